This design comes from an exercise in tuning for small area, a short achievable clock period and few clock cycles on the open sky130 flow, not from production work. Function was checked by simulation only, so behaviour that the tests miss may differ from the original. Order is by start time. A run may have started before the one above it ended, and the first run may already hold edits. The series may have gaps, and a smaller design here may also do less where the tests do not look.

===== flow/run.sh =====
#!/bin/bash
# synth_recipe.tcl (not shown) runs the flow's synth.tcl, then flattens the netlist and writes it again
# the make line also repeats each setting of config.mk as NAME=value (left out here)
make -C /OpenROAD-flow-scripts/flow DESIGN_CONFIG=/design/flow/config.mk WORK_HOME=/design/flow/orfs CLKGATE_MAP_FILE= SYNTH_SCRIPT=/design/flow/synth_recipe.tcl finish

===== flow/config.mk =====
export PLATFORM = sky130hd
export DESIGN_NAME = csl_rs_decoder
export DESIGN_NICKNAME = csl_rs_decoder
export VERILOG_FILES = /design/flow/design.v
export SDC_FILE = /design/flow/constraint.sdc
export NUM_CORES = 4
export LEC_CHECK = 0
export CAP_MARGIN = 20
export CORE_MARGIN = 2
export CORE_UTILIZATION = 40
export PLACE_DENSITY = 0.6
export SLEW_MARGIN = 20

===== flow/constraint.sdc =====
create_clock -name core_clock -period 10.0 [get_ports {clk}]
set_input_delay 2.0000 -clock core_clock [delete_from_list [all_inputs] [get_ports {clk}]]
set_output_delay 2.0000 -clock core_clock [all_outputs]
set_load 0.01 [all_outputs]

===== flow/design.v =====
module csl_rs_decoder (
    input  wire        clk,
    input  wire        rst,
    input  wire        in_valid,
    output wire        in_ready,
    input  wire [7:0]  in_data,
    input  wire        in_last,
    output wire        out_valid,
    input  wire        out_ready,
    output wire        out_uncorr,
    output wire [3:0]  out_nerr,
    output wire [63:0] out_pos,
    output wire [63:0] out_val
);
  function [7:0] gf_mul;
    input [7:0] a;
    input [7:0] b;
    integer i;
    reg [7:0] p;
    reg [7:0] s;
    begin
      p = 8'h00;
      s = a;
      for (i = 0; i < 8; i = i + 1) begin
        if (b[i]) p = p ^ s;
        s = {s[6:0], 1'b0} ^ (s[7] ? 8'h1D : 8'h00);
      end
      gf_mul = p;
    end
  endfunction
  function [7:0] gf_inv;
    input [7:0] a;
    begin
      case (a)
      8'h00: gf_inv = 8'h00;
      8'h01: gf_inv = 8'h01;
      8'h02: gf_inv = 8'h8E;
      8'h03: gf_inv = 8'hF4;
      8'h04: gf_inv = 8'h47;
      8'h05: gf_inv = 8'hA7;
      8'h06: gf_inv = 8'h7A;
      8'h07: gf_inv = 8'hBA;
      8'h08: gf_inv = 8'hAD;
      8'h09: gf_inv = 8'h9D;
      8'h0A: gf_inv = 8'hDD;
      8'h0B: gf_inv = 8'h98;
      8'h0C: gf_inv = 8'h3D;
      8'h0D: gf_inv = 8'hAA;
      8'h0E: gf_inv = 8'h5D;
      8'h0F: gf_inv = 8'h96;
      8'h10: gf_inv = 8'hD8;
      8'h11: gf_inv = 8'h72;
      8'h12: gf_inv = 8'hC0;
      8'h13: gf_inv = 8'h58;
      8'h14: gf_inv = 8'hE0;
      8'h15: gf_inv = 8'h3E;
      8'h16: gf_inv = 8'h4C;
      8'h17: gf_inv = 8'h66;
      8'h18: gf_inv = 8'h90;
      8'h19: gf_inv = 8'hDE;
      8'h1A: gf_inv = 8'h55;
      8'h1B: gf_inv = 8'h80;
      8'h1C: gf_inv = 8'hA0;
      8'h1D: gf_inv = 8'h83;
      8'h1E: gf_inv = 8'h4B;
      8'h1F: gf_inv = 8'h2A;
      8'h20: gf_inv = 8'h6C;
      8'h21: gf_inv = 8'hED;
      8'h22: gf_inv = 8'h39;
      8'h23: gf_inv = 8'h51;
      8'h24: gf_inv = 8'h60;
      8'h25: gf_inv = 8'h56;
      8'h26: gf_inv = 8'h2C;
      8'h27: gf_inv = 8'h8A;
      8'h28: gf_inv = 8'h70;
      8'h29: gf_inv = 8'hD0;
      8'h2A: gf_inv = 8'h1F;
      8'h2B: gf_inv = 8'h4A;
      8'h2C: gf_inv = 8'h26;
      8'h2D: gf_inv = 8'h8B;
      8'h2E: gf_inv = 8'h33;
      8'h2F: gf_inv = 8'h6E;
      8'h30: gf_inv = 8'h48;
      8'h31: gf_inv = 8'h89;
      8'h32: gf_inv = 8'h6F;
      8'h33: gf_inv = 8'h2E;
      8'h34: gf_inv = 8'hA4;
      8'h35: gf_inv = 8'hC3;
      8'h36: gf_inv = 8'h40;
      8'h37: gf_inv = 8'h5E;
      8'h38: gf_inv = 8'h50;
      8'h39: gf_inv = 8'h22;
      8'h3A: gf_inv = 8'hCF;
      8'h3B: gf_inv = 8'hA9;
      8'h3C: gf_inv = 8'hAB;
      8'h3D: gf_inv = 8'h0C;
      8'h3E: gf_inv = 8'h15;
      8'h3F: gf_inv = 8'hE1;
      8'h40: gf_inv = 8'h36;
      8'h41: gf_inv = 8'h5F;
      8'h42: gf_inv = 8'hF8;
      8'h43: gf_inv = 8'hD5;
      8'h44: gf_inv = 8'h92;
      8'h45: gf_inv = 8'h4E;
      8'h46: gf_inv = 8'hA6;
      8'h47: gf_inv = 8'h04;
      8'h48: gf_inv = 8'h30;
      8'h49: gf_inv = 8'h88;
      8'h4A: gf_inv = 8'h2B;
      8'h4B: gf_inv = 8'h1E;
      8'h4C: gf_inv = 8'h16;
      8'h4D: gf_inv = 8'h67;
      8'h4E: gf_inv = 8'h45;
      8'h4F: gf_inv = 8'h93;
      8'h50: gf_inv = 8'h38;
      8'h51: gf_inv = 8'h23;
      8'h52: gf_inv = 8'h68;
      8'h53: gf_inv = 8'h8C;
      8'h54: gf_inv = 8'h81;
      8'h55: gf_inv = 8'h1A;
      8'h56: gf_inv = 8'h25;
      8'h57: gf_inv = 8'h61;
      8'h58: gf_inv = 8'h13;
      8'h59: gf_inv = 8'hC1;
      8'h5A: gf_inv = 8'hCB;
      8'h5B: gf_inv = 8'h63;
      8'h5C: gf_inv = 8'h97;
      8'h5D: gf_inv = 8'h0E;
      8'h5E: gf_inv = 8'h37;
      8'h5F: gf_inv = 8'h41;
      8'h60: gf_inv = 8'h24;
      8'h61: gf_inv = 8'h57;
      8'h62: gf_inv = 8'hCA;
      8'h63: gf_inv = 8'h5B;
      8'h64: gf_inv = 8'hB9;
      8'h65: gf_inv = 8'hC4;
      8'h66: gf_inv = 8'h17;
      8'h67: gf_inv = 8'h4D;
      8'h68: gf_inv = 8'h52;
      8'h69: gf_inv = 8'h8D;
      8'h6A: gf_inv = 8'hEF;
      8'h6B: gf_inv = 8'hB3;
      8'h6C: gf_inv = 8'h20;
      8'h6D: gf_inv = 8'hEC;
      8'h6E: gf_inv = 8'h2F;
      8'h6F: gf_inv = 8'h32;
      8'h70: gf_inv = 8'h28;
      8'h71: gf_inv = 8'hD1;
      8'h72: gf_inv = 8'h11;
      8'h73: gf_inv = 8'hD9;
      8'h74: gf_inv = 8'hE9;
      8'h75: gf_inv = 8'hFB;
      8'h76: gf_inv = 8'hDA;
      8'h77: gf_inv = 8'h79;
      8'h78: gf_inv = 8'hDB;
      8'h79: gf_inv = 8'h77;
      8'h7A: gf_inv = 8'h06;
      8'h7B: gf_inv = 8'hBB;
      8'h7C: gf_inv = 8'h84;
      8'h7D: gf_inv = 8'hCD;
      8'h7E: gf_inv = 8'hFE;
      8'h7F: gf_inv = 8'hFC;
      8'h80: gf_inv = 8'h1B;
      8'h81: gf_inv = 8'h54;
      8'h82: gf_inv = 8'hA1;
      8'h83: gf_inv = 8'h1D;
      8'h84: gf_inv = 8'h7C;
      8'h85: gf_inv = 8'hCC;
      8'h86: gf_inv = 8'hE4;
      8'h87: gf_inv = 8'hB0;
      8'h88: gf_inv = 8'h49;
      8'h89: gf_inv = 8'h31;
      8'h8A: gf_inv = 8'h27;
      8'h8B: gf_inv = 8'h2D;
      8'h8C: gf_inv = 8'h53;
      8'h8D: gf_inv = 8'h69;
      8'h8E: gf_inv = 8'h02;
      8'h8F: gf_inv = 8'hF5;
      8'h90: gf_inv = 8'h18;
      8'h91: gf_inv = 8'hDF;
      8'h92: gf_inv = 8'h44;
      8'h93: gf_inv = 8'h4F;
      8'h94: gf_inv = 8'h9B;
      8'h95: gf_inv = 8'hBC;
      8'h96: gf_inv = 8'h0F;
      8'h97: gf_inv = 8'h5C;
      8'h98: gf_inv = 8'h0B;
      8'h99: gf_inv = 8'hDC;
      8'h9A: gf_inv = 8'hBD;
      8'h9B: gf_inv = 8'h94;
      8'h9C: gf_inv = 8'hAC;
      8'h9D: gf_inv = 8'h09;
      8'h9E: gf_inv = 8'hC7;
      8'h9F: gf_inv = 8'hA2;
      8'hA0: gf_inv = 8'h1C;
      8'hA1: gf_inv = 8'h82;
      8'hA2: gf_inv = 8'h9F;
      8'hA3: gf_inv = 8'hC6;
      8'hA4: gf_inv = 8'h34;
      8'hA5: gf_inv = 8'hC2;
      8'hA6: gf_inv = 8'h46;
      8'hA7: gf_inv = 8'h05;
      8'hA8: gf_inv = 8'hCE;
      8'hA9: gf_inv = 8'h3B;
      8'hAA: gf_inv = 8'h0D;
      8'hAB: gf_inv = 8'h3C;
      8'hAC: gf_inv = 8'h9C;
      8'hAD: gf_inv = 8'h08;
      8'hAE: gf_inv = 8'hBE;
      8'hAF: gf_inv = 8'hB7;
      8'hB0: gf_inv = 8'h87;
      8'hB1: gf_inv = 8'hE5;
      8'hB2: gf_inv = 8'hEE;
      8'hB3: gf_inv = 8'h6B;
      8'hB4: gf_inv = 8'hEB;
      8'hB5: gf_inv = 8'hF2;
      8'hB6: gf_inv = 8'hBF;
      8'hB7: gf_inv = 8'hAF;
      8'hB8: gf_inv = 8'hC5;
      8'hB9: gf_inv = 8'h64;
      8'hBA: gf_inv = 8'h07;
      8'hBB: gf_inv = 8'h7B;
      8'hBC: gf_inv = 8'h95;
      8'hBD: gf_inv = 8'h9A;
      8'hBE: gf_inv = 8'hAE;
      8'hBF: gf_inv = 8'hB6;
      8'hC0: gf_inv = 8'h12;
      8'hC1: gf_inv = 8'h59;
      8'hC2: gf_inv = 8'hA5;
      8'hC3: gf_inv = 8'h35;
      8'hC4: gf_inv = 8'h65;
      8'hC5: gf_inv = 8'hB8;
      8'hC6: gf_inv = 8'hA3;
      8'hC7: gf_inv = 8'h9E;
      8'hC8: gf_inv = 8'hD2;
      8'hC9: gf_inv = 8'hF7;
      8'hCA: gf_inv = 8'h62;
      8'hCB: gf_inv = 8'h5A;
      8'hCC: gf_inv = 8'h85;
      8'hCD: gf_inv = 8'h7D;
      8'hCE: gf_inv = 8'hA8;
      8'hCF: gf_inv = 8'h3A;
      8'hD0: gf_inv = 8'h29;
      8'hD1: gf_inv = 8'h71;
      8'hD2: gf_inv = 8'hC8;
      8'hD3: gf_inv = 8'hF6;
      8'hD4: gf_inv = 8'hF9;
      8'hD5: gf_inv = 8'h43;
      8'hD6: gf_inv = 8'hD7;
      8'hD7: gf_inv = 8'hD6;
      8'hD8: gf_inv = 8'h10;
      8'hD9: gf_inv = 8'h73;
      8'hDA: gf_inv = 8'h76;
      8'hDB: gf_inv = 8'h78;
      8'hDC: gf_inv = 8'h99;
      8'hDD: gf_inv = 8'h0A;
      8'hDE: gf_inv = 8'h19;
      8'hDF: gf_inv = 8'h91;
      8'hE0: gf_inv = 8'h14;
      8'hE1: gf_inv = 8'h3F;
      8'hE2: gf_inv = 8'hE6;
      8'hE3: gf_inv = 8'hF0;
      8'hE4: gf_inv = 8'h86;
      8'hE5: gf_inv = 8'hB1;
      8'hE6: gf_inv = 8'hE2;
      8'hE7: gf_inv = 8'hF1;
      8'hE8: gf_inv = 8'hFA;
      8'hE9: gf_inv = 8'h74;
      8'hEA: gf_inv = 8'hF3;
      8'hEB: gf_inv = 8'hB4;
      8'hEC: gf_inv = 8'h6D;
      8'hED: gf_inv = 8'h21;
      8'hEE: gf_inv = 8'hB2;
      8'hEF: gf_inv = 8'h6A;
      8'hF0: gf_inv = 8'hE3;
      8'hF1: gf_inv = 8'hE7;
      8'hF2: gf_inv = 8'hB5;
      8'hF3: gf_inv = 8'hEA;
      8'hF4: gf_inv = 8'h03;
      8'hF5: gf_inv = 8'h8F;
      8'hF6: gf_inv = 8'hD3;
      8'hF7: gf_inv = 8'hC9;
      8'hF8: gf_inv = 8'h42;
      8'hF9: gf_inv = 8'hD4;
      8'hFA: gf_inv = 8'hE8;
      8'hFB: gf_inv = 8'h75;
      8'hFC: gf_inv = 8'h7F;
      8'hFD: gf_inv = 8'hFF;
      8'hFE: gf_inv = 8'h7E;
      8'hFF: gf_inv = 8'hFD;
      default: gf_inv = 8'h00;
      endcase
    end
  endfunction
  function [7:0] alpha_pow;
    input [3:0] j;
    begin
      case (j)
        4'd0:  alpha_pow = 8'h01;  4'd1:  alpha_pow = 8'h02;
        4'd2:  alpha_pow = 8'h04;  4'd3:  alpha_pow = 8'h08;
        4'd4:  alpha_pow = 8'h10;  4'd5:  alpha_pow = 8'h20;
        4'd6:  alpha_pow = 8'h40;  4'd7:  alpha_pow = 8'h80;
        4'd8:  alpha_pow = 8'h1D;  4'd9:  alpha_pow = 8'h3A;
        4'd10: alpha_pow = 8'h74;  4'd11: alpha_pow = 8'hE8;
        4'd12: alpha_pow = 8'hCD;  4'd13: alpha_pow = 8'h87;
        4'd14: alpha_pow = 8'h13;  default: alpha_pow = 8'h26;
      endcase
    end
  endfunction
  function [7:0] alpha_neg;
    input [3:0] i;
    begin
      case (i)
        4'd0: alpha_neg = 8'h01;  4'd1: alpha_neg = 8'h8E;
        4'd2: alpha_neg = 8'h47;  4'd3: alpha_neg = 8'hAD;
        4'd4: alpha_neg = 8'hD8;  4'd5: alpha_neg = 8'h6C;
        4'd6: alpha_neg = 8'h36;  4'd7: alpha_neg = 8'h1B;
        default: alpha_neg = 8'h83;
      endcase
    end
  endfunction
  localparam [2:0] ST_IN    = 3'd0,
                   ST_BM    = 3'd1,
                   ST_OMEGA = 3'd2,
                   ST_CHIEN = 3'd3,
                   ST_OUT   = 3'd4;
  reg [2:0]  state;
  reg [7:0]  cnt;         
  reg [7:0]  nlen;        
  reg [4:0]  step;        
  reg [7:0]  deg;         
  reg [7:0]  syn   [0:15];
  reg [7:0]  lam   [0:8];    
  reg [7:0]  bpol  [0:8];    
  reg [7:0]  omg   [0:7];    
  reg [7:0]  gamma;
  reg [4:0]  lfsr_len;       
  reg [3:0]  nfound;
  reg [7:0]  pos_q [0:7];
  reg [7:0]  val_q [0:7];
  reg        uncorr;
  integer i;
  reg [7:0] conv;
  reg [4:0] sidx;
  always @(*) begin
    conv = 8'h00;
    for (i = 0; i <= 8; i = i + 1) begin
      sidx = step - i;
      if (step >= i)
        conv = conv ^ gf_mul(lam[i], syn[sidx[3:0]]);
    end
  end
  wire [7:0] delta = conv;
  wire       bm_swap = (delta != 8'h00) && ({lfsr_len, 1'b0} <= {1'b0, step});
  reg [7:0] lam_eval, lam_odd, omg_eval;
  always @(*) begin
    lam_eval = 8'h00;
    lam_odd  = 8'h00;
    omg_eval = 8'h00;
    for (i = 0; i <= 8; i = i + 1) begin
      lam_eval = lam_eval ^ lam[i];
      if (i % 2 == 1) lam_odd = lam_odd ^ lam[i];
    end
    for (i = 0; i < 8; i = i + 1)
      omg_eval = omg_eval ^ omg[i];
  end
  wire       root      = (lam_eval == 8'h00);
  wire [7:0] err_value = gf_mul(omg_eval, gf_inv(lam_odd));
  wire [7:0] err_pos   = nlen - 8'd1 - deg;
  wire [3:0] nfound_nx = nfound + (root ? 4'd1 : 4'd0);
  always @(posedge clk) begin
    if (rst) begin
      state <= ST_IN;
      cnt   <= 8'd0;
    end else begin
      case (state)
        ST_IN: begin
          if (in_valid) begin
            for (i = 0; i < 16; i = i + 1)
              syn[i] <= ((cnt == 8'd0) ? 8'h00 : gf_mul(syn[i], alpha_pow(i))) ^ in_data;
            cnt <= cnt + 8'd1;
            if (in_last) begin
              nlen     <= cnt + 8'd1;
              state    <= ST_BM;
              step     <= 5'd0;
              gamma    <= 8'h01;
              lfsr_len <= 5'd0;
              for (i = 0; i <= 8; i = i + 1) begin
                lam[i]  <= (i == 0) ? 8'h01 : 8'h00;
                bpol[i] <= (i == 0) ? 8'h01 : 8'h00;
              end
            end
          end
        end
        ST_BM: begin
          for (i = 0; i <= 8; i = i + 1)
            lam[i] <= gf_mul(gamma, lam[i]) ^ ((i == 0) ? 8'h00 : gf_mul(delta, bpol[i-1]));
          if (bm_swap) begin
            for (i = 0; i <= 8; i = i + 1)
              bpol[i] <= lam[i];
            lfsr_len <= step + 5'd1 - lfsr_len;
            gamma    <= delta;
          end else begin
            for (i = 0; i <= 8; i = i + 1)
              bpol[i] <= (i == 0) ? 8'h00 : bpol[i-1];
          end
          step <= step + 5'd1;
          if (step == 5'd15) begin
            step <= 5'd0;
            state <= ST_OMEGA;
          end
        end
        ST_OMEGA: begin
          if (lfsr_len > 5'd8) begin
            uncorr <= 1'b1;
            nfound <= 4'd0;
            for (i = 0; i < 8; i = i + 1) begin
              pos_q[i] <= 8'h00;
              val_q[i] <= 8'h00;
            end
            state <= ST_OUT;
          end else begin
            omg[step[2:0]] <= conv;
            step <= step + 5'd1;
            if (step == 5'd7) begin
              state  <= ST_CHIEN;
              deg    <= 8'd0;
              nfound <= 4'd0;
              for (i = 0; i < 8; i = i + 1) begin
                pos_q[i] <= 8'h00;
                val_q[i] <= 8'h00;
              end
            end
          end
        end
        ST_CHIEN: begin
          if (root) begin
            pos_q[0] <= err_pos;
            val_q[0] <= err_value;
            for (i = 1; i < 8; i = i + 1) begin
              pos_q[i] <= pos_q[i-1];
              val_q[i] <= val_q[i-1];
            end
          end
          nfound <= nfound_nx;
          for (i = 0; i <= 8; i = i + 1)
            lam[i] <= gf_mul(lam[i], alpha_neg(i));
          for (i = 0; i < 8; i = i + 1)
            omg[i] <= gf_mul(omg[i], alpha_neg(i));
          deg <= deg + 8'd1;
          if (deg == nlen - 8'd1) begin
            state <= ST_OUT;
            if ({1'b0, nfound_nx} != lfsr_len) begin
              uncorr <= 1'b1;
              nfound <= 4'd0;
              for (i = 0; i < 8; i = i + 1) begin
                pos_q[i] <= 8'h00;
                val_q[i] <= 8'h00;
              end
            end else begin
              uncorr <= 1'b0;
            end
          end
        end
        ST_OUT: begin
          if (out_ready) begin
            state <= ST_IN;
            cnt   <= 8'd0;
          end
        end
        default: state <= ST_IN;
      endcase
    end
  end
  assign in_ready   = (state == ST_IN);
  assign out_valid  = (state == ST_OUT);
  assign out_uncorr = uncorr;
  assign out_nerr   = nfound;
  genvar g;
  generate
    for (g = 0; g < 8; g = g + 1) begin : g_out
      assign out_pos[8*g +: 8] = pos_q[g];
      assign out_val[8*g +: 8] = val_q[g];
    end
  endgenerate
endmodule

==> results of run 1 <==
==> routing by layer <==
| layer | global-route usage | vias to the layer above |
|---|---|---|
| met5 | 0 | - |
| met4 | 0.214 | 6 |
| met3 | 0.0959 | 1089 |
| met2 | 0.520 | 5042 |
| met1 | 0.491 | 33969 |
| li1 | - | 30278 |
==> synthesized netlist by cell type (all sizes together), types with 48 or more instances <==
| cell type | count |
|---|---|
| a211oi | 72 |
| a21oi | 460 |
| a221oi | 62 |
| a222oi | 49 |
| a22oi | 237 |
| a32oi | 48 |
| buf | 286 |
| clkbuf | 629 |
| edfxtp | 495 |
| inv | 102 |
| mux2i | 202 |
| nand2 | 1841 |
| nand2b | 73 |
| nand3 | 177 |
| nor2 | 594 |
| nor3 | 81 |
| o211ai | 57 |
| o21ai | 378 |
| o22ai | 127 |
| xnor2 | 1693 |
| xnor3 | 88 |
| xor2 | 423 |
==> registers in the layout, summed over array words and instances, names as in the netlist, 8 cells and up <==
| signal | flops |
|---|---|
| omg | 64 |
| pos_q | 64 |
| bpol | 64 |
| cnt | 8 |
| syn | 128 |
| lam | 72 |
| gamma | 8 |
| deg | 8 |
| val_q | 64 |
| nlen | 8 |
==> cells by family after synthesis <==
group / after synthesis / share of synthesized area
AOI/OAI and AO/OA: 1888 / 0.183
xor gates and xnor gates: 2208 / 0.301
adders and majority gates: 49 / 0.00909
buffers and inverters: 1029 / 0.0606
DFF: 506 / 0.218
muxes: 260 / 0.0407
and+or+nand+nor: 3075 / 0.188
==> final timing paths <==
kind	from	end	depth (start not counted)
max	step[1]	lam[4][4]	22
min reg2reg	cnt[1]	cnt[1]	2
min	cnt[1]	cnt[1]	2
max reg2reg	step[1]	lam[4][4]	22
==> through the flow <==
step	std cells	setup WS, ns	utilization	cell area, sq um	hold WS, ns
6_report	11026	0.595	0.438	75100	0.565
5_1_grt	11021	0.499	0.438	75100	0.598
4_1_cts	11020	1.04	0.438	75100	0.569
3_5_place_dp	10892	1.13	0.424	72700	0.546
3_3_place_gp	10890	1.16	0.424	72700	0.529
2_1_floorplan	9015	1.53	-	69100	0.491
==> tightest hold or removal path, cell delays in order, from the launching register on <==
cell	delay, ns
sky130_fd_sc_hd__dfxtp_1	0.37
sky130_fd_sc_hd__a22oi_1	0.08
sky130_fd_sc_hd__nor2_1	0.08
==> area by class of cell <==
cell class	count	area [sq um]	area share
clock buffers	90	1910	0.0254
flip-flops and latches	506	15100	0.201
diodes	5	12.5	0.000167
multi-input cells	7480	50300	0.670
well taps	2310	2890	0.0385
clock inverters	38	464	0.00618
inverters	114	430	0.00573
repair buffers	483	4030	0.0536
==> report_table.html, run 1 <==
<table>
<tr><th>Metric</th><th>Value</th></tr>
<tr><th colspan="2">Status</th></tr>
<tr><td>Outcome</td><td>complete, no violations</td></tr>
<tr><th colspan="2">Place</th></tr>
<tr><td>I/O Buffers</td><td>147</td></tr>
<tr><td>HPWL Detailed</td><td>232 mm</td></tr>
<tr><td>Routability congestion estimate from global placement</td><td>1.06</td></tr>
<tr><th colspan="2">Clock network</th></tr>
<tr><td>Clock Sinks</td><td>506</td></tr>
<tr><td>Root Buffer Master</td><td>sky130_fd_sc_hd__clkbuf_16</td></tr>
<tr><td>Number of buffers on the longest clock path</td><td>3</td></tr>
<tr><td>TritonCTS clock tree</td><td>done</td></tr>
<tr><td>Hold bufs inserted after CTS</td><td>0</td></tr>
<tr><td>Post-CTS Setup Repair Bufs</td><td>0</td></tr>
<tr><td>Post-CTS resize count</td><td>0</td></tr>
<tr><td>H-tree depth</td><td>3</td></tr>
<tr><td>Number of buffers inserted during clock tree synthesis</td><td>70</td></tr>
<tr><td>Clock-pin slew on the worst setup and hold paths</td><td>0.06 ns</td></tr>
<tr><td>Clock insertion delay at the later pin of the skew report</td><td>0.73 ns</td></tr>
<tr><th colspan="2">STA</th></tr>
<tr><td>Final hold violation count</td><td>0</td></tr>
<tr><td>Share of the cycle needed by the critical path after routing</td><td>0.940</td></tr>
<tr><td>Min Clock Period, post-route</td><td>9.40 ns</td></tr>
<tr><td>Number of max-slew violations in the final report</td><td>0</td></tr>
<tr><td>Transition time at the pin with the least slew margin</td><td>1.27 ns</td></tr>
<tr><td>Total setup violations reported at the end of the flow</td><td>0</td></tr>
<tr><td>Final setup TNS</td><td>0 ns</td></tr>
<tr><td>RSZ-0062 raised after global routing</td><td>false</td></tr>
<tr><td>Clock tree skew after final layout</td><td>0.0614 ns</td></tr>
<tr><td>Fmax achieved</td><td>106 MHz</td></tr>
<tr><td>Worst slew margin relative to its limit</td><td>0.152</td></tr>
<tr><th colspan="2">Worst setup path</th></tr>
<tr><td>Maximum fanout along the worst path</td><td>59</td></tr>
<tr><td>Crit path buf inv count</td><td>2</td></tr>
<tr><td>CP endpoint kind</td><td>register</td></tr>
<tr><td>Signal arrival time at the worst endpoint</td><td>9.78 ns</td></tr>
<tr><td>Register-to-register setup slack</td><td>0.60 ns</td></tr>
<tr><td>Slowest cell on the critical path</td><td>sky130_fd_sc_hd__a2111oi_2</td></tr>
<tr><td>Worst-path cell chain</td><td>inv_1, ha_4, buf_4, a222oi_1, a211oi_1, a2111oi_2, nor2_1, and2_1, a21oi_1, o211ai_1, xnor2_1, xnor2_1, xnor2_1, o22ai_1, xnor3_2, xnor2_4, xnor2_2, nor4b_1, a221oi_1, xnor3_1, xnor2_1, o22ai_1</td></tr>
<tr><td>Critical path's top delay family</td><td>compound AO/OA/AOI/OAI gates</td></tr>
<tr><td>Crit-path most repeated cell</td><td>sky130_fd_sc_hd__xnor2_1</td></tr>
<tr><td>Type of the worst setup path</td><td>register to register</td></tr>
<tr><td>Largest stage delay on the critical path</td><td>1.02 ns</td></tr>
<tr><td>Worst setup SP type</td><td>register</td></tr>
<tr><td>Required arrival time at the worst endpoint</td><td>10.37 ns</td></tr>
<tr><th colspan="2">Logic synthesis</th></tr>
<tr><td>Post-synth ARST share</td><td>0</td></tr>
<tr><td>Most area-hungry cell type in the Yosys netlist</td><td>sky130_fd_sc_hd__edfxtp_1</td></tr>
<tr><td>Number of unique standard cell types used by synthesis</td><td>110</td></tr>
<tr><td>Area share of the largest cell type after synthesis</td><td>0.215</td></tr>
<tr><td>Most instantiated flip-flop cell in the synthesis netlist</td><td>sky130_fd_sc_hd__edfxtp_1</td></tr>
<tr><td>Syn Std Cell Area</td><td>69,100 sq um</td></tr>
<tr><td>Number of synthesized flops with an enable pin</td><td>495</td></tr>
<tr><td>#FFs+latches synth</td><td>506</td></tr>
<tr><td>Mapped Cells</td><td>9,015</td></tr>
<tr><td>Number of warnings printed during yosys synthesis</td><td>6</td></tr>
<tr><td>Dominant cells by area after synthesis</td><td>sky130_fd_sc_hd__edfxtp_1 22%, sky130_fd_sc_hd__xnor2_1 21%, sky130_fd_sc_hd__nand2_1 10%</td></tr>
<tr><td>Number of nets produced by synthesis</td><td>9,077</td></tr>
<tr><td>Synthesized area divided by synthesized cell count</td><td>7.67 sq um</td></tr>
<tr><td>Post-synthesis sequential area ratio</td><td>0.218</td></tr>
<tr><th colspan="2">GRT</th></tr>
<tr><td>First-pass GRT wire length</td><td>473 mm</td></tr>
<tr><td>GRT Total Usage</td><td>0.364</td></tr>
<tr><td>Total global routing overflow</td><td>0</td></tr>
<tr><td>Vias in the first global route</td><td>64,849</td></tr>
<tr><td>Pin count of the biggest net entering global routing</td><td>111</td></tr>
<tr><td>Number of antenna violations at the first check in global routing</td><td>8</td></tr>
<tr><th colspan="2">Floorplanning</th></tr>
<tr><td>Die Y-Extent</td><td>420 microns</td></tr>
<tr><td>Full die area</td><td>176,000 sq um</td></tr>
<tr><td>Effective utilization at floorplan</td><td>0.403</td></tr>
<tr><td>X dimension of the die</td><td>420 microns</td></tr>
<tr><td>Std cell rows</td><td>152</td></tr>
<tr><td>Area of the core region</td><td>172,000 sq um</td></tr>
<tr><td>Number of I/O pins</td><td>148</td></tr>
<tr><th colspan="2">Cells and area</th></tr>
<tr><td>Total Nets Final</td><td>8,717</td></tr>
<tr><td>Synth-to-layout area growth</td><td>8.74%</td></tr>
<tr><td>Most frequent standard cell in the layout excluding fill and tap cells</td><td>sky130_fd_sc_hd__nand2_1</td></tr>
<tr><td>Highest-count cells in the layout ignoring fill and taps</td><td>1,836 x sky130_fd_sc_hd__nand2_1, 1,666 x sky130_fd_sc_hd__xnor2_1, 587 x sky130_fd_sc_hd__nor2_1, 495 x sky130_fd_sc_hd__edfxtp_1, 456 x sky130_fd_sc_hd__a21oi_1</td></tr>
<tr><td>Number of fillers in the final layout</td><td>17,230</td></tr>
<tr><td>Share of final-layout standard cells stronger than drive strength 1</td><td>0.0723</td></tr>
<tr><th colspan="2">Flow run</th></tr>
<tr><td>Number of max-cap violations</td><td>0</td></tr>
<tr><th colspan="2">Route</th></tr>
<tr><td>Top layer used by detailed routing</td><td>met5</td></tr>
<tr><td>Met3 routed wirelength</td><td>42.5 mm</td></tr>
<tr><td>Metal-1 WL</td><td>132 mm</td></tr>
<tr><td>Number of design rule violations left after detail routing</td><td>0</td></tr>
<tr><td>Met2 wirelength from detailed routing</td><td>135 mm</td></tr>
<tr><td>Routed wire length</td><td>333 mm</td></tr>
<tr><td>Vias</td><td>70,384</td></tr>
<tr><td>Iter 0 DRT Violations</td><td>11,730</td></tr>
<tr><td>Count of TritonRoute iterations in the first routing pass</td><td>9</td></tr>
<tr><td>Average detailed-routed wire length per instance</td><td>30.2 microns</td></tr>
<tr><td>Post-detailed-route count of antenna-violating nets</td><td>0</td></tr>
<tr><td>Per-cell via count in the routed design</td><td>6.38</td></tr>
<tr><th colspan="2">Min path</th></tr>
<tr><td>Kind of path behind the tightest hold check</td><td>register to register</td></tr>
</table>
Testbench counts, summed over its fixed seeds: cycles 150,682.
Power of run 1 is not shown: default switching activity piles up to over one toggle a cycle in this logic, so the estimate is an artifact.
==> run 2, diff against run 1 <==
--- a/flow/design.v
+++ b/flow/design.v
@@ -17,3 +17,3 @@
     input [7:0] b;
-    integer i;
+    integer k;
     reg [7:0] p;
@@ -23,4 +23,4 @@
       s = a;
-      for (i = 0; i < 8; i = i + 1) begin
-        if (b[i]) p = p ^ s;
+      for (k = 0; k < 8; k = k + 1) begin
+        if (b[k]) p = p ^ s;
         s = {s[6:0], 1'b0} ^ (s[7] ? 8'h1D : 8'h00);
@@ -321,158 +321,271 @@
   endfunction
-  localparam [2:0] ST_IN    = 3'd0,
-                   ST_BM    = 3'd1,
-                   ST_OMEGA = 3'd2,
-                   ST_CHIEN = 3'd3,
-                   ST_OUT   = 3'd4;
-  reg [2:0]  state;
-  reg [7:0]  cnt;         
-  reg [7:0]  nlen;        
-  reg [4:0]  step;        
-  reg [7:0]  deg;         
-  reg [7:0]  syn   [0:15];
-  reg [7:0]  lam   [0:8];    
-  reg [7:0]  bpol  [0:8];    
-  reg [7:0]  omg   [0:7];    
-  reg [7:0]  gamma;
-  reg [4:0]  lfsr_len;       
-  reg [3:0]  nfound;
-  reg [7:0]  pos_q [0:7];
-  reg [7:0]  val_q [0:7];
-  reg        uncorr;
   integer i;
-  reg [7:0] conv;
-  reg [4:0] sidx;
+  reg        rdy;           
+  reg        iv_q;          
+  reg        il_q;
+  reg [7:0]  id_q;
+  reg [7:0]  acc [0:15];    
+  reg        first;         
+  reg [7:0]  cnt;           
+  reg [7:0]  acc_nx [0:15];
   always @(*) begin
-    conv = 8'h00;
-    for (i = 0; i <= 8; i = i + 1) begin
-      sidx = step - i;
-      if (step >= i)
-        conv = conv ^ gf_mul(lam[i], syn[sidx[3:0]]);
-    end
+    for (i = 0; i < 16; i = i + 1)
+      acc_nx[i] = (first ? 8'h00 : gf_mul(acc[i], alpha_pow(i))) ^ id_q;
   end
-  wire [7:0] delta = conv;
-  wire       bm_swap = (delta != 8'h00) && ({lfsr_len, 1'b0} <= {1'b0, step});
-  reg [7:0] lam_eval, lam_odd, omg_eval;
+  localparam [2:0] BM_IDLE = 3'd0,
+                   BM_DEC  = 3'd1,
+                   BM_PASS = 3'd2,
+                   BM_FIN  = 3'd3,
+                   BM_OPAS = 3'd4,
+                   BM_OFIN = 3'd5,
+                   BM_DONE = 3'd6;
+  reg [2:0]  bst;
+  reg [7:0]  sc   [0:15];   
+  reg [7:0]  cp   [0:8];    
+  reg [7:0]  bs   [0:8];    
+  reg [7:0]  gam;
+  reg [7:0]  dlt;           
+  reg [7:0]  dacc;          
+  reg [3:0]  bl;            
+  reg [4:0]  bm_m;          
+  reg [3:0]  br;            
+  reg [3:0]  bi;            
+  reg [5:0]  bj;            
+  reg [4:0]  bsx;           
+  reg        bswap;
+  reg [7:0]  pipe;          
+  reg [4:0]  pipe_s;
+  reg        pipe_v;
+  reg [3:0]  bk;            
+  reg        b_unc;         
+  reg [7:0]  b_nm1;         
+  wire       bm_idle   = (bst == BM_IDLE);
+  wire [7:0] c_rd  = (bi > 4'd8) ? 8'h00 : cp[bi];
+  wire [7:0] b_rd  = (bj[5] || bj[3:0] > 4'd8) ? 8'h00 : bs[bj[3:0]];
+  wire [7:0] s_rd  = pipe_s[4] ? 8'h00 : sc[pipe_s[3:0]];
+  wire [7:0] newc  = gf_mul(gam, c_rd) ^ gf_mul(dlt, b_rd);
+  wire [7:0] prod  = pipe_v ? gf_mul(pipe, s_rd) : 8'h00;
+  wire [7:0] dsum  = dacc ^ prod;
+  wire       d_nz   = (dlt != 8'h00);
+  wire       d_swap = d_nz && ({bl, 1'b0} <= {1'b0, br});
+  wire [4:0] d_lnew = d_swap ? ({1'b0, br} + 5'd1 - {1'b0, bl}) : {1'b0, bl};
+  reg        cact;           
+  reg [7:0]  lc   [0:8];
+  reg [7:0]  oc   [0:7];
+  reg [3:0]  c_l;
+  reg        c_unc;
+  reg [7:0]  c_pos;
+  reg [3:0]  nfound;
+  reg [1:0]  cdrain;         
+  reg        cfin;           
+  reg        s2_v, s3_v;
+  reg [7:0]  s2_lo, s2_om, s2_p;
+  reg [7:0]  s3_inv, s3_om, s3_p;
+  reg [7:0]  pos_q [0:7];
+  reg [7:0]  val_q [0:7];
+  reg        ovalid;
+  reg        ounc;
+  reg [7:0] lam_ev, lam_od, omg_ev;
   always @(*) begin
-    lam_eval = 8'h00;
-    lam_odd  = 8'h00;
-    omg_eval = 8'h00;
+    lam_ev = 8'h00;
+    lam_od = 8'h00;
+    omg_ev = 8'h00;
     for (i = 0; i <= 8; i = i + 1) begin
-      lam_eval = lam_eval ^ lam[i];
-      if (i % 2 == 1) lam_odd = lam_odd ^ lam[i];
+      if (i % 2 == 1) lam_od = lam_od ^ lc[i];
+      else            lam_ev = lam_ev ^ lc[i];
     end
     for (i = 0; i < 8; i = i + 1)
-      omg_eval = omg_eval ^ omg[i];
+      omg_ev = omg_ev ^ oc[i];
   end
-  wire       root      = (lam_eval == 8'h00);
-  wire [7:0] err_value = gf_mul(omg_eval, gf_inv(lam_odd));
-  wire [7:0] err_pos   = nlen - 8'd1 - deg;
-  wire [3:0] nfound_nx = nfound + (root ? 4'd1 : 4'd0);
+  wire       root      = cact && ((lam_ev ^ lam_od) == 8'h00);
+  wire [3:0] nfound_nx = nfound + {3'd0, root};
+  wire       c_stop    = (nfound_nx == c_l) || (c_pos == 8'd0);
+  wire       chien_free = !cact && !cfin && !ovalid;
+  wire       bm_hand    = (bst == BM_DONE) && chien_free;
+  wire consume = iv_q && (!il_q || bm_idle);
+  wire hand    = iv_q && il_q && bm_idle;
+  wire acc_in  = in_valid && rdy;
+  wire iv_nx   = acc_in || (iv_q && !consume);
+  wire il_nx   = acc_in ? in_last : il_q;
+  wire bm_idle_nx = bm_hand || (bm_idle && !hand);
   always @(posedge clk) begin
     if (rst) begin
-      state <= ST_IN;
+      rdy   <= 1'b0;
+      iv_q  <= 1'b0;
+      il_q  <= 1'b0;
+      first <= 1'b1;
       cnt   <= 8'd0;
     end else begin
-      case (state)
-        ST_IN: begin
-          if (in_valid) begin
-            for (i = 0; i < 16; i = i + 1)
-              syn[i] <= ((cnt == 8'd0) ? 8'h00 : gf_mul(syn[i], alpha_pow(i))) ^ in_data;
-            cnt <= cnt + 8'd1;
-            if (in_last) begin
-              nlen     <= cnt + 8'd1;
-              state    <= ST_BM;
-              step     <= 5'd0;
-              gamma    <= 8'h01;
-              lfsr_len <= 5'd0;
-              for (i = 0; i <= 8; i = i + 1) begin
-                lam[i]  <= (i == 0) ? 8'h01 : 8'h00;
-                bpol[i] <= (i == 0) ? 8'h01 : 8'h00;
-              end
-            end
-          end
-        end
-        ST_BM: begin
-          for (i = 0; i <= 8; i = i + 1)
-            lam[i] <= gf_mul(gamma, lam[i]) ^ ((i == 0) ? 8'h00 : gf_mul(delta, bpol[i-1]));
-          if (bm_swap) begin
-            for (i = 0; i <= 8; i = i + 1)
-              bpol[i] <= lam[i];
-            lfsr_len <= step + 5'd1 - lfsr_len;
-            gamma    <= delta;
-          end else begin
-            for (i = 0; i <= 8; i = i + 1)
-              bpol[i] <= (i == 0) ? 8'h00 : bpol[i-1];
-          end
-          step <= step + 5'd1;
-          if (step == 5'd15) begin
-            step <= 5'd0;
-            state <= ST_OMEGA;
-          end
-        end
-        ST_OMEGA: begin
-          if (lfsr_len > 5'd8) begin
-            uncorr <= 1'b1;
-            nfound <= 4'd0;
-            for (i = 0; i < 8; i = i + 1) begin
-              pos_q[i] <= 8'h00;
-              val_q[i] <= 8'h00;
-            end
-            state <= ST_OUT;
-          end else begin
-            omg[step[2:0]] <= conv;
-            step <= step + 5'd1;
-            if (step == 5'd7) begin
-              state  <= ST_CHIEN;
-              deg    <= 8'd0;
-              nfound <= 4'd0;
-              for (i = 0; i < 8; i = i + 1) begin
-                pos_q[i] <= 8'h00;
-                val_q[i] <= 8'h00;
-              end
-            end
-          end
-        end
-        ST_CHIEN: begin
-          if (root) begin
-            pos_q[0] <= err_pos;
-            val_q[0] <= err_value;
-            for (i = 1; i < 8; i = i + 1) begin
-              pos_q[i] <= pos_q[i-1];
-              val_q[i] <= val_q[i-1];
-            end
-          end
-          nfound <= nfound_nx;
-          for (i = 0; i <= 8; i = i + 1)
-            lam[i] <= gf_mul(lam[i], alpha_neg(i));
-          for (i = 0; i < 8; i = i + 1)
-            omg[i] <= gf_mul(omg[i], alpha_neg(i));
-          deg <= deg + 8'd1;
-          if (deg == nlen - 8'd1) begin
-            state <= ST_OUT;
-            if ({1'b0, nfound_nx} != lfsr_len) begin
-              uncorr <= 1'b1;
-              nfound <= 4'd0;
-              for (i = 0; i < 8; i = i + 1) begin
-                pos_q[i] <= 8'h00;
-                val_q[i] <= 8'h00;
-              end
-            end else begin
-              uncorr <= 1'b0;
-            end
+      rdy  <= !(iv_nx && il_nx && !bm_idle_nx);
+      iv_q <= iv_nx;
+      il_q <= il_nx;
+      if (consume) begin
+        first <= il_q;
+        cnt   <= il_q ? 8'd0 : cnt + 8'd1;
+      end
+    end
+    if (acc_in) id_q <= in_data;
+    if (consume)
+      for (i = 0; i < 16; i = i + 1)
+        acc[i] <= acc_nx[i];
+  end
+  always @(posedge clk) begin
+    if (rst) begin
+      bst <= BM_IDLE;
+    end else begin
+      case (bst)
+        BM_IDLE: if (hand) bst <= BM_DEC;
+        BM_DEC:  bst <= (d_lnew > 5'd8) ? BM_DONE : BM_PASS;
+        BM_PASS: if (bi == 4'd0) bst <= BM_FIN;
+        BM_FIN:  bst <= (br == 4'd15) ? ((bl == 4'd0) ? BM_DONE : BM_OPAS) : BM_DEC;
+        BM_OPAS: if (bi == 4'd0) bst <= BM_OFIN;
+        BM_OFIN: bst <= (bk + 4'd1 == bl) ? BM_DONE : BM_OPAS;
+        BM_DONE: if (chien_free) bst <= BM_IDLE;
+        default: bst <= BM_IDLE;
+      endcase
+    end
+    if (hand) begin
+      for (i = 0; i < 16; i = i + 1)
+        sc[i] <= acc_nx[i];
+      for (i = 0; i <= 8; i = i + 1) begin
+        cp[i] <= (i == 0) ? 8'h01 : 8'h00;
+        bs[i] <= (i == 0) ? 8'h01 : 8'h00;
+      end
+      dlt   <= acc_nx[0];
+      gam   <= 8'h01;
+      bl    <= 4'd0;
+      bm_m  <= 5'd1;
+      br    <= 4'd0;
+      b_unc <= 1'b0;
+      b_nm1 <= cnt;
+    end
+    pipe_v <= 1'b0;
+    case (bst)
+      BM_DEC: begin
+        bswap <= d_swap;
+        bi    <= d_lnew[3:0];
+        bj    <= {1'b0, d_lnew} - {1'b0, bm_m};
+        bsx   <= {1'b0, br} + 5'd1 - d_lnew;
+        dacc  <= 8'h00;
+        if (d_lnew > 5'd8) b_unc <= 1'b1;
+        else bl <= d_lnew[3:0];
+      end
+      BM_PASS: begin
+        for (i = 0; i <= 8; i = i + 1)
+          if (bi == i) begin
+            cp[i] <= newc;
+            if (bswap) bs[i] <= c_rd;
           end
+        pipe   <= newc;
+        pipe_s <= bsx;
+        pipe_v <= 1'b1;
+        dacc   <= dsum;
+        bi     <= bi - 4'd1;
+        bj     <= bj - 6'd1;
+        bsx    <= bsx + 5'd1;
+        if (bi == 4'd0) begin
+          if (bswap) begin
+            gam  <= dlt;
+            bm_m <= 5'd1;
+          end else
+            bm_m <= bm_m + 5'd1;
         end
-        ST_OUT: begin
-          if (out_ready) begin
-            state <= ST_IN;
-            cnt   <= 8'd0;
-          end
+      end
+      BM_FIN: begin
+        dlt  <= dsum;
+        dacc <= 8'h00;
+        br   <= br + 4'd1;
+        bk   <= 4'd0;
+        bi   <= 4'd0;
+        bsx  <= 5'd0;
+      end
+      BM_OPAS: begin
+        pipe   <= c_rd;
+        pipe_s <= bsx;
+        pipe_v <= 1'b1;
+        dacc   <= dsum;
+        bi     <= bi - 4'd1;
+        bsx    <= bsx + 5'd1;
+      end
+      BM_OFIN: begin
+        for (i = 0; i < 8; i = i + 1)
+          if (bk == i) bs[i] <= dsum;
+        dacc   <= 8'h00;
+        bk     <= bk + 4'd1;
+        bi     <= bk + 4'd1;
+        bsx    <= 5'd0;
+      end
+      default: ;
+    endcase
+  end
+  always @(posedge clk) begin
+    if (rst) begin
+      cact   <= 1'b0;
+      cfin   <= 1'b0;
+      ovalid <= 1'b0;
+      s2_v   <= 1'b0;
+      s3_v   <= 1'b0;
+    end else begin
+      s2_v <= root;
+      s3_v <= s2_v;
+      if (bm_hand) begin
+        cact   <= !b_unc && (bl != 4'd0);
+        cfin   <= 1'b1;
+        cdrain <= 2'd1;
+      end else if (cact) begin
+        if (c_stop) cact <= 1'b0;
+      end else if (cfin) begin
+        cdrain <= cdrain - 2'd1;
+        if (cdrain == 2'd0) begin
+          cfin   <= 1'b0;
+          ovalid <= 1'b1;
         end
-        default: state <= ST_IN;
-      endcase
+      end
+      if (ovalid && out_ready) ovalid <= 1'b0;
+    end
+    if (bm_hand) begin
+      for (i = 0; i <= 8; i = i + 1) lc[i] <= cp[i];
+      for (i = 0; i < 8; i = i + 1)  oc[i] <= bs[i];
+      c_l    <= bl;
+      c_unc  <= b_unc;
+      c_pos  <= b_nm1;
+      nfound <= 4'd0;
+    end else if (cact) begin
+      for (i = 0; i <= 8; i = i + 1) lc[i] <= gf_mul(lc[i], alpha_neg(i));
+      for (i = 0; i < 8; i = i + 1)  oc[i] <= gf_mul(oc[i], alpha_neg(i));
+      c_pos  <= c_pos - 8'd1;
+      nfound <= nfound_nx;
+    end
+    s2_lo <= lam_od;
+    s2_om <= omg_ev;
+    s2_p  <= c_pos;
+    s3_inv <= gf_inv(s2_lo);
+    s3_om  <= s2_om;
+    s3_p   <= s2_p;
+    if (rst || bm_hand) begin
+      for (i = 0; i < 8; i = i + 1) begin
+        pos_q[i] <= 8'h00;
+        val_q[i] <= 8'h00;
+      end
+    end else if (cfin && cdrain == 2'd0 && (c_unc || nfound != c_l)) begin
+      for (i = 0; i < 8; i = i + 1) begin
+        pos_q[i] <= 8'h00;
+        val_q[i] <= 8'h00;
+      end
+    end else if (s3_v) begin
+      pos_q[0] <= s3_p;
+      val_q[0] <= gf_mul(s3_om, s3_inv);
+      for (i = 1; i < 8; i = i + 1) begin
+        pos_q[i] <= pos_q[i-1];
+        val_q[i] <= val_q[i-1];
+      end
+    end
+    if (!rst && !cact && cfin && cdrain == 2'd0) begin
+      ounc <= c_unc || (nfound != c_l);
+      if (c_unc || nfound != c_l) nfound <= 4'd0;
     end
   end
-  assign in_ready   = (state == ST_IN);
-  assign out_valid  = (state == ST_OUT);
-  assign out_uncorr = uncorr;
+  assign in_ready   = rdy;
+  assign out_valid  = ovalid;
+  assign out_uncorr = ounc;
   assign out_nerr   = nfound;
==> run 2 against run 1 <==
- via count fell by 50%
- critical endpoint is now pipe[6]
- largest cell class unchanged
- die area is 32% lower
- setup slack better by 4.4 ns
- non-clock buffer count down 295
- sequential cell count grew 334
- sequential share of layout area is 21 points higher
- core utilization grew 1.2 points
- highest routed layer is now met4
- wire length down 59%
- design area is 31% lower
- area after synthesis is 33% lower
- worst hold slack lost 0.24 ns
==> report_table.html, run 2 <==
<table>
<tr><th>Metric</th><th>Value</th></tr>
<tr><th colspan="2">Worst setup path</th></tr>
<tr><td>Register-to-register setup slack</td><td>5.01 ns</td></tr>
<tr><td>Crit-path most repeated cell</td><td>sky130_fd_sc_hd__xnor2_1</td></tr>
<tr><td>Timing startpoint of the critical path</td><td>bi[0]</td></tr>
<tr><td>Type of the worst setup path</td><td>register to register</td></tr>
<tr><td>Maximum fanout along the worst path</td><td>21</td></tr>
<tr><td>Signal arrival time at the worst endpoint</td><td>5.37 ns</td></tr>
<tr><td>Cell depth of the worst flop-to-flop path</td><td>11</td></tr>
<tr><td>CP endpoint kind</td><td>register</td></tr>
<tr><td>Largest stage delay on the critical path</td><td>0.82 ns</td></tr>
<tr><td>Slowest cell on the critical path</td><td>sky130_fd_sc_hd__xnor2_1</td></tr>
<tr><td>Worst-path cell chain</td><td>inv_1, ha_1, nor2b_1, nor2_1, o22a_1, nand2b_1, xnor2_1, xnor2_1, xnor3_1, xnor2_1, mux2i_1</td></tr>
<tr><td>Worst setup SP type</td><td>register</td></tr>
<tr><td>Required arrival time at the worst endpoint</td><td>10.38 ns</td></tr>
<tr><td>Crit path capture</td><td>pipe[6]</td></tr>
<tr><td>R2R Path Start</td><td>bi[0]</td></tr>
<tr><td>Worst R2R End</td><td>pipe[6]</td></tr>
<tr><th colspan="2">Min path</th></tr>
<tr><td>Worst hold stages</td><td>0</td></tr>
<tr><td>Kind of path behind the tightest hold check</td><td>register to register</td></tr>
<tr><th colspan="2">Cells and area</th></tr>
<tr><td>Most frequent standard cell in the layout excluding fill and tap cells</td><td>sky130_fd_sc_hd__xnor2_1</td></tr>
<tr><td>Final Core Density</td><td>0.450</td></tr>
<tr><td>Total Nets Final</td><td>4,771</td></tr>
<tr><td>Share of final-layout standard cells stronger than drive strength 1</td><td>0.0610</td></tr>
<tr><td>Synth-to-layout area growth</td><td>11.8%</td></tr>
<tr><td>Biggest registers after layout</td><td>acc: 128 flops, sc: 128 flops</td></tr>
<tr><td>Highest-count cells in the layout ignoring fill and taps</td><td>579 x sky130_fd_sc_hd__xnor2_1, 512 x sky130_fd_sc_hd__nand2_1, 486 x sky130_fd_sc_hd__nor2_1, 477 x sky130_fd_sc_hd__edfxtp_1, 360 x sky130_fd_sc_hd__xor2_1</td></tr>
<tr><td>Number of fillers in the final layout</td><td>11,012</td></tr>
<tr><td>Number of antenna diodes</td><td>0</td></tr>
<tr><td>Final non-filler cell total</td><td>6,309</td></tr>
<tr><th colspan="2">Route</th></tr>
<tr><td>Met3 routed wirelength</td><td>9.40 mm</td></tr>
<tr><td>Vias</td><td>35,038</td></tr>
<tr><td>Metal-1 WL</td><td>63.5 mm</td></tr>
<tr><td>Count of TritonRoute iterations in the first routing pass</td><td>7</td></tr>
<tr><td>Post-detailed-route count of antenna-violating nets</td><td>0</td></tr>
<tr><td>Met2 wirelength from detailed routing</td><td>61.5 mm</td></tr>
<tr><td>Iter 0 DRT Violations</td><td>3,780</td></tr>
<tr><td>Routed wire length</td><td>137 mm</td></tr>
<tr><td>Number of design rule violations left after detail routing</td><td>0</td></tr>
<tr><td>Top layer used by detailed routing</td><td>met4</td></tr>
<tr><td>Per-cell via count in the routed design</td><td>5.55</td></tr>
<tr><td>Average detailed-routed wire length per instance</td><td>21.7 microns</td></tr>
<tr><th colspan="2">STA</th></tr>
<tr><td>Fmax achieved</td><td>200 MHz</td></tr>
<tr><td>RSZ-0062 raised after global routing</td><td>false</td></tr>
<tr><td>Worst hold margin</td><td>0.323 ns</td></tr>
<tr><td>Min Clock Period, post-route</td><td>4.99 ns</td></tr>
<tr><td>Total setup violations reported at the end of the flow</td><td>0</td></tr>
<tr><td>Number of max-slew violations in the final report</td><td>0</td></tr>
<tr><td>Share of the cycle needed by the critical path after routing</td><td>0.499</td></tr>
<tr><td>Transition time at the pin with the least slew margin</td><td>1.09 ns</td></tr>
<tr><td>Final hold violation count</td><td>0</td></tr>
<tr><td>Final setup TNS</td><td>0 ns</td></tr>
<tr><td>Clock tree skew after final layout</td><td>0.0367 ns</td></tr>
<tr><td>Worst slew margin relative to its limit</td><td>0.275</td></tr>
<tr><th colspan="2">Floorplanning</th></tr>
<tr><td>Effective utilization at floorplan</td><td>0.402</td></tr>
<tr><td>Die Y-Extent</td><td>345 microns</td></tr>
<tr><td>X dimension of the die</td><td>345 microns</td></tr>
<tr><td>Full die area</td><td>119,000 sq um</td></tr>
<tr><td>Number of I/O pins</td><td>148</td></tr>
<tr><td>Area of the core region</td><td>116,000 sq um</td></tr>
<tr><td>Std cell rows</td><td>125</td></tr>
<tr><th colspan="2">Place</th></tr>
<tr><td>Placed cells</td><td>6,135</td></tr>
<tr><td>Routability congestion estimate from global placement</td><td>0.931</td></tr>
<tr><td>I/O Buffers</td><td>147</td></tr>
<tr><td>HPWL Detailed</td><td>94.0 mm</td></tr>
<tr><th colspan="2">Clock network</th></tr>
<tr><td>Clock-pin slew on the worst setup and hold paths</td><td>0.07 ns</td></tr>
<tr><td>Clock insertion delay at the later pin of the skew report</td><td>0.70 ns</td></tr>
<tr><td>Number of buffers inserted during clock tree synthesis</td><td>92</td></tr>
<tr><td>H-tree depth</td><td>3</td></tr>
<tr><td>Post-CTS resize count</td><td>0</td></tr>
<tr><td>TritonCTS clock tree</td><td>done</td></tr>
<tr><td>Post-CTS Setup Repair Bufs</td><td>0</td></tr>
<tr><td>Clock Sinks</td><td>840</td></tr>
<tr><td>Number of buffers on the longest clock path</td><td>3</td></tr>
<tr><td>Root Buffer Master</td><td>sky130_fd_sc_hd__clkbuf_16</td></tr>
<tr><td>Hold bufs inserted after CTS</td><td>0</td></tr>
<tr><th colspan="2">GRT</th></tr>
<tr><td>Number of antenna violations at the first check in global routing</td><td>1</td></tr>
<tr><td>Total global routing overflow</td><td>0</td></tr>
<tr><td>Pin count of the biggest net entering global routing</td><td>105</td></tr>
<tr><td>Vias in the first global route</td><td>33,061</td></tr>
<tr><td>First-pass GRT wire length</td><td>208 mm</td></tr>
<tr><td>GRT Total Usage</td><td>0.222</td></tr>
<tr><th colspan="2">Logic synthesis</th></tr>
<tr><td>Most instantiated flip-flop cell in the synthesis netlist</td><td>sky130_fd_sc_hd__edfxtp_1</td></tr>
<tr><td>Syn Std Cell Area</td><td>46,600 sq um</td></tr>
<tr><td>Number of nets produced by synthesis</td><td>4,819</td></tr>
<tr><td>#FFs+latches synth</td><td>840</td></tr>
<tr><td>Number of warnings printed during yosys synthesis</td><td>10</td></tr>
<tr><td>Synthesized area divided by synthesized cell count</td><td>9.80 sq um</td></tr>
<tr><td>Most area-hungry cell type in the Yosys netlist</td><td>sky130_fd_sc_hd__edfxtp_1</td></tr>
<tr><td>Dominant cells by area after synthesis</td><td>sky130_fd_sc_hd__edfxtp_1 31%, sky130_fd_sc_hd__dfxtp_1 16%, sky130_fd_sc_hd__xnor2_1 11%</td></tr>
<tr><td>Most common cell in the synthesized netlist</td><td>sky130_fd_sc_hd__xnor2_1</td></tr>
<tr><td>Number of unique standard cell types used by synthesis</td><td>102</td></tr>
<tr><td>Number of synthesized flops with an enable pin</td><td>477</td></tr>
<tr><td>Post-synthesis sequential area ratio</td><td>0.463</td></tr>
<tr><td>Mapped Cells</td><td>4,753</td></tr>
<tr><td>Post-synth ARST share</td><td>0</td></tr>
<tr><td>Area share of the largest cell type after synthesis</td><td>0.307</td></tr>
<tr><td>Most instantiated cells after synthesis</td><td>583 x sky130_fd_sc_hd__xnor2_1, 513 x sky130_fd_sc_hd__nand2_1, 486 x sky130_fd_sc_hd__nor2_1</td></tr>
<tr><th colspan="2">Flow run</th></tr>
<tr><td>Number of max-cap violations</td><td>0</td></tr>
<tr><th colspan="2">Status</th></tr>
<tr><td>Outcome</td><td>complete, no violations</td></tr>
</table>
[run 2: worst min path at each step]
| stage | end | startpoint |
|---|---|---|
| 5_1_grt | s3_p[3] | s2_p[3] |
| 2_1_floorplan | s3_om[0] | s2_om[0] |
| 3_5_place_dp | s3_p[5] | s2_p[5] |
| 4_1_cts | s3_p[4] | s2_p[4] |
| 6_report | s3_p[4] | s2_p[4] |
| 3_3_place_gp | s3_p[2] | s2_p[2] |
[run 2: kinds of logic after synthesis]
group	synth area share
XOR/XNOR	0.183
multiplexers	0.0498
flip-flops	0.463
AND/OR/NAND/NOR	0.131
buffers and inverters	0.0355
AO/OA/AOI/OAI	0.123
adder cells (fa/ha/maj)	0.0147
[run 2: critical path: cells and delay by family, from the launching register on]
kind / cells / cell delay, ns
adder cells (fa/ha/maj): 1 / 0.71
buffers and inverters: 1 / 0.13
XOR/XNOR: 4 / 1.51
flip-flops: 1 / 0.44
multiplexers: 1 / 0.16
AND/OR/NAND/NOR: 3 / 1.07
AO/OA/AOI/OAI: 1 / 0.64
[run 2: metal layers]
layer / vias up / track usage
met4: 0 / 0.0552
li1: 16453 / -
met5: - / 0
met1: 17148 / 0.325
met3: 181 / 0.0332
met2: 1256 / 0.344
[run 2: final cells by class]
cell class	instances	area, sq um	share of cell area
timing repair buffer	188	1780	0.0341
multi-input combinational	3504	23400	0.449
clock buffer	129	2650	0.0509
sequential	840	21600	0.415
inverter	79	312	0.00598
tap	1524	1910	0.0366
clock inverter	45	434	0.00833
[run 2: per-stage QoR]
step           setup slack, ns  area [sq um]
3_3_place_gp              5.11         49000
2_1_floorplan             3.96         46600
4_1_cts                   5.02         52100
3_5_place_dp              4.95         49000
6_report                  5.01         52100
5_1_grt                   4.67         52100
Testbench counts for the RTL of run 2, summed over its fixed seeds: cycles 72,865.
Power of run 2 is not shown: the default activity estimate is doubtful for this run.
==> run 3, diff against run 2 <==
--- a/flow/config.mk
+++ b/flow/config.mk
@@ -11,2 +11,3 @@
 export PLACE_DENSITY = 0.6
+export SETUP_SLACK_MARGIN = 5
 export SLEW_MARGIN = 20
==> run 3 against run 2 <==
- via count up 0.12%
- worst hold slack got worse by 0.021 ns
- count of clock-buffer cells in the layout is 3 lower
- core utilization up 0.23 points
- global-route usage up 0.12 points
- critical path depth is 2 higher
- sequential share of layout area is 0.21 points lower
==> report_table.html, run 3 <==
<table>
<tr><th>Metric</th><th>Value</th></tr>
<tr><th colspan="2">Cells and area</th></tr>
<tr><td>Storage cell area</td><td>21,600 sq um</td></tr>
<tr><td>Share of final-layout standard cells stronger than drive strength 1</td><td>0.0632</td></tr>
<tr><td>Area occupied by multi-input gates</td><td>23,400 sq um</td></tr>
<tr><td>Number of fillers in the final layout</td><td>10,943</td></tr>
<tr><td>Final Core Density</td><td>0.452</td></tr>
<tr><td>Synth-to-layout area growth</td><td>12.4%</td></tr>
<tr><td>Biggest registers after layout</td><td>acc: 128 flops, sc: 128 flops</td></tr>
<tr><td>Most frequent standard cell in the layout excluding fill and tap cells</td><td>sky130_fd_sc_hd__xnor2_1</td></tr>
<tr><td>Total Nets Final</td><td>4,777</td></tr>
<tr><td>Final non-filler cell total</td><td>6,319</td></tr>
<tr><td>Highest-count cells in the layout ignoring fill and taps</td><td>579 x sky130_fd_sc_hd__xnor2_1, 512 x sky130_fd_sc_hd__nand2_1, 486 x sky130_fd_sc_hd__nor2_1, 477 x sky130_fd_sc_hd__edfxtp_1, 360 x sky130_fd_sc_hd__xor2_1</td></tr>
<tr><th colspan="2">GRT</th></tr>
<tr><td>Vias in the first global route</td><td>33,192</td></tr>
<tr><td>Total global routing overflow</td><td>0</td></tr>
<tr><td>GRT Total Usage</td><td>0.224</td></tr>
<tr><td>Pin count of the biggest net entering global routing</td><td>94</td></tr>
<tr><td>First-pass GRT wire length</td><td>210 mm</td></tr>
<tr><td>Number of antenna violations at the first check in global routing</td><td>3</td></tr>
<tr><th colspan="2">Floorplanning</th></tr>
<tr><td>X dimension of the die</td><td>345 microns</td></tr>
<tr><td>Std cell rows</td><td>125</td></tr>
<tr><td>Full die area</td><td>119,000 sq um</td></tr>
<tr><td>Die Y-Extent</td><td>345 microns</td></tr>
<tr><td>Area of the core region</td><td>116,000 sq um</td></tr>
<tr><td>Effective utilization at floorplan</td><td>0.402</td></tr>
<tr><td>Number of I/O pins</td><td>148</td></tr>
<tr><th colspan="2">Logic synthesis</th></tr>
<tr><td>Mapped Cells</td><td>4,753</td></tr>
<tr><td>Dominant cells by area after synthesis</td><td>sky130_fd_sc_hd__edfxtp_1 31%, sky130_fd_sc_hd__dfxtp_1 16%, sky130_fd_sc_hd__xnor2_1 11%</td></tr>
<tr><td>Number of warnings printed during yosys synthesis</td><td>10</td></tr>
<tr><td>Post-synthesis sequential area ratio</td><td>0.463</td></tr>
<tr><td>#FFs+latches synth</td><td>840</td></tr>
<tr><td>Most instantiated cells after synthesis</td><td>583 x sky130_fd_sc_hd__xnor2_1, 513 x sky130_fd_sc_hd__nand2_1, 486 x sky130_fd_sc_hd__nor2_1</td></tr>
<tr><td>Most common cell in the synthesized netlist</td><td>sky130_fd_sc_hd__xnor2_1</td></tr>
<tr><td>Syn Std Cell Area</td><td>46,600 sq um</td></tr>
<tr><td>Number of nets produced by synthesis</td><td>4,819</td></tr>
<tr><td>Synthesized area divided by synthesized cell count</td><td>9.80 sq um</td></tr>
<tr><td>Post-synth ARST share</td><td>0</td></tr>
<tr><td>Number of synthesized flops with an enable pin</td><td>477</td></tr>
<tr><td>Number of unique standard cell types used by synthesis</td><td>102</td></tr>
<tr><td>Most area-hungry cell type in the Yosys netlist</td><td>sky130_fd_sc_hd__edfxtp_1</td></tr>
<tr><td>Most instantiated flip-flop cell in the synthesis netlist</td><td>sky130_fd_sc_hd__edfxtp_1</td></tr>
<tr><td>Area share of the largest cell type after synthesis</td><td>0.307</td></tr>
<tr><th colspan="2">Clock network</th></tr>
<tr><td>Number of buffers on the longest clock path</td><td>3</td></tr>
<tr><td>H-tree depth</td><td>3</td></tr>
<tr><td>Clock insertion delay at the later pin of the skew report</td><td>0.73 ns</td></tr>
<tr><td>Post-CTS Setup Repair Bufs</td><td>0</td></tr>
<tr><td>TritonCTS clock tree</td><td>done</td></tr>
<tr><td>Clock Sinks</td><td>840</td></tr>
<tr><td>Post-CTS resize count</td><td>0</td></tr>
<tr><td>Hold bufs inserted after CTS</td><td>0</td></tr>
<tr><td>Root Buffer Master</td><td>sky130_fd_sc_hd__clkbuf_16</td></tr>
<tr><td>Number of buffers inserted during clock tree synthesis</td><td>94</td></tr>
<tr><td>Clock-pin slew on the worst setup and hold paths</td><td>0.06 ns</td></tr>
<tr><th colspan="2">Route</th></tr>
<tr><td>Count of TritonRoute iterations in the first routing pass</td><td>6</td></tr>
<tr><td>Iter 0 DRT Violations</td><td>3,693</td></tr>
<tr><td>Average detailed-routed wire length per instance</td><td>21.7 microns</td></tr>
<tr><td>Number of design rule violations left after detail routing</td><td>0</td></tr>
<tr><td>Vias</td><td>35,080</td></tr>
<tr><td>Post-detailed-route count of antenna-violating nets</td><td>0</td></tr>
<tr><td>Per-cell via count in the routed design</td><td>5.55</td></tr>
<tr><td>Routed wire length</td><td>137 mm</td></tr>
<tr><th colspan="2">Worst setup path</th></tr>
<tr><td>CP endpoint kind</td><td>register</td></tr>
<tr><td>Maximum fanout along the worst path</td><td>19</td></tr>
<tr><td>Type of the worst setup path</td><td>register to register</td></tr>
<tr><td>Largest stage delay on the critical path</td><td>0.73 ns</td></tr>
<tr><td>Timing startpoint of the critical path</td><td>bi[0]</td></tr>
<tr><td>Worst-path cell chain</td><td>inv_1, ha_1, nor2b_1, nand2b_1, and3_1, a211o_1, o22a_1, nor2_1, a211oi_2, xnor2_1, xnor2_1, xnor3_1, a21oi_1</td></tr>
<tr><td>Worst setup SP type</td><td>register</td></tr>
<tr><td>Slowest cell on the critical path</td><td>sky130_fd_sc_hd__ha_1</td></tr>
<tr><td>Signal arrival time at the worst endpoint</td><td>5.21 ns</td></tr>
<tr><td>R2R Path Start</td><td>bi[0]</td></tr>
<tr><td>Required arrival time at the worst endpoint</td><td>10.43 ns</td></tr>
<tr><td>Crit-path most repeated cell</td><td>sky130_fd_sc_hd__xnor2_1</td></tr>
<tr><th colspan="2">Status</th></tr>
<tr><td>Outcome</td><td>complete, no violations</td></tr>
<tr><th colspan="2">Flow run</th></tr>
<tr><td>Number of max-cap violations</td><td>0</td></tr>
<tr><th colspan="2">Min path</th></tr>
<tr><td>Kind of path behind the tightest hold check</td><td>register to register</td></tr>
<tr><td>Worst min-delay path startpoint</td><td>s2_p[1]</td></tr>
<tr><th colspan="2">Place</th></tr>
<tr><td>Placed cells</td><td>6,138</td></tr>
<tr><td>I/O Buffers</td><td>147</td></tr>
<tr><td>Routability congestion estimate from global placement</td><td>0.944</td></tr>
<tr><td>HPWL Detailed</td><td>94.7 mm</td></tr>
<tr><th colspan="2">STA</th></tr>
<tr><td>Transition time at the pin with the least slew margin</td><td>1.05 ns</td></tr>
<tr><td>Total setup violations reported at the end of the flow</td><td>0</td></tr>
<tr><td>Fmax achieved</td><td>210 MHz</td></tr>
<tr><td>Worst slew margin relative to its limit</td><td>0.300</td></tr>
<tr><td>Min Clock Period, post-route</td><td>4.77 ns</td></tr>
<tr><td>Final setup TNS</td><td>0 ns</td></tr>
<tr><td>RSZ-0062 raised after global routing</td><td>false</td></tr>
<tr><td>Final hold violation count</td><td>0</td></tr>
<tr><td>Number of max-slew violations in the final report</td><td>0</td></tr>
<tr><td>Clock tree skew after final layout</td><td>0.0707 ns</td></tr>
<tr><td>Share of the cycle needed by the critical path after routing</td><td>0.477</td></tr>
</table>
-- run 3: final cells by class --
class / count / area share
Multi-Input combinational cell: 3504 / 0.447
Tap cell: 1524 / 0.0364
Clock buffer: 126 / 0.0513
Inverter: 79 / 0.00595
Timing Repair Buffer: 192 / 0.0346
Clock inverter: 52 / 0.0121
Antenna cell: 2 / 0.0000956
Sequential cell: 840 / 0.413
-- run 3: path summary, 6_finish.rpt --
check | to | slack, ns | depth (start not counted)
hold / removal | s3_p[1] | 0.30 | 0
setup reg to reg | pipe[3] | 5.23 | 13
setup / recovery | pipe[3] | 5.23 | 13
hold reg to reg | s3_p[1] | 0.30 | 0
-- run 3: per-stage QoR --
| step | cell area (sq um) | hold WS [ns] | setup slack (ns) |
|---|---|---|---|
| floorplan | 46600 | 0.310 | 5.65 |
| global placement | 49000 | 0.311 | 5.20 |
| detailed placement | 49000 | 0.312 | 5.17 |
| CTS | 52300 | 0.307 | 5.17 |
| global route | 52400 | 0.309 | 5.01 |
| finish | 52400 | 0.301 | 5.23 |
-- run 3: cells by family after synthesis --
group                      after synthesis  synth area share
and+or+nand+nor                       1398             0.131
xor gates and xnor gates               957             0.183
AOI/OAI and AO/OA                      889             0.123
DFF                                    840             0.463
buffers and inverters                  409            0.0355
muxes                                  207            0.0498
adders and majority gates               53            0.0147
-- run 3: critical path, delay by kind of cell, from the launching register on --
kind                       cells  cell delay [ns]
adders and majority gates      1             0.73
AOI/OAI and AO/OA              4             1.09
DFF                            1             0.43
xor gates and xnor gates       3             1.06
and+or+nand+nor                4             1.08
buffers and inverters          1             0.13
-- run 3: layer usage --
layer / GRT usage / part of all wire / vias to the layer above
met1: 0.327 / 0.46 / 17051
li1: - / - / 16466
met4: 0.0644 / 0.025 / 0
met2: 0.343 / 0.44 / 1366
met3: 0.0316 / 0.074 / 197
met5: 0 / 0 / -
Power of run 3 is not shown: the default activity estimate is doubtful for this run.
==> run 4, diff against run 3 <==
==> flow/design.v (replaced) <==
module csl_rs_decoder (
    input  wire        clk,
    input  wire        rst,
    input  wire        in_valid,
    output wire        in_ready,
    input  wire [7:0]  in_data,
    input  wire        in_last,
    output wire        out_valid,
    input  wire        out_ready,
    output wire        out_uncorr,
    output wire [3:0]  out_nerr,
    output wire [63:0] out_pos,
    output wire [63:0] out_val
);
  function [7:0] gf_mul;
    input [7:0] a;
    input [7:0] b;
    integer k;
    reg [7:0] p;
    reg [7:0] s;
    begin
      p = 8'h00;
      s = a;
      for (k = 0; k < 8; k = k + 1) begin
        if (b[k]) p = p ^ s;
        s = {s[6:0], 1'b0} ^ (s[7] ? 8'h1D : 8'h00);
      end
      gf_mul = p;
    end
  endfunction
  function [3:0] g16_mul;
    input [3:0] a;
    input [3:0] b;
    reg [6:0] p;
    begin
      p = ({7{b[0]}} & {3'b000, a}) ^ ({7{b[1]}} & {2'b00, a, 1'b0}) ^
          ({7{b[2]}} & {1'b0, a, 2'b00}) ^ ({7{b[3]}} & {a, 3'b000});
      g16_mul = p[3:0] ^ {p[6:4], 1'b0} ^ {1'b0, p[6:4]};
    end
  endfunction
  function [3:0] g16_inv;
    input [3:0] a;
    begin
      case (a)
        4'h0: g16_inv = 4'h0;  4'h1: g16_inv = 4'h1;  4'h2: g16_inv = 4'h9;  4'h3: g16_inv = 4'hE;
        4'h4: g16_inv = 4'hD;  4'h5: g16_inv = 4'hB;  4'h6: g16_inv = 4'h7;  4'h7: g16_inv = 4'h6;
        4'h8: g16_inv = 4'hF;  4'h9: g16_inv = 4'h2;  4'hA: g16_inv = 4'hC;  4'hB: g16_inv = 4'h5;
        4'hC: g16_inv = 4'hA;  4'hD: g16_inv = 4'h4;  4'hE: g16_inv = 4'h3;  default: g16_inv = 4'h8;
      endcase
    end
  endfunction
  function [7:0] to_comp;
    input [7:0] x;
    begin
      to_comp = ({8{x[0]}} & 8'd1)  ^ ({8{x[1]}} & 8'd43) ^ ({8{x[2]}} & 8'd64)  ^ ({8{x[3]}} & 8'd33) ^
                ({8{x[4]}} & 8'd50) ^ ({8{x[5]}} & 8'd193) ^ ({8{x[6]}} & 8'd72) ^ ({8{x[7]}} & 8'd22);
    end
  endfunction
  function [7:0] from_comp;
    input [7:0] x;
    begin
      from_comp = ({8{x[0]}} & 8'd1)   ^ ({8{x[1]}} & 8'd78) ^ ({8{x[2]}} & 8'd153) ^ ({8{x[3]}} & 8'd68) ^
                  ({8{x[4]}} & 8'd87)  ^ ({8{x[5]}} & 8'd9)  ^ ({8{x[6]}} & 8'd4)   ^ ({8{x[7]}} & 8'd37);
    end
  endfunction
  function [7:0] gf_div;
    input [7:0] a;
    input [7:0] b;
    reg [7:0] ac, bc;
    reg [3:0] a1, a0, b1, b0, c0, hh, ll, mm, nrm, ni, p1, p0;
    begin
      ac = to_comp(a);
      bc = to_comp(b);
      a1 = ac[7:4]; a0 = ac[3:0];
      b1 = bc[7:4]; b0 = bc[3:0];
      c0  = b0 ^ b1;
      nrm = g16_mul(4'hF, g16_mul(b1, b1)) ^ g16_mul(b0, c0);
      ni  = g16_inv(nrm);
      hh = g16_mul(a1, b1);
      ll = g16_mul(a0, c0);
      mm = g16_mul(a1 ^ a0, b1 ^ c0);
      p1 = mm ^ ll;
      p0 = g16_mul(4'hF, hh) ^ ll;
      gf_div = from_comp({g16_mul(p1, ni), g16_mul(p0, ni)});
    end
  endfunction
  function [7:0] alpha_pow;
    input [3:0] j;
    begin
      case (j)
        4'd0:  alpha_pow = 8'h01;  4'd1:  alpha_pow = 8'h02;
        4'd2:  alpha_pow = 8'h04;  4'd3:  alpha_pow = 8'h08;
        4'd4:  alpha_pow = 8'h10;  4'd5:  alpha_pow = 8'h20;
        4'd6:  alpha_pow = 8'h40;  4'd7:  alpha_pow = 8'h80;
        4'd8:  alpha_pow = 8'h1D;  4'd9:  alpha_pow = 8'h3A;
        4'd10: alpha_pow = 8'h74;  4'd11: alpha_pow = 8'hE8;
        4'd12: alpha_pow = 8'hCD;  4'd13: alpha_pow = 8'h87;
        4'd14: alpha_pow = 8'h13;  default: alpha_pow = 8'h26;
      endcase
    end
  endfunction
  function [7:0] alpha_neg;
    input [3:0] i;
    begin
      case (i)
        4'd0: alpha_neg = 8'h01;  4'd1: alpha_neg = 8'h8E;
        4'd2: alpha_neg = 8'h47;  4'd3: alpha_neg = 8'hAD;
        4'd4: alpha_neg = 8'hD8;  4'd5: alpha_neg = 8'h6C;
        4'd6: alpha_neg = 8'h36;  4'd7: alpha_neg = 8'h1B;
        default: alpha_neg = 8'h83;
      endcase
    end
  endfunction
  integer i;
  reg        rdy;           
  reg        iv_q;          
  reg        il_q;
  reg [7:0]  id_q;
  reg [7:0]  acc [0:15];    
  reg        first;         
  reg [7:0]  cnt;           
  reg [7:0]  acc_nx [0:15];
  always @(*) begin
    for (i = 0; i < 16; i = i + 1)
      acc_nx[i] = (first ? 8'h00 : gf_mul(acc[i], alpha_pow(i))) ^ id_q;
  end
  localparam [3:0] BM_IDLE = 4'd0,
                   BM_INIT = 4'd1,
                   BM_DEC1 = 4'd2,
                   BM_DEC2 = 4'd3,
                   BM_PASS = 4'd4,
                   BM_FIN  = 4'd5,
                   BM_OPAS = 4'd6,
                   BM_OFIN = 4'd7,
                   BM_DONE = 4'd8;
  reg [3:0]  bst;
  reg [7:0]  sc   [0:15];   
  reg [7:0]  cp   [0:8];    
  reg [7:0]  bs   [0:8];    
  reg [7:0]  gam;
  reg [7:0]  dlt;           
  reg [7:0]  dacc;          
  reg [3:0]  bl;            
  reg [4:0]  bm_m;          
  reg [3:0]  br;            
  reg        bswap;
  reg [4:0]  blnew;
  reg [8:0]  bi_oh;         
  reg [8:0]  bj_oh;         
  reg [16:0] ps_oh;         
  reg [7:0]  pipe;          
  reg [3:0]  bk;            
  reg [7:0]  bk_oh;
  reg        b_unc;         
  reg [7:0]  b_nm1;         
  wire       bm_idle = (bst == BM_IDLE);
  reg [7:0] c_rd, b_rd, s_rd;
  always @(*) begin
    c_rd = 8'h00;
    b_rd = 8'h00;
    s_rd = 8'h00;
    for (i = 0; i <= 8; i = i + 1) begin
      c_rd = c_rd | ({8{bi_oh[i]}} & cp[i]);
      b_rd = b_rd | ({8{bj_oh[i]}} & bs[i]);
    end
    for (i = 0; i < 16; i = i + 1)
      s_rd = s_rd | ({8{ps_oh[i+1]}} & sc[i]);
  end
  wire [7:0] newc  = gf_mul(gam, c_rd) ^ gf_mul(dlt, b_rd);
  wire [7:0] dsum  = dacc ^ gf_mul(pipe, s_rd);
  wire       d_swap = (dlt != 8'h00) && ({bl, 1'b0} <= {1'b0, br});
  wire [4:0] d_lnew = d_swap ? ({1'b0, br} + 5'd1 - {1'b0, bl}) : {1'b0, bl};
  wire [5:0] d_j    = {1'b0, blnew} - {1'b0, bm_m};
  wire [4:0] d_s    = {1'b0, br} - blnew + 5'd1;       
  reg        xfer;           
  reg        cact;           
  reg        cfin;           
  reg [7:0]  lc   [0:8];
  reg [7:0]  oc   [0:7];
  reg [3:0]  c_rem;          
  reg        c_last;         
  reg        c_pz;           
  reg        c_bad;
  reg [7:0]  c_pos;
  reg [3:0]  nfound;
  reg        s2_v;           
  reg [3:0]  s2_p1, s2_p0;   
  reg [3:0]  s2_n;           
  reg [7:0]  s2_p;
  reg [7:0]  pos_q [0:7];
  reg [7:0]  val_q [0:7];
  reg        ovalid;
  reg        ounc;
  reg [7:0] lam_ev, lam_od, omg_ev;
  always @(*) begin
    lam_ev = 8'h00;
    lam_od = 8'h00;
    omg_ev = 8'h00;
    for (i = 0; i <= 8; i = i + 1) begin
      if (i % 2 == 1) lam_od = lam_od ^ lc[i];
      else            lam_ev = lam_ev ^ lc[i];
    end
    for (i = 0; i < 8; i = i + 1)
      omg_ev = omg_ev ^ oc[i];
  end
  wire       root   = cact && ((lam_ev ^ lam_od) == 8'h00);
  wire       c_stop = (root && c_last) || c_pz;
  wire [7:0] fy_a  = to_comp(omg_ev);
  wire [7:0] fy_b  = to_comp(lam_od);
  wire [3:0] fy_c0 = fy_b[3:0] ^ fy_b[7:4];
  wire [3:0] fy_n  = g16_mul(4'hF, g16_mul(fy_b[7:4], fy_b[7:4])) ^ g16_mul(fy_b[3:0], fy_c0);
  wire [3:0] fy_hh = g16_mul(fy_a[7:4], fy_b[7:4]);
  wire [3:0] fy_ll = g16_mul(fy_a[3:0], fy_c0);
  wire [3:0] fy_mm = g16_mul(fy_a[7:4] ^ fy_a[3:0], fy_b[7:4] ^ fy_c0);
  wire [3:0] fy_ni = g16_inv(s2_n);
  wire [7:0] fy_val = from_comp({g16_mul(s2_p1, fy_ni), g16_mul(s2_p0, fy_ni)});
  wire       chien_free = !cact && !cfin && !ovalid && !xfer;
  wire       cdone      = cfin && !cact;       
  wire consume    = iv_q && (!il_q || bm_idle);
  wire hand       = iv_q && il_q && bm_idle;
  wire acc_in     = in_valid && rdy;
  wire iv_nx      = acc_in || (iv_q && !consume);
  wire il_nx      = acc_in ? in_last : il_q;
  wire bm_idle_nx = ((bst == BM_DONE) && chien_free) || (bm_idle && !hand);
  always @(posedge clk) begin
    if (rst) begin
      rdy   <= 1'b0;
      iv_q  <= 1'b0;
      first <= 1'b1;
      cnt   <= 8'd0;
    end else begin
      rdy  <= !(iv_nx && il_nx && !bm_idle_nx);
      iv_q <= iv_nx;
      if (consume) begin
        first <= il_q;
        cnt   <= il_q ? 8'd0 : cnt + 8'd1;
      end
    end
    if (acc_in) begin
      id_q <= in_data;
      il_q <= in_last;
    end
    if (consume)
      for (i = 0; i < 16; i = i + 1)
        acc[i] <= acc_nx[i];
  end
  always @(posedge clk) begin
    if (rst) begin
      bst  <= BM_IDLE;
      xfer <= 1'b0;
    end else begin
      xfer <= (bst == BM_DONE) && chien_free;
      case (bst)
        BM_IDLE: if (hand) bst <= BM_INIT;
        BM_INIT: bst <= BM_DEC1;
        BM_DEC1: bst <= (d_lnew > 5'd8) ? BM_DONE : BM_DEC2;
        BM_DEC2: bst <= BM_PASS;
        BM_PASS: if (bi_oh[0]) bst <= BM_FIN;
        BM_FIN:  bst <= (br == 4'd15) ? ((bl == 4'd0) ? BM_DONE : BM_OPAS) : BM_DEC1;
        BM_OPAS: if (bi_oh[0]) bst <= BM_OFIN;
        BM_OFIN: bst <= (bk + 4'd1 == bl) ? BM_DONE : BM_OPAS;
        BM_DONE: if (chien_free) bst <= BM_IDLE;
        default: bst <= BM_IDLE;
      endcase
    end
    if (hand) begin
      for (i = 0; i < 16; i = i + 1)
        sc[i] <= acc_nx[i];
      dlt   <= acc_nx[0];
      b_nm1 <= cnt;
    end
    case (bst)
      BM_INIT: begin
        for (i = 0; i <= 8; i = i + 1) begin
          cp[i] <= (i == 0) ? 8'h01 : 8'h00;
          bs[i] <= (i == 0) ? 8'h01 : 8'h00;
        end
        gam   <= 8'h01;
        bl    <= 4'd0;
        bm_m  <= 5'd1;
        br    <= 4'd0;
        b_unc <= 1'b0;
      end
      BM_DEC1: begin
        bswap <= d_swap;
        blnew <= d_lnew;
        if (d_lnew > 5'd8) b_unc <= 1'b1;
      end
      BM_DEC2: begin
        bl   <= blnew[3:0];
        for (i = 0; i <= 8; i = i + 1) begin
          bi_oh[i] <= (blnew == i);
          bj_oh[i] <= (d_j == i);
        end
        for (i = 0; i < 17; i = i + 1)
          ps_oh[i] <= (d_s == i);
        pipe <= 8'h00;
        dacc <= 8'h00;
      end
      BM_PASS: begin
        for (i = 0; i <= 8; i = i + 1)
          if (bi_oh[i]) begin
            cp[i] <= newc;
            if (bswap) bs[i] <= c_rd;
          end
        pipe  <= newc;
        dacc  <= dsum;
        bi_oh <= {1'b0, bi_oh[8:1]};
        bj_oh <= {1'b0, bj_oh[8:1]};
        ps_oh <= {ps_oh[15:0], 1'b0};
        if (bi_oh[0]) begin
          if (bswap) begin
            gam  <= dlt;
            bm_m <= 5'd1;
          end else
            bm_m <= bm_m + 5'd1;
        end
      end
      BM_FIN: begin
        dlt   <= dsum;
        br    <= br + 4'd1;
        bk    <= 4'd0;
        bk_oh <= 8'd1;
        bi_oh <= 9'd1;
        ps_oh <= 17'd1;
        pipe  <= 8'h00;
        dacc  <= 8'h00;
      end
      BM_OPAS: begin
        pipe  <= c_rd;
        dacc  <= dsum;
        bi_oh <= {1'b0, bi_oh[8:1]};
        ps_oh <= {ps_oh[15:0], 1'b0};
      end
      BM_OFIN: begin
        for (i = 0; i < 8; i = i + 1)
          if (bk_oh[i]) bs[i] <= dsum;
        bk    <= bk + 4'd1;
        bk_oh <= {bk_oh[6:0], 1'b0};
        bi_oh <= {bk_oh, 1'b0};
        ps_oh <= 17'd1;
        pipe  <= 8'h00;
        dacc  <= 8'h00;
      end
      default: ;
    endcase
  end
  always @(posedge clk) begin
    if (rst) begin
      cact   <= 1'b0;
      cfin   <= 1'b0;
      ovalid <= 1'b0;
      s2_v   <= 1'b0;
    end else begin
      s2_v <= root;
      if (xfer) begin
        cact <= !b_unc && (bl != 4'd0);
        cfin <= 1'b1;
      end else if (cact) begin
        if (c_stop) cact <= 1'b0;
      end else if (cfin) begin
        cfin   <= 1'b0;
        ovalid <= 1'b1;
      end
      if (ovalid && out_ready) ovalid <= 1'b0;
    end
    for (i = 0; i <= 8; i = i + 1)
      lc[i] <= xfer ? cp[i] : gf_mul(lc[i], alpha_neg(i));
    for (i = 0; i < 8; i = i + 1)
      oc[i] <= xfer ? bs[i] : gf_mul(oc[i], alpha_neg(i));
    c_pos <= xfer ? b_nm1 : c_pos - 8'd1;
    c_pz  <= xfer ? 1'b0 : (c_pos == 8'd1);
    if (xfer) begin
      c_rem  <= bl;
      c_last <= (bl == 4'd1);
      c_bad  <= b_unc;
      nfound <= 4'd0;
    end else if (cact) begin
      if (root) begin
        c_rem  <= c_rem - 4'd1;
        c_last <= (c_rem == 4'd2);
        nfound <= nfound + 4'd1;
      end
      if (c_stop) c_bad <= !(root && c_last);
    end else if (cdone && c_bad) begin
      nfound <= 4'd0;
    end
    s2_p1 <= fy_mm ^ fy_ll;
    s2_p0 <= g16_mul(4'hF, fy_hh) ^ fy_ll;
    s2_n  <= fy_n;
    s2_p  <= c_pos;
    if (xfer || (cdone && c_bad)) begin
      for (i = 0; i < 8; i = i + 1) begin
        pos_q[i] <= 8'h00;
        val_q[i] <= 8'h00;
      end
    end else if (s2_v) begin
      pos_q[0] <= s2_p;
      val_q[0] <= fy_val;
      for (i = 1; i < 8; i = i + 1) begin
        pos_q[i] <= pos_q[i-1];
        val_q[i] <= val_q[i-1];
      end
    end
    if (cdone) ounc <= c_bad;
  end
  assign in_ready   = rdy;
  assign out_valid  = ovalid;
  assign out_uncorr = ounc;
  assign out_nerr   = nfound;
  genvar g;
  generate
    for (g = 0; g < 8; g = g + 1) begin : g_out
      assign out_pos[8*g +: 8] = pos_q[g];
      assign out_val[8*g +: 8] = val_q[g];
    end
  endgenerate
endmodule
--- a/flow/config.mk
+++ b/flow/config.mk
@@ -11,3 +11,2 @@
 export PLACE_DENSITY = 0.6
-export SETUP_SLACK_MARGIN = 5
 export SLEW_MARGIN = 20
==> run 4 against run 3 <==
- global-route usage shrank 2.4 points
- clock skew down 0.030 ns
- wire length fell by 20%
- critical path depth is 1 higher
- die area down 9.5%
- synthesized cell count is 22% lower
- highest routed layer unchanged
- still clean on timing, DRC and antenna
- critical endpoint is now fy_ni[0]
==> report_table.html, run 4 <==
<table>
<tr><th>Metric</th><th>Value</th></tr>
<tr><th colspan="2">Floorplanning</th></tr>
<tr><td>Std cell rows</td><td>119</td></tr>
<tr><td>X dimension of the die</td><td>328 microns</td></tr>
<tr><td>Full die area</td><td>108,000 sq um</td></tr>
<tr><td>Number of I/O pins</td><td>148</td></tr>
<tr><td>Die Y-Extent</td><td>328 microns</td></tr>
<tr><td>Effective utilization at floorplan</td><td>0.402</td></tr>
<tr><td>Area of the core region</td><td>105,000 sq um</td></tr>
<tr><th colspan="2">GRT</th></tr>
<tr><td>First-pass GRT wire length</td><td>165 mm</td></tr>
<tr><td>Vias in the first global route</td><td>26,330</td></tr>
<tr><td>Number of antenna violations at the first check in global routing</td><td>0</td></tr>
<tr><td>Total global routing overflow</td><td>0</td></tr>
<tr><td>Pin count of the biggest net entering global routing</td><td>102</td></tr>
<tr><td>GRT Total Usage</td><td>0.200</td></tr>
<tr><th colspan="2">Logic synthesis</th></tr>
<tr><td>Largest family of logic cells by synthesized area</td><td>XOR/XNOR gates</td></tr>
<tr><td>Number of synthesized flops with an enable pin</td><td>538</td></tr>
<tr><td>#FFs+latches synth</td><td>840</td></tr>
<tr><td>Fraction of synthesized area in multiplexers</td><td>0.0457</td></tr>
<tr><td>Area share of the largest cell type after synthesis</td><td>0.384</td></tr>
<tr><td>Number of warnings printed during yosys synthesis</td><td>10</td></tr>
<tr><td>Mapped Cells</td><td>3,715</td></tr>
<tr><td>Post-synthesis compound-gate area fraction</td><td>0.0724</td></tr>
<tr><td>Post-synthesis adder-cell area fraction</td><td>0.0139</td></tr>
<tr><td>Most common cell in the synthesized netlist</td><td>sky130_fd_sc_hd__xnor2_1</td></tr>
<tr><td>Synthesized area divided by synthesized cell count</td><td>11.3 sq um</td></tr>
<tr><td>Syn Std Cell Area</td><td>42,100 sq um</td></tr>
<tr><td>Area share of and/or/nand/nor cells after synthesis</td><td>0.0960</td></tr>
<tr><td>Most instantiated cells after synthesis</td><td>605 x sky130_fd_sc_hd__xnor2_1, 538 x sky130_fd_sc_hd__edfxtp_1, 440 x sky130_fd_sc_hd__nor2_1</td></tr>
<tr><td>Fraction of synthesized cell area in xor and xnor cells</td><td>0.221</td></tr>
<tr><td>Post-synthesis sequential area ratio</td><td>0.527</td></tr>
<tr><td>Post-synth ARST share</td><td>0</td></tr>
<tr><td>Most area-hungry cell type in the Yosys netlist</td><td>sky130_fd_sc_hd__edfxtp_1</td></tr>
<tr><td>Most instantiated flip-flop cell in the synthesis netlist</td><td>sky130_fd_sc_hd__edfxtp_1</td></tr>
<tr><td>Number of unique standard cell types used by synthesis</td><td>76</td></tr>
<tr><td>Dominant cells by area after synthesis</td><td>sky130_fd_sc_hd__edfxtp_1 38%, sky130_fd_sc_hd__dfxtp_1 14%, sky130_fd_sc_hd__xnor2_1 13%</td></tr>
<tr><td>Number of nets produced by synthesis</td><td>3,773</td></tr>
<tr><th colspan="2">Status</th></tr>
<tr><td>Outcome</td><td>complete, no violations</td></tr>
<tr><th colspan="2">Worst setup path</th></tr>
<tr><td>Type of the worst setup path</td><td>register to register</td></tr>
<tr><td>Worst-path cell chain</td><td>xor2_1, xnor2_2, xor2_1, xnor2_1, inv_1, ha_1, nor2_1, a21oi_1, xor2_1, xnor3_1, xnor2_2, inv_1, ha_1, mux4_2</td></tr>
<tr><td>Worst setup SP type</td><td>register</td></tr>
<tr><td>Critical path's top delay family</td><td>XOR/XNOR gates</td></tr>
<tr><td>Crit path buf inv count</td><td>2</td></tr>
<tr><td>Maximum fanout along the worst path</td><td>11</td></tr>
<tr><td>Required arrival time at the worst endpoint</td><td>10.54 ns</td></tr>
<tr><td>Timing startpoint of the critical path</td><td>lc[5][1]</td></tr>
<tr><td>Signal arrival time at the worst endpoint</td><td>4.89 ns</td></tr>
<tr><td>Slowest cell on the critical path</td><td>sky130_fd_sc_hd__ha_1</td></tr>
<tr><td>Largest stage delay on the critical path</td><td>0.51 ns</td></tr>
<tr><td>R2R Path Start</td><td>lc[5][1]</td></tr>
<tr><td>CP endpoint kind</td><td>register</td></tr>
<tr><td>Crit-path most repeated cell</td><td>sky130_fd_sc_hd__xor2_1</td></tr>
<tr><th colspan="2">Route</th></tr>
<tr><td>Metal-1 WL</td><td>47.7 mm</td></tr>
<tr><td>Number of design rule violations left after detail routing</td><td>0</td></tr>
<tr><td>Routed wire length</td><td>109 mm</td></tr>
<tr><td>Vias</td><td>27,113</td></tr>
<tr><td>Met2 wirelength from detailed routing</td><td>51.8 mm</td></tr>
<tr><td>Count of TritonRoute iterations in the first routing pass</td><td>8</td></tr>
<tr><td>Per-cell via count in the routed design</td><td>5.17</td></tr>
<tr><td>Average detailed-routed wire length per instance</td><td>20.8 microns</td></tr>
<tr><td>Post-detailed-route count of antenna-violating nets</td><td>0</td></tr>
<tr><td>Met3 routed wirelength</td><td>6.27 mm</td></tr>
<tr><td>Iter 0 DRT Violations</td><td>2,531</td></tr>
<tr><td>Top layer used by detailed routing</td><td>met4</td></tr>
<tr><th colspan="2">STA</th></tr>
<tr><td>Transition time at the pin with the least slew margin</td><td>1.16 ns</td></tr>
<tr><td>Fmax achieved</td><td>230 MHz</td></tr>
<tr><td>Final setup TNS</td><td>0 ns</td></tr>
<tr><td>Clock tree skew after final layout</td><td>0.0411 ns</td></tr>
<tr><td>Final hold violation count</td><td>0</td></tr>
<tr><td>RSZ-0062 raised after global routing</td><td>false</td></tr>
<tr><td>Number of max-slew violations in the final report</td><td>0</td></tr>
<tr><td>Worst path setup slack after routing</td><td>5.65 ns</td></tr>
<tr><td>Share of the cycle needed by the critical path after routing</td><td>0.435</td></tr>
<tr><td>Total setup violations reported at the end of the flow</td><td>0</td></tr>
<tr><td>Worst slew margin relative to its limit</td><td>0.218</td></tr>
<tr><td>Min Clock Period, post-route</td><td>4.35 ns</td></tr>
<tr><th colspan="2">Clock network</th></tr>
<tr><td>Clock Sinks</td><td>840</td></tr>
<tr><td>Clock insertion delay at the later pin of the skew report</td><td>0.68 ns</td></tr>
<tr><td>Number of buffers on the longest clock path</td><td>3</td></tr>
<tr><td>Root Buffer Master</td><td>sky130_fd_sc_hd__clkbuf_16</td></tr>
<tr><td>Hold bufs inserted after CTS</td><td>0</td></tr>
<tr><td>Clock-pin slew on the worst setup and hold paths</td><td>0.06 ns</td></tr>
<tr><td>Post-CTS Setup Repair Bufs</td><td>0</td></tr>
<tr><td>H-tree depth</td><td>3</td></tr>
<tr><td>TritonCTS clock tree</td><td>done</td></tr>
<tr><td>Number of buffers inserted during clock tree synthesis</td><td>91</td></tr>
<tr><td>Post-CTS resize count</td><td>0</td></tr>
<tr><th colspan="2">Cells and area</th></tr>
<tr><td>Biggest registers after layout</td><td>acc: 128 flops, sc: 128 flops</td></tr>
<tr><td>Share of final-layout standard cells stronger than drive strength 1</td><td>0.0700</td></tr>
<tr><td>Total Nets Final</td><td>3,839</td></tr>
<tr><td>Number of antenna diodes</td><td>0</td></tr>
<tr><td>Number of fillers in the final layout</td><td>9,567</td></tr>
<tr><td>Synth-to-layout area growth</td><td>13.7%</td></tr>
<tr><td>Highest-count cells in the layout ignoring fill and taps</td><td>605 x sky130_fd_sc_hd__xnor2_1, 538 x sky130_fd_sc_hd__edfxtp_1, 440 x sky130_fd_sc_hd__nor2_1, 332 x sky130_fd_sc_hd__xor2_1, 299 x sky130_fd_sc_hd__dfxtp_1</td></tr>
<tr><td>Area occupied by multi-input gates</td><td>18,900 sq um</td></tr>
<tr><td>Storage cell area</td><td>22,200 sq um</td></tr>
<tr><td>Most frequent standard cell in the layout excluding fill and tap cells</td><td>sky130_fd_sc_hd__xnor2_1</td></tr>
<tr><td>Final non-filler cell total</td><td>5,248</td></tr>
<tr><th colspan="2">Place</th></tr>
<tr><td>Worst slack at placement</td><td>5.64 ns</td></tr>
<tr><td>I/O Buffers</td><td>147</td></tr>
<tr><td>Routability congestion estimate from global placement</td><td>0.911</td></tr>
<tr><td>Placed cells</td><td>5,079</td></tr>
<tr><td>HPWL Detailed</td><td>77.5 mm</td></tr>
<tr><th colspan="2">Min path</th></tr>
<tr><td>Kind of path behind the tightest hold check</td><td>register to register</td></tr>
<tr><td>Worst min-delay path startpoint</td><td>c_pos[1]</td></tr>
<tr><th colspan="2">Flow run</th></tr>
<tr><td>Number of max-cap violations</td><td>0</td></tr>
</table>
==> run 4: cell types whose count changed in the layout (fill, tap and decap cells not counted), sizes merged, moves of 43 or more <==
cell,change
nor2,-48
dfxtp,-61
nand2,-224
o21ai,-175
edfxtp,+61
nand3,-96
a22o,+43
a21oi,-155
==> run 4: final timing paths <==
kind,endpoint,slack (ns),cells after the start
setup reg to reg,fy_ni[0],5.65,14
hold reg to reg,s2_p[1],0.38,0
hold / removal,s2_p[1],0.38,0
setup / recovery,fy_ni[0],5.65,14
==> run 4: area by class of cell <==
cell class,instances,share of cell area
Clock inverter,52,0.0121
Clock buffer,117,0.0520
Timing Repair Buffer,176,0.0353
Sequential cell,840,0.464
Tap cell,1391,0.0363
Multi-Input combinational cell,2606,0.395
Inverter,66,0.00533
==> run 4: stage by stage <==
| step | util | area [sq um] | hold slack (ns) |
|---|---|---|---|
| finish | 0.457 | 47900 | 0.378 |
| global route | 0.457 | 47900 | 0.389 |
| detailed placement | 0.428 | 44800 | 0.365 |
| global placement | 0.428 | 44800 | 0.365 |
| floorplan | - | 42100 | 0.351 |
| CTS | 0.457 | 47900 | 0.380 |
==> run 4: layer usage <==
| metal | GRT usage | vias to the layer above |
|---|---|---|
| met2 | 0.328 | 867 |
| met3 | 0.0308 | 177 |
| li1 | - | 12930 |
| met5 | 0 | - |
| met1 | 0.270 | 13139 |
| met4 | 0.0644 | 0 |
==> run 4: cells by family after synthesis <==
group / after synthesis
mux: 184
xor+xnor: 988
buf+inv: 269
simple gates: 946
fa+ha+maj: 45
compound gates: 443
flops: 840
Testbench counts for the RTL of run 4, summed over its fixed seeds: cycles 73,158.
Power of run 4 is left out: the tool's default activity adds up to more than one toggle a clock period on the data nets, which glitch-free logic cannot reach.
==> run 5, diff against run 4 <==
--- a/flow/config.mk
+++ b/flow/config.mk
@@ -9,4 +9,4 @@
 export CORE_MARGIN = 2
-export CORE_UTILIZATION = 40
-export PLACE_DENSITY = 0.6
+export CORE_UTILIZATION = 65
+export PLACE_DENSITY = 0.75
 export SLEW_MARGIN = 20
==> run 5 against run 4 <==
- sequential share of layout area rose by 0.80 points
- non-clock buffer count rose by 2
- largest cell class unchanged
- setup slack got worse by 0.12 ns
- maximum frequency fell by 2.6%
- register-to-register slack got worse by 0.12 ns
- die area fell by 38%
- critical endpoint unchanged
- still clean
- count of clock-buffer cells in the layout fell by 15
==> report_table.html, run 5 <==
<table>
<tr><th>Metric</th><th>Value</th></tr>
<tr><th colspan="2">Logic synthesis</th></tr>
<tr><td>Number of warnings printed during yosys synthesis</td><td>10</td></tr>
<tr><td>#FFs+latches synth</td><td>840</td></tr>
<tr><td>Most instantiated flip-flop cell in the synthesis netlist</td><td>sky130_fd_sc_hd__edfxtp_1</td></tr>
<tr><td>Number of nets produced by synthesis</td><td>3,773</td></tr>
<tr><td>Most area-hungry cell type in the Yosys netlist</td><td>sky130_fd_sc_hd__edfxtp_1</td></tr>
<tr><td>Most instantiated cells after synthesis</td><td>605 x sky130_fd_sc_hd__xnor2_1, 538 x sky130_fd_sc_hd__edfxtp_1, 440 x sky130_fd_sc_hd__nor2_1</td></tr>
<tr><td>Number of synthesized flops with an enable pin</td><td>538</td></tr>
<tr><td>Most common cell in the synthesized netlist</td><td>sky130_fd_sc_hd__xnor2_1</td></tr>
<tr><td>Syn Std Cell Area</td><td>42,100 sq um</td></tr>
<tr><td>Post-synth ARST share</td><td>0</td></tr>
<tr><td>Area share of the largest cell type after synthesis</td><td>0.384</td></tr>
<tr><td>Post-synthesis sequential area ratio</td><td>0.527</td></tr>
<tr><td>Dominant cells by area after synthesis</td><td>sky130_fd_sc_hd__edfxtp_1 38%, sky130_fd_sc_hd__dfxtp_1 14%, sky130_fd_sc_hd__xnor2_1 13%</td></tr>
<tr><td>Mapped Cells</td><td>3,715</td></tr>
<tr><td>Synthesized area divided by synthesized cell count</td><td>11.3 sq um</td></tr>
<tr><td>Number of unique standard cell types used by synthesis</td><td>76</td></tr>
<tr><th colspan="2">Cells and area</th></tr>
<tr><td>Final Core Density</td><td>0.733</td></tr>
<tr><td>Synth-to-layout area growth</td><td>11.8%</td></tr>
<tr><td>Most frequent standard cell in the layout excluding fill and tap cells</td><td>sky130_fd_sc_hd__xnor2_1</td></tr>
<tr><td>Number of fillers in the final layout</td><td>4,442</td></tr>
<tr><td>Biggest registers after layout</td><td>acc: 128 flops, sc: 128 flops</td></tr>
<tr><td>Number of antenna diodes</td><td>0</td></tr>
<tr><td>Total Nets Final</td><td>3,836</td></tr>
<tr><td>Storage cell area</td><td>22,200 sq um</td></tr>
<tr><td>Highest-count cells in the layout ignoring fill and taps</td><td>605 x sky130_fd_sc_hd__xnor2_1, 538 x sky130_fd_sc_hd__edfxtp_1, 440 x sky130_fd_sc_hd__nor2_1, 332 x sky130_fd_sc_hd__xor2_1, 299 x sky130_fd_sc_hd__dfxtp_1</td></tr>
<tr><td>Area occupied by multi-input gates</td><td>18,900 sq um</td></tr>
<tr><td>Share of final-layout standard cells stronger than drive strength 1</td><td>0.0687</td></tr>
<tr><th colspan="2">GRT</th></tr>
<tr><td>Vias in the first global route</td><td>27,741</td></tr>
<tr><td>Number of antenna violations at the first check in global routing</td><td>1</td></tr>
<tr><td>GRT Total Usage</td><td>0.328</td></tr>
<tr><td>First-pass GRT wire length</td><td>168 mm</td></tr>
<tr><td>Pin count of the biggest net entering global routing</td><td>115</td></tr>
<tr><td>Total global routing overflow</td><td>0</td></tr>
<tr><th colspan="2">Flow run</th></tr>
<tr><td>Number of max-cap violations</td><td>0</td></tr>
<tr><th colspan="2">Clock network</th></tr>
<tr><td>Number of buffers inserted during clock tree synthesis</td><td>86</td></tr>
<tr><td>Number of buffers on the longest clock path</td><td>3</td></tr>
<tr><td>Clock-pin slew on the worst setup and hold paths</td><td>0.06 ns</td></tr>
<tr><td>TritonCTS clock tree</td><td>done</td></tr>
<tr><td>Clock insertion delay at the later pin of the skew report</td><td>0.65 ns</td></tr>
<tr><td>Clock Sinks</td><td>840</td></tr>
<tr><td>Post-CTS Setup Repair Bufs</td><td>0</td></tr>
<tr><td>H-tree depth</td><td>3</td></tr>
<tr><td>Post-CTS resize count</td><td>0</td></tr>
<tr><td>Root Buffer Master</td><td>sky130_fd_sc_hd__clkbuf_16</td></tr>
<tr><td>Hold bufs inserted after CTS</td><td>0</td></tr>
<tr><th colspan="2">Worst setup path</th></tr>
<tr><td>Largest stage delay on the critical path</td><td>0.52 ns</td></tr>
<tr><td>Worst-path cell chain</td><td>xnor2_1, xnor2_2, xor2_1, xnor2_1, inv_1, ha_1, nor2_1, a21oi_1, xor2_1, xnor3_1, xnor2_2, inv_1, ha_1, mux4_2</td></tr>
<tr><td>Timing startpoint of the critical path</td><td>lc[3][1]</td></tr>
<tr><td>Count of cell instances traversed by the critical path</td><td>14</td></tr>
<tr><td>Maximum fanout along the worst path</td><td>11</td></tr>
<tr><td>Worst setup SP type</td><td>register</td></tr>
<tr><td>R2R Path Start</td><td>lc[3][1]</td></tr>
<tr><td>Crit path buf inv count</td><td>2</td></tr>
<tr><td>Signal arrival time at the worst endpoint</td><td>4.98 ns</td></tr>
<tr><td>Critical path's top delay family</td><td>XOR/XNOR gates</td></tr>
<tr><td>Required arrival time at the worst endpoint</td><td>10.51 ns</td></tr>
<tr><td>CP endpoint kind</td><td>register</td></tr>
<tr><td>Type of the worst setup path</td><td>register to register</td></tr>
<tr><td>Cell depth of the worst flop-to-flop path</td><td>14</td></tr>
<tr><td>Slowest cell on the critical path</td><td>sky130_fd_sc_hd__ha_1</td></tr>
<tr><th colspan="2">Route</th></tr>
<tr><td>Per-cell via count in the routed design</td><td>6.07</td></tr>
<tr><td>Number of design rule violations left after detail routing</td><td>0</td></tr>
<tr><td>Vias</td><td>28,548</td></tr>
<tr><td>Average detailed-routed wire length per instance</td><td>23.4 microns</td></tr>
<tr><td>Iter 0 DRT Violations</td><td>3,142</td></tr>
<tr><td>Routed wire length</td><td>110 mm</td></tr>
<tr><td>Post-detailed-route count of antenna-violating nets</td><td>0</td></tr>
<tr><td>Count of TritonRoute iterations in the first routing pass</td><td>10</td></tr>
<tr><th colspan="2">Place</th></tr>
<tr><td>Routability congestion estimate from global placement</td><td>0.960</td></tr>
<tr><td>I/O Buffers</td><td>147</td></tr>
<tr><td>HPWL Detailed</td><td>79.2 mm</td></tr>
<tr><th colspan="2">STA</th></tr>
<tr><td>RSZ-0062 raised after global routing</td><td>false</td></tr>
<tr><td>Final hold violation count</td><td>0</td></tr>
<tr><td>Min Clock Period, post-route</td><td>4.47 ns</td></tr>
<tr><td>Number of max-slew violations in the final report</td><td>0</td></tr>
<tr><td>Share of the cycle needed by the critical path after routing</td><td>0.447</td></tr>
<tr><td>Transition time at the pin with the least slew margin</td><td>1.11 ns</td></tr>
<tr><td>Final setup TNS</td><td>0 ns</td></tr>
<tr><td>Fmax achieved</td><td>224 MHz</td></tr>
<tr><td>Worst slew margin relative to its limit</td><td>0.262</td></tr>
<tr><td>Clock tree skew after final layout</td><td>0.0207 ns</td></tr>
<tr><td>Total setup violations reported at the end of the flow</td><td>0</td></tr>
<tr><th colspan="2">Floorplanning</th></tr>
<tr><td>Effective utilization at floorplan</td><td>0.656</td></tr>
<tr><td>Full die area</td><td>66,800 sq um</td></tr>
<tr><td>Die Y-Extent</td><td>259 microns</td></tr>
<tr><td>Number of I/O pins</td><td>148</td></tr>
<tr><td>X dimension of the die</td><td>259 microns</td></tr>
<tr><td>Area of the core region</td><td>64,200 sq um</td></tr>
<tr><td>Std cell rows</td><td>93</td></tr>
<tr><th colspan="2">Min path</th></tr>
<tr><td>Worst min-delay path startpoint</td><td>c_pos[7]</td></tr>
<tr><td>Kind of path behind the tightest hold check</td><td>register to register</td></tr>
<tr><td>Worst hold stages</td><td>0</td></tr>
<tr><th colspan="2">Status</th></tr>
<tr><td>Outcome</td><td>complete, no violations</td></tr>
</table>
## run 5: cell count changes in the layout (fill, tap and decap cells not counted), sizes merged
cell,previous run,this run
bufinv,10,13
clkbuf,117,102
buf,29,31
inv,72,69
clkinv,31,34
clkinvlp,5,3
## run 5: through the flow
step	worst slack [ns]	instance area, sq um	hold slack (ns)	instances
2_1_floorplan	5.77	42100	0.351	3715
3_3_place_gp	5.71	44200	0.367	4545
3_5_place_dp	5.51	44200	0.377	4545
4_1_cts	5.51	47100	0.385	4700
5_1_grt	5.16	47100	0.400	4700
6_report	5.53	47100	0.382	4700
## run 5: layout make-up
cell class | instances | share of cell area
Clock inverter | 53 | 0.0140
Inverter | 66 | 0.00537
Tap cell | 855 | 0.0227
Multi-Input combinational cell | 2606 | 0.402
Timing Repair Buffer | 178 | 0.0364
Clock buffer | 102 | 0.0481
Sequential cell | 840 | 0.472
## run 5: cell families (layout without fill, tap and decap cells)
| family | after synthesis | count (layout) | synth area share |
|---|---|---|---|
| and+or+nand+nor | 946 | 946 | 0.0960 |
| adders and majority gates | 45 | 45 | 0.0139 |
| xor gates and xnor gates | 988 | 988 | 0.221 |
| AOI/OAI and AO/OA | 443 | 443 | 0.0724 |
| buffers and inverters | 269 | 399 | 0.0242 |
| DFF | 840 | 840 | 0.527 |
| muxes | 184 | 184 | 0.0457 |
## run 5: metal layers
| metal | GRT usage | share of wire | vias up |
|---|---|---|---|
| met5 | 0 | 0.00010 | - |
| met4 | 0.0971 | 0.032 | 2 |
| met3 | 0.0618 | 0.095 | 241 |
| met2 | 0.522 | 0.46 | 1503 |
| met1 | 0.461 | 0.41 | 13892 |
| li1 | - | - | 12910 |
## run 5: worst paths after layout
kind              slack [ns]        to
hold reg to reg         0.38   s2_p[7]
hold / removal          0.38   s2_p[7]
setup / recovery        5.53  fy_ni[0]
setup reg to reg        5.53  fy_ni[0]
## run 5: worst register-to-register path: stages, from the launching register on
cell and delay, ns:
sky130_fd_sc_hd__dfxtp_1 0.46, sky130_fd_sc_hd__xnor2_1 0.16, sky130_fd_sc_hd__xnor2_2 0.40, sky130_fd_sc_hd__xor2_1 0.19, sky130_fd_sc_hd__xnor2_1 0.39, sky130_fd_sc_hd__inv_1 0.09, sky130_fd_sc_hd__ha_1 0.52, sky130_fd_sc_hd__nor2_1 0.09
sky130_fd_sc_hd__a21oi_1 0.17, sky130_fd_sc_hd__xor2_1 0.16, sky130_fd_sc_hd__xnor3_1 0.46, sky130_fd_sc_hd__xnor2_2 0.33, sky130_fd_sc_hd__inv_1 0.15, sky130_fd_sc_hd__ha_1 0.30, sky130_fd_sc_hd__mux4_2 0.46
Power of run 5 is left out for the same reason.
==> run 6, diff against run 5 <==
--- a/flow/design.v
+++ b/flow/design.v
@@ -113,2 +113,9 @@
   endfunction
+  function [7:0] comp_step;
+    input [7:0] x;
+    input [3:0] i;
+    begin
+      comp_step = to_comp(gf_mul(from_comp(x), alpha_neg(i)));
+    end
+  endfunction
   integer i;
@@ -149,2 +156,3 @@
   reg [8:0]  bj_oh;         
+  reg [8:0]  wi_oh;         
   reg [16:0] ps_oh;         
@@ -177,4 +185,4 @@
   reg        cfin;           
-  reg [7:0]  lc   [0:8];
-  reg [7:0]  oc   [0:7];
+  reg [7:0]  lc   [0:8];    
+  reg [7:0]  oc   [0:7];    
   reg [3:0]  c_rem;          
@@ -207,4 +215,4 @@
   wire       c_stop = (root && c_last) || c_pz;
-  wire [7:0] fy_a  = to_comp(omg_ev);
-  wire [7:0] fy_b  = to_comp(lam_od);
+  wire [7:0] fy_a  = omg_ev;
+  wire [7:0] fy_b  = lam_od;
   wire [3:0] fy_c0 = fy_b[3:0] ^ fy_b[7:4];
@@ -271,2 +279,5 @@
     end
+    for (i = 0; i <= 8; i = i + 1)
+      if (wi_oh[i]) cp[i] <= pipe;
+    wi_oh <= 9'd0;
     case (bst)
@@ -301,6 +312,4 @@
         for (i = 0; i <= 8; i = i + 1)
-          if (bi_oh[i]) begin
-            cp[i] <= newc;
-            if (bswap) bs[i] <= c_rd;
-          end
+          if (bi_oh[i] && bswap) bs[i] <= c_rd;
+        wi_oh <= bi_oh;
         pipe  <= newc;
@@ -367,5 +376,5 @@
     for (i = 0; i <= 8; i = i + 1)
-      lc[i] <= xfer ? cp[i] : gf_mul(lc[i], alpha_neg(i));
+      lc[i] <= xfer ? to_comp(cp[i]) : comp_step(lc[i], i);
     for (i = 0; i < 8; i = i + 1)
-      oc[i] <= xfer ? bs[i] : gf_mul(oc[i], alpha_neg(i));
+      oc[i] <= xfer ? to_comp(bs[i]) : comp_step(oc[i], i);
     c_pos <= xfer ? b_nm1 : c_pos - 8'd1;
--- a/flow/config.mk
+++ b/flow/config.mk
@@ -9,4 +9,4 @@
 export CORE_MARGIN = 2
-export CORE_UTILIZATION = 65
-export PLACE_DENSITY = 0.75
+export CORE_UTILIZATION = 40
+export PLACE_DENSITY = 0.6
 export SLEW_MARGIN = 20
==> run 6 against run 5 <==
- final cell count up 20%
- worst hold slack better by 0.011 ns
- first-iteration DRC count shrank 22%
- synthesized cell count is 11% higher
- count of clock-buffer cells in the layout is 31 higher
- highest routed layer unchanged
==> report_table.html, run 6 <==
<table>
<tr><th>Metric</th><th>Value</th></tr>
<tr><th colspan="2">Min path</th></tr>
<tr><td>Worst min-delay path startpoint</td><td>c_pos[6]</td></tr>
<tr><td>Worst hold endpoint</td><td>s2_p[6]</td></tr>
<tr><td>Worst hold stages</td><td>0</td></tr>
<tr><td>Kind of path behind the tightest hold check</td><td>register to register</td></tr>
<tr><th colspan="2">Worst setup path</th></tr>
<tr><td>Cell depth of the worst flop-to-flop path</td><td>12</td></tr>
<tr><td>Required arrival time at the worst endpoint</td><td>10.55 ns</td></tr>
<tr><td>Signal arrival time at the worst endpoint</td><td>4.65 ns</td></tr>
<tr><td>Worst setup SP type</td><td>register</td></tr>
<tr><td>CP endpoint kind</td><td>register</td></tr>
<tr><td>Type of the worst setup path</td><td>register to register</td></tr>
<tr><td>Maximum fanout along the worst path</td><td>11</td></tr>
<tr><td>R2R Path Start</td><td>lc[5][5]</td></tr>
<tr><td>Register-to-register setup slack</td><td>5.89 ns</td></tr>
<tr><td>Timing startpoint of the critical path</td><td>lc[5][5]</td></tr>
<tr><td>Worst R2R End</td><td>fy_ni[0]</td></tr>
<tr><th colspan="2">Floorplanning</th></tr>
<tr><td>X dimension of the die</td><td>335 microns</td></tr>
<tr><td>Full die area</td><td>113,000 sq um</td></tr>
<tr><td>Std cell rows</td><td>121</td></tr>
<tr><td>Area of the core region</td><td>109,000 sq um</td></tr>
<tr><td>Number of I/O pins</td><td>148</td></tr>
<tr><td>Die Y-Extent</td><td>335 microns</td></tr>
<tr><td>Effective utilization at floorplan</td><td>0.404</td></tr>
<tr><th colspan="2">Clock network</th></tr>
<tr><td>Clock-pin slew on the worst setup and hold paths</td><td>0.06 ns</td></tr>
<tr><td>Clock insertion delay at the later pin of the skew report</td><td>0.69 ns</td></tr>
<tr><td>Number of buffers inserted during clock tree synthesis</td><td>95</td></tr>
<tr><td>H-tree depth</td><td>3</td></tr>
<tr><td>TritonCTS clock tree</td><td>done</td></tr>
<tr><td>Number of buffers on the longest clock path</td><td>3</td></tr>
<tr><td>Clock Sinks</td><td>849</td></tr>
<tr><td>Post-CTS Setup Repair Bufs</td><td>0</td></tr>
<tr><td>Root Buffer Master</td><td>sky130_fd_sc_hd__clkbuf_16</td></tr>
<tr><td>Post-CTS resize count</td><td>0</td></tr>
<tr><td>Hold bufs inserted after CTS</td><td>0</td></tr>
<tr><th colspan="2">GRT</th></tr>
<tr><td>Pin count of the biggest net entering global routing</td><td>99</td></tr>
<tr><td>GRT Total Usage</td><td>0.201</td></tr>
<tr><td>Vias in the first global route</td><td>28,170</td></tr>
<tr><td>Number of antenna violations at the first check in global routing</td><td>1</td></tr>
<tr><td>Total global routing overflow</td><td>0</td></tr>
<tr><td>First-pass GRT wire length</td><td>176 mm</td></tr>
<tr><th colspan="2">STA</th></tr>
<tr><td>Share of the cycle needed by the critical path after routing</td><td>0.411</td></tr>
<tr><td>Worst slew margin relative to its limit</td><td>0.203</td></tr>
<tr><td>Clock tree skew after final layout</td><td>0.0506 ns</td></tr>
<tr><td>Fmax achieved</td><td>244 MHz</td></tr>
<tr><td>Number of max-slew violations in the final report</td><td>0</td></tr>
<tr><td>RSZ-0062 raised after global routing</td><td>false</td></tr>
<tr><td>Total setup violations reported at the end of the flow</td><td>0</td></tr>
<tr><td>Min Clock Period, post-route</td><td>4.11 ns</td></tr>
<tr><td>Final hold violation count</td><td>0</td></tr>
<tr><td>Transition time at the pin with the least slew margin</td><td>1.20 ns</td></tr>
<tr><td>Final setup TNS</td><td>0 ns</td></tr>
<tr><th colspan="2">Logic synthesis</th></tr>
<tr><td>Number of unique standard cell types used by synthesis</td><td>78</td></tr>
<tr><td>Synthesized area divided by synthesized cell count</td><td>10.7 sq um</td></tr>
<tr><td>Most area-hungry cell type in the Yosys netlist</td><td>sky130_fd_sc_hd__edfxtp_1</td></tr>
<tr><td>Syn Std Cell Area</td><td>44,000 sq um</td></tr>
<tr><td>Most instantiated cells after synthesis</td><td>779 x sky130_fd_sc_hd__xnor2_1, 561 x sky130_fd_sc_hd__nor2_1, 454 x sky130_fd_sc_hd__edfxtp_1</td></tr>
<tr><td>Number of nets produced by synthesis</td><td>4,178</td></tr>
<tr><td>Most common cell in the synthesized netlist</td><td>sky130_fd_sc_hd__xnor2_1</td></tr>
<tr><td>Area share of the largest cell type after synthesis</td><td>0.310</td></tr>
<tr><td>Mapped Cells</td><td>4,120</td></tr>
<tr><td>Number of warnings printed during yosys synthesis</td><td>10</td></tr>
<tr><td>Post-synthesis sequential area ratio</td><td>0.490</td></tr>
<tr><td>Number of synthesized flops with an enable pin</td><td>454</td></tr>
<tr><td>Post-synth ARST share</td><td>0</td></tr>
<tr><td>Most instantiated flip-flop cell in the synthesis netlist</td><td>sky130_fd_sc_hd__edfxtp_1</td></tr>
<tr><td>Dominant cells by area after synthesis</td><td>sky130_fd_sc_hd__edfxtp_1 31%, sky130_fd_sc_hd__dfxtp_1 18%, sky130_fd_sc_hd__xnor2_1 16%</td></tr>
<tr><td>#FFs+latches synth</td><td>849</td></tr>
<tr><th colspan="2">Route</th></tr>
<tr><td>Metal-1 WL</td><td>52.9 mm</td></tr>
<tr><td>Post-detailed-route count of antenna-violating nets</td><td>0</td></tr>
<tr><td>Met3 routed wirelength</td><td>7.47 mm</td></tr>
<tr><td>Met2 wirelength from detailed routing</td><td>52.8 mm</td></tr>
<tr><td>Count of TritonRoute iterations in the first routing pass</td><td>6</td></tr>
<tr><td>Top layer used by detailed routing</td><td>met5</td></tr>
<tr><td>Vias</td><td>29,416</td></tr>
<tr><td>Per-cell via count in the routed design</td><td>5.21</td></tr>
<tr><td>Iter 0 DRT Violations</td><td>2,466</td></tr>
<tr><td>Routed wire length</td><td>116 mm</td></tr>
<tr><td>Average detailed-routed wire length per instance</td><td>20.5 microns</td></tr>
<tr><td>Number of design rule violations left after detail routing</td><td>0</td></tr>
<tr><th colspan="2">Cells and area</th></tr>
<tr><td>Synth-to-layout area growth</td><td>13.4%</td></tr>
<tr><td>Highest-count cells in the layout ignoring fill and taps</td><td>779 x sky130_fd_sc_hd__xnor2_1, 559 x sky130_fd_sc_hd__nor2_1, 454 x sky130_fd_sc_hd__edfxtp_1, 392 x sky130_fd_sc_hd__dfxtp_1, 385 x sky130_fd_sc_hd__xor2_1</td></tr>
<tr><td>Biggest registers after layout</td><td>acc: 128 flops, sc: 128 flops</td></tr>
<tr><td>Total Nets Final</td><td>4,213</td></tr>
<tr><td>Share of final-layout standard cells stronger than drive strength 1</td><td>0.0600</td></tr>
<tr><td>Most frequent standard cell in the layout excluding fill and tap cells</td><td>sky130_fd_sc_hd__xnor2_1</td></tr>
<tr><td>Number of antenna diodes</td><td>0</td></tr>
<tr><th colspan="2">Place</th></tr>
<tr><td>I/O Buffers</td><td>147</td></tr>
<tr><td>Routability congestion estimate from global placement</td><td>0.911</td></tr>
<tr><td>HPWL Detailed</td><td>81.7 mm</td></tr>
<tr><th colspan="2">Status</th></tr>
<tr><td>Outcome</td><td>complete, no violations</td></tr>
<tr><th colspan="2">Flow run</th></tr>
<tr><td>Number of max-cap violations</td><td>0</td></tr>
</table>
==> run 6: through the flow <==
stage	cell area (sq um)	cells	hold WS (ns)	utilization	setup slack, ns
CTS	49800	5650	0.396	0.458	5.89
global placement	46500	5470	0.392	0.427	6.00
detailed placement	46500	5472	0.387	0.428	5.90
global route	49800	5650	0.408	0.458	5.49
floorplan	44000	4120	0.351	-	2.40
finish	49800	5650	0.393	0.458	5.89
==> run 6: cell type report <==
| type | count | area [sq um] |
|---|---|---|
| fillers | 10033 | 59000 |
| clock buffers | 133 | 2730 |
| inverters | 58 | 220 |
| clock inverters | 45 | 559 |
| well taps | 1414 | 1770 |
| multi-input cells | 2973 | 21300 |
| repair buffers | 178 | 1700 |
| flip-flops and latches | 849 | 21600 |
==> run 6: cell families (layout without fill, tap and decap cells) <==
family	Yosys count	count (layout)	share of synthesized area
buffers and inverters	298	414	0.0270
multiplexers	241	241	0.0563
flip-flops	849	849	0.490
AO/OA/AOI/OAI	468	468	0.0719
XOR/XNOR	1183	1183	0.241
adder cells (fa/ha/maj)	45	45	0.0133
AND/OR/NAND/NOR	1036	1036	0.100
==> run 6: worst max-delay path, cell delays in order, from the launching register on <==
cell,delay [ns]
sky130_fd_sc_hd__dfxtp_1,0.40
sky130_fd_sc_hd__xnor2_1,0.12
sky130_fd_sc_hd__xnor2_1,0.85
sky130_fd_sc_hd__ha_1,0.48
sky130_fd_sc_hd__nor2_1,0.16
sky130_fd_sc_hd__xnor2_1,0.16
sky130_fd_sc_hd__xnor2_1,0.18
sky130_fd_sc_hd__xnor2_1,0.10
sky130_fd_sc_hd__xnor2_1,0.52
sky130_fd_sc_hd__inv_1,0.19
sky130_fd_sc_hd__ha_1,0.32
sky130_fd_sc_hd__inv_1,0.04
sky130_fd_sc_hd__mux4_2,0.44
==> run 6: metal layers <==
layer / GRT usage / up-vias
met5: 0 / -
met3: 0.0321 / 192
met2: 0.321 / 907
met4: 0.0524 / 2
met1: 0.283 / 14262
li1: - / 14053
==> run 6: worst max-delay path by stage <==
stage,slack (ns),endpoint,cells past startpoint
after floorplan,2.40,cnt[2],7
after global placement,6.00,fy_ni[0],12
after detailed placement,5.90,fy_ni[0],13
after CTS,5.89,fy_ni[0],13
after global routing,5.49,fy_ni[0],13
final,5.89,fy_ni[0],12
Testbench counts for the RTL of run 6, summed over its fixed seeds: cycles 73,158.
Power of run 6 is left out for the same reason.
==> run 7, diff against run 6 <==
==> flow/flow/run.sh (new file) <==
#!/bin/bash
set -euo pipefail
bash standard.sh SETUP_SLACK_MARGIN=6.6 finish > layout_make.log 2>&1
==> flow/standard.sh (new file) <==
#!/bin/bash
# synth_recipe.tcl (not shown) runs the flow's synth.tcl, then flattens the netlist and writes it again
# the make line also repeats each setting of config.mk as NAME=value (left out here)
make -C /OpenROAD-flow-scripts/flow DESIGN_CONFIG=/design/flow/config.mk WORK_HOME=/design/flow/orfs CLKGATE_MAP_FILE= SYNTH_SCRIPT=/design/flow/synth_recipe.tcl "${@:-finish}"
removed: flow/run.sh
==> run 7 against run 6 <==
- die area is the same
- critical path depth shrank 11
- core utilization grew 0.39 points
- highest routed layer is now met4
- sequential share of layout area shrank 0.33 points
==> report_table.html, run 7 <==
<table>
<tr><th>Metric</th><th>Value</th></tr>
<tr><th colspan="2">Status</th></tr>
<tr><td>Outcome</td><td>complete, no violations</td></tr>
<tr><th colspan="2">Logic synthesis</th></tr>
<tr><td>Most area-hungry cell type in the Yosys netlist</td><td>sky130_fd_sc_hd__edfxtp_1</td></tr>
<tr><td>Most common cell in the synthesized netlist</td><td>sky130_fd_sc_hd__xnor2_1</td></tr>
<tr><td>Most instantiated cells after synthesis</td><td>779 x sky130_fd_sc_hd__xnor2_1, 561 x sky130_fd_sc_hd__nor2_1, 454 x sky130_fd_sc_hd__edfxtp_1</td></tr>
<tr><td>Number of warnings printed during yosys synthesis</td><td>10</td></tr>
<tr><td>Number of nets produced by synthesis</td><td>4,178</td></tr>
<tr><td>Syn Std Cell Area</td><td>44,000 sq um</td></tr>
<tr><td>Dominant cells by area after synthesis</td><td>sky130_fd_sc_hd__edfxtp_1 31%, sky130_fd_sc_hd__dfxtp_1 18%, sky130_fd_sc_hd__xnor2_1 16%</td></tr>
<tr><td>Number of unique standard cell types used by synthesis</td><td>78</td></tr>
<tr><td>Post-synthesis sequential area ratio</td><td>0.490</td></tr>
<tr><td>Synthesized area divided by synthesized cell count</td><td>10.7 sq um</td></tr>
<tr><td>Number of synthesized flops with an enable pin</td><td>454</td></tr>
<tr><td>Area share of the largest cell type after synthesis</td><td>0.310</td></tr>
<tr><td>Post-synth ARST share</td><td>0</td></tr>
<tr><td>Mapped Cells</td><td>4,120</td></tr>
<tr><td>Most instantiated flip-flop cell in the synthesis netlist</td><td>sky130_fd_sc_hd__edfxtp_1</td></tr>
<tr><td>#FFs+latches synth</td><td>849</td></tr>
<tr><th colspan="2">GRT</th></tr>
<tr><td>First-pass GRT wire length</td><td>178 mm</td></tr>
<tr><td>Pin count of the biggest net entering global routing</td><td>138</td></tr>
<tr><td>Number of antenna violations at the first check in global routing</td><td>2</td></tr>
<tr><td>GRT Total Usage</td><td>0.205</td></tr>
<tr><td>Total global routing overflow</td><td>0</td></tr>
<tr><td>Vias in the first global route</td><td>28,729</td></tr>
<tr><th colspan="2">Worst setup path</th></tr>
<tr><td>R2R Path Start</td><td>lc[1][2]</td></tr>
<tr><td>Largest stage delay on the critical path</td><td>0.38 ns</td></tr>
<tr><td>Crit path buf inv count</td><td>1</td></tr>
<tr><td>Worst R2R End</td><td>fy_ni[0]</td></tr>
<tr><td>Maximum fanout along the worst path</td><td>3</td></tr>
<tr><td>Worst-path cell chain</td><td>clkdlybuf4s15_1</td></tr>
<tr><td>Type of the worst setup path</td><td>register to primary output</td></tr>
<tr><td>Register-to-register setup slack</td><td>6.66 ns</td></tr>
<tr><td>Critical path's top delay family</td><td>flip-flops</td></tr>
<tr><td>Required arrival time at the worst endpoint</td><td>8.00 ns</td></tr>
<tr><td>CP endpoint kind</td><td>primary output</td></tr>
<tr><td>Signal arrival time at the worst endpoint</td><td>1.35 ns</td></tr>
<tr><td>Cell depth of the worst flop-to-flop path</td><td>13</td></tr>
<tr><td>Worst setup SP type</td><td>register</td></tr>
<tr><td>Slowest cell on the critical path</td><td>sky130_fd_sc_hd__dfxtp_1</td></tr>
<tr><th colspan="2">STA</th></tr>
<tr><td>Number of max-slew violations in the final report</td><td>0</td></tr>
<tr><td>Worst path setup slack after routing</td><td>6.65 ns</td></tr>
<tr><td>Total setup violations reported at the end of the flow</td><td>0</td></tr>
<tr><td>Final hold violation count</td><td>0</td></tr>
<tr><td>Share of the cycle needed by the critical path after routing</td><td>0.335</td></tr>
<tr><td>Clock tree skew after final layout</td><td>0.0665 ns</td></tr>
<tr><td>Min Clock Period, post-route</td><td>3.35 ns</td></tr>
<tr><td>Final setup TNS</td><td>0 ns</td></tr>
<tr><td>RSZ-0062 raised after global routing</td><td>true</td></tr>
<tr><td>Fmax achieved</td><td>299 MHz</td></tr>
<tr><td>Transition time at the pin with the least slew margin</td><td>1.13 ns</td></tr>
<tr><td>Worst slew margin relative to its limit</td><td>0.248</td></tr>
<tr><th colspan="2">Route</th></tr>
<tr><td>Vias</td><td>29,813</td></tr>
<tr><td>Per-cell via count in the routed design</td><td>5.23</td></tr>
<tr><td>Number of design rule violations left after detail routing</td><td>0</td></tr>
<tr><td>Post-detailed-route count of antenna-violating nets</td><td>0</td></tr>
<tr><td>Routed wire length</td><td>117 mm</td></tr>
<tr><td>Average detailed-routed wire length per instance</td><td>20.5 microns</td></tr>
<tr><td>Count of TritonRoute iterations in the first routing pass</td><td>6</td></tr>
<tr><td>Iter 0 DRT Violations</td><td>2,570</td></tr>
<tr><th colspan="2">Clock network</th></tr>
<tr><td>Clock insertion delay at the later pin of the skew report</td><td>0.70 ns</td></tr>
<tr><td>Number of buffers inserted during clock tree synthesis</td><td>93</td></tr>
<tr><td>Clock-pin slew on the worst setup and hold paths</td><td>0.06 ns</td></tr>
<tr><td>TritonCTS clock tree</td><td>done</td></tr>
<tr><td>Hold bufs inserted after CTS</td><td>0</td></tr>
<tr><td>H-tree depth</td><td>3</td></tr>
<tr><td>Number of buffers on the longest clock path</td><td>3</td></tr>
<tr><td>Root Buffer Master</td><td>sky130_fd_sc_hd__clkbuf_16</td></tr>
<tr><td>Clock Sinks</td><td>849</td></tr>
<tr><th colspan="2">Cells and area</th></tr>
<tr><td>Final Core Density</td><td>0.462</td></tr>
<tr><td>Most frequent standard cell in the layout excluding fill and tap cells</td><td>sky130_fd_sc_hd__xnor2_1</td></tr>
<tr><td>Highest-count cells in the layout ignoring fill and taps</td><td>767 x sky130_fd_sc_hd__xnor2_1, 553 x sky130_fd_sc_hd__nor2_1, 454 x sky130_fd_sc_hd__edfxtp_1, 383 x sky130_fd_sc_hd__xor2_1, 378 x sky130_fd_sc_hd__dfxtp_1</td></tr>
<tr><td>Biggest registers after layout</td><td>acc: 128 flops, sc: 128 flops</td></tr>
<tr><td>Number of antenna diodes</td><td>0</td></tr>
<tr><td>Fin area</td><td>50,300 sq um</td></tr>
<tr><td>Number of fillers in the final layout</td><td>10,086</td></tr>
<tr><td>Total Nets Final</td><td>4,267</td></tr>
<tr><td>Synth-to-layout area growth</td><td>14.3%</td></tr>
<tr><td>Share of final-layout standard cells stronger than drive strength 1</td><td>0.0898</td></tr>
<tr><th colspan="2">Floorplanning</th></tr>
<tr><td>Area of the core region</td><td>109,000 sq um</td></tr>
<tr><td>Std cell rows</td><td>121</td></tr>
<tr><td>X dimension of the die</td><td>335 microns</td></tr>
<tr><td>Number of I/O pins</td><td>148</td></tr>
<tr><td>Die Y-Extent</td><td>335 microns</td></tr>
<tr><td>Full die area</td><td>113,000 sq um</td></tr>
<tr><td>Effective utilization at floorplan</td><td>0.404</td></tr>
<tr><th colspan="2">Flow run</th></tr>
<tr><td>Number of max-cap violations</td><td>0</td></tr>
<tr><th colspan="2">Place</th></tr>
<tr><td>HPWL Detailed</td><td>82.4 mm</td></tr>
<tr><td>I/O Buffers</td><td>147</td></tr>
<tr><td>Routability congestion estimate from global placement</td><td>0.922</td></tr>
<tr><td>Worst slack at placement</td><td>6.13 ns</td></tr>
<tr><td>Placement Cell Area</td><td>46,600 sq um</td></tr>
<tr><th colspan="2">Min path</th></tr>
<tr><td>Worst min-delay path startpoint</td><td>c_pos[7]</td></tr>
<tr><td>Kind of path behind the tightest hold check</td><td>register to register</td></tr>
<tr><td>Worst hold stages</td><td>0</td></tr>
<tr><td>Worst hold endpoint</td><td>s2_p[7]</td></tr>
</table>
[run 7: cell counts after synthesis]
No cell type changed its count.
[run 7: metal layers]
metal	routed length [microns]	track usage	vias to the layer above
met5	0	0	-
met4	2920	0.0566	0
met2	54000	0.331	1008
li1	-	-	14198
met1	52300	0.284	14424
met3	7510	0.0313	183
[run 7: repair_timing]
item	CTS	global route
setup endpoints to repair	275	84
setup buffers	14	35
pin swaps	4	9
resized for setup	223	57
hold endpoints to repair	0	0
[run 7: area by class of cell]
type | instances | area [sq um] | area share
Sequential cell | 849 | 21600 | 0.429
Clock inverter | 64 | 603 | 0.0120
Multi-Input combinational cell | 2973 | 21600 | 0.429
Inverter | 58 | 223 | 0.00443
Timing Repair Buffer | 234 | 2070 | 0.0412
Clock buffer | 110 | 2460 | 0.0490
Tap cell | 1414 | 1770 | 0.0352
[run 7: logic make-up (layout without fill, tap and decap cells)]
family / Yosys count / after routing / synth area share
flip-flops: 849 / 849 / 0.490
adder cells (fa/ha/maj): 45 / 45 / 0.0133
XOR/XNOR: 1183 / 1183 / 0.241
buffers and inverters: 298 / 466 / 0.0270
multiplexers: 241 / 241 / 0.0563
AND/OR/NAND/NOR: 1036 / 1036 / 0.100
AO/OA/AOI/OAI: 468 / 468 / 0.0719
[run 7: worst max path at each step]
stage	to	depth (start not counted)	startpoint	slack, ns
2_1_floorplan	fy_ni[0]	14	lc[3][7]	6.60
3_3_place_gp	bs[2][7]	9	ps_oh[1]	6.21
3_5_place_dp	fy_ni[0]	12	lc[1][4]	6.13
4_1_cts	fy_ni[0]	12	lc[7][1]	6.47
5_1_grt	fy_ni[0]	12	lc[7][1]	6.48
6_report	out_nerr[2]	1	nfound[2]	6.65
[run 7: metrics by stage]
stage	hold slack, ns	cells
6_report	0.392	5702
5_1_grt	0.404	5702
4_1_cts	0.385	5667
3_5_place_dp	0.386	5479
3_3_place_gp	0.383	5473
2_1_floorplan	0.351	4120
Power of run 7 is left out for the same reason.
==> run 8, diff against run 7 <==
==> flow/flow/run.sh (replaced) <==
#!/bin/bash
set -euo pipefail
bash standard.sh SETUP_SLACK_MARGIN=7.2 finish > layout_make.log 2>&1
==> run 8 against run 7 <==
- core utilization rose by 4.4 points
- count of clock-buffer cells in the layout rose by 17
- still clean
- final cell count rose by 5.4%
- critical endpoint is now out_uncorr
- design area rose by 9.4%
- critical path type unchanged
==> report_table.html, run 8 <==
<table>
<tr><th>Metric</th><th>Value</th></tr>
<tr><th colspan="2">Min path</th></tr>
<tr><td>Worst hold endpoint</td><td>s2_p[6]</td></tr>
<tr><td>Kind of path behind the tightest hold check</td><td>register to register</td></tr>
<tr><td>Worst hold stages</td><td>0</td></tr>
<tr><td>Worst min-delay path startpoint</td><td>c_pos[6]</td></tr>
<tr><th colspan="2">Logic synthesis</th></tr>
<tr><td>Number of synthesized flops with an enable pin</td><td>454</td></tr>
<tr><td>Dominant cells by area after synthesis</td><td>sky130_fd_sc_hd__edfxtp_1 31%, sky130_fd_sc_hd__dfxtp_1 18%, sky130_fd_sc_hd__xnor2_1 16%</td></tr>
<tr><td>Area share of the largest cell type after synthesis</td><td>0.310</td></tr>
<tr><td>Number of warnings printed during yosys synthesis</td><td>10</td></tr>
<tr><td>Most common cell in the synthesized netlist</td><td>sky130_fd_sc_hd__xnor2_1</td></tr>
<tr><td>Post-synthesis sequential area ratio</td><td>0.490</td></tr>
<tr><td>Most instantiated flip-flop cell in the synthesis netlist</td><td>sky130_fd_sc_hd__edfxtp_1</td></tr>
<tr><td>Post-synth ARST share</td><td>0</td></tr>
<tr><td>Most instantiated cells after synthesis</td><td>779 x sky130_fd_sc_hd__xnor2_1, 561 x sky130_fd_sc_hd__nor2_1, 454 x sky130_fd_sc_hd__edfxtp_1</td></tr>
<tr><td>Synthesized area divided by synthesized cell count</td><td>10.7 sq um</td></tr>
<tr><td>Number of nets produced by synthesis</td><td>4,178</td></tr>
<tr><td>Syn Std Cell Area</td><td>44,000 sq um</td></tr>
<tr><td>Mapped Cells</td><td>4,120</td></tr>
<tr><td>Most area-hungry cell type in the Yosys netlist</td><td>sky130_fd_sc_hd__edfxtp_1</td></tr>
<tr><td>#FFs+latches synth</td><td>849</td></tr>
<tr><td>Number of unique standard cell types used by synthesis</td><td>78</td></tr>
<tr><th colspan="2">Worst setup path</th></tr>
<tr><td>Signal arrival time at the worst endpoint</td><td>1.23 ns</td></tr>
<tr><td>R2R Path Start</td><td>bj_oh[3]</td></tr>
<tr><td>Slowest cell on the critical path</td><td>sky130_fd_sc_hd__edfxtp_1</td></tr>
<tr><td>Required arrival time at the worst endpoint</td><td>8.00 ns</td></tr>
<tr><td>Type of the worst setup path</td><td>register to primary output</td></tr>
<tr><td>Timing startpoint of the critical path</td><td>ounc</td></tr>
<tr><td>Worst setup SP type</td><td>register</td></tr>
<tr><td>Worst-path cell chain</td><td>buf_6</td></tr>
<tr><td>Register-to-register setup slack</td><td>6.80 ns</td></tr>
<tr><td>CP endpoint kind</td><td>primary output</td></tr>
<tr><td>Crit path buf inv count</td><td>1</td></tr>
<tr><td>Largest stage delay on the critical path</td><td>0.40 ns</td></tr>
<tr><td>Cell depth of the worst flop-to-flop path</td><td>11</td></tr>
<tr><td>Worst R2R End</td><td>pipe[3]</td></tr>
<tr><td>Count of cell instances traversed by the critical path</td><td>1</td></tr>
<tr><td>Critical path's top delay family</td><td>flip-flops</td></tr>
<tr><td>Maximum fanout along the worst path</td><td>1</td></tr>
<tr><th colspan="2">Floorplanning</th></tr>
<tr><td>X dimension of the die</td><td>335 microns</td></tr>
<tr><td>Full die area</td><td>113,000 sq um</td></tr>
<tr><td>Die Y-Extent</td><td>335 microns</td></tr>
<tr><td>Effective utilization at floorplan</td><td>0.404</td></tr>
<tr><td>Area of the core region</td><td>109,000 sq um</td></tr>
<tr><td>Std cell rows</td><td>121</td></tr>
<tr><td>Number of I/O pins</td><td>148</td></tr>
<tr><th colspan="2">STA</th></tr>
<tr><td>Transition time at the pin with the least slew margin</td><td>1.09 ns</td></tr>
<tr><td>Final setup TNS</td><td>0 ns</td></tr>
<tr><td>Share of the cycle needed by the critical path after routing</td><td>0.323</td></tr>
<tr><td>Number of max-slew violations in the final report</td><td>0</td></tr>
<tr><td>Fmax achieved</td><td>310 MHz</td></tr>
<tr><td>Worst hold margin</td><td>0.371 ns</td></tr>
<tr><td>Final hold violation count</td><td>0</td></tr>
<tr><td>Min Clock Period, post-route</td><td>3.23 ns</td></tr>
<tr><td>Clock tree skew after final layout</td><td>0.0403 ns</td></tr>
<tr><td>RSZ-0062 raised after global routing</td><td>true</td></tr>
<tr><td>Total setup violations reported at the end of the flow</td><td>0</td></tr>
<tr><td>Worst slew margin relative to its limit</td><td>0.267</td></tr>
<tr><th colspan="2">Route</th></tr>
<tr><td>Count of TritonRoute iterations in the first routing pass</td><td>8</td></tr>
<tr><td>Vias</td><td>31,463</td></tr>
<tr><td>Post-detailed-route count of antenna-violating nets</td><td>0</td></tr>
<tr><td>Average detailed-routed wire length per instance</td><td>20.8 microns</td></tr>
<tr><td>Number of design rule violations left after detail routing</td><td>0</td></tr>
<tr><td>Per-cell via count in the routed design</td><td>5.24</td></tr>
<tr><td>Iter 0 DRT Violations</td><td>2,728</td></tr>
<tr><td>Routed wire length</td><td>125 mm</td></tr>
<tr><th colspan="2">Clock network</th></tr>
<tr><td>Hold bufs inserted after CTS</td><td>0</td></tr>
<tr><td>Number of buffers inserted during clock tree synthesis</td><td>94</td></tr>
<tr><td>Clock-pin slew on the worst setup and hold paths</td><td>0.06 ns</td></tr>
<tr><td>Root Buffer Master</td><td>sky130_fd_sc_hd__clkbuf_16</td></tr>
<tr><td>Clock insertion delay at the later pin of the skew report</td><td>0.68 ns</td></tr>
<tr><td>TritonCTS clock tree</td><td>done</td></tr>
<tr><td>Clock Sinks</td><td>849</td></tr>
<tr><td>H-tree depth</td><td>3</td></tr>
<tr><td>Number of buffers on the longest clock path</td><td>3</td></tr>
<tr><th colspan="2">Cells and area</th></tr>
<tr><td>Total Nets Final</td><td>4,573</td></tr>
<tr><td>Biggest registers after layout</td><td>acc: 128 flops, sc: 128 flops</td></tr>
<tr><td>Highest-count cells in the layout ignoring fill and taps</td><td>696 x sky130_fd_sc_hd__xnor2_1, 523 x sky130_fd_sc_hd__nor2_1, 454 x sky130_fd_sc_hd__edfxtp_1, 373 x sky130_fd_sc_hd__xor2_1, 328 x sky130_fd_sc_hd__buf_4</td></tr>
<tr><td>Share of final-layout standard cells stronger than drive strength 1</td><td>0.252</td></tr>
<tr><td>Synth-to-layout area growth</td><td>25.1%</td></tr>
<tr><td>Most frequent standard cell in the layout excluding fill and tap cells</td><td>sky130_fd_sc_hd__xnor2_1</td></tr>
<tr><td>Number of fillers in the final layout</td><td>9,569</td></tr>
<tr><td>Number of antenna diodes</td><td>0</td></tr>
<tr><th colspan="2">GRT</th></tr>
<tr><td>Pin count of the biggest net entering global routing</td><td>99</td></tr>
<tr><td>GRT Total Usage</td><td>0.216</td></tr>
<tr><td>Total global routing overflow</td><td>0</td></tr>
<tr><td>Number of antenna violations at the first check in global routing</td><td>1</td></tr>
<tr><td>Vias in the first global route</td><td>30,451</td></tr>
<tr><td>First-pass GRT wire length</td><td>188 mm</td></tr>
<tr><th colspan="2">Place</th></tr>
<tr><td>I/O Buffers</td><td>147</td></tr>
<tr><td>Routability congestion estimate from global placement</td><td>0.927</td></tr>
<tr><td>HPWL Detailed</td><td>82.8 mm</td></tr>
<tr><th colspan="2">Status</th></tr>
<tr><td>Outcome</td><td>complete, no violations</td></tr>
<tr><th colspan="2">Flow run</th></tr>
<tr><td>Number of max-cap violations</td><td>0</td></tr>
</table>
-- run 8: cell counts after synthesis --
No cell type changed its count.
-- run 8: cell type report --
class	instances	area, sq um	area share
Multi-Input combinational cell	2977	23100	0.420
Sequential cell	849	21800	0.396
Timing Repair Buffer	534	4860	0.0885
Clock buffer	127	2700	0.0492
Tap cell	1414	1770	0.0322
Clock inverter	50	542	0.00985
Inverter	58	230	0.00419
Timing Repair inverter	1	7.51	0.000137
-- run 8: worst max path at each step --
stage | to | slack, ns
floorplan | cnt[4] | 6.63
global placement | bs[5][4] | 5.99
detailed placement | bs[6][4] | 6.08
CTS | out_uncorr | 6.74
global route | out_uncorr | 6.73
finish | out_uncorr | 6.77
-- run 8: logic make-up (layout without fill, tap and decap cells) --
logic type,count (synthesis),after routing,synth area share
xor+xnor,1183,1183,0.241
simple gates,1036,1040,0.100
flops,849,849,0.490
compound gates,468,468,0.0719
buf+inv,298,770,0.0270
mux,241,241,0.0563
fa+ha+maj,45,45,0.0133
-- run 8: layer usage --
layer / GRT usage / share of wire / vias up
li1: - / - / 14796
met1: 0.297 / 0.44 / 15183
met2: 0.346 / 0.46 / 1209
met3: 0.0358 / 0.068 / 273
met4: 0.0694 / 0.034 / 2
met5: 0 / 0.00012 / -
-- run 8: worst reg2reg max path, cell delays in order (launching register included) --
cell	delay, ns
sky130_fd_sc_hd__edfxtp_1	0.45
sky130_fd_sc_hd__buf_6	0.18
sky130_fd_sc_hd__buf_6	0.12
sky130_fd_sc_hd__a222oi_1	0.37
sky130_fd_sc_hd__nand3_1	0.25
sky130_fd_sc_hd__or2_4	0.37
sky130_fd_sc_hd__nor3_1	0.18
sky130_fd_sc_hd__a311oi_1	0.07
sky130_fd_sc_hd__nand3_1	0.19
sky130_fd_sc_hd__xor3_1	0.44
sky130_fd_sc_hd__xnor3_1	0.22
sky130_fd_sc_hd__o22ai_2	0.08
-- run 8: timing repair --
| action | CTS | global route |
|---|---|---|
| pin swaps | 95 | 125 |
| setup endpoints to repair | 516 | 439 |
| gates cloned | 3 | 3 |
| resized for setup | 1069 | 154 |
| hold endpoints to repair | 0 | 0 |
| setup buffers | 269 | 81 |
-- run 8: through the flow --
stage               utilization  cell area, sq um  setup slack, ns  std cells
finish                    0.505             55000             6.77       6010
global route              0.505             55000             6.73       6010
CTS                       0.492             53500             6.74       5926
detailed placement        0.430             46800             6.08       5477
global placement          0.429             46700             5.99       5473
floorplan                     -             44200             6.63       4120
Power of run 8 is left out for the same reason.
==> run 9, diff against run 8 <==
--- a/flow/design.v
+++ b/flow/design.v
@@ -113,9 +113,2 @@
   endfunction
-  function [7:0] comp_step;
-    input [7:0] x;
-    input [3:0] i;
-    begin
-      comp_step = to_comp(gf_mul(from_comp(x), alpha_neg(i)));
-    end
-  endfunction
   integer i;
@@ -141,3 +134,4 @@
                    BM_OFIN = 4'd7,
-                   BM_DONE = 4'd8;
+                   BM_OWR  = 4'd8,
+                   BM_DONE = 4'd9;
   reg [3:0]  bst;
@@ -178,3 +172,3 @@
   wire [7:0] dsum  = dacc ^ gf_mul(pipe, s_rd);
-  wire       d_swap = (dlt != 8'h00) && ({bl, 1'b0} <= {1'b0, br});
+  wire       d_swap = (dacc != 8'h00) && ({bl, 1'b0} <= {1'b0, br});
   wire [4:0] d_lnew = d_swap ? ({1'b0, br} + 5'd1 - {1'b0, bl}) : {1'b0, bl};
@@ -185,14 +179,15 @@
   reg        cfin;           
-  reg [7:0]  lc   [0:8];    
-  reg [7:0]  oc   [0:7];    
+  reg [7:0]  lc   [0:8];
+  reg [7:0]  oc   [0:7];
   reg [3:0]  c_rem;          
   reg        c_last;         
+  reg        c_good;         
   reg        c_pz;           
-  reg        c_bad;
   reg [7:0]  c_pos;
   reg [3:0]  nfound;
-  reg        s2_v;           
-  reg [3:0]  s2_p1, s2_p0;   
-  reg [3:0]  s2_n;           
-  reg [7:0]  s2_p;
+  reg        s2_v, s2_z;     
+  reg [7:0]  s2_a, s2_b;     
+  reg        s3_v;           
+  reg [3:0]  s3_p1, s3_p0;   
+  reg [3:0]  s3_ni;          
   reg [7:0]  pos_q [0:7];
@@ -213,15 +208,13 @@
   end
-  wire       root   = cact && ((lam_ev ^ lam_od) == 8'h00);
+  wire       root   = s2_v && s2_z;
   wire       c_stop = (root && c_last) || c_pz;
-  wire [7:0] fy_a  = omg_ev;
-  wire [7:0] fy_b  = lam_od;
-  wire [3:0] fy_c0 = fy_b[3:0] ^ fy_b[7:4];
-  wire [3:0] fy_n  = g16_mul(4'hF, g16_mul(fy_b[7:4], fy_b[7:4])) ^ g16_mul(fy_b[3:0], fy_c0);
-  wire [3:0] fy_hh = g16_mul(fy_a[7:4], fy_b[7:4]);
-  wire [3:0] fy_ll = g16_mul(fy_a[3:0], fy_c0);
-  wire [3:0] fy_mm = g16_mul(fy_a[7:4] ^ fy_a[3:0], fy_b[7:4] ^ fy_c0);
-  wire [3:0] fy_ni = g16_inv(s2_n);
-  wire [7:0] fy_val = from_comp({g16_mul(s2_p1, fy_ni), g16_mul(s2_p0, fy_ni)});
+  wire [3:0] fy_c0 = s2_b[3:0] ^ s2_b[7:4];
+  wire [3:0] fy_n  = g16_mul(4'hF, g16_mul(s2_b[7:4], s2_b[7:4])) ^ g16_mul(s2_b[3:0], fy_c0);
+  wire [3:0] fy_hh = g16_mul(s2_a[7:4], s2_b[7:4]);
+  wire [3:0] fy_ll = g16_mul(s2_a[3:0], fy_c0);
+  wire [3:0] fy_mm = g16_mul(s2_a[7:4] ^ s2_a[3:0], s2_b[7:4] ^ fy_c0);
+  wire [7:0] fy_val = from_comp({g16_mul(s3_p1, s3_ni), g16_mul(s3_p0, s3_ni)});
+  wire [7:0] fy_pos = c_pos + 8'd2;         
   wire       chien_free = !cact && !cfin && !ovalid && !xfer;
-  wire       cdone      = cfin && !cact;       
+  wire       cdone      = cfin && !cact && !s2_v;    
   wire consume    = iv_q && (!il_q || bm_idle);
@@ -268,3 +261,4 @@
         BM_OPAS: if (bi_oh[0]) bst <= BM_OFIN;
-        BM_OFIN: bst <= (bk + 4'd1 == bl) ? BM_DONE : BM_OPAS;
+        BM_OFIN: bst <= BM_OWR;
+        BM_OWR:  bst <= (bk + 4'd1 == bl) ? BM_DONE : BM_OPAS;
         BM_DONE: if (chien_free) bst <= BM_IDLE;
@@ -276,3 +270,3 @@
         sc[i] <= acc_nx[i];
-      dlt   <= acc_nx[0];
+      dacc  <= acc_nx[0];
       b_nm1 <= cnt;
@@ -295,2 +289,3 @@
       BM_DEC1: begin
+        dlt   <= dacc;
         bswap <= d_swap;
@@ -328,3 +323,3 @@
       BM_FIN: begin
-        dlt   <= dsum;
+        dacc  <= (br == 4'd15) ? 8'h00 : dsum;
         br    <= br + 4'd1;
@@ -335,3 +330,2 @@
         pipe  <= 8'h00;
-        dacc  <= 8'h00;
       end
@@ -344,4 +338,7 @@
       BM_OFIN: begin
+        dacc  <= dsum;
+      end
+      BM_OWR: begin
         for (i = 0; i < 8; i = i + 1)
-          if (bk_oh[i]) bs[i] <= dsum;
+          if (bk_oh[i]) bs[i] <= dacc;
         bk    <= bk + 4'd1;
@@ -362,4 +359,6 @@
       s2_v   <= 1'b0;
+      s3_v   <= 1'b0;
     end else begin
-      s2_v <= root;
+      s2_v <= cact && !c_stop;
+      s3_v <= root;
       if (xfer) begin
@@ -369,3 +368,3 @@
         if (c_stop) cact <= 1'b0;
-      end else if (cfin) begin
+      end else if (cdone) begin
         cfin   <= 1'b0;
@@ -376,7 +375,12 @@
     for (i = 0; i <= 8; i = i + 1)
-      lc[i] <= xfer ? to_comp(cp[i]) : comp_step(lc[i], i);
+      lc[i] <= xfer ? cp[i] : gf_mul(lc[i], alpha_neg(i));
     for (i = 0; i < 8; i = i + 1)
-      oc[i] <= xfer ? to_comp(bs[i]) : comp_step(oc[i], i);
+      oc[i] <= xfer ? bs[i] : gf_mul(oc[i], alpha_neg(i));
     c_pos <= xfer ? b_nm1 : c_pos - 8'd1;
-    c_pz  <= xfer ? 1'b0 : (c_pos == 8'd1);
+    s2_z <= ((lam_ev ^ lam_od) == 8'h00);
+    s2_a <= to_comp(omg_ev);
+    s2_b <= to_comp(lam_od);
+    s3_p1 <= fy_mm ^ fy_ll;
+    s3_p0 <= g16_mul(4'hF, fy_hh) ^ fy_ll;
+    s3_ni <= g16_inv(fy_n);
     if (xfer) begin
@@ -384,5 +388,7 @@
       c_last <= (bl == 4'd1);
-      c_bad  <= b_unc;
+      c_good <= !b_unc && (bl == 4'd0);
+      c_pz   <= 1'b0;
       nfound <= 4'd0;
-    end else if (cact) begin
+    end else begin
+      if (cact) c_pz <= (c_pos == 8'd0);
       if (root) begin
@@ -391,12 +397,7 @@
         nfound <= nfound + 4'd1;
+        if (c_last) c_good <= 1'b1;
       end
-      if (c_stop) c_bad <= !(root && c_last);
-    end else if (cdone && c_bad) begin
-      nfound <= 4'd0;
+      if (cdone && !c_good) nfound <= 4'd0;
     end
-    s2_p1 <= fy_mm ^ fy_ll;
-    s2_p0 <= g16_mul(4'hF, fy_hh) ^ fy_ll;
-    s2_n  <= fy_n;
-    s2_p  <= c_pos;
-    if (xfer || (cdone && c_bad)) begin
+    if (xfer || (cdone && !c_good)) begin
       for (i = 0; i < 8; i = i + 1) begin
@@ -405,4 +406,4 @@
       end
-    end else if (s2_v) begin
-      pos_q[0] <= s2_p;
+    end else if (s3_v) begin
+      pos_q[0] <= fy_pos;
       val_q[0] <= fy_val;
@@ -413,3 +414,3 @@
     end
-    if (cdone) ounc <= c_bad;
+    if (cdone) ounc <= !c_good;
   end
==> flow/flow/run.sh (replaced) <==
#!/bin/bash
set -euo pipefail
bash standard.sh SETUP_SLACK_MARGIN=6.6 finish > layout_make.log 2>&1
==> run 9 against run 8 <==
- still clean on timing, DRC and antenna
- register-to-register slack worse by 0.06 ns
- critical endpoint is now out_val[22]
- die area down 2.0%
- area after synthesis down 2.1%
- design area fell by 11%
- wire length decreased by 11%
- non-clock buffer count down 340
- critical path type unchanged
- maximum frequency down 3.3%
- worst hold slack improved by 0.069 ns
- final cell count decreased by 8.7%
==> report_table.html, run 9 <==
<table>
<tr><th>Metric</th><th>Value</th></tr>
<tr><th colspan="2">Cells and area</th></tr>
<tr><td>Final Core Density</td><td>0.457</td></tr>
<tr><td>Highest-count cells in the layout ignoring fill and taps</td><td>644 x sky130_fd_sc_hd__xnor2_1, 466 x sky130_fd_sc_hd__edfxtp_1, 443 x sky130_fd_sc_hd__nor2_1, 373 x sky130_fd_sc_hd__dfxtp_1, 333 x sky130_fd_sc_hd__xor2_1</td></tr>
<tr><td>Number of fillers in the final layout</td><td>9,880</td></tr>
<tr><td>Total Nets Final</td><td>4,071</td></tr>
<tr><td>Biggest registers after layout</td><td>acc: 128 flops, sc: 128 flops</td></tr>
<tr><td>Synth-to-layout area growth</td><td>13.5%</td></tr>
<tr><td>Number of antenna diodes</td><td>0</td></tr>
<tr><td>Fin area</td><td>48,900 sq um</td></tr>
<tr><td>Most frequent standard cell in the layout excluding fill and tap cells</td><td>sky130_fd_sc_hd__xnor2_1</td></tr>
<tr><td>Share of final-layout standard cells stronger than drive strength 1</td><td>0.0808</td></tr>
<tr><td>Final non-filler cell total</td><td>5,489</td></tr>
<tr><th colspan="2">Logic synthesis</th></tr>
<tr><td>Largest family of logic cells by synthesized area</td><td>XOR/XNOR gates</td></tr>
<tr><td>Most area-hungry cell type in the Yosys netlist</td><td>sky130_fd_sc_hd__edfxtp_1</td></tr>
<tr><td>Most common cell in the synthesized netlist</td><td>sky130_fd_sc_hd__xnor2_1</td></tr>
<tr><td>Most instantiated cells after synthesis</td><td>645 x sky130_fd_sc_hd__xnor2_1, 466 x sky130_fd_sc_hd__edfxtp_1, 450 x sky130_fd_sc_hd__nor2_1</td></tr>
<tr><td>Dominant cells by area after synthesis</td><td>sky130_fd_sc_hd__edfxtp_1 33%, sky130_fd_sc_hd__dfxtp_1 18%, sky130_fd_sc_hd__xnor2_1 13%</td></tr>
<tr><td>Mapped Cells</td><td>3,965</td></tr>
<tr><td>Number of warnings printed during yosys synthesis</td><td>10</td></tr>
<tr><td>Post-synthesis compound-gate area fraction</td><td>0.0761</td></tr>
<tr><td>Post-synthesis sequential area ratio</td><td>0.508</td></tr>
<tr><td>Post-synth ARST share</td><td>0</td></tr>
<tr><td>#FFs+latches synth</td><td>859</td></tr>
<tr><td>Fraction of synthesized cell area in xor and xnor cells</td><td>0.208</td></tr>
<tr><td>Area share of and/or/nand/nor cells after synthesis</td><td>0.105</td></tr>
<tr><td>Post-synthesis adder-cell area fraction</td><td>0.0148</td></tr>
<tr><td>Fraction of synthesized area in multiplexers</td><td>0.0583</td></tr>
<tr><td>Synthesized area divided by synthesized cell count</td><td>10.9 sq um</td></tr>
<tr><td>Number of synthesized flops with an enable pin</td><td>466</td></tr>
<tr><td>Number of unique standard cell types used by synthesis</td><td>83</td></tr>
<tr><td>Syn Std Cell Area</td><td>43,000 sq um</td></tr>
<tr><td>Number of nets produced by synthesis</td><td>4,027</td></tr>
<tr><td>Area share of the largest cell type after synthesis</td><td>0.325</td></tr>
<tr><td>Most instantiated flip-flop cell in the synthesis netlist</td><td>sky130_fd_sc_hd__edfxtp_1</td></tr>
<tr><th colspan="2">Worst setup path</th></tr>
<tr><td>Required arrival time at the worst endpoint</td><td>8.00 ns</td></tr>
<tr><td>Signal arrival time at the worst endpoint</td><td>1.33 ns</td></tr>
<tr><td>Largest stage delay on the critical path</td><td>0.35 ns</td></tr>
<tr><td>Crit path buf inv count</td><td>1</td></tr>
<tr><td>Worst setup SP type</td><td>register</td></tr>
<tr><td>Maximum fanout along the worst path</td><td>3</td></tr>
<tr><td>Type of the worst setup path</td><td>register to primary output</td></tr>
<tr><td>Slowest cell on the critical path</td><td>sky130_fd_sc_hd__dfxtp_1</td></tr>
<tr><td>Critical path's top delay family</td><td>flip-flops</td></tr>
<tr><td>CP endpoint kind</td><td>primary output</td></tr>
<tr><td>Worst-path cell chain</td><td>dlygate4sd2_1</td></tr>
<tr><th colspan="2">STA</th></tr>
<tr><td>Fmax achieved</td><td>300 MHz</td></tr>
<tr><td>Worst slew margin relative to its limit</td><td>0.220</td></tr>
<tr><td>RSZ-0062 raised after global routing</td><td>false</td></tr>
<tr><td>Share of the cycle needed by the critical path after routing</td><td>0.333</td></tr>
<tr><td>Min Clock Period, post-route</td><td>3.33 ns</td></tr>
<tr><td>Transition time at the pin with the least slew margin</td><td>1.16 ns</td></tr>
<tr><td>Clock tree skew after final layout</td><td>0.0669 ns</td></tr>
<tr><td>Number of max-slew violations in the final report</td><td>0</td></tr>
<tr><td>Final hold violation count</td><td>0</td></tr>
<tr><td>Final setup TNS</td><td>0 ns</td></tr>
<tr><td>Total setup violations reported at the end of the flow</td><td>0</td></tr>
<tr><th colspan="2">Route</th></tr>
<tr><td>Average detailed-routed wire length per instance</td><td>20.3 microns</td></tr>
<tr><td>Number of design rule violations left after detail routing</td><td>0</td></tr>
<tr><td>Per-cell via count in the routed design</td><td>5.18</td></tr>
<tr><td>Vias</td><td>28,439</td></tr>
<tr><td>Iter 0 DRT Violations</td><td>2,621</td></tr>
<tr><td>Post-detailed-route count of antenna-violating nets</td><td>0</td></tr>
<tr><td>Count of TritonRoute iterations in the first routing pass</td><td>6</td></tr>
<tr><td>Routed wire length</td><td>111 mm</td></tr>
<tr><th colspan="2">Flow run</th></tr>
<tr><td>Number of max-cap violations</td><td>0</td></tr>
<tr><th colspan="2">Place</th></tr>
<tr><td>Placed cells</td><td>5,308</td></tr>
<tr><td>Routability congestion estimate from global placement</td><td>0.876</td></tr>
<tr><td>Placement Cell Area</td><td>45,600 sq um</td></tr>
<tr><td>I/O Buffers</td><td>147</td></tr>
<tr><td>HPWL Detailed</td><td>78.0 mm</td></tr>
<tr><th colspan="2">Clock network</th></tr>
<tr><td>Number of buffers on the longest clock path</td><td>3</td></tr>
<tr><td>Hold bufs inserted after CTS</td><td>0</td></tr>
<tr><td>Clock Sinks</td><td>859</td></tr>
<tr><td>TritonCTS clock tree</td><td>done</td></tr>
<tr><td>Root Buffer Master</td><td>sky130_fd_sc_hd__clkbuf_16</td></tr>
<tr><td>Number of buffers inserted during clock tree synthesis</td><td>94</td></tr>
<tr><td>Clock-pin slew on the worst setup and hold paths</td><td>0.06 ns</td></tr>
<tr><td>Clock insertion delay at the later pin of the skew report</td><td>0.69 ns</td></tr>
<tr><td>H-tree depth</td><td>3</td></tr>
<tr><th colspan="2">Floorplanning</th></tr>
<tr><td>Full die area</td><td>110,000 sq um</td></tr>
<tr><td>Effective utilization at floorplan</td><td>0.403</td></tr>
<tr><td>Number of I/O pins</td><td>148</td></tr>
<tr><td>X dimension of the die</td><td>332 microns</td></tr>
<tr><td>Area of the core region</td><td>107,000 sq um</td></tr>
<tr><td>Std cell rows</td><td>120</td></tr>
<tr><td>Die Y-Extent</td><td>332 microns</td></tr>
<tr><th colspan="2">GRT</th></tr>
<tr><td>Total global routing overflow</td><td>0</td></tr>
<tr><td>GRT Total Usage</td><td>0.198</td></tr>
<tr><td>First-pass GRT wire length</td><td>171 mm</td></tr>
<tr><td>Pin count of the biggest net entering global routing</td><td>96</td></tr>
<tr><td>Vias in the first global route</td><td>27,559</td></tr>
<tr><td>Number of antenna violations at the first check in global routing</td><td>3</td></tr>
<tr><th colspan="2">Status</th></tr>
<tr><td>Outcome</td><td>complete, no violations</td></tr>
<tr><th colspan="2">Min path</th></tr>
<tr><td>Kind of path behind the tightest hold check</td><td>register to register</td></tr>
</table>
## run 9: cell count changes after synthesis, moves of 38 or more
cell and change:
sky130_fd_sc_hd__a21oi_1 -53, sky130_fd_sc_hd__buf_2 +38, sky130_fd_sc_hd__nand2_1 +73, sky130_fd_sc_hd__nor2_1 -111
sky130_fd_sc_hd__xnor2_1 -134, sky130_fd_sc_hd__xor2_1 -51
## run 9: worst paths after layout
check | slack (ns) | from | depth (start not counted) | endpoint
max | 6.67 | val_q[2][6] | 1 | out_val[22]
min | 0.44 | bs[3][3] | 2 | oc[3][3]
max reg2reg | 6.74 | bi_oh[1] | 9 | pipe[7]
min reg2reg | 0.44 | bs[3][3] | 2 | oc[3][3]
## run 9: logic make-up after synthesis
kind of cell / after synthesis
buffers and inverters: 301
multiplexers: 245
AO/OA/AOI/OAI: 473
adder cells (fa/ha/maj): 49
XOR/XNOR: 999
AND/OR/NAND/NOR: 1039
flip-flops: 859
## run 9: metrics by stage
step                hold slack [ns]  worst slack (ns)
detailed placement            0.435              6.17
finish                        0.440              6.67
global route                  0.460              6.60
floorplan                     0.422              6.59
global placement              0.429              6.23
CTS                           0.424              6.60
## run 9: cell type report
type | count | area (sq um) | area share
Clock inverter | 53 | 732 | 0.0150
Timing Repair Buffer | 194 | 1720 | 0.0351
Clock buffer | 120 | 2540 | 0.0520
Tap cell | 1403 | 1760 | 0.0359
Sequential cell | 859 | 21900 | 0.448
Multi-Input combinational cell | 2805 | 20000 | 0.410
Inverter | 55 | 210 | 0.00430
## run 9: metal layers
metal	up-vias	GRT usage	wire, microns
met1	13828	0.280	51100
met4	6	0.0512	2860
met3	174	0.0315	6720
li1	13602	-	-
met2	829	0.315	50600
met5	-	0	27
## run 9: repair_timing
item	CTS	global route
setup buffers	0	6
setup endpoints to repair	335	226
gates resized for setup	170	36
pin swaps	0	1
Testbench counts for the RTL of run 9, summed over its fixed seeds: cycles 73,265.
Power of run 9 is not shown: the default activity estimate is doubtful for this run.
==> run 10, diff against run 9 <==
==> flow/flow/run.sh (replaced) <==
#!/bin/bash
set -euo pipefail
bash standard.sh SETUP_SLACK_MARGIN=6.6 "BUFFER_PORTS_ARGS=-buffer_cell sky130_fd_sc_hd__buf_2" finish > layout_make.log 2>&1
--- a/flow/config.mk
+++ b/flow/config.mk
@@ -9,4 +9,5 @@
 export CORE_MARGIN = 2
-export CORE_UTILIZATION = 40
-export PLACE_DENSITY = 0.6
+export CORE_UTILIZATION = 55
+export CTS_CLUSTER_SIZE = 30
+export PLACE_DENSITY = 0.65
 export SLEW_MARGIN = 20
==> run 10 against run 9 <==
- still clean on timing, DRC and antenna
- global-route usage rose by 6.7 points
- design area shrank 2.3%
- setup slack improved by 0.049 ns
- wire length shrank 2.9%
- core utilization up 16 points
- via count is 0.59% higher
- critical path type is now register to register
- critical endpoint is now pipe[5]
==> report_table.html, run 10 <==
<table>
<tr><th>Metric</th><th>Value</th></tr>
<tr><th colspan="2">Logic synthesis</th></tr>
<tr><td>Syn Std Cell Area</td><td>43,000 sq um</td></tr>
<tr><td>Number of unique standard cell types used by synthesis</td><td>83</td></tr>
<tr><td>Area share of the largest cell type after synthesis</td><td>0.325</td></tr>
<tr><td>#FFs+latches synth</td><td>859</td></tr>
<tr><td>Dominant cells by area after synthesis</td><td>sky130_fd_sc_hd__edfxtp_1 33%, sky130_fd_sc_hd__dfxtp_1 18%, sky130_fd_sc_hd__xnor2_1 13%</td></tr>
<tr><td>Number of nets produced by synthesis</td><td>4,027</td></tr>
<tr><td>Most instantiated cells after synthesis</td><td>645 x sky130_fd_sc_hd__xnor2_1, 466 x sky130_fd_sc_hd__edfxtp_1, 450 x sky130_fd_sc_hd__nor2_1</td></tr>
<tr><td>Most common cell in the synthesized netlist</td><td>sky130_fd_sc_hd__xnor2_1</td></tr>
<tr><td>Post-synth ARST share</td><td>0</td></tr>
<tr><td>Synthesized area divided by synthesized cell count</td><td>10.9 sq um</td></tr>
<tr><td>Post-synthesis sequential area ratio</td><td>0.508</td></tr>
<tr><td>Number of warnings printed during yosys synthesis</td><td>10</td></tr>
<tr><td>Number of synthesized flops with an enable pin</td><td>466</td></tr>
<tr><td>Mapped Cells</td><td>3,965</td></tr>
<tr><td>Most area-hungry cell type in the Yosys netlist</td><td>sky130_fd_sc_hd__edfxtp_1</td></tr>
<tr><td>Most instantiated flip-flop cell in the synthesis netlist</td><td>sky130_fd_sc_hd__edfxtp_1</td></tr>
<tr><th colspan="2">Floorplanning</th></tr>
<tr><td>Die Y-Extent</td><td>284 microns</td></tr>
<tr><td>Area of the core region</td><td>77,500 sq um</td></tr>
<tr><td>Full die area</td><td>80,500 sq um</td></tr>
<tr><td>Number of I/O pins</td><td>148</td></tr>
<tr><td>Effective utilization at floorplan</td><td>0.556</td></tr>
<tr><td>X dimension of the die</td><td>284 microns</td></tr>
<tr><td>Std cell rows</td><td>102</td></tr>
<tr><th colspan="2">GRT</th></tr>
<tr><td>GRT Total Usage</td><td>0.265</td></tr>
<tr><td>First-pass GRT wire length</td><td>167 mm</td></tr>
<tr><td>Total global routing overflow</td><td>0</td></tr>
<tr><td>Pin count of the biggest net entering global routing</td><td>106</td></tr>
<tr><td>Number of antenna violations at the first check in global routing</td><td>0</td></tr>
<tr><td>Vias in the first global route</td><td>27,314</td></tr>
<tr><th colspan="2">Worst setup path</th></tr>
<tr><td>Register-to-register setup slack</td><td>6.71 ns</td></tr>
<tr><td>Required arrival time at the worst endpoint</td><td>10.36 ns</td></tr>
<tr><td>Worst setup SP type</td><td>register</td></tr>
<tr><td>Cell depth of the worst flop-to-flop path</td><td>9</td></tr>
<tr><td>Slowest cell on the critical path</td><td>sky130_fd_sc_hd__a222oi_1</td></tr>
<tr><td>Worst R2R End</td><td>pipe[5]</td></tr>
<tr><td>Maximum fanout along the worst path</td><td>11</td></tr>
<tr><td>Crit-path most repeated cell</td><td>sky130_fd_sc_hd__xnor2_1</td></tr>
<tr><td>Largest stage delay on the critical path</td><td>0.60 ns</td></tr>
<tr><td>R2R Path Start</td><td>bi_oh[3]</td></tr>
<tr><td>Signal arrival time at the worst endpoint</td><td>3.65 ns</td></tr>
<tr><td>Type of the worst setup path</td><td>register to register</td></tr>
<tr><td>Worst-path cell chain</td><td>a222oi_1, nand3_2, o21ai_2, xnor2_1, xnor3_1, xnor3_1, xnor2_1, xnor2_1, o22ai_1</td></tr>
<tr><td>CP endpoint kind</td><td>register</td></tr>
<tr><th colspan="2">Route</th></tr>
<tr><td>Routed wire length</td><td>108 mm</td></tr>
<tr><td>Average detailed-routed wire length per instance</td><td>21.1 microns</td></tr>
<tr><td>Vias</td><td>28,608</td></tr>
<tr><td>Number of design rule violations left after detail routing</td><td>0</td></tr>
<tr><td>Count of TritonRoute iterations in the first routing pass</td><td>6</td></tr>
<tr><td>Iter 0 DRT Violations</td><td>2,583</td></tr>
<tr><td>Post-detailed-route count of antenna-violating nets</td><td>0</td></tr>
<tr><td>Per-cell via count in the routed design</td><td>5.59</td></tr>
<tr><th colspan="2">Clock network</th></tr>
<tr><td>Clock insertion delay at the later pin of the skew report</td><td>0.65 ns</td></tr>
<tr><td>Number of buffers inserted during clock tree synthesis</td><td>92</td></tr>
<tr><td>TritonCTS clock tree</td><td>done</td></tr>
<tr><td>Number of buffers on the longest clock path</td><td>3</td></tr>
<tr><td>H-tree depth</td><td>3</td></tr>
<tr><td>Root Buffer Master</td><td>sky130_fd_sc_hd__clkbuf_16</td></tr>
<tr><td>Clock Sinks</td><td>859</td></tr>
<tr><td>Hold bufs inserted after CTS</td><td>0</td></tr>
<tr><td>Clock-pin slew on the worst setup and hold paths</td><td>0.06 ns</td></tr>
<tr><th colspan="2">STA</th></tr>
<tr><td>Number of max-slew violations in the final report</td><td>0</td></tr>
<tr><td>Final hold violation count</td><td>0</td></tr>
<tr><td>Clock tree skew after final layout</td><td>0.0277 ns</td></tr>
<tr><td>Final setup TNS</td><td>0 ns</td></tr>
<tr><td>Fmax achieved</td><td>304 MHz</td></tr>
<tr><td>Share of the cycle needed by the critical path after routing</td><td>0.329</td></tr>
<tr><td>RSZ-0062 raised after global routing</td><td>false</td></tr>
<tr><td>Transition time at the pin with the least slew margin</td><td>1.18 ns</td></tr>
<tr><td>Worst slew margin relative to its limit</td><td>0.209</td></tr>
<tr><td>Min Clock Period, post-route</td><td>3.29 ns</td></tr>
<tr><td>Total setup violations reported at the end of the flow</td><td>0</td></tr>
<tr><th colspan="2">Cells and area</th></tr>
<tr><td>Total Nets Final</td><td>4,062</td></tr>
<tr><td>Highest-count cells in the layout ignoring fill and taps</td><td>642 x sky130_fd_sc_hd__xnor2_1, 466 x sky130_fd_sc_hd__edfxtp_1, 445 x sky130_fd_sc_hd__nor2_1, 389 x sky130_fd_sc_hd__dfxtp_1, 333 x sky130_fd_sc_hd__xor2_1</td></tr>
<tr><td>Share of final-layout standard cells stronger than drive strength 1</td><td>0.111</td></tr>
<tr><td>Synth-to-layout area growth</td><td>10.9%</td></tr>
<tr><td>Most frequent standard cell in the layout excluding fill and tap cells</td><td>sky130_fd_sc_hd__xnor2_1</td></tr>
<tr><td>Number of antenna diodes</td><td>0</td></tr>
<tr><td>Biggest registers after layout</td><td>acc: 128 flops, sc: 128 flops</td></tr>
<tr><th colspan="2">Min path</th></tr>
<tr><td>Worst hold stages</td><td>2</td></tr>
<tr><td>Worst min-delay path startpoint</td><td>b_nm1[0]</td></tr>
<tr><td>Worst hold endpoint</td><td>c_pos[0]</td></tr>
<tr><td>Kind of path behind the tightest hold check</td><td>register to register</td></tr>
<tr><th colspan="2">Status</th></tr>
<tr><td>Outcome</td><td>complete, no violations</td></tr>
<tr><th colspan="2">Flow run</th></tr>
<tr><td>Number of max-cap violations</td><td>0</td></tr>
<tr><th colspan="2">Place</th></tr>
<tr><td>HPWL Detailed</td><td>75.9 mm</td></tr>
<tr><td>I/O Buffers</td><td>147</td></tr>
<tr><td>Routability congestion estimate from global placement</td><td>0.925</td></tr>
</table>
[run 10: cell counts after synthesis]
No cell type changed its count.
[run 10: critical path: cells and delay by family, from the launching register on]
kind | cells | cell delay (ns)
flip-flops | 1 | 0.58
AND/OR/NAND/NOR | 1 | 0.27
XOR/XNOR | 5 | 1.24
AO/OA/AOI/OAI | 3 | 0.92
[run 10: worst max-delay path by stage]
stage / from / to / slack, ns / depth (start not counted)
2_1_floorplan: bst[3] / dacc[0] / 6.59 / 5
3_3_place_gp: bst[2] / gam[3] / 6.55 / 5
3_5_place_dp: bst[0] / bs[4][4] / 6.43 / 5
4_1_cts: bst[0] / bs[2][1] / 6.41 / 5
5_1_grt: bi_oh[3] / pipe[7] / 6.57 / 9
6_report: bi_oh[3] / pipe[5] / 6.71 / 9
[run 10: cell type report]
type                            instances  area, sq um
Clock inverter                         45          592
Fill cell                            6337        29700
Timing Repair Buffer                  187         1050
Inverter                               55          210
Multi-Input combinational cell       2805        20100
Sequential cell                       859        21900
Tap cell                             1040         1300
Clock buffer                          125         2680
[run 10: cells by family (layout without fill, tap and decap cells)]
group / count (synthesis) / in the layout / share of synthesized area
buffers and inverters: 301 / 412 / 0.0298
flip-flops: 859 / 859 / 0.508
XOR/XNOR: 999 / 999 / 0.208
multiplexers: 245 / 245 / 0.0583
AND/OR/NAND/NOR: 1039 / 1039 / 0.105
adder cells (fa/ha/maj): 49 / 49 / 0.0148
AO/OA/AOI/OAI: 473 / 473 / 0.0761
[run 10: through the flow]
step           utilization  setup WS (ns)  area [sq um]  hold slack (ns)  std cells
2_1_floorplan            -           6.59         43100            0.422       3965
3_3_place_gp         0.572           6.55         44300            0.430       4941
3_5_place_dp         0.572           6.43         44300            0.435       4941
4_1_cts              0.615           6.41         47600            0.445       5111
5_1_grt              0.616           6.57         47800            0.465       5116
6_report             0.616           6.71         47800            0.441       5116
[run 10: repair_timing]
item,4_1_cts,5_1_grt
setup endpoints to repair,90,70
pin swaps,0,1
gates resized for setup,3,12
setup buffers,0,4
hold endpoints to repair,0,0
[run 10: layer usage]
layer  routed length (microns)  share of wire  up-vias  GRT usage
met2                     48800           0.45     1084      0.412
li1                          -              -    13604          -
met4                      2440          0.023        0     0.0664
met1                     48900           0.45    13746      0.386
met3                      7940          0.073      174     0.0428
met5                         0              0        -          0
Power of run 10 is not shown: the default activity estimate is doubtful for this run.
==> run 11, diff against run 10 <==
--- a/flow/config.mk
+++ b/flow/config.mk
@@ -10,3 +10,2 @@
 export CORE_UTILIZATION = 55
-export CTS_CLUSTER_SIZE = 30
 export PLACE_DENSITY = 0.65
==> run 11 against run 10 <==
- wire length did not move
- critical path type unchanged
- worst hold slack unchanged
- sequential cell count stayed put
- clock skew did not move
- sequential share of layout area is the same
- die area is the same
- highest routed layer unchanged
- largest cell class unchanged
- register-to-register slack barely moved
- first-iteration DRC count did not move
- area after synthesis stayed put
- final cell count is the same
- count of clock-buffer cells in the layout is the same
==> report_table.html, run 11 <==
<table>
<tr><th>Metric</th><th>Value</th></tr>
<tr><th colspan="2">Logic synthesis</th></tr>
<tr><td>Syn Std Cell Area</td><td>43,000 sq um</td></tr>
<tr><td>Mapped Cells</td><td>3,965</td></tr>
<tr><td>Area share of the largest cell type after synthesis</td><td>0.325</td></tr>
<tr><td>Number of warnings printed during yosys synthesis</td><td>10</td></tr>
<tr><td>Most instantiated cells after synthesis</td><td>645 x sky130_fd_sc_hd__xnor2_1, 466 x sky130_fd_sc_hd__edfxtp_1, 450 x sky130_fd_sc_hd__nor2_1</td></tr>
<tr><td>Most instantiated flip-flop cell in the synthesis netlist</td><td>sky130_fd_sc_hd__edfxtp_1</td></tr>
<tr><td>#FFs+latches synth</td><td>859</td></tr>
<tr><td>Post-synthesis sequential area ratio</td><td>0.508</td></tr>
<tr><td>Synthesized area divided by synthesized cell count</td><td>10.9 sq um</td></tr>
<tr><td>Number of nets produced by synthesis</td><td>4,027</td></tr>
<tr><td>Number of unique standard cell types used by synthesis</td><td>83</td></tr>
<tr><td>Post-synth ARST share</td><td>0</td></tr>
<tr><td>Most area-hungry cell type in the Yosys netlist</td><td>sky130_fd_sc_hd__edfxtp_1</td></tr>
<tr><td>Most common cell in the synthesized netlist</td><td>sky130_fd_sc_hd__xnor2_1</td></tr>
<tr><td>Number of synthesized flops with an enable pin</td><td>466</td></tr>
<tr><td>Dominant cells by area after synthesis</td><td>sky130_fd_sc_hd__edfxtp_1 33%, sky130_fd_sc_hd__dfxtp_1 18%, sky130_fd_sc_hd__xnor2_1 13%</td></tr>
<tr><th colspan="2">Route</th></tr>
<tr><td>Average detailed-routed wire length per instance</td><td>21.1 microns</td></tr>
<tr><td>Routed wire length</td><td>108 mm</td></tr>
<tr><td>Per-cell via count in the routed design</td><td>5.59</td></tr>
<tr><td>Post-detailed-route count of antenna-violating nets</td><td>0</td></tr>
<tr><td>Count of TritonRoute iterations in the first routing pass</td><td>6</td></tr>
<tr><td>Number of design rule violations left after detail routing</td><td>0</td></tr>
<tr><td>Vias</td><td>28,608</td></tr>
<tr><td>Iter 0 DRT Violations</td><td>2,583</td></tr>
<tr><th colspan="2">STA</th></tr>
<tr><td>Share of the cycle needed by the critical path after routing</td><td>0.329</td></tr>
<tr><td>Min Clock Period, post-route</td><td>3.29 ns</td></tr>
<tr><td>Worst hold margin</td><td>0.441 ns</td></tr>
<tr><td>Transition time at the pin with the least slew margin</td><td>1.18 ns</td></tr>
<tr><td>Fmax achieved</td><td>304 MHz</td></tr>
<tr><td>Worst slew margin relative to its limit</td><td>0.209</td></tr>
<tr><td>Number of max-slew violations in the final report</td><td>0</td></tr>
<tr><td>Clock tree skew after final layout</td><td>0.0277 ns</td></tr>
<tr><td>Total setup violations reported at the end of the flow</td><td>0</td></tr>
<tr><td>Final setup TNS</td><td>0 ns</td></tr>
<tr><td>RSZ-0062 raised after global routing</td><td>false</td></tr>
<tr><td>Final hold violation count</td><td>0</td></tr>
<tr><th colspan="2">Clock network</th></tr>
<tr><td>Clock-pin slew on the worst setup and hold paths</td><td>0.06 ns</td></tr>
<tr><td>H-tree depth</td><td>3</td></tr>
<tr><td>Clock insertion delay at the later pin of the skew report</td><td>0.65 ns</td></tr>
<tr><td>Number of buffers inserted during clock tree synthesis</td><td>92</td></tr>
<tr><td>Clock Sinks</td><td>859</td></tr>
<tr><td>Hold bufs inserted after CTS</td><td>0</td></tr>
<tr><td>Root Buffer Master</td><td>sky130_fd_sc_hd__clkbuf_16</td></tr>
<tr><td>Number of buffers on the longest clock path</td><td>3</td></tr>
<tr><td>TritonCTS clock tree</td><td>done</td></tr>
<tr><th colspan="2">Cells and area</th></tr>
<tr><td>Biggest registers after layout</td><td>acc: 128 flops, sc: 128 flops</td></tr>
<tr><td>Area occupied by multi-input gates</td><td>20,100 sq um</td></tr>
<tr><td>Synth-to-layout area growth</td><td>10.9%</td></tr>
<tr><td>Storage cell area</td><td>21,900 sq um</td></tr>
<tr><td>Most frequent standard cell in the layout excluding fill and tap cells</td><td>sky130_fd_sc_hd__xnor2_1</td></tr>
<tr><td>Final non-filler cell total</td><td>5,116</td></tr>
<tr><td>Total Nets Final</td><td>4,062</td></tr>
<tr><td>Share of final-layout standard cells stronger than drive strength 1</td><td>0.111</td></tr>
<tr><td>Highest-count cells in the layout ignoring fill and taps</td><td>642 x sky130_fd_sc_hd__xnor2_1, 466 x sky130_fd_sc_hd__edfxtp_1, 445 x sky130_fd_sc_hd__nor2_1, 389 x sky130_fd_sc_hd__dfxtp_1, 333 x sky130_fd_sc_hd__xor2_1</td></tr>
<tr><td>Number of fillers in the final layout</td><td>6,337</td></tr>
<tr><td>Number of antenna diodes</td><td>0</td></tr>
<tr><th colspan="2">GRT</th></tr>
<tr><td>Vias in the first global route</td><td>27,314</td></tr>
<tr><td>Fraction of met3 tracks used by global routing</td><td>0.0428</td></tr>
<tr><td>Pin count of the biggest net entering global routing</td><td>106</td></tr>
<tr><td>Total global routing overflow</td><td>0</td></tr>
<tr><td>First-pass GRT wire length</td><td>167 mm</td></tr>
<tr><td>Met2 GRT Util</td><td>0.412</td></tr>
<tr><td>Number of antenna violations at the first check in global routing</td><td>0</td></tr>
<tr><td>Met1 track utilization from global routing</td><td>0.386</td></tr>
<tr><td>Busiest layer in global routing</td><td>met2</td></tr>
<tr><td>GRT Total Usage</td><td>0.265</td></tr>
<tr><th colspan="2">Place</th></tr>
<tr><td>Placed cells</td><td>4,941</td></tr>
<tr><td>Routability congestion estimate from global placement</td><td>0.925</td></tr>
<tr><td>HPWL Detailed</td><td>75.9 mm</td></tr>
<tr><td>I/O Buffers</td><td>147</td></tr>
<tr><th colspan="2">Worst setup path</th></tr>
<tr><td>Required arrival time at the worst endpoint</td><td>10.36 ns</td></tr>
<tr><td>Maximum fanout along the worst path</td><td>11</td></tr>
<tr><td>Critical path's top delay family</td><td>XOR/XNOR gates</td></tr>
<tr><td>Crit path buf inv count</td><td>0</td></tr>
<tr><td>Slowest cell on the critical path</td><td>sky130_fd_sc_hd__a222oi_1</td></tr>
<tr><td>Worst-path cell chain</td><td>a222oi_1, nand3_2, o21ai_2, xnor2_1, xnor3_1, xnor3_1, xnor2_1, xnor2_1, o22ai_1</td></tr>
<tr><td>Type of the worst setup path</td><td>register to register</td></tr>
<tr><td>Signal arrival time at the worst endpoint</td><td>3.65 ns</td></tr>
<tr><td>CP endpoint kind</td><td>register</td></tr>
<tr><td>Crit-path most repeated cell</td><td>sky130_fd_sc_hd__xnor2_1</td></tr>
<tr><td>Worst setup SP type</td><td>register</td></tr>
<tr><td>Largest stage delay on the critical path</td><td>0.60 ns</td></tr>
<tr><th colspan="2">Floorplanning</th></tr>
<tr><td>Effective utilization at floorplan</td><td>0.556</td></tr>
<tr><td>Full die area</td><td>80,500 sq um</td></tr>
<tr><td>Die Y-Extent</td><td>284 microns</td></tr>
<tr><td>Std cell rows</td><td>102</td></tr>
<tr><td>Area of the core region</td><td>77,500 sq um</td></tr>
<tr><td>Number of I/O pins</td><td>148</td></tr>
<tr><td>X dimension of the die</td><td>284 microns</td></tr>
<tr><th colspan="2">Min path</th></tr>
<tr><td>Kind of path behind the tightest hold check</td><td>register to register</td></tr>
<tr><th colspan="2">Flow run</th></tr>
<tr><td>Number of max-cap violations</td><td>0</td></tr>
<tr><th colspan="2">Status</th></tr>
<tr><td>Outcome</td><td>complete, no violations</td></tr>
</table>
[run 11: worst paths after layout]
check | slack, ns | endpoint | cells past startpoint | from
hold / removal | 0.44 | c_pos[0] | 2 | b_nm1[0]
setup reg to reg | 6.71 | pipe[5] | 9 | bi_oh[3]
hold reg to reg | 0.44 | c_pos[0] | 2 | b_nm1[0]
setup / recovery | 6.71 | pipe[5] | 9 | bi_oh[3]
[run 11: logic make-up after synthesis]
family | count (synthesis) | synth area share
flip-flops | 859 | 0.508
XOR/XNOR | 999 | 0.208
AND/OR/NAND/NOR | 1039 | 0.105
AO/OA/AOI/OAI | 473 | 0.0761
multiplexers | 245 | 0.0583
adder cells (fa/ha/maj) | 49 | 0.0148
buffers and inverters | 301 | 0.0298
[run 11: per-stage QoR]
step           setup slack (ns)  area [sq um]  utilization
2_1_floorplan              6.59         43100            -
3_3_place_gp               6.55         44300        0.572
5_1_grt                    6.57         47800        0.616
3_5_place_dp               6.43         44300        0.572
6_report                   6.71         47800        0.616
4_1_cts                    6.41         47600        0.615
[run 11: tightest hold or removal path, stage by stage (launching register included)]
cell	delay, ns
sky130_fd_sc_hd__edfxtp_1	0.32
sky130_fd_sc_hd__nand2_1	0.04
sky130_fd_sc_hd__o21ai_0	0.05
[run 11: per-layer routing]
| metal | wire, microns | up-vias |
|---|---|---|
| met5 | 0 | - |
| met4 | 2440 | 0 |
| met3 | 7940 | 174 |
| met2 | 48800 | 1084 |
| met1 | 48900 | 13746 |
| li1 | - | 13604 |
[run 11: timing repair]
action / in CTS / in global routing
endpoints found under the setup margin: 90 / 70
gates resized for setup: 3 / 12
pin swaps: 0 / 1
setup buffers: 0 / 4
[run 11: area by class of cell]
class                           instances  area share
Clock buffer                          125      0.0560
Clock inverter                         45      0.0124
Inverter                               55     0.00440
Multi-Input combinational cell       2805       0.420
Sequential cell                       859       0.458
Tap cell                             1040      0.0272
Timing Repair Buffer                  187      0.0220
Power of run 11 is not shown: the default activity estimate is doubtful for this run.
==> run 12, diff against run 11 <==
--- a/flow/config.mk
+++ b/flow/config.mk
@@ -10,2 +10,3 @@
 export CORE_UTILIZATION = 55
+export CTS_BUF_LIST = sky130_fd_sc_hd__clkbuf_8
 export PLACE_DENSITY = 0.65
==> run 12 against run 11 <==
- non-clock buffer count fell by 1
- clock skew increased by 0.0050 ns
- register-to-register slack is essentially flat
- wire length rose by 0.75%
- first-iteration DRC count increased by 4.4%
- core utilization fell by 0.55 points
- sequential cell count stayed put
- global-route usage is 0.29 points higher
- sequential share of layout area grew 0.45 points
- maximum frequency decreased by 1.1%
- design area fell by 0.89%
==> report_table.html, run 12 <==
<table>
<tr><th>Metric</th><th>Value</th></tr>
<tr><th colspan="2">Place</th></tr>
<tr><td>I/O Buffers</td><td>147</td></tr>
<tr><td>Routability congestion estimate from global placement</td><td>0.925</td></tr>
<tr><td>HPWL Detailed</td><td>75.9 mm</td></tr>
<tr><th colspan="2">GRT</th></tr>
<tr><td>Number of antenna violations at the first check in global routing</td><td>1</td></tr>
<tr><td>First-pass GRT wire length</td><td>167 mm</td></tr>
<tr><td>Vias in the first global route</td><td>27,735</td></tr>
<tr><td>Total global routing overflow</td><td>0</td></tr>
<tr><td>Pin count of the biggest net entering global routing</td><td>106</td></tr>
<tr><td>GRT Total Usage</td><td>0.268</td></tr>
<tr><th colspan="2">Logic synthesis</th></tr>
<tr><td>Mapped Cells</td><td>3,965</td></tr>
<tr><td>Number of nets produced by synthesis</td><td>4,027</td></tr>
<tr><td>Area share of and/or/nand/nor cells after synthesis</td><td>0.105</td></tr>
<tr><td>Fraction of synthesized cell area in xor and xnor cells</td><td>0.208</td></tr>
<tr><td>Fraction of synthesized area in multiplexers</td><td>0.0583</td></tr>
<tr><td>Number of synthesized flops with an enable pin</td><td>466</td></tr>
<tr><td>Number of warnings printed during yosys synthesis</td><td>10</td></tr>
<tr><td>Synthesized area divided by synthesized cell count</td><td>10.9 sq um</td></tr>
<tr><td>Most instantiated cells after synthesis</td><td>645 x sky130_fd_sc_hd__xnor2_1, 466 x sky130_fd_sc_hd__edfxtp_1, 450 x sky130_fd_sc_hd__nor2_1</td></tr>
<tr><td>Post-synthesis sequential area ratio</td><td>0.508</td></tr>
<tr><td>Most area-hungry cell type in the Yosys netlist</td><td>sky130_fd_sc_hd__edfxtp_1</td></tr>
<tr><td>#FFs+latches synth</td><td>859</td></tr>
<tr><td>Most common cell in the synthesized netlist</td><td>sky130_fd_sc_hd__xnor2_1</td></tr>
<tr><td>Largest family of logic cells by synthesized area</td><td>XOR/XNOR gates</td></tr>
<tr><td>Dominant cells by area after synthesis</td><td>sky130_fd_sc_hd__edfxtp_1 33%, sky130_fd_sc_hd__dfxtp_1 18%, sky130_fd_sc_hd__xnor2_1 13%</td></tr>
<tr><td>Post-synthesis adder-cell area fraction</td><td>0.0148</td></tr>
<tr><td>Post-synthesis compound-gate area fraction</td><td>0.0761</td></tr>
<tr><td>Most instantiated flip-flop cell in the synthesis netlist</td><td>sky130_fd_sc_hd__edfxtp_1</td></tr>
<tr><td>Number of unique standard cell types used by synthesis</td><td>83</td></tr>
<tr><td>Area share of the largest cell type after synthesis</td><td>0.325</td></tr>
<tr><td>Post-synth ARST share</td><td>0</td></tr>
<tr><td>Syn Std Cell Area</td><td>43,000 sq um</td></tr>
<tr><th colspan="2">Floorplanning</th></tr>
<tr><td>Number of I/O pins</td><td>148</td></tr>
<tr><td>Full die area</td><td>80,500 sq um</td></tr>
<tr><td>Area of the core region</td><td>77,500 sq um</td></tr>
<tr><td>Std cell rows</td><td>102</td></tr>
<tr><td>Die Y-Extent</td><td>284 microns</td></tr>
<tr><td>X dimension of the die</td><td>284 microns</td></tr>
<tr><td>Effective utilization at floorplan</td><td>0.556</td></tr>
<tr><th colspan="2">Clock network</th></tr>
<tr><td>Root Buffer Master</td><td>sky130_fd_sc_hd__clkbuf_8</td></tr>
<tr><td>Number of buffers inserted during clock tree synthesis</td><td>144</td></tr>
<tr><td>Hold bufs inserted after CTS</td><td>0</td></tr>
<tr><td>TritonCTS clock tree</td><td>done</td></tr>
<tr><td>Clock Sinks</td><td>859</td></tr>
<tr><td>Clock insertion delay at the later pin of the skew report</td><td>0.81 ns</td></tr>
<tr><td>Number of buffers on the longest clock path</td><td>3</td></tr>
<tr><td>Clock-pin slew on the worst setup and hold paths</td><td>0.06 ns</td></tr>
<tr><td>H-tree depth</td><td>4</td></tr>
<tr><th colspan="2">STA</th></tr>
<tr><td>Total setup violations reported at the end of the flow</td><td>0</td></tr>
<tr><td>Fmax achieved</td><td>301 MHz</td></tr>
<tr><td>Number of max-slew violations in the final report</td><td>0</td></tr>
<tr><td>RSZ-0062 raised after global routing</td><td>false</td></tr>
<tr><td>Final setup TNS</td><td>0 ns</td></tr>
<tr><td>Final hold violation count</td><td>0</td></tr>
<tr><td>Share of the cycle needed by the critical path after routing</td><td>0.332</td></tr>
<tr><td>Worst slew margin relative to its limit</td><td>0.179</td></tr>
<tr><td>Clock tree skew after final layout</td><td>0.0327 ns</td></tr>
<tr><td>Transition time at the pin with the least slew margin</td><td>1.22 ns</td></tr>
<tr><td>Min Clock Period, post-route</td><td>3.32 ns</td></tr>
<tr><th colspan="2">Cells and area</th></tr>
<tr><td>Share of final-layout standard cells stronger than drive strength 1</td><td>0.123</td></tr>
<tr><td>Total Nets Final</td><td>4,113</td></tr>
<tr><td>Number of fillers in the final layout</td><td>6,453</td></tr>
<tr><td>Biggest registers after layout</td><td>acc: 128 flops, sc: 128 flops</td></tr>
<tr><td>Highest-count cells in the layout ignoring fill and taps</td><td>643 x sky130_fd_sc_hd__xnor2_1, 466 x sky130_fd_sc_hd__edfxtp_1, 445 x sky130_fd_sc_hd__nor2_1, 373 x sky130_fd_sc_hd__dfxtp_1, 333 x sky130_fd_sc_hd__xor2_1</td></tr>
<tr><td>Synth-to-layout area growth</td><td>9.94%</td></tr>
<tr><td>Most frequent standard cell in the layout excluding fill and tap cells</td><td>sky130_fd_sc_hd__xnor2_1</td></tr>
<tr><th colspan="2">Route</th></tr>
<tr><td>Number of design rule violations left after detail routing</td><td>0</td></tr>
<tr><td>Iter 0 DRT Violations</td><td>2,696</td></tr>
<tr><td>Post-detailed-route count of antenna-violating nets</td><td>0</td></tr>
<tr><td>Count of TritonRoute iterations in the first routing pass</td><td>6</td></tr>
<tr><td>Routed wire length</td><td>109 mm</td></tr>
<tr><td>Per-cell via count in the routed design</td><td>5.55</td></tr>
<tr><td>Vias</td><td>28,874</td></tr>
<tr><td>Average detailed-routed wire length per instance</td><td>20.9 microns</td></tr>
<tr><th colspan="2">Flow run</th></tr>
<tr><td>Number of max-cap violations</td><td>0</td></tr>
<tr><th colspan="2">Worst setup path</th></tr>
<tr><td>Type of the worst setup path</td><td>register to primary output</td></tr>
<tr><td>Worst-path cell chain</td><td>buf_2</td></tr>
<tr><td>Critical path's top delay family</td><td>flip-flops</td></tr>
<tr><td>Largest stage delay on the critical path</td><td>0.36 ns</td></tr>
<tr><td>Count of cell instances traversed by the critical path</td><td>1</td></tr>
<tr><td>Signal arrival time at the worst endpoint</td><td>1.32 ns</td></tr>
<tr><td>Worst setup SP type</td><td>register</td></tr>
<tr><td>Required arrival time at the worst endpoint</td><td>8.00 ns</td></tr>
<tr><td>Slowest cell on the critical path</td><td>sky130_fd_sc_hd__dfxtp_1</td></tr>
<tr><td>CP endpoint kind</td><td>primary output</td></tr>
<tr><td>Cell depth of the worst flop-to-flop path</td><td>9</td></tr>
<tr><td>Crit path buf inv count</td><td>1</td></tr>
<tr><td>Maximum fanout along the worst path</td><td>3</td></tr>
<tr><th colspan="2">Status</th></tr>
<tr><td>Outcome</td><td>complete, no violations</td></tr>
<tr><th colspan="2">Min path</th></tr>
<tr><td>Worst hold stages</td><td>2</td></tr>
<tr><td>Kind of path behind the tightest hold check</td><td>register to register</td></tr>
</table>
## run 12: cell counts after synthesis
No cell type changed its count.
## run 12: metrics by stage
stage                     instances  setup slack (ns)  instance area (sq um)   util  hold slack (ns)
after global routing           5204              6.59                  47300  0.611            0.466
after CTS                      5199              6.42                  47200  0.609            0.425
final                          5204              6.68                  47300  0.611            0.433
after detailed placement       4941              6.43                  44300  0.572            0.435
after global placement         4941              6.55                  44300  0.572            0.430
after floorplan                3965              6.59                  43100      -            0.422
## run 12: cell families (layout without fill, tap and decap cells)
logic type,after synthesis,in the layout
multiplexers,245,245
buffers and inverters,301,499
XOR/XNOR,999,999
flip-flops,859,859
AND/OR/NAND/NOR,1039,1039
AO/OA/AOI/OAI,473,473
other,0,1
adder cells (fa/ha/maj),49,49
## run 12: area by class of cell
| class | count | area [sq um] | share of cell area |
|---|---|---|---|
| clock inverter | 93 | 557 | 0.0118 |
| antenna | 1 | 2.50 | 0.0000529 |
| tap | 1040 | 1300 | 0.0275 |
| inverter | 55 | 210 | 0.00444 |
| sequential | 859 | 21900 | 0.463 |
| multi-input combinational | 2805 | 20000 | 0.424 |
| timing repair buffer | 186 | 1050 | 0.0221 |
| clock buffer | 165 | 2270 | 0.0480 |
## run 12: final timing paths
path / start / to / slack (ns)
min reg2reg: b_nm1[7] / c_pos[7] / 0.43
min: b_nm1[7] / c_pos[7] / 0.43
max reg2reg: bj_oh[1] / pipe[5] / 6.72
max: val_q[6][4] / out_val[52] / 6.68
## run 12: metal layers
layer | vias to the layer above | track usage | part of all wire
met3 | 181 | 0.0510 | 0.075
met1 | 13872 | 0.386 | 0.45
li1 | 13723 | - | -
met2 | 1098 | 0.410 | 0.45
met5 | - | 0 | 0
met4 | 0 | 0.0808 | 0.023
## run 12: worst register-to-register path, cell delays in order (launching register included)
cell and delay [ns]:
sky130_fd_sc_hd__edfxtp_1 0.56, sky130_fd_sc_hd__a222oi_1 0.49, sky130_fd_sc_hd__nand3_1 0.24, sky130_fd_sc_hd__o21ai_1 0.33, sky130_fd_sc_hd__xnor2_1 0.22, sky130_fd_sc_hd__xnor3_1 0.46, sky130_fd_sc_hd__xnor3_1 0.20, sky130_fd_sc_hd__xnor2_1 0.15
sky130_fd_sc_hd__xnor2_1 0.24, sky130_fd_sc_hd__o22ai_1 0.11
## run 12: what timing repair did
| item | CTS | global route |
|---|---|---|
| gates cloned | 0 | 0 |
| setup buffers | 0 | 3 |
| gates resized for setup | 20 | 11 |
| pin swaps | 0 | 1 |
| setup endpoints to repair | 107 | 71 |
Power of run 12 is not shown: the default activity estimate is doubtful for this run.
==> run 13, diff against run 12 <==
--- a/flow/config.mk
+++ b/flow/config.mk
@@ -10,3 +10,3 @@
 export CORE_UTILIZATION = 55
-export CTS_BUF_LIST = sky130_fd_sc_hd__clkbuf_8
+export CTS_BUF_LIST = sky130_fd_sc_hd__clkbuf_4
 export PLACE_DENSITY = 0.65
==> run 13 against run 12 <==
- non-clock buffer count increased by 123
- maximum frequency shrank 8.3%
- worst hold slack improved by 0.0087 ns
- design area rose by 4.3%
- largest cell class unchanged
==> report_table.html, run 13 <==
<table>
<tr><th>Metric</th><th>Value</th></tr>
<tr><th colspan="2">Status</th></tr>
<tr><td>Outcome</td><td>complete, no violations</td></tr>
<tr><th colspan="2">Cells and area</th></tr>
<tr><td>Biggest registers after layout</td><td>acc: 128 flops, sc: 128 flops</td></tr>
<tr><td>Most frequent standard cell in the layout excluding fill and tap cells</td><td>sky130_fd_sc_hd__xnor2_1</td></tr>
<tr><td>Synth-to-layout area growth</td><td>14.7%</td></tr>
<tr><td>Total Nets Final</td><td>4,309</td></tr>
<tr><td>Final Core Density</td><td>0.637</td></tr>
<tr><td>Highest-count cells in the layout ignoring fill and taps</td><td>643 x sky130_fd_sc_hd__xnor2_1, 466 x sky130_fd_sc_hd__edfxtp_1, 446 x sky130_fd_sc_hd__nor2_1, 333 x sky130_fd_sc_hd__xor2_1, 325 x sky130_fd_sc_hd__clkbuf_4</td></tr>
<tr><td>Final non-filler cell total</td><td>5,472</td></tr>
<tr><td>Share of final-layout standard cells stronger than drive strength 1</td><td>0.204</td></tr>
<tr><th colspan="2">Clock network</th></tr>
<tr><td>Root Buffer Master</td><td>sky130_fd_sc_hd__clkbuf_4</td></tr>
<tr><td>Number of buffers inserted during clock tree synthesis</td><td>217</td></tr>
<tr><td>TritonCTS clock tree</td><td>done</td></tr>
<tr><td>H-tree depth</td><td>4</td></tr>
<tr><td>Number of buffers on the longest clock path</td><td>3</td></tr>
<tr><td>Clock Sinks</td><td>859</td></tr>
<tr><td>Clock-pin slew on the worst setup and hold paths</td><td>0.06 ns</td></tr>
<tr><td>Clock insertion delay at the later pin of the skew report</td><td>1.11 ns</td></tr>
<tr><th colspan="2">Worst setup path</th></tr>
<tr><td>Worst-path cell chain</td><td>buf_2</td></tr>
<tr><td>Largest stage delay on the critical path</td><td>0.37 ns</td></tr>
<tr><td>Type of the worst setup path</td><td>register to primary output</td></tr>
<tr><td>Critical path's top delay family</td><td>flip-flops</td></tr>
<tr><td>Slowest cell on the critical path</td><td>sky130_fd_sc_hd__edfxtp_1</td></tr>
<tr><td>Required arrival time at the worst endpoint</td><td>8.00 ns</td></tr>
<tr><td>Maximum fanout along the worst path</td><td>1</td></tr>
<tr><td>Cell depth of the worst flop-to-flop path</td><td>9</td></tr>
<tr><td>CP endpoint kind</td><td>primary output</td></tr>
<tr><td>Count of cell instances traversed by the critical path</td><td>1</td></tr>
<tr><td>Worst setup SP type</td><td>register</td></tr>
<tr><td>Crit path buf inv count</td><td>1</td></tr>
<tr><td>Signal arrival time at the worst endpoint</td><td>1.62 ns</td></tr>
<tr><th colspan="2">Logic synthesis</th></tr>
<tr><td>Most common cell in the synthesized netlist</td><td>sky130_fd_sc_hd__xnor2_1</td></tr>
<tr><td>Post-synth ARST share</td><td>0</td></tr>
<tr><td>Mapped Cells</td><td>3,965</td></tr>
<tr><td>Most instantiated cells after synthesis</td><td>645 x sky130_fd_sc_hd__xnor2_1, 466 x sky130_fd_sc_hd__edfxtp_1, 450 x sky130_fd_sc_hd__nor2_1</td></tr>
<tr><td>Number of synthesized flops with an enable pin</td><td>466</td></tr>
<tr><td>Most instantiated flip-flop cell in the synthesis netlist</td><td>sky130_fd_sc_hd__edfxtp_1</td></tr>
<tr><td>Most area-hungry cell type in the Yosys netlist</td><td>sky130_fd_sc_hd__edfxtp_1</td></tr>
<tr><td>#FFs+latches synth</td><td>859</td></tr>
<tr><td>Post-synthesis sequential area ratio</td><td>0.508</td></tr>
<tr><td>Number of unique standard cell types used by synthesis</td><td>83</td></tr>
<tr><td>Syn Std Cell Area</td><td>43,000 sq um</td></tr>
<tr><td>Synthesized area divided by synthesized cell count</td><td>10.9 sq um</td></tr>
<tr><td>Area share of the largest cell type after synthesis</td><td>0.325</td></tr>
<tr><td>Dominant cells by area after synthesis</td><td>sky130_fd_sc_hd__edfxtp_1 33%, sky130_fd_sc_hd__dfxtp_1 18%, sky130_fd_sc_hd__xnor2_1 13%</td></tr>
<tr><td>Number of nets produced by synthesis</td><td>4,027</td></tr>
<tr><td>Number of warnings printed during yosys synthesis</td><td>10</td></tr>
<tr><th colspan="2">Route</th></tr>
<tr><td>Met2 wirelength from detailed routing</td><td>51.9 mm</td></tr>
<tr><td>Per-cell via count in the routed design</td><td>5.53</td></tr>
<tr><td>Average detailed-routed wire length per instance</td><td>20.8 microns</td></tr>
<tr><td>Routed wire length</td><td>114 mm</td></tr>
<tr><td>Post-detailed-route count of antenna-violating nets</td><td>0</td></tr>
<tr><td>Metal-1 WL</td><td>49.2 mm</td></tr>
<tr><td>Count of TritonRoute iterations in the first routing pass</td><td>6</td></tr>
<tr><td>Iter 0 DRT Violations</td><td>2,630</td></tr>
<tr><td>Top layer used by detailed routing</td><td>met5</td></tr>
<tr><td>Met3 routed wirelength</td><td>9.54 mm</td></tr>
<tr><td>Vias</td><td>30,250</td></tr>
<tr><td>Number of design rule violations left after detail routing</td><td>0</td></tr>
<tr><th colspan="2">GRT</th></tr>
<tr><td>Total global routing overflow</td><td>0</td></tr>
<tr><td>Vias in the first global route</td><td>29,359</td></tr>
<tr><td>Pin count of the biggest net entering global routing</td><td>106</td></tr>
<tr><td>Number of antenna violations at the first check in global routing</td><td>3</td></tr>
<tr><td>GRT Total Usage</td><td>0.277</td></tr>
<tr><td>First-pass GRT wire length</td><td>173 mm</td></tr>
<tr><th colspan="2">STA</th></tr>
<tr><td>Clock tree skew after final layout</td><td>0.0747 ns</td></tr>
<tr><td>Share of the cycle needed by the critical path after routing</td><td>0.362</td></tr>
<tr><td>Total setup violations reported at the end of the flow</td><td>0</td></tr>
<tr><td>Fmax achieved</td><td>276 MHz</td></tr>
<tr><td>Final setup TNS</td><td>0 ns</td></tr>
<tr><td>Final hold violation count</td><td>0</td></tr>
<tr><td>Min Clock Period, post-route</td><td>3.62 ns</td></tr>
<tr><td>Number of max-slew violations in the final report</td><td>0</td></tr>
<tr><td>Transition time at the pin with the least slew margin</td><td>1.16 ns</td></tr>
<tr><td>RSZ-0062 raised after global routing</td><td>true</td></tr>
<tr><td>Worst slew margin relative to its limit</td><td>0.219</td></tr>
<tr><th colspan="2">Floorplanning</th></tr>
<tr><td>Std cell rows</td><td>102</td></tr>
<tr><td>Effective utilization at floorplan</td><td>0.556</td></tr>
<tr><td>X dimension of the die</td><td>284 microns</td></tr>
<tr><td>Die Y-Extent</td><td>284 microns</td></tr>
<tr><td>Number of I/O pins</td><td>148</td></tr>
<tr><td>Area of the core region</td><td>77,500 sq um</td></tr>
<tr><td>Full die area</td><td>80,500 sq um</td></tr>
<tr><th colspan="2">Flow run</th></tr>
<tr><td>Number of max-cap violations</td><td>0</td></tr>
<tr><th colspan="2">Place</th></tr>
<tr><td>HPWL Detailed</td><td>75.9 mm</td></tr>
<tr><td>Placed cells</td><td>4,941</td></tr>
<tr><td>Routability congestion estimate from global placement</td><td>0.925</td></tr>
<tr><td>I/O Buffers</td><td>147</td></tr>
<tr><th colspan="2">Min path</th></tr>
<tr><td>Kind of path behind the tightest hold check</td><td>register to register</td></tr>
<tr><td>Worst hold stages</td><td>2</td></tr>
</table>
## run 13: cell counts after synthesis
No cell type changed its count.
## run 13: area by class of cell
class	count	area, sq um
diodes	10	25.0
clock buffers	325	2440
clock inverters	69	474
fillers	6161	28100
inverters	55	210
multi-input cells	2805	20000
flip-flops and latches	859	22100
well taps	1040	1300
repair buffers	309	2810
## run 13: cells by family after synthesis
group	count (synthesis)	share of synthesized area
AOI/OAI and AO/OA	473	0.0761
xor gates and xnor gates	999	0.208
adders and majority gates	49	0.0148
buffers and inverters	301	0.0298
DFF	859	0.508
muxes	245	0.0583
and+or+nand+nor	1039	0.105
## run 13: repair_timing
item / 4_1_cts / 5_1_grt
pin swaps: 1 / 1
setup buffers: 103 / 22
resized for setup: 283 / 15
endpoints found under the setup margin: 224 / 201
hold buffers: 0 / 0
## run 13: final timing paths
check	start	to	slack, ns
worst max-delay path	ounc	out_uncorr	6.38
worst min-delay path	b_nm1[4]	c_pos[4]	0.44
worst max register to register	bi_oh[3]	pipe[5]	6.68
worst min register to register	b_nm1[4]	c_pos[4]	0.44
## run 13: worst reg2reg max path: stages (launching register included)
cell	delay, ns
sky130_fd_sc_hd__edfxtp_1	0.59
sky130_fd_sc_hd__a222oi_1	0.63
sky130_fd_sc_hd__nand3_2	0.30
sky130_fd_sc_hd__o21ai_2	0.21
sky130_fd_sc_hd__xnor2_1	0.19
sky130_fd_sc_hd__xnor3_1	0.47
sky130_fd_sc_hd__xnor3_1	0.20
sky130_fd_sc_hd__xnor2_1	0.15
sky130_fd_sc_hd__xnor2_1	0.23
sky130_fd_sc_hd__o22ai_1	0.11
## run 13: per-stage QoR
step	hold slack (ns)	instance area [sq um]	setup slack, ns
finish	0.442	49400	6.38
CTS	0.445	49100	6.27
floorplan	0.422	43100	6.59
global placement	0.430	44300	6.55
global route	0.467	49400	6.29
detailed placement	0.435	44300	6.43
## run 13: routing by layer
metal | up-vias | global-route usage
met5 | - | 0
met1 | 14439 | 0.380
met3 | 236 | 0.0641
li1 | 14272 | -
met4 | 2 | 0.101
met2 | 1301 | 0.429
Power of run 13 is not shown: the default activity estimate is doubtful for this run.
==> run 14, diff against run 13 <==
==> flow/flow/run.sh (replaced) <==
#!/bin/bash
set -euo pipefail
bash standard.sh SETUP_SLACK_MARGIN=6.8 "BUFFER_PORTS_ARGS=-buffer_cell sky130_fd_sc_hd__buf_2" finish > layout_make.log 2>&1
--- a/flow/config.mk
+++ b/flow/config.mk
@@ -10,3 +10,2 @@
 export CORE_UTILIZATION = 55
-export CTS_BUF_LIST = sky130_fd_sc_hd__clkbuf_4
 export PLACE_DENSITY = 0.65
==> run 14 against run 13 <==
- sequential cell count unchanged
- non-clock buffer count down 92
- worst hold slack better by 0.0020 ns
- synthesized cell count unchanged
- wire length down 4.8%
- core utilization down 1.6 points
- first-iteration DRC count about the same
- sequential share of layout area up 0.97 points
- die area unchanged
- critical path depth unchanged
- global-route usage down 1.2 points
- critical path type unchanged
- largest cell class unchanged
==> report_table.html, run 14 <==
<table>
<tr><th>Metric</th><th>Value</th></tr>
<tr><th colspan="2">GRT</th></tr>
<tr><td>Met1 track utilization from global routing</td><td>0.386</td></tr>
<tr><td>Vias in the first global route</td><td>27,553</td></tr>
<tr><td>First-pass GRT wire length</td><td>167 mm</td></tr>
<tr><td>Total global routing overflow</td><td>0</td></tr>
<tr><td>Busiest layer in global routing</td><td>met2</td></tr>
<tr><td>Fraction of met3 tracks used by global routing</td><td>0.0409</td></tr>
<tr><td>Pin count of the biggest net entering global routing</td><td>139</td></tr>
<tr><td>GRT Total Usage</td><td>0.265</td></tr>
<tr><td>Number of antenna violations at the first check in global routing</td><td>1</td></tr>
<tr><td>Met2 GRT Util</td><td>0.413</td></tr>
<tr><th colspan="2">Logic synthesis</th></tr>
<tr><td>Most common cell in the synthesized netlist</td><td>sky130_fd_sc_hd__xnor2_1</td></tr>
<tr><td>Area share of the largest cell type after synthesis</td><td>0.325</td></tr>
<tr><td>Number of nets produced by synthesis</td><td>4,027</td></tr>
<tr><td>Dominant cells by area after synthesis</td><td>sky130_fd_sc_hd__edfxtp_1 33%, sky130_fd_sc_hd__dfxtp_1 18%, sky130_fd_sc_hd__xnor2_1 13%</td></tr>
<tr><td>Post-synthesis compound-gate area fraction</td><td>0.0761</td></tr>
<tr><td>Post-synthesis adder-cell area fraction</td><td>0.0148</td></tr>
<tr><td>Most instantiated cells after synthesis</td><td>645 x sky130_fd_sc_hd__xnor2_1, 466 x sky130_fd_sc_hd__edfxtp_1, 450 x sky130_fd_sc_hd__nor2_1</td></tr>
<tr><td>Fraction of synthesized cell area in xor and xnor cells</td><td>0.208</td></tr>
<tr><td>Post-synthesis sequential area ratio</td><td>0.508</td></tr>
<tr><td>#FFs+latches synth</td><td>859</td></tr>
<tr><td>Syn Std Cell Area</td><td>43,000 sq um</td></tr>
<tr><td>Mapped Cells</td><td>3,965</td></tr>
<tr><td>Number of synthesized flops with an enable pin</td><td>466</td></tr>
<tr><td>Most instantiated flip-flop cell in the synthesis netlist</td><td>sky130_fd_sc_hd__edfxtp_1</td></tr>
<tr><td>Number of unique standard cell types used by synthesis</td><td>83</td></tr>
<tr><td>Synthesized area divided by synthesized cell count</td><td>10.9 sq um</td></tr>
<tr><td>Area share of and/or/nand/nor cells after synthesis</td><td>0.105</td></tr>
<tr><td>Largest family of logic cells by synthesized area</td><td>XOR/XNOR gates</td></tr>
<tr><td>Fraction of synthesized area in multiplexers</td><td>0.0583</td></tr>
<tr><td>Post-synth ARST share</td><td>0</td></tr>
<tr><td>Most area-hungry cell type in the Yosys netlist</td><td>sky130_fd_sc_hd__edfxtp_1</td></tr>
<tr><td>Number of warnings printed during yosys synthesis</td><td>10</td></tr>
<tr><th colspan="2">Route</th></tr>
<tr><td>Average detailed-routed wire length per instance</td><td>21.1 microns</td></tr>
<tr><td>Routed wire length</td><td>108 mm</td></tr>
<tr><td>Post-detailed-route count of antenna-violating nets</td><td>0</td></tr>
<tr><td>Iter 0 DRT Violations</td><td>2,632</td></tr>
<tr><td>Count of TritonRoute iterations in the first routing pass</td><td>6</td></tr>
<tr><td>Number of design rule violations left after detail routing</td><td>0</td></tr>
<tr><td>Vias</td><td>28,924</td></tr>
<tr><td>Per-cell via count in the routed design</td><td>5.62</td></tr>
<tr><th colspan="2">STA</th></tr>
<tr><td>Share of the cycle needed by the critical path after routing</td><td>0.317</td></tr>
<tr><td>Final setup TNS</td><td>0 ns</td></tr>
<tr><td>Transition time at the pin with the least slew margin</td><td>1.11 ns</td></tr>
<tr><td>Fmax achieved</td><td>315 MHz</td></tr>
<tr><td>Final hold violation count</td><td>0</td></tr>
<tr><td>RSZ-0062 raised after global routing</td><td>true</td></tr>
<tr><td>Total setup violations reported at the end of the flow</td><td>0</td></tr>
<tr><td>Clock tree skew after final layout</td><td>0.0232 ns</td></tr>
<tr><td>Number of max-slew violations in the final report</td><td>0</td></tr>
<tr><td>Worst slew margin relative to its limit</td><td>0.260</td></tr>
<tr><td>Min Clock Period, post-route</td><td>3.17 ns</td></tr>
<tr><th colspan="2">Worst setup path</th></tr>
<tr><td>Maximum fanout along the worst path</td><td>1</td></tr>
<tr><td>Largest stage delay on the critical path</td><td>0.37 ns</td></tr>
<tr><td>Critical path's top delay family</td><td>flip-flops</td></tr>
<tr><td>Signal arrival time at the worst endpoint</td><td>1.17 ns</td></tr>
<tr><td>Required arrival time at the worst endpoint</td><td>8.00 ns</td></tr>
<tr><td>Worst-path cell chain</td><td>buf_2</td></tr>
<tr><td>Crit path buf inv count</td><td>1</td></tr>
<tr><td>Type of the worst setup path</td><td>register to primary output</td></tr>
<tr><td>Slowest cell on the critical path</td><td>sky130_fd_sc_hd__edfxtp_1</td></tr>
<tr><td>Worst setup SP type</td><td>register</td></tr>
<tr><td>CP endpoint kind</td><td>primary output</td></tr>
<tr><th colspan="2">Floorplanning</th></tr>
<tr><td>Number of I/O pins</td><td>148</td></tr>
<tr><td>Full die area</td><td>80,500 sq um</td></tr>
<tr><td>Area of the core region</td><td>77,500 sq um</td></tr>
<tr><td>Std cell rows</td><td>102</td></tr>
<tr><td>X dimension of the die</td><td>284 microns</td></tr>
<tr><td>Die Y-Extent</td><td>284 microns</td></tr>
<tr><td>Effective utilization at floorplan</td><td>0.556</td></tr>
<tr><th colspan="2">Cells and area</th></tr>
<tr><td>Area occupied by multi-input gates</td><td>20,200 sq um</td></tr>
<tr><td>Biggest registers after layout</td><td>acc: 128 flops, sc: 128 flops</td></tr>
<tr><td>Number of fillers in the final layout</td><td>6,376</td></tr>
<tr><td>Synth-to-layout area growth</td><td>11.8%</td></tr>
<tr><td>Storage cell area</td><td>22,000 sq um</td></tr>
<tr><td>Total Nets Final</td><td>4,093</td></tr>
<tr><td>Highest-count cells in the layout ignoring fill and taps</td><td>641 x sky130_fd_sc_hd__xnor2_1, 466 x sky130_fd_sc_hd__edfxtp_1, 440 x sky130_fd_sc_hd__nor2_1, 333 x sky130_fd_sc_hd__xor2_1, 318 x sky130_fd_sc_hd__dfxtp_1</td></tr>
<tr><td>Share of final-layout standard cells stronger than drive strength 1</td><td>0.139</td></tr>
<tr><td>Number of antenna diodes</td><td>0</td></tr>
<tr><td>Most frequent standard cell in the layout excluding fill and tap cells</td><td>sky130_fd_sc_hd__xnor2_1</td></tr>
<tr><th colspan="2">Place</th></tr>
<tr><td>HPWL Detailed</td><td>74.8 mm</td></tr>
<tr><td>Routability congestion estimate from global placement</td><td>0.899</td></tr>
<tr><td>I/O Buffers</td><td>147</td></tr>
<tr><th colspan="2">Clock network</th></tr>
<tr><td>Clock insertion delay at the later pin of the skew report</td><td>0.65 ns</td></tr>
<tr><td>Clock Sinks</td><td>859</td></tr>
<tr><td>H-tree depth</td><td>3</td></tr>
<tr><td>Clock-pin slew on the worst setup and hold paths</td><td>0.06 ns</td></tr>
<tr><td>Number of buffers inserted during clock tree synthesis</td><td>91</td></tr>
<tr><td>TritonCTS clock tree</td><td>done</td></tr>
<tr><td>Root Buffer Master</td><td>sky130_fd_sc_hd__clkbuf_16</td></tr>
<tr><td>Number of buffers on the longest clock path</td><td>3</td></tr>
<tr><th colspan="2">Min path</th></tr>
<tr><td>Kind of path behind the tightest hold check</td><td>register to register</td></tr>
<tr><th colspan="2">Flow run</th></tr>
<tr><td>Number of max-cap violations</td><td>0</td></tr>
<tr><th colspan="2">Status</th></tr>
<tr><td>Outcome</td><td>complete, no violations</td></tr>
</table>
==> run 14: logic make-up (layout without fill, tap and decap cells) <==
kind of cell	count (synthesis)	count (layout)
AND/OR/NAND/NOR	1039	1040
AO/OA/AOI/OAI	473	473
flip-flops	859	859
multiplexers	245	245
XOR/XNOR	999	999
buffers and inverters	301	443
adder cells (fa/ha/maj)	49	49
==> run 14: worst reg2reg max path, stage by stage (launching register included) <==
cell and delay [ns]:
sky130_fd_sc_hd__edfxtp_1 0.80, sky130_fd_sc_hd__xor2_2 0.26, sky130_fd_sc_hd__xnor2_1 0.30, sky130_fd_sc_hd__xor2_1 0.31, sky130_fd_sc_hd__nor2b_1 0.10, sky130_fd_sc_hd__xnor2_1 0.15, sky130_fd_sc_hd__xnor2_1 0.30, sky130_fd_sc_hd__xnor2_1 0.18
sky130_fd_sc_hd__xnor3_1 0.42, sky130_fd_sc_hd__o22ai_1 0.17
==> run 14: final timing paths <==
path | slack, ns | start | depth (start not counted) | endpoint
max reg2reg | 6.83 | dlt[5] | 9 | pipe[4]
min reg2reg | 0.44 | b_nm1[0] | 2 | c_pos[0]
max | 6.83 | ounc | 1 | out_uncorr
min | 0.44 | b_nm1[0] | 2 | c_pos[0]
==> run 14: repair_timing <==
item	4_1_cts	5_1_grt
hold buffers	0	0
gates cloned	1	1
setup buffers	5	33
gates resized for setup	57	87
setup endpoints to repair	246	191
pin swaps	1	7
==> run 14: cell type report <==
type / instances / share of cell area
Timing Repair inverter: 1 / 0.000104
Clock buffer: 122 / 0.0543
Multi-Input combinational cell: 2806 / 0.420
Clock inverter: 48 / 0.0102
Tap cell: 1040 / 0.0270
Timing Repair Buffer: 217 / 0.0278
Inverter: 55 / 0.00437
Sequential cell: 859 / 0.457
==> run 14: per-layer routing <==
layer  vias to the layer above  part of all wire
met3                       188             0.068
met4                         2             0.024
met1                     14006              0.45
met2                      1061              0.46
met5                         -           0.00012
li1                      13667                 -
==> run 14: metrics by stage <==
| stage | hold WS [ns] | setup WS [ns] | cell area (sq um) | cells | utilization |
|---|---|---|---|---|---|
| floorplan | 0.422 | 6.59 | 43100 | 3965 | - |
| global placement | 0.429 | 5.99 | 44300 | 4936 | 0.572 |
| detailed placement | 0.439 | 5.91 | 44400 | 4937 | 0.573 |
| CTS | 0.440 | 6.79 | 47600 | 5113 | 0.615 |
| global route | 0.467 | 6.65 | 48100 | 5148 | 0.621 |
| finish | 0.444 | 6.83 | 48100 | 5148 | 0.621 |
Power of run 14 is not shown: the default activity estimate is doubtful for this run.
==> run 15, diff against run 14 <==
==> flow/flow/run.sh (replaced) <==
#!/bin/bash
set -euo pipefail
bash standard.sh SETUP_SLACK_MARGIN=6.8 "BUFFER_PORTS_ARGS=-buffer_cell sky130_fd_sc_hd__buf_2" \
  "CTS_ARGS=-sink_clustering_enable -repair_clock_nets -sink_clustering_size 24 -sink_clustering_max_diameter 120 -buf_list sky130_fd_sc_hd__clkbuf_16" \
  finish > layout_make.log 2>&1
==> run 15 against run 14 <==
- critical endpoint unchanged
- core utilization shrank 2.6 points
- wire length decreased by 1.3%
- critical path type unchanged
- non-clock buffer count is the same
==> report_table.html, run 15 <==
<table>
<tr><th>Metric</th><th>Value</th></tr>
<tr><th colspan="2">Status</th></tr>
<tr><td>Outcome</td><td>complete, no violations</td></tr>
<tr><th colspan="2">Cells and area</th></tr>
<tr><td>Total Nets Final</td><td>4,043</td></tr>
<tr><td>Area occupied by multi-input gates</td><td>20,200 sq um</td></tr>
<tr><td>Synth-to-layout area growth</td><td>7.06%</td></tr>
<tr><td>Number of antenna diodes</td><td>0</td></tr>
<tr><td>Number of fillers in the final layout</td><td>6,594</td></tr>
<tr><td>Most frequent standard cell in the layout excluding fill and tap cells</td><td>sky130_fd_sc_hd__xnor2_1</td></tr>
<tr><td>Share of final-layout standard cells stronger than drive strength 1</td><td>0.112</td></tr>
<tr><td>Highest-count cells in the layout ignoring fill and taps</td><td>642 x sky130_fd_sc_hd__xnor2_1, 466 x sky130_fd_sc_hd__edfxtp_1, 440 x sky130_fd_sc_hd__nor2_1, 341 x sky130_fd_sc_hd__dfxtp_1, 333 x sky130_fd_sc_hd__xor2_1</td></tr>
<tr><td>Storage cell area</td><td>21,900 sq um</td></tr>
<tr><td>Fin area</td><td>46,100 sq um</td></tr>
<tr><td>Biggest registers after layout</td><td>acc: 128 flops, sc: 128 flops</td></tr>
<tr><th colspan="2">Route</th></tr>
<tr><td>Vias</td><td>28,489</td></tr>
<tr><td>Per-cell via count in the routed design</td><td>5.64</td></tr>
<tr><td>Count of TritonRoute iterations in the first routing pass</td><td>6</td></tr>
<tr><td>Routed wire length</td><td>107 mm</td></tr>
<tr><td>Iter 0 DRT Violations</td><td>2,521</td></tr>
<tr><td>Post-detailed-route count of antenna-violating nets</td><td>0</td></tr>
<tr><td>Number of design rule violations left after detail routing</td><td>0</td></tr>
<tr><td>Average detailed-routed wire length per instance</td><td>21.2 microns</td></tr>
<tr><th colspan="2">Floorplanning</th></tr>
<tr><td>Full die area</td><td>80,500 sq um</td></tr>
<tr><td>Die Y-Extent</td><td>284 microns</td></tr>
<tr><td>Effective utilization at floorplan</td><td>0.556</td></tr>
<tr><td>Number of I/O pins</td><td>148</td></tr>
<tr><td>Std cell rows</td><td>102</td></tr>
<tr><td>Area of the core region</td><td>77,500 sq um</td></tr>
<tr><td>X dimension of the die</td><td>284 microns</td></tr>
<tr><th colspan="2">Flow run</th></tr>
<tr><td>Number of max-cap violations</td><td>0</td></tr>
<tr><th colspan="2">STA</th></tr>
<tr><td>RSZ-0062 raised after global routing</td><td>true</td></tr>
<tr><td>Final setup TNS</td><td>0 ns</td></tr>
<tr><td>Total setup violations reported at the end of the flow</td><td>0</td></tr>
<tr><td>Clock tree skew after final layout</td><td>0.0261 ns</td></tr>
<tr><td>Min Clock Period, post-route</td><td>3.16 ns</td></tr>
<tr><td>Transition time at the pin with the least slew margin</td><td>1.14 ns</td></tr>
<tr><td>Share of the cycle needed by the critical path after routing</td><td>0.316</td></tr>
<tr><td>Number of max-slew violations in the final report</td><td>0</td></tr>
<tr><td>Final hold violation count</td><td>0</td></tr>
<tr><td>Fmax achieved</td><td>316 MHz</td></tr>
<tr><td>Worst slew margin relative to its limit</td><td>0.241</td></tr>
<tr><th colspan="2">GRT</th></tr>
<tr><td>GRT Total Usage</td><td>0.260</td></tr>
<tr><td>Number of antenna violations at the first check in global routing</td><td>2</td></tr>
<tr><td>First-pass GRT wire length</td><td>164 mm</td></tr>
<tr><td>Total global routing overflow</td><td>0</td></tr>
<tr><td>Pin count of the biggest net entering global routing</td><td>139</td></tr>
<tr><td>Vias in the first global route</td><td>26,857</td></tr>
<tr><th colspan="2">Clock network</th></tr>
<tr><td>H-tree depth</td><td>2</td></tr>
<tr><td>Root Buffer Master</td><td>sky130_fd_sc_hd__clkbuf_16</td></tr>
<tr><td>Clock Sinks</td><td>859</td></tr>
<tr><td>Number of buffers inserted during clock tree synthesis</td><td>41</td></tr>
<tr><td>TritonCTS clock tree</td><td>done</td></tr>
<tr><td>Clock-pin slew on the worst setup and hold paths</td><td>0.09 ns</td></tr>
<tr><td>Clock insertion delay at the later pin of the skew report</td><td>0.63 ns</td></tr>
<tr><td>Hold bufs inserted after CTS</td><td>0</td></tr>
<tr><td>Number of buffers on the longest clock path</td><td>3</td></tr>
<tr><th colspan="2">Worst setup path</th></tr>
<tr><td>Type of the worst setup path</td><td>register to primary output</td></tr>
<tr><td>Slowest cell on the critical path</td><td>sky130_fd_sc_hd__edfxtp_1</td></tr>
<tr><td>Maximum fanout along the worst path</td><td>1</td></tr>
<tr><td>Largest stage delay on the critical path</td><td>0.38 ns</td></tr>
<tr><td>Worst-path cell chain</td><td>buf_2</td></tr>
<tr><td>Worst setup SP type</td><td>register</td></tr>
<tr><td>Worst R2R End</td><td>dacc[3]</td></tr>
<tr><td>R2R Path Start</td><td>ps_oh[9]</td></tr>
<tr><td>Register-to-register setup slack</td><td>6.85 ns</td></tr>
<tr><td>Signal arrival time at the worst endpoint</td><td>1.16 ns</td></tr>
<tr><td>Cell depth of the worst flop-to-flop path</td><td>9</td></tr>
<tr><td>Required arrival time at the worst endpoint</td><td>8.00 ns</td></tr>
<tr><td>CP endpoint kind</td><td>primary output</td></tr>
<tr><td>Critical path's top delay family</td><td>flip-flops</td></tr>
<tr><td>Crit path buf inv count</td><td>1</td></tr>
<tr><th colspan="2">Logic synthesis</th></tr>
<tr><td>Number of nets produced by synthesis</td><td>4,027</td></tr>
<tr><td>Dominant cells by area after synthesis</td><td>sky130_fd_sc_hd__edfxtp_1 33%, sky130_fd_sc_hd__dfxtp_1 18%, sky130_fd_sc_hd__xnor2_1 13%</td></tr>
<tr><td>Post-synth ARST share</td><td>0</td></tr>
<tr><td>Area share of the largest cell type after synthesis</td><td>0.325</td></tr>
<tr><td>Synthesized area divided by synthesized cell count</td><td>10.9 sq um</td></tr>
<tr><td>Most instantiated flip-flop cell in the synthesis netlist</td><td>sky130_fd_sc_hd__edfxtp_1</td></tr>
<tr><td>Number of unique standard cell types used by synthesis</td><td>83</td></tr>
<tr><td>Most common cell in the synthesized netlist</td><td>sky130_fd_sc_hd__xnor2_1</td></tr>
<tr><td>Number of synthesized flops with an enable pin</td><td>466</td></tr>
<tr><td>Most instantiated cells after synthesis</td><td>645 x sky130_fd_sc_hd__xnor2_1, 466 x sky130_fd_sc_hd__edfxtp_1, 450 x sky130_fd_sc_hd__nor2_1</td></tr>
<tr><td>Number of warnings printed during yosys synthesis</td><td>10</td></tr>
<tr><td>#FFs+latches synth</td><td>859</td></tr>
<tr><td>Mapped Cells</td><td>3,965</td></tr>
<tr><td>Syn Std Cell Area</td><td>43,000 sq um</td></tr>
<tr><td>Post-synthesis sequential area ratio</td><td>0.508</td></tr>
<tr><td>Most area-hungry cell type in the Yosys netlist</td><td>sky130_fd_sc_hd__edfxtp_1</td></tr>
<tr><th colspan="2">Min path</th></tr>
<tr><td>Kind of path behind the tightest hold check</td><td>register to register</td></tr>
<tr><td>Worst hold stages</td><td>2</td></tr>
<tr><td>Worst min-delay path startpoint</td><td>b_nm1[3]</td></tr>
<tr><td>Worst hold endpoint</td><td>c_pos[3]</td></tr>
<tr><th colspan="2">Place</th></tr>
<tr><td>Placement Cell Area</td><td>44,400 sq um</td></tr>
<tr><td>HPWL Detailed</td><td>74.8 mm</td></tr>
<tr><td>Routability congestion estimate from global placement</td><td>0.899</td></tr>
<tr><td>I/O Buffers</td><td>147</td></tr>
</table>
run 15: cell counts after synthesis:
No cell type changed its count.
run 15: cell families after synthesis:
group                      after synthesis  share of synthesized area
buffers and inverters                  301                     0.0298
adders and majority gates               49                     0.0148
muxes                                  245                     0.0583
DFF                                    859                      0.508
AOI/OAI and AO/OA                      473                     0.0761
xor gates and xnor gates               999                      0.208
and+or+nand+nor                       1039                      0.105
run 15: layout make-up:
class | instances | share of cell area
Clock buffer | 41 | 0.0223
Clock inverter | 31 | 0.00326
Inverter | 55 | 0.00456
Multi-Input combinational cell | 2806 | 0.438
Sequential cell | 859 | 0.476
Tap cell | 1040 | 0.0282
Timing Repair Buffer | 217 | 0.0281
Timing Repair inverter | 1 | 0.000109
run 15: layer usage:
metal,wire [microns],part of all wire,GRT usage
met4,2080,0.019,0.0558
met5,26,0.00024,0
met1,48500,0.45,0.388
met3,7320,0.068,0.0295
met2,49100,0.46,0.408
run 15: through the flow:
stage	hold WS, ns	worst slack (ns)	util	instances
floorplan	0.422	6.59	-	3965
global placement	0.429	5.99	0.572	4936
detailed placement	0.439	5.91	0.573	4937
CTS	0.462	6.80	0.589	5014
global route	0.477	6.66	0.595	5050
finish	0.457	6.84	0.595	5050
run 15: repair_timing:
action,4_1_cts,5_1_grt
endpoints found under the setup margin,228,190
gates cloned,1,1
setup buffers,4,34
pin swaps,1,4
resized for setup,35,64
run 15: worst max path at each step:
| stage | from | end | cells after the start |
|---|---|---|---|
| after floorplan | bst[3] | dacc[0] | 5 |
| after global placement | bst[1] | acc[13][4] | 7 |
| after detailed placement | bst[1] | acc[13][2] | 7 |
| after CTS | val_q[0][3] | out_val[3] | 1 |
| after global routing | dlt[5] | pipe[4] | 9 |
| final | ounc | out_uncorr | 1 |
Power of run 15 is not shown: the default activity estimate is doubtful for this run.
==> run 16, diff against run 15 <==
--- a/flow/config.mk
+++ b/flow/config.mk
@@ -7,2 +7,3 @@
 export LEC_CHECK = 0
+export ABC_AREA = 1
 export CAP_MARGIN = 20
==> run 16 against run 15 <==
- final cell count increased by 30%
- non-clock buffer count is 30 lower
- count of clock-buffer cells in the layout increased by 2
- largest cell class unchanged
==> report_table.html, run 16 <==
<table>
<tr><th>Metric</th><th>Value</th></tr>
<tr><th colspan="2">Place</th></tr>
<tr><td>Routability congestion estimate from global placement</td><td>0.968</td></tr>
<tr><td>Placement Cell Area</td><td>47,500 sq um</td></tr>
<tr><td>HPWL Detailed</td><td>91.0 mm</td></tr>
<tr><td>I/O Buffers</td><td>147</td></tr>
<tr><th colspan="2">Logic synthesis</th></tr>
<tr><td>Post-synthesis sequential area ratio</td><td>0.473</td></tr>
<tr><td>Syn Std Cell Area</td><td>46,200 sq um</td></tr>
<tr><td>#FFs+latches synth</td><td>859</td></tr>
<tr><td>Fraction of synthesized area in multiplexers</td><td>0.00975</td></tr>
<tr><td>Area share of the largest cell type after synthesis</td><td>0.303</td></tr>
<tr><td>Area share of and/or/nand/nor cells after synthesis</td><td>0.213</td></tr>
<tr><td>Most instantiated cells after synthesis</td><td>1,776 x sky130_fd_sc_hd__nand2_1, 466 x sky130_fd_sc_hd__edfxtp_1, 452 x sky130_fd_sc_hd__xor2_1</td></tr>
<tr><td>Number of synthesized flops with an enable pin</td><td>466</td></tr>
<tr><td>Synthesized area divided by synthesized cell count</td><td>8.42 sq um</td></tr>
<tr><td>Most instantiated flip-flop cell in the synthesis netlist</td><td>sky130_fd_sc_hd__edfxtp_1</td></tr>
<tr><td>Number of warnings printed during yosys synthesis</td><td>10</td></tr>
<tr><td>Post-synthesis adder-cell area fraction</td><td>0.0138</td></tr>
<tr><td>Largest family of logic cells by synthesized area</td><td>simple AND/OR/NAND/NOR gates</td></tr>
<tr><td>Number of unique standard cell types used by synthesis</td><td>59</td></tr>
<tr><td>Post-synth ARST share</td><td>0</td></tr>
<tr><td>Mapped Cells</td><td>5,485</td></tr>
<tr><td>Post-synthesis compound-gate area fraction</td><td>0.0614</td></tr>
<tr><td>Dominant cells by area after synthesis</td><td>sky130_fd_sc_hd__edfxtp_1 30%, sky130_fd_sc_hd__dfxtp_1 17%, sky130_fd_sc_hd__nand2_1 14%</td></tr>
<tr><td>Fraction of synthesized cell area in xor and xnor cells</td><td>0.169</td></tr>
<tr><td>Most area-hungry cell type in the Yosys netlist</td><td>sky130_fd_sc_hd__edfxtp_1</td></tr>
<tr><td>Number of nets produced by synthesis</td><td>5,547</td></tr>
<tr><td>Most common cell in the synthesized netlist</td><td>sky130_fd_sc_hd__nand2_1</td></tr>
<tr><th colspan="2">Route</th></tr>
<tr><td>Routed wire length</td><td>124 mm</td></tr>
<tr><td>Count of TritonRoute iterations in the first routing pass</td><td>6</td></tr>
<tr><td>Number of design rule violations left after detail routing</td><td>0</td></tr>
<tr><td>Per-cell via count in the routed design</td><td>5.35</td></tr>
<tr><td>Post-detailed-route count of antenna-violating nets</td><td>0</td></tr>
<tr><td>Average detailed-routed wire length per instance</td><td>18.8 microns</td></tr>
<tr><td>Vias</td><td>35,265</td></tr>
<tr><td>Iter 0 DRT Violations</td><td>2,905</td></tr>
<tr><th colspan="2">Worst setup path</th></tr>
<tr><td>Required arrival time at the worst endpoint</td><td>8.00 ns</td></tr>
<tr><td>Critical path's top delay family</td><td>flip-flops</td></tr>
<tr><td>Worst-path cell chain</td><td>buf_2</td></tr>
<tr><td>Slowest cell on the critical path</td><td>sky130_fd_sc_hd__edfxtp_1</td></tr>
<tr><td>Worst setup SP type</td><td>register</td></tr>
<tr><td>CP endpoint kind</td><td>primary output</td></tr>
<tr><td>Maximum fanout along the worst path</td><td>1</td></tr>
<tr><td>Largest stage delay on the critical path</td><td>0.47 ns</td></tr>
<tr><td>Type of the worst setup path</td><td>register to primary output</td></tr>
<tr><td>Crit path buf inv count</td><td>1</td></tr>
<tr><td>Signal arrival time at the worst endpoint</td><td>1.28 ns</td></tr>
<tr><th colspan="2">Status</th></tr>
<tr><td>Outcome</td><td>complete, no violations</td></tr>
<tr><th colspan="2">Flow run</th></tr>
<tr><td>Number of max-cap violations</td><td>0</td></tr>
<tr><th colspan="2">STA</th></tr>
<tr><td>Clock tree skew after final layout</td><td>0.0344 ns</td></tr>
<tr><td>Share of the cycle needed by the critical path after routing</td><td>0.328</td></tr>
<tr><td>Fmax achieved</td><td>305 MHz</td></tr>
<tr><td>Transition time at the pin with the least slew margin</td><td>1.04 ns</td></tr>
<tr><td>Min Clock Period, post-route</td><td>3.28 ns</td></tr>
<tr><td>Worst slew margin relative to its limit</td><td>0.301</td></tr>
<tr><td>Final setup TNS</td><td>0 ns</td></tr>
<tr><td>RSZ-0062 raised after global routing</td><td>true</td></tr>
<tr><td>Final hold violation count</td><td>0</td></tr>
<tr><td>Number of max-slew violations in the final report</td><td>0</td></tr>
<tr><td>Total setup violations reported at the end of the flow</td><td>0</td></tr>
<tr><th colspan="2">Cells and area</th></tr>
<tr><td>Synth-to-layout area growth</td><td>5.87%</td></tr>
<tr><td>Share of final-layout standard cells stronger than drive strength 1</td><td>0.0790</td></tr>
<tr><td>Final Core Density</td><td>0.586</td></tr>
<tr><td>Total Nets Final</td><td>5,548</td></tr>
<tr><td>Most frequent standard cell in the layout excluding fill and tap cells</td><td>sky130_fd_sc_hd__nand2_1</td></tr>
<tr><td>Biggest registers after layout</td><td>acc: 128 flops, sc: 128 flops</td></tr>
<tr><td>Highest-count cells in the layout ignoring fill and taps</td><td>1,770 x sky130_fd_sc_hd__nand2_1, 466 x sky130_fd_sc_hd__edfxtp_1, 454 x sky130_fd_sc_hd__inv_1, 450 x sky130_fd_sc_hd__xor2_1, 389 x sky130_fd_sc_hd__xnor2_1</td></tr>
<tr><td>Fin area</td><td>48,900 sq um</td></tr>
<tr><th colspan="2">Clock network</th></tr>
<tr><td>Hold bufs inserted after CTS</td><td>0</td></tr>
<tr><td>Clock-pin slew on the worst setup and hold paths</td><td>0.10 ns</td></tr>
<tr><td>Clock Sinks</td><td>859</td></tr>
<tr><td>H-tree depth</td><td>2</td></tr>
<tr><td>Root Buffer Master</td><td>sky130_fd_sc_hd__clkbuf_16</td></tr>
<tr><td>Number of buffers inserted during clock tree synthesis</td><td>42</td></tr>
<tr><td>TritonCTS clock tree</td><td>done</td></tr>
<tr><td>Clock insertion delay at the later pin of the skew report</td><td>0.63 ns</td></tr>
<tr><td>Number of buffers on the longest clock path</td><td>3</td></tr>
<tr><th colspan="2">Floorplanning</th></tr>
<tr><td>Number of I/O pins</td><td>148</td></tr>
<tr><td>Area of the core region</td><td>83,400 sq um</td></tr>
<tr><td>Full die area</td><td>86,300 sq um</td></tr>
<tr><td>Die Y-Extent</td><td>294 microns</td></tr>
<tr><td>Std cell rows</td><td>106</td></tr>
<tr><td>Effective utilization at floorplan</td><td>0.554</td></tr>
<tr><td>X dimension of the die</td><td>294 microns</td></tr>
<tr><th colspan="2">GRT</th></tr>
<tr><td>Vias in the first global route</td><td>32,531</td></tr>
<tr><td>Total global routing overflow</td><td>0</td></tr>
<tr><td>Number of antenna violations at the first check in global routing</td><td>3</td></tr>
<tr><td>First-pass GRT wire length</td><td>190 mm</td></tr>
<tr><td>GRT Total Usage</td><td>0.282</td></tr>
<tr><td>Pin count of the biggest net entering global routing</td><td>96</td></tr>
<tr><th colspan="2">Min path</th></tr>
<tr><td>Kind of path behind the tightest hold check</td><td>register to register</td></tr>
</table>
## run 16: cell types whose count changed in the layout (fill, tap and decap cells not counted), moves of 117 or more
cell / change
sky130_fd_sc_hd__nand2_1: +1454
sky130_fd_sc_hd__inv_1: +376
sky130_fd_sc_hd__xnor2_1: -253
sky130_fd_sc_hd__nand3_1: +225
sky130_fd_sc_hd__mux2i_1: -200
sky130_fd_sc_hd__nor2_1: -175
sky130_fd_sc_hd__a21oi_1: +165
sky130_fd_sc_hd__xor2_1: +117
## run 16: layer usage
layer	global-route usage	routed length (microns)
met4	0.107	5090
met3	0.0326	8010
met5	0	7
met2	0.463	57300
met1	0.385	53500
## run 16: timing repair
action / CTS / global route
gates resized for setup: 25 / 30
pin swaps: 0 / 2
setup endpoints to repair: 103 / 186
setup buffers: 0 / 8
## run 16: worst paths after layout
path / startpoint / end / slack (ns) / cells after the start
hold reg to reg: ovalid / ovalid / 0.45 / 1
hold / removal: ovalid / ovalid / 0.45 / 1
setup reg to reg: bj_oh[4] / pipe[4] / 6.88 / 16
setup / recovery: ounc / out_uncorr / 6.72 / 1
## run 16: final cells by class
type	instances	area, sq um
clock inverters	20	101
clock buffers	43	1080
multi-input cells	3927	21600
fillers	7554	34500
flip-flops and latches	859	21900
diodes	1	2.50
inverters	469	1770
repair buffers	187	1060
well taps	1080	1350
## run 16: cells by family (layout without fill, tap and decap cells)
logic type	Yosys count	after routing
simple gates	2434	2434
xor+xnor	865	865
flops	859	859
buf+inv	699	719
compound gates	539	539
fa+ha+maj	49	49
mux	40	40
other cells	0	1
## run 16: per-stage QoR
stage | std cells | hold WS, ns | setup WS (ns)
floorplan | 5485 | 0.422 | 6.21
global placement | 6512 | 0.427 | 6.58
detailed placement | 6512 | 0.443 | 6.60
CTS | 6575 | 0.446 | 6.68
global route | 6586 | 0.475 | 6.69
finish | 6586 | 0.453 | 6.72
Power of run 16 is not shown: the default activity estimate is doubtful for this run.
==> run 17, diff against run 16 <==
--- a/flow/config.mk
+++ b/flow/config.mk
@@ -7,7 +7,6 @@
 export LEC_CHECK = 0
-export ABC_AREA = 1
 export CAP_MARGIN = 20
 export CORE_MARGIN = 2
-export CORE_UTILIZATION = 55
-export PLACE_DENSITY = 0.65
+export CORE_UTILIZATION = 65
+export PLACE_DENSITY = 0.72
 export SLEW_MARGIN = 20
==> run 17 against run 16 <==
- still clean
- synthesized cell count fell by 28%
- register-to-register slack lost 0.09 ns
- maximum frequency rose by 2.2%
- wire length is 11% lower
- area after synthesis down 6.8%
- via count fell by 17%
- first-iteration DRC count rose by 7.3%
- critical path type is now register to register
- largest cell class unchanged
==> report_table.html, run 17 <==
<table>
<tr><th>Metric</th><th>Value</th></tr>
<tr><th colspan="2">Cells and area</th></tr>
<tr><td>Synth-to-layout area growth</td><td>6.27%</td></tr>
<tr><td>Fin area</td><td>45,700 sq um</td></tr>
<tr><td>Total Nets Final</td><td>4,038</td></tr>
<tr><td>Number of antenna diodes</td><td>0</td></tr>
<tr><td>Share of final-layout standard cells stronger than drive strength 1</td><td>0.101</td></tr>
<tr><td>Highest-count cells in the layout ignoring fill and taps</td><td>642 x sky130_fd_sc_hd__xnor2_1, 466 x sky130_fd_sc_hd__edfxtp_1, 442 x sky130_fd_sc_hd__nor2_1, 373 x sky130_fd_sc_hd__dfxtp_1, 333 x sky130_fd_sc_hd__xor2_1</td></tr>
<tr><td>Most frequent standard cell in the layout excluding fill and tap cells</td><td>sky130_fd_sc_hd__xnor2_1</td></tr>
<tr><td>Final Core Density</td><td>0.697</td></tr>
<tr><td>Biggest registers after layout</td><td>acc: 128 flops, sc: 128 flops</td></tr>
<tr><th colspan="2">Worst setup path</th></tr>
<tr><td>Required arrival time at the worst endpoint</td><td>10.23 ns</td></tr>
<tr><td>Type of the worst setup path</td><td>register to register</td></tr>
<tr><td>Worst setup SP type</td><td>register</td></tr>
<tr><td>Slowest cell on the critical path</td><td>sky130_fd_sc_hd__nor3_1</td></tr>
<tr><td>CP endpoint kind</td><td>register</td></tr>
<tr><td>Worst-path cell chain</td><td>nor2_4, and2_1, nor2b_4, buf_6, nor3_2, nor3_1</td></tr>
<tr><td>Largest stage delay on the critical path</td><td>0.94 ns</td></tr>
<tr><td>Maximum fanout along the worst path</td><td>73</td></tr>
<tr><td>Signal arrival time at the worst endpoint</td><td>3.44 ns</td></tr>
<tr><th colspan="2">Logic synthesis</th></tr>
<tr><td>#FFs+latches synth</td><td>859</td></tr>
<tr><td>Most instantiated flip-flop cell in the synthesis netlist</td><td>sky130_fd_sc_hd__edfxtp_1</td></tr>
<tr><td>Number of warnings printed during yosys synthesis</td><td>10</td></tr>
<tr><td>Post-synthesis sequential area ratio</td><td>0.508</td></tr>
<tr><td>Syn Std Cell Area</td><td>43,000 sq um</td></tr>
<tr><td>Number of nets produced by synthesis</td><td>4,027</td></tr>
<tr><td>Dominant cells by area after synthesis</td><td>sky130_fd_sc_hd__edfxtp_1 33%, sky130_fd_sc_hd__dfxtp_1 18%, sky130_fd_sc_hd__xnor2_1 13%</td></tr>
<tr><td>Number of unique standard cell types used by synthesis</td><td>83</td></tr>
<tr><td>Area share of the largest cell type after synthesis</td><td>0.325</td></tr>
<tr><td>Most area-hungry cell type in the Yosys netlist</td><td>sky130_fd_sc_hd__edfxtp_1</td></tr>
<tr><td>Synthesized area divided by synthesized cell count</td><td>10.9 sq um</td></tr>
<tr><td>Number of synthesized flops with an enable pin</td><td>466</td></tr>
<tr><td>Most common cell in the synthesized netlist</td><td>sky130_fd_sc_hd__xnor2_1</td></tr>
<tr><td>Post-synth ARST share</td><td>0</td></tr>
<tr><td>Most instantiated cells after synthesis</td><td>645 x sky130_fd_sc_hd__xnor2_1, 466 x sky130_fd_sc_hd__edfxtp_1, 450 x sky130_fd_sc_hd__nor2_1</td></tr>
<tr><td>Mapped Cells</td><td>3,965</td></tr>
<tr><th colspan="2">Route</th></tr>
<tr><td>Count of TritonRoute iterations in the first routing pass</td><td>6</td></tr>
<tr><td>Average detailed-routed wire length per instance</td><td>22.6 microns</td></tr>
<tr><td>Routed wire length</td><td>110 mm</td></tr>
<tr><td>Post-detailed-route count of antenna-violating nets</td><td>0</td></tr>
<tr><td>Per-cell via count in the routed design</td><td>6.02</td></tr>
<tr><td>Iter 0 DRT Violations</td><td>3,118</td></tr>
<tr><td>Vias</td><td>29,297</td></tr>
<tr><td>Number of design rule violations left after detail routing</td><td>0</td></tr>
<tr><th colspan="2">Clock network</th></tr>
<tr><td>Clock insertion delay at the later pin of the skew report</td><td>0.61 ns</td></tr>
<tr><td>Number of buffers on the longest clock path</td><td>3</td></tr>
<tr><td>Root Buffer Master</td><td>sky130_fd_sc_hd__clkbuf_16</td></tr>
<tr><td>Clock Sinks</td><td>859</td></tr>
<tr><td>Number of buffers inserted during clock tree synthesis</td><td>41</td></tr>
<tr><td>TritonCTS clock tree</td><td>done</td></tr>
<tr><td>H-tree depth</td><td>2</td></tr>
<tr><td>Clock-pin slew on the worst setup and hold paths</td><td>0.10 ns</td></tr>
<tr><td>Hold bufs inserted after CTS</td><td>0</td></tr>
<tr><th colspan="2">STA</th></tr>
<tr><td>Worst slew margin relative to its limit</td><td>0.260</td></tr>
<tr><td>RSZ-0062 raised after global routing</td><td>true</td></tr>
<tr><td>Min Clock Period, post-route</td><td>3.21 ns</td></tr>
<tr><td>Transition time at the pin with the least slew margin</td><td>1.10 ns</td></tr>
<tr><td>Fmax achieved</td><td>312 MHz</td></tr>
<tr><td>Final hold violation count</td><td>0</td></tr>
<tr><td>Clock tree skew after final layout</td><td>0.0212 ns</td></tr>
<tr><td>Share of the cycle needed by the critical path after routing</td><td>0.321</td></tr>
<tr><td>Total setup violations reported at the end of the flow</td><td>0</td></tr>
<tr><td>Worst path setup slack after routing</td><td>6.79 ns</td></tr>
<tr><td>Number of max-slew violations in the final report</td><td>0</td></tr>
<tr><td>Final setup TNS</td><td>0 ns</td></tr>
<tr><th colspan="2">GRT</th></tr>
<tr><td>Number of antenna violations at the first check in global routing</td><td>0</td></tr>
<tr><td>First-pass GRT wire length</td><td>166 mm</td></tr>
<tr><td>GRT Total Usage</td><td>0.318</td></tr>
<tr><td>Vias in the first global route</td><td>27,896</td></tr>
<tr><td>Total global routing overflow</td><td>0</td></tr>
<tr><td>Pin count of the biggest net entering global routing</td><td>114</td></tr>
<tr><th colspan="2">Flow run</th></tr>
<tr><td>Number of max-cap violations</td><td>0</td></tr>
<tr><th colspan="2">Place</th></tr>
<tr><td>Routability congestion estimate from global placement</td><td>0.972</td></tr>
<tr><td>Placement Cell Area</td><td>44,100 sq um</td></tr>
<tr><td>Worst slack at placement</td><td>6.44 ns</td></tr>
<tr><td>HPWL Detailed</td><td>78.8 mm</td></tr>
<tr><td>I/O Buffers</td><td>147</td></tr>
<tr><th colspan="2">Floorplanning</th></tr>
<tr><td>Full die area</td><td>68,300 sq um</td></tr>
<tr><td>Area of the core region</td><td>65,600 sq um</td></tr>
<tr><td>Std cell rows</td><td>94</td></tr>
<tr><td>X dimension of the die</td><td>261 microns</td></tr>
<tr><td>Die Y-Extent</td><td>261 microns</td></tr>
<tr><td>Number of I/O pins</td><td>148</td></tr>
<tr><td>Effective utilization at floorplan</td><td>0.656</td></tr>
<tr><th colspan="2">Min path</th></tr>
<tr><td>Kind of path behind the tightest hold check</td><td>register to register</td></tr>
<tr><th colspan="2">Status</th></tr>
<tr><td>Outcome</td><td>complete, no violations</td></tr>
</table>
==> run 17: changes by cell type after synthesis, sizes merged, moves of 124 or more <==
cell   previous run  this run
mux2i             0       200
nor2            275       450
a21oi           222        56
xnor2           399       650
inv             465        54
nand2          1792       323
nand3           258        36
xor2            463       339
==> run 17: layout make-up <==
cell class	instances	area (sq um)
fill	4950	19900
inverter	55	214
tap	864	1080
timing repair buffer	214	1290
clock buffer	41	1030
clock inverter	27	114
multi-input combinational	2805	20100
sequential	859	21900
==> run 17: kinds of logic after synthesis <==
logic type,Yosys count,share of synthesized area
AOI/OAI and AO/OA,473,0.0761
xor gates and xnor gates,999,0.208
adders and majority gates,49,0.0148
buffers and inverters,301,0.0298
DFF,859,0.508
muxes,245,0.0583
and+or+nand+nor,1039,0.105
==> run 17: what timing repair did <==
action                                  in CTS  in global routing
endpoints found under the hold margin        0                  0
pin swaps                                    1                  2
gates resized for setup                     26                 39
endpoints found under the setup margin     260                224
setup buffers                                7                 28
==> run 17: critical path: cells and delay by family (launching register included) <==
kind | cells | cell delay, ns
and+or+nand+nor | 5 | 1.88
buffers and inverters | 1 | 0.44
DFF | 1 | 0.46
==> run 17: path summary, 6_finish.rpt <==
kind	slack, ns	startpoint	depth (start not counted)	endpoint
setup / recovery	6.79	bst[3]	6	bs[2][1]
hold / removal	0.46	b_nm1[7]	2	c_pos[7]
setup reg to reg	6.79	bst[3]	6	bs[2][1]
hold reg to reg	0.46	b_nm1[7]	2	c_pos[7]
==> run 17: per-layer routing <==
| metal | global-route usage | share of wire | vias to the layer above |
|---|---|---|---|
| met1 | 0.465 | 0.43 | 14270 |
| met2 | 0.493 | 0.45 | 1360 |
| li1 | - | - | 13466 |
| met5 | 0 | 0 | - |
| met3 | 0.0520 | 0.091 | 201 |
| met4 | 0.0862 | 0.028 | 0 |
==> run 17: per-stage QoR <==
stage               hold WS, ns  cells
global route              0.488   4865
global placement          0.435   4760
floorplan                 0.422   3965
CTS                       0.461   4837
finish                    0.461   4865
detailed placement        0.437   4762
Power of run 17 is not shown: the default activity estimate is doubtful for this run.
==> run 18, diff against run 17 <==
--- a/flow/design.v
+++ b/flow/design.v
@@ -147,3 +147,2 @@
   reg        bswap;
-  reg [4:0]  blnew;
   reg [8:0]  bi_oh;         
@@ -173,5 +172,18 @@
   wire       d_swap = (dacc != 8'h00) && ({bl, 1'b0} <= {1'b0, br});
-  wire [4:0] d_lnew = d_swap ? ({1'b0, br} + 5'd1 - {1'b0, bl}) : {1'b0, bl};
-  wire [5:0] d_j    = {1'b0, blnew} - {1'b0, bm_m};
-  wire [4:0] d_s    = {1'b0, br} - blnew + 5'd1;       
+  wire [4:0] d_lsw  = {1'b0, br} + 5'd1 - {1'b0, bl};    
+  wire [4:0] d_lnew = d_swap ? d_lsw : {1'b0, bl};
+  wire [5:0] d_j0   = {2'b00, bl} - {1'b0, bm_m};
+  wire [5:0] d_j1   = {1'b0, d_lsw} - {1'b0, bm_m};
+  wire [4:0] d_s0   = {1'b0, br} - {1'b0, bl} + 5'd1;    
+  wire [4:0] d_s1   = {1'b0, bl};
+  reg  [8:0]  d_bi, d_bj;
+  reg  [16:0] d_ps;
+  always @(*) begin
+    for (i = 0; i <= 8; i = i + 1) begin
+      d_bi[i] = d_swap ? (d_lsw == i) : (bl == i);
+      d_bj[i] = d_swap ? (d_j1 == i) : (d_j0 == i);
+    end
+    for (i = 0; i < 17; i = i + 1)
+      d_ps[i] = d_swap ? (d_s1 == i) : (d_s0 == i);
+  end
   reg        xfer;           
@@ -256,4 +268,3 @@
         BM_INIT: bst <= BM_DEC1;
-        BM_DEC1: bst <= (d_lnew > 5'd8) ? BM_DONE : BM_DEC2;
-        BM_DEC2: bst <= BM_PASS;
+        BM_DEC1: bst <= (d_lnew > 5'd8) ? BM_DONE : BM_PASS;
         BM_PASS: if (bi_oh[0]) bst <= BM_FIN;
@@ -291,15 +302,9 @@
         bswap <= d_swap;
-        blnew <= d_lnew;
         if (d_lnew > 5'd8) b_unc <= 1'b1;
-      end
-      BM_DEC2: begin
-        bl   <= blnew[3:0];
-        for (i = 0; i <= 8; i = i + 1) begin
-          bi_oh[i] <= (blnew == i);
-          bj_oh[i] <= (d_j == i);
-        end
-        for (i = 0; i < 17; i = i + 1)
-          ps_oh[i] <= (d_s == i);
-        pipe <= 8'h00;
-        dacc <= 8'h00;
+        else bl <= d_lnew[3:0];
+        bi_oh <= d_bi;
+        bj_oh <= d_bj;
+        ps_oh <= d_ps;
+        pipe  <= 8'h00;
+        dacc  <= 8'h00;
       end
--- a/flow/config.mk
+++ b/flow/config.mk
@@ -9,4 +9,4 @@
 export CORE_MARGIN = 2
-export CORE_UTILIZATION = 65
-export PLACE_DENSITY = 0.72
+export CORE_UTILIZATION = 55
+export PLACE_DENSITY = 0.65
 export SLEW_MARGIN = 20
==> run 18 against run 17 <==
- still clean
- register-to-register slack is essentially flat
- global-route usage shrank 5.3 points
- maximum frequency grew 0.15%
- setup slack gained 0.0048 ns
- die area is 17% higher
- design area rose by 1.2%
- critical endpoint is now dacc[1]
==> report_table.html, run 18 <==
<table>
<tr><th>Metric</th><th>Value</th></tr>
<tr><th colspan="2">Clock network</th></tr>
<tr><td>Root Buffer Master</td><td>sky130_fd_sc_hd__clkbuf_16</td></tr>
<tr><td>Hold bufs inserted after CTS</td><td>0</td></tr>
<tr><td>Number of buffers on the longest clock path</td><td>3</td></tr>
<tr><td>Clock insertion delay at the later pin of the skew report</td><td>0.61 ns</td></tr>
<tr><td>Number of buffers inserted during clock tree synthesis</td><td>41</td></tr>
<tr><td>TritonCTS clock tree</td><td>done</td></tr>
<tr><td>H-tree depth</td><td>2</td></tr>
<tr><td>Clock Sinks</td><td>854</td></tr>
<tr><td>Clock-pin slew on the worst setup and hold paths</td><td>0.10 ns</td></tr>
<tr><th colspan="2">Cells and area</th></tr>
<tr><td>Number of fillers in the final layout</td><td>6,499</td></tr>
<tr><td>Synth-to-layout area growth</td><td>8.15%</td></tr>
<tr><td>Most frequent standard cell in the layout excluding fill and tap cells</td><td>sky130_fd_sc_hd__xnor2_1</td></tr>
<tr><td>Storage cell area</td><td>21,700 sq um</td></tr>
<tr><td>Final Core Density</td><td>0.600</td></tr>
<tr><td>Number of antenna diodes</td><td>0</td></tr>
<tr><td>Highest-count cells in the layout ignoring fill and taps</td><td>634 x sky130_fd_sc_hd__xnor2_1, 461 x sky130_fd_sc_hd__edfxtp_1, 450 x sky130_fd_sc_hd__nor2_1, 371 x sky130_fd_sc_hd__dfxtp_1, 339 x sky130_fd_sc_hd__xor2_1</td></tr>
<tr><td>Share of final-layout standard cells stronger than drive strength 1</td><td>0.115</td></tr>
<tr><td>Area occupied by multi-input gates</td><td>20,300 sq um</td></tr>
<tr><td>Total Nets Final</td><td>4,090</td></tr>
<tr><td>Biggest registers after layout</td><td>acc: 128 flops, sc: 128 flops</td></tr>
<tr><th colspan="2">STA</th></tr>
<tr><td>Clock tree skew after final layout</td><td>0.0279 ns</td></tr>
<tr><td>Total setup violations reported at the end of the flow</td><td>0</td></tr>
<tr><td>Transition time at the pin with the least slew margin</td><td>1.09 ns</td></tr>
<tr><td>Worst slew margin relative to its limit</td><td>0.276</td></tr>
<tr><td>Final hold violation count</td><td>0</td></tr>
<tr><td>Fmax achieved</td><td>312 MHz</td></tr>
<tr><td>Final setup TNS</td><td>0 ns</td></tr>
<tr><td>RSZ-0062 raised after global routing</td><td>true</td></tr>
<tr><td>Min Clock Period, post-route</td><td>3.20 ns</td></tr>
<tr><td>Number of max-slew violations in the final report</td><td>0</td></tr>
<tr><td>Share of the cycle needed by the critical path after routing</td><td>0.320</td></tr>
<tr><th colspan="2">GRT</th></tr>
<tr><td>Pin count of the biggest net entering global routing</td><td>100</td></tr>
<tr><td>First-pass GRT wire length</td><td>167 mm</td></tr>
<tr><td>GRT Total Usage</td><td>0.265</td></tr>
<tr><td>Vias in the first global route</td><td>26,978</td></tr>
<tr><td>Total global routing overflow</td><td>0</td></tr>
<tr><td>Number of antenna violations at the first check in global routing</td><td>3</td></tr>
<tr><th colspan="2">Logic synthesis</th></tr>
<tr><td>Post-synthesis sequential area ratio</td><td>0.507</td></tr>
<tr><td>#FFs+latches synth</td><td>854</td></tr>
<tr><td>Post-synth ARST share</td><td>0</td></tr>
<tr><td>Most common cell in the synthesized netlist</td><td>sky130_fd_sc_hd__xnor2_1</td></tr>
<tr><td>Number of nets produced by synthesis</td><td>4,047</td></tr>
<tr><td>Number of unique standard cell types used by synthesis</td><td>76</td></tr>
<tr><td>Number of warnings printed during yosys synthesis</td><td>10</td></tr>
<tr><td>Most instantiated flip-flop cell in the synthesis netlist</td><td>sky130_fd_sc_hd__edfxtp_1</td></tr>
<tr><td>Dominant cells by area after synthesis</td><td>sky130_fd_sc_hd__edfxtp_1 32%, sky130_fd_sc_hd__dfxtp_1 18%, sky130_fd_sc_hd__xnor2_1 13%</td></tr>
<tr><td>Most instantiated cells after synthesis</td><td>639 x sky130_fd_sc_hd__xnor2_1, 463 x sky130_fd_sc_hd__nor2_1, 461 x sky130_fd_sc_hd__edfxtp_1</td></tr>
<tr><td>Area share of the largest cell type after synthesis</td><td>0.323</td></tr>
<tr><td>Syn Std Cell Area</td><td>42,800 sq um</td></tr>
<tr><td>Most area-hungry cell type in the Yosys netlist</td><td>sky130_fd_sc_hd__edfxtp_1</td></tr>
<tr><td>Synthesized area divided by synthesized cell count</td><td>10.7 sq um</td></tr>
<tr><td>Number of synthesized flops with an enable pin</td><td>461</td></tr>
<tr><td>Mapped Cells</td><td>3,988</td></tr>
<tr><th colspan="2">Worst setup path</th></tr>
<tr><td>CP endpoint kind</td><td>register</td></tr>
<tr><td>Register-to-register setup slack</td><td>6.80 ns</td></tr>
<tr><td>Crit-path most repeated cell</td><td>sky130_fd_sc_hd__a22o_1</td></tr>
<tr><td>Slowest cell on the critical path</td><td>sky130_fd_sc_hd__edfxtp_1</td></tr>
<tr><td>Largest stage delay on the critical path</td><td>0.60 ns</td></tr>
<tr><td>Signal arrival time at the worst endpoint</td><td>3.53 ns</td></tr>
<tr><td>Worst R2R End</td><td>dacc[1]</td></tr>
<tr><td>Required arrival time at the worst endpoint</td><td>10.32 ns</td></tr>
<tr><td>Maximum fanout along the worst path</td><td>15</td></tr>
<tr><td>R2R Path Start</td><td>ps_oh[5]</td></tr>
<tr><td>Cell depth of the worst flop-to-flop path</td><td>9</td></tr>
<tr><td>Worst-path cell chain</td><td>a22o_1, a221oi_1, and4_2, mux2_2, o21ai_0, a22o_1, a21oi_1, xnor2_1, o2bb2ai_1</td></tr>
<tr><td>Type of the worst setup path</td><td>register to register</td></tr>
<tr><td>Worst setup SP type</td><td>register</td></tr>
<tr><th colspan="2">Route</th></tr>
<tr><td>Met3 routed wirelength</td><td>7.25 mm</td></tr>
<tr><td>Iter 0 DRT Violations</td><td>2,844</td></tr>
<tr><td>Routed wire length</td><td>109 mm</td></tr>
<tr><td>Met2 wirelength from detailed routing</td><td>49.2 mm</td></tr>
<tr><td>Number of design rule violations left after detail routing</td><td>0</td></tr>
<tr><td>Metal-1 WL</td><td>50.3 mm</td></tr>
<tr><td>Count of TritonRoute iterations in the first routing pass</td><td>6</td></tr>
<tr><td>Per-cell via count in the routed design</td><td>5.63</td></tr>
<tr><td>Post-detailed-route count of antenna-violating nets</td><td>0</td></tr>
<tr><td>Average detailed-routed wire length per instance</td><td>21.3 microns</td></tr>
<tr><td>Top layer used by detailed routing</td><td>met5</td></tr>
<tr><td>Vias</td><td>28,696</td></tr>
<tr><th colspan="2">Min path</th></tr>
<tr><td>Worst hold stages</td><td>2</td></tr>
<tr><td>Worst hold endpoint</td><td>c_pos[2]</td></tr>
<tr><td>Worst min-delay path startpoint</td><td>b_nm1[2]</td></tr>
<tr><td>Kind of path behind the tightest hold check</td><td>register to register</td></tr>
<tr><th colspan="2">Floorplanning</th></tr>
<tr><td>Effective utilization at floorplan</td><td>0.554</td></tr>
<tr><td>Number of I/O pins</td><td>148</td></tr>
<tr><td>X dimension of the die</td><td>283 microns</td></tr>
<tr><td>Area of the core region</td><td>77,200 sq um</td></tr>
<tr><td>Die Y-Extent</td><td>283 microns</td></tr>
<tr><td>Std cell rows</td><td>102</td></tr>
<tr><td>Full die area</td><td>80,100 sq um</td></tr>
<tr><th colspan="2">Status</th></tr>
<tr><td>Outcome</td><td>complete, no violations</td></tr>
<tr><th colspan="2">Place</th></tr>
<tr><td>I/O Buffers</td><td>147</td></tr>
<tr><td>HPWL Detailed</td><td>75.7 mm</td></tr>
<tr><td>Routability congestion estimate from global placement</td><td>0.910</td></tr>
<tr><th colspan="2">Flow run</th></tr>
<tr><td>Number of max-cap violations</td><td>0</td></tr>
</table>
run 18: timing repair:
item                                    in CTS  in global routing
pin swaps                                   10                 20
setup buffers                               22                 43
endpoints found under the setup margin      39                148
resized for setup                           39                 49
run 18: layer usage:
layer | vias up | GRT usage
li1 | 13638 | -
met3 | 126 | 0.0368
met4 | 4 | 0.0483
met5 | - | 0
met1 | 13979 | 0.396
met2 | 949 | 0.415
run 18: cells by family after synthesis:
| group | after synthesis | share of synthesized area |
|---|---|---|
| adder cells (fa/ha/maj) | 46 | 0.0140 |
| multiplexers | 253 | 0.0606 |
| AO/OA/AOI/OAI | 489 | 0.0763 |
| XOR/XNOR | 995 | 0.209 |
| flip-flops | 854 | 0.507 |
| AND/OR/NAND/NOR | 1050 | 0.106 |
| buffers and inverters | 301 | 0.0278 |
run 18: worst max-delay path by stage:
stage                      from     endpoint
finish                 ps_oh[5]      dacc[1]
detailed placement        bl[1]     bj_oh[7]
floorplan                bst[1]       cnt[3]
global route              bl[1]     bj_oh[5]
CTS                 val_q[2][5]  out_val[21]
global placement          bl[1]     bj_oh[3]
run 18: worst max-delay path, delay by kind of cell, from the launching register on:
kind / cells / cell delay (ns)
AND/OR/NAND/NOR: 1 / 0.57
multiplexers: 1 / 0.22
AO/OA/AOI/OAI: 6 / 1.33
XOR/XNOR: 1 / 0.19
flip-flops: 1 / 0.60
run 18: layout make-up:
| class | instances | area share |
|---|---|---|
| multi-input combinational | 2833 | 0.439 |
| clock buffer | 44 | 0.0238 |
| clock inverter | 27 | 0.00238 |
| sequential | 854 | 0.470 |
| inverter | 53 | 0.00454 |
| tap | 1040 | 0.0281 |
| timing repair buffer | 248 | 0.0328 |
run 18: through the flow:
step | hold slack [ns] | instances | setup slack (ns) | cell area, sq um
6_report | 0.455 | 5099 | 6.80 | 46300
5_1_grt | 0.475 | 5099 | 6.65 | 46300
4_1_cts | 0.457 | 5055 | 6.80 | 45800
3_5_place_dp | 0.435 | 4962 | 6.23 | 44300
3_3_place_gp | 0.428 | 4961 | 6.25 | 44200
2_1_floorplan | 0.422 | 3988 | 6.65 | 42900
Testbench counts for the RTL of run 18, summed over its fixed seeds: cycles 72,947.
Power of run 18 is not shown: the default activity estimate is doubtful for this run.
==> run 19, diff against run 18 <==
--- a/flow/design.v
+++ b/flow/design.v
@@ -151,2 +151,4 @@
   reg [16:0] ps_oh;         
+  reg [7:0]  s_q;           
+  reg [4:0]  brl;           
   reg [7:0]  pipe;          
@@ -170,5 +172,5 @@
   wire [7:0] newc  = gf_mul(gam, c_rd) ^ gf_mul(dlt, b_rd);
-  wire [7:0] dsum  = dacc ^ gf_mul(pipe, s_rd);
+  wire [7:0] dsum  = dacc ^ gf_mul(pipe, s_q);
   wire       d_swap = (dacc != 8'h00) && ({bl, 1'b0} <= {1'b0, br});
-  wire [4:0] d_lsw  = {1'b0, br} + 5'd1 - {1'b0, bl};    
+  wire [4:0] d_lsw  = brl;                               
   wire [4:0] d_lnew = d_swap ? d_lsw : {1'b0, bl};
@@ -176,3 +178,3 @@
   wire [5:0] d_j1   = {1'b0, d_lsw} - {1'b0, bm_m};
-  wire [4:0] d_s0   = {1'b0, br} - {1'b0, bl} + 5'd1;    
+  wire [4:0] d_s0   = brl;                               
   wire [4:0] d_s1   = {1'b0, bl};
@@ -185,4 +187,5 @@
     end
-    for (i = 0; i < 17; i = i + 1)
-      d_ps[i] = d_swap ? (d_s1 == i) : (d_s0 == i);
+    d_ps[0] = 1'b0;
+    for (i = 0; i < 16; i = i + 1)
+      d_ps[i+1] = d_swap ? (d_s1 == i) : (d_s0 == i);
   end
@@ -287,2 +290,3 @@
     wi_oh <= 9'd0;
+    s_q <= s_rd;
     case (bst)
@@ -297,2 +301,3 @@
         br    <= 4'd0;
+        brl   <= 5'd1;
         b_unc <= 1'b0;
@@ -303,3 +308,6 @@
         if (d_lnew > 5'd8) b_unc <= 1'b1;
-        else bl <= d_lnew[3:0];
+        else if (d_swap) begin
+          bl  <= brl[3:0];
+          brl <= {1'b0, bl};
+        end
         bi_oh <= d_bi;
@@ -330,2 +338,3 @@
         br    <= br + 4'd1;
+        brl   <= brl + 5'd1;
         bk    <= 4'd0;
@@ -333,3 +342,3 @@
         bi_oh <= 9'd1;
-        ps_oh <= 17'd1;
+        ps_oh <= 17'd2;
         pipe  <= 8'h00;
@@ -351,3 +360,3 @@
         bi_oh <= {bk_oh, 1'b0};
-        ps_oh <= 17'd1;
+        ps_oh <= 17'd2;
         pipe  <= 8'h00;
==> run 19 against run 18 <==
- sequential share of layout area grew 0.80 points
- core utilization is 0.39 points lower
- synthesized cell count rose by 0.20%
- worst hold slack lost 0.0022 ns
- register-to-register slack improved by 0.10 ns
- clock skew grew 0.0086 ns
- via count down 1.1%
- design area decreased by 0.33%
- maximum frequency is 1.3% higher
- highest routed layer is now met4
- wire length up 1.6%
- die area rose by 0.66%
==> report_table.html, run 19 <==
<table>
<tr><th>Metric</th><th>Value</th></tr>
<tr><th colspan="2">Floorplanning</th></tr>
<tr><td>Number of I/O pins</td><td>148</td></tr>
<tr><td>X dimension of the die</td><td>284 microns</td></tr>
<tr><td>Effective utilization at floorplan</td><td>0.556</td></tr>
<tr><td>Std cell rows</td><td>102</td></tr>
<tr><td>Area of the core region</td><td>77,500 sq um</td></tr>
<tr><td>Die Y-Extent</td><td>284 microns</td></tr>
<tr><td>Full die area</td><td>80,600 sq um</td></tr>
<tr><th colspan="2">Flow run</th></tr>
<tr><td>Number of max-cap violations</td><td>0</td></tr>
<tr><th colspan="2">Logic synthesis</th></tr>
<tr><td>Number of nets produced by synthesis</td><td>4,051</td></tr>
<tr><td>Most instantiated cells after synthesis</td><td>645 x sky130_fd_sc_hd__xnor2_1, 465 x sky130_fd_sc_hd__edfxtp_1, 422 x sky130_fd_sc_hd__nor2_1</td></tr>
<tr><td>Post-synthesis sequential area ratio</td><td>0.510</td></tr>
<tr><td>Dominant cells by area after synthesis</td><td>sky130_fd_sc_hd__edfxtp_1 32%, sky130_fd_sc_hd__dfxtp_1 19%, sky130_fd_sc_hd__xnor2_1 13%</td></tr>
<tr><td>Number of warnings printed during yosys synthesis</td><td>10</td></tr>
<tr><td>#FFs+latches synth</td><td>866</td></tr>
<tr><td>Number of unique standard cell types used by synthesis</td><td>78</td></tr>
<tr><td>Mapped Cells</td><td>3,996</td></tr>
<tr><td>Syn Std Cell Area</td><td>43,100 sq um</td></tr>
<tr><td>Post-synth ARST share</td><td>0</td></tr>
<tr><td>Most area-hungry cell type in the Yosys netlist</td><td>sky130_fd_sc_hd__edfxtp_1</td></tr>
<tr><td>Most instantiated flip-flop cell in the synthesis netlist</td><td>sky130_fd_sc_hd__edfxtp_1</td></tr>
<tr><td>Most common cell in the synthesized netlist</td><td>sky130_fd_sc_hd__xnor2_1</td></tr>
<tr><td>Synthesized area divided by synthesized cell count</td><td>10.8 sq um</td></tr>
<tr><td>Area share of the largest cell type after synthesis</td><td>0.324</td></tr>
<tr><td>Number of synthesized flops with an enable pin</td><td>465</td></tr>
<tr><th colspan="2">Clock network</th></tr>
<tr><td>TritonCTS clock tree</td><td>done</td></tr>
<tr><td>Number of buffers inserted during clock tree synthesis</td><td>42</td></tr>
<tr><td>H-tree depth</td><td>2</td></tr>
<tr><td>Number of buffers on the longest clock path</td><td>3</td></tr>
<tr><td>Clock Sinks</td><td>866</td></tr>
<tr><td>Clock insertion delay at the later pin of the skew report</td><td>0.64 ns</td></tr>
<tr><td>Clock-pin slew on the worst setup and hold paths</td><td>0.10 ns</td></tr>
<tr><td>Root Buffer Master</td><td>sky130_fd_sc_hd__clkbuf_16</td></tr>
<tr><th colspan="2">STA</th></tr>
<tr><td>Share of the cycle needed by the critical path after routing</td><td>0.316</td></tr>
<tr><td>Fmax achieved</td><td>316 MHz</td></tr>
<tr><td>Worst slew margin relative to its limit</td><td>0.249</td></tr>
<tr><td>Final hold violation count</td><td>0</td></tr>
<tr><td>Number of max-slew violations in the final report</td><td>0</td></tr>
<tr><td>Min Clock Period, post-route</td><td>3.16 ns</td></tr>
<tr><td>Total setup violations reported at the end of the flow</td><td>0</td></tr>
<tr><td>Transition time at the pin with the least slew margin</td><td>1.12 ns</td></tr>
<tr><td>Final setup TNS</td><td>0 ns</td></tr>
<tr><td>RSZ-0062 raised after global routing</td><td>true</td></tr>
<tr><td>Clock tree skew after final layout</td><td>0.0364 ns</td></tr>
<tr><th colspan="2">Cells and area</th></tr>
<tr><td>Share of final-layout standard cells stronger than drive strength 1</td><td>0.100</td></tr>
<tr><td>Synth-to-layout area growth</td><td>7.08%</td></tr>
<tr><td>Number of fillers in the final layout</td><td>6,619</td></tr>
<tr><td>Number of antenna diodes</td><td>0</td></tr>
<tr><td>Final non-filler cell total</td><td>5,072</td></tr>
<tr><td>Most frequent standard cell in the layout excluding fill and tap cells</td><td>sky130_fd_sc_hd__xnor2_1</td></tr>
<tr><td>Total Nets Final</td><td>4,058</td></tr>
<tr><td>Biggest registers after layout</td><td>acc: 128 flops, sc: 128 flops</td></tr>
<tr><td>Highest-count cells in the layout ignoring fill and taps</td><td>643 x sky130_fd_sc_hd__xnor2_1, 465 x sky130_fd_sc_hd__edfxtp_1, 417 x sky130_fd_sc_hd__nor2_1, 370 x sky130_fd_sc_hd__dfxtp_1, 348 x sky130_fd_sc_hd__nand2_1</td></tr>
<tr><th colspan="2">Place</th></tr>
<tr><td>HPWL Detailed</td><td>79.1 mm</td></tr>
<tr><td>Placed cells</td><td>4,965</td></tr>
<tr><td>Routability congestion estimate from global placement</td><td>0.942</td></tr>
<tr><td>I/O Buffers</td><td>147</td></tr>
<tr><th colspan="2">Worst setup path</th></tr>
<tr><td>Worst-path cell chain</td><td>buf_2</td></tr>
<tr><td>Worst setup SP type</td><td>register</td></tr>
<tr><td>Type of the worst setup path</td><td>register to primary output</td></tr>
<tr><td>CP endpoint kind</td><td>primary output</td></tr>
<tr><td>Slowest cell on the critical path</td><td>sky130_fd_sc_hd__edfxtp_1</td></tr>
<tr><td>Maximum fanout along the worst path</td><td>1</td></tr>
<tr><td>Required arrival time at the worst endpoint</td><td>8.00 ns</td></tr>
<tr><td>Largest stage delay on the critical path</td><td>0.39 ns</td></tr>
<tr><td>Signal arrival time at the worst endpoint</td><td>1.16 ns</td></tr>
<tr><td>Crit path buf inv count</td><td>1</td></tr>
<tr><td>Critical path's top delay family</td><td>flip-flops</td></tr>
<tr><th colspan="2">Route</th></tr>
<tr><td>Routed wire length</td><td>110 mm</td></tr>
<tr><td>Count of TritonRoute iterations in the first routing pass</td><td>6</td></tr>
<tr><td>Post-detailed-route count of antenna-violating nets</td><td>0</td></tr>
<tr><td>Vias</td><td>28,370</td></tr>
<tr><td>Average detailed-routed wire length per instance</td><td>21.8 microns</td></tr>
<tr><td>Per-cell via count in the routed design</td><td>5.59</td></tr>
<tr><td>Number of design rule violations left after detail routing</td><td>0</td></tr>
<tr><td>Iter 0 DRT Violations</td><td>2,224</td></tr>
<tr><th colspan="2">GRT</th></tr>
<tr><td>GRT Total Usage</td><td>0.269</td></tr>
<tr><td>Vias in the first global route</td><td>27,262</td></tr>
<tr><td>First-pass GRT wire length</td><td>168 mm</td></tr>
<tr><td>Pin count of the biggest net entering global routing</td><td>98</td></tr>
<tr><td>Total global routing overflow</td><td>0</td></tr>
<tr><td>Number of antenna violations at the first check in global routing</td><td>0</td></tr>
<tr><th colspan="2">Min path</th></tr>
<tr><td>Kind of path behind the tightest hold check</td><td>register to register</td></tr>
<tr><th colspan="2">Status</th></tr>
<tr><td>Outcome</td><td>complete, no violations</td></tr>
</table>
## run 19: path summary, 6_finish.rpt
| kind | startpoint | cells after the start | to | slack (ns) |
|---|---|---|---|---|
| worst max-delay path | ounc | 1 | out_uncorr | 6.84 |
| worst min-delay path | b_nm1[3] | 2 | c_pos[3] | 0.45 |
| worst max register to register | bj_oh[1] | 10 | pipe[2] | 6.90 |
| worst min register to register | b_nm1[3] | 2 | c_pos[3] | 0.45 |
## run 19: cell type report
cell class	instances	area, sq um	share of cell area
flip-flops and latches	866	22000	0.478
multi-input cells	2830	20100	0.435
repair buffers	218	1310	0.0283
well taps	1040	1300	0.0282
clock buffers	42	1050	0.0228
inverters	44	173	0.00374
clock inverters	31	165	0.00358
repair inverters	1	7.51	0.000163
## run 19: per-layer routing
layer  routed length (microns)  GRT usage
met1                     46100      0.350
met2                     53800      0.457
met3                      5000     0.0232
met4                      5530      0.122
met5                         0          0
## run 19: logic make-up after synthesis
group / synth area share
simple gates: 0.107
xor+xnor: 0.208
flops: 0.510
compound gates: 0.0737
buf+inv: 0.0277
mux: 0.0607
fa+ha+maj: 0.0125
## run 19: stage by stage
stage	area, sq um	worst slack [ns]	utilization	hold WS [ns]
finish	46100	6.84	0.596	0.453
global route	46100	6.76	0.596	0.483
CTS	45900	6.53	0.592	0.455
detailed placement	44500	6.18	0.574	0.431
global placement	44500	6.19	0.574	0.429
floorplan	43200	6.59	-	0.422
## run 19: what timing repair did
item / CTS / global route
setup buffers: 11 / 20
pin swaps: 5 / 3
setup endpoints to repair: 177 / 98
cloned: 2 / 0
resized for setup: 30 / 25
endpoints found under the hold margin: 0 / 0
hold buffers: 0 / 0
Testbench counts for the RTL of run 19, summed over its fixed seeds: cycles 72,947.
Power of run 19 is not shown: the default activity estimate is doubtful for this run.
==> run 20, diff against run 19 <==
--- a/flow/config.mk
+++ b/flow/config.mk
@@ -9,4 +9,4 @@
 export CORE_MARGIN = 2
-export CORE_UTILIZATION = 55
-export PLACE_DENSITY = 0.65
+export CORE_UTILIZATION = 60
+export PLACE_DENSITY = 0.68
 export SLEW_MARGIN = 20
==> run 20 against run 19 <==
- first-iteration DRC count grew 38%
- critical path depth is the same
- area after synthesis is the same
- global-route usage grew 1.9 points
- core utilization grew 5.1 points
- worst hold slack gained 0.0020 ns
- still clean
- setup slack gained 0.0018 ns
- final cell count shrank 1.6%
- sequential share of layout area is essentially flat
- via count grew 0.45%
- design area shrank 0.18%
==> report_table.html, run 20 <==
<table>
<tr><th>Metric</th><th>Value</th></tr>
<tr><th colspan="2">Status</th></tr>
<tr><td>Outcome</td><td>complete, no violations</td></tr>
<tr><th colspan="2">Clock network</th></tr>
<tr><td>H-tree depth</td><td>2</td></tr>
<tr><td>Hold bufs inserted after CTS</td><td>0</td></tr>
<tr><td>TritonCTS clock tree</td><td>done</td></tr>
<tr><td>Clock-pin slew on the worst setup and hold paths</td><td>0.10 ns</td></tr>
<tr><td>Clock Sinks</td><td>866</td></tr>
<tr><td>Number of buffers on the longest clock path</td><td>3</td></tr>
<tr><td>Clock insertion delay at the later pin of the skew report</td><td>0.62 ns</td></tr>
<tr><td>Number of buffers inserted during clock tree synthesis</td><td>42</td></tr>
<tr><td>Root Buffer Master</td><td>sky130_fd_sc_hd__clkbuf_16</td></tr>
<tr><th colspan="2">Logic synthesis</th></tr>
<tr><td>Most area-hungry cell type in the Yosys netlist</td><td>sky130_fd_sc_hd__edfxtp_1</td></tr>
<tr><td>Most instantiated cells after synthesis</td><td>645 x sky130_fd_sc_hd__xnor2_1, 465 x sky130_fd_sc_hd__edfxtp_1, 422 x sky130_fd_sc_hd__nor2_1</td></tr>
<tr><td>Most common cell in the synthesized netlist</td><td>sky130_fd_sc_hd__xnor2_1</td></tr>
<tr><td>Mapped Cells</td><td>3,996</td></tr>
<tr><td>Number of unique standard cell types used by synthesis</td><td>78</td></tr>
<tr><td>Post-synth ARST share</td><td>0</td></tr>
<tr><td>Post-synthesis sequential area ratio</td><td>0.510</td></tr>
<tr><td>Most instantiated flip-flop cell in the synthesis netlist</td><td>sky130_fd_sc_hd__edfxtp_1</td></tr>
<tr><td>Dominant cells by area after synthesis</td><td>sky130_fd_sc_hd__edfxtp_1 32%, sky130_fd_sc_hd__dfxtp_1 19%, sky130_fd_sc_hd__xnor2_1 13%</td></tr>
<tr><td>Number of synthesized flops with an enable pin</td><td>465</td></tr>
<tr><td>Number of warnings printed during yosys synthesis</td><td>10</td></tr>
<tr><td>Number of nets produced by synthesis</td><td>4,051</td></tr>
<tr><td>#FFs+latches synth</td><td>866</td></tr>
<tr><td>Syn Std Cell Area</td><td>43,100 sq um</td></tr>
<tr><td>Synthesized area divided by synthesized cell count</td><td>10.8 sq um</td></tr>
<tr><td>Area share of the largest cell type after synthesis</td><td>0.324</td></tr>
<tr><th colspan="2">Cells and area</th></tr>
<tr><td>Highest-count cells in the layout ignoring fill and taps</td><td>644 x sky130_fd_sc_hd__xnor2_1, 465 x sky130_fd_sc_hd__edfxtp_1, 419 x sky130_fd_sc_hd__nor2_1, 381 x sky130_fd_sc_hd__dfxtp_1, 348 x sky130_fd_sc_hd__nand2_1</td></tr>
<tr><td>Synth-to-layout area growth</td><td>6.89%</td></tr>
<tr><td>Share of final-layout standard cells stronger than drive strength 1</td><td>0.0980</td></tr>
<tr><td>Number of antenna diodes</td><td>0</td></tr>
<tr><td>Storage cell area</td><td>22,000 sq um</td></tr>
<tr><td>Biggest registers after layout</td><td>acc: 128 flops, sc: 128 flops</td></tr>
<tr><td>Total Nets Final</td><td>4,068</td></tr>
<tr><td>Area occupied by multi-input gates</td><td>20,000 sq um</td></tr>
<tr><td>Number of fillers in the final layout</td><td>5,807</td></tr>
<tr><td>Most frequent standard cell in the layout excluding fill and tap cells</td><td>sky130_fd_sc_hd__xnor2_1</td></tr>
<tr><th colspan="2">Route</th></tr>
<tr><td>Post-detailed-route count of antenna-violating nets</td><td>0</td></tr>
<tr><td>Routed wire length</td><td>108 mm</td></tr>
<tr><td>Number of design rule violations left after detail routing</td><td>0</td></tr>
<tr><td>Vias</td><td>28,497</td></tr>
<tr><td>Per-cell via count in the routed design</td><td>5.71</td></tr>
<tr><td>Iter 0 DRT Violations</td><td>3,072</td></tr>
<tr><td>Count of TritonRoute iterations in the first routing pass</td><td>7</td></tr>
<tr><td>Average detailed-routed wire length per instance</td><td>21.7 microns</td></tr>
<tr><th colspan="2">Place</th></tr>
<tr><td>HPWL Detailed</td><td>77.6 mm</td></tr>
<tr><td>Routability congestion estimate from global placement</td><td>0.962</td></tr>
<tr><td>I/O Buffers</td><td>147</td></tr>
<tr><th colspan="2">Worst setup path</th></tr>
<tr><td>Count of cell instances traversed by the critical path</td><td>1</td></tr>
<tr><td>Signal arrival time at the worst endpoint</td><td>1.16 ns</td></tr>
<tr><td>Worst setup SP type</td><td>register</td></tr>
<tr><td>Largest stage delay on the critical path</td><td>0.40 ns</td></tr>
<tr><td>Maximum fanout along the worst path</td><td>3</td></tr>
<tr><td>Type of the worst setup path</td><td>register to primary output</td></tr>
<tr><td>Cell depth of the worst flop-to-flop path</td><td>6</td></tr>
<tr><td>Critical path's top delay family</td><td>flip-flops</td></tr>
<tr><td>Required arrival time at the worst endpoint</td><td>8.00 ns</td></tr>
<tr><td>Worst-path cell chain</td><td>buf_2</td></tr>
<tr><td>Crit path buf inv count</td><td>1</td></tr>
<tr><td>Slowest cell on the critical path</td><td>sky130_fd_sc_hd__dfxtp_1</td></tr>
<tr><td>CP endpoint kind</td><td>primary output</td></tr>
<tr><th colspan="2">STA</th></tr>
<tr><td>Share of the cycle needed by the critical path after routing</td><td>0.316</td></tr>
<tr><td>Worst slew margin relative to its limit</td><td>0.261</td></tr>
<tr><td>Number of max-slew violations in the final report</td><td>0</td></tr>
<tr><td>Final hold violation count</td><td>0</td></tr>
<tr><td>Transition time at the pin with the least slew margin</td><td>1.10 ns</td></tr>
<tr><td>Min Clock Period, post-route</td><td>3.16 ns</td></tr>
<tr><td>Final setup TNS</td><td>0 ns</td></tr>
<tr><td>Clock tree skew after final layout</td><td>0.0253 ns</td></tr>
<tr><td>Worst hold margin</td><td>0.455 ns</td></tr>
<tr><td>Fmax achieved</td><td>316 MHz</td></tr>
<tr><td>Total setup violations reported at the end of the flow</td><td>0</td></tr>
<tr><td>RSZ-0062 raised after global routing</td><td>false</td></tr>
<tr><th colspan="2">Min path</th></tr>
<tr><td>Kind of path behind the tightest hold check</td><td>register to register</td></tr>
<tr><td>Worst hold stages</td><td>2</td></tr>
<tr><th colspan="2">GRT</th></tr>
<tr><td>Number of antenna violations at the first check in global routing</td><td>0</td></tr>
<tr><td>GRT Total Usage</td><td>0.288</td></tr>
<tr><td>Vias in the first global route</td><td>27,104</td></tr>
<tr><td>First-pass GRT wire length</td><td>165 mm</td></tr>
<tr><td>Total global routing overflow</td><td>0</td></tr>
<tr><td>Pin count of the biggest net entering global routing</td><td>97</td></tr>
<tr><th colspan="2">Floorplanning</th></tr>
<tr><td>X dimension of the die</td><td>272 microns</td></tr>
<tr><td>Area of the core region</td><td>71,200 sq um</td></tr>
<tr><td>Die Y-Extent</td><td>272 microns</td></tr>
<tr><td>Number of I/O pins</td><td>148</td></tr>
<tr><td>Full die area</td><td>74,000 sq um</td></tr>
<tr><td>Std cell rows</td><td>98</td></tr>
<tr><td>Effective utilization at floorplan</td><td>0.605</td></tr>
<tr><th colspan="2">Flow run</th></tr>
<tr><td>Number of max-cap violations</td><td>0</td></tr>
</table>
-- run 20: cell count changes in the layout (fill, tap and decap cells not counted), sizes merged --
| cell | delta |
|---|---|
| inv | -4 |
| buf | +10 |
| clkinv | -1 |
| clkbuf | +4 |
| o21ai | -1 |
-- run 20: logic make-up after synthesis --
family / after synthesis / synth area share
AOI/OAI and AO/OA: 473 / 0.0737
xor gates and xnor gates: 1005 / 0.208
adders and majority gates: 42 / 0.0125
buffers and inverters: 301 / 0.0277
DFF: 866 / 0.510
muxes: 256 / 0.0607
and+or+nand+nor: 1053 / 0.107
-- run 20: cell type report --
class | count | share of cell area
clock buffer | 45 | 0.0244
clock inverter | 26 | 0.00250
inverter | 44 | 0.00375
multi-input combinational | 2829 | 0.435
sequential | 866 | 0.478
tap | 950 | 0.0258
timing repair buffer | 229 | 0.0302
timing repair inverter | 1 | 0.000163
-- run 20: worst paths after layout --
check | start | slack (ns) | end
worst max-delay path | val_q[4][3] | 6.84 | out_val[35]
worst min-delay path | b_nm1[7] | 0.45 | c_pos[7]
worst max register to register | bst[2] | 6.89 | ps_oh[12]
worst min register to register | b_nm1[7] | 0.45 | c_pos[7]
-- run 20: timing repair --
| item | CTS | global route |
|---|---|---|
| setup endpoints to repair | 68 | 90 |
| setup buffers | 5 | 38 |
| resized for setup | 18 | 17 |
| pin swaps | 2 | 3 |
| cloned | 0 | 1 |
-- run 20: through the flow --
stage,worst slack [ns],util,instance area (sq um),cells
2_1_floorplan,6.59,-,43200,3996
3_3_place_gp,6.71,0.622,44300,4873
3_5_place_dp,6.69,0.622,44300,4873
4_1_cts,6.68,0.641,45700,4949
5_1_grt,6.80,0.647,46100,4990
6_report,6.84,0.647,46100,4990
-- run 20: metal layers --
| layer | GRT usage | share of wire | vias to the layer above | routed length, microns |
|---|---|---|---|---|
| met5 | 0 | 0 | - | 0 |
| met4 | 0.114 | 0.044 | 0 | 4720 |
| met3 | 0.0335 | 0.054 | 203 | 5830 |
| met2 | 0.481 | 0.48 | 915 | 51700 |
| met1 | 0.384 | 0.43 | 13782 | 46100 |
| li1 | - | - | 13597 | - |
Power of run 20 is not shown: the default activity estimate is doubtful for this run.
==> run 21, diff against run 20 <==
--- a/flow/config.mk
+++ b/flow/config.mk
@@ -7,6 +7,6 @@
 export LEC_CHECK = 0
-export CAP_MARGIN = 20
+export CAP_MARGIN = 5
 export CORE_MARGIN = 2
-export CORE_UTILIZATION = 60
-export PLACE_DENSITY = 0.68
-export SLEW_MARGIN = 20
+export CORE_UTILIZATION = 55
+export PLACE_DENSITY = 0.65
+export SLEW_MARGIN = 5
==> run 21 against run 20 <==
- critical path depth is the same
- setup slack improved by 0.0073 ns
- sequential share of layout area down 0.19 points
- synthesized cell count is the same
- die area increased by 9.0%
- core utilization down 4.9 points
- wire length grew 2.0%
- worst hold slack worse by 0.0029 ns
- via count decreased by 0.22%
- first-iteration DRC count fell by 17%
- area after synthesis stayed put
- critical endpoint is now out_uncorr
==> report_table.html, run 21 <==
<table>
<tr><th>Metric</th><th>Value</th></tr>
<tr><th colspan="2">Cells and area</th></tr>
<tr><td>Synth-to-layout area growth</td><td>7.45%</td></tr>
<tr><td>Highest-count cells in the layout ignoring fill and taps</td><td>643 x sky130_fd_sc_hd__xnor2_1, 465 x sky130_fd_sc_hd__edfxtp_1, 416 x sky130_fd_sc_hd__nor2_1, 368 x sky130_fd_sc_hd__dfxtp_1, 348 x sky130_fd_sc_hd__nand2_1</td></tr>
<tr><td>Share of final-layout standard cells stronger than drive strength 1</td><td>0.104</td></tr>
<tr><td>Area occupied by multi-input gates</td><td>20,100 sq um</td></tr>
<tr><td>Number of antenna diodes</td><td>0</td></tr>
<tr><td>Fin area</td><td>46,300 sq um</td></tr>
<tr><td>Most frequent standard cell in the layout excluding fill and tap cells</td><td>sky130_fd_sc_hd__xnor2_1</td></tr>
<tr><td>Total Nets Final</td><td>4,072</td></tr>
<tr><td>Storage cell area</td><td>22,000 sq um</td></tr>
<tr><td>Number of fillers in the final layout</td><td>6,569</td></tr>
<tr><td>Biggest registers after layout</td><td>acc: 128 flops, sc: 128 flops</td></tr>
<tr><th colspan="2">Route</th></tr>
<tr><td>Routed wire length</td><td>111 mm</td></tr>
<tr><td>Count of TritonRoute iterations in the first routing pass</td><td>6</td></tr>
<tr><td>Per-cell via count in the routed design</td><td>5.59</td></tr>
<tr><td>Post-detailed-route count of antenna-violating nets</td><td>0</td></tr>
<tr><td>Iter 0 DRT Violations</td><td>2,539</td></tr>
<tr><td>Number of design rule violations left after detail routing</td><td>0</td></tr>
<tr><td>Average detailed-routed wire length per instance</td><td>21.7 microns</td></tr>
<tr><td>Vias</td><td>28,433</td></tr>
<tr><th colspan="2">Logic synthesis</th></tr>
<tr><td>Most instantiated cells after synthesis</td><td>645 x sky130_fd_sc_hd__xnor2_1, 465 x sky130_fd_sc_hd__edfxtp_1, 422 x sky130_fd_sc_hd__nor2_1</td></tr>
<tr><td>Number of warnings printed during yosys synthesis</td><td>10</td></tr>
<tr><td>Number of nets produced by synthesis</td><td>4,051</td></tr>
<tr><td>Number of synthesized flops with an enable pin</td><td>465</td></tr>
<tr><td>Most instantiated flip-flop cell in the synthesis netlist</td><td>sky130_fd_sc_hd__edfxtp_1</td></tr>
<tr><td>Dominant cells by area after synthesis</td><td>sky130_fd_sc_hd__edfxtp_1 32%, sky130_fd_sc_hd__dfxtp_1 19%, sky130_fd_sc_hd__xnor2_1 13%</td></tr>
<tr><td>Post-synthesis sequential area ratio</td><td>0.510</td></tr>
<tr><td>Most common cell in the synthesized netlist</td><td>sky130_fd_sc_hd__xnor2_1</td></tr>
<tr><td>Most area-hungry cell type in the Yosys netlist</td><td>sky130_fd_sc_hd__edfxtp_1</td></tr>
<tr><td>Number of unique standard cell types used by synthesis</td><td>78</td></tr>
<tr><td>Syn Std Cell Area</td><td>43,100 sq um</td></tr>
<tr><td>Mapped Cells</td><td>3,996</td></tr>
<tr><td>Area share of the largest cell type after synthesis</td><td>0.324</td></tr>
<tr><td>Synthesized area divided by synthesized cell count</td><td>10.8 sq um</td></tr>
<tr><td>#FFs+latches synth</td><td>866</td></tr>
<tr><td>Post-synth ARST share</td><td>0</td></tr>
<tr><th colspan="2">Floorplanning</th></tr>
<tr><td>Area of the core region</td><td>77,500 sq um</td></tr>
<tr><td>Die Y-Extent</td><td>284 microns</td></tr>
<tr><td>Full die area</td><td>80,600 sq um</td></tr>
<tr><td>Effective utilization at floorplan</td><td>0.556</td></tr>
<tr><td>Number of I/O pins</td><td>148</td></tr>
<tr><td>X dimension of the die</td><td>284 microns</td></tr>
<tr><td>Std cell rows</td><td>102</td></tr>
<tr><th colspan="2">Worst setup path</th></tr>
<tr><td>CP endpoint kind</td><td>primary output</td></tr>
<tr><td>Cell depth of the worst flop-to-flop path</td><td>9</td></tr>
<tr><td>Required arrival time at the worst endpoint</td><td>8.00 ns</td></tr>
<tr><td>Count of cell instances traversed by the critical path</td><td>1</td></tr>
<tr><td>Signal arrival time at the worst endpoint</td><td>1.15 ns</td></tr>
<tr><td>Largest stage delay on the critical path</td><td>0.38 ns</td></tr>
<tr><td>Type of the worst setup path</td><td>register to primary output</td></tr>
<tr><td>Worst-path cell chain</td><td>buf_2</td></tr>
<tr><td>Critical path's top delay family</td><td>flip-flops</td></tr>
<tr><td>Maximum fanout along the worst path</td><td>1</td></tr>
<tr><td>Worst setup SP type</td><td>register</td></tr>
<tr><td>Crit path buf inv count</td><td>1</td></tr>
<tr><td>Slowest cell on the critical path</td><td>sky130_fd_sc_hd__edfxtp_1</td></tr>
<tr><th colspan="2">Clock network</th></tr>
<tr><td>Root Buffer Master</td><td>sky130_fd_sc_hd__clkbuf_16</td></tr>
<tr><td>Clock Sinks</td><td>866</td></tr>
<tr><td>Number of buffers inserted during clock tree synthesis</td><td>42</td></tr>
<tr><td>Number of buffers on the longest clock path</td><td>3</td></tr>
<tr><td>Clock insertion delay at the later pin of the skew report</td><td>0.63 ns</td></tr>
<tr><td>Clock-pin slew on the worst setup and hold paths</td><td>0.10 ns</td></tr>
<tr><td>Hold bufs inserted after CTS</td><td>0</td></tr>
<tr><td>TritonCTS clock tree</td><td>done</td></tr>
<tr><td>H-tree depth</td><td>2</td></tr>
<tr><th colspan="2">GRT</th></tr>
<tr><td>Met1 track utilization from global routing</td><td>0.352</td></tr>
<tr><td>Total global routing overflow</td><td>0</td></tr>
<tr><td>Busiest layer in global routing</td><td>met2</td></tr>
<tr><td>Vias in the first global route</td><td>27,043</td></tr>
<tr><td>GRT Total Usage</td><td>0.269</td></tr>
<tr><td>Fraction of met3 tracks used by global routing</td><td>0.0238</td></tr>
<tr><td>First-pass GRT wire length</td><td>168 mm</td></tr>
<tr><td>Met2 GRT Util</td><td>0.462</td></tr>
<tr><td>Pin count of the biggest net entering global routing</td><td>98</td></tr>
<tr><td>Number of antenna violations at the first check in global routing</td><td>0</td></tr>
<tr><th colspan="2">Min path</th></tr>
<tr><td>Kind of path behind the tightest hold check</td><td>register to register</td></tr>
<tr><td>Worst hold stages</td><td>2</td></tr>
<tr><th colspan="2">STA</th></tr>
<tr><td>Total setup violations reported at the end of the flow</td><td>0</td></tr>
<tr><td>Fmax achieved</td><td>317 MHz</td></tr>
<tr><td>Worst path setup slack after routing</td><td>6.85 ns</td></tr>
<tr><td>Worst hold margin</td><td>0.452 ns</td></tr>
<tr><td>Final setup TNS</td><td>0 ns</td></tr>
<tr><td>Final hold violation count</td><td>0</td></tr>
<tr><td>Clock tree skew after final layout</td><td>0.0220 ns</td></tr>
<tr><td>Transition time at the pin with the least slew margin</td><td>1.10 ns</td></tr>
<tr><td>Min Clock Period, post-route</td><td>3.15 ns</td></tr>
<tr><td>Share of the cycle needed by the critical path after routing</td><td>0.315</td></tr>
<tr><td>Worst slew margin relative to its limit</td><td>0.259</td></tr>
<tr><td>RSZ-0062 raised after global routing</td><td>false</td></tr>
<tr><td>Number of max-slew violations in the final report</td><td>0</td></tr>
<tr><th colspan="2">Status</th></tr>
<tr><td>Outcome</td><td>complete, no violations</td></tr>
<tr><th colspan="2">Flow run</th></tr>
<tr><td>Number of max-cap violations</td><td>0</td></tr>
<tr><th colspan="2">Place</th></tr>
<tr><td>Placement Cell Area</td><td>44,500 sq um</td></tr>
<tr><td>Routability congestion estimate from global placement</td><td>0.942</td></tr>
<tr><td>HPWL Detailed</td><td>79.1 mm</td></tr>
<tr><td>Worst slack at placement</td><td>6.20 ns</td></tr>
<tr><td>I/O Buffers</td><td>147</td></tr>
</table>
[run 21: per-layer routing]
metal	wire length [microns]	up-vias
met5	0	-
met4	5010	0
met3	5560	210
met2	54100	909
met1	45900	13709
li1	-	13605
[run 21: timing repair]
item | in CTS | in global routing
endpoints found under the setup margin | 228 | 160
gates cloned | 2 | 0
resized for setup | 36 | 31
setup buffers | 9 | 37
pin swaps | 5 | 4
[run 21: cell type report]
cell class              instances  area share
repair inverters                1    0.000162
clock inverters                30     0.00286
well taps                    1040      0.0281
flip-flops and latches        866       0.476
clock buffers                  45      0.0243
multi-input cells            2830       0.434
repair buffers                232      0.0305
inverters                      44     0.00373
[run 21: logic make-up (layout without fill, tap and decap cells)]
family | count (synthesis) | in the layout | share of synthesized area
AOI/OAI and AO/OA | 473 | 474 | 0.0737
xor gates and xnor gates | 1005 | 1005 | 0.208
adders and majority gates | 42 | 42 | 0.0125
buffers and inverters | 301 | 352 | 0.0277
DFF | 866 | 866 | 0.510
muxes | 256 | 256 | 0.0607
and+or+nand+nor | 1053 | 1053 | 0.107
[run 21: metrics by stage]
step                       util  cells
after floorplan               -   3996
after global placement    0.574   4965
after detailed placement  0.574   4965
after CTS                 0.593   5051
after global routing      0.598   5088
final                     0.598   5088
[run 21: path summary, 6_finish.rpt]
kind / slack (ns) / to / start
setup / recovery: 6.85 / out_uncorr / ounc
hold / removal: 0.45 / c_pos[3] / b_nm1[3]
setup reg to reg: 6.95 / pipe[1] / bi_oh[1]
hold reg to reg: 0.45 / c_pos[3] / b_nm1[3]
Power of run 21 is not shown: the default activity estimate is doubtful for this run.
==> run 22, diff against run 21 <==
--- a/flow/design.v
+++ b/flow/design.v
@@ -134,3 +134,2 @@
                    BM_OFIN = 4'd7,
-                   BM_OWR  = 4'd8,
                    BM_DONE = 4'd9;
@@ -275,4 +274,3 @@
         BM_OPAS: if (bi_oh[0]) bst <= BM_OFIN;
-        BM_OFIN: bst <= BM_OWR;
-        BM_OWR:  bst <= (bk + 4'd1 == bl) ? BM_DONE : BM_OPAS;
+        BM_OFIN: bst <= (bk + 4'd1 == bl) ? BM_DONE : BM_OPAS;
         BM_DONE: if (chien_free) bst <= BM_IDLE;
@@ -348,17 +346,19 @@
         dacc  <= dsum;
-        bi_oh <= {1'b0, bi_oh[8:1]};
-        ps_oh <= {ps_oh[15:0], 1'b0};
+        if (bi_oh[0]) begin
+          bi_oh <= {bk_oh, 1'b0};
+          ps_oh <= 17'd2;
+        end else begin
+          bi_oh <= {1'b0, bi_oh[8:1]};
+          ps_oh <= {ps_oh[15:0], 1'b0};
+        end
       end
       BM_OFIN: begin
-        dacc  <= dsum;
-      end
-      BM_OWR: begin
         for (i = 0; i < 8; i = i + 1)
-          if (bk_oh[i]) bs[i] <= dacc;
+          if (bk_oh[i]) bs[i] <= dsum;
         bk    <= bk + 4'd1;
         bk_oh <= {bk_oh[6:0], 1'b0};
-        bi_oh <= {bk_oh, 1'b0};
-        ps_oh <= 17'd2;
-        pipe  <= 8'h00;
+        pipe  <= c_rd;
         dacc  <= 8'h00;
+        bi_oh <= {1'b0, bi_oh[8:1]};
+        ps_oh <= {ps_oh[15:0], 1'b0};
       end
--- a/flow/config.mk
+++ b/flow/config.mk
@@ -7,3 +7,3 @@
 export LEC_CHECK = 0
-export CAP_MARGIN = 5
+export CAP_MARGIN = 20
 export CORE_MARGIN = 2
@@ -11,2 +11,2 @@
 export PLACE_DENSITY = 0.65
-export SLEW_MARGIN = 5
+export SLEW_MARGIN = 20
==> run 22 against run 21 <==
- final cell count rose by 0.35%
- die area increased by 0.31%
- setup slack worse by 0.018 ns
- count of clock-buffer cells in the layout fell by 2
- maximum frequency shrank 0.57%
- sequential share of layout area decreased by 0.36 points
- wire length increased by 0.26%
- global-route usage decreased by 0.29 points
- worst hold slack worse by 0.0053 ns
- design area grew 0.79%
- still clean on timing, DRC and antenna
- critical path depth did not move
- clock skew grew 0.0041 ns
==> report_table.html, run 22 <==
<table>
<tr><th>Metric</th><th>Value</th></tr>
<tr><th colspan="2">Status</th></tr>
<tr><td>Outcome</td><td>complete, no violations</td></tr>
<tr><th colspan="2">Logic synthesis</th></tr>
<tr><td>Synthesized area divided by synthesized cell count</td><td>10.9 sq um</td></tr>
<tr><td>Most area-hungry cell type in the Yosys netlist</td><td>sky130_fd_sc_hd__edfxtp_1</td></tr>
<tr><td>Number of warnings printed during yosys synthesis</td><td>10</td></tr>
<tr><td>Number of nets produced by synthesis</td><td>4,035</td></tr>
<tr><td>Dominant cells by area after synthesis</td><td>sky130_fd_sc_hd__edfxtp_1 32%, sky130_fd_sc_hd__dfxtp_1 19%, sky130_fd_sc_hd__xnor2_1 13%</td></tr>
<tr><td>Most common cell in the synthesized netlist</td><td>sky130_fd_sc_hd__xnor2_1</td></tr>
<tr><td>Most instantiated flip-flop cell in the synthesis netlist</td><td>sky130_fd_sc_hd__edfxtp_1</td></tr>
<tr><td>Most instantiated cells after synthesis</td><td>622 x sky130_fd_sc_hd__xnor2_1, 465 x sky130_fd_sc_hd__edfxtp_1, 424 x sky130_fd_sc_hd__nor2_1</td></tr>
<tr><td>Mapped Cells</td><td>3,980</td></tr>
<tr><td>#FFs+latches synth</td><td>866</td></tr>
<tr><td>Syn Std Cell Area</td><td>43,200 sq um</td></tr>
<tr><td>Area share of the largest cell type after synthesis</td><td>0.323</td></tr>
<tr><td>Number of unique standard cell types used by synthesis</td><td>82</td></tr>
<tr><td>Post-synth ARST share</td><td>0</td></tr>
<tr><td>Number of synthesized flops with an enable pin</td><td>465</td></tr>
<tr><td>Post-synthesis sequential area ratio</td><td>0.509</td></tr>
<tr><th colspan="2">Worst setup path</th></tr>
<tr><td>Maximum fanout along the worst path</td><td>3</td></tr>
<tr><td>R2R Path Start</td><td>bi_oh[6]</td></tr>
<tr><td>Largest stage delay on the critical path</td><td>0.39 ns</td></tr>
<tr><td>Worst R2R End</td><td>pipe[5]</td></tr>
<tr><td>Count of cell instances traversed by the critical path</td><td>1</td></tr>
<tr><td>Timing startpoint of the critical path</td><td>pos_q[1][3]</td></tr>
<tr><td>CP endpoint kind</td><td>primary output</td></tr>
<tr><td>Critical path's top delay family</td><td>flip-flops</td></tr>
<tr><td>Cell depth of the worst flop-to-flop path</td><td>8</td></tr>
<tr><td>Crit path capture</td><td>out_pos[11]</td></tr>
<tr><td>Worst-path cell chain</td><td>buf_2</td></tr>
<tr><td>Worst setup SP type</td><td>register</td></tr>
<tr><td>Slowest cell on the critical path</td><td>sky130_fd_sc_hd__dfxtp_1</td></tr>
<tr><td>Signal arrival time at the worst endpoint</td><td>1.17 ns</td></tr>
<tr><td>Type of the worst setup path</td><td>register to primary output</td></tr>
<tr><td>Register-to-register setup slack</td><td>6.87 ns</td></tr>
<tr><td>Required arrival time at the worst endpoint</td><td>8.00 ns</td></tr>
<tr><td>Crit path buf inv count</td><td>1</td></tr>
<tr><th colspan="2">Floorplanning</th></tr>
<tr><td>Std cell rows</td><td>102</td></tr>
<tr><td>Area of the core region</td><td>77,600 sq um</td></tr>
<tr><td>Full die area</td><td>80,900 sq um</td></tr>
<tr><td>Number of I/O pins</td><td>148</td></tr>
<tr><td>Effective utilization at floorplan</td><td>0.557</td></tr>
<tr><td>Die Y-Extent</td><td>284 microns</td></tr>
<tr><td>X dimension of the die</td><td>284 microns</td></tr>
<tr><th colspan="2">Cells and area</th></tr>
<tr><td>Most frequent standard cell in the layout excluding fill and tap cells</td><td>sky130_fd_sc_hd__xnor2_1</td></tr>
<tr><td>Total Nets Final</td><td>4,091</td></tr>
<tr><td>Number of fillers in the final layout</td><td>6,534</td></tr>
<tr><td>Biggest registers after layout</td><td>acc: 128 flops, sc: 128 flops</td></tr>
<tr><td>Number of antenna diodes</td><td>0</td></tr>
<tr><td>Final non-filler cell total</td><td>5,106</td></tr>
<tr><td>Share of final-layout standard cells stronger than drive strength 1</td><td>0.115</td></tr>
<tr><td>Synth-to-layout area growth</td><td>7.96%</td></tr>
<tr><td>Highest-count cells in the layout ignoring fill and taps</td><td>617 x sky130_fd_sc_hd__xnor2_1, 465 x sky130_fd_sc_hd__edfxtp_1, 414 x sky130_fd_sc_hd__nor2_1, 358 x sky130_fd_sc_hd__dfxtp_1, 357 x sky130_fd_sc_hd__xor2_1</td></tr>
<tr><th colspan="2">STA</th></tr>
<tr><td>Worst path setup slack after routing</td><td>6.83 ns</td></tr>
<tr><td>Worst hold margin</td><td>0.447 ns</td></tr>
<tr><td>RSZ-0062 raised after global routing</td><td>true</td></tr>
<tr><td>Number of max-slew violations in the final report</td><td>0</td></tr>
<tr><td>Min Clock Period, post-route</td><td>3.17 ns</td></tr>
<tr><td>Share of the cycle needed by the critical path after routing</td><td>0.317</td></tr>
<tr><td>Worst slew margin relative to its limit</td><td>0.303</td></tr>
<tr><td>Fmax achieved</td><td>315 MHz</td></tr>
<tr><td>Transition time at the pin with the least slew margin</td><td>1.04 ns</td></tr>
<tr><td>Clock tree skew after final layout</td><td>0.0260 ns</td></tr>
<tr><td>Total setup violations reported at the end of the flow</td><td>0</td></tr>
<tr><td>Final hold violation count</td><td>0</td></tr>
<tr><td>Final setup TNS</td><td>0 ns</td></tr>
<tr><th colspan="2">Place</th></tr>
<tr><td>Routability congestion estimate from global placement</td><td>0.911</td></tr>
<tr><td>Placed cells</td><td>4,948</td></tr>
<tr><td>HPWL Detailed</td><td>78.3 mm</td></tr>
<tr><td>I/O Buffers</td><td>147</td></tr>
<tr><td>Worst slack at placement</td><td>6.65 ns</td></tr>
<tr><th colspan="2">Route</th></tr>
<tr><td>Iter 0 DRT Violations</td><td>2,830</td></tr>
<tr><td>Per-cell via count in the routed design</td><td>5.64</td></tr>
<tr><td>Vias</td><td>28,796</td></tr>
<tr><td>Average detailed-routed wire length per instance</td><td>21.7 microns</td></tr>
<tr><td>Count of TritonRoute iterations in the first routing pass</td><td>9</td></tr>
<tr><td>Number of design rule violations left after detail routing</td><td>0</td></tr>
<tr><td>Routed wire length</td><td>111 mm</td></tr>
<tr><td>Post-detailed-route count of antenna-violating nets</td><td>0</td></tr>
<tr><th colspan="2">Clock network</th></tr>
<tr><td>H-tree depth</td><td>2</td></tr>
<tr><td>Number of buffers on the longest clock path</td><td>3</td></tr>
<tr><td>Root Buffer Master</td><td>sky130_fd_sc_hd__clkbuf_16</td></tr>
<tr><td>TritonCTS clock tree</td><td>done</td></tr>
<tr><td>Number of buffers inserted during clock tree synthesis</td><td>42</td></tr>
<tr><td>Clock Sinks</td><td>866</td></tr>
<tr><td>Clock insertion delay at the later pin of the skew report</td><td>0.63 ns</td></tr>
<tr><td>Clock-pin slew on the worst setup and hold paths</td><td>0.10 ns</td></tr>
<tr><th colspan="2">GRT</th></tr>
<tr><td>Number of antenna violations at the first check in global routing</td><td>0</td></tr>
<tr><td>Pin count of the biggest net entering global routing</td><td>93</td></tr>
<tr><td>Vias in the first global route</td><td>27,158</td></tr>
<tr><td>Total global routing overflow</td><td>0</td></tr>
<tr><td>GRT Total Usage</td><td>0.266</td></tr>
<tr><td>First-pass GRT wire length</td><td>167 mm</td></tr>
<tr><th colspan="2">Flow run</th></tr>
<tr><td>Number of max-cap violations</td><td>0</td></tr>
<tr><th colspan="2">Min path</th></tr>
<tr><td>Kind of path behind the tightest hold check</td><td>register to register</td></tr>
</table>
## run 22: cell count changes after synthesis, sizes merged, moves of 15 or more
cell   previous run  this run
nand2           353       319
o21ai           156       208
and2             29        14
xnor2           648       624
a22oi            40        57
and3             11        27
a21oi            77        53
## run 22: tightest hold or removal path, delay by kind of cell, from the launching register on
kind             cells  cell delay (ns)
AND/OR/NAND/NOR      1             0.05
flip-flops           1             0.33
AO/OA/AOI/OAI        1             0.05
## run 22: final cells by class
class | instances | area, sq um | area share
Clock inverter | 31 | 176 | 0.00378
Clock buffer | 43 | 1080 | 0.0231
Multi-Input combinational cell | 2822 | 20200 | 0.434
Timing Repair Buffer | 257 | 1630 | 0.0349
Sequential cell | 866 | 22100 | 0.473
Tap cell | 1040 | 1300 | 0.0279
Inverter | 47 | 180 | 0.00386
## run 22: per-layer routing
| layer | global-route usage | wire, microns |
|---|---|---|
| met5 | 0 | 0 |
| met4 | 0.0739 | 3410 |
| met3 | 0.0308 | 6620 |
| met2 | 0.439 | 51900 |
| met1 | 0.371 | 48900 |
## run 22: cells by family after synthesis
kind of cell | after synthesis | share of synthesized area
AOI/OAI and AO/OA | 506 | 0.0769
and+or+nand+nor | 1014 | 0.103
adders and majority gates | 42 | 0.0125
buffers and inverters | 293 | 0.0281
xor gates and xnor gates | 1004 | 0.211
DFF | 866 | 0.509
muxes | 255 | 0.0604
## run 22: worst min path at each step
stage / start / end / slack, ns / cells after the start
after CTS: b_nm1[2] / c_pos[2] / 0.46 / 2
after floorplan: b_nm1[0] / c_pos[0] / 0.42 / 2
after global routing: cnt[7] / b_nm1[7] / 0.48 / 0
after detailed placement: b_nm1[2] / c_pos[2] / 0.43 / 2
final: b_nm1[7] / c_pos[7] / 0.45 / 2
after global placement: b_nm1[7] / c_pos[7] / 0.43 / 2
## run 22: metrics by stage
step,utilization,instance area [sq um]
after floorplan,-,43300
after global placement,0.574,44500
after detailed placement,0.574,44600
after CTS,0.593,46000
after global routing,0.601,46700
final,0.601,46700
## run 22: timing repair
action                     CTS  global route
setup buffers               16            66
cloned                       0             1
hold buffers                 0             0
pin swaps                    2             4
setup endpoints to repair   85           119
hold endpoints to repair     0             0
resized for setup           24            45
Testbench counts for the RTL of run 22, summed over its fixed seeds: cycles 72,854.
Power of run 22 is not shown: the default activity estimate is doubtful for this run.
==> run 23, diff against run 22 <==
--- a/flow/config.mk
+++ b/flow/config.mk
@@ -7,3 +7,3 @@
 export LEC_CHECK = 0
-export CAP_MARGIN = 20
+export CAP_MARGIN = 5
 export CORE_MARGIN = 2
@@ -11,2 +11,2 @@
 export PLACE_DENSITY = 0.65
-export SLEW_MARGIN = 20
+export SLEW_MARGIN = 5
==> run 23 against run 22 <==
- final cell count decreased by 0.31%
- critical path type is now register to register
- synthesized cell count is the same
- maximum frequency fell by 1.4%
- highest routed layer unchanged
- clock skew increased by 0.010 ns
- core utilization fell by 0.23 points
==> report_table.html, run 23 <==
<table>
<tr><th>Metric</th><th>Value</th></tr>
<tr><th colspan="2">STA</th></tr>
<tr><td>Fmax achieved</td><td>311 MHz</td></tr>
<tr><td>Worst slew margin relative to its limit</td><td>0.129</td></tr>
<tr><td>Number of max-slew violations in the final report</td><td>0</td></tr>
<tr><td>Total setup violations reported at the end of the flow</td><td>0</td></tr>
<tr><td>RSZ-0062 raised after global routing</td><td>true</td></tr>
<tr><td>Min Clock Period, post-route</td><td>3.22 ns</td></tr>
<tr><td>Share of the cycle needed by the critical path after routing</td><td>0.322</td></tr>
<tr><td>Clock tree skew after final layout</td><td>0.0361 ns</td></tr>
<tr><td>Worst hold margin</td><td>0.451 ns</td></tr>
<tr><td>Final hold violation count</td><td>0</td></tr>
<tr><td>Final setup TNS</td><td>0 ns</td></tr>
<tr><td>Transition time at the pin with the least slew margin</td><td>1.31 ns</td></tr>
<tr><th colspan="2">Logic synthesis</th></tr>
<tr><td>Most instantiated cells after synthesis</td><td>622 x sky130_fd_sc_hd__xnor2_1, 465 x sky130_fd_sc_hd__edfxtp_1, 424 x sky130_fd_sc_hd__nor2_1</td></tr>
<tr><td>Most common cell in the synthesized netlist</td><td>sky130_fd_sc_hd__xnor2_1</td></tr>
<tr><td>Number of nets produced by synthesis</td><td>4,035</td></tr>
<tr><td>Most instantiated flip-flop cell in the synthesis netlist</td><td>sky130_fd_sc_hd__edfxtp_1</td></tr>
<tr><td>Post-synth ARST share</td><td>0</td></tr>
<tr><td>Number of warnings printed during yosys synthesis</td><td>10</td></tr>
<tr><td>Area share of the largest cell type after synthesis</td><td>0.323</td></tr>
<tr><td>#FFs+latches synth</td><td>866</td></tr>
<tr><td>Number of unique standard cell types used by synthesis</td><td>82</td></tr>
<tr><td>Syn Std Cell Area</td><td>43,200 sq um</td></tr>
<tr><td>Synthesized area divided by synthesized cell count</td><td>10.9 sq um</td></tr>
<tr><td>Number of synthesized flops with an enable pin</td><td>465</td></tr>
<tr><td>Dominant cells by area after synthesis</td><td>sky130_fd_sc_hd__edfxtp_1 32%, sky130_fd_sc_hd__dfxtp_1 19%, sky130_fd_sc_hd__xnor2_1 13%</td></tr>
<tr><td>Mapped Cells</td><td>3,980</td></tr>
<tr><td>Most area-hungry cell type in the Yosys netlist</td><td>sky130_fd_sc_hd__edfxtp_1</td></tr>
<tr><td>Post-synthesis sequential area ratio</td><td>0.509</td></tr>
<tr><th colspan="2">Cells and area</th></tr>
<tr><td>Highest-count cells in the layout ignoring fill and taps</td><td>619 x sky130_fd_sc_hd__xnor2_1, 465 x sky130_fd_sc_hd__edfxtp_1, 415 x sky130_fd_sc_hd__nor2_1, 366 x sky130_fd_sc_hd__dfxtp_1, 357 x sky130_fd_sc_hd__xor2_1</td></tr>
<tr><td>Total Nets Final</td><td>4,085</td></tr>
<tr><td>Share of final-layout standard cells stronger than drive strength 1</td><td>0.110</td></tr>
<tr><td>Biggest registers after layout</td><td>acc: 128 flops, sc: 128 flops</td></tr>
<tr><td>Synth-to-layout area growth</td><td>7.55%</td></tr>
<tr><td>Most frequent standard cell in the layout excluding fill and tap cells</td><td>sky130_fd_sc_hd__xnor2_1</td></tr>
<tr><td>Final non-filler cell total</td><td>5,090</td></tr>
<tr><td>Number of fillers in the final layout</td><td>6,561</td></tr>
<tr><td>Fin area</td><td>46,500 sq um</td></tr>
<tr><td>Number of antenna diodes</td><td>0</td></tr>
<tr><th colspan="2">Clock network</th></tr>
<tr><td>TritonCTS clock tree</td><td>done</td></tr>
<tr><td>H-tree depth</td><td>2</td></tr>
<tr><td>Clock insertion delay at the later pin of the skew report</td><td>0.62 ns</td></tr>
<tr><td>Number of buffers on the longest clock path</td><td>3</td></tr>
<tr><td>Clock-pin slew on the worst setup and hold paths</td><td>0.10 ns</td></tr>
<tr><td>Number of buffers inserted during clock tree synthesis</td><td>42</td></tr>
<tr><td>Clock Sinks</td><td>866</td></tr>
<tr><td>Root Buffer Master</td><td>sky130_fd_sc_hd__clkbuf_16</td></tr>
<tr><td>Hold bufs inserted after CTS</td><td>0</td></tr>
<tr><th colspan="2">Place</th></tr>
<tr><td>HPWL Detailed</td><td>78.2 mm</td></tr>
<tr><td>I/O Buffers</td><td>147</td></tr>
<tr><td>Routability congestion estimate from global placement</td><td>0.911</td></tr>
<tr><td>Placed cells</td><td>4,948</td></tr>
<tr><td>Placement Cell Area</td><td>44,500 sq um</td></tr>
<tr><th colspan="2">Floorplanning</th></tr>
<tr><td>Die Y-Extent</td><td>284 microns</td></tr>
<tr><td>X dimension of the die</td><td>284 microns</td></tr>
<tr><td>Std cell rows</td><td>102</td></tr>
<tr><td>Area of the core region</td><td>77,600 sq um</td></tr>
<tr><td>Effective utilization at floorplan</td><td>0.557</td></tr>
<tr><td>Number of I/O pins</td><td>148</td></tr>
<tr><td>Full die area</td><td>80,900 sq um</td></tr>
<tr><th colspan="2">Worst setup path</th></tr>
<tr><td>Type of the worst setup path</td><td>register to register</td></tr>
<tr><td>CP endpoint kind</td><td>register</td></tr>
<tr><td>R2R Path Start</td><td>bst[1]</td></tr>
<tr><td>Cell depth of the worst flop-to-flop path</td><td>5</td></tr>
<tr><td>Signal arrival time at the worst endpoint</td><td>3.45 ns</td></tr>
<tr><td>Timing startpoint of the critical path</td><td>bst[1]</td></tr>
<tr><td>Maximum fanout along the worst path</td><td>75</td></tr>
<tr><td>Required arrival time at the worst endpoint</td><td>10.23 ns</td></tr>
<tr><td>Register-to-register setup slack</td><td>6.78 ns</td></tr>
<tr><td>Worst R2R End</td><td>bs[7][7]</td></tr>
<tr><td>Worst setup SP type</td><td>register</td></tr>
<tr><td>Crit path capture</td><td>bs[7][7]</td></tr>
<tr><th colspan="2">Route</th></tr>
<tr><td>Per-cell via count in the routed design</td><td>5.63</td></tr>
<tr><td>Routed wire length</td><td>110 mm</td></tr>
<tr><td>Iter 0 DRT Violations</td><td>2,741</td></tr>
<tr><td>Post-detailed-route count of antenna-violating nets</td><td>0</td></tr>
<tr><td>Count of TritonRoute iterations in the first routing pass</td><td>6</td></tr>
<tr><td>Number of design rule violations left after detail routing</td><td>0</td></tr>
<tr><td>Vias</td><td>28,651</td></tr>
<tr><td>Average detailed-routed wire length per instance</td><td>21.5 microns</td></tr>
<tr><th colspan="2">GRT</th></tr>
<tr><td>Pin count of the biggest net entering global routing</td><td>93</td></tr>
<tr><td>First-pass GRT wire length</td><td>167 mm</td></tr>
<tr><td>Vias in the first global route</td><td>27,120</td></tr>
<tr><td>GRT Total Usage</td><td>0.265</td></tr>
<tr><td>Number of antenna violations at the first check in global routing</td><td>0</td></tr>
<tr><td>Total global routing overflow</td><td>0</td></tr>
<tr><th colspan="2">Min path</th></tr>
<tr><td>Kind of path behind the tightest hold check</td><td>register to register</td></tr>
<tr><th colspan="2">Flow run</th></tr>
<tr><td>Number of max-cap violations</td><td>0</td></tr>
<tr><th colspan="2">Status</th></tr>
<tr><td>Outcome</td><td>complete, no violations</td></tr>
</table>
[run 23: critical path, cell delays in order, from the launching register on]
cell	delay (ns)
sky130_fd_sc_hd__dfxtp_2	0.40
sky130_fd_sc_hd__nand2b_1	0.28
sky130_fd_sc_hd__nor3_2	0.14
sky130_fd_sc_hd__buf_4	0.62
sky130_fd_sc_hd__nor3_1	0.31
sky130_fd_sc_hd__nor3_1	1.06
[run 23: logic make-up after synthesis]
kind of cell | count (synthesis) | share of synthesized area
AND/OR/NAND/NOR | 1014 | 0.103
flip-flops | 866 | 0.509
XOR/XNOR | 1004 | 0.211
buffers and inverters | 293 | 0.0281
multiplexers | 255 | 0.0604
AO/OA/AOI/OAI | 506 | 0.0769
adder cells (fa/ha/maj) | 42 | 0.0125
[run 23: layer usage]
| metal | GRT usage | wire [microns] | vias up |
|---|---|---|---|
| li1 | - | - | 13664 |
| met2 | 0.436 | 51400 | 998 |
| met1 | 0.374 | 48200 | 13821 |
| met5 | 0 | 0 | - |
| met3 | 0.0271 | 6710 | 168 |
| met4 | 0.0738 | 3310 | 0 |
[run 23: worst min path at each step]
stage                  start  endpoint  slack, ns  depth (start not counted)
CTS                 b_nm1[2]  c_pos[2]       0.46                          2
global route          cnt[7]  b_nm1[7]       0.48                          0
global placement    b_nm1[7]  c_pos[7]       0.43                          2
detailed placement  b_nm1[2]  c_pos[2]       0.43                          2
finish              b_nm1[7]  c_pos[7]       0.45                          2
floorplan           b_nm1[0]  c_pos[0]       0.42                          2
[run 23: repair_timing]
| action | 4_1_cts | 5_1_grt |
|---|---|---|
| resized for setup | 19 | 39 |
| setup endpoints to repair | 95 | 295 |
| pin swaps | 2 | 3 |
| setup buffers | 13 | 65 |
[run 23: stage by stage]
| stage | worst slack (ns) | util |
|---|---|---|
| after floorplan | 6.79 | - |
| after global placement | 6.71 | 0.574 |
| after detailed placement | 6.64 | 0.574 |
| after CTS | 6.76 | 0.591 |
| after global routing | 6.54 | 0.599 |
| final | 6.78 | 0.599 |
[run 23: layout make-up]
class | count | area (sq um) | area share
Clock inverter | 21 | 110 | 0.00237
Tap cell | 1040 | 1300 | 0.0280
Timing Repair Buffer | 252 | 1580 | 0.0339
Inverter | 47 | 180 | 0.00388
Clock buffer | 43 | 1080 | 0.0231
Sequential cell | 866 | 22000 | 0.474
Multi-Input combinational cell | 2821 | 20200 | 0.435
Power of run 23 is not shown: the default activity estimate is doubtful for this run.

[port drivers added, routing unchanged]
How much do the figures lean on ideal ports? The routed layouts below were timed once more, with nothing changed but the port constraints.
Step 1 (the two cells are an assumption about what drives the block):
set clk [get_ports {clk}]
set_driving_cell -lib_cell sky130_fd_sc_hd__clkbuf_16 $clk
set_driving_cell -lib_cell sky130_fd_sc_hd__buf_2 [delete_from_list [all_inputs] $clk]
Step 2, shift: input delay + t, output delay - t, t = (earliest + latest rising clock arrival at the registers) / 2. This alone moves slack from input paths to output paths.
a / b / c = ideal / step 1 / step 2; a / b = the first two.
run | shift t [ns] | setup slack, ns | hold WS [ns]
run 1 | 0.772 | 0.595 / 0.595 / 0.595 | 0.565 / 0.565 / 0.565
run 2 | 0.750 | 5.011 / 5.011 / 5.011 | 0.323 / 0.323 / 0.323
run 3 | 0.762 | 5.229 / 5.229 / 5.115 | 0.301 / 0.301 / 0.301
run 4 | 0.719 | 5.650 / 5.650 / 5.650 | 0.378 / 0.378 / 0.378
run 5 | 0.703 | 5.532 / 5.532 / 5.532 | 0.382 / 0.382 / 0.382
run 6 | 0.731 | 5.894 / 5.894 / 5.894 | 0.393 / 0.393 / 0.393
run 7 | 0.734 | 6.655 / 6.585 / 6.162 | 0.392 / 0.392 / 0.392
run 8 | 0.742 | 6.774 / 6.697 / 6.552 | 0.371 / 0.371 / 0.371
run 9 | 0.721 | 6.665 / 6.602 / 6.284 | 0.440 / 0.440 / 0.440
run 10 | 0.706 | 6.714 / 6.701 / 6.714 | 0.441 / 0.441 / 0.441
run 11 | 0.706 | 6.714 / 6.701 / 6.714 | 0.441 / 0.441 / 0.441
run 12 | 0.864 | 6.677 / 6.607 / 6.723 | 0.433 / 0.433 / 0.433
run 13 | 1.144 | 6.377 / 6.313 / 6.684 | 0.442 / 0.442 / 0.442
run 14 | 0.694 | 6.829 / 6.770 / 6.830 | 0.444 / 0.444 / 0.444
run 15 | 0.680 | 6.837 / 6.769 / 6.845 | 0.457 / 0.457 / 0.457
run 16 | 0.683 | 6.721 / 6.652 / 6.751 | 0.453 / 0.453 / 0.453
run 17 | 0.663 | 6.791 / 6.791 / 6.791 | 0.461 / 0.461 / 0.461
run 18 | 0.670 | 6.795 / 6.781 / 6.711 | 0.455 / 0.455 / 0.455
run 19 | 0.686 | 6.838 / 6.771 / 6.845 | 0.453 / 0.453 / 0.453
run 20 | 0.675 | 6.840 / 6.771 / 6.814 | 0.455 / 0.455 / 0.455
run 21 | 0.682 | 6.847 / 6.780 / 6.828 | 0.452 / 0.452 / 0.452
run 22 | 0.681 | 6.829 / 6.761 / 6.787 | 0.447 / 0.447 / 0.447
run 23 | 0.670 | 6.785 / 6.767 / 6.781 | 0.451 / 0.451 / 0.451
After both steps setup and hold are still met in every run listed. For run 7, which loses most, drivers alone change the setup slack by -0.070 ns; drivers and shift together by -0.493 ns.
